This is an optimization exercise on Yosys and OpenROAD, whose aim is small area, a short achievable clock period and few clock cycles per item, not a production implementation. At most, simulation tests tie the RTL to the original design; equivalence was not proved. Order is by start time. A run may have started before the one above it ended, and the first run may already hold edits. Some runs may be left out. An edit can pass the tests and still lose a function that they never use. The RTL of runs 2 to 8, 11 to 13, 15, 16, 24 and 28 was laid out without a check of its function.

[design/flow/config.mk]
export PLATFORM = sky130hd
export DESIGN_NAME = aes_encrypt_core
export DESIGN_NICKNAME = aes_encrypt_core
export VERILOG_FILES = /design/flow/design.v
export SDC_FILE = /design/flow/constraint.sdc
export NUM_CORES = 4
export LEC_CHECK = 0
export CAP_MARGIN = 20
export CORE_MARGIN = 2
export CORE_UTILIZATION = 25
export PLACE_DENSITY = 0.35
export SLEW_MARGIN = 20
[design/flow/constraint.sdc]
create_clock -name core_clock -period 6.0 [get_ports {clk}]
set_input_delay 1.2000 -clock core_clock [delete_from_list [all_inputs] [get_ports {clk}]]
set_output_delay 1.2000 -clock core_clock [all_outputs]
set_load 0.01 [all_outputs]
[design/flow/design.v]
module aes_sbox (
    input  wire [7:0] in,
    output reg  [7:0] out
);
    always @(*) begin
        case (in)
            8'h00: out = 8'h63;
            8'h01: out = 8'h7c;
            8'h02: out = 8'h77;
            8'h03: out = 8'h7b;
            8'h04: out = 8'hf2;
            8'h05: out = 8'h6b;
            8'h06: out = 8'h6f;
            8'h07: out = 8'hc5;
            8'h08: out = 8'h30;
            8'h09: out = 8'h01;
            8'h0a: out = 8'h67;
            8'h0b: out = 8'h2b;
            8'h0c: out = 8'hfe;
            8'h0d: out = 8'hd7;
            8'h0e: out = 8'hab;
            8'h0f: out = 8'h76;
            8'h10: out = 8'hca;
            8'h11: out = 8'h82;
            8'h12: out = 8'hc9;
            8'h13: out = 8'h7d;
            8'h14: out = 8'hfa;
            8'h15: out = 8'h59;
            8'h16: out = 8'h47;
            8'h17: out = 8'hf0;
            8'h18: out = 8'had;
            8'h19: out = 8'hd4;
            8'h1a: out = 8'ha2;
            8'h1b: out = 8'haf;
            8'h1c: out = 8'h9c;
            8'h1d: out = 8'ha4;
            8'h1e: out = 8'h72;
            8'h1f: out = 8'hc0;
            8'h20: out = 8'hb7;
            8'h21: out = 8'hfd;
            8'h22: out = 8'h93;
            8'h23: out = 8'h26;
            8'h24: out = 8'h36;
            8'h25: out = 8'h3f;
            8'h26: out = 8'hf7;
            8'h27: out = 8'hcc;
            8'h28: out = 8'h34;
            8'h29: out = 8'ha5;
            8'h2a: out = 8'he5;
            8'h2b: out = 8'hf1;
            8'h2c: out = 8'h71;
            8'h2d: out = 8'hd8;
            8'h2e: out = 8'h31;
            8'h2f: out = 8'h15;
            8'h30: out = 8'h04;
            8'h31: out = 8'hc7;
            8'h32: out = 8'h23;
            8'h33: out = 8'hc3;
            8'h34: out = 8'h18;
            8'h35: out = 8'h96;
            8'h36: out = 8'h05;
            8'h37: out = 8'h9a;
            8'h38: out = 8'h07;
            8'h39: out = 8'h12;
            8'h3a: out = 8'h80;
            8'h3b: out = 8'he2;
            8'h3c: out = 8'heb;
            8'h3d: out = 8'h27;
            8'h3e: out = 8'hb2;
            8'h3f: out = 8'h75;
            8'h40: out = 8'h09;
            8'h41: out = 8'h83;
            8'h42: out = 8'h2c;
            8'h43: out = 8'h1a;
            8'h44: out = 8'h1b;
            8'h45: out = 8'h6e;
            8'h46: out = 8'h5a;
            8'h47: out = 8'ha0;
            8'h48: out = 8'h52;
            8'h49: out = 8'h3b;
            8'h4a: out = 8'hd6;
            8'h4b: out = 8'hb3;
            8'h4c: out = 8'h29;
            8'h4d: out = 8'he3;
            8'h4e: out = 8'h2f;
            8'h4f: out = 8'h84;
            8'h50: out = 8'h53;
            8'h51: out = 8'hd1;
            8'h52: out = 8'h00;
            8'h53: out = 8'hed;
            8'h54: out = 8'h20;
            8'h55: out = 8'hfc;
            8'h56: out = 8'hb1;
            8'h57: out = 8'h5b;
            8'h58: out = 8'h6a;
            8'h59: out = 8'hcb;
            8'h5a: out = 8'hbe;
            8'h5b: out = 8'h39;
            8'h5c: out = 8'h4a;
            8'h5d: out = 8'h4c;
            8'h5e: out = 8'h58;
            8'h5f: out = 8'hcf;
            8'h60: out = 8'hd0;
            8'h61: out = 8'hef;
            8'h62: out = 8'haa;
            8'h63: out = 8'hfb;
            8'h64: out = 8'h43;
            8'h65: out = 8'h4d;
            8'h66: out = 8'h33;
            8'h67: out = 8'h85;
            8'h68: out = 8'h45;
            8'h69: out = 8'hf9;
            8'h6a: out = 8'h02;
            8'h6b: out = 8'h7f;
            8'h6c: out = 8'h50;
            8'h6d: out = 8'h3c;
            8'h6e: out = 8'h9f;
            8'h6f: out = 8'ha8;
            8'h70: out = 8'h51;
            8'h71: out = 8'ha3;
            8'h72: out = 8'h40;
            8'h73: out = 8'h8f;
            8'h74: out = 8'h92;
            8'h75: out = 8'h9d;
            8'h76: out = 8'h38;
            8'h77: out = 8'hf5;
            8'h78: out = 8'hbc;
            8'h79: out = 8'hb6;
            8'h7a: out = 8'hda;
            8'h7b: out = 8'h21;
            8'h7c: out = 8'h10;
            8'h7d: out = 8'hff;
            8'h7e: out = 8'hf3;
            8'h7f: out = 8'hd2;
            8'h80: out = 8'hcd;
            8'h81: out = 8'h0c;
            8'h82: out = 8'h13;
            8'h83: out = 8'hec;
            8'h84: out = 8'h5f;
            8'h85: out = 8'h97;
            8'h86: out = 8'h44;
            8'h87: out = 8'h17;
            8'h88: out = 8'hc4;
            8'h89: out = 8'ha7;
            8'h8a: out = 8'h7e;
            8'h8b: out = 8'h3d;
            8'h8c: out = 8'h64;
            8'h8d: out = 8'h5d;
            8'h8e: out = 8'h19;
            8'h8f: out = 8'h73;
            8'h90: out = 8'h60;
            8'h91: out = 8'h81;
            8'h92: out = 8'h4f;
            8'h93: out = 8'hdc;
            8'h94: out = 8'h22;
            8'h95: out = 8'h2a;
            8'h96: out = 8'h90;
            8'h97: out = 8'h88;
            8'h98: out = 8'h46;
            8'h99: out = 8'hee;
            8'h9a: out = 8'hb8;
            8'h9b: out = 8'h14;
            8'h9c: out = 8'hde;
            8'h9d: out = 8'h5e;
            8'h9e: out = 8'h0b;
            8'h9f: out = 8'hdb;
            8'ha0: out = 8'he0;
            8'ha1: out = 8'h32;
            8'ha2: out = 8'h3a;
            8'ha3: out = 8'h0a;
            8'ha4: out = 8'h49;
            8'ha5: out = 8'h06;
            8'ha6: out = 8'h24;
            8'ha7: out = 8'h5c;
            8'ha8: out = 8'hc2;
            8'ha9: out = 8'hd3;
            8'haa: out = 8'hac;
            8'hab: out = 8'h62;
            8'hac: out = 8'h91;
            8'had: out = 8'h95;
            8'hae: out = 8'he4;
            8'haf: out = 8'h79;
            8'hb0: out = 8'he7;
            8'hb1: out = 8'hc8;
            8'hb2: out = 8'h37;
            8'hb3: out = 8'h6d;
            8'hb4: out = 8'h8d;
            8'hb5: out = 8'hd5;
            8'hb6: out = 8'h4e;
            8'hb7: out = 8'ha9;
            8'hb8: out = 8'h6c;
            8'hb9: out = 8'h56;
            8'hba: out = 8'hf4;
            8'hbb: out = 8'hea;
            8'hbc: out = 8'h65;
            8'hbd: out = 8'h7a;
            8'hbe: out = 8'hae;
            8'hbf: out = 8'h08;
            8'hc0: out = 8'hba;
            8'hc1: out = 8'h78;
            8'hc2: out = 8'h25;
            8'hc3: out = 8'h2e;
            8'hc4: out = 8'h1c;
            8'hc5: out = 8'ha6;
            8'hc6: out = 8'hb4;
            8'hc7: out = 8'hc6;
            8'hc8: out = 8'he8;
            8'hc9: out = 8'hdd;
            8'hca: out = 8'h74;
            8'hcb: out = 8'h1f;
            8'hcc: out = 8'h4b;
            8'hcd: out = 8'hbd;
            8'hce: out = 8'h8b;
            8'hcf: out = 8'h8a;
            8'hd0: out = 8'h70;
            8'hd1: out = 8'h3e;
            8'hd2: out = 8'hb5;
            8'hd3: out = 8'h66;
            8'hd4: out = 8'h48;
            8'hd5: out = 8'h03;
            8'hd6: out = 8'hf6;
            8'hd7: out = 8'h0e;
            8'hd8: out = 8'h61;
            8'hd9: out = 8'h35;
            8'hda: out = 8'h57;
            8'hdb: out = 8'hb9;
            8'hdc: out = 8'h86;
            8'hdd: out = 8'hc1;
            8'hde: out = 8'h1d;
            8'hdf: out = 8'h9e;
            8'he0: out = 8'he1;
            8'he1: out = 8'hf8;
            8'he2: out = 8'h98;
            8'he3: out = 8'h11;
            8'he4: out = 8'h69;
            8'he5: out = 8'hd9;
            8'he6: out = 8'h8e;
            8'he7: out = 8'h94;
            8'he8: out = 8'h9b;
            8'he9: out = 8'h1e;
            8'hea: out = 8'h87;
            8'heb: out = 8'he9;
            8'hec: out = 8'hce;
            8'hed: out = 8'h55;
            8'hee: out = 8'h28;
            8'hef: out = 8'hdf;
            8'hf0: out = 8'h8c;
            8'hf1: out = 8'ha1;
            8'hf2: out = 8'h89;
            8'hf3: out = 8'h0d;
            8'hf4: out = 8'hbf;
            8'hf5: out = 8'he6;
            8'hf6: out = 8'h42;
            8'hf7: out = 8'h68;
            8'hf8: out = 8'h41;
            8'hf9: out = 8'h99;
            8'hfa: out = 8'h2d;
            8'hfb: out = 8'h0f;
            8'hfc: out = 8'hb0;
            8'hfd: out = 8'h54;
            8'hfe: out = 8'hbb;
            8'hff: out = 8'h16;
            default: out = 8'h00;
        endcase
    end
endmodule
module aes_round (
    input  wire [127:0] in,
    input  wire         final_round,
    output wire [127:0] out
);
    wire [127:0] sub;
    reg  [127:0] shifted;
    reg  [127:0] mixed;
    genvar g;
    generate
        for (g = 0; g < 16; g = g + 1) begin : g_sbox
            aes_sbox u_sbox (
                .in (in[127 - 8*g -: 8]),
                .out(sub[127 - 8*g -: 8])
            );
        end
    endgenerate
    function [7:0] xtime;
        input [7:0] b;
        begin
            xtime = {b[6:0], 1'b0} ^ (b[7] ? 8'h1b : 8'h00);
        end
    endfunction
    integer r, c;
    reg [7:0] a0, a1, a2, a3;
    always @(*) begin
        for (c = 0; c < 4; c = c + 1)
            for (r = 0; r < 4; r = r + 1)
                shifted[127 - 8*(r + 4*c) -: 8] = sub[127 - 8*(r + 4*((c + r) % 4)) -: 8];
        for (c = 0; c < 4; c = c + 1) begin
            a0 = shifted[127 - 8*(4*c + 0) -: 8];
            a1 = shifted[127 - 8*(4*c + 1) -: 8];
            a2 = shifted[127 - 8*(4*c + 2) -: 8];
            a3 = shifted[127 - 8*(4*c + 3) -: 8];
            mixed[127 - 8*(4*c + 0) -: 8] = xtime(a0) ^ xtime(a1) ^ a1 ^ a2 ^ a3;
            mixed[127 - 8*(4*c + 1) -: 8] = a0 ^ xtime(a1) ^ xtime(a2) ^ a2 ^ a3;
            mixed[127 - 8*(4*c + 2) -: 8] = a0 ^ a1 ^ xtime(a2) ^ xtime(a3) ^ a3;
            mixed[127 - 8*(4*c + 3) -: 8] = xtime(a0) ^ a0 ^ a1 ^ a2 ^ xtime(a3);
        end
    end
    assign out = final_round ? shifted : mixed;
endmodule
module aes_key_expand (
    input  wire [127:0] base,
    input  wire [31:0]  last,
    input  wire         rot,
    input  wire [7:0]   rcon,
    output wire [127:0] next
);
    wire [31:0] word_in = rot ? {last[23:0], last[31:24]} : last;
    wire [31:0] word_sub;
    genvar g;
    generate
        for (g = 0; g < 4; g = g + 1) begin : g_sbox
            aes_sbox u_sbox (
                .in (word_in[31 - 8*g -: 8]),
                .out(word_sub[31 - 8*g -: 8])
            );
        end
    endgenerate
    wire [31:0] t  = word_sub ^ (rot ? {rcon, 24'h000000} : 32'h00000000);
    wire [31:0] n0 = base[127:96] ^ t;
    wire [31:0] n1 = base[95:64]  ^ n0;
    wire [31:0] n2 = base[63:32]  ^ n1;
    wire [31:0] n3 = base[31:0]   ^ n2;
    assign next = {n0, n1, n2, n3};
endmodule
module aes_encrypt_core (
    input  wire         clk,
    input  wire         rst,         
    input  wire         start,
    input  wire         key_256,     
    input  wire [255:0] key,
    input  wire [127:0] block_in,
    output wire         ready,
    output wire         done,
    output wire [127:0] block_out
);
    reg [127:0] state;
    reg [127:0] rk_prev;     
    reg [127:0] rk_cur;      
    reg [7:0]   rcon;
    reg [3:0]   round;       
    reg         mode_256;
    reg         busy;
    reg         done_q;
    wire        accept     = start && !busy;
    wire [3:0]  nr         = mode_256 ? 4'd14 : 4'd10;
    wire        last_round = (round == nr);
    wire [127:0] round_out;
    aes_round u_round (
        .in         (state),
        .final_round(last_round),
        .out        (round_out)
    );
    wire         step_rot = !mode_256 || round[0];    
    wire [127:0] ke_base  = busy ? (mode_256 ? rk_prev : rk_cur) : key[255:128];
    wire [31:0]  ke_last  = busy ? rk_cur[31:0] : key[159:128];
    wire         ke_rot   = busy ? step_rot : 1'b1;
    wire [7:0]   ke_rcon  = busy ? rcon : 8'h01;
    wire [127:0] ke_next;
    aes_key_expand u_key_expand (
        .base(ke_base),
        .last(ke_last),
        .rot (ke_rot),
        .rcon(ke_rcon),
        .next(ke_next)
    );
    function [7:0] xtime;
        input [7:0] b;
        begin
            xtime = {b[6:0], 1'b0} ^ (b[7] ? 8'h1b : 8'h00);
        end
    endfunction
    always @(posedge clk) begin
        if (rst) begin
            busy   <= 1'b0;
            done_q <= 1'b0;
        end else begin
            done_q <= 1'b0;
            if (accept) begin
                state    <= block_in ^ key[255:128];
                rk_prev  <= key[255:128];
                rk_cur   <= key_256 ? key[127:0] : ke_next;
                rcon     <= key_256 ? 8'h01 : 8'h02;
                mode_256 <= key_256;
                round    <= 4'd1;
                busy     <= 1'b1;
            end else if (busy) begin
                state   <= round_out ^ rk_cur;
                rk_prev <= rk_cur;
                rk_cur  <= ke_next;
                if (step_rot)
                    rcon <= xtime(rcon);
                round   <= round + 4'd1;
                if (last_round) begin
                    busy   <= 1'b0;
                    done_q <= 1'b1;
                end
            end
        end
    end
    assign ready     = !busy;
    assign done      = done_q;
    assign block_out = state;
endmodule
[design/flow/run.sh]
#!/bin/bash
# synth_recipe.tcl (not shown) runs the flow's synth.tcl, then flattens the netlist and writes it again
# the make line also repeats each setting of config.mk as NAME=value (left out here)
make -C /OpenROAD-flow-scripts/flow DESIGN_CONFIG=/design/flow/config.mk WORK_HOME=/design/flow/orfs CLKGATE_MAP_FILE= SYNTH_SCRIPT=/design/flow/synth_recipe.tcl finish
==> results of run 1 <==
[worst max-delay path, cell delays in order, from the launching register on]
cell	delay, ps
sky130_fd_sc_hd__edfxtp_1	530
sky130_fd_sc_hd__buf_4	400
sky130_fd_sc_hd__buf_4	310
sky130_fd_sc_hd__nor4bb_1	90
sky130_fd_sc_hd__buf_4	170
sky130_fd_sc_hd__a311oi_2	190
sky130_fd_sc_hd__buf_4	260
sky130_fd_sc_hd__ha_1	330
sky130_fd_sc_hd__clkinv_1	370
sky130_fd_sc_hd__mux2_2	380
sky130_fd_sc_hd__a221oi_1	240
sky130_fd_sc_hd__a311o_1	180
sky130_fd_sc_hd__o311ai_0	220
sky130_fd_sc_hd__buf_4	200
sky130_fd_sc_hd__o211ai_1	100
sky130_fd_sc_hd__o31a_1	320
sky130_fd_sc_hd__xnor2_2	110
sky130_fd_sc_hd__buf_12	190
sky130_fd_sc_hd__o21ai_0	890
sky130_fd_sc_hd__buf_4	250
[registers in the layout, summed over array words and instances (netlist names)]
| name | flops |
|---|---|
| u_round.a0 | 8 |
| u_round.a3 | 8 |
| u_round.a1 | 8 |
| rcon | 8 |
| state | 128 |
| rk_prev | 128 |
| round | 4 |
| done_q | 1 |
| mode_256 | 1 |
| u_round.g_sbox.u_sbox.out | 96 |
| rk_cur | 128 |
| u_round.a2 | 8 |
| busy | 1 |
[layout make-up]
cell class                      instances  area (µm²)
Antenna cell                           15        37.5
Clock buffer                          116        2480
Clock inverter                         41         473
Fill cell                           44000      268000
Inverter                              130         500
Multi-Input combinational cell      12900       78600
Sequential cell                       527       14500
Tap cell                             5242        6560
Timing Repair Buffer                 2884       24900
[timing repair]
action / 4_1_cts / 5_1_grt
gates resized for setup: 0 / 0
endpoints found under the setup margin: 0 / 1
hold endpoints to repair: 0 / 0
setup buffers: 0 / 1
[per-layer routing]
layer / part of all wire [%] / global-route usage (%)
met1: 41 / 52.1
met4: 7.1 / 22.5
met3: 9.0 / 7.06
met2: 43 / 60.5
met5: 0.031 / 0
[synthesized netlist by cell type, types with 363 or more instances]
| cell | number |
|---|---|
| sky130_fd_sc_hd__nand2_1 | 2211 |
| sky130_fd_sc_hd__nor2_1 | 1636 |
| sky130_fd_sc_hd__a21oi_1 | 1579 |
| sky130_fd_sc_hd__o21ai_0 | 1405 |
| sky130_fd_sc_hd__clkbuf_1 | 843 |
| sky130_fd_sc_hd__xnor2_1 | 545 |
| sky130_fd_sc_hd__buf_2 | 477 |
| sky130_fd_sc_hd__nand3_1 | 465 |
| sky130_fd_sc_hd__nor3_1 | 446 |
| sky130_fd_sc_hd__edfxtp_1 | 397 |
| sky130_fd_sc_hd__a31oi_1 | 380 |
| sky130_fd_sc_hd__o211ai_1 | 363 |
[cells by family (layout without fill, tap and decap cells)]
family,after synthesis,count (layout),synth area share [%]
AND/OR/NAND/NOR,5498,5498,24.1
XOR/XNOR,893,893,8.93
multiplexers,232,232,2.40
other,0,15,0
flip-flops,527,527,14.6
adder cells (fa/ha/maj),255,255,3.21
buffers and inverters,1707,3171,7.37
AO/OA/AOI/OAI,5988,5988,39.4
[placed cells by master (no fill, tap or decap), types with 92 or more instances in the layout]
cell                              count
sky130_fd_sc_hd__o21ai_0           1391
sky130_fd_sc_hd__a211oi_1           270
sky130_fd_sc_hd__a31oi_1            378
sky130_fd_sc_hd__nor4_1              92
sky130_fd_sc_hd__a21oi_1           1561
sky130_fd_sc_hd__inv_1               93
sky130_fd_sc_hd__mux2i_1            205
sky130_fd_sc_hd__xnor2_1            540
sky130_fd_sc_hd__clkdlybuf4s50_1    515
sky130_fd_sc_hd__a311oi_1           163
sky130_fd_sc_hd__nor3_1             445
sky130_fd_sc_hd__clkbuf_16           92
sky130_fd_sc_hd__o22ai_1            172
sky130_fd_sc_hd__o211ai_1           363
sky130_fd_sc_hd__buf_12             159
sky130_fd_sc_hd__o311ai_0           149
sky130_fd_sc_hd__xor2_1             267
sky130_fd_sc_hd__buf_4             2209
sky130_fd_sc_hd__nor2_1            1632
sky130_fd_sc_hd__a221oi_1           172
sky130_fd_sc_hd__dfxtp_1            129
sky130_fd_sc_hd__nand2_1           2208
sky130_fd_sc_hd__nand3_1            463
sky130_fd_sc_hd__o2111ai_1          124
sky130_fd_sc_hd__o221ai_1           140
sky130_fd_sc_hd__ha_1               255
sky130_fd_sc_hd__edfxtp_1           397
sky130_fd_sc_hd__o31ai_1             97
sky130_fd_sc_hd__nand2b_1           102
[per-stage QoR]
step / instance area (µm²) / hold slack [ps] / instances / setup WS [ps]
after floorplan: 99400 / 549 / 15100 / 262
after global placement: 125000 / 591 / 21600 / -287
after detailed placement: 125000 / 587 / 21600 / -196
after CTS: 128000 / 606 / 21800 / 61.8
after global routing: 128000 / 619 / 21800 / 6.66
final: 128000 / 615 / 21800 / 52.1
[worst max path at each step]
| stage | startpoint | end | slack (ps) |
|---|---|---|---|
| floorplan | start | u_round.g_sbox[3].u_sbox.out[6] | 260 |
| global placement | key[145] | rk_cur[29] | -290 |
| detailed placement | key[153] | rk_cur[96] | -200 |
| CTS | round[2] | u_round.a2[5] | 60 |
| global route | round[0] | rk_cur[96] | 7 |
| finish | round[0] | rk_cur[96] | 50 |
==> PnR_summary.wiki, run 1 <==
{| class="wikitable"
! Metric !! Value
|-
| Status || finished clean
|-
| Total count of hold-check failures in the final report || 0
|-
| Data required time at the worst endpoint || 6710 ps
|-
| Worst hold path stage count || 2
|-
| Worst slew margin || approximately 15%
|-
| Final weighted congestion in routability-driven placement || 1.04
|-
| Post-Synthesis Cell Area || 99400 µm²
|-
| Worst Tran Pin Value || around 1300 ps
|-
| Residual antenna-violating net count after detailed routing || 0
|-
| Pin count of the biggest net entering global routing || 75
|-
| Drt total wl || 836000 µm
|-
| Setup total negative slack || 0 ps
|-
| Max Clk Rate || 168 MHz
|-
| Most used flip-flop cell after synthesis || sky130_fd_sc_hd__edfxtp_1
|-
| Post-Syn Instances || 15100
|-
| Maximum capacitance violations || 0
|-
| Total CTS buffers || 87
|-
| Clock input transition at the sequential cells of the worst setup and hold paths || about 60 ps
|-
| Initial core utilization || 25.1%
|-
| CTS sink cnt || 527
|-
| 1st-pass router iterations || 9
|-
| Drt wl/cell || 38.3 µm
|-
| Final max-slew violation count || 0
|-
| Count of input and output buffers || 517
|-
| H-tree lvl count || 3
|-
| RSZ-0062 raised after global routing || no
|-
| Root buffer cell || sky130_fd_sc_hd__clkbuf_16
|-
| Worst-case clock buffer depth || 4
|-
| Share of the synthesized area in the top cell type || 12.0%
|-
| I/O pin cnt || 518
|-
| Data arrival time of the critical path || 6660 ps
|-
| Final period utilization || 99.1%
|-
| Width of the die || roughly 630 µm
|-
| Library cell occupying the most area in the post-synthesis netlist || sky130_fd_sc_hd__edfxtp_1
|-
| Vertical die dimension || 635 µm
|-
| Peak fanout along the critical path || 24
|-
| Number of DRC markers after the initial detailed-route iteration || between 20000 and 25000
|-
| Clock network latency to the later pin of the worst-skew pair || 880 ps
|-
| Hold endpoint || rk_prev[77]
|-
| GR Util All Layers || 39.6%
|-
| Remaining global-route overflow || 0
|-
| Crit Reg-Reg Endpoint || rk_cur[96]
|-
| Final setup viols || 0
|-
| Worst reg-to-reg path cell count || 19
|-
| Area growth syn-to-layout || 28.9%
|-
| Critical Path Source Type || flip-flop
|-
| Post-route DRC || 0
|-
| DR vias/cell || 6.40
|-
| Clock tree from TritonCTS || built
|-
| Core Footprint || a little under 400000 µm²
|-
| Synthesized area divided by synthesized cell count || 6.58 µm²
|-
| Post-detailed-placement half-perimeter wirelength || 662000 µm
|-
| Count of warnings emitted by yosys || 3
|-
| Number of hold-repair buffers added at the cts stage || 0
|-
| Clock skew after layout || around 66 ps
|-
| Class of the worst hold path || reg2reg
|-
| Number of unique standard cell types used by synthesis || approximately 120
|-
| Die ar. || 403000 µm²
|-
| Number of enable-type register cells in the synthesized netlist || about 400
|-
| Category of the worst setup path capture point || flip-flop
|-
| Final nets || 17100
|-
| Sequential-to-total area share from yosys stat || 14.6%
|-
| Share of final-layout standard cells stronger than drive strength 1 || between 15 and 20%
|-
| Count of state elements after synthesis || 527
|-
| Count of vias placed by the detailed router || 140000
|-
| Synth Net Count || ~16000
|-
| FP Rows || 231
|-
| Number of antenna violations at the first check in global routing || 40
|-
| Reg2Reg Launch Point || round[0]
|-
| Utilization of the core after routing || 32.4%
|-
| Wire length of the first global-routing pass || 1140000 µm
|-
| Register-to-register setup slack || 50 ps
|-
| Proportion of synthesized flip-flops having asynchronous set or reset || 0%
|-
| Ranking of synthesized cells by area || sky130_fd_sc_hd__edfxtp_1 12%, sky130_fd_sc_hd__nand2_1 8.3%, sky130_fd_sc_hd__a21oi_1 7.9%, sky130_fd_sc_hd__o21ai_0 7.1%, sky130_fd_sc_hd__nor2_1 6.2%
|-
| Start point of the worst hold path || rk_cur[77]
|-
| Post-layout min period || 5950 ps
|-
| Via count of the first global-routing pass || 131000
|-
| Critical path class || reg2reg
|}
Testbench counts, summed over its fixed seeds: cycles 31,192, items 2,400.
Power of run 1 is not shown: the default activity estimate is doubtful for this run.
==> inputs of run 2 (changes only) <==
==> design/flow/design.v (replaced) <==
module aes_sbox_a (
    input  wire [7:0]  in,
    output wire [21:0] cut
);
    wire U0 = in[7], U1 = in[6], U2 = in[5], U3 = in[4];
    wire U4 = in[3], U5 = in[2], U6 = in[1], U7 = in[0];
    wire T1, T2, T3, T4, T5, T6, T7, T8, T9, T10, T11, T12;
    wire T13, T14, T15, T16, T17, T18, T19, T20, T21, T22, T23, T24;
    wire T25, T26, T27, M1, M2, M3, M4, M5, M6, M7, M8, M9;
    wire M10, M11, M12, M13, M14, M15, M16, M17, M18, M19, M20, M21;
    wire M22, M23, M24, M25, M26, M27, M28, M29, M30, M31, M32, M33;
    wire M34, M35, M36, M37, M38, M39, M40;
    aes_xor2 g_T1 (.a(U0), .b(U3), .y(T1));
    aes_xor2 g_T2 (.a(U0), .b(U5), .y(T2));
    aes_xor2 g_T3 (.a(U0), .b(U6), .y(T3));
    aes_xor2 g_T4 (.a(U3), .b(U5), .y(T4));
    aes_xor2 g_T5 (.a(U4), .b(U6), .y(T5));
    aes_xor2 g_T6 (.a(T1), .b(T5), .y(T6));
    aes_xor2 g_T7 (.a(U1), .b(U2), .y(T7));
    aes_xor2 g_T8 (.a(U7), .b(T6), .y(T8));
    aes_xor2 g_T9 (.a(U7), .b(T7), .y(T9));
    aes_xor2 g_T10 (.a(T6), .b(T7), .y(T10));
    aes_xor2 g_T11 (.a(U1), .b(U5), .y(T11));
    aes_xor2 g_T12 (.a(U2), .b(U5), .y(T12));
    aes_xor2 g_T13 (.a(T3), .b(T4), .y(T13));
    aes_xor2 g_T14 (.a(T6), .b(T11), .y(T14));
    aes_xor2 g_T15 (.a(T5), .b(T11), .y(T15));
    aes_xor2 g_T16 (.a(T5), .b(T12), .y(T16));
    aes_xor2 g_T17 (.a(T9), .b(T16), .y(T17));
    aes_xor2 g_T18 (.a(U3), .b(U7), .y(T18));
    aes_xor2 g_T19 (.a(T7), .b(T18), .y(T19));
    aes_xor2 g_T20 (.a(T1), .b(T19), .y(T20));
    aes_xor2 g_T21 (.a(U6), .b(U7), .y(T21));
    aes_xor2 g_T22 (.a(T7), .b(T21), .y(T22));
    aes_xor2 g_T23 (.a(T2), .b(T22), .y(T23));
    aes_xor2 g_T24 (.a(T2), .b(T10), .y(T24));
    aes_xor2 g_T25 (.a(T20), .b(T17), .y(T25));
    aes_xor2 g_T26 (.a(T3), .b(T16), .y(T26));
    aes_xor2 g_T27 (.a(T1), .b(T12), .y(T27));
    aes_nand2 g_M1 (.a(T13), .b(T6), .y(M1));
    aes_nand2 g_M2 (.a(T23), .b(T8), .y(M2));
    aes_xnor2 g_M3 (.a(T14), .b(M1), .y(M3));
    aes_nand2 g_M4 (.a(T19), .b(U7), .y(M4));
    aes_xor2 g_M5 (.a(M4), .b(M1), .y(M5));
    aes_nand2 g_M6 (.a(T3), .b(T16), .y(M6));
    aes_nand2 g_M7 (.a(T22), .b(T9), .y(M7));
    aes_xnor2 g_M8 (.a(T26), .b(M6), .y(M8));
    aes_nand2 g_M9 (.a(T20), .b(T17), .y(M9));
    aes_xor2 g_M10 (.a(M9), .b(M6), .y(M10));
    aes_nand2 g_M11 (.a(T1), .b(T15), .y(M11));
    aes_nand2 g_M12 (.a(T4), .b(T27), .y(M12));
    aes_xor2 g_M13 (.a(M12), .b(M11), .y(M13));
    aes_nand2 g_M14 (.a(T2), .b(T10), .y(M14));
    aes_xor2 g_M15 (.a(M14), .b(M11), .y(M15));
    aes_xnor2 g_M16 (.a(M3), .b(M2), .y(M16));
    aes_xor2 g_M17 (.a(M5), .b(T24), .y(M17));
    aes_xnor2 g_M18 (.a(M8), .b(M7), .y(M18));
    aes_xor2 g_M19 (.a(M10), .b(M15), .y(M19));
    aes_xor2 g_M20 (.a(M16), .b(M13), .y(M20));
    aes_xor2 g_M21 (.a(M17), .b(M15), .y(M21));
    aes_xor2 g_M22 (.a(M18), .b(M13), .y(M22));
    aes_xor2 g_M23 (.a(M19), .b(T25), .y(M23));
    aes_xnor2 g_M24 (.a(M22), .b(M23), .y(M24));
    aes_nand2 g_M25 (.a(M22), .b(M20), .y(M25));
    aes_xor2 g_M26 (.a(M21), .b(M25), .y(M26));
    aes_xnor2 g_M27 (.a(M20), .b(M21), .y(M27));
    aes_xor2 g_M28 (.a(M23), .b(M25), .y(M28));
    aes_nor2 g_M29 (.a(M28), .b(M27), .y(M29));
    aes_nor2 g_M30 (.a(M26), .b(M24), .y(M30));
    aes_nand2 g_M31 (.a(M20), .b(M23), .y(M31));
    aes_nor2 g_M32 (.a(M27), .b(M31), .y(M32));
    aes_xor2 g_M33 (.a(M27), .b(M25), .y(M33));
    aes_nand2 g_M34 (.a(M21), .b(M22), .y(M34));
    aes_nor2 g_M35 (.a(M24), .b(M34), .y(M35));
    aes_xor2 g_M36 (.a(M24), .b(M25), .y(M36));
    aes_xor2 g_M37 (.a(M21), .b(M29), .y(M37));
    aes_xor2 g_M38 (.a(M32), .b(M33), .y(M38));
    aes_xor2 g_M39 (.a(M23), .b(M30), .y(M39));
    aes_xor2 g_M40 (.a(M35), .b(M36), .y(M40));
    assign cut = {M37, M38, M39, M40, T6, T8, U7, T16, T9, T17, T15, T27, T10, T13, T23, T19, T3, T22, T20, T1, T4, T2};
endmodule
module aes_sbox_b (
    input  wire [21:0] cut,
    output wire [7:0]  out
);
    wire M37, M38, M39, M40, T6, T8, U7, T16, T9, T17, T15, T27;
    wire T10, T13, T23, T19, T3, T22, T20, T1, T4, T2;
    assign {M37, M38, M39, M40, T6, T8, U7, T16, T9, T17, T15, T27, T10, T13, T23, T19, T3, T22, T20, T1, T4, T2} = cut;
    wire M41, M42, M43, M44, M45, M46, M47, M48, M49, M50, M51, M52;
    wire M53, M54, M55, M56, M57, M58, M59, M60, M61, M62, M63, L0;
    wire L1, L2, L3, L4, L5, L6, L7, L8, L9, L10, L11, L12;
    wire L13, L14, L15, L16, L17, L18, L19, L20, L21, L22, L23, L24;
    wire L25, L26, L27, L28, L29, S0, S1, S2, S3, S4, S5, S6;
    wire S7;
    aes_xor2 g_M41 (.a(M38), .b(M40), .y(M41));
    aes_xor2 g_M42 (.a(M37), .b(M39), .y(M42));
    aes_xor2 g_M43 (.a(M37), .b(M38), .y(M43));
    aes_xor2 g_M44 (.a(M39), .b(M40), .y(M44));
    aes_xor2 g_M45 (.a(M42), .b(M41), .y(M45));
    aes_nand2 g_M46 (.a(M44), .b(T6), .y(M46));
    aes_nand2 g_M47 (.a(M40), .b(T8), .y(M47));
    aes_nand2 g_M48 (.a(M39), .b(U7), .y(M48));
    aes_nand2 g_M49 (.a(M43), .b(T16), .y(M49));
    aes_nand2 g_M50 (.a(M38), .b(T9), .y(M50));
    aes_nand2 g_M51 (.a(M37), .b(T17), .y(M51));
    aes_nand2 g_M52 (.a(M42), .b(T15), .y(M52));
    aes_nand2 g_M53 (.a(M45), .b(T27), .y(M53));
    aes_nand2 g_M54 (.a(M41), .b(T10), .y(M54));
    aes_nand2 g_M55 (.a(M44), .b(T13), .y(M55));
    aes_nand2 g_M56 (.a(M40), .b(T23), .y(M56));
    aes_nand2 g_M57 (.a(M39), .b(T19), .y(M57));
    aes_nand2 g_M58 (.a(M43), .b(T3), .y(M58));
    aes_nand2 g_M59 (.a(M38), .b(T22), .y(M59));
    aes_nand2 g_M60 (.a(M37), .b(T20), .y(M60));
    aes_nand2 g_M61 (.a(M42), .b(T1), .y(M61));
    aes_nand2 g_M62 (.a(M45), .b(T4), .y(M62));
    aes_nand2 g_M63 (.a(M41), .b(T2), .y(M63));
    aes_xor2 g_L0 (.a(M61), .b(M62), .y(L0));
    aes_xor2 g_L1 (.a(M50), .b(M56), .y(L1));
    aes_xor2 g_L2 (.a(M46), .b(M48), .y(L2));
    aes_xor2 g_L3 (.a(M47), .b(M55), .y(L3));
    aes_xor2 g_L4 (.a(M54), .b(M58), .y(L4));
    aes_xor2 g_L5 (.a(M49), .b(M61), .y(L5));
    aes_xnor2 g_L6 (.a(M62), .b(L5), .y(L6));
    aes_xnor2 g_L7 (.a(M46), .b(L3), .y(L7));
    aes_xor2 g_L8 (.a(M51), .b(M59), .y(L8));
    aes_xor2 g_L9 (.a(M52), .b(M53), .y(L9));
    aes_xnor2 g_L10 (.a(M53), .b(L4), .y(L10));
    aes_xnor2 g_L11 (.a(M60), .b(L2), .y(L11));
    aes_xor2 g_L12 (.a(M48), .b(M51), .y(L12));
    aes_xnor2 g_L13 (.a(M50), .b(L0), .y(L13));
    aes_xor2 g_L14 (.a(M52), .b(M61), .y(L14));
    aes_xnor2 g_L15 (.a(M55), .b(L1), .y(L15));
    aes_xnor2 g_L16 (.a(M56), .b(L0), .y(L16));
    aes_xnor2 g_L17 (.a(M57), .b(L1), .y(L17));
    aes_xnor2 g_L18 (.a(M58), .b(L8), .y(L18));
    aes_xnor2 g_L19 (.a(M63), .b(L4), .y(L19));
    aes_xor2 g_L20 (.a(L0), .b(L1), .y(L20));
    aes_xor2 g_L21 (.a(L1), .b(L7), .y(L21));
    aes_xor2 g_L22 (.a(L3), .b(L12), .y(L22));
    aes_xor2 g_L23 (.a(L18), .b(L2), .y(L23));
    aes_xor2 g_L24 (.a(L15), .b(L9), .y(L24));
    aes_xor2 g_L25 (.a(L6), .b(L10), .y(L25));
    aes_xor2 g_L26 (.a(L7), .b(L9), .y(L26));
    aes_xor2 g_L27 (.a(L8), .b(L10), .y(L27));
    aes_xor2 g_L28 (.a(L11), .b(L14), .y(L28));
    aes_xor2 g_L29 (.a(L11), .b(L17), .y(L29));
    aes_xor2 g_S0 (.a(L6), .b(L24), .y(S0));
    aes_xnor2 g_S1 (.a(L16), .b(L26), .y(S1));
    aes_xnor2 g_S2 (.a(L19), .b(L28), .y(S2));
    aes_xor2 g_S3 (.a(L6), .b(L21), .y(S3));
    aes_xor2 g_S4 (.a(L20), .b(L22), .y(S4));
    aes_xor2 g_S5 (.a(L25), .b(L29), .y(S5));
    aes_xnor2 g_S6 (.a(L13), .b(L27), .y(S6));
    aes_xnor2 g_S7 (.a(L6), .b(L23), .y(S7));
    assign out = {S0, S1, S2, S3, S4, S5, S6, S7};
endmodule
module aes_xor2 (input wire a, input wire b, output wire y);
    assign y = a ^ b;
endmodule
module aes_xnor2 (input wire a, input wire b, output wire y);
    assign y = ~(a ^ b);
endmodule
module aes_nand2 (input wire a, input wire b, output wire y);
    assign y = ~(a & b);
endmodule
module aes_nor2 (input wire a, input wire b, output wire y);
    assign y = ~(a | b);
endmodule
module aes_round_a (
    input  wire [127:0] in,
    output wire [351:0] cut
);
    genvar g;
    generate
        for (g = 0; g < 16; g = g + 1) begin : g_sbox
            aes_sbox_a u_sbox (
                .in (in[127 - 8*g -: 8]),
                .cut(cut[351 - 22*g -: 22])
            );
        end
    endgenerate
endmodule
module aes_round_b (
    input  wire [351:0] cut,
    output wire [127:0] shifted,    
    output wire [127:0] mixed       
);
    wire [127:0] sub;
    genvar g, r, c;
    generate
        for (g = 0; g < 16; g = g + 1) begin : g_sbox
            aes_sbox_b u_sbox (
                .cut(cut[351 - 22*g -: 22]),
                .out(sub[127 - 8*g -: 8])
            );
        end
        for (c = 0; c < 4; c = c + 1) begin : g_col
            for (r = 0; r < 4; r = r + 1) begin : g_row
                assign shifted[127 - 8*(r + 4*c) -: 8] = sub[127 - 8*(r + 4*((c + r) % 4)) -: 8];
            end
            aes_mix_column u_mix (
                .in (shifted[127 - 32*c -: 32]),
                .out(mixed[127 - 32*c -: 32])
            );
        end
    endgenerate
endmodule
module aes_mix_column (
    input  wire [31:0] in,
    output wire [31:0] out
);
    wire [7:0] a0 = in[31:24], a1 = in[23:16], a2 = in[15:8], a3 = in[7:0];
    wire [7:0] p01, p12, p23, p30, q0, q1, q2, q3, x0, x1, x2, x3, b0, b1, b2, b3;
    aes_xor8  u_p01 (.a(a0), .b(a1), .y(p01));
    aes_xor8  u_p12 (.a(a1), .b(a2), .y(p12));
    aes_xor8  u_p23 (.a(a2), .b(a3), .y(p23));
    aes_xor8  u_p30 (.a(a3), .b(a0), .y(p30));
    aes_xor8  u_q0  (.a(a1), .b(p23), .y(q0));
    aes_xor8  u_q1  (.a(a2), .b(p30), .y(q1));
    aes_xor8  u_q2  (.a(a3), .b(p01), .y(q2));
    aes_xor8  u_q3  (.a(a0), .b(p12), .y(q3));
    aes_xtime u_x0  (.a(p01), .y(x0));
    aes_xtime u_x1  (.a(p12), .y(x1));
    aes_xtime u_x2  (.a(p23), .y(x2));
    aes_xtime u_x3  (.a(p30), .y(x3));
    aes_xor8  u_b0  (.a(x0), .b(q0), .y(b0));
    aes_xor8  u_b1  (.a(x1), .b(q1), .y(b1));
    aes_xor8  u_b2  (.a(x2), .b(q2), .y(b2));
    aes_xor8  u_b3  (.a(x3), .b(q3), .y(b3));
    assign out = {b0, b1, b2, b3};
endmodule
module aes_xtime (
    input  wire [7:0] a,
    output wire [7:0] y
);
    assign y = {a[6:0], 1'b0} ^ {3'b000, a[7], a[7], 1'b0, a[7], a[7]};
endmodule
module aes_xor8 (
    input  wire [7:0] a,
    input  wire [7:0] b,
    output wire [7:0] y
);
    assign y = a ^ b;
endmodule
module aes_key_expand_a (
    input  wire [31:0] word,
    output wire [87:0] cut
);
    genvar g;
    generate
        for (g = 0; g < 4; g = g + 1) begin : g_sbox
            aes_sbox_a u_sbox (
                .in (word[31 - 8*g -: 8]),
                .cut(cut[87 - 22*g -: 22])
            );
        end
    endgenerate
endmodule
module aes_key_expand_b (
    input  wire [87:0]  cut,
    input  wire [127:0] base,
    input  wire [7:0]   rcon,
    output wire [127:0] next
);
    wire [31:0] word_sub;
    genvar g;
    generate
        for (g = 0; g < 4; g = g + 1) begin : g_sbox
            aes_sbox_b u_sbox (
                .cut(cut[87 - 22*g -: 22]),
                .out(word_sub[31 - 8*g -: 8])
            );
        end
    endgenerate
    wire [31:0] p0 = base[127:96] ^ {rcon, 24'h000000};
    wire [31:0] p1 = p0 ^ base[95:64];
    wire [31:0] p2 = p1 ^ base[63:32];
    wire [31:0] p3 = p2 ^ base[31:0];
    assign next = {p0 ^ word_sub, p1 ^ word_sub, p2 ^ word_sub, p3 ^ word_sub};
endmodule
module aes_encrypt_core (
    input  wire         clk,
    input  wire         rst,         
    input  wire         start,
    input  wire         key_256,     
    input  wire [255:0] key,
    input  wire [127:0] block_in,
    output wire         ready,
    output wire         done,
    output wire [127:0] block_out
);
    reg [127:0] m1;          
    reg [127:0] ka1;         
    reg [127:0] kb1;         
    reg [7:0]   rcon1;       
    reg [3:0]   rnd1;
    reg         mode1;       
    reg         v1;          
    reg [351:0] d2;          
    reg [87:0]  kc2;         
    reg [127:0] ka2;
    reg [127:0] kb2;
    reg [7:0]   rcon2;       
    reg [7:0]   rcon_n2;     
    reg [3:0]   rnd2;
    reg         mode2;
    reg         last2;       
    reg         v2;
    reg [127:0] result;
    reg         done_q;
    reg         ready_q;
    wire ld     = !v2 || last2;
    wire accept = start && ready_q;
    function [7:0] xtime;
        input [7:0] b;
        begin
            xtime = {b[6:0], 1'b0} ^ (b[7] ? 8'h1b : 8'h00);
        end
    endfunction
    wire [127:0] x1;
    aes_xor128 u_ark (.a(m1), .b(ka1), .y(x1));
    wire [351:0] d1;
    aes_round_a u_round_a (.in(x1), .cut(d1));
    wire        rot1  = !mode1 || rnd1[0];
    wire [31:0] lastw = mode1 ? kb1[31:0] : ka1[31:0];
    wire [31:0] kw1   = rot1 ? {lastw[23:0], lastw[31:24]} : lastw;
    wire [87:0] kc1;
    aes_key_expand_a u_key_a (.word(kw1), .cut(kc1));
    wire last1 = (rnd1 == (mode1 ? 4'd14 : 4'd10));
    always @(posedge clk) begin
        d2      <= d1;
        kc2     <= kc1;
        ka2     <= ka1;
        kb2     <= kb1;
        rcon2   <= rot1 ? rcon1 : 8'h00;
        rcon_n2 <= rot1 ? xtime(rcon1) : rcon1;
        rnd2    <= rnd1;
        mode2   <= mode1;
        last2   <= last1;
    end
    wire [127:0] shifted, mixed;
    aes_round_b u_round_b (.cut(d2), .shifted(shifted), .mixed(mixed));
    wire [127:0] ke_next;
    aes_key_expand_b u_key_b (.cut(kc2), .base(ka2), .rcon(rcon2), .next(ke_next));
    wire [127:0] rk2 = mode2 ? kb2 : ke_next;    
    wire [127:0] res2;
    aes_xor128 u_ark_last (.a(shifted), .b(rk2), .y(res2));
    always @(posedge clk) begin
        result <= res2;
        if (ld) begin
            m1    <= block_in;
            ka1   <= key[255:128];
            kb1   <= key[127:0];
            rcon1 <= 8'h01;
            rnd1  <= 4'd1;
            mode1 <= key_256;
        end else begin
            m1    <= mixed;
            ka1   <= rk2;
            kb1   <= ke_next;
            rcon1 <= rcon_n2;
            rnd1  <= rnd2 + 4'd1;
            mode1 <= mode2;
        end
    end
    wire       v1_n    = ld ? accept : v2;
    wire       mode1_n = ld ? key_256 : mode2;
    wire [3:0] rnd1_n  = ld ? 4'd1 : rnd2 + 4'd1;
    wire       ready_n = (!v1 || last1) && (!v1_n || !mode1_n || rnd1_n >= 4'd5);
    always @(posedge clk) begin
        if (rst) begin
            v1      <= 1'b0;
            v2      <= 1'b0;
            done_q  <= 1'b0;
            ready_q <= 1'b1;
        end else begin
            v1      <= v1_n;
            v2      <= v1;
            done_q  <= v2 && last2;
            ready_q <= ready_n;
        end
    end
    assign ready     = ready_q;
    assign done      = done_q;
    assign block_out = result;
endmodule
module aes_xor128 (
    input  wire [127:0] a,
    input  wire [127:0] b,
    output wire [127:0] y
);
    assign y = a ^ b;
endmodule
--- a/design/flow/config.mk
+++ b/design/flow/config.mk
@@ -7,6 +7,8 @@
 export LEC_CHECK = 0
 export CAP_MARGIN = 20
 export CORE_MARGIN = 2
-export CORE_UTILIZATION = 25
-export PLACE_DENSITY = 0.35
+export CORE_UTILIZATION = 50
+export PLACE_DENSITY = 0.6
 export SLEW_MARGIN = 20
+export SYNTH_HIERARCHICAL = 1
+export SYNTH_MINIMUM_KEEP_SIZE = 0
==> PnR_summary.wiki, run 2 <==
{| class="wikitable"
! Metric !! Value
|-
| Clock skew after layout || 40.8 ps
|-
| Library cell occupying the most area in the post-synthesis netlist || sky130_fd_sc_hd__dfxtp_1
|-
| Ranking of synthesized cells by area || sky130_fd_sc_hd__dfxtp_1 39%, sky130_fd_sc_hd__xor2_1 30%, sky130_fd_sc_hd__nand2_1 10%, sky130_fd_sc_hd__buf_4 8.2%, sky130_fd_sc_hd__xnor2_1 6.5%
|-
| Count of input and output buffers || 517
|-
| Final weighted congestion in routability-driven placement || just over 0.9
|-
| Vertical die dimension || 363 µm
|-
| Max Clk Rate || 221 MHz
|-
| Number of unique standard cell types used by synthesis || 27
|-
| Width of the die || 363 µm
|-
| Register-to-register setup slack || 1470 ps
|-
| Critical Path Source Type || flip-flop
|-
| Most frequently used cell type in the post-synthesis netlist || sky130_fd_sc_hd__xor2_1
|-
| Post-detailed-placement half-perimeter wirelength || between 150000 and 200000 µm
|-
| Core Footprint || 128000 µm²
|-
| Final max-slew violation count || 0
|-
| Remaining global-route overflow || 0
|-
| Launch point of the worst path || rnd1[0]
|-
| I/O pin cnt || just over 500
|-
| Number of enable-type register cells in the synthesized netlist || 0
|-
| Cell repeated most along the worst path || sky130_fd_sc_hd__xor2_1
|-
| Drt total wl || between 150000 and 200000 µm
|-
| 1st-pass router iterations || 6
|-
| Clock network latency to the later pin of the worst-skew pair || 770 ps
|-
| Initial core utilization || 50.5%
|-
| DR vias/cell || 4.77
|-
| Worst Tran Pin Value || 1260 ps
|-
| Critical path's top delay family || XOR/XNOR gates
|-
| Drt wl/cell || 22.6 µm
|-
| Class of the worst hold path || reg2reg
|-
| Total count of hold-check failures in the final report || 0
|-
| Peak fanout along the critical path || 35
|-
| Worst-case clock buffer depth || 3
|-
| Reg2Reg Launch Point || rnd1[0]
|-
| Number of DRC markers after the initial detailed-route iteration || approximately 2700
|-
| Data required time at the worst endpoint || about 6700 ps
|-
| Share of the synthesized area in the top cell type || 38.7%
|-
| Number of cells in the finished layout apart from fillers || 8566
|-
| Maximum capacitance violations || 0
|-
| Max FFs per register || 352
|-
| Most used flip-flop cell after synthesis || sky130_fd_sc_hd__dfxtp_1
|-
| Post-placement cell count || 8320
|-
| Wire length of the first global-routing pass || 277000 µm
|-
| Post-Syn Instances || 6896
|-
| Cell chain of the critical path || mux2i_1 > a21oi_1 > xor2_1 > xor2_1 > xor2_1 > nand2_1 > xor2_1 > xor2_1 > xor2_1 > xnor2_1 > xor2_1 > xor2_1
|-
| Sequential-to-total area share from yosys stat || approximately two fifths
|-
| Post-CTS Repair Setup Buffers || 0
|-
| Synthesized area divided by synthesized cell count || 9.36 µm²
|-
| Clock input transition at the sequential cells of the worst setup and hold paths || about 60 ps
|-
| Leading cell types in the layout, fill and taps excluded || 2226 x sky130_fd_sc_hd__xor2_1, 1756 x sky130_fd_sc_hd__nand2_1, 1244 x sky130_fd_sc_hd__dfxtp_1, 517 x sky130_fd_sc_hd__clkdlybuf4s50_1, 473 x sky130_fd_sc_hd__xnor2_1
|-
| CTS sink cnt || 1247
|-
| Setup total negative slack || 0 ps
|-
| Data arrival time of the critical path || 5200 ps
|-
| Final period utilization || between 70% and 80%
|-
| Worst slew margin || 15.1%
|-
| Root buffer cell || sky130_fd_sc_hd__clkbuf_16
|-
| Stage delay of the slowest cell on the critical path || 1000 ps
|-
| Proportion of synthesized flip-flops having asynchronous set or reset || 0%
|-
| Clock tree from TritonCTS || built
|-
| Post-Synthesis Cell Area || 64500 µm²
|-
| Count of state elements after synthesis || 1247
|-
| Start point of the worst hold path || kb1[34]
|-
| H-tree lvl count || 4
|-
| Number of antenna violations at the first check in global routing || 4
|-
| Most numerous cell types in the synthesized netlist || 2226 x sky130_fd_sc_hd__xor2_1, 1756 x sky130_fd_sc_hd__nand2_1, 1247 x sky130_fd_sc_hd__dfxtp_1
|-
| Share of final-layout standard cells stronger than drive strength 1 || 6.20%
|-
| Status || finished clean
|-
| Slowest cell on the critical path || sky130_fd_sc_hd__dfxtp_2
|-
| Leading cell type in the layout, fill and taps excluded || sky130_fd_sc_hd__xor2_1
|-
| Residual antenna-violating net count after detailed routing || 0
|-
| Via count of the first global-routing pass || 41300
|-
| Post-cts gate resize count || 0
|-
| Die ar. || 132000 µm²
|-
| Number of hold-repair buffers added at the cts stage || 0
|-
| Count of vias placed by the detailed router || 40900
|-
| Register ranked first by flip-flop count || d2
|-
| Final setup viols || 0
|-
| Post-route DRC || 0
|-
| Count of warnings emitted by yosys || 7
|-
| GR Util All Layers || 28.8%
|-
| FP Rows || 131
|-
| Pin count of the biggest net entering global routing || between 150 and 200
|-
| Final nets || approximately 7000
|-
| Synth Net Count || 7285
|-
| Total CTS buffers || 135
|-
| Post-layout min period || 4530 ps
|-
| RSZ-0062 raised after global routing || no
|-
| Category of the worst setup path capture point || flip-flop
|-
| Area growth syn-to-layout || 10.1%
|-
| Crit path buf inv count || 0
|-
| Critical path class || reg2reg
|}
run 2: cells by family (layout without fill, tap and decap cells):
group / Yosys count / in the layout / share of synthesized area [%]
AOI/OAI and AO/OA: 38 / 38 / 0.314
xor gates and xnor gates: 2750 / 2750 / 37.9
adders and majority gates: 1 / 1 / 0.0194
buffers and inverters: 796 / 802 / 9.02
DFF: 1247 / 1247 / 38.7
muxes: 166 / 166 / 2.96
other: 0 / 2 / 0
and+or+nand+nor: 1898 / 1898 / 11.1
run 2: final timing paths:
| kind | end | cells past startpoint |
|---|---|---|
| worst max register to register | kc2[40] | 12 |
| worst min register to register | kb2[34] | 0 |
| worst min-delay path | kb2[34] | 0 |
| worst max-delay path | kc2[40] | 12 |
run 2: Yosys stat by module (local to each module, per instance), excerpt:
module	flops+latches	area [µm²]	copies in the design	cells inside
aes_nor2	0	3.75	80	1
aes_sbox_b	0	60.1	20	8
aes_encrypt_core	1247	32500	1	2792
aes_sbox_a	0	165	20	22
aes_key_expand_b	0	1900	1	176
aes_xor2	0	8.76	1480	1
aes_xor8	0	70.1	48	8
aes_xnor2	0	8.76	400	1
aes_xor128	0	1120	2	128
aes_nand2	0	3.75	600	1
aes_xtime	0	63.8	16	8
run 2: cell type report:
cell class	count	area (µm²)
fillers	11600	56800
multi-input cells	4853	33800
flip-flops and latches	1247	25000
repair buffers	557	5510
clock buffers	180	3800
well taps	1662	2080
clock inverters	64	843
diodes	2	5.00
inverters	1	3.75
run 2: metrics by stage:
step	instance area (µm²)	hold slack [ps]	setup WS [ps]	utilization, %
floorplan	64500	310	2350	-
global placement	66300	310	1720	51.9
detailed placement	66400	312	1580	51.9
CTS	71000	315	1480	55.5
global route	71000	325	1070	55.6
finish	71000	312	1470	55.6
run 2: layer usage:
| metal | global-route usage, % | up-vias | part of all wire (%) |
|---|---|---|---|
| met5 | 0 | - | 0.0057 |
| met4 | 9.68 | 2 | 3.2 |
| met3 | 4.62 | 233 | 5.4 |
| met2 | 46.5 | 1114 | 46 |
| met1 | 39.1 | 19400 | 46 |
| li1 | - | 20100 | - |
Power of run 2 is left out: the tool's default activity adds up to more than one toggle a clock period on the data nets, which glitch-free logic cannot reach.
==> inputs of run 3 (changes only) <==
--- a/design/flow/config.mk
+++ b/design/flow/config.mk
@@ -9,6 +9,7 @@
 export CORE_MARGIN = 2
 export CORE_UTILIZATION = 50
 export PLACE_DENSITY = 0.6
+export SETUP_SLACK_MARGIN = 2.5
 export SLEW_MARGIN = 20
 export SYNTH_HIERARCHICAL = 1
 export SYNTH_MINIMUM_KEEP_SIZE = 0
==> PnR_summary.wiki, run 3 <==
{| class="wikitable"
! Metric !! Value
|-
| 1st-pass router iterations || 5
|-
| Critical Path Source Type || flip-flop
|-
| Leading cell type in the layout, fill and taps excluded || sky130_fd_sc_hd__xor2_1
|-
| Register ranked first by flip-flop count || d2
|-
| Count of warnings emitted by yosys || 7
|-
| Start point of the worst hold path || kb1[123]
|-
| Initial core utilization || 50.5%
|-
| Setup total negative slack || 0 ps
|-
| Final period utilization || 58.3%
|-
| Register-to-register setup slack || 2500 ps
|-
| Synthesized area divided by synthesized cell count || approximately 9.4 µm²
|-
| Max Clk Rate || roughly 290 MHz
|-
| Clock skew after layout || between 30 and 40 ps
|-
| Crit path buf inv count || 1
|-
| Remaining global-route overflow || 0
|-
| Pin count of the biggest net entering global routing || 176
|-
| Cell repeated most along the worst path || sky130_fd_sc_hd__xnor2_2
|-
| Die ar. || ~130000 µm²
|-
| Residual antenna-violating net count after detailed routing || 0
|-
| Proportion of synthesized flip-flops having asynchronous set or reset || 0%
|-
| Final setup viols || 0
|-
| Number of unique standard cell types used by synthesis || 27
|-
| Library cell occupying the most area in the post-synthesis netlist || sky130_fd_sc_hd__dfxtp_1
|-
| Share of final-layout standard cells stronger than drive strength 1 || between 10% and 20%
|-
| Leading cell types in the layout, fill and taps excluded || 1891 x sky130_fd_sc_hd__xor2_1, 1753 x sky130_fd_sc_hd__nand2_1, 1235 x sky130_fd_sc_hd__dfxtp_1, 517 x sky130_fd_sc_hd__clkdlybuf4s50_1, 410 x sky130_fd_sc_hd__xnor2_1
|-
| Stage delay of the slowest cell on the critical path || 460 ps
|-
| Clock network latency to the later pin of the worst-skew pair || around 770 ps
|-
| Worst slew margin || 29.6%
|-
| Count of state elements after synthesis || around 1200
|-
| Clock input transition at the sequential cells of the worst setup and hold paths || 60 ps
|-
| Sequential-to-total area share from yosys stat || 38.7%
|-
| GR Util All Layers || a little under 30%
|-
| Vertical die dimension || 363 µm
|-
| Post-detailed-placement half-perimeter wirelength || 159000 µm
|-
| Data arrival time of the critical path || 4130 ps
|-
| Peak fanout along the critical path || 4
|-
| Post-layout min period || 3500 ps
|-
| Total count of hold-check failures in the final report || 0
|-
| Drt total wl || 199000 µm
|-
| Wire length of the first global-routing pass || 282000 µm
|-
| Post-Syn Instances || 6896
|-
| Post-Synthesis Cell Area || 64500 µm²
|-
| Number of DRC markers after the initial detailed-route iteration || 3080
|-
| Post-route DRC || 0
|-
| Final max-slew violation count || 0
|-
| Final weighted congestion in routability-driven placement || 0.943
|-
| RSZ-0062 raised after global routing || yes
|-
| Count of input and output buffers || 517
|-
| Share of the synthesized area in the top cell type || 38.7%
|-
| Crit Reg-Reg Endpoint || result[24]
|-
| Worst Tran Pin Value || 1050 ps
|-
| Worst reg-to-reg path cell count || 11
|-
| Slowest cell on the critical path || sky130_fd_sc_hd__xnor2_4
|-
| Max FFs per register || 352
|-
| Area growth syn-to-layout || 18.3%
|-
| Most numerous cell types in the synthesized netlist || 2226 x sky130_fd_sc_hd__xor2_1, 1756 x sky130_fd_sc_hd__nand2_1, 1247 x sky130_fd_sc_hd__dfxtp_1
|-
| Number of antenna violations at the first check in global routing || 5
|-
| Core Footprint || 128000 µm²
|-
| Class of the worst hold path || reg2reg
|-
| Count of vias placed by the detailed router || 41400
|-
| I/O pin cnt || 518
|-
| DR vias/cell || 4.78
|-
| Reg2Reg Launch Point || kc2[85]
|-
| Ranking of synthesized cells by area || sky130_fd_sc_hd__dfxtp_1 39%, sky130_fd_sc_hd__xor2_1 30%, sky130_fd_sc_hd__nand2_1 10%, sky130_fd_sc_hd__buf_4 8.2%, sky130_fd_sc_hd__xnor2_1 6.5%
|-
| Critical path's top delay family || XOR/XNOR gates
|-
| Status || finished clean
|-
| Cell chain of the critical path || xor2_2 > nand2_1 > xor2_1 > xnor2_2 > xnor2_1 > xnor2_2 > xnor2_4 > buf_4 > xnor2_2 > mux2_2 > xor2_1
|-
| Maximum capacitance violations || 0
|-
| H-tree lvl count || 4
|-
| Most frequently used cell type in the post-synthesis netlist || sky130_fd_sc_hd__xor2_1
|-
| Category of the worst setup path capture point || flip-flop
|-
| Final nets || between 7000 and 8000
|-
| Drt wl/cell || 23.0 µm
|-
| Width of the die || between 300 and 400 µm
|-
| Worst-case clock buffer depth || 3
|-
| Synth Net Count || 7285
|-
| Clock tree from TritonCTS || built
|-
| Number of enable-type register cells in the synthesized netlist || 0
|-
| Hold endpoint || kb2[123]
|-
| FP Rows || 131
|-
| Total CTS buffers || 136
|-
| Root buffer cell || sky130_fd_sc_hd__clkbuf_16
|-
| Worst hold path stage count || 0
|-
| Data required time at the worst endpoint || 6630 ps
|-
| Critical path class || reg2reg
|-
| CTS sink cnt || 1247
|-
| Via count of the first global-routing pass || 42100
|-
| Most used flip-flop cell after synthesis || sky130_fd_sc_hd__dfxtp_1
|}
-- run 3: cell count changes in the layout (fill, tap and decap cells not counted), moves of 22 or more --
cell | before | now
sky130_fd_sc_hd__xor2_2 | 32 | 277
sky130_fd_sc_hd__buf_4 | 37 | 137
sky130_fd_sc_hd__xor2_4 | 0 | 90
sky130_fd_sc_hd__xnor2_1 | 473 | 410
sky130_fd_sc_hd__a21oi_1 | 35 | 5
sky130_fd_sc_hd__xor2_1 | 2226 | 1891
sky130_fd_sc_hd__xnor2_2 | 17 | 64
sky130_fd_sc_hd__a21oi_2 | 1 | 23
-- run 3: final cells by class --
type	count	area (µm²)
fill	11000	51500
multi-input combinational	4853	38200
sequential	1247	25000
timing repair buffer	670	6520
clock buffer	186	3940
tap	1662	2080
clock inverter	49	647
antenna	2	5.00
inverter	1	3.75
-- run 3: worst reg2reg max path, stage by stage, from the launching register on --
cell	delay, ps
sky130_fd_sc_hd__dfxtp_1	430
sky130_fd_sc_hd__xor2_2	210
sky130_fd_sc_hd__nand2_1	170
sky130_fd_sc_hd__xor2_1	290
sky130_fd_sc_hd__xnor2_2	160
sky130_fd_sc_hd__xnor2_1	320
sky130_fd_sc_hd__xnor2_2	210
sky130_fd_sc_hd__xnor2_4	460
sky130_fd_sc_hd__buf_4	310
sky130_fd_sc_hd__xnor2_2	170
sky130_fd_sc_hd__mux2_2	320
sky130_fd_sc_hd__xor2_1	320
-- run 3: cells by family (layout without fill, tap and decap cells) --
| group | Yosys count | in the layout | share of synthesized area [%] |
|---|---|---|---|
| and+or+nand+nor | 1898 | 1898 | 11.1 |
| muxes | 166 | 166 | 2.96 |
| buffers and inverters | 796 | 906 | 9.02 |
| xor gates and xnor gates | 2750 | 2750 | 37.9 |
| DFF | 1247 | 1247 | 38.7 |
| other | 0 | 2 | 0 |
| AOI/OAI and AO/OA | 38 | 38 | 0.314 |
| adders and majority gates | 1 | 1 | 0.0194 |
-- run 3: what timing repair did --
action | 4_1_cts | 5_1_grt
setup buffers | 29 | 79
hold buffers | 0 | 0
gates resized for setup | 184 | 356
pin swaps | 20 | 67
endpoints found under the setup margin | 197 | 241
-- run 3: modules after synthesis, one instance, submodules excluded, a selection --
module	times used	cell area, µm²
aes_key_expand_b	1	1900
aes_xor128	2	1120
aes_sbox_a	20	165
aes_xor8	48	70.1
aes_xtime	16	63.8
aes_sbox_b	20	60.1
aes_xnor2	400	8.76
aes_xor2	1480	8.76
aes_nand2	600	3.75
aes_nor2	80	3.75
-- run 3: worst max-delay path by stage --
stage / startpoint / to / slack [ps] / cells past startpoint
2_1_floorplan: mode1 / kc2[40] / 2520 / 15
3_3_place_gp: mode1 / kc2[84] / 1850 / 12
4_1_cts: mode1 / kc2[62] / 2360 / 13
5_1_grt: rnd1[0] / kc2[63] / 2360 / 15
3_5_place_dp: mode1 / kc2[62] / 1780 / 12
6_report: kc2[85] / result[24] / 2500 / 11
-- run 3: per-layer routing --
metal | part of all wire [%] | GRT usage (%) | vias up
li1 | - | - | 20100
met1 | 45 | 40.1 | 20000
met2 | 46 | 47.5 | 1142
met3 | 5.2 | 4.16 | 273
met4 | 3.9 | 10.7 | 2
met5 | 0.010 | 0 | -
-- run 3: per-stage QoR --
stage | std cells | hold slack [ps] | setup slack (ps) | instance area, µm² | util (%)
after floorplan | 6896 | 310 | 2520 | 64600 | -
after global placement | 8325 | 310 | 1850 | 66500 | 52.0
after detailed placement | 8325 | 312 | 1780 | 66500 | 52.0
after CTS | 8589 | 322 | 2360 | 72800 | 56.9
after global routing | 8668 | 325 | 2360 | 76400 | 59.7
final | 8670 | 318 | 2500 | 76400 | 59.7
Power of run 3 is left out for the same reason.
==> inputs of run 4 (changes only) <==
--- a/design/flow/config.mk
+++ b/design/flow/config.mk
@@ -9,7 +9,7 @@
 export CORE_MARGIN = 2
 export CORE_UTILIZATION = 50
 export PLACE_DENSITY = 0.6
-export SETUP_SLACK_MARGIN = 2.5
+export SETUP_SLACK_MARGIN = 3.0
 export SLEW_MARGIN = 20
 export SYNTH_HIERARCHICAL = 1
 export SYNTH_MINIMUM_KEEP_SIZE = 0
==> PnR_summary.wiki, run 4 <==
{| class="wikitable"
! Metric !! Value
|-
| Final max-slew violation count || 0
|-
| Crit path buf inv count || 3
|-
| 1st-pass router iterations || 6
|-
| Core Footprint || 128000 µm²
|-
| Category of the worst setup path capture point || flip-flop
|-
| Count of vias placed by the detailed router || 46400
|-
| Critical Path Source Type || flip-flop
|-
| Worst slew margin || 23.5%
|-
| Leading cell type in the layout, fill and taps excluded || sky130_fd_sc_hd__nand2_1
|-
| Number of hold-repair buffers added at the cts stage || 0
|-
| Area growth syn-to-layout || 48.3%
|-
| Clock network latency to the later pin of the worst-skew pair || 750 ps
|-
| Critical path class || reg2reg
|-
| Count of state elements after synthesis || roughly 1200
|-
| Ranking of synthesized cells by area || sky130_fd_sc_hd__dfxtp_1 39%, sky130_fd_sc_hd__xor2_1 30%, sky130_fd_sc_hd__nand2_1 10%, sky130_fd_sc_hd__buf_4 8.2%, sky130_fd_sc_hd__xnor2_1 6.5%
|-
| Number of DRC markers after the initial detailed-route iteration || 3626
|-
| Synthesized area divided by synthesized cell count || 9.36 µm²
|-
| Clock input transition at the sequential cells of the worst setup and hold paths || ~60 ps
|-
| Total count of hold-check failures in the final report || 0
|-
| I/O pin cnt || 518
|-
| Slowest cell on the critical path || sky130_fd_sc_hd__dfxtp_4
|-
| Post-Syn Instances || 6896
|-
| Count of warnings emitted by yosys || 7
|-
| Total CTS buffers || 138
|-
| Register ranked first by flip-flop count || d2
|-
| Number of unique standard cell types used by synthesis || 27
|-
| Stage delay of the slowest cell on the critical path || 440 ps
|-
| Data arrival time of the critical path || 4080 ps
|-
| Setup total negative slack || 0 ps
|-
| Most numerous cell types in the synthesized netlist || 2226 x sky130_fd_sc_hd__xor2_1, 1756 x sky130_fd_sc_hd__nand2_1, 1247 x sky130_fd_sc_hd__dfxtp_1
|-
| Post-Synthesis Cell Area || 64500 µm²
|-
| Status || finished clean
|-
| Class of the worst hold path || reg2reg
|-
| Post-route DRC || 0
|-
| Critical path's top delay family || XOR/XNOR gates
|-
| FP Rows || 131
|-
| Final nets || around 8000
|-
| Worst Tran Pin Value || roughly 1100 ps
|-
| Via count of the first global-routing pass || 45300
|-
| Worst-case clock buffer depth || 3
|-
| Proportion of synthesized flip-flops having asynchronous set or reset || 0%
|-
| Number of enable-type register cells in the synthesized netlist || 0
|-
| GR Util All Layers || 31.1%
|-
| Width of the die || 363 µm
|-
| Maximum capacitance violations || 0
|-
| DR vias/cell || 4.88
|-
| Share of the synthesized area in the top cell type || 38.7%
|-
| Residual antenna-violating net count after detailed routing || 0
|-
| Post-detailed-placement half-perimeter wirelength || roughly 160000 µm
|-
| Clock tree from TritonCTS || built
|-
| Most used flip-flop cell after synthesis || sky130_fd_sc_hd__dfxtp_1
|-
| Pin count of the biggest net entering global routing || 188
|-
| Leading cell types in the layout, fill and taps excluded || 1607 x sky130_fd_sc_hd__nand2_1, 1168 x sky130_fd_sc_hd__xor2_1, 1002 x sky130_fd_sc_hd__dfxtp_1, 813 x sky130_fd_sc_hd__buf_4, 698 x sky130_fd_sc_hd__xor2_2
|-
| Sequential-to-total area share from yosys stat || about two fifths
|-
| Remaining global-route overflow || 0
|-
| Drt wl/cell || 23.9 µm
|-
| Count of input and output buffers || 517
|-
| CTS sink cnt || between 1000 and 1500
|-
| Cell chain of the critical path || buf_12 > mux2i_1 > a21oi_2 > xor2_2 > buf_6 > xor2_4 > xor2_2 > nand2_1 > xor2_2 > xor2_2 > xor2_2 > buf_4 > nand2_1 > nor2_1 > xor2_1
|-
| RSZ-0062 raised after global routing || yes
|-
| Final period utilization || 57.0%
|-
| Data required time at the worst endpoint || between 6000 and 7000 ps
|-
| Library cell occupying the most area in the post-synthesis netlist || sky130_fd_sc_hd__dfxtp_1
|-
| Drt total wl || 227000 µm
|-
| Most frequently used cell type in the post-synthesis netlist || sky130_fd_sc_hd__xor2_1
|-
| Synth Net Count || 7285
|-
| Number of antenna violations at the first check in global routing || 9
|-
| Max FFs per register || 352
|-
| Wire length of the first global-routing pass || 298000 µm
|-
| Die ar. || 132000 µm²
|-
| Clock skew after layout || 29.2 ps
|-
| Share of final-layout standard cells stronger than drive strength 1 || 39.3%
|-
| Initial core utilization || about half
|-
| Final setup viols || 0
|-
| Cell repeated most along the worst path || sky130_fd_sc_hd__xor2_2
|-
| Vertical die dimension || roughly 360 µm
|-
| Peak fanout along the critical path || 10
|-
| Final weighted congestion in routability-driven placement || 0.923
|-
| H-tree lvl count || 4
|-
| Max Clk Rate || 292 MHz
|-
| Post-layout min period || ~3400 ps
|-
| Root buffer cell || sky130_fd_sc_hd__clkbuf_16
|}
run 4: stage by stage:
step	instance area [µm²]	hold WS (ps)	setup slack (ps)	std cells	utilization [%]
after floorplan	65700	310	2740	6896	-
after global placement	67500	310	1830	8320	52.8
after detailed placement	67500	312	1750	8320	52.8
after CTS	83800	323	2750	9046	65.5
after global routing	95700	326	2500	9494	74.8
final	95700	314	2580	9498	74.9
run 4: kinds of logic after synthesis:
kind of cell               synth area share, %
xor gates and xnor gates                  37.9
AOI/OAI and AO/OA                        0.314
DFF                                       38.7
muxes                                     2.96
buffers and inverters                     9.02
adders and majority gates               0.0194
and+or+nand+nor                           11.1
run 4: timing repair:
action | 4_1_cts | 5_1_grt
cloned | 1 | 0
setup endpoints to repair | 492 | 375
pin swaps | 375 | 654
gates resized for setup | 992 | 1293
setup buffers | 478 | 448
run 4: Yosys stat by module, one instance, submodules excluded, excerpt:
module            cells  cell area, µm²  times used  flops+latches
aes_xnor2             1            8.76         400              0
aes_xor128          128            1120           2              0
aes_encrypt_core   2792           32500           1           1247
aes_sbox_b            8            60.1          20              0
aes_sbox_a           22             165          20              0
aes_xor8              8            70.1          48              0
aes_xor2              1            8.76        1480              0
aes_xtime             8            63.8          16              0
aes_nor2              1            3.75          80              0
aes_key_expand_b    176            1900           1              0
aes_nand2             1            3.75         600              0
run 4: path summary, 6_finish.rpt:
check / cells after the start / start / slack, ps / end
hold / removal: 0 / kb1[117] / 310 / kb2[117]
setup / recovery: 15 / rnd1[0] / 2580 / kc2[64]
hold reg to reg: 0 / kb1[117] / 310 / kb2[117]
setup reg to reg: 15 / rnd1[0] / 2580 / kc2[64]
run 4: final cells by class:
cell class                 count  area [µm²]
multi-input combinational   4853       49600
clock inverter                60         833
sequential                  1247       25400
antenna                        4        10.0
timing repair buffer        1484       13800
fill                        8112       32100
tap                         1662        2080
inverter                       1        3.75
clock buffer                 187        3910
run 4: layer usage:
metal	share of wire (%)	GRT usage (%)	vias up	routed length, µm
met5	0.0057	0	-	13
met4	5.0	13.1	2	11400
met3	6.1	4.58	417	14000
met2	47	49.8	1677	107000
met1	41	42.1	23200	94100
li1	-	-	21100	-
Power of run 4 is left out for the same reason.
==> inputs of run 5 (changes only) <==
--- a/design/flow/design.v
+++ b/design/flow/design.v
@@ -261,15 +261,15 @@
     input  wire [87:0]  cut,
     input  wire [127:0] base,
     input  wire [7:0]   rcon,
-    output wire [127:0] next
+    output wire [127:0] pre,     
+    output wire [31:0]  sub      
 );
-    wire [31:0] word_sub;
     genvar g;
     generate
         for (g = 0; g < 4; g = g + 1) begin : g_sbox
             aes_sbox_b u_sbox (
                 .cut(cut[87 - 22*g -: 22]),
-                .out(word_sub[31 - 8*g -: 8])
+                .out(sub[31 - 8*g -: 8])
             );
         end
     endgenerate
@@ -277,7 +277,7 @@
     wire [31:0] p1 = p0 ^ base[95:64];
     wire [31:0] p2 = p1 ^ base[63:32];
     wire [31:0] p3 = p2 ^ base[31:0];
-    assign next = {p0 ^ word_sub, p1 ^ word_sub, p2 ^ word_sub, p3 ^ word_sub};
+    assign pre = {p0, p1, p2, p3};
 endmodule
 module aes_encrypt_core (
     input  wire         clk,
@@ -296,6 +296,7 @@
     reg [7:0]   rcon1;       
     reg [3:0]   rnd1;
     reg         mode1;       
+    reg         rot1;        
     reg         v1;          
     reg [351:0] d2;          
     reg [87:0]  kc2;         
@@ -322,9 +323,8 @@
     aes_xor128 u_ark (.a(m1), .b(ka1), .y(x1));
     wire [351:0] d1;
     aes_round_a u_round_a (.in(x1), .cut(d1));
-    wire        rot1  = !mode1 || rnd1[0];
-    wire [31:0] lastw = mode1 ? kb1[31:0] : ka1[31:0];
-    wire [31:0] kw1   = rot1 ? {lastw[23:0], lastw[31:24]} : lastw;
+    wire [31:0] kw1 = !mode1         ? {ka1[23:0], ka1[31:24]} :
+                      rot1           ? {kb1[23:0], kb1[31:24]} : kb1[31:0];
     wire [87:0] kc1;
     aes_key_expand_a u_key_a (.word(kw1), .cut(kc1));
     wire last1 = (rnd1 == (mode1 ? 4'd14 : 4'd10));
@@ -341,11 +341,13 @@
     end
     wire [127:0] shifted, mixed;
     aes_round_b u_round_b (.cut(d2), .shifted(shifted), .mixed(mixed));
-    wire [127:0] ke_next;
-    aes_key_expand_b u_key_b (.cut(kc2), .base(ka2), .rcon(rcon2), .next(ke_next));
-    wire [127:0] rk2 = mode2 ? kb2 : ke_next;    
-    wire [127:0] res2;
-    aes_xor128 u_ark_last (.a(shifted), .b(rk2), .y(res2));
+    wire [127:0] ke_pre;
+    wire [31:0]  ke_sub;
+    aes_key_expand_b u_key_b (.cut(kc2), .base(ka2), .rcon(rcon2), .pre(ke_pre), .sub(ke_sub));
+    wire [127:0] ke_next = ke_pre ^ {4{ke_sub}};
+    wire [127:0] rk_pre = mode2 ? kb2 : ke_pre;
+    wire [127:0] rk_sub = mode2 ? 128'd0 : {4{ke_sub}};
+    wire [127:0] res2 = (shifted ^ rk_pre) ^ rk_sub;
     always @(posedge clk) begin
         result <= res2;
         if (ld) begin
@@ -355,13 +357,15 @@
             rcon1 <= 8'h01;
             rnd1  <= 4'd1;
             mode1 <= key_256;
+            rot1  <= 1'b1;
         end else begin
             m1    <= mixed;
-            ka1   <= rk2;
+            ka1   <= rk_pre ^ rk_sub;
             kb1   <= ke_next;
             rcon1 <= rcon_n2;
             rnd1  <= rnd2 + 4'd1;
             mode1 <= mode2;
+            rot1  <= !mode2 || !rnd2[0];
         end
     end
     wire       v1_n    = ld ? accept : v2;
--- a/design/flow/config.mk
+++ b/design/flow/config.mk
@@ -9,7 +9,7 @@
 export CORE_MARGIN = 2
 export CORE_UTILIZATION = 50
 export PLACE_DENSITY = 0.6
-export SETUP_SLACK_MARGIN = 3.0
+export SETUP_SLACK_MARGIN = 2.5
 export SLEW_MARGIN = 20
 export SYNTH_HIERARCHICAL = 1
 export SYNTH_MINIMUM_KEEP_SIZE = 0
==> PnR_summary.wiki, run 5 <==
{| class="wikitable"
! Metric !! Value
|-
| Ranking of synthesized cells by area || sky130_fd_sc_hd__dfxtp_1 38%, sky130_fd_sc_hd__xor2_1 29%, sky130_fd_sc_hd__nand2_1 8.7%, sky130_fd_sc_hd__buf_4 8.4%, sky130_fd_sc_hd__xnor2_1 8.0%
|-
| Stage delay of the slowest cell on the critical path || ~470 ps
|-
| Sequential-to-total area share from yosys stat || 38.4%
|-
| Final period utilization || 58.5%
|-
| Number of hold-repair buffers added at the cts stage || 0
|-
| Category of the worst setup path capture point || flip-flop
|-
| Area growth syn-to-layout || 17.5%
|-
| Drt total wl || 207000 µm
|-
| Status || finished clean
|-
| Leading cell type in the layout, fill and taps excluded || sky130_fd_sc_hd__xor2_1
|-
| Critical path's top delay family || XOR/XNOR gates
|-
| Residual antenna-violating net count after detailed routing || 0
|-
| Worst-case clock buffer depth || 3
|-
| Worst Tran Pin Value || 1200 ps
|-
| FP Rows || 132
|-
| Maximum capacitance violations || 0
|-
| Post-route DRC || 0
|-
| I/O pin cnt || 518
|-
| Synth Net Count || 7271
|-
| Count of input and output buffers || between 500 and 600
|-
| Root buffer cell || sky130_fd_sc_hd__clkbuf_16
|-
| Count of state elements after synthesis || approximately 1200
|-
| Register ranked first by flip-flop count || d2
|-
| Clock skew after layout || 30.7 ps
|-
| Most used flip-flop cell after synthesis || sky130_fd_sc_hd__dfxtp_1
|-
| Critical Path Source Type || flip-flop
|-
| Most numerous cell types in the synthesized netlist || 2177 x sky130_fd_sc_hd__xor2_1, 1499 x sky130_fd_sc_hd__nand2_1, 1248 x sky130_fd_sc_hd__dfxtp_1
|-
| Wire length of the first global-routing pass || 288000 µm
|-
| Number of unique standard cell types used by synthesis || 31
|-
| Initial core utilization || 50.3%
|-
| Total count of hold-check failures in the final report || 0
|-
| Count of vias placed by the detailed router || 41900
|-
| Critical path class || reg2reg
|-
| Cell chain of the critical path || xor2_1 > xor2_1 > nand2_1 > xor2_1 > xor2_1 > xor2_4 > xor2_2 > xor2_1 > xor2_1 > nand2_1 > nand2_1
|-
| Die ar. || about 130000 µm²
|-
| CTS sink cnt || roughly 1200
|-
| Most frequently used cell type in the post-synthesis netlist || sky130_fd_sc_hd__xor2_1
|-
| Class of the worst hold path || reg2reg
|-
| Data arrival time of the critical path || ~4200 ps
|-
| Total CTS buffers || 137
|-
| Setup total negative slack || 0 ps
|-
| Remaining global-route overflow || 0
|-
| Final max-slew violation count || 0
|-
| Final nets || 7258
|-
| Synthesized area divided by synthesized cell count || 9.45 µm²
|-
| Clock network latency to the later pin of the worst-skew pair || 780 ps
|-
| Crit path buf inv count || 0
|-
| Worst slew margin || 19.5%
|-
| Post-layout min period || 3510 ps
|-
| Post-detailed-placement half-perimeter wirelength || between 150000 and 200000 µm
|-
| Post-Synthesis Cell Area || around 65000 µm²
|-
| Count of warnings emitted by yosys || 7
|-
| Leading cell types in the layout, fill and taps excluded || 1847 x sky130_fd_sc_hd__xor2_1, 1498 x sky130_fd_sc_hd__nand2_1, 1232 x sky130_fd_sc_hd__dfxtp_1, 547 x sky130_fd_sc_hd__xnor2_1, 517 x sky130_fd_sc_hd__clkdlybuf4s50_1
|-
| Library cell occupying the most area in the post-synthesis netlist || sky130_fd_sc_hd__dfxtp_1
|-
| Share of final-layout standard cells stronger than drive strength 1 || 12.0%
|-
| Via count of the first global-routing pass || ~42000
|-
| 1st-pass router iterations || 7
|-
| H-tree lvl count || 4
|-
| Utilization of the core after routing || 59.1%
|-
| Drt wl/cell || ~24 µm
|-
| RSZ-0062 raised after global routing || yes
|-
| DR vias/cell || between 4 and 5
|-
| Slowest cell on the critical path || sky130_fd_sc_hd__dfxtp_1
|-
| Data required time at the worst endpoint || 6680 ps
|-
| Number of DRC markers after the initial detailed-route iteration || 3296
|-
| GR Util All Layers || 30.4%
|-
| Cell repeated most along the worst path || sky130_fd_sc_hd__xor2_1
|-
| Share of the synthesized area in the top cell type || 38.4%
|-
| Post-Syn Instances || between 6000 and 7000
|-
| Number of antenna violations at the first check in global routing || 6
|-
| Final weighted congestion in routability-driven placement || 0.948
|-
| Number of enable-type register cells in the synthesized netlist || 0
|-
| Peak fanout along the critical path || 5
|-
| Clock input transition at the sequential cells of the worst setup and hold paths || about 60 ps
|-
| Pin count of the biggest net entering global routing || 169
|-
| Width of the die || approximately 360 µm
|-
| Vertical die dimension || 365 µm
|-
| Max FFs per register || 352
|-
| Proportion of synthesized flip-flops having asynchronous set or reset || 0%
|-
| Max Clk Rate || approximately 280 MHz
|-
| Clock tree from TritonCTS || built
|-
| Final setup viols || 0
|-
| Core Footprint || between 100000 and 150000 µm²
|}
run 5: cell count changes after synthesis, moves of 32 or more:
cell	before	now
sky130_fd_sc_hd__xnor3_1	0	32
sky130_fd_sc_hd__mux2i_1	32	159
sky130_fd_sc_hd__o21ai_0	0	129
sky130_fd_sc_hd__nand2_1	1756	1499
sky130_fd_sc_hd__buf_2	75	35
sky130_fd_sc_hd__xnor2_1	476	597
sky130_fd_sc_hd__mux2_2	88	5
sky130_fd_sc_hd__xor2_1	2226	2177
run 5: Yosys stat by module, one instance, submodules excluded, excerpt:
module	cells inside	flip-flops and latches
aes_encrypt_core	2922	1248
aes_key_expand_b	160	0
aes_xor128	128	0
aes_sbox_a	22	0
aes_xor8	8	0
aes_xtime	8	0
aes_sbox_b	8	0
aes_xnor2	1	0
aes_xor2	1	0
aes_nand2	1	0
aes_nor2	1	0
run 5: area by class of cell:
type                            count  area, µm²
Antenna cell                        4       10.0
Timing Repair Buffer              667       6460
Multi-Input combinational cell   4789      37900
Clock buffer                      194       4070
Clock inverter                     55        744
Inverter                           26        103
Tap cell                         1742       2180
Sequential cell                  1248      25000
Fill cell                       11200      52900
run 5: path summary, 6_finish.rpt:
path | from | end | slack, ps | cells after the start
hold / removal | kb1[117] | kb2[117] | 320 | 0
setup reg to reg | d2[106] | m1[23] | 2490 | 11
hold reg to reg | kb1[117] | kb2[117] | 320 | 0
setup / recovery | d2[106] | m1[23] | 2490 | 11
run 5: repair_timing:
item                                    in CTS  in global routing
resized for setup                          140                354
pin swaps                                    9                 67
endpoints found under the setup margin     152                214
setup buffers                               20                 82
run 5: layer usage:
metal | wire, µm | track usage [%] | up-vias
li1 | - | - | 20100
met2 | 94800 | 48.7 | 1287
met5 | 0 | 0 | -
met3 | 11300 | 3.65 | 316
met4 | 8720 | 12.1 | 0
met1 | 92600 | 41.6 | 20200
run 5: kinds of logic (layout without fill, tap and decap cells):
| family | Yosys count | after routing | share of synthesized area, % |
|---|---|---|---|
| multiplexers | 165 | 165 | 2.56 |
| AO/OA/AOI/OAI | 168 | 168 | 1.31 |
| XOR/XNOR | 2814 | 2814 | 38.7 |
| other | 0 | 4 | 0 |
| buffers and inverters | 845 | 942 | 9.48 |
| flip-flops | 1248 | 1248 | 38.4 |
| AND/OR/NAND/NOR | 1641 | 1641 | 9.57 |
| adder cells (fa/ha/maj) | 1 | 1 | 0.0192 |
run 5: metrics by stage:
stage	instance area [µm²]	hold WS, ps	cells	setup WS (ps)
floorplan	65200	310	6882	2510
global placement	67000	310	8370	1810
detailed placement	67000	312	8370	1760
CTS	73100	313	8639	2440
global route	76500	325	8722	2410
finish	76500	316	8725	2490
Power of run 5 is left out for the same reason.
==> inputs of run 6 (changes only) <==
--- a/design/flow/config.mk
+++ b/design/flow/config.mk
@@ -9,7 +9,7 @@
 export CORE_MARGIN = 2
 export CORE_UTILIZATION = 50
 export PLACE_DENSITY = 0.6
-export SETUP_SLACK_MARGIN = 2.5
+export SETUP_SLACK_MARGIN = 2.7
 export SLEW_MARGIN = 20
 export SYNTH_HIERARCHICAL = 1
 export SYNTH_MINIMUM_KEEP_SIZE = 0
==> PnR_summary.wiki, run 6 <==
{| class="wikitable"
! Metric !! Value
|-
| Post-placement cell count || roughly 8400
|-
| Number of cells in the finished layout apart from fillers || 8931
|-
| Worst Tran Pin Value || about 1100 ps
|-
| Cell chain of the critical path || buf_4 > clkbuf_16 > mux2i_2 > a21oi_2 > buf_4 > xor2_4 > xor2_4 > xor2_2 > buf_4 > xor2_2 > xor2_1 > xor2_2 > buf_4 > xor2_1 > nor2_1 > xor2_1
|-
| Core Footprint || roughly 130000 µm²
|-
| Post-route DRC || 0
|-
| Synth Net Count || 7271
|-
| Post-detailed-placement half-perimeter wirelength || 166000 µm
|-
| Register ranked first by flip-flop count || d2
|-
| Stage delay of the slowest cell on the critical path || around 410 ps
|-
| H-tree lvl count || 4
|-
| Final setup viols || 0
|-
| Register-to-register setup slack || ~2500 ps
|-
| Number of enable-type register cells in the synthesized netlist || 0
|-
| Setup total negative slack || 0 ps
|-
| Root buffer cell || sky130_fd_sc_hd__clkbuf_16
|-
| Final nets || 7465
|-
| Synthesized area divided by synthesized cell count || 9.45 µm²
|-
| Slowest cell on the critical path || sky130_fd_sc_hd__dfxtp_4
|-
| Worst setup slack after placement || approximately 1800 ps
|-
| Via count of the first global-routing pass || 42500
|-
| Post-Synthesis Cell Area || 65000 µm²
|-
| Max Clk Rate || 290 MHz
|-
| Total count of hold-check failures in the final report || 0
|-
| GR Util All Layers || a little under a third
|-
| Category of the worst setup path capture point || flip-flop
|-
| Sequential-to-total area share from yosys stat || 38.4%
|-
| Count of state elements after synthesis || 1248
|-
| DR vias/cell || 4.82
|-
| Crit Reg-Reg Endpoint || kc2[41]
|-
| Count of vias placed by the detailed router || about 43000
|-
| Initial core utilization || between 50% and 60%
|-
| Final Worst Setup Slack || 2550 ps
|-
| Post-DP Area || between 60000 and 70000 µm²
|-
| Drt wl/cell || roughly 24 µm
|-
| Reg2Reg Launch Point || rot1
|-
| Final weighted congestion in routability-driven placement || 0.931
|-
| Data arrival time of the critical path || 4090 ps
|-
| Cell repeated most along the worst path || sky130_fd_sc_hd__buf_4
|-
| Leading cell type in the layout, fill and taps excluded || sky130_fd_sc_hd__xor2_1
|-
| Data required time at the worst endpoint || 6640 ps
|-
| Leading cell types in the layout, fill and taps excluded || 1629 x sky130_fd_sc_hd__xor2_1, 1486 x sky130_fd_sc_hd__nand2_1, 1191 x sky130_fd_sc_hd__dfxtp_1, 517 x sky130_fd_sc_hd__xnor2_1, 517 x sky130_fd_sc_hd__clkdlybuf4s50_1
|-
| Width of the die || between 300 and 400 µm
|-
| Start point of the worst hold path || kb1[55]
|-
| Peak fanout along the critical path || 8
|-
| CTS sink cnt || approximately 1200
|-
| Most numerous cell types in the synthesized netlist || 2177 x sky130_fd_sc_hd__xor2_1, 1499 x sky130_fd_sc_hd__nand2_1, 1248 x sky130_fd_sc_hd__dfxtp_1
|-
| Vertical die dimension || ~360 µm
|-
| Clock input transition at the sequential cells of the worst setup and hold paths || around 60 ps
|-
| Number of antenna violations at the first check in global routing || 8
|-
| Status || finished clean
|-
| Post-layout min period || 3450 ps
|-
| Share of final-layout standard cells stronger than drive strength 1 || between 10% and 20%
|-
| Number of DRC markers after the initial detailed-route iteration || 3195
|-
| Proportion of synthesized flip-flops having asynchronous set or reset || 0%
|-
| Final period utilization || a little under three fifths
|-
| Area growth syn-to-layout || 25.7%
|-
| Critical Path Source Type || flip-flop
|-
| Count of warnings emitted by yosys || 7
|-
| Wire length of the first global-routing pass || 290000 µm
|-
| Residual antenna-violating net count after detailed routing || 0
|-
| Class of the worst hold path || reg2reg
|-
| Worst-case clock buffer depth || 3
|-
| Post-Syn Instances || 6882
|-
| Clock skew after layout || around 28 ps
|-
| RSZ-0062 raised after global routing || yes
|-
| Maximum capacitance violations || 0
|-
| Clock tree from TritonCTS || built
|-
| Worst reg-to-reg path cell count || 16
|-
| Clock network latency to the later pin of the worst-skew pair || around 760 ps
|-
| Ranking of synthesized cells by area || sky130_fd_sc_hd__dfxtp_1 38%, sky130_fd_sc_hd__xor2_1 29%, sky130_fd_sc_hd__nand2_1 8.7%, sky130_fd_sc_hd__buf_4 8.4%, sky130_fd_sc_hd__xnor2_1 8.0%
|-
| Die ar. || 133000 µm²
|-
| Cell area after layout || 81800 µm²
|-
| Drt total wl || 212000 µm
|-
| 1st-pass router iterations || 5
|-
| Most used flip-flop cell after synthesis || sky130_fd_sc_hd__dfxtp_1
|-
| I/O pin cnt || 518
|-
| Worst hold path stage count || 0
|-
| FP Rows || 132
|-
| Pin count of the biggest net entering global routing || 145
|-
| Worst slew margin || approximately 28%
|-
| Total CTS buffers || 138
|-
| Library cell occupying the most area in the post-synthesis netlist || sky130_fd_sc_hd__dfxtp_1
|-
| Number of unique standard cell types used by synthesis || 31
|-
| Most frequently used cell type in the post-synthesis netlist || sky130_fd_sc_hd__xor2_1
|-
| Hold endpoint || kb2[55]
|-
| Count of input and output buffers || 517
|-
| Critical path class || reg2reg
|-
| Remaining global-route overflow || 0
|-
| Share of the synthesized area in the top cell type || 38.4%
|-
| Max FFs per register || about 350
|-
| Final max-slew violation count || 0
|}
## run 6: timing repair
action / in CTS / in global routing
setup endpoints to repair: 269 / 278
hold buffers: 0 / 0
pin swaps: 40 / 169
cloned: 1 / 1
setup buffers: 57 / 252
resized for setup: 384 / 573
## run 6: how the worst max path moves through the flow
stage / start / to / slack (ps) / cells past startpoint
after CTS: mode1 / kc2[40] / 2660 / 14
final: rot1 / kc2[41] / 2550 / 16
after global placement: mode1 / kc2[62] / 1900 / 13
after floorplan: rot1 / kc2[18] / 2700 / 15
after global routing: rot1 / kc2[84] / 2410 / 15
after detailed placement: mode1 / kc2[84] / 1760 / 13
## run 6: layout make-up
cell class,count,area [µm²]
fillers,10500,47500
multi-input cells,4789,41300
flip-flops and latches,1248,25100
repair buffers,873,8200
clock buffers,189,3990
well taps,1742,2180
clock inverters,62,903
inverters,26,105
diodes,2,5.00
## run 6: modules after synthesis, one instance, submodules excluded, a selection
module | cell area [µm²] | cells inside | copies in the design | flops+latches
aes_xnor2 | 8.76 | 1 | 400 | 0
aes_xor2 | 8.76 | 1 | 1480 | 0
aes_xtime | 63.8 | 8 | 16 | 0
aes_nor2 | 3.75 | 1 | 80 | 0
aes_xor8 | 70.1 | 8 | 48 | 0
aes_nand2 | 3.75 | 1 | 600 | 0
aes_xor128 | 1120 | 128 | 1 | 0
aes_sbox_a | 165 | 22 | 20 | 0
aes_key_expand_b | 1750 | 160 | 1 | 0
aes_sbox_b | 60.1 | 8 | 20 | 0
aes_encrypt_core | 34300 | 2922 | 1 | 1248
## run 6: critical path: cells and delay by family (launching register included)
kind	cells	cell delay [ps]
and+or+nand+nor	1	70
muxes	1	220
buffers and inverters	5	810
AOI/OAI and AO/OA	1	70
xor gates and xnor gates	8	1770
DFF	1	410
## run 6: metal layers
layer  global-route usage [%]  share of wire [%]
met5                        0              0.017
met4                     11.7                4.0
met3                     4.71                6.0
met2                     49.5                 47
met1                     40.8                 43
## run 6: stage by stage
stage          util, %  hold WS (ps)
6_report          63.2           320
5_1_grt           63.2           327
4_1_cts           58.1           325
3_5_place_dp      51.8           312
3_3_place_gp      51.8           310
2_1_floorplan        -           310
## run 6: logic make-up (layout without fill, tap and decap cells)
family,after synthesis,in the layout,share of synthesized area (%)
AO/OA/AOI/OAI,168,168,1.31
flip-flops,1248,1248,38.4
adder cells (fa/ha/maj),1,1,0.0192
AND/OR/NAND/NOR,1641,1641,9.57
multiplexers,165,165,2.56
XOR/XNOR,2814,2814,38.7
buffers and inverters,845,1150,9.48
other,0,2,0
Power of run 6 is left out for the same reason.
==> inputs of run 7 (changes only) <==
==> design/flow/design.v: back to that of run 2 <==
--- a/design/flow/config.mk
+++ b/design/flow/config.mk
@@ -7,9 +7,9 @@
 export LEC_CHECK = 0
 export CAP_MARGIN = 20
 export CORE_MARGIN = 2
-export CORE_UTILIZATION = 50
-export PLACE_DENSITY = 0.6
-export SETUP_SLACK_MARGIN = 2.7
+export CORE_UTILIZATION = 65
+export PLACE_DENSITY = 0.75
+export SETUP_SLACK_MARGIN = 2.5
 export SLEW_MARGIN = 20
 export SYNTH_HIERARCHICAL = 1
 export SYNTH_MINIMUM_KEEP_SIZE = 0
==> PnR_summary.wiki, run 7 <==
{| class="wikitable"
! Metric !! Value
|-
| Post-Synthesis Cell Area || 64500 µm²
|-
| Post-Syn Instances || 6896
|-
| Clock network latency to the later pin of the worst-skew pair || 710 ps
|-
| Worst reg-to-reg path cell count || 11
|-
| Total CTS buffers || 120
|-
| Worst-case clock buffer depth || 3
|-
| Number of hold-repair buffers added at the cts stage || 0
|-
| Most used flip-flop cell after synthesis || sky130_fd_sc_hd__dfxtp_1
|-
| FP Rows || 115
|-
| Worst Tran Pin Value || 1090 ps
|-
| Via count of the first global-routing pass || 42000
|-
| DR vias/cell || 5.10
|-
| Area growth syn-to-layout || 16.1%
|-
| Drt wl/cell || around 22 µm
|-
| Count of warnings emitted by yosys || 7
|-
| Reg2Reg Launch Point || d2[305]
|-
| Synthesized area divided by synthesized cell count || 9.36 µm²
|-
| Synth Net Count || 7285
|-
| Wire length of the first global-routing pass || about 260000 µm
|-
| Post-detailed-placement half-perimeter wirelength || between 100000 and 150000 µm
|-
| Width of the die || roughly 320 µm
|-
| Register ranked first by flip-flop count || d2
|-
| Post-route DRC || 0
|-
| Proportion of synthesized flip-flops having asynchronous set or reset || 0%
|-
| Total count of hold-check failures in the final report || 0
|-
| Register-to-register setup slack || 2550 ps
|-
| Initial core utilization || between 60% and 70%
|-
| Count of vias placed by the detailed router || around 42000
|-
| Root buffer cell || sky130_fd_sc_hd__clkbuf_16
|-
| Core Footprint || 98400 µm²
|-
| Data required time at the worst endpoint || 6660 ps
|-
| Pin count of the biggest net entering global routing || ~200
|-
| Stage delay of the slowest cell on the critical path || 620 ps
|-
| Most numerous cell types in the synthesized netlist || 2226 x sky130_fd_sc_hd__xor2_1, 1756 x sky130_fd_sc_hd__nand2_1, 1247 x sky130_fd_sc_hd__dfxtp_1
|-
| Remaining global-route overflow || 0
|-
| Sequential-to-total area share from yosys stat || between 30 and 40%
|-
| Leading cell types in the layout, fill and taps excluded || 1916 x sky130_fd_sc_hd__xor2_1, 1753 x sky130_fd_sc_hd__nand2_1, 1235 x sky130_fd_sc_hd__dfxtp_1, 517 x sky130_fd_sc_hd__clkdlybuf4s50_1, 420 x sky130_fd_sc_hd__xnor2_1
|-
| Utilization of the core after routing || 76.1%
|-
| GR Util All Layers || between 30% and 40%
|-
| Status || finished clean
|-
| Number of unique standard cell types used by synthesis || 27
|-
| Final setup viols || 0
|-
| Number of enable-type register cells in the synthesized netlist || 0
|-
| Number of fill cells || 6942
|-
| Most frequently used cell type in the post-synthesis netlist || sky130_fd_sc_hd__xor2_1
|-
| Final max-slew violation count || 0
|-
| Max Clk Rate || 290 MHz
|-
| Clock skew after layout || 18.1 ps
|-
| Final nets || 7274
|-
| Post-placement cell count || 7950
|-
| Vertical die dimension || 319 µm
|-
| Critical Path Source Type || flip-flop
|-
| Cell repeated most along the worst path || sky130_fd_sc_hd__xor2_1
|-
| Clock tree from TritonCTS || built
|-
| Peak fanout along the critical path || 4
|-
| Clock input transition at the sequential cells of the worst setup and hold paths || 70 ps
|-
| Class of the worst hold path || reg2reg
|-
| Maximum capacitance violations || 0
|-
| Crit Reg-Reg Endpoint || m1[36]
|-
| Post-layout min period || between 3000 and 4000 ps
|-
| Count of state elements after synthesis || 1247
|-
| Die ar. || a little over 100000 µm²
|-
| Share of final-layout standard cells stronger than drive strength 1 || 13.1%
|-
| Critical path class || reg2reg
|-
| Max FFs per register || 352
|-
| Leading cell type in the layout, fill and taps excluded || sky130_fd_sc_hd__xor2_1
|-
| Cell chain of the critical path || xor2_1 > nand2_1 > xor2_1 > xnor2_1 > xor2_1 > xor2_2 > xor2_1 > xor2_1 > xor2_1 > nand2_1 > nand2_1
|-
| Drt total wl || 186000 µm
|-
| Setup total negative slack || 0 ps
|-
| Launch point of the worst path || d2[305]
|-
| I/O pin cnt || just over 500
|-
| Worst setup path end || m1[36]
|-
| Category of the worst setup path capture point || flip-flop
|-
| Final period utilization || 57.5%
|-
| H-tree lvl count || 3
|-
| Slowest cell on the critical path || sky130_fd_sc_hd__xor2_2
|-
| Library cell occupying the most area in the post-synthesis netlist || sky130_fd_sc_hd__dfxtp_1
|-
| Residual antenna-violating net count after detailed routing || 0
|-
| RSZ-0062 raised after global routing || yes
|-
| Number of DRC markers after the initial detailed-route iteration || around 3400
|-
| Share of the synthesized area in the top cell type || 38.7%
|-
| 1st-pass router iterations || 5
|-
| Ranking of synthesized cells by area || sky130_fd_sc_hd__dfxtp_1 39%, sky130_fd_sc_hd__xor2_1 30%, sky130_fd_sc_hd__nand2_1 10%, sky130_fd_sc_hd__buf_4 8.2%, sky130_fd_sc_hd__xnor2_1 6.5%
|-
| Count of input and output buffers || 517
|-
| Number of antenna violations at the first check in global routing || 3
|-
| Worst slew margin || 26.7%
|-
| Final weighted congestion in routability-driven placement || between 0.9 and 1
|-
| CTS sink cnt || 1247
|-
| Number of cells in the finished layout apart from fillers || 8273
|-
| Data arrival time of the critical path || ~4100 ps
|}
[run 7: cell families (layout without fill, tap and decap cells)]
logic type	after synthesis	in the layout	synth area share, %
compound gates	38	38	0.314
xor+xnor	2750	2750	37.9
fa+ha+maj	1	1	0.0194
buf+inv	796	883	9.02
flops	1247	1247	38.7
mux	166	166	2.96
other cells	0	3	0
simple gates	1898	1898	11.1
[run 7: through the flow]
| step | area, µm² | worst slack (ps) | hold slack [ps] |
|---|---|---|---|
| after global routing | 74900 | 2320 | 328 |
| after floorplan | 64600 | 2520 | 310 |
| after detailed placement | 66000 | 1760 | 312 |
| final | 74900 | 2550 | 321 |
| after CTS | 71500 | 2470 | 326 |
| after global placement | 66000 | 1870 | 310 |
[run 7: how the worst min path moves through the flow]
stage	from	to	slack [ps]	depth (start not counted)
after floorplan	kb1[100]	kb2[100]	310	0
after global placement	kb1[65]	kb2[65]	310	0
after detailed placement	kb1[126]	kb2[126]	310	0
after CTS	kb1[57]	kb2[57]	330	0
after global routing	kb1[51]	kb2[51]	330	0
final	kb1[72]	kb2[72]	320	0
[run 7: final cells by class]
| type | count | area, µm² | share of cell area (%) |
|---|---|---|---|
| Antenna cell | 3 | 7.51 | 0.0100 |
| Clock buffer | 172 | 3510 | 4.69 |
| Clock inverter | 48 | 684 | 0.913 |
| Inverter | 1 | 3.75 | 0.00501 |
| Multi-Input combinational cell | 4853 | 37700 | 50.3 |
| Sequential cell | 1247 | 25000 | 33.3 |
| Tap cell | 1287 | 1610 | 2.15 |
| Timing Repair Buffer | 662 | 6430 | 8.58 |
[run 7: worst max-delay path: cells and delay by family (launching register included)]
family                    cells  cell delay (ps)
and+or+nand+nor               3              320
DFF                           1              430
xor gates and xnor gates      8             2630
[run 7: modules after synthesis, one instance, submodules excluded, excerpt]
module / area [µm²] / cells
aes_sbox_b: 60.1 / 8
aes_xor128: 1120 / 128
aes_xtime: 63.8 / 8
aes_xor2: 8.76 / 1
aes_xor8: 70.1 / 8
aes_nand2: 3.75 / 1
aes_nor2: 3.75 / 1
aes_encrypt_core: 32500 / 2792
aes_sbox_a: 165 / 22
aes_xnor2: 8.76 / 1
aes_key_expand_b: 1900 / 176
[run 7: layer usage]
layer  track usage, %  part of all wire, %
met4             16.0                  5.8
met2             56.0                   46
met1             46.0                   42
met3             5.48                  6.7
met5                0                    0
[run 7: what timing repair did]
| item | in CTS | in global routing |
|---|---|---|
| gates resized for setup | 144 | 346 |
| pin swaps | 17 | 76 |
| endpoints found under the hold margin | 0 | 0 |
| endpoints found under the setup margin | 166 | 234 |
| setup buffers | 24 | 76 |
Power of run 7 is left out for the same reason.
==> inputs of run 8 (changes only) <==
--- a/design/flow/config.mk
+++ b/design/flow/config.mk
@@ -7,9 +7,9 @@
 export LEC_CHECK = 0
 export CAP_MARGIN = 20
 export CORE_MARGIN = 2
-export CORE_UTILIZATION = 65
-export PLACE_DENSITY = 0.75
-export SETUP_SLACK_MARGIN = 2.5
+export CORE_UTILIZATION = 50
+export PLACE_DENSITY = 0.6
+export SETUP_SLACK_MARGIN = 2.3
 export SLEW_MARGIN = 20
 export SYNTH_HIERARCHICAL = 1
 export SYNTH_MINIMUM_KEEP_SIZE = 0
==> PnR_summary.wiki, run 8 <==
{| class="wikitable"
! Metric !! Value
|-
| Data arrival time of the critical path || 4250 ps
|-
| I/O pin cnt || around 520
|-
| Register-to-register setup slack || 2390 ps
|-
| Crit Reg-Reg Endpoint || result[15]
|-
| Number of DRC markers after the initial detailed-route iteration || 2651
|-
| Wire length of the first global-routing pass || 278000 µm
|-
| Post-Synthesis Cell Area || 64500 µm²
|-
| Fraction of synthesized area in multiplexers || under 10%
|-
| H-tree lvl count || 4
|-
| Maximum capacitance violations || 0
|-
| Post-detailed-placement half-perimeter wirelength || 157000 µm
|-
| Cell chain of the critical path || xor2_1 > xor2_1 > nand2_1 > xor2_1 > xor2_1 > xor2_1 > xor2_4 > xnor2_1 > buf_4 > xor2_1 > mux2_2 > xor2_1
|-
| Total CTS buffers || 135
|-
| Count of input and output buffers || 517
|-
| Drt total wl || 195000 µm
|-
| Worst slew margin || 19.1%
|-
| Setup total negative slack || 0 ps
|-
| Post-route DRC || 0
|-
| Synthesized-area fraction occupied by adder cells || 0.0194%
|-
| Initial core utilization || about half
|-
| Post-layout min period || between 3000 and 4000 ps
|-
| Die ar. || 132000 µm²
|-
| Largest family of logic cells by synthesized area || XOR/XNOR gates
|-
| Synth Net Count || 7285
|-
| Final weighted congestion in routability-driven placement || 0.936
|-
| Clock network latency to the later pin of the worst-skew pair || 770 ps
|-
| Remaining global-route overflow || 0
|-
| Share of the synthesized area in the top cell type || 38.7%
|-
| Drt wl/cell || roughly 23 µm
|-
| Data required time at the worst endpoint || 6630 ps
|-
| Ranking of synthesized cells by area || sky130_fd_sc_hd__dfxtp_1 39%, sky130_fd_sc_hd__xor2_1 30%, sky130_fd_sc_hd__nand2_1 10%, sky130_fd_sc_hd__buf_4 8.2%, sky130_fd_sc_hd__xnor2_1 6.5%
|-
| GR Util All Layers || 28.9%
|-
| Peak fanout along the critical path || 4
|-
| Simple-Gate Fraction of Synth Area || about 11%
|-
| Width of the die || between 300 and 400 µm
|-
| Compound-cell area share of the yosys netlist || less than 1%
|-
| Share of final-layout standard cells stronger than drive strength 1 || 9.80%
|-
| Max FFs per register || about 350
|-
| Synthesized area divided by synthesized cell count || 9.36 µm²
|-
| Via count of the first global-routing pass || between 40000 and 50000
|-
| Category of the worst setup path capture point || flip-flop
|-
| Start point of the worst hold path || kb1[49]
|-
| Residual antenna-violating net count after detailed routing || 0
|-
| Final max-slew violation count || 0
|-
| Root buffer cell || sky130_fd_sc_hd__clkbuf_16
|-
| Clock skew after layout || 44.8 ps
|-
| Count of state elements after synthesis || 1247
|-
| Cell repeated most along the worst path || sky130_fd_sc_hd__xor2_1
|-
| Leading cell types in the layout, fill and taps excluded || 2057 x sky130_fd_sc_hd__xor2_1, 1756 x sky130_fd_sc_hd__nand2_1, 1241 x sky130_fd_sc_hd__dfxtp_1, 517 x sky130_fd_sc_hd__clkdlybuf4s50_1, 453 x sky130_fd_sc_hd__xnor2_1
|-
| Post-placement cell count || about 8300
|-
| Vertical die dimension || 363 µm
|-
| Number of enable-type register cells in the synthesized netlist || 0
|-
| Count of vias placed by the detailed router || 41100
|-
| Worst hold margin || 306 ps
|-
| Core Footprint || 128000 µm²
|-
| Number of unique standard cell types used by synthesis || 27
|-
| Leading cell type in the layout, fill and taps excluded || sky130_fd_sc_hd__xor2_1
|-
| Final nets || around 7200
|-
| Worst Tran Pin Value || about 1200 ps
|-
| Launch point of the worst path || kc2[40]
|-
| Total count of hold-check failures in the final report || 0
|-
| Count of warnings emitted by yosys || 7
|-
| Most frequently used cell type in the post-synthesis netlist || sky130_fd_sc_hd__xor2_1
|-
| Area growth syn-to-layout || 13.6%
|-
| Worst hold path stage count || 0
|-
| Most numerous cell types in the synthesized netlist || 2226 x sky130_fd_sc_hd__xor2_1, 1756 x sky130_fd_sc_hd__nand2_1, 1247 x sky130_fd_sc_hd__dfxtp_1
|-
| 1st-pass router iterations || 5
|-
| Post-Syn Instances || 6896
|-
| Hold endpoint || kb2[49]
|-
| Proportion of synthesized flip-flops having asynchronous set or reset || 0%
|-
| CTS sink cnt || 1247
|-
| Clock input transition at the sequential cells of the worst setup and hold paths || around 60 ps
|-
| Class of the worst hold path || reg2reg
|-
| Final setup viols || 0
|-
| Number of antenna violations at the first check in global routing || 5
|-
| Clock tree from TritonCTS || built
|-
| Status || finished clean
|-
| Max Clk Rate || 277 MHz
|-
| RSZ-0062 raised after global routing || yes
|-
| Worst reg-to-reg path cell count || 12
|-
| Library cell occupying the most area in the post-synthesis netlist || sky130_fd_sc_hd__dfxtp_1
|-
| Final period utilization || between 60% and 70%
|-
| DR vias/cell || around 4.8
|-
| Stage delay of the slowest cell on the critical path || about 470 ps
|-
| Worst-case clock buffer depth || 3
|-
| Pin count of the biggest net entering global routing || 163
|-
| Critical Path Source Type || flip-flop
|-
| Sequential-to-total area share from yosys stat || 38.7%
|-
| Critical path class || reg2reg
|-
| Register ranked first by flip-flop count || d2
|-
| Reg2Reg Launch Point || kc2[40]
|-
| FP Rows || 131
|-
| Most used flip-flop cell after synthesis || sky130_fd_sc_hd__dfxtp_1
|-
| Parity-gate share of the synthesized area counting xor and xnor cells || between 30% and 40%
|-
| Slowest cell on the critical path || sky130_fd_sc_hd__xor2_1
|-
| Number of cells in the finished layout apart from fillers || around 8600
|}
[run 8: per-stage QoR]
stage                     worst slack (ps)  util [%]  instance area (µm²)
final                                 2390      57.3                73300
after detailed placement              1580      51.9                66400
after floorplan                       2350         -                64500
after CTS                             2210      56.0                71600
after global routing                  2170      57.3                73300
after global placement                1720      51.9                66300
[run 8: worst max-delay path by stage]
stage | endpoint | slack, ps | cells past startpoint
global placement | kc2[62] | 1720 | 12
global route | kc2[40] | 2170 | 13
floorplan | kc2[18] | 2350 | 15
finish | result[15] | 2390 | 12
detailed placement | kc2[40] | 1580 | 12
CTS | kc2[40] | 2210 | 12
[run 8: final cells by class]
class / instances / area [µm²]
antenna: 2 / 5.00
inverter: 1 / 3.75
multi-input combinational: 4853 / 35700
fill: 11400 / 54500
sequential: 1247 / 25000
clock buffer: 180 / 3800
tap: 1662 / 2080
timing repair buffer: 594 / 5940
clock inverter: 64 / 843
[run 8: kinds of logic after synthesis]
logic type                 Yosys count
xor gates and xnor gates          2750
and+or+nand+nor                   1898
DFF                               1247
buffers and inverters              796
muxes                              166
AOI/OAI and AO/OA                   38
adders and majority gates            1
[run 8: critical path, delay by kind of cell, from the launching register on]
family	cells	cell delay (ps)
buffers and inverters	1	240
DFF	1	420
xor gates and xnor gates	9	2410
and+or+nand+nor	1	130
muxes	1	290
[run 8: per-module statistics from Yosys (local to each module, per instance), a selection]
module | cell area (µm²) | cells inside | flops+latches | copies in the design
aes_encrypt_core | 32500 | 2792 | 1247 | 1
aes_key_expand_b | 1900 | 176 | 0 | 1
aes_nand2 | 3.75 | 1 | 0 | 600
aes_nor2 | 3.75 | 1 | 0 | 80
aes_sbox_a | 165 | 22 | 0 | 20
aes_sbox_b | 60.1 | 8 | 0 | 20
aes_xnor2 | 8.76 | 1 | 0 | 400
aes_xor128 | 1120 | 128 | 0 | 2
aes_xor2 | 8.76 | 1 | 0 | 1480
aes_xor8 | 70.1 | 8 | 0 | 48
aes_xtime | 63.8 | 8 | 0 | 16
[run 8: repair_timing]
| item | 4_1_cts | 5_1_grt |
|---|---|---|
| pin swaps | 5 | 26 |
| endpoints found under the setup margin | 98 | 180 |
| resized for setup | 72 | 177 |
| setup buffers | 4 | 33 |
| hold buffers | 0 | 0 |
[run 8: routing by layer]
layer  routed length, µm  vias to the layer above  track usage [%]
met3               10500                      234             4.24
met4                5950                        2             9.48
met5                  11                        -                0
li1                    -                    20000                -
met2               89900                     1155             46.8
met1               88800                    19700             39.5
Power of run 8 is left out for the same reason.
==> inputs of run 9 (changes only) <==
--- a/design/flow/design.v
+++ b/design/flow/design.v
@@ -1,6 +1,6 @@
 module aes_sbox_a (
     input  wire [7:0]  in,
-    output wire [21:0] cut
+    output wire [13:0] cut
 );
     wire U0 = in[7], U1 = in[6], U2 = in[5], U3 = in[4];
     wire U4 = in[3], U5 = in[2], U6 = in[1], U7 = in[0];
@@ -77,15 +77,24 @@
     aes_xor2 g_M38 (.a(M32), .b(M33), .y(M38));
     aes_xor2 g_M39 (.a(M23), .b(M30), .y(M39));
     aes_xor2 g_M40 (.a(M35), .b(M36), .y(M40));
-    assign cut = {M37, M38, M39, M40, T6, T8, U7, T16, T9, T17, T15, T27, T10, T13, T23, T19, T3, T22, T20, T1, T4, T2};
+    assign cut = {M37, M38, M39, M40, U7, T16, T9, T27, T10, T13, T19, T3, T20, T2};
 endmodule
 module aes_sbox_b (
-    input  wire [21:0] cut,
+    input  wire [13:0] cut,
     output wire [7:0]  out
 );
-    wire M37, M38, M39, M40, T6, T8, U7, T16, T9, T17, T15, T27;
-    wire T10, T13, T23, T19, T3, T22, T20, T1, T4, T2;
-    assign {M37, M38, M39, M40, T6, T8, U7, T16, T9, T17, T15, T27, T10, T13, T23, T19, T3, T22, T20, T1, T4, T2} = cut;
+    wire M37, M38, M39, M40, U7, T16, T9, T27, T10, T13, T19, T3;
+    wire T20, T2;
+    assign {M37, M38, M39, M40, U7, T16, T9, T27, T10, T13, T19, T3, T20, T2} = cut;
+    wire T6, T8, T17, T15, T23, T22, T1, T4;
+    aes_xor2 g_T6 (.a(T16), .b(T27), .y(T6));
+    aes_xor2 g_T8 (.a(T9), .b(T10), .y(T8));
+    aes_xor2 g_T17 (.a(T16), .b(T9), .y(T17));
+    aes_xor2 g_T15 (.a(T27), .b(T10), .y(T15));
+    aes_xor2 g_T23 (.a(T13), .b(T19), .y(T23));
+    aes_xor2 g_T22 (.a(T3), .b(T20), .y(T22));
+    aes_xor2 g_T1 (.a(T19), .b(T20), .y(T1));
+    aes_xor2 g_T4 (.a(T13), .b(T3), .y(T4));
     wire M41, M42, M43, M44, M45, M46, M47, M48, M49, M50, M51, M52;
     wire M53, M54, M55, M56, M57, M58, M59, M60, M61, M62, M63, L0;
     wire L1, L2, L3, L4, L5, L6, L7, L8, L9, L10, L11, L12;
@@ -169,20 +178,20 @@
 endmodule
 module aes_round_a (
     input  wire [127:0] in,
-    output wire [351:0] cut
+    output wire [223:0] cut
 );
     genvar g;
     generate
         for (g = 0; g < 16; g = g + 1) begin : g_sbox
             aes_sbox_a u_sbox (
                 .in (in[127 - 8*g -: 8]),
-                .cut(cut[351 - 22*g -: 22])
+                .cut(cut[223 - 14*g -: 14])
             );
         end
     endgenerate
 endmodule
 module aes_round_b (
-    input  wire [351:0] cut,
+    input  wire [223:0] cut,
     output wire [127:0] shifted,    
     output wire [127:0] mixed       
 );
@@ -191,7 +200,7 @@
     generate
         for (g = 0; g < 16; g = g + 1) begin : g_sbox
             aes_sbox_b u_sbox (
-                .cut(cut[351 - 22*g -: 22]),
+                .cut(cut[223 - 14*g -: 14]),
                 .out(sub[127 - 8*g -: 8])
             );
         end
@@ -245,31 +254,31 @@
 endmodule
 module aes_key_expand_a (
     input  wire [31:0] word,
-    output wire [87:0] cut
+    output wire [55:0] cut
 );
     genvar g;
     generate
         for (g = 0; g < 4; g = g + 1) begin : g_sbox
             aes_sbox_a u_sbox (
                 .in (word[31 - 8*g -: 8]),
-                .cut(cut[87 - 22*g -: 22])
+                .cut(cut[55 - 14*g -: 14])
             );
         end
     endgenerate
 endmodule
 module aes_key_expand_b (
-    input  wire [87:0]  cut,
+    input  wire [55:0]  cut,
     input  wire [127:0] base,
     input  wire [7:0]   rcon,
-    output wire [127:0] next
+    output wire [127:0] pre,     
+    output wire [31:0]  sub      
 );
-    wire [31:0] word_sub;
     genvar g;
     generate
         for (g = 0; g < 4; g = g + 1) begin : g_sbox
             aes_sbox_b u_sbox (
-                .cut(cut[87 - 22*g -: 22]),
-                .out(word_sub[31 - 8*g -: 8])
+                .cut(cut[55 - 14*g -: 14]),
+                .out(sub[31 - 8*g -: 8])
             );
         end
     endgenerate
@@ -277,7 +286,7 @@
     wire [31:0] p1 = p0 ^ base[95:64];
     wire [31:0] p2 = p1 ^ base[63:32];
     wire [31:0] p3 = p2 ^ base[31:0];
-    assign next = {p0 ^ word_sub, p1 ^ word_sub, p2 ^ word_sub, p3 ^ word_sub};
+    assign pre = {p0, p1, p2, p3};
 endmodule
 module aes_encrypt_core (
     input  wire         clk,
@@ -296,9 +305,10 @@
     reg [7:0]   rcon1;       
     reg [3:0]   rnd1;
     reg         mode1;       
+    reg         rot1;        
     reg         v1;          
-    reg [351:0] d2;          
-    reg [87:0]  kc2;         
+    reg [223:0] d2;          
+    reg [55:0]  kc2;         
     reg [127:0] ka2;
     reg [127:0] kb2;
     reg [7:0]   rcon2;       
@@ -320,12 +330,11 @@
     endfunction
     wire [127:0] x1;
     aes_xor128 u_ark (.a(m1), .b(ka1), .y(x1));
-    wire [351:0] d1;
+    wire [223:0] d1;
     aes_round_a u_round_a (.in(x1), .cut(d1));
-    wire        rot1  = !mode1 || rnd1[0];
-    wire [31:0] lastw = mode1 ? kb1[31:0] : ka1[31:0];
-    wire [31:0] kw1   = rot1 ? {lastw[23:0], lastw[31:24]} : lastw;
-    wire [87:0] kc1;
+    wire [31:0] kw1 = !mode1         ? {ka1[23:0], ka1[31:24]} :
+                      rot1           ? {kb1[23:0], kb1[31:24]} : kb1[31:0];
+    wire [55:0] kc1;
     aes_key_expand_a u_key_a (.word(kw1), .cut(kc1));
     wire last1 = (rnd1 == (mode1 ? 4'd14 : 4'd10));
     always @(posedge clk) begin
@@ -341,11 +350,13 @@
     end
     wire [127:0] shifted, mixed;
     aes_round_b u_round_b (.cut(d2), .shifted(shifted), .mixed(mixed));
-    wire [127:0] ke_next;
-    aes_key_expand_b u_key_b (.cut(kc2), .base(ka2), .rcon(rcon2), .next(ke_next));
-    wire [127:0] rk2 = mode2 ? kb2 : ke_next;    
-    wire [127:0] res2;
-    aes_xor128 u_ark_last (.a(shifted), .b(rk2), .y(res2));
+    wire [127:0] ke_pre;
+    wire [31:0]  ke_sub;
+    aes_key_expand_b u_key_b (.cut(kc2), .base(ka2), .rcon(rcon2), .pre(ke_pre), .sub(ke_sub));
+    wire [127:0] ke_next = ke_pre ^ {4{ke_sub}};
+    wire [127:0] rk_pre = mode2 ? kb2 : ke_pre;
+    wire [127:0] rk_sub = mode2 ? 128'd0 : {4{ke_sub}};
+    wire [127:0] res2 = (shifted ^ rk_pre) ^ rk_sub;
     always @(posedge clk) begin
         result <= res2;
         if (ld) begin
@@ -355,13 +366,15 @@
             rcon1 <= 8'h01;
             rnd1  <= 4'd1;
             mode1 <= key_256;
+            rot1  <= 1'b1;
         end else begin
             m1    <= mixed;
-            ka1   <= rk2;
+            ka1   <= rk_pre ^ rk_sub;
             kb1   <= ke_next;
             rcon1 <= rcon_n2;
             rnd1  <= rnd2 + 4'd1;
             mode1 <= mode2;
+            rot1  <= !mode2 || !rnd2[0];
         end
     end
     wire       v1_n    = ld ? accept : v2;
--- a/design/flow/config.mk
+++ b/design/flow/config.mk
@@ -8,8 +8,10 @@
 export CAP_MARGIN = 20
 export CORE_MARGIN = 2
 export CORE_UTILIZATION = 50
+export CTS_BUF_LIST = sky130_fd_sc_hd__clkbuf_8
+export CTS_CLUSTER_SIZE = 30
 export PLACE_DENSITY = 0.6
-export SETUP_SLACK_MARGIN = 2.3
+export SETUP_SLACK_MARGIN = 2.5
 export SLEW_MARGIN = 20
 export SYNTH_HIERARCHICAL = 1
 export SYNTH_MINIMUM_KEEP_SIZE = 0
==> PnR_summary.wiki, run 9 <==
{| class="wikitable"
! Metric !! Value
|-
| Cell chain of the critical path || xor2_1 > nand2_1 > xor2_1 > xnor2_1 > xor2_1 > xor2_1 > mux2i_1 > xnor2_1
|-
| Count of state elements after synthesis || 1088
|-
| Post-Synthesis Cell Area || 62000 µm²
|-
| Drt total wl || 201000 µm
|-
| 1st-pass router iterations || 6
|-
| Post-Syn Instances || 6722
|-
| Data required time at the worst endpoint || 6750 ps
|-
| Critical Path Source Type || flip-flop
|-
| Register ranked first by flip-flop count || d2
|-
| Core Footprint || 123000 µm²
|-
| Proportion of synthesized flip-flops having asynchronous set or reset || 0%
|-
| Max Clk Rate || 280 MHz
|-
| Cell repeated most along the worst path || sky130_fd_sc_hd__xor2_1
|-
| Stage delay of the slowest cell on the critical path || between 800 and 900 ps
|-
| Sequential-to-total area share from yosys stat || 35.1%
|-
| Leading cell types in the layout, fill and taps excluded || 2016 x sky130_fd_sc_hd__xor2_1, 1494 x sky130_fd_sc_hd__nand2_1, 1058 x sky130_fd_sc_hd__dfxtp_1, 551 x sky130_fd_sc_hd__xnor2_1, 517 x sky130_fd_sc_hd__clkdlybuf4s50_1
|-
| Library cell occupying the most area in the post-synthesis netlist || sky130_fd_sc_hd__dfxtp_1
|-
| Width of the die || ~360 µm
|-
| Data arrival time of the critical path || between 4000 and 5000 ps
|-
| I/O pin cnt || 518
|-
| Status || finished clean
|-
| Post-route DRC || 0
|-
| Wire length of the first global-routing pass || around 280000 µm
|-
| Slowest cell on the critical path || sky130_fd_sc_hd__xor2_1
|-
| Final period utilization || 59.5%
|-
| FP Rows || 129
|-
| Class of the worst hold path || reg2reg
|-
| Final nets || 7288
|-
| Share of final-layout standard cells stronger than drive strength 1 || 12.3%
|-
| Pin count of the biggest net entering global routing || approximately 170
|-
| Critical path class || reg2reg
|-
| Ranking of synthesized cells by area || sky130_fd_sc_hd__dfxtp_1 35%, sky130_fd_sc_hd__xor2_1 33%, sky130_fd_sc_hd__nand2_1 9.1%, sky130_fd_sc_hd__xnor2_1 8.4%, sky130_fd_sc_hd__buf_4 6.9%
|-
| Peak fanout along the critical path || 4
|-
| Category of the worst setup path capture point || flip-flop
|-
| H-tree lvl count || 4
|-
| Worst Tran Pin Value || 1270 ps
|-
| DR vias/cell || 4.80
|-
| CTS sink cnt || between 1000 and 1500
|-
| Final setup viols || 0
|-
| Total count of hold-check failures in the final report || 0
|-
| Final weighted congestion in routability-driven placement || 0.962
|-
| Drt wl/cell || 23.1 µm
|-
| Clock tree from TritonCTS || built
|-
| Most numerous cell types in the synthesized netlist || 2337 x sky130_fd_sc_hd__xor2_1, 1499 x sky130_fd_sc_hd__nand2_1, 1088 x sky130_fd_sc_hd__dfxtp_1
|-
| Synth Net Count || 7111
|-
| Via count of the first global-routing pass || between 40000 and 50000
|-
| Number of unique standard cell types used by synthesis || 31
|-
| Clock skew after layout || 31.7 ps
|-
| Number of enable-type register cells in the synthesized netlist || 0
|-
| Die ar. || roughly 130000 µm²
|-
| Residual antenna-violating net count after detailed routing || 0
|-
| Leading cell type in the layout, fill and taps excluded || sky130_fd_sc_hd__xor2_1
|-
| Total CTS buffers || between 150 and 200
|-
| Count of warnings emitted by yosys || 7
|-
| Initial core utilization || 50.2%
|-
| Number of fill cells || between 10000 and 15000
|-
| Number of hold-repair buffers added at the cts stage || 0
|-
| Root buffer cell || sky130_fd_sc_hd__clkbuf_8
|-
| GR Util All Layers || 30.6%
|-
| Number of DRC markers after the initial detailed-route iteration || roughly 2800
|-
| Post-layout min period || 3570 ps
|-
| Clock network latency to the later pin of the worst-skew pair || 880 ps
|-
| Count of input and output buffers || ~520
|-
| Worst slew margin || between 10% and 20%
|-
| Setup total negative slack || 0 ps
|-
| RSZ-0062 raised after global routing || yes
|-
| Most frequently used cell type in the post-synthesis netlist || sky130_fd_sc_hd__xor2_1
|-
| Vertical die dimension || 356 µm
|-
| Post-detailed-placement half-perimeter wirelength || ~160000 µm
|-
| Max FFs per register || 224
|-
| Clock input transition at the sequential cells of the worst setup and hold paths || 60 ps
|-
| Count of vias placed by the detailed router || about 42000
|-
| Most used flip-flop cell after synthesis || sky130_fd_sc_hd__dfxtp_1
|-
| Share of the synthesized area in the top cell type || 35.1%
|-
| Remaining global-route overflow || 0
|-
| Final max-slew violation count || 0
|-
| Number of antenna violations at the first check in global routing || 15
|-
| Worst-case clock buffer depth || 3
|-
| Area growth syn-to-layout || 17.6%
|-
| Maximum capacitance violations || 0
|-
| Synthesized area divided by synthesized cell count || 9.23 µm²
|}
==> run 9: cell types whose count changed after synthesis, sizes merged, moves of 20 or more <==
cell and delta:
xnor2 +105, o21ai +130, mux2i +127, xor2 +87, mux2 -128, clkbuf +20
inv +25, dfxtp -159, buf -156, nand2 -257, xnor3 +32
==> run 9: cell type report <==
| type | count | area (µm²) | area share, % |
|---|---|---|---|
| flip-flops and latches | 1088 | 21800 | 29.9 |
| diodes | 3 | 7.51 | 0.0103 |
| clock inverters | 94 | 594 | 0.815 |
| well taps | 1637 | 2050 | 2.81 |
| inverters | 26 | 105 | 0.144 |
| repair buffers | 648 | 6340 | 8.69 |
| multi-input cells | 4949 | 38900 | 53.3 |
| clock buffers | 228 | 3140 | 4.30 |
==> run 9: final timing paths <==
kind	from	end	slack, ps	depth (start not counted)
max reg2reg	kc2[39]	result[23]	2430	8
max	kc2[39]	result[23]	2430	8
min	kb1[49]	kb2[49]	320	0
min reg2reg	kb1[49]	kb2[49]	320	0
==> run 9: stage by stage <==
stage	area (µm²)	setup WS [ps]	hold slack, ps	util (%)	std cells
2_1_floorplan	62200	2490	310	-	6722
3_3_place_gp	64900	1810	310	52.6	8261
3_5_place_dp	65000	1800	312	52.6	8261
4_1_cts	69800	2400	306	56.5	8593
5_1_grt	72900	2300	322	59.1	8671
6_report	72900	2430	318	59.1	8673
==> run 9: kinds of logic after synthesis <==
family / synth area share (%)
xor+xnor: 42.8
simple gates: 10.0
flops: 35.1
buf+inv: 8.00
compound gates: 1.38
mux: 2.68
fa+ha+maj: 0.0202
==> run 9: Yosys stat by module, one instance, submodules excluded, excerpt <==
module            flops+latches  cell area, µm²
aes_xor8                      0            70.1
aes_xnor2                     0            8.76
aes_nor2                      0            3.75
aes_xtime                     0            63.8
aes_sbox_a                    0             105
aes_xor2                      0            8.76
aes_sbox_b                    0            60.1
aes_xor128                    0            1120
aes_nand2                     0            3.75
aes_encrypt_core           1088           31100
aes_key_expand_b              0            1750
==> run 9: timing repair <==
action                     4_1_cts  5_1_grt
resized for setup              138      342
setup endpoints to repair      117      231
pin swaps                        2       68
setup buffers                   10       77
==> run 9: critical path: cells and delay by family, from the launching register on <==
kind             cells  cell delay (ps)
flip-flops           1              400
AND/OR/NAND/NOR      1              180
XOR/XNOR             6             2630
multiplexers         1              250
==> run 9: metal layers <==
layer / share of wire (%) / GRT usage (%) / vias up
met2: 46 / 49.0 / 1264
met1: 45 / 41.5 / 19900
li1: - / - / 20100
met4: 4.3 / 12.6 / 2
met3: 5.4 / 4.21 / 315
met5: 0.0045 / 0 / -
Testbench counts for the RTL of run 9, summed over its fixed seeds: cycles 29,754, items 2,400.
Power of run 9 is left out for the same reason.
==> inputs of run 10 (changes only) <==
--- a/design/flow/config.mk
+++ b/design/flow/config.mk
@@ -8,8 +8,6 @@
 export CAP_MARGIN = 20
 export CORE_MARGIN = 2
 export CORE_UTILIZATION = 50
-export CTS_BUF_LIST = sky130_fd_sc_hd__clkbuf_8
-export CTS_CLUSTER_SIZE = 30
 export PLACE_DENSITY = 0.6
 export SETUP_SLACK_MARGIN = 2.5
 export SLEW_MARGIN = 20
==> PnR_summary.wiki, run 10 <==
{| class="wikitable"
! Metric !! Value
|-
| Number of enable-type register cells in the synthesized netlist || 0
|-
| Root buffer cell || sky130_fd_sc_hd__clkbuf_16
|-
| Cell repeated most along the worst path || sky130_fd_sc_hd__xor2_1
|-
| Simple-Gate Fraction of Synth Area || 10.0%
|-
| Final weighted congestion in routability-driven placement || just under 1
|-
| Number of hold-repair buffers added at the cts stage || 0
|-
| Worst Tran Pin Value || 1260 ps
|-
| Wire length of the first global-routing pass || 279000 µm
|-
| Final max-slew violation count || 0
|-
| Critical path class || reg2reg
|-
| I/O pin cnt || between 500 and 600
|-
| Worst-case clock buffer depth || 3
|-
| Clock input transition at the sequential cells of the worst setup and hold paths || ~60 ps
|-
| Drt wl/cell || 23.2 µm
|-
| Count of vias placed by the detailed router || 41200
|-
| Clock skew after layout || about 20 ps
|-
| Max Clk Rate || 277 MHz
|-
| Status || finished clean
|-
| Count of state elements after synthesis || ~1100
|-
| Library cell occupying the most area in the post-synthesis netlist || sky130_fd_sc_hd__dfxtp_1
|-
| Maximum capacitance violations || 0
|-
| Initial core utilization || 50.2%
|-
| Synthesized area divided by synthesized cell count || around 9.2 µm²
|-
| Fraction of synthesized area in multiplexers || under 10%
|-
| Total count of hold-check failures in the final report || 0
|-
| Register ranked first by flip-flop count || d2
|-
| DR vias/cell || 4.80
|-
| Final nets || approximately 7200
|-
| Slowest cell on the critical path || sky130_fd_sc_hd__mux2i_1
|-
| Clock network latency to the later pin of the worst-skew pair || 710 ps
|-
| Most numerous cell types in the synthesized netlist || 2337 x sky130_fd_sc_hd__xor2_1, 1499 x sky130_fd_sc_hd__nand2_1, 1088 x sky130_fd_sc_hd__dfxtp_1
|-
| Data required time at the worst endpoint || 6510 ps
|-
| Worst hold margin || 320 ps
|-
| Number of unique standard cell types used by synthesis || 31
|-
| Parity-gate share of the synthesized area counting xor and xnor cells || a little over two fifths
|-
| Residual antenna-violating net count after detailed routing || 0
|-
| Most used flip-flop cell after synthesis || sky130_fd_sc_hd__dfxtp_1
|-
| Remaining global-route overflow || 0
|-
| Share of final-layout standard cells stronger than drive strength 1 || 11.3%
|-
| Post-route DRC || 0
|-
| H-tree lvl count || 3
|-
| CTS sink cnt || between 1000 and 1500
|-
| Ranking of synthesized cells by area || sky130_fd_sc_hd__dfxtp_1 35%, sky130_fd_sc_hd__xor2_1 33%, sky130_fd_sc_hd__nand2_1 9.1%, sky130_fd_sc_hd__xnor2_1 8.4%, sky130_fd_sc_hd__buf_4 6.9%
|-
| Utilization of the core after routing || 59.3%
|-
| Sequential-to-total area share from yosys stat || 35.1%
|-
| Die ar. || 127000 µm²
|-
| FP Rows || 129
|-
| 1st-pass router iterations || 5
|-
| Via count of the first global-routing pass || approximately 41000
|-
| Number of antenna violations at the first check in global routing || 16
|-
| Register-to-register setup slack || 2390 ps
|-
| Count of warnings emitted by yosys || 7
|-
| Largest family of logic cells by synthesized area || XOR/XNOR gates
|-
| Synth Net Count || around 7000
|-
| Most frequently used cell type in the post-synthesis netlist || sky130_fd_sc_hd__xor2_1
|-
| Max FFs per register || 224
|-
| Compound-cell area share of the yosys netlist || around 1.4%
|-
| Leading cell types in the layout, fill and taps excluded || 2020 x sky130_fd_sc_hd__xor2_1, 1496 x sky130_fd_sc_hd__nand2_1, 1061 x sky130_fd_sc_hd__dfxtp_1, 552 x sky130_fd_sc_hd__xnor2_1, 517 x sky130_fd_sc_hd__clkdlybuf4s50_1
|-
| Cell chain of the critical path || xor2_1 > xor2_1 > nand2_1 > xor2_1 > xor2_1 > xor2_2 > xor2_1 > mux2i_1 > o21ai_0
|-
| RSZ-0062 raised after global routing || yes
|-
| Setup total negative slack || 0 ps
|-
| Post-Synthesis Cell Area || about 62000 µm²
|-
| Post-detailed-placement half-perimeter wirelength || about 160000 µm
|-
| Data arrival time of the critical path || 4120 ps
|-
| Leading cell type in the layout, fill and taps excluded || sky130_fd_sc_hd__xor2_1
|-
| Stage delay of the slowest cell on the critical path || 660 ps
|-
| Number of fill cells || 10900
|-
| Width of the die || 356 µm
|-
| Peak fanout along the critical path || 4
|-
| Number of DRC markers after the initial detailed-route iteration || around 2900
|-
| Post-layout min period || 3610 ps
|-
| GR Util All Layers || 30.3%
|-
| Critical Path Source Type || flip-flop
|-
| Final period utilization || 60.2%
|-
| Category of the worst setup path capture point || flip-flop
|-
| Final setup viols || 0
|-
| Count of input and output buffers || 517
|-
| Proportion of synthesized flip-flops having asynchronous set or reset || 0%
|-
| Class of the worst hold path || reg2reg
|-
| Worst slew margin || 16.1%
|-
| Vertical die dimension || 356 µm
|-
| Total CTS buffers || 117
|-
| Synthesized-area fraction occupied by adder cells || less than 1%
|-
| Share of the synthesized area in the top cell type || between 30% and 40%
|-
| Area growth syn-to-layout || 18.1%
|-
| Pin count of the biggest net entering global routing || 174
|-
| Clock tree from TritonCTS || built
|-
| Core Footprint || 123000 µm²
|-
| Post-Syn Instances || 6722
|-
| Drt total wl || 199000 µm
|}
==> run 10: repair_timing <==
item                                    CTS  global route
endpoints found under the setup margin  115           229
gates cloned                              0             0
pin swaps                                 4            71
resized for setup                       133           330
setup buffers                            10            78
==> run 10: cell type report <==
| class | instances | area [µm²] | share of cell area [%] |
|---|---|---|---|
| diodes | 5 | 12.5 | 0.0171 |
| clock inverters | 55 | 779 | 1.06 |
| flip-flops and latches | 1088 | 21800 | 29.8 |
| clock buffers | 162 | 3390 | 4.63 |
| inverters | 26 | 105 | 0.143 |
| multi-input cells | 4949 | 38800 | 52.9 |
| repair buffers | 649 | 6330 | 8.64 |
| well taps | 1637 | 2050 | 2.80 |
==> run 10: routing by layer <==
metal  track usage, %  routed length [µm]  vias up
met3             3.94               11000      276
met4             11.5                8120        4
met2             49.0               91600     1154
met1             41.2               88500    19700
li1                 -                   -    20000
met5                0                  32        -
==> run 10: final timing paths <==
check | start | to | depth (start not counted)
worst max-delay path | kc2[10] | ka1[39] | 9
worst min-delay path | kb1[96] | kb2[96] | 0
worst max register to register | kc2[10] | ka1[39] | 9
worst min register to register | kb1[96] | kb2[96] | 0
==> run 10: per-module statistics from Yosys, one instance, submodules excluded, a selection <==
module	area, µm²	flip-flops and latches	copies in the design	cells
aes_encrypt_core	31100	1088	1	2762
aes_sbox_b	60.1	0	20	8
aes_key_expand_b	1750	0	1	160
aes_xnor2	8.76	0	400	1
aes_xor2	8.76	0	1640	1
aes_xtime	63.8	0	16	8
aes_sbox_a	105	0	20	14
aes_xor128	1120	0	1	128
aes_nor2	3.75	0	80	1
aes_xor8	70.1	0	48	8
aes_nand2	3.75	0	600	1
==> run 10: cell families (layout without fill, tap and decap cells) <==
logic type               Yosys count  in the layout
other                              0              5
buffers and inverters            685            892
AO/OA/AOI/OAI                    168            168
XOR/XNOR                        2974           2974
flip-flops                      1088           1088
adder cells (fa/ha/maj)            1              1
multiplexers                     165            165
AND/OR/NAND/NOR                 1641           1641
==> run 10: stage by stage <==
| stage | area, µm² | std cells | worst slack (ps) |
|---|---|---|---|
| after global placement | 64900 | 8261 | 1810 |
| after floorplan | 62200 | 6722 | 2490 |
| after CTS | 70200 | 8488 | 2380 |
| after detailed placement | 65000 | 8261 | 1800 |
| final | 73300 | 8571 | 2390 |
| after global routing | 73300 | 8566 | 2330 |
==> run 10: critical path: cells and delay by family, from the launching register on <==
kind                      cells  cell delay, ps
and+or+nand+nor               1             130
AOI/OAI and AO/OA             1             340
DFF                           1             420
xor gates and xnor gates      6            1850
muxes                         1             660
Power of run 10 is left out for the same reason.
==> inputs of run 11 (changes only) <==
--- a/design/flow/design.v
+++ b/design/flow/design.v
@@ -8,8 +8,7 @@
     wire T13, T14, T15, T16, T17, T18, T19, T20, T21, T22, T23, T24;
     wire T25, T26, T27, M1, M2, M3, M4, M5, M6, M7, M8, M9;
     wire M10, M11, M12, M13, M14, M15, M16, M17, M18, M19, M20, M21;
-    wire M22, M23, M24, M25, M26, M27, M28, M29, M30, M31, M32, M33;
-    wire M34, M35, M36, M37, M38, M39, M40;
+    wire M22;
     aes_xor2 g_T1 (.a(U0), .b(U3), .y(T1));
     aes_xor2 g_T2 (.a(U0), .b(U5), .y(T2));
     aes_xor2 g_T3 (.a(U0), .b(U6), .y(T3));
@@ -59,6 +58,30 @@
     aes_xor2 g_M20 (.a(M16), .b(M13), .y(M20));
     aes_xor2 g_M21 (.a(M17), .b(M15), .y(M21));
     aes_xor2 g_M22 (.a(M18), .b(M13), .y(M22));
+    assign cut = {M19, T25, M22, M20, M21, T6, T8, T27, T10, T13, T23, T20, T4, T2};
+endmodule
+module aes_sbox_b (
+    input  wire [13:0] cut_a,
+    output wire [19:0] cut_b
+);
+    wire M19, T25, M22, M20, M21, T6, T8, T27, T10, T13, T23, T20;
+    wire T4, T2;
+    assign {M19, T25, M22, M20, M21, T6, T8, T27, T10, T13, T23, T20, T4, T2} = cut_a;
+    wire U7, T16, T9, T17, T15, T19, T3, T22, T1;
+    aes_xor2 g_U7 (.a(T6), .b(T8), .y(U7));
+    aes_xor2 g_T16 (.a(T6), .b(T27), .y(T16));
+    aes_xor2 g_T9 (.a(T8), .b(T10), .y(T9));
+    aes_xor2 g_T17 (.a(T25), .b(T20), .y(T17));
+    aes_xor2 g_T15 (.a(T27), .b(T10), .y(T15));
+    aes_xor2 g_T19 (.a(T13), .b(T23), .y(T19));
+    aes_xor2 g_T3 (.a(T13), .b(T4), .y(T3));
+    aes_xor2 g_T22 (.a(T23), .b(T2), .y(T22));
+    aes_xor2 g_T1 (.a(T4), .b(T2), .y(T1));
+    wire M23, M24, M25, M26, M27, M28, M29, M30, M31, M32, M33, M34;
+    wire M35, M36, M37, M38, M39, M40, M41, M42, M43, M44, M45, M46;
+    wire M47, M48, M49, M50, M51, M52, M53, M54, M55, M56, M57, M58;
+    wire M59, M60, M61, M62, M63, L1, L2, L3, L4, L5, L8, L12;
+    wire L14, L15, L17, L18;
     aes_xor2 g_M23 (.a(M19), .b(T25), .y(M23));
     aes_xnor2 g_M24 (.a(M22), .b(M23), .y(M24));
     aes_nand2 g_M25 (.a(M22), .b(M20), .y(M25));
@@ -77,30 +100,6 @@
     aes_xor2 g_M38 (.a(M32), .b(M33), .y(M38));
     aes_xor2 g_M39 (.a(M23), .b(M30), .y(M39));
     aes_xor2 g_M40 (.a(M35), .b(M36), .y(M40));
-    assign cut = {M37, M38, M39, M40, U7, T16, T9, T27, T10, T13, T19, T3, T20, T2};
-endmodule
-module aes_sbox_b (
-    input  wire [13:0] cut,
-    output wire [7:0]  out
-);
-    wire M37, M38, M39, M40, U7, T16, T9, T27, T10, T13, T19, T3;
-    wire T20, T2;
-    assign {M37, M38, M39, M40, U7, T16, T9, T27, T10, T13, T19, T3, T20, T2} = cut;
-    wire T6, T8, T17, T15, T23, T22, T1, T4;
-    aes_xor2 g_T6 (.a(T16), .b(T27), .y(T6));
-    aes_xor2 g_T8 (.a(T9), .b(T10), .y(T8));
-    aes_xor2 g_T17 (.a(T16), .b(T9), .y(T17));
-    aes_xor2 g_T15 (.a(T27), .b(T10), .y(T15));
-    aes_xor2 g_T23 (.a(T13), .b(T19), .y(T23));
-    aes_xor2 g_T22 (.a(T3), .b(T20), .y(T22));
-    aes_xor2 g_T1 (.a(T19), .b(T20), .y(T1));
-    aes_xor2 g_T4 (.a(T13), .b(T3), .y(T4));
-    wire M41, M42, M43, M44, M45, M46, M47, M48, M49, M50, M51, M52;
-    wire M53, M54, M55, M56, M57, M58, M59, M60, M61, M62, M63, L0;
-    wire L1, L2, L3, L4, L5, L6, L7, L8, L9, L10, L11, L12;
-    wire L13, L14, L15, L16, L17, L18, L19, L20, L21, L22, L23, L24;
-    wire L25, L26, L27, L28, L29, S0, S1, S2, S3, S4, S5, S6;
-    wire S7;
     aes_xor2 g_M41 (.a(M38), .b(M40), .y(M41));
     aes_xor2 g_M42 (.a(M37), .b(M39), .y(M42));
     aes_xor2 g_M43 (.a(M37), .b(M38), .y(M43));
@@ -124,25 +123,37 @@
     aes_nand2 g_M61 (.a(M42), .b(T1), .y(M61));
     aes_nand2 g_M62 (.a(M45), .b(T4), .y(M62));
     aes_nand2 g_M63 (.a(M41), .b(T2), .y(M63));
-    aes_xor2 g_L0 (.a(M61), .b(M62), .y(L0));
     aes_xor2 g_L1 (.a(M50), .b(M56), .y(L1));
     aes_xor2 g_L2 (.a(M46), .b(M48), .y(L2));
     aes_xor2 g_L3 (.a(M47), .b(M55), .y(L3));
     aes_xor2 g_L4 (.a(M54), .b(M58), .y(L4));
     aes_xor2 g_L5 (.a(M49), .b(M61), .y(L5));
+    aes_xor2 g_L8 (.a(M51), .b(M59), .y(L8));
+    aes_xor2 g_L12 (.a(M48), .b(M51), .y(L12));
+    aes_xor2 g_L14 (.a(M52), .b(M61), .y(L14));
+    aes_xnor2 g_L15 (.a(M55), .b(L1), .y(L15));
+    aes_xnor2 g_L17 (.a(M57), .b(L1), .y(L17));
+    aes_xnor2 g_L18 (.a(M58), .b(L8), .y(L18));
+    assign cut_b = {M61, M62, L5, M46, L3, M52, M53, L4, M60, L2, M50, M56, M63, L1, L12, L18, L15, L8, L14, L17};
+endmodule
+module aes_sbox_c (
+    input  wire [19:0] cut,
+    output wire [7:0]  out
+);
+    wire M61, M62, L5, M46, L3, M52, M53, L4, M60, L2, M50, M56;
+    wire M63, L1, L12, L18, L15, L8, L14, L17;
+    assign {M61, M62, L5, M46, L3, M52, M53, L4, M60, L2, M50, M56, M63, L1, L12, L18, L15, L8, L14, L17} = cut;
+    wire L0, L6, L7, L9, L10, L11, L13, L16, L19, L20, L21, L22;
+    wire L23, L24, L25, L26, L27, L28, L29, S0, S1, S2, S3, S4;
+    wire S5, S6, S7;
+    aes_xor2 g_L0 (.a(M61), .b(M62), .y(L0));
     aes_xnor2 g_L6 (.a(M62), .b(L5), .y(L6));
     aes_xnor2 g_L7 (.a(M46), .b(L3), .y(L7));
-    aes_xor2 g_L8 (.a(M51), .b(M59), .y(L8));
     aes_xor2 g_L9 (.a(M52), .b(M53), .y(L9));
     aes_xnor2 g_L10 (.a(M53), .b(L4), .y(L10));
     aes_xnor2 g_L11 (.a(M60), .b(L2), .y(L11));
-    aes_xor2 g_L12 (.a(M48), .b(M51), .y(L12));
     aes_xnor2 g_L13 (.a(M50), .b(L0), .y(L13));
-    aes_xor2 g_L14 (.a(M52), .b(M61), .y(L14));
-    aes_xnor2 g_L15 (.a(M55), .b(L1), .y(L15));
     aes_xnor2 g_L16 (.a(M56), .b(L0), .y(L16));
-    aes_xnor2 g_L17 (.a(M57), .b(L1), .y(L17));
-    aes_xnor2 g_L18 (.a(M58), .b(L8), .y(L18));
     aes_xnor2 g_L19 (.a(M63), .b(L4), .y(L19));
     aes_xor2 g_L20 (.a(L0), .b(L1), .y(L20));
     aes_xor2 g_L21 (.a(L1), .b(L7), .y(L21));
@@ -191,7 +202,21 @@
     endgenerate
 endmodule
 module aes_round_b (
-    input  wire [223:0] cut,
+    input  wire [223:0] cut_a,
+    output wire [319:0] cut_b
+);
+    genvar g;
+    generate
+        for (g = 0; g < 16; g = g + 1) begin : g_sbox
+            aes_sbox_b u_sbox (
+                .cut_a(cut_a[223 - 14*g -: 14]),
+                .cut_b(cut_b[319 - 20*g -: 20])
+            );
+        end
+    endgenerate
+endmodule
+module aes_round_c (
+    input  wire [319:0] cut,
     output wire [127:0] shifted,    
     output wire [127:0] mixed       
 );
@@ -199,8 +224,8 @@
     genvar g, r, c;
     generate
         for (g = 0; g < 16; g = g + 1) begin : g_sbox
-            aes_sbox_b u_sbox (
-                .cut(cut[223 - 14*g -: 14]),
+            aes_sbox_c u_sbox (
+                .cut(cut[319 - 20*g -: 20]),
                 .out(sub[127 - 8*g -: 8])
             );
         end
@@ -267,7 +292,21 @@
     endgenerate
 endmodule
 module aes_key_expand_b (
-    input  wire [55:0]  cut,
+    input  wire [55:0] cut_a,
+    output wire [79:0] cut_b
+);
+    genvar g;
+    generate
+        for (g = 0; g < 4; g = g + 1) begin : g_sbox
+            aes_sbox_b u_sbox (
+                .cut_a(cut_a[55 - 14*g -: 14]),
+                .cut_b(cut_b[79 - 20*g -: 20])
+            );
+        end
+    endgenerate
+endmodule
+module aes_key_expand_c (
+    input  wire [79:0]  cut,
     input  wire [127:0] base,
     input  wire [7:0]   rcon,
     output wire [127:0] pre,     
@@ -276,8 +315,8 @@
     genvar g;
     generate
         for (g = 0; g < 4; g = g + 1) begin : g_sbox
-            aes_sbox_b u_sbox (
-                .cut(cut[55 - 14*g -: 14]),
+            aes_sbox_c u_sbox (
+                .cut(cut[79 - 20*g -: 20]),
                 .out(sub[31 - 8*g -: 8])
             );
         end
@@ -317,10 +356,20 @@
     reg         mode2;
     reg         last2;       
     reg         v2;
+    reg [319:0] d3;          
+    reg [79:0]  kc3;         
+    reg [127:0] ka3;
+    reg [127:0] kb3;
+    reg [7:0]   rcon3;
+    reg [7:0]   rcon_n3;
+    reg [3:0]   rnd3;
+    reg         mode3;
+    reg         last3;
+    reg         v3;
     reg [127:0] result;
     reg         done_q;
     reg         ready_q;
-    wire ld     = !v2 || last2;
+    wire ld     = !v3 || last3;
     wire accept = start && ready_q;
     function [7:0] xtime;
         input [7:0] b;
@@ -348,20 +397,37 @@
         mode2   <= mode1;
         last2   <= last1;
     end
+    wire [319:0] dd2;
+    aes_round_b u_round_b (.cut_a(d2), .cut_b(dd2));
+    wire [79:0] kcc2;
+    aes_key_expand_b u_key_b (.cut_a(kc2), .cut_b(kcc2));
+    always @(posedge clk) begin
+        d3      <= dd2;
+        kc3     <= kcc2;
+        ka3     <= ka2;
+        kb3     <= kb2;
+        rcon3   <= rcon2;
+        rcon_n3 <= rcon_n2;
+        rnd3    <= rnd2;
+        mode3   <= mode2;
+        last3   <= last2;
+    end
     wire [127:0] shifted, mixed;
-    aes_round_b u_round_b (.cut(d2), .shifted(shifted), .mixed(mixed));
+    aes_round_c u_round_c (.cut(d3), .shifted(shifted), .mixed(mixed));
     wire [127:0] ke_pre;
     wire [31:0]  ke_sub;
-    aes_key_expand_b u_key_b (.cut(kc2), .base(ka2), .rcon(rcon2), .pre(ke_pre), .sub(ke_sub));
+    aes_key_expand_c u_key_c (.cut(kc3), .base(ka3), .rcon(rcon3), .pre(ke_pre), .sub(ke_sub));
     wire [127:0] ke_next = ke_pre ^ {4{ke_sub}};
-    wire [127:0] rk_pre = mode2 ? kb2 : ke_pre;
-    wire [127:0] rk_sub = mode2 ? 128'd0 : {4{ke_sub}};
-    wire [127:0] res2 = (shifted ^ rk_pre) ^ rk_sub;
+    wire [127:0] rk_pre = mode3 ? kb3 : ke_pre;
+    wire [127:0] rk_sub = mode3 ? 128'd0 : {4{ke_sub}};
+    wire [127:0] res3 = (shifted ^ rk_pre) ^ rk_sub;
+    wire [127:0] ka1_pre = ld ? key[255:128] : rk_pre;
+    wire [127:0] ka1_sub = (ld || mode3) ? 128'd0 : {4{ke_sub}};
     always @(posedge clk) begin
-        result <= res2;
+        result <= res3;
+        ka1    <= ka1_pre ^ ka1_sub;
         if (ld) begin
             m1    <= block_in;
-            ka1   <= key[255:128];
             kb1   <= key[127:0];
             rcon1 <= 8'h01;
             rnd1  <= 4'd1;
@@ -369,28 +435,31 @@
             rot1  <= 1'b1;
         end else begin
             m1    <= mixed;
-            ka1   <= rk_pre ^ rk_sub;
             kb1   <= ke_next;
-            rcon1 <= rcon_n2;
-            rnd1  <= rnd2 + 4'd1;
-            mode1 <= mode2;
-            rot1  <= !mode2 || !rnd2[0];
+            rcon1 <= rcon_n3;
+            rnd1  <= rnd3 + 4'd1;
+            mode1 <= mode3;
+            rot1  <= !mode3 || !rnd3[0];
         end
     end
-    wire       v1_n    = ld ? accept : v2;
-    wire       mode1_n = ld ? key_256 : mode2;
-    wire [3:0] rnd1_n  = ld ? 4'd1 : rnd2 + 4'd1;
-    wire       ready_n = (!v1 || last1) && (!v1_n || !mode1_n || rnd1_n >= 4'd5);
+    wire       v1_n    = ld ? accept : v3;
+    wire       mode1_n = ld ? key_256 : mode3;
+    wire [3:0] rnd1_n  = ld ? 4'd1 : rnd3 + 4'd1;
+    wire       ready_n = (!v2 || last2) &&
+                         (!v1_n || !mode1_n || rnd1_n >= 4'd5) &&
+                         (!v1 || !mode1 || rnd1 >= 4'd5);
     always @(posedge clk) begin
         if (rst) begin
             v1      <= 1'b0;
             v2      <= 1'b0;
+            v3      <= 1'b0;
             done_q  <= 1'b0;
             ready_q <= 1'b1;
         end else begin
             v1      <= v1_n;
             v2      <= v1;
-            done_q  <= v2 && last2;
+            v3      <= v2;
+            done_q  <= v3 && last3;
             ready_q <= ready_n;
         end
     end
--- a/design/flow/config.mk
+++ b/design/flow/config.mk
@@ -8,8 +8,10 @@
 export CAP_MARGIN = 20
 export CORE_MARGIN = 2
 export CORE_UTILIZATION = 50
+export CTS_BUF_LIST = sky130_fd_sc_hd__clkbuf_8
+export CTS_CLUSTER_SIZE = 30
 export PLACE_DENSITY = 0.6
-export SETUP_SLACK_MARGIN = 2.5
+export SETUP_SLACK_MARGIN = 3.0
 export SLEW_MARGIN = 20
 export SYNTH_HIERARCHICAL = 1
 export SYNTH_MINIMUM_KEEP_SIZE = 0
==> PnR_summary.wiki, run 11 <==
{| class="wikitable"
! Metric !! Value
|-
| Drt wl/cell || 22.6 µm
|-
| CTS sink cnt || 1767
|-
| Maximum capacitance violations || 0
|-
| Initial core utilization || approximately 50%
|-
| GR Util All Layers || 27.4%
|-
| Leading cell types in the layout, fill and taps excluded || 2205 x sky130_fd_sc_hd__xor2_1, 1755 x sky130_fd_sc_hd__dfxtp_1, 1375 x sky130_fd_sc_hd__nand2_1, 718 x sky130_fd_sc_hd__xnor2_1, 394 x sky130_fd_sc_hd__clkbuf_8
|-
| Setup total negative slack || 0 ps
|-
| Library cell occupying the most area in the post-synthesis netlist || sky130_fd_sc_hd__dfxtp_1
|-
| Clock network latency to the later pin of the worst-skew pair || 1000 ps
|-
| Proportion of synthesized flip-flops having asynchronous set or reset || 0%
|-
| Ranking of synthesized cells by area || sky130_fd_sc_hd__dfxtp_1 45%, sky130_fd_sc_hd__xor2_1 25%, sky130_fd_sc_hd__buf_4 9.0%, sky130_fd_sc_hd__xnor2_1 8.1%, sky130_fd_sc_hd__nand2_1 6.6%
|-
| Final nets || approximately 8000
|-
| Slowest cell on the critical path || sky130_fd_sc_hd__xor2_1
|-
| Max Clk Rate || approximately 340 MHz
|-
| Remaining global-route overflow || 0
|-
| Number of enable-type register cells in the synthesized netlist || 0
|-
| Die ar. || between 150000 and 200000 µm²
|-
| Worst slew margin || 19.1%
|-
| Critical path class || reg2reg
|-
| Category of the worst setup path capture point || flip-flop
|-
| Max FFs per register || 320
|-
| Count of vias placed by the detailed router || 46700
|-
| Post-detailed-placement half-perimeter wirelength || about 180000 µm
|-
| Post-layout min period || 2920 ps
|-
| Worst Tran Pin Value || 1210 ps
|-
| Number of hold-repair buffers added at the cts stage || 0
|-
| Share of final-layout standard cells stronger than drive strength 1 || 7.68%
|-
| Post-Syn Instances || 7876
|-
| I/O pin cnt || 518
|-
| H-tree lvl count || 5
|-
| Data required time at the worst endpoint || 6850 ps
|-
| Largest registers || d3 x320, d2 x224
|-
| Number of unique standard cell types used by synthesis || 31
|-
| Count of input and output buffers || 517
|-
| Residual antenna-violating net count after detailed routing || 0
|-
| Cell chain of the critical path || xnor2_1 > xor2_1 > xor2_1 > xnor2_1 > nand2_1 > o21ai_1 > xnor2_1
|-
| Final max-slew violation count || 0
|-
| Drt total wl || 224000 µm
|-
| Core Footprint || 156000 µm²
|-
| Cell repeated most along the worst path || sky130_fd_sc_hd__xnor2_1
|-
| Final period utilization || 48.7%
|-
| Count of warnings emitted by yosys || 7
|-
| Wire length of the first global-routing pass || roughly 310000 µm
|-
| Final Worst Setup Slack || 3080 ps
|-
| Number of fill cells || approximately 14000
|-
| Root buffer cell || sky130_fd_sc_hd__clkbuf_8
|-
| Worst-case clock buffer depth || 4
|-
| Total count of hold-check failures in the final report || 0
|-
| Sequential-to-total area share from yosys stat || 45.1%
|-
| Most numerous cell types in the synthesized netlist || 2230 x sky130_fd_sc_hd__xor2_1, 1767 x sky130_fd_sc_hd__dfxtp_1, 1375 x sky130_fd_sc_hd__nand2_1
|-
| Data arrival time of the critical path || 3770 ps
|-
| Clock tree from TritonCTS || built
|-
| Most used flip-flop cell after synthesis || sky130_fd_sc_hd__dfxtp_1
|-
| Worst setup slack after placement || 2440 ps
|-
| Peak fanout along the critical path || 4
|-
| Number of DRC markers after the initial detailed-route iteration || 3083
|-
| Class of the worst hold path || reg2reg
|-
| Pin count of the biggest net entering global routing || 141
|-
| Status || finished clean
|-
| Total CTS buffers || 310
|-
| Worst reg-to-reg path cell count || 7
|-
| Clock input transition at the sequential cells of the worst setup and hold paths || 60 ps
|-
| Area growth syn-to-layout || 8.56%
|-
| Synthesized area divided by synthesized cell count || ~10 µm²
|-
| Post-route DRC || 0
|-
| Stage delay of the slowest cell on the critical path || 650 ps
|-
| Register ranked first by flip-flop count || d3
|-
| Final setup viols || 0
|-
| Post-Synthesis Cell Area || 78500 µm²
|-
| FP Rows || 145
|-
| Worst hold path stage count || 0
|-
| Post-placement cell count || 9389
|-
| 1st-pass router iterations || 5
|-
| Clock skew after layout || between 70 and 80 ps
|-
| Width of the die || 400 µm
|-
| RSZ-0062 raised after global routing || no
|-
| Synth Net Count || slightly above 8000
|-
| Most frequently used cell type in the post-synthesis netlist || sky130_fd_sc_hd__xor2_1
|-
| Count of state elements after synthesis || 1767
|-
| Via count of the first global-routing pass || 47000
|-
| Share of the synthesized area in the top cell type || 45.1%
|-
| Number of cells in the finished layout apart from fillers || 9922
|-
| Critical Path Source Type || flip-flop
|-
| Number of antenna violations at the first check in global routing || 11
|-
| Vertical die dimension || 400 µm
|-
| Leading cell type in the layout, fill and taps excluded || sky130_fd_sc_hd__xor2_1
|-
| DR vias/cell || 4.71
|-
| Final weighted congestion in routability-driven placement || 0.943
|}
[run 11: cells by family (layout without fill, tap and decap cells)]
| family | after synthesis | in the layout | share of synthesized area (%) |
|---|---|---|---|
| AOI/OAI and AO/OA | 424 | 424 | 2.90 |
| xor gates and xnor gates | 2994 | 2994 | 34.1 |
| adders and majority gates | 1 | 1 | 0.0159 |
| buffers and inverters | 1132 | 1110 | 10.1 |
| DFF | 1767 | 1767 | 45.1 |
| muxes | 37 | 37 | 0.480 |
| other | 0 | 10 | 0 |
| and+or+nand+nor | 1521 | 1521 | 7.36 |
[run 11: worst max-delay path, delay by kind of cell, from the launching register on]
family	cells	cell delay (ps)
flops	1	320
compound gates	1	210
xor+xnor	5	2120
simple gates	1	150
[run 11: modules after synthesis (local to each module, per instance), excerpt]
| module | cell area [µm²] | times used | cells inside |
|---|---|---|---|
| aes_encrypt_core | 44300 | 1 | 3496 |
| aes_key_expand_c | 1750 | 1 | 160 |
| aes_nand2 | 3.75 | 600 | 1 |
| aes_nor2 | 3.75 | 80 | 1 |
| aes_sbox_a | 105 | 20 | 14 |
| aes_sbox_c | 60.1 | 20 | 8 |
| aes_xnor2 | 8.76 | 400 | 1 |
| aes_xor2 | 8.76 | 1660 | 1 |
| aes_xor8 | 70.1 | 48 | 8 |
[run 11: final cells by class]
type / count / area [µm²] / share of cell area (%)
Multi-Input combinational cell: 4977 / 35500 / 41.6
Sequential cell: 1767 / 35400 / 41.5
Timing Repair Buffer: 571 / 5510 / 6.47
Clock buffer: 394 / 5420 / 6.37
Tap cell: 2058 / 2570 / 3.02
Clock inverter: 119 / 703 / 0.825
Inverter: 26 / 105 / 0.123
Antenna cell: 10 / 25.0 / 0.0294
[run 11: stage by stage]
stage                     util (%)  hold slack, ps  instance area (µm²)
after floorplan                  -             310                78500
after global placement        50.5             310                78800
after detailed placement      50.6             312                78900
after CTS                     54.4             289                84900
after global routing          54.6             300                85200
final                         54.6             286                85200
[run 11: per-layer routing]
metal / track usage (%) / vias to the layer above / wire length [µm]
li1: - / 22900 / -
met1: 36.1 / 22100 / 99400
met2: 43.9 / 1333 / 102000
met3: 4.69 / 397 / 12300
met4: 12.2 / 2 / 9950
met5: 0 / - / 12
[run 11: repair_timing]
action	in CTS	in global routing
gates cloned	0	0
pin swaps	0	1
setup buffers	2	8
resized for setup	150	28
endpoints found under the hold margin	0	0
setup endpoints to repair	150	48
[run 11: final timing paths]
kind            from   endpoint  slack [ps]
max reg2reg  kc3[18]  result[2]        3080
max          kc3[18]  result[2]        3080
min          kb1[83]    kb2[83]         290
min reg2reg  kb1[83]    kb2[83]         290
Power of run 11 is left out for the same reason.
==> inputs of run 12 (changes only) <==
==> design/flow/flow/run.sh (new file) <==
#!/bin/bash
# The standard layout (standard.sh, unchanged synthesis), with the input and
# output port buffers made from the smallest buffer cell.
set -euo pipefail
export BUFFER_PORTS_ARGS="-buffer_cell sky130_fd_sc_hd__buf_1"
bash standard.sh > standard.log 2>&1
==> design/flow/standard.sh (new file) <==
#!/bin/bash
# synth_recipe.tcl (not shown) runs the flow's synth.tcl, then flattens the netlist and writes it again
# the make line also repeats each setting of config.mk as NAME=value (left out here)
make -C /OpenROAD-flow-scripts/flow DESIGN_CONFIG=/design/flow/config.mk WORK_HOME=/design/flow/orfs CLKGATE_MAP_FILE= SYNTH_SCRIPT=/design/flow/synth_recipe.tcl "${@:-finish}"
--- a/design/flow/config.mk
+++ b/design/flow/config.mk
@@ -11,7 +11,7 @@
 export CTS_BUF_LIST = sky130_fd_sc_hd__clkbuf_8
 export CTS_CLUSTER_SIZE = 30
 export PLACE_DENSITY = 0.6
-export SETUP_SLACK_MARGIN = 3.0
+export SETUP_SLACK_MARGIN = 3.6
 export SLEW_MARGIN = 20
 export SYNTH_HIERARCHICAL = 1
 export SYNTH_MINIMUM_KEEP_SIZE = 0
removed: design/flow/run.sh
==> PnR_summary.wiki, run 12 <==
{| class="wikitable"
! Metric !! Value
|-
| Status || finished clean
|-
| Leading cell types in the layout, fill and taps excluded || 1811 x sky130_fd_sc_hd__xor2_1, 1644 x sky130_fd_sc_hd__dfxtp_1, 1369 x sky130_fd_sc_hd__nand2_1, 583 x sky130_fd_sc_hd__xnor2_1, 387 x sky130_fd_sc_hd__buf_1
|-
| 1st-pass router iterations || 6
|-
| Post-Syn Instances || 7876
|-
| Vertical die dimension || 400 µm
|-
| Leading cell type in the layout, fill and taps excluded || sky130_fd_sc_hd__xor2_1
|-
| Category of the worst setup path capture point || output pin
|-
| Utilization of the core after routing || 58.4%
|-
| Synthesized area divided by synthesized cell count || 9.96 µm²
|-
| Slowest cell on the critical path || sky130_fd_sc_hd__dfxtp_4
|-
| Max FFs per register || 320
|-
| Most numerous cell types in the synthesized netlist || 2230 x sky130_fd_sc_hd__xor2_1, 1767 x sky130_fd_sc_hd__dfxtp_1, 1375 x sky130_fd_sc_hd__nand2_1
|-
| Count of warnings emitted by yosys || 7
|-
| Share of the synthesized area in the top cell type || 45.1%
|-
| Max Clk Rate || 368 MHz
|-
| Compound-cell area share of the yosys netlist || 2.90%
|-
| Critical path class || reg2out
|-
| Parity-gate share of the synthesized area counting xor and xnor cells || 34.1%
|-
| Post-route DRC || 0
|-
| Count of input and output buffers || a little over 500
|-
| Root buffer cell || sky130_fd_sc_hd__clkbuf_8
|-
| Clock input transition at the sequential cells of the worst setup and hold paths || 60 ps
|-
| I/O pin cnt || 518
|-
| Largest family of logic cells by synthesized area || XOR/XNOR gates
|-
| Worst slew margin || 35.1%
|-
| Die ar. || 160000 µm²
|-
| Final period utilization || 45.3%
|-
| Total CTS buffers || 307
|-
| Final weighted congestion in routability-driven placement || 0.976
|-
| GR Util All Layers || ~28%
|-
| Worst setup slack after placement || 2870 ps
|-
| Final Worst Setup Slack || between 3000 and 4000 ps
|-
| Drt total wl || approximately 230000 µm
|-
| Via count of the first global-routing pass || 47900
|-
| Simple-Gate Fraction of Synth Area || 7.36%
|-
| Worst-case clock buffer depth || 4
|-
| Clock tree from TritonCTS || built
|-
| Data required time at the worst endpoint || 4800 ps
|-
| DR vias/cell || around 4.7
|-
| Final setup viols || 0
|-
| Count of vias placed by the detailed router || 48300
|-
| Final nets || 8344
|-
| Critical Path Source Type || flip-flop
|-
| FP Rows || 145
|-
| Flip-flop and latch area || approximately 36000 µm²
|-
| Class of the worst hold path || reg2reg
|-
| Data arrival time of the critical path || around 1500 ps
|-
| Area growth syn-to-layout || 16.2%
|-
| Number of hold-repair buffers added at the cts stage || 0
|-
| Sequential-to-total area share from yosys stat || 45.1%
|-
| Largest registers || d3 x320, d2 x224
|-
| Cell chain of the critical path || buf_6
|-
| Proportion of synthesized flip-flops having asynchronous set or reset || 0%
|-
| Setup total negative slack || 0 ps
|-
| Share of final-layout standard cells stronger than drive strength 1 || 20.9%
|-
| H-tree lvl count || 5
|-
| Critical path's top delay family || flip-flops
|-
| Fraction of synthesized area in multiplexers || 0.480%
|-
| Pin count of the biggest net entering global routing || 187
|-
| Drt wl/cell || between 20 and 25 µm
|-
| RSZ-0062 raised after global routing || yes
|-
| Number of enable-type register cells in the synthesized netlist || 0
|-
| Start point of the worst hold path || ka2[112]
|-
| Most used flip-flop cell after synthesis || sky130_fd_sc_hd__dfxtp_1
|-
| Residual antenna-violating net count after detailed routing || 0
|-
| Peak fanout along the critical path || 1
|-
| Synthesized-area fraction occupied by adder cells || less than 1%
|-
| Total count of hold-check failures in the final report || 0
|-
| Initial core utilization || just over 50%
|-
| Register ranked first by flip-flop count || d3
|-
| Most frequently used cell type in the post-synthesis netlist || sky130_fd_sc_hd__xor2_1
|-
| Count of state elements after synthesis || 1767
|-
| Width of the die || 400 µm
|-
| Combined area of the multi-input logic cells || 41100 µm²
|-
| Final max-slew violation count || 0
|-
| Worst Tran Pin Value || 967 ps
|-
| CTS sink cnt || 1767
|-
| Post-detailed-placement half-perimeter wirelength || approximately 180000 µm
|-
| Clock network latency to the later pin of the worst-skew pair || 1030 ps
|-
| Launch point of the worst path || result[3]
|-
| Post-Synthesis Cell Area || 78500 µm²
|-
| Number of unique standard cell types used by synthesis || 31
|-
| Library cell occupying the most area in the post-synthesis netlist || sky130_fd_sc_hd__dfxtp_1
|-
| Clock skew after layout || 82.2 ps
|-
| Synth Net Count || roughly 8300
|-
| Number of DRC markers after the initial detailed-route iteration || 3510
|-
| Maximum capacitance violations || 0
|-
| Core Footprint || approximately 160000 µm²
|-
| Reg2Reg Launch Point || rot1
|-
| Remaining global-route overflow || 0
|-
| Number of antenna violations at the first check in global routing || 13
|-
| Ranking of synthesized cells by area || sky130_fd_sc_hd__dfxtp_1 45%, sky130_fd_sc_hd__xor2_1 25%, sky130_fd_sc_hd__buf_4 9.0%, sky130_fd_sc_hd__xnor2_1 8.1%, sky130_fd_sc_hd__nand2_1 6.6%
|-
| Stage delay of the slowest cell on the critical path || ~400 ps
|-
| Crit path buf inv count || 1
|-
| Wire length of the first global-routing pass || approximately 320000 µm
|-
| Number of fill cells || 13300
|-
| Post-layout min period || ~2700 ps
|}
run 12: cells by family after synthesis:
logic type,Yosys count
simple gates,1521
flops,1767
fa+ha+maj,1
compound gates,424
xor+xnor,2994
buf+inv,1132
mux,37
run 12: cell type report:
class | instances | share of cell area, %
well taps | 2058 | 2.82
multi-input cells | 4980 | 45.1
diodes | 6 | 0.0165
repair buffers | 873 | 6.41
inverters | 26 | 0.121
clock inverters | 145 | 0.972
flip-flops and latches | 1767 | 39.0
clock buffers | 366 | 5.53
run 12: repair_timing:
action                                  4_1_cts  5_1_grt
setup buffers                               120      162
pin swaps                                    53      161
endpoints found under the setup margin      509      522
gates cloned                                  3        5
endpoints found under the hold margin         0        0
gates resized for setup                     682      435
run 12: Yosys stat by module (local to each module, per instance), a selection:
| module | flops+latches | times used |
|---|---|---|
| aes_encrypt_core | 1767 | 1 |
| aes_key_expand_c | 0 | 1 |
| aes_xor128 | 0 | 1 |
| aes_sbox_b | 0 | 20 |
| aes_sbox_a | 0 | 20 |
| aes_xor8 | 0 | 48 |
| aes_xtime | 0 | 16 |
| aes_sbox_c | 0 | 20 |
| aes_xnor2 | 0 | 400 |
| aes_xor2 | 0 | 1660 |
| aes_nand2 | 0 | 600 |
| aes_nor2 | 0 | 80 |
run 12: stage by stage:
step | std cells | instance area [µm²] | hold slack [ps]
2_1_floorplan | 7876 | 78700 | 310
6_report | 10200 | 91200 | 279
4_1_cts | 10000 | 86600 | 274
3_3_place_gp | 9414 | 76000 | 310
5_1_grt | 10200 | 91100 | 284
3_5_place_dp | 9414 | 76000 | 312
run 12: layer usage:
metal | share of wire, % | up-vias | global-route usage, %
li1 | - | 23100 | -
met1 | 43 | 23200 | 36.9
met2 | 46 | 1535 | 44.7
met3 | 5.5 | 408 | 4.38
met4 | 4.9 | 2 | 13.1
met5 | 0.0056 | - | 0
run 12: path summary, 6_finish.rpt:
check             cells after the start  slack, ps            to
hold / removal                        0        280      ka3[112]
setup / recovery                      1       3280  block_out[3]
hold reg to reg                       0        280      ka3[112]
setup reg to reg                     12       3430       kc2[13]
Power of run 12 is left out for the same reason.
==> inputs of run 13 (changes only) <==
--- a/design/flow/config.mk
+++ b/design/flow/config.mk
@@ -11,7 +11,7 @@
 export CTS_BUF_LIST = sky130_fd_sc_hd__clkbuf_8
 export CTS_CLUSTER_SIZE = 30
 export PLACE_DENSITY = 0.6
-export SETUP_SLACK_MARGIN = 3.6
+export SETUP_SLACK_MARGIN = 3.3
 export SLEW_MARGIN = 20
 export SYNTH_HIERARCHICAL = 1
 export SYNTH_MINIMUM_KEEP_SIZE = 0
==> PnR_summary.wiki, run 13 <==
{| class="wikitable"
! Metric !! Value
|-
| Status || finished clean
|-
| Ranking of synthesized cells by area || sky130_fd_sc_hd__dfxtp_1 45%, sky130_fd_sc_hd__xor2_1 25%, sky130_fd_sc_hd__buf_4 9.0%, sky130_fd_sc_hd__xnor2_1 8.1%, sky130_fd_sc_hd__nand2_1 6.6%
|-
| Simple-Gate Fraction of Synth Area || 7.36%
|-
| Proportion of synthesized flip-flops having asynchronous set or reset || 0%
|-
| Most frequently used cell type in the post-synthesis netlist || sky130_fd_sc_hd__xor2_1
|-
| Total CTS buffers || slightly above 300
|-
| Synthesized-area fraction occupied by adder cells || 0.0159%
|-
| GR Util All Layers || about 27%
|-
| Vertical die dimension || 400 µm
|-
| Clock skew after layout || 117 ps
|-
| Critical path's top delay family || XOR/XNOR gates
|-
| Crit Reg-Reg Endpoint || m1[4]
|-
| Final period utilization || 45.9%
|-
| Launch point of the worst path || d3[98]
|-
| Synth Net Count || 8265
|-
| Clock input transition at the sequential cells of the worst setup and hold paths || 60 ps
|-
| Number of DRC markers after the initial detailed-route iteration || 3353
|-
| Library cell occupying the most area in the post-synthesis netlist || sky130_fd_sc_hd__dfxtp_1
|-
| CTS sink cnt || about 1800
|-
| Leading cell types in the layout, fill and taps excluded || 2082 x sky130_fd_sc_hd__xor2_1, 1693 x sky130_fd_sc_hd__dfxtp_1, 1375 x sky130_fd_sc_hd__nand2_1, 672 x sky130_fd_sc_hd__xnor2_1, 392 x sky130_fd_sc_hd__clkbuf_8
|-
| Final max-slew violation count || 0
|-
| Fraction of synthesized area in multiplexers || less than 1%
|-
| Critical Path Source Type || flip-flop
|-
| Number of unique standard cell types used by synthesis || 31
|-
| Logic depth of the worst setup path including buffers || 8
|-
| Number of antenna violations at the first check in global routing || 9
|-
| Sequential-to-total area share from yosys stat || a little under half
|-
| Count of input and output buffers || 517
|-
| Data arrival time of the critical path || approximately 3700 ps
|-
| Class of the worst hold path || reg2reg
|-
| Final setup viols || 0
|-
| DR vias/cell || between 4 and 5
|-
| Via count of the first global-routing pass || 47100
|-
| Category of the worst setup path capture point || flip-flop
|-
| Max FFs per register || 320
|-
| Max Clk Rate || 363 MHz
|-
| Worst Tran Pin Value || 1200 ps
|-
| FP Rows || 145
|-
| Total count of hold-check failures in the final report || 0
|-
| Final nets || 8078
|-
| Width of the die || about 400 µm
|-
| Worst reg-to-reg path cell count || 8
|-
| Parity-gate share of the synthesized area counting xor and xnor cells || 34.1%
|-
| Largest registers || d3 x320, d2 x224
|-
| Core Footprint || between 150000 and 200000 µm²
|-
| Share of the synthesized area in the top cell type || a little under half
|-
| Utilization of the core after routing || 54.3%
|-
| Wire length of the first global-routing pass || 311000 µm
|-
| RSZ-0062 raised after global routing || yes
|-
| Worst slew margin || 19.1%
|-
| Data required time at the worst endpoint || 6920 ps
|-
| Peak fanout along the critical path || 4
|-
| Remaining global-route overflow || 0
|-
| Area growth syn-to-layout || 7.99%
|-
| Synthesized area divided by synthesized cell count || 9.96 µm²
|-
| Die ar. || 160000 µm²
|-
| Largest family of logic cells by synthesized area || XOR/XNOR gates
|-
| Worst hold margin || between 200 and 300 ps
|-
| I/O pin cnt || just over 500
|-
| Clock tree from TritonCTS || built
|-
| Post-detailed-placement half-perimeter wirelength || roughly 180000 µm
|-
| Pin count of the biggest net entering global routing || between 150 and 200
|-
| Post-Synthesis Cell Area || 78500 µm²
|-
| Register-to-register setup slack || 3250 ps
|-
| Most numerous cell types in the synthesized netlist || 2230 x sky130_fd_sc_hd__xor2_1, 1767 x sky130_fd_sc_hd__dfxtp_1, 1375 x sky130_fd_sc_hd__nand2_1
|-
| Cell chain of the critical path || xor2_1 > xor2_1 > xor2_1 > xor2_1 > xor2_1 > xor2_1 > nand2_1 > nand2_1
|-
| Worst-case clock buffer depth || 4
|-
| Number of enable-type register cells in the synthesized netlist || 0
|-
| Drt total wl || 222000 µm
|-
| Post-Syn Instances || 7876
|-
| Count of warnings emitted by yosys || 7
|-
| Clock network latency to the later pin of the worst-skew pair || roughly 1100 ps
|-
| Number of hold-repair buffers added at the cts stage || 0
|-
| Root buffer cell || sky130_fd_sc_hd__clkbuf_8
|-
| Reg2Reg Launch Point || d3[98]
|-
| Maximum capacitance violations || 0
|-
| Slowest cell on the critical path || sky130_fd_sc_hd__xor2_1
|-
| Most used flip-flop cell after synthesis || sky130_fd_sc_hd__dfxtp_1
|-
| Register ranked first by flip-flop count || d3
|-
| 1st-pass router iterations || 5
|-
| Compound-cell area share of the yosys netlist || 2.90%
|-
| Critical path class || reg2reg
|-
| Drt wl/cell || 22.3 µm
|-
| Post-layout min period || 2750 ps
|-
| H-tree lvl count || 5
|-
| Count of state elements after synthesis || around 1800
|-
| Count of vias placed by the detailed router || 46800
|-
| Initial core utilization || 50.3%
|-
| Residual antenna-violating net count after detailed routing || 0
|-
| Start point of the worst hold path || ka2[62]
|-
| Crit path buf inv count || 0
|-
| Cell repeated most along the worst path || sky130_fd_sc_hd__xor2_1
|-
| Share of final-layout standard cells stronger than drive strength 1 || roughly 13%
|-
| Final weighted congestion in routability-driven placement || just under 1
|-
| Number of fill cells || about 14000
|-
| Setup total negative slack || 0 ps
|-
| Post-route DRC || 0
|-
| Leading cell type in the layout, fill and taps excluded || sky130_fd_sc_hd__xor2_1
|-
| Worst setup path end || m1[4]
|-
| Stage delay of the slowest cell on the critical path || 600 ps
|}
-- run 13: cell count changes in the layout (fill, tap and decap cells not counted), moves of 26 or more --
cell	before	now
sky130_fd_sc_hd__xnor2_2	108	51
sky130_fd_sc_hd__xnor2_4	33	1
sky130_fd_sc_hd__xor2_2	337	143
sky130_fd_sc_hd__clkbuf_8	366	392
sky130_fd_sc_hd__xnor2_1	583	672
sky130_fd_sc_hd__xor2_1	1811	2082
sky130_fd_sc_hd__dfxtp_2	97	53
sky130_fd_sc_hd__buf_2	31	61
sky130_fd_sc_hd__dfxtp_1	1644	1693
sky130_fd_sc_hd__buf_4	317	80
sky130_fd_sc_hd__buf_6	110	68
sky130_fd_sc_hd__xor2_4	90	13
-- run 13: final cells by class --
cell class | instances | area, µm² | area share [%]
multi-input cells | 4977 | 36900 | 43.6
flip-flops and latches | 1767 | 35500 | 41.9
clock buffers | 392 | 5400 | 6.37
repair buffers | 609 | 3320 | 3.92
well taps | 2058 | 2570 | 3.04
clock inverters | 129 | 872 | 1.03
inverters | 26 | 105 | 0.124
diodes | 5 | 12.5 | 0.0148
-- run 13: through the flow --
stage	area, µm²	instances	setup WS [ps]
6_report	84700	9963	3250
5_1_grt	84700	9960	3140
4_1_cts	83500	9920	3170
3_5_place_dp	75800	9390	2770
3_3_place_gp	75700	9390	2770
2_1_floorplan	78600	7876	3320
-- run 13: logic make-up (layout without fill, tap and decap cells) --
logic type               count (synthesis)  in the layout
AO/OA/AOI/OAI                          424            424
XOR/XNOR                              2994           2994
adder cells (fa/ha/maj)                  1              1
buffers and inverters                 1132           1156
flip-flops                            1767           1767
multiplexers                            37             37
other                                    0              5
AND/OR/NAND/NOR                       1521           1521
-- run 13: how the worst min path moves through the flow --
stage,cells after the start,endpoint
2_1_floorplan,0,ka3[0]
3_3_place_gp,0,kb2[35]
3_5_place_dp,0,ka3[55]
4_1_cts,0,ka3[62]
5_1_grt,0,ka3[62]
6_report,0,ka3[62]
-- run 13: modules after synthesis, one instance, submodules excluded, excerpt --
| module | flip-flops and latches | copies in the design | area (µm²) | cells |
|---|---|---|---|---|
| aes_key_expand_c | 0 | 1 | 1750 | 160 |
| aes_nand2 | 0 | 600 | 3.75 | 1 |
| aes_nor2 | 0 | 80 | 3.75 | 1 |
| aes_sbox_b | 0 | 20 | 150 | 20 |
| aes_sbox_c | 0 | 20 | 60.1 | 8 |
| aes_xor128 | 0 | 1 | 1120 | 128 |
-- run 13: routing by layer --
metal | routed length, µm | vias to the layer above | global-route usage, %
met5 | 0 | - | 0
met3 | 12400 | 368 | 4.82
li1 | - | 22800 | -
met2 | 103000 | 1337 | 43.8
met1 | 96900 | 22300 | 35.2
met4 | 10500 | 0 | 12.7
-- run 13: repair_timing --
action,in CTS,in global routing
setup buffers,9,36
setup endpoints to repair,306,234
pin swaps,7,13
gates resized for setup,367,141
gates cloned,0,2
Power of run 13 is left out for the same reason.
==> inputs of run 14 (changes only) <==
==> design/flow/design.v: back to that of run 9 <==
--- a/design/flow/config.mk
+++ b/design/flow/config.mk
@@ -11,7 +11,7 @@
 export CTS_BUF_LIST = sky130_fd_sc_hd__clkbuf_8
 export CTS_CLUSTER_SIZE = 30
 export PLACE_DENSITY = 0.6
-export SETUP_SLACK_MARGIN = 3.3
+export SETUP_SLACK_MARGIN = 2.5
 export SLEW_MARGIN = 20
 export SYNTH_HIERARCHICAL = 1
 export SYNTH_MINIMUM_KEEP_SIZE = 0
==> PnR_summary.wiki, run 14 <==
{| class="wikitable"
! Metric !! Value
|-
| Count of warnings emitted by yosys || 7
|-
| Peak fanout along the critical path || 4
|-
| Data arrival time of the critical path || approximately 4300 ps
|-
| Clock skew after layout || 36.5 ps
|-
| DR vias/cell || about 4.8
|-
| Remaining global-route overflow || 0
|-
| Worst reg-to-reg path cell count || 10
|-
| CTS sink cnt || 1088
|-
| Share of the synthesized area in the top cell type || 35.1%
|-
| Start point of the worst hold path || kb1[47]
|-
| Initial core utilization || 50.2%
|-
| Final max-slew violation count || 0
|-
| Post-Synthesis Cell Area || 62000 µm²
|-
| Clock network latency to the later pin of the worst-skew pair || 910 ps
|-
| Critical path class || reg2reg
|-
| Width of the die || 356 µm
|-
| Die ar. || 127000 µm²
|-
| I/O pin cnt || 518
|-
| Number of DRC markers after the initial detailed-route iteration || around 3100
|-
| Critical Path Source Type || flip-flop
|-
| Status || finished clean
|-
| Leading cell types in the layout, fill and taps excluded || 2031 x sky130_fd_sc_hd__xor2_1, 1498 x sky130_fd_sc_hd__nand2_1, 1067 x sky130_fd_sc_hd__dfxtp_1, 558 x sky130_fd_sc_hd__xnor2_1, 517 x sky130_fd_sc_hd__buf_1
|-
| Post-layout min period || 3560 ps
|-
| Register-to-register setup slack || approximately 2400 ps
|-
| Final weighted congestion in routability-driven placement || 0.979
|-
| Max FFs per register || between 200 and 250
|-
| Drt total wl || 197000 µm
|-
| Sequential-to-total area share from yosys stat || 35.1%
|-
| GR Util All Layers || 30.0%
|-
| Wire length of the first global-routing pass || 276000 µm
|-
| Synthesized area divided by synthesized cell count || 9.23 µm²
|-
| Most used flip-flop cell after synthesis || sky130_fd_sc_hd__dfxtp_1
|-
| Register ranked first by flip-flop count || d2
|-
| Synth Net Count || 7111
|-
| Post-detailed-placement half-perimeter wirelength || 159000 µm
|-
| Post-Syn Instances || roughly 6700
|-
| Most numerous cell types in the synthesized netlist || 2337 x sky130_fd_sc_hd__xor2_1, 1499 x sky130_fd_sc_hd__nand2_1, 1088 x sky130_fd_sc_hd__dfxtp_1
|-
| Reg2Reg Launch Point || d2[39]
|-
| Hold endpoint || kb2[47]
|-
| Total count of hold-check failures in the final report || 0
|-
| Worst hold margin || about 320 ps
|-
| Category of the worst setup path capture point || flip-flop
|-
| Worst-case clock buffer depth || 3
|-
| Vertical die dimension || roughly 360 µm
|-
| Post-route DRC || 0
|-
| Number of antenna violations at the first check in global routing || 13
|-
| Clock tree from TritonCTS || built
|-
| Worst slew margin || 22.4%
|-
| Number of unique standard cell types used by synthesis || 31
|-
| Worst Tran Pin Value || 1160 ps
|-
| Clock input transition at the sequential cells of the worst setup and hold paths || 70 ps
|-
| Core Footprint || 123000 µm²
|-
| Data required time at the worst endpoint || 6730 ps
|-
| Worst hold path stage count || 0
|-
| RSZ-0062 raised after global routing || yes
|-
| Count of input and output buffers || 517
|-
| Library cell occupying the most area in the post-synthesis netlist || sky130_fd_sc_hd__dfxtp_1
|-
| Final nets || 7277
|-
| Maximum capacitance violations || 0
|-
| Worst setup slack after placement || 1880 ps
|-
| Final setup viols || 0
|-
| Drt wl/cell || 22.7 µm
|-
| Setup total negative slack || 0 ps
|-
| Proportion of synthesized flip-flops having asynchronous set or reset || 0%
|-
| Total CTS buffers || 184
|-
| Pin count of the biggest net entering global routing || 170
|-
| Most frequently used cell type in the post-synthesis netlist || sky130_fd_sc_hd__xor2_1
|-
| Number of enable-type register cells in the synthesized netlist || 0
|-
| Flip-flop and latch area || 21800 µm²
|-
| Class of the worst hold path || reg2reg
|-
| Ranking of synthesized cells by area || sky130_fd_sc_hd__dfxtp_1 35%, sky130_fd_sc_hd__xor2_1 33%, sky130_fd_sc_hd__nand2_1 9.1%, sky130_fd_sc_hd__xnor2_1 8.4%, sky130_fd_sc_hd__buf_4 6.9%
|-
| Combined area of the multi-input logic cells || 38200 µm²
|-
| Count of vias placed by the detailed router || 42000
|-
| Area growth syn-to-layout || 11.5%
|-
| 1st-pass router iterations || 5
|-
| Number of hold-repair buffers added at the cts stage || 0
|-
| Share of final-layout standard cells stronger than drive strength 1 || 11.8%
|-
| Via count of the first global-routing pass || 41400
|-
| Leading cell type in the layout, fill and taps excluded || sky130_fd_sc_hd__xor2_1
|-
| Max Clk Rate || 281 MHz
|-
| Count of state elements after synthesis || between 1000 and 1500
|-
| H-tree lvl count || 4
|-
| Root buffer cell || sky130_fd_sc_hd__clkbuf_8
|-
| Residual antenna-violating net count after detailed routing || 0
|-
| Final period utilization || between 50% and 60%
|-
| Crit Reg-Reg Endpoint || m1[36]
|-
| FP Rows || ~130
|-
| Final Worst Setup Slack || ~2400 ps
|-
| Number of fill cells || 11300
|}
-- run 14: worst max-delay path by stage --
stage	cells past startpoint	to	start	slack [ps]
2_1_floorplan	15	kc2[10]	rot1	2490
3_3_place_gp	13	kc2[10]	rot1	1890
3_5_place_dp	13	kc2[10]	rot1	1880
4_1_cts	8	result[20]	kc2[39]	2420
5_1_grt	10	m1[39]	d2[41]	2280
6_report	10	m1[36]	d2[39]	2440
-- run 14: Yosys stat by module, one instance, submodules excluded, a selection --
module,times used,cells
aes_sbox_a,20,14
aes_sbox_b,20,8
aes_nor2,80,1
aes_nand2,600,1
aes_xor2,1640,1
aes_key_expand_b,1,160
aes_xor8,48,8
-- run 14: worst max-delay path, stage by stage (launching register included) --
cell and delay, ps:
sky130_fd_sc_hd__dfxtp_1 410, sky130_fd_sc_hd__xor2_1 290, sky130_fd_sc_hd__nand2_1 190, sky130_fd_sc_hd__xor2_1 200, sky130_fd_sc_hd__xnor2_1 470, sky130_fd_sc_hd__xor2_1 670
sky130_fd_sc_hd__xor2_1 300, sky130_fd_sc_hd__xor2_1 230, sky130_fd_sc_hd__xor2_1 180, sky130_fd_sc_hd__nand2_1 70, sky130_fd_sc_hd__nand2_1 390
-- run 14: stage by stage --
step	cell area, µm²	cells	utilization [%]
finish	69200	8682	56.0
global route	69200	8678	56.0
CTS	66700	8613	54.0
detailed placement	61700	8261	50.0
global placement	61700	8261	50.0
floorplan	62200	6722	-
-- run 14: what timing repair did --
item,in CTS,in global routing
setup buffers,14,63
pin swaps,14,40
cloned,0,1
resized for setup,121,284
endpoints found under the setup margin,116,217
-- run 14: kinds of logic (layout without fill, tap and decap cells) --
family                     Yosys count  in the layout  share of synthesized area [%]
AOI/OAI and AO/OA                  168            168                           1.38
xor gates and xnor gates          2974           2974                           42.8
adders and majority gates            1              1                         0.0202
buffers and inverters              685           1003                           8.00
DFF                               1088           1088                           35.1
muxes                              165            165                           2.68
other                                0              5                              0
and+or+nand+nor                   1641           1641                           10.0
-- run 14: cell type report --
type | count | area share (%)
multi-input combinational | 4949 | 55.2
clock inverter | 105 | 1.18
tap | 1637 | 2.96
antenna | 5 | 0.0181
timing repair buffer | 639 | 4.31
sequential | 1088 | 31.5
clock buffer | 233 | 4.63
inverter | 26 | 0.152
-- run 14: metal layers --
metal | vias up | GRT usage (%) | part of all wire [%]
met4 | 0 | 14.6 | 5.3
met1 | 20200 | 40.8 | 44
met3 | 338 | 4.01 | 5.5
li1 | 20200 | - | -
met5 | - | 0 | 0
met2 | 1352 | 47.0 | 45
Testbench counts for the RTL of run 14, summed over its fixed seeds: cycles 29,754, items 2,400.
Power of run 14 is left out for the same reason.
==> inputs of run 15 (changes only) <==
--- a/design/flow/design.v
+++ b/design/flow/design.v
@@ -353,24 +353,29 @@
     wire [127:0] ke_pre;
     wire [31:0]  ke_sub;
     aes_key_expand_b u_key_b (.cut(kc2), .base(ka2), .rcon(rcon2), .pre(ke_pre), .sub(ke_sub));
-    wire [127:0] ke_next = ke_pre ^ {4{ke_sub}};
     wire [127:0] rk_pre = mode2 ? kb2 : ke_pre;
-    wire [127:0] rk_sub = mode2 ? 128'd0 : {4{ke_sub}};
-    wire [127:0] res2 = (shifted ^ rk_pre) ^ rk_sub;
+    wire [31:0]  sub_rk, sub_ka1, sub_kb1;
+    aes_and32 u_sub_rk  (.a(ke_sub), .en(!mode2), .y(sub_rk));
+    aes_and32 u_sub_ka1 (.a(ke_sub), .en(!(ld || mode2)), .y(sub_ka1));
+    aes_and32 u_sub_kb1 (.a(ke_sub), .en(!ld), .y(sub_kb1));
+    wire [127:0] res_pre, res2;
+    aes_xor128 u_res_pre (.a(shifted), .b(rk_pre), .y(res_pre));
+    aes_xor128 u_res     (.a(res_pre), .b({4{sub_rk}}), .y(res2));
+    wire [127:0] ka1_d, kb1_d;
+    aes_xor128 u_ka1 (.a(ld ? key[255:128] : rk_pre), .b({4{sub_ka1}}), .y(ka1_d));
+    aes_xor128 u_kb1 (.a(ld ? key[127:0] : ke_pre), .b({4{sub_kb1}}), .y(kb1_d));
     always @(posedge clk) begin
         result <= res2;
+        ka1    <= ka1_d;
+        kb1    <= kb1_d;
         if (ld) begin
             m1    <= block_in;
-            ka1   <= key[255:128];
-            kb1   <= key[127:0];
             rcon1 <= 8'h01;
             rnd1  <= 4'd1;
             mode1 <= key_256;
             rot1  <= 1'b1;
         end else begin
             m1    <= mixed;
-            ka1   <= rk_pre ^ rk_sub;
-            kb1   <= ke_next;
             rcon1 <= rcon_n2;
             rnd1  <= rnd2 + 4'd1;
             mode1 <= mode2;
@@ -405,3 +410,10 @@
 );
     assign y = a ^ b;
 endmodule
+module aes_and32 (
+    input  wire [31:0] a,
+    input  wire        en,
+    output wire [31:0] y
+);
+    assign y = a & {32{en}};
+endmodule
==> PnR_summary.wiki, run 15 <==
{| class="wikitable"
! Metric !! Value
|-
| GR Util met1 || 42.6%
|-
| Count of vias placed by the detailed router || 44700
|-
| Number of hold-repair buffers added at the cts stage || 0
|-
| GR Util met3 || 5.17%
|-
| Worst-case clock buffer depth || 3
|-
| RSZ-0062 raised after global routing || yes
|-
| Max Clk Rate || about 290 MHz
|-
| Category of the worst setup path capture point || flip-flop
|-
| Final weighted congestion in routability-driven placement || 0.952
|-
| Clock tree from TritonCTS || built
|-
| Post-Synthesis Cell Area || around 66000 µm²
|-
| Drt wl/cell || 22.8 µm
|-
| Data required time at the worst endpoint || 6890 ps
|-
| Most numerous cell types in the synthesized netlist || 2722 x sky130_fd_sc_hd__xor2_1, 1756 x sky130_fd_sc_hd__nand2_1, 1088 x sky130_fd_sc_hd__dfxtp_1
|-
| Total count of hold-check failures in the final report || 0
|-
| GR Util All Layers || 30.5%
|-
| Combined area of the multi-input logic cells || about 42000 µm²
|-
| Proportion of synthesized flip-flops having asynchronous set or reset || 0%
|-
| Clock network latency to the later pin of the worst-skew pair || 960 ps
|-
| Final period utilization || a little under 60%
|-
| Worst Tran Pin Value || between 1000 and 1500 ps
|-
| Post-layout min period || 3510 ps
|-
| Most frequently used cell type in the post-synthesis netlist || sky130_fd_sc_hd__xor2_1
|-
| Global-route layer with the greatest usage || met2
|-
| Status || finished clean
|-
| Share of final-layout standard cells stronger than drive strength 1 || 13.6%
|-
| CTS sink cnt || 1088
|-
| Width of the die || between 300 and 400 µm
|-
| Area growth syn-to-layout || 11.2%
|-
| Number of enable-type register cells in the synthesized netlist || 0
|-
| Class of the worst hold path || reg2reg
|-
| Max FFs per register || 224
|-
| Leading cell types in the layout, fill and taps excluded || 2456 x sky130_fd_sc_hd__xor2_1, 1756 x sky130_fd_sc_hd__nand2_1, 1064 x sky130_fd_sc_hd__dfxtp_1, 517 x sky130_fd_sc_hd__buf_1, 427 x sky130_fd_sc_hd__xnor2_1
|-
| I/O pin cnt || 518
|-
| Sequential-to-total area share from yosys stat || between 30% and 40%
|-
| Post-route DRC || 0
|-
| H-tree lvl count || 4
|-
| Cell chain of the critical path || xor2_1 > xor2_1 > nand2_1 > xor2_1 > xor2_1 > xor2_2 > xor2_1 > xor2_1 > xor2_1 > nand2_1 > nand2_1
|-
| Library cell occupying the most area in the post-synthesis netlist || sky130_fd_sc_hd__xor2_1
|-
| Pin count of the biggest net entering global routing || between 150 and 200
|-
| Setup total negative slack || 0 ps
|-
| Leading cell type in the layout, fill and taps excluded || sky130_fd_sc_hd__xor2_1
|-
| Post-Syn Instances || roughly 7200
|-
| Synth Net Count || 7601
|-
| Final setup viols || 0
|-
| Cell repeated most along the worst path || sky130_fd_sc_hd__xor2_1
|-
| Slowest cell on the critical path || sky130_fd_sc_hd__xor2_2
|-
| Initial core utilization || around half
|-
| Wire length of the first global-routing pass || 297000 µm
|-
| Share of the synthesized area in the top cell type || roughly 36%
|-
| FP Rows || 133
|-
| Die ar. || 134000 µm²
|-
| Drt total wl || 212000 µm
|-
| Number of fill cells || 12000
|-
| Worst slew margin || approximately 28%
|-
| Clock skew after layout || 52.0 ps
|-
| Root buffer cell || sky130_fd_sc_hd__clkbuf_8
|-
| Number of DRC markers after the initial detailed-route iteration || 3306
|-
| Post-detailed-placement half-perimeter wirelength || 172000 µm
|-
| Number of unique standard cell types used by synthesis || 29
|-
| Maximum capacitance violations || 0
|-
| Residual antenna-violating net count after detailed routing || 0
|-
| Stage delay of the slowest cell on the critical path || 610 ps
|-
| Most used flip-flop cell after synthesis || sky130_fd_sc_hd__dfxtp_1
|-
| 1st-pass router iterations || 5
|-
| Synthesized area divided by synthesized cell count || a little over 9 µm²
|-
| Data arrival time of the critical path || 4400 ps
|-
| DR vias/cell || 4.81
|-
| Count of input and output buffers || 517
|-
| Clock input transition at the sequential cells of the worst setup and hold paths || 60 ps
|-
| Final max-slew violation count || 0
|-
| Register ranked first by flip-flop count || d2
|-
| Count of state elements after synthesis || between 1000 and 1500
|-
| Peak fanout along the critical path || 4
|-
| Critical path class || reg2reg
|-
| Core Footprint || between 100000 and 150000 µm²
|-
| Number of antenna violations at the first check in global routing || 8
|-
| Critical Path Source Type || flip-flop
|-
| Vertical die dimension || about 370 µm
|-
| Flip-flop and latch area || 21800 µm²
|-
| Worst hold path stage count || 0
|-
| Met2 GRT Util || 46.4%
|-
| Worst reg-to-reg path cell count || 11
|-
| Ranking of synthesized cells by area || sky130_fd_sc_hd__xor2_1 36%, sky130_fd_sc_hd__dfxtp_1 33%, sky130_fd_sc_hd__nand2_1 10%, sky130_fd_sc_hd__buf_4 6.5%, sky130_fd_sc_hd__xnor2_1 6.2%
|-
| Remaining global-route overflow || 0
|-
| Count of warnings emitted by yosys || 7
|-
| Via count of the first global-routing pass || 44100
|-
| Total CTS buffers || 187
|-
| Final nets || about 7800
|}
==> run 15: changes by cell type after synthesis, sizes merged, moves of 7 or more <==
| cell | change |
|---|---|
| nand2 | +257 |
| buf | +7 |
| o21ai | -130 |
| xor2 | +385 |
| mux2 | +128 |
| mux2i | -127 |
| xnor2 | -129 |
| and2 | +96 |
==> run 15: final cells by class <==
| cell class | count | area share [%] |
|---|---|---|
| flip-flops and latches | 1088 | 29.9 |
| diodes | 7 | 0.0240 |
| multi-input cells | 5429 | 57.2 |
| repair buffers | 658 | 4.27 |
| well taps | 1755 | 3.01 |
| clock buffers | 235 | 4.43 |
| inverters | 27 | 0.149 |
| clock inverters | 93 | 1.03 |
==> run 15: path summary, 6_finish.rpt <==
path | slack (ps) | endpoint | from
setup / recovery | 2490 | m1[91] | d2[26]
hold / removal | 300 | kb2[33] | kb1[33]
setup reg to reg | 2490 | m1[91] | d2[26]
hold reg to reg | 300 | kb2[33] | kb1[33]
==> run 15: routing by layer <==
layer / wire length, µm / up-vias
met3: 13300 / 312
met2: 92500 / 1355
met5: 13 / -
met4: 8890 / 2
met1: 97000 / 21400
li1: - / 21600
==> run 15: critical path: cells and delay by family (launching register included) <==
family / cells / cell delay (ps)
XOR/XNOR: 8 / 2740
flip-flops: 1 / 410
AND/OR/NAND/NOR: 3 / 320
==> run 15: kinds of logic (layout without fill, tap and decap cells) <==
logic type	after synthesis	count (layout)	share of synthesized area, %
AO/OA/AOI/OAI	38	38	0.303
XOR/XNOR	3230	3230	43.8
adder cells (fa/ha/maj)	1	1	0.0190
buffers and inverters	695	1013	7.45
flip-flops	1088	1088	33.2
multiplexers	166	166	3.22
other	0	7	0
AND/OR/NAND/NOR	1994	1994	12.0
==> run 15: Yosys stat by module (local to each module, per instance), excerpt <==
module / cells / copies in the design
aes_nand2: 1 / 600
aes_nor2: 1 / 80
aes_xor128: 128 / 5
aes_xnor2: 1 / 400
aes_xtime: 8 / 16
aes_and32: 35 / 3
aes_sbox_b: 8 / 20
aes_encrypt_core: 2635 / 1
aes_key_expand_b: 160 / 1
aes_xor8: 8 / 48
aes_xor2: 1 / 1640
aes_sbox_a: 14 / 20
==> run 15: what timing repair did <==
action,in CTS,in global routing
resized for setup,113,252
setup endpoints to repair,108,168
pin swaps,9,47
setup buffers,13,56
==> run 15: metrics by stage <==
step / setup WS (ps) / std cells / hold WS (ps) / instance area, µm² / utilization [%]
after floorplan: 2490 / 7212 / 310 / 65800 / -
after global placement: 1800 / 8887 / 310 / 65800 / 50.2
after detailed placement: 1730 / 8888 / 312 / 65800 / 50.3
after CTS: 2450 / 9229 / 301 / 70700 / 54.0
after global routing: 2380 / 9290 / 312 / 73000 / 55.8
final: 2490 / 9292 / 304 / 73000 / 55.8
Power of run 15 is left out for the same reason.
==> inputs of run 16 (changes only) <==
--- a/design/flow/design.v
+++ b/design/flow/design.v
@@ -8,8 +8,7 @@
     wire T13, T14, T15, T16, T17, T18, T19, T20, T21, T22, T23, T24;
     wire T25, T26, T27, M1, M2, M3, M4, M5, M6, M7, M8, M9;
     wire M10, M11, M12, M13, M14, M15, M16, M17, M18, M19, M20, M21;
-    wire M22, M23, M24, M25, M26, M27, M28, M29, M30, M31, M32, M33;
-    wire M34, M35, M36, M37, M38, M39, M40;
+    wire M22;
     aes_xor2 g_T1 (.a(U0), .b(U3), .y(T1));
     aes_xor2 g_T2 (.a(U0), .b(U5), .y(T2));
     aes_xor2 g_T3 (.a(U0), .b(U6), .y(T3));
@@ -59,6 +58,30 @@
     aes_xor2 g_M20 (.a(M16), .b(M13), .y(M20));
     aes_xor2 g_M21 (.a(M17), .b(M15), .y(M21));
     aes_xor2 g_M22 (.a(M18), .b(M13), .y(M22));
+    assign cut = {M19, T25, M22, M20, M21, T6, T8, T27, T10, T13, T23, T20, T4, T2};
+endmodule
+module aes_sbox_b (
+    input  wire [13:0] cut_a,
+    output wire [19:0] cut_b
+);
+    wire M19, T25, M22, M20, M21, T6, T8, T27, T10, T13, T23, T20;
+    wire T4, T2;
+    assign {M19, T25, M22, M20, M21, T6, T8, T27, T10, T13, T23, T20, T4, T2} = cut_a;
+    wire U7, T16, T9, T17, T15, T19, T3, T22, T1;
+    aes_xor2 g_U7 (.a(T6), .b(T8), .y(U7));
+    aes_xor2 g_T16 (.a(T6), .b(T27), .y(T16));
+    aes_xor2 g_T9 (.a(T8), .b(T10), .y(T9));
+    aes_xor2 g_T17 (.a(T25), .b(T20), .y(T17));
+    aes_xor2 g_T15 (.a(T27), .b(T10), .y(T15));
+    aes_xor2 g_T19 (.a(T13), .b(T23), .y(T19));
+    aes_xor2 g_T3 (.a(T13), .b(T4), .y(T3));
+    aes_xor2 g_T22 (.a(T23), .b(T2), .y(T22));
+    aes_xor2 g_T1 (.a(T4), .b(T2), .y(T1));
+    wire M23, M24, M25, M26, M27, M28, M29, M30, M31, M32, M33, M34;
+    wire M35, M36, M37, M38, M39, M40, M41, M42, M43, M44, M45, M46;
+    wire M47, M48, M49, M50, M51, M52, M53, M54, M55, M56, M57, M58;
+    wire M59, M60, M61, M62, M63, L1, L2, L3, L4, L5, L8, L12;
+    wire L14, L15, L17, L18;
     aes_xor2 g_M23 (.a(M19), .b(T25), .y(M23));
     aes_xnor2 g_M24 (.a(M22), .b(M23), .y(M24));
     aes_nand2 g_M25 (.a(M22), .b(M20), .y(M25));
@@ -77,30 +100,6 @@
     aes_xor2 g_M38 (.a(M32), .b(M33), .y(M38));
     aes_xor2 g_M39 (.a(M23), .b(M30), .y(M39));
     aes_xor2 g_M40 (.a(M35), .b(M36), .y(M40));
-    assign cut = {M37, M38, M39, M40, U7, T16, T9, T27, T10, T13, T19, T3, T20, T2};
-endmodule
-module aes_sbox_b (
-    input  wire [13:0] cut,
-    output wire [7:0]  out
-);
-    wire M37, M38, M39, M40, U7, T16, T9, T27, T10, T13, T19, T3;
-    wire T20, T2;
-    assign {M37, M38, M39, M40, U7, T16, T9, T27, T10, T13, T19, T3, T20, T2} = cut;
-    wire T6, T8, T17, T15, T23, T22, T1, T4;
-    aes_xor2 g_T6 (.a(T16), .b(T27), .y(T6));
-    aes_xor2 g_T8 (.a(T9), .b(T10), .y(T8));
-    aes_xor2 g_T17 (.a(T16), .b(T9), .y(T17));
-    aes_xor2 g_T15 (.a(T27), .b(T10), .y(T15));
-    aes_xor2 g_T23 (.a(T13), .b(T19), .y(T23));
-    aes_xor2 g_T22 (.a(T3), .b(T20), .y(T22));
-    aes_xor2 g_T1 (.a(T19), .b(T20), .y(T1));
-    aes_xor2 g_T4 (.a(T13), .b(T3), .y(T4));
-    wire M41, M42, M43, M44, M45, M46, M47, M48, M49, M50, M51, M52;
-    wire M53, M54, M55, M56, M57, M58, M59, M60, M61, M62, M63, L0;
-    wire L1, L2, L3, L4, L5, L6, L7, L8, L9, L10, L11, L12;
-    wire L13, L14, L15, L16, L17, L18, L19, L20, L21, L22, L23, L24;
-    wire L25, L26, L27, L28, L29, S0, S1, S2, S3, S4, S5, S6;
-    wire S7;
     aes_xor2 g_M41 (.a(M38), .b(M40), .y(M41));
     aes_xor2 g_M42 (.a(M37), .b(M39), .y(M42));
     aes_xor2 g_M43 (.a(M37), .b(M38), .y(M43));
@@ -124,25 +123,37 @@
     aes_nand2 g_M61 (.a(M42), .b(T1), .y(M61));
     aes_nand2 g_M62 (.a(M45), .b(T4), .y(M62));
     aes_nand2 g_M63 (.a(M41), .b(T2), .y(M63));
-    aes_xor2 g_L0 (.a(M61), .b(M62), .y(L0));
     aes_xor2 g_L1 (.a(M50), .b(M56), .y(L1));
     aes_xor2 g_L2 (.a(M46), .b(M48), .y(L2));
     aes_xor2 g_L3 (.a(M47), .b(M55), .y(L3));
     aes_xor2 g_L4 (.a(M54), .b(M58), .y(L4));
     aes_xor2 g_L5 (.a(M49), .b(M61), .y(L5));
+    aes_xor2 g_L8 (.a(M51), .b(M59), .y(L8));
+    aes_xor2 g_L12 (.a(M48), .b(M51), .y(L12));
+    aes_xor2 g_L14 (.a(M52), .b(M61), .y(L14));
+    aes_xnor2 g_L15 (.a(M55), .b(L1), .y(L15));
+    aes_xnor2 g_L17 (.a(M57), .b(L1), .y(L17));
+    aes_xnor2 g_L18 (.a(M58), .b(L8), .y(L18));
+    assign cut_b = {M61, M62, L5, M46, L3, M52, M53, L4, M60, L2, M50, M56, M63, L1, L12, L18, L15, L8, L14, L17};
+endmodule
+module aes_sbox_c (
+    input  wire [19:0] cut,
+    output wire [7:0]  out
+);
+    wire M61, M62, L5, M46, L3, M52, M53, L4, M60, L2, M50, M56;
+    wire M63, L1, L12, L18, L15, L8, L14, L17;
+    assign {M61, M62, L5, M46, L3, M52, M53, L4, M60, L2, M50, M56, M63, L1, L12, L18, L15, L8, L14, L17} = cut;
+    wire L0, L6, L7, L9, L10, L11, L13, L16, L19, L20, L21, L22;
+    wire L23, L24, L25, L26, L27, L28, L29, S0, S1, S2, S3, S4;
+    wire S5, S6, S7;
+    aes_xor2 g_L0 (.a(M61), .b(M62), .y(L0));
     aes_xnor2 g_L6 (.a(M62), .b(L5), .y(L6));
     aes_xnor2 g_L7 (.a(M46), .b(L3), .y(L7));
-    aes_xor2 g_L8 (.a(M51), .b(M59), .y(L8));
     aes_xor2 g_L9 (.a(M52), .b(M53), .y(L9));
     aes_xnor2 g_L10 (.a(M53), .b(L4), .y(L10));
     aes_xnor2 g_L11 (.a(M60), .b(L2), .y(L11));
-    aes_xor2 g_L12 (.a(M48), .b(M51), .y(L12));
     aes_xnor2 g_L13 (.a(M50), .b(L0), .y(L13));
-    aes_xor2 g_L14 (.a(M52), .b(M61), .y(L14));
-    aes_xnor2 g_L15 (.a(M55), .b(L1), .y(L15));
     aes_xnor2 g_L16 (.a(M56), .b(L0), .y(L16));
-    aes_xnor2 g_L17 (.a(M57), .b(L1), .y(L17));
-    aes_xnor2 g_L18 (.a(M58), .b(L8), .y(L18));
     aes_xnor2 g_L19 (.a(M63), .b(L4), .y(L19));
     aes_xor2 g_L20 (.a(L0), .b(L1), .y(L20));
     aes_xor2 g_L21 (.a(L1), .b(L7), .y(L21));
@@ -191,7 +202,21 @@
     endgenerate
 endmodule
 module aes_round_b (
-    input  wire [223:0] cut,
+    input  wire [223:0] cut_a,
+    output wire [319:0] cut_b
+);
+    genvar g;
+    generate
+        for (g = 0; g < 16; g = g + 1) begin : g_sbox
+            aes_sbox_b u_sbox (
+                .cut_a(cut_a[223 - 14*g -: 14]),
+                .cut_b(cut_b[319 - 20*g -: 20])
+            );
+        end
+    endgenerate
+endmodule
+module aes_round_c (
+    input  wire [319:0] cut,
     output wire [127:0] shifted,    
     output wire [127:0] mixed       
 );
@@ -199,8 +224,8 @@
     genvar g, r, c;
     generate
         for (g = 0; g < 16; g = g + 1) begin : g_sbox
-            aes_sbox_b u_sbox (
-                .cut(cut[223 - 14*g -: 14]),
+            aes_sbox_c u_sbox (
+                .cut(cut[319 - 20*g -: 20]),
                 .out(sub[127 - 8*g -: 8])
             );
         end
@@ -267,7 +292,21 @@
     endgenerate
 endmodule
 module aes_key_expand_b (
-    input  wire [55:0]  cut,
+    input  wire [55:0] cut_a,
+    output wire [79:0] cut_b
+);
+    genvar g;
+    generate
+        for (g = 0; g < 4; g = g + 1) begin : g_sbox
+            aes_sbox_b u_sbox (
+                .cut_a(cut_a[55 - 14*g -: 14]),
+                .cut_b(cut_b[79 - 20*g -: 20])
+            );
+        end
+    endgenerate
+endmodule
+module aes_key_expand_c (
+    input  wire [79:0]  cut,
     input  wire [127:0] base,
     input  wire [7:0]   rcon,
     output wire [127:0] pre,     
@@ -276,8 +315,8 @@
     genvar g;
     generate
         for (g = 0; g < 4; g = g + 1) begin : g_sbox
-            aes_sbox_b u_sbox (
-                .cut(cut[55 - 14*g -: 14]),
+            aes_sbox_c u_sbox (
+                .cut(cut[79 - 20*g -: 20]),
                 .out(sub[31 - 8*g -: 8])
             );
         end
@@ -317,10 +356,20 @@
     reg         mode2;
     reg         last2;       
     reg         v2;
+    reg [319:0] d3;          
+    reg [79:0]  kc3;         
+    reg [127:0] ka3;
+    reg [127:0] kb3;
+    reg [7:0]   rcon3;
+    reg [7:0]   rcon_n3;
+    reg [3:0]   rnd3;
+    reg         mode3;
+    reg         last3;
+    reg         v3;
     reg [127:0] result;
     reg         done_q;
     reg         ready_q;
-    wire ld     = !v2 || last2;
+    wire ld     = !v3 || last3;
     wire accept = start && ready_q;
     function [7:0] xtime;
         input [7:0] b;
@@ -348,24 +397,39 @@
         mode2   <= mode1;
         last2   <= last1;
     end
+    wire [319:0] dd2;
+    aes_round_b u_round_b (.cut_a(d2), .cut_b(dd2));
+    wire [79:0] kcc2;
+    aes_key_expand_b u_key_b (.cut_a(kc2), .cut_b(kcc2));
+    always @(posedge clk) begin
+        d3      <= dd2;
+        kc3     <= kcc2;
+        ka3     <= ka2;
+        kb3     <= kb2;
+        rcon3   <= rcon2;
+        rcon_n3 <= rcon_n2;
+        rnd3    <= rnd2;
+        mode3   <= mode2;
+        last3   <= last2;
+    end
     wire [127:0] shifted, mixed;
-    aes_round_b u_round_b (.cut(d2), .shifted(shifted), .mixed(mixed));
+    aes_round_c u_round_c (.cut(d3), .shifted(shifted), .mixed(mixed));
     wire [127:0] ke_pre;
     wire [31:0]  ke_sub;
-    aes_key_expand_b u_key_b (.cut(kc2), .base(ka2), .rcon(rcon2), .pre(ke_pre), .sub(ke_sub));
-    wire [127:0] rk_pre = mode2 ? kb2 : ke_pre;
+    aes_key_expand_c u_key_c (.cut(kc3), .base(ka3), .rcon(rcon3), .pre(ke_pre), .sub(ke_sub));
+    wire [127:0] rk_pre = mode3 ? kb3 : ke_pre;
     wire [31:0]  sub_rk, sub_ka1, sub_kb1;
-    aes_and32 u_sub_rk  (.a(ke_sub), .en(!mode2), .y(sub_rk));
-    aes_and32 u_sub_ka1 (.a(ke_sub), .en(!(ld || mode2)), .y(sub_ka1));
+    aes_and32 u_sub_rk  (.a(ke_sub), .en(!mode3), .y(sub_rk));
+    aes_and32 u_sub_ka1 (.a(ke_sub), .en(!(ld || mode3)), .y(sub_ka1));
     aes_and32 u_sub_kb1 (.a(ke_sub), .en(!ld), .y(sub_kb1));
-    wire [127:0] res_pre, res2;
+    wire [127:0] res_pre, res3;
     aes_xor128 u_res_pre (.a(shifted), .b(rk_pre), .y(res_pre));
-    aes_xor128 u_res     (.a(res_pre), .b({4{sub_rk}}), .y(res2));
+    aes_xor128 u_res     (.a(res_pre), .b({4{sub_rk}}), .y(res3));
     wire [127:0] ka1_d, kb1_d;
     aes_xor128 u_ka1 (.a(ld ? key[255:128] : rk_pre), .b({4{sub_ka1}}), .y(ka1_d));
     aes_xor128 u_kb1 (.a(ld ? key[127:0] : ke_pre), .b({4{sub_kb1}}), .y(kb1_d));
     always @(posedge clk) begin
-        result <= res2;
+        result <= res3;
         ka1    <= ka1_d;
         kb1    <= kb1_d;
         if (ld) begin
@@ -376,26 +440,30 @@
             rot1  <= 1'b1;
         end else begin
             m1    <= mixed;
-            rcon1 <= rcon_n2;
-            rnd1  <= rnd2 + 4'd1;
-            mode1 <= mode2;
-            rot1  <= !mode2 || !rnd2[0];
+            rcon1 <= rcon_n3;
+            rnd1  <= rnd3 + 4'd1;
+            mode1 <= mode3;
+            rot1  <= !mode3 || !rnd3[0];
         end
     end
-    wire       v1_n    = ld ? accept : v2;
-    wire       mode1_n = ld ? key_256 : mode2;
-    wire [3:0] rnd1_n  = ld ? 4'd1 : rnd2 + 4'd1;
-    wire       ready_n = (!v1 || last1) && (!v1_n || !mode1_n || rnd1_n >= 4'd5);
+    wire       v1_n    = ld ? accept : v3;
+    wire       mode1_n = ld ? key_256 : mode3;
+    wire [3:0] rnd1_n  = ld ? 4'd1 : rnd3 + 4'd1;
+    wire       ready_n = (!v2 || last2) &&
+                         (!v1_n || !mode1_n || rnd1_n >= 4'd5) &&
+                         (!v1 || !mode1 || rnd1 >= 4'd5);
     always @(posedge clk) begin
         if (rst) begin
             v1      <= 1'b0;
             v2      <= 1'b0;
+            v3      <= 1'b0;
             done_q  <= 1'b0;
             ready_q <= 1'b1;
         end else begin
             v1      <= v1_n;
             v2      <= v1;
-            done_q  <= v2 && last2;
+            v3      <= v2;
+            done_q  <= v3 && last3;
             ready_q <= ready_n;
         end
     end
--- a/design/flow/config.mk
+++ b/design/flow/config.mk
@@ -11,7 +11,7 @@
 export CTS_BUF_LIST = sky130_fd_sc_hd__clkbuf_8
 export CTS_CLUSTER_SIZE = 30
 export PLACE_DENSITY = 0.6
-export SETUP_SLACK_MARGIN = 2.5
+export SETUP_SLACK_MARGIN = 3.3
 export SLEW_MARGIN = 20
 export SYNTH_HIERARCHICAL = 1
 export SYNTH_MINIMUM_KEEP_SIZE = 0
==> PnR_summary.wiki, run 16 <==
{| class="wikitable"
! Metric !! Value
|-
| Worst slew margin || 18.0%
|-
| Number of DRC markers after the initial detailed-route iteration || roughly 3800
|-
| Width of the die || 410 µm
|-
| Most frequently used cell type in the post-synthesis netlist || sky130_fd_sc_hd__xor2_1
|-
| Clock skew after layout || roughly 73 ps
|-
| Most numerous cell types in the synthesized netlist || 2742 x sky130_fd_sc_hd__xor2_1, 1767 x sky130_fd_sc_hd__dfxtp_1, 1759 x sky130_fd_sc_hd__nand2_1
|-
| Data required time at the worst endpoint || 6840 ps
|-
| Final setup viols || 0
|-
| Critical path's top delay family || XOR/XNOR gates
|-
| Cell chain of the critical path || xnor2_1 > xnor3_1 > mux2_2 > xor2_1 > xor2_1
|-
| Final max-slew violation count || 0
|-
| Class of the worst hold path || reg2reg
|-
| Critical path class || reg2reg
|-
| Most used flip-flop cell after synthesis || sky130_fd_sc_hd__dfxtp_1
|-
| Ranking of synthesized cells by area || sky130_fd_sc_hd__dfxtp_1 43%, sky130_fd_sc_hd__xor2_1 29%, sky130_fd_sc_hd__buf_4 8.7%, sky130_fd_sc_hd__nand2_1 8.0%, sky130_fd_sc_hd__xnor2_1 5.0%
|-
| Total count of hold-check failures in the final report || 0
|-
| Area growth syn-to-layout || 7.93%
|-
| Post-layout min period || roughly 2700 ps
|-
| FP Rows || ~150
|-
| RSZ-0062 raised after global routing || yes
|-
| Initial core utilization || 50.2%
|-
| Leading cell types in the layout, fill and taps excluded || 2596 x sky130_fd_sc_hd__xor2_1, 1758 x sky130_fd_sc_hd__nand2_1, 1693 x sky130_fd_sc_hd__dfxtp_1, 424 x sky130_fd_sc_hd__xnor2_1
|-
| Peak fanout along the critical path || 3
|-
| 1st-pass router iterations || 6
|-
| GR Util met3 || between 5 and 6%
|-
| Number of unique standard cell types used by synthesis || 30
|-
| Max Clk Rate || approximately 370 MHz
|-
| Pin count of the biggest net entering global routing || 162
|-
| Register ranked first by flip-flop count || d3
|-
| Final nets || 8581
|-
| Count of vias placed by the detailed router || 50000
|-
| CTS sink cnt || 1767
|-
| Slowest cell on the critical path || sky130_fd_sc_hd__xnor2_1
|-
| Setup total negative slack || 0 ps
|-
| Register-to-register setup slack || 3270 ps
|-
| Final period utilization || around 45%
|-
| Worst Tran Pin Value || ~1200 ps
|-
| Leading cell type in the layout, fill and taps excluded || sky130_fd_sc_hd__xor2_1
|-
| Number of enable-type register cells in the synthesized netlist || 0
|-
| Remaining global-route overflow || 0
|-
| Crit Reg-Reg Endpoint || result[19]
|-
| Via count of the first global-routing pass || a little under 50000
|-
| Total CTS buffers || 307
|-
| Vertical die dimension || 410 µm
|-
| Wire length of the first global-routing pass || 336000 µm
|-
| Maximum capacitance violations || 0
|-
| Clock network latency to the later pin of the worst-skew pair || about 1100 ps
|-
| Post-Syn Instances || 8320
|-
| Status || finished clean
|-
| Share of the synthesized area in the top cell type || 42.9%
|-
| Post-route DRC || 0
|-
| Synth Net Count || slightly below 9000
|-
| Count of warnings emitted by yosys || 7
|-
| Cell repeated most along the worst path || sky130_fd_sc_hd__xor2_1
|-
| Clock input transition at the sequential cells of the worst setup and hold paths || 60 ps
|-
| Count of input and output buffers || a little over 500
|-
| Final weighted congestion in routability-driven placement || 0.955
|-
| Met2 GRT Util || 42.3%
|-
| I/O pin cnt || 518
|-
| Data arrival time of the critical path || 3570 ps
|-
| Launch point of the worst path || ka3[115]
|-
| Synthesized area divided by synthesized cell count || 9.92 µm²
|-
| Post-Synthesis Cell Area || 82500 µm²
|-
| GR Util met1 || between 30% and 40%
|-
| Root buffer cell || sky130_fd_sc_hd__clkbuf_8
|-
| Number of antenna violations at the first check in global routing || 10
|-
| Drt wl/cell || approximately 23 µm
|-
| H-tree lvl count || 5
|-
| Sequential-to-total area share from yosys stat || a little over two fifths
|-
| Category of the worst setup path capture point || flip-flop
|-
| Reg2Reg Launch Point || ka3[115]
|-
| Global-route layer with the greatest usage || met2
|-
| Count of state elements after synthesis || 1767
|-
| GR Util All Layers || 27.8%
|-
| Worst reg-to-reg path cell count || 5
|-
| Residual antenna-violating net count after detailed routing || 0
|-
| Max FFs per register || 320
|-
| Share of final-layout standard cells stronger than drive strength 1 || 14.5%
|-
| Worst setup path end || result[19]
|-
| Post-detailed-placement half-perimeter wirelength || roughly 190000 µm
|-
| Worst-case clock buffer depth || 4
|-
| Logic depth of the worst setup path including buffers || 5
|-
| Largest registers || d3 x320, d2 x224
|-
| Core Footprint || 164000 µm²
|-
| Drt total wl || 241000 µm
|-
| Die ar. || 168000 µm²
|-
| Clock tree from TritonCTS || built
|-
| Critical Path Source Type || flip-flop
|-
| Proportion of synthesized flip-flops having asynchronous set or reset || 0%
|-
| Crit path buf inv count || 0
|-
| DR vias/cell || ~4.7
|-
| Library cell occupying the most area in the post-synthesis netlist || sky130_fd_sc_hd__dfxtp_1
|-
| Stage delay of the slowest cell on the critical path || 940 ps
|}
## run 16: cell types whose count changed after synthesis, moves of 2 or more
cell,change
sky130_fd_sc_hd__buf_6,+3
sky130_fd_sc_hd__dfxtp_1,+679
sky130_fd_sc_hd__xor2_1,+20
sky130_fd_sc_hd__buf_1,-7
sky130_fd_sc_hd__nand2_1,+3
sky130_fd_sc_hd__buf_4,+386
sky130_fd_sc_hd__nor2b_1,+2
sky130_fd_sc_hd__buf_2,+18
## run 16: per-stage QoR
step           area (µm²)  hold slack [ps]  util, %  cells  setup slack (ps)
6_report            89000              280     54.2  10600              3270
5_1_grt             89000              294     54.2  10600              3210
4_1_cts             87700              283     53.4  10600              3180
3_5_place_dp        80200              312     48.8  10000              2530
3_3_place_gp        80200              310     48.8  10000              2580
2_1_floorplan       82600              310        -   8320              3290
## run 16: kinds of logic (layout without fill, tap and decap cells)
family,after synthesis,after routing,share of synthesized area [%]
buffers and inverters,1096,1179,9.58
AOI/OAI and AO/OA,40,40,0.252
other,0,5,0
adders and majority gates,1,1,0.0152
DFF,1767,1767,42.9
xor gates and xnor gates,3250,3250,35.1
and+or+nand+nor,2001,2001,9.62
muxes,165,165,2.55
## run 16: per-layer routing
layer | wire length (µm) | up-vias | share of wire [%]
met1 | 110000 | 24000 | 46
met2 | 104000 | 1601 | 43
met3 | 15500 | 378 | 6.4
met4 | 11000 | 2 | 4.6
li1 | - | 24100 | -
met5 | 14 | - | 0.0058
## run 16: how the worst min path moves through the flow
| stage | startpoint | to | slack, ps | depth (start not counted) |
|---|---|---|---|---|
| final | ka2[2] | ka3[2] | 280 | 0 |
| after global routing | kb1[78] | kb2[78] | 290 | 0 |
| after CTS | ka2[20] | ka3[20] | 280 | 0 |
| after detailed placement | ka2[114] | ka3[114] | 310 | 0 |
| after global placement | kb2[43] | kb3[43] | 310 | 0 |
| after floorplan | ka2[0] | ka3[0] | 310 | 0 |
## run 16: modules after synthesis (local to each module, per instance), a selection
module / cell area, µm² / times used / cells
aes_and32: 255 / 3 / 35
aes_encrypt_core: 43100 / 1 / 3323
aes_xnor2: 8.76 / 400 / 1
aes_sbox_c: 60.1 / 20 / 8
aes_sbox_a: 105 / 20 / 14
aes_xor2: 8.76 / 1660 / 1
aes_nand2: 3.75 / 600 / 1
aes_xor128: 1120 / 5 / 128
aes_sbox_b: 150 / 20 / 20
aes_xtime: 63.8 / 16 / 8
aes_xor8: 70.1 / 48 / 8
aes_nor2: 3.75 / 80 / 1
aes_key_expand_c: 1750 / 1 / 160
## run 16: timing repair
| item | 4_1_cts | 5_1_grt |
|---|---|---|
| resized for setup | 345 | 162 |
| setup endpoints to repair | 306 | 266 |
| endpoints found under the hold margin | 0 | 0 |
| pin swaps | 4 | 21 |
| hold buffers | 0 | 0 |
| setup buffers | 7 | 31 |
| cloned | 0 | 1 |
## run 16: area by class of cell
| type | count | area [µm²] |
|---|---|---|
| Multi-Input combinational cell | 5457 | 40900 |
| Clock buffer | 387 | 5330 |
| Clock inverter | 133 | 902 |
| Sequential cell | 1767 | 35500 |
| Fill cell | 14900 | 75400 |
| Antenna cell | 5 | 12.5 |
| Timing Repair Buffer | 632 | 3530 |
| Tap cell | 2189 | 2740 |
| Inverter | 27 | 118 |
Power of run 16 is left out for the same reason.
==> inputs of run 17 (changes only) <==
==> design/flow/design.v: back to that of run 9 <==
--- a/design/flow/config.mk
+++ b/design/flow/config.mk
@@ -7,11 +7,11 @@
 export LEC_CHECK = 0
 export CAP_MARGIN = 20
 export CORE_MARGIN = 2
-export CORE_UTILIZATION = 50
+export CORE_UTILIZATION = 65
 export CTS_BUF_LIST = sky130_fd_sc_hd__clkbuf_8
 export CTS_CLUSTER_SIZE = 30
-export PLACE_DENSITY = 0.6
-export SETUP_SLACK_MARGIN = 3.3
+export PLACE_DENSITY = 0.75
+export SETUP_SLACK_MARGIN = 2.5
 export SLEW_MARGIN = 20
 export SYNTH_HIERARCHICAL = 1
 export SYNTH_MINIMUM_KEEP_SIZE = 0
==> PnR_summary.wiki, run 17 <==
{| class="wikitable"
! Metric !! Value
|-
| Category of the worst setup path capture point || flip-flop
|-
| Via count of the first global-routing pass || 42400
|-
| Wire length of the first global-routing pass || roughly 260000 µm
|-
| Worst Tran Pin Value || 1230 ps
|-
| Root buffer cell || sky130_fd_sc_hd__clkbuf_8
|-
| Setup total negative slack || 0 ps
|-
| Remaining global-route overflow || 0
|-
| Post-layout min period || between 3000 and 4000 ps
|-
| Slowest cell on the critical path || sky130_fd_sc_hd__mux2i_2
|-
| Final period utilization || about three fifths
|-
| Clock network latency to the later pin of the worst-skew pair || 870 ps
|-
| Final weighted congestion in routability-driven placement || 1.01
|-
| Launch point of the worst path || kc2[11]
|-
| Ranking of synthesized cells by area || sky130_fd_sc_hd__dfxtp_1 35%, sky130_fd_sc_hd__xor2_1 33%, sky130_fd_sc_hd__nand2_1 9.1%, sky130_fd_sc_hd__xnor2_1 8.4%, sky130_fd_sc_hd__buf_4 6.9%
|-
| Register ranked first by flip-flop count || d2
|-
| DR vias/cell || 5.21
|-
| Worst hold path stage count || 0
|-
| RSZ-0062 raised after global routing || yes
|-
| Post-Syn Instances || 6722
|-
| Number of DRC markers after the initial detailed-route iteration || 4042
|-
| Register-to-register setup slack || between 2000 and 2500 ps
|-
| 1st-pass router iterations || 5
|-
| Share of final-layout standard cells stronger than drive strength 1 || 11.3%
|-
| Synth Net Count || roughly 7100
|-
| Number of unique standard cell types used by synthesis || 31
|-
| Worst setup path end || result[38]
|-
| Cell repeated most along the worst path || sky130_fd_sc_hd__xor2_1
|-
| Clock input transition at the sequential cells of the worst setup and hold paths || 60 ps
|-
| Max FFs per register || 224
|-
| Pin count of the biggest net entering global routing || 189
|-
| Final max-slew violation count || 0
|-
| Die ar. || 97900 µm²
|-
| Final setup viols || 0
|-
| Share of the synthesized area in the top cell type || 35.1%
|-
| Number of antenna violations at the first check in global routing || 14
|-
| Post-route DRC || 0
|-
| Synthesized area divided by synthesized cell count || 9.23 µm²
|-
| Crit Reg-Reg Endpoint || result[38]
|-
| Class of the worst hold path || reg2reg
|-
| I/O pin cnt || 518
|-
| CTS sink cnt || 1088
|-
| Post-detailed-placement half-perimeter wirelength || 147000 µm
|-
| GR Util All Layers || roughly 37%
|-
| Area growth syn-to-layout || 10.7%
|-
| Maximum capacitance violations || 0
|-
| Initial core utilization || 65.5%
|-
| Total CTS buffers || 175
|-
| Critical path class || reg2reg
|-
| Sequential-to-total area share from yosys stat || 35.1%
|-
| Count of vias placed by the detailed router || 43100
|-
| Drt wl/cell || 22.6 µm
|-
| Proportion of synthesized flip-flops having asynchronous set or reset || 0%
|-
| Status || finished clean
|-
| Most numerous cell types in the synthesized netlist || 2337 x sky130_fd_sc_hd__xor2_1, 1499 x sky130_fd_sc_hd__nand2_1, 1088 x sky130_fd_sc_hd__dfxtp_1
|-
| Library cell occupying the most area in the post-synthesis netlist || sky130_fd_sc_hd__dfxtp_1
|-
| Count of input and output buffers || 517
|-
| Peak fanout along the critical path || 4
|-
| Count of warnings emitted by yosys || 7
|-
| Count of state elements after synthesis || ~1100
|-
| Core Footprint || 94700 µm²
|-
| Critical Path Source Type || flip-flop
|-
| Most used flip-flop cell after synthesis || sky130_fd_sc_hd__dfxtp_1
|-
| FP Rows || approximately 110
|-
| Total count of hold-check failures in the final report || 0
|-
| Stage delay of the slowest cell on the critical path || 700 ps
|-
| Clock skew after layout || 59.7 ps
|-
| Residual antenna-violating net count after detailed routing || 0
|-
| Worst slew margin || 17.7%
|-
| Cell chain of the critical path || xor2_1 > xor2_1 > nand2_1 > xor2_1 > xnor2_1 > xnor2_1 > xor2_1 > mux2i_2 > xnor2_1
|-
| Final nets || 7245
|-
| Start point of the worst hold path || kb1[67]
|-
| Most frequently used cell type in the post-synthesis netlist || sky130_fd_sc_hd__xor2_1
|-
| Data arrival time of the critical path || 4300 ps
|-
| Width of the die || 313 µm
|-
| Leading cell type in the layout, fill and taps excluded || sky130_fd_sc_hd__xor2_1
|-
| H-tree lvl count || 4
|-
| Number of enable-type register cells in the synthesized netlist || 0
|-
| Data required time at the worst endpoint || roughly 6700 ps
|-
| Vertical die dimension || 313 µm
|-
| Drt total wl || 187000 µm
|-
| Max Clk Rate || 277 MHz
|-
| Worst reg-to-reg path cell count || 9
|-
| Reg2Reg Launch Point || kc2[11]
|-
| Leading cell types in the layout, fill and taps excluded || 2043 x sky130_fd_sc_hd__xor2_1, 1498 x sky130_fd_sc_hd__nand2_1, 1064 x sky130_fd_sc_hd__dfxtp_1, 553 x sky130_fd_sc_hd__xnor2_1, 517 x sky130_fd_sc_hd__buf_1
|-
| Post-Synthesis Cell Area || 62000 µm²
|-
| Clock tree from TritonCTS || built
|-
| Worst-case clock buffer depth || 3
|}
[run 17: through the flow]
stage	setup WS [ps]	std cells	util (%)	hold slack [ps]	instance area, µm²
2_1_floorplan	2490	6722	-	310	62200
3_3_place_gp	1860	7874	64.5	310	61100
3_5_place_dp	1810	7874	64.5	312	61100
4_1_cts	2420	8199	69.4	317	65800
5_1_grt	2180	8263	72.5	322	68700
6_report	2390	8263	72.5	310	68700
[run 17: worst min-delay path by stage]
| stage | end | slack, ps |
|---|---|---|
| detailed placement | kb2[106] | 310 |
| floorplan | kb2[100] | 310 |
| CTS | kb2[102] | 320 |
| finish | kb2[67] | 310 |
| global route | kb2[100] | 320 |
| global placement | kb2[37] | 310 |
[run 17: repair_timing]
action                                  4_1_cts  5_1_grt
endpoints found under the setup margin      104      215
cloned                                        0        0
setup buffers                                10       60
hold buffers                                  0        0
resized for setup                           111      331
pin swaps                                     4       42
[run 17: logic make-up after synthesis]
group	synth area share, %
flip-flops	35.1
buffers and inverters	8.00
multiplexers	2.68
adder cells (fa/ha/maj)	0.0202
AND/OR/NAND/NOR	10.0
AO/OA/AOI/OAI	1.38
XOR/XNOR	42.8
[run 17: layer usage]
layer / up-vias / track usage (%) / share of wire (%) / wire length, µm
met5: - / 0 / 0.0059 / 11
met4: 2 / 20.7 / 6.3 / 11800
met3: 442 / 6.29 / 7.6 / 14200
met2: 1860 / 56.7 / 44 / 83000
met1: 20700 / 48.3 / 42 / 77800
li1: 20100 / - / - / -
[run 17: Yosys stat by module, one instance, submodules excluded, a selection]
module,area (µm²),flip-flops and latches,cells,copies in the design
aes_xnor2,8.76,0,1,400
aes_xor2,8.76,0,1,1640
aes_nand2,3.75,0,1,600
aes_xor8,70.1,0,8,48
aes_xtime,63.8,0,8,16
aes_xor128,1120,0,128,1
aes_encrypt_core,31100,1088,2762,1
aes_sbox_a,105,0,14,20
aes_sbox_b,60.1,0,8,20
aes_key_expand_b,1750,0,160,1
aes_nor2,3.75,0,1,80
[run 17: critical path: cells and delay by family (launching register included)]
kind | cells | cell delay (ps)
flip-flops | 1 | 400
XOR/XNOR | 7 | 2140
AND/OR/NAND/NOR | 1 | 160
multiplexers | 1 | 700
[run 17: final cells by class]
class	count	area, µm²
Tap cell	1265	1580
Clock inverter	94	683
Sequential cell	1088	21800
Timing Repair Buffer	616	2820
Clock buffer	221	3040
Inverter	26	105
Fill cell	7172	26000
Antenna cell	4	10.0
Multi-Input combinational cell	4949	38600
Testbench counts for the RTL of run 17, summed over its fixed seeds: cycles 29,754, items 2,400.
Power of run 17 is left out for the same reason.
==> inputs of run 18 (changes only) <==
--- a/design/flow/design.v
+++ b/design/flow/design.v
@@ -8,8 +8,7 @@
     wire T13, T14, T15, T16, T17, T18, T19, T20, T21, T22, T23, T24;
     wire T25, T26, T27, M1, M2, M3, M4, M5, M6, M7, M8, M9;
     wire M10, M11, M12, M13, M14, M15, M16, M17, M18, M19, M20, M21;
-    wire M22, M23, M24, M25, M26, M27, M28, M29, M30, M31, M32, M33;
-    wire M34, M35, M36, M37, M38, M39, M40;
+    wire M22;
     aes_xor2 g_T1 (.a(U0), .b(U3), .y(T1));
     aes_xor2 g_T2 (.a(U0), .b(U5), .y(T2));
     aes_xor2 g_T3 (.a(U0), .b(U6), .y(T3));
@@ -59,6 +58,31 @@
     aes_xor2 g_M20 (.a(M16), .b(M13), .y(M20));
     aes_xor2 g_M21 (.a(M17), .b(M15), .y(M21));
     aes_xor2 g_M22 (.a(M18), .b(M13), .y(M22));
+    assign cut = {M19, T25, M22, M20, M21, T6, T8, T27, T10, T13, T23, T20, T4, T2};
+endmodule
+module aes_sbox_b (
+    input  wire [13:0] cut_a,
+    output wire [15:0] cut_b
+);
+    wire M19, T25, M22, M20, M21, T6, T8, T27, T10, T13, T23, T20;
+    wire T4, T2;
+    assign {M19, T25, M22, M20, M21, T6, T8, T27, T10, T13, T23, T20, T4, T2} = cut_a;
+    wire U7, T16, T9, T17, T15, T19, T3, T22, T1;
+    aes_xor2 g_U7 (.a(T6), .b(T8), .y(U7));
+    aes_xor2 g_T16 (.a(T6), .b(T27), .y(T16));
+    aes_xor2 g_T9 (.a(T8), .b(T10), .y(T9));
+    aes_xor2 g_T17 (.a(T25), .b(T20), .y(T17));
+    aes_xor2 g_T15 (.a(T27), .b(T10), .y(T15));
+    aes_xor2 g_T19 (.a(T13), .b(T23), .y(T19));
+    aes_xor2 g_T3 (.a(T13), .b(T4), .y(T3));
+    aes_xor2 g_T22 (.a(T23), .b(T2), .y(T22));
+    aes_xor2 g_T1 (.a(T4), .b(T2), .y(T1));
+    wire M23, M24, M25, M26, M27, M28, M29, M30, M31, M32, M33, M34;
+    wire M35, M36, M37, M38, M39, M40, M41, M42, M43, M44, M45, M46;
+    wire M47, M48, M49, M50, M51, M52, M53, M54, M55, M56, M57, M58;
+    wire M59, M60, M61, M62, M63, L0, L1, L2, L3, L4, L5, L6;
+    wire L7, L8, L9, L10, L11, L12, L14, L15, L17, L18, L19, L22;
+    wire L23;
     aes_xor2 g_M23 (.a(M19), .b(T25), .y(M23));
     aes_xnor2 g_M24 (.a(M22), .b(M23), .y(M24));
     aes_nand2 g_M25 (.a(M22), .b(M20), .y(M25));
@@ -77,30 +101,6 @@
     aes_xor2 g_M38 (.a(M32), .b(M33), .y(M38));
     aes_xor2 g_M39 (.a(M23), .b(M30), .y(M39));
     aes_xor2 g_M40 (.a(M35), .b(M36), .y(M40));
-    assign cut = {M37, M38, M39, M40, U7, T16, T9, T27, T10, T13, T19, T3, T20, T2};
-endmodule
-module aes_sbox_b (
-    input  wire [13:0] cut,
-    output wire [7:0]  out
-);
-    wire M37, M38, M39, M40, U7, T16, T9, T27, T10, T13, T19, T3;
-    wire T20, T2;
-    assign {M37, M38, M39, M40, U7, T16, T9, T27, T10, T13, T19, T3, T20, T2} = cut;
-    wire T6, T8, T17, T15, T23, T22, T1, T4;
-    aes_xor2 g_T6 (.a(T16), .b(T27), .y(T6));
-    aes_xor2 g_T8 (.a(T9), .b(T10), .y(T8));
-    aes_xor2 g_T17 (.a(T16), .b(T9), .y(T17));
-    aes_xor2 g_T15 (.a(T27), .b(T10), .y(T15));
-    aes_xor2 g_T23 (.a(T13), .b(T19), .y(T23));
-    aes_xor2 g_T22 (.a(T3), .b(T20), .y(T22));
-    aes_xor2 g_T1 (.a(T19), .b(T20), .y(T1));
-    aes_xor2 g_T4 (.a(T13), .b(T3), .y(T4));
-    wire M41, M42, M43, M44, M45, M46, M47, M48, M49, M50, M51, M52;
-    wire M53, M54, M55, M56, M57, M58, M59, M60, M61, M62, M63, L0;
-    wire L1, L2, L3, L4, L5, L6, L7, L8, L9, L10, L11, L12;
-    wire L13, L14, L15, L16, L17, L18, L19, L20, L21, L22, L23, L24;
-    wire L25, L26, L27, L28, L29, S0, S1, S2, S3, S4, S5, S6;
-    wire S7;
     aes_xor2 g_M41 (.a(M38), .b(M40), .y(M41));
     aes_xor2 g_M42 (.a(M37), .b(M39), .y(M42));
     aes_xor2 g_M43 (.a(M37), .b(M38), .y(M43));
@@ -137,17 +137,28 @@
     aes_xnor2 g_L10 (.a(M53), .b(L4), .y(L10));
     aes_xnor2 g_L11 (.a(M60), .b(L2), .y(L11));
     aes_xor2 g_L12 (.a(M48), .b(M51), .y(L12));
-    aes_xnor2 g_L13 (.a(M50), .b(L0), .y(L13));
     aes_xor2 g_L14 (.a(M52), .b(M61), .y(L14));
     aes_xnor2 g_L15 (.a(M55), .b(L1), .y(L15));
-    aes_xnor2 g_L16 (.a(M56), .b(L0), .y(L16));
     aes_xnor2 g_L17 (.a(M57), .b(L1), .y(L17));
     aes_xnor2 g_L18 (.a(M58), .b(L8), .y(L18));
     aes_xnor2 g_L19 (.a(M63), .b(L4), .y(L19));
-    aes_xor2 g_L20 (.a(L0), .b(L1), .y(L20));
-    aes_xor2 g_L21 (.a(L1), .b(L7), .y(L21));
     aes_xor2 g_L22 (.a(L3), .b(L12), .y(L22));
     aes_xor2 g_L23 (.a(L18), .b(L2), .y(L23));
+    assign cut_b = {M50, L0, M56, L1, L7, L15, L9, L6, L10, L8, L11, L14, L17, L19, L22, L23};
+endmodule
+module aes_sbox_c (
+    input  wire [15:0] cut,
+    output wire [7:0]  out
+);
+    wire M50, L0, M56, L1, L7, L15, L9, L6, L10, L8, L11, L14;
+    wire L17, L19, L22, L23;
+    assign {M50, L0, M56, L1, L7, L15, L9, L6, L10, L8, L11, L14, L17, L19, L22, L23} = cut;
+    wire L13, L16, L20, L21, L24, L25, L26, L27, L28, L29, S0, S1;
+    wire S2, S3, S4, S5, S6, S7;
+    aes_xnor2 g_L13 (.a(M50), .b(L0), .y(L13));
+    aes_xnor2 g_L16 (.a(M56), .b(L0), .y(L16));
+    aes_xor2 g_L20 (.a(L0), .b(L1), .y(L20));
+    aes_xor2 g_L21 (.a(L1), .b(L7), .y(L21));
     aes_xor2 g_L24 (.a(L15), .b(L9), .y(L24));
     aes_xor2 g_L25 (.a(L6), .b(L10), .y(L25));
     aes_xor2 g_L26 (.a(L7), .b(L9), .y(L26));
@@ -191,7 +202,21 @@
     endgenerate
 endmodule
 module aes_round_b (
-    input  wire [223:0] cut,
+    input  wire [223:0] cut_a,
+    output wire [255:0] cut_b
+);
+    genvar g;
+    generate
+        for (g = 0; g < 16; g = g + 1) begin : g_sbox
+            aes_sbox_b u_sbox (
+                .cut_a(cut_a[223 - 14*g -: 14]),
+                .cut_b(cut_b[255 - 16*g -: 16])
+            );
+        end
+    endgenerate
+endmodule
+module aes_round_c (
+    input  wire [255:0] cut,
     output wire [127:0] shifted,    
     output wire [127:0] mixed       
 );
@@ -199,8 +224,8 @@
     genvar g, r, c;
     generate
         for (g = 0; g < 16; g = g + 1) begin : g_sbox
-            aes_sbox_b u_sbox (
-                .cut(cut[223 - 14*g -: 14]),
+            aes_sbox_c u_sbox (
+                .cut(cut[255 - 16*g -: 16]),
                 .out(sub[127 - 8*g -: 8])
             );
         end
@@ -267,7 +292,21 @@
     endgenerate
 endmodule
 module aes_key_expand_b (
-    input  wire [55:0]  cut,
+    input  wire [55:0] cut_a,
+    output wire [63:0] cut_b
+);
+    genvar g;
+    generate
+        for (g = 0; g < 4; g = g + 1) begin : g_sbox
+            aes_sbox_b u_sbox (
+                .cut_a(cut_a[55 - 14*g -: 14]),
+                .cut_b(cut_b[63 - 16*g -: 16])
+            );
+        end
+    endgenerate
+endmodule
+module aes_key_expand_c (
+    input  wire [63:0]  cut,
     input  wire [127:0] base,
     input  wire [7:0]   rcon,
     output wire [127:0] pre,     
@@ -276,8 +315,8 @@
     genvar g;
     generate
         for (g = 0; g < 4; g = g + 1) begin : g_sbox
-            aes_sbox_b u_sbox (
-                .cut(cut[55 - 14*g -: 14]),
+            aes_sbox_c u_sbox (
+                .cut(cut[63 - 16*g -: 16]),
                 .out(sub[31 - 8*g -: 8])
             );
         end
@@ -317,10 +356,20 @@
     reg         mode2;
     reg         last2;       
     reg         v2;
+    reg [255:0] d3;          
+    reg [63:0]  kc3;         
+    reg [127:0] ka3;
+    reg [127:0] kb3;
+    reg [7:0]   rcon3;
+    reg [7:0]   rcon_n3;
+    reg [3:0]   rnd3;
+    reg         mode3;
+    reg         last3;
+    reg         v3;
     reg [127:0] result;
     reg         done_q;
     reg         ready_q;
-    wire ld     = !v2 || last2;
+    wire ld     = !v3 || last3;
     wire accept = start && ready_q;
     function [7:0] xtime;
         input [7:0] b;
@@ -348,20 +397,37 @@
         mode2   <= mode1;
         last2   <= last1;
     end
+    wire [255:0] dd2;
+    aes_round_b u_round_b (.cut_a(d2), .cut_b(dd2));
+    wire [63:0] kcc2;
+    aes_key_expand_b u_key_b (.cut_a(kc2), .cut_b(kcc2));
+    always @(posedge clk) begin
+        d3      <= dd2;
+        kc3     <= kcc2;
+        ka3     <= ka2;
+        kb3     <= kb2;
+        rcon3   <= rcon2;
+        rcon_n3 <= rcon_n2;
+        rnd3    <= rnd2;
+        mode3   <= mode2;
+        last3   <= last2;
+    end
     wire [127:0] shifted, mixed;
-    aes_round_b u_round_b (.cut(d2), .shifted(shifted), .mixed(mixed));
+    aes_round_c u_round_c (.cut(d3), .shifted(shifted), .mixed(mixed));
     wire [127:0] ke_pre;
     wire [31:0]  ke_sub;
-    aes_key_expand_b u_key_b (.cut(kc2), .base(ka2), .rcon(rcon2), .pre(ke_pre), .sub(ke_sub));
+    aes_key_expand_c u_key_c (.cut(kc3), .base(ka3), .rcon(rcon3), .pre(ke_pre), .sub(ke_sub));
     wire [127:0] ke_next = ke_pre ^ {4{ke_sub}};
-    wire [127:0] rk_pre = mode2 ? kb2 : ke_pre;
-    wire [127:0] rk_sub = mode2 ? 128'd0 : {4{ke_sub}};
-    wire [127:0] res2 = (shifted ^ rk_pre) ^ rk_sub;
+    wire [127:0] rk_pre = mode3 ? kb3 : ke_pre;
+    wire [127:0] rk_sub = mode3 ? 128'd0 : {4{ke_sub}};
+    wire [127:0] res3 = (shifted ^ rk_pre) ^ rk_sub;
+    wire [127:0] ka1_pre = ld ? key[255:128] : rk_pre;
+    wire [127:0] ka1_sub = (ld || mode3) ? 128'd0 : {4{ke_sub}};
     always @(posedge clk) begin
-        result <= res2;
+        result <= res3;
+        ka1    <= ka1_pre ^ ka1_sub;
         if (ld) begin
             m1    <= block_in;
-            ka1   <= key[255:128];
             kb1   <= key[127:0];
             rcon1 <= 8'h01;
             rnd1  <= 4'd1;
@@ -369,28 +435,31 @@
             rot1  <= 1'b1;
         end else begin
             m1    <= mixed;
-            ka1   <= rk_pre ^ rk_sub;
             kb1   <= ke_next;
-            rcon1 <= rcon_n2;
-            rnd1  <= rnd2 + 4'd1;
-            mode1 <= mode2;
-            rot1  <= !mode2 || !rnd2[0];
+            rcon1 <= rcon_n3;
+            rnd1  <= rnd3 + 4'd1;
+            mode1 <= mode3;
+            rot1  <= !mode3 || !rnd3[0];
         end
     end
-    wire       v1_n    = ld ? accept : v2;
-    wire       mode1_n = ld ? key_256 : mode2;
-    wire [3:0] rnd1_n  = ld ? 4'd1 : rnd2 + 4'd1;
-    wire       ready_n = (!v1 || last1) && (!v1_n || !mode1_n || rnd1_n >= 4'd5);
+    wire       v1_n    = ld ? accept : v3;
+    wire       mode1_n = ld ? key_256 : mode3;
+    wire [3:0] rnd1_n  = ld ? 4'd1 : rnd3 + 4'd1;
+    wire       ready_n = (!v2 || last2) &&
+                         (!v1_n || !mode1_n || rnd1_n >= 4'd5) &&
+                         (!v1 || !mode1 || rnd1 >= 4'd5);
     always @(posedge clk) begin
         if (rst) begin
             v1      <= 1'b0;
             v2      <= 1'b0;
+            v3      <= 1'b0;
             done_q  <= 1'b0;
             ready_q <= 1'b1;
         end else begin
             v1      <= v1_n;
             v2      <= v1;
-            done_q  <= v2 && last2;
+            v3      <= v2;
+            done_q  <= v3 && last3;
             ready_q <= ready_n;
         end
     end
--- a/design/flow/config.mk
+++ b/design/flow/config.mk
@@ -7,11 +7,11 @@
 export LEC_CHECK = 0
 export CAP_MARGIN = 20
 export CORE_MARGIN = 2
-export CORE_UTILIZATION = 65
+export CORE_UTILIZATION = 50
 export CTS_BUF_LIST = sky130_fd_sc_hd__clkbuf_8
 export CTS_CLUSTER_SIZE = 30
-export PLACE_DENSITY = 0.75
-export SETUP_SLACK_MARGIN = 2.5
+export PLACE_DENSITY = 0.6
+export SETUP_SLACK_MARGIN = 3.3
 export SLEW_MARGIN = 20
 export SYNTH_HIERARCHICAL = 1
 export SYNTH_MINIMUM_KEEP_SIZE = 0
==> PnR_summary.wiki, run 18 <==
{| class="wikitable"
! Metric !! Value
|-
| Max Clk Rate || 372 MHz
|-
| Worst Tran Pin Value || 1310 ps
|-
| Count of state elements after synthesis || 1687
|-
| Slowest cell on the critical path || sky130_fd_sc_hd__xor2_2
|-
| Die ar. || between 150000 and 200000 µm²
|-
| Library cell occupying the most area in the post-synthesis netlist || sky130_fd_sc_hd__dfxtp_1
|-
| Critical path's top delay family || XOR/XNOR gates
|-
| Final setup viols || 0
|-
| Clock network latency to the later pin of the worst-skew pair || 1010 ps
|-
| Worst-case clock buffer depth || 4
|-
| Most numerous cell types in the synthesized netlist || 2230 x sky130_fd_sc_hd__xor2_1, 1687 x sky130_fd_sc_hd__dfxtp_1, 1375 x sky130_fd_sc_hd__nand2_1
|-
| Critical Path Source Type || flip-flop
|-
| Via count of the first global-routing pass || between 40000 and 50000
|-
| Final period utilization || 44.8%
|-
| Count of input and output buffers || between 500 and 600
|-
| Ranking of synthesized cells by area || sky130_fd_sc_hd__dfxtp_1 44%, sky130_fd_sc_hd__xor2_1 26%, sky130_fd_sc_hd__buf_4 8.5%, sky130_fd_sc_hd__xnor2_1 8.3%, sky130_fd_sc_hd__nand2_1 6.8%
|-
| GR Util met3 || 4.67%
|-
| Number of cells in the finished layout apart from fillers || about 10000
|-
| Post-detailed-placement half-perimeter wirelength || 174000 µm
|-
| FP Rows || 143
|-
| CTS sink cnt || 1687
|-
| Wire length of the first global-routing pass || about 300000 µm
|-
| Leading cell types in the layout, fill and taps excluded || 2131 x sky130_fd_sc_hd__xor2_1, 1604 x sky130_fd_sc_hd__dfxtp_1, 1375 x sky130_fd_sc_hd__nand2_1, 715 x sky130_fd_sc_hd__xnor2_1, 398 x sky130_fd_sc_hd__buf_1
|-
| Total count of hold-check failures in the final report || 0
|-
| Utilization of the core after routing || 54.1%
|-
| 1st-pass router iterations || 5
|-
| Final Worst Setup Slack || 3310 ps
|-
| Global-route layer with the greatest usage || met2
|-
| Peak fanout along the critical path || 4
|-
| Start point of the worst hold path || kb2[106]
|-
| Register ranked first by flip-flop count || d3
|-
| Root buffer cell || sky130_fd_sc_hd__clkbuf_8
|-
| Largest registers || d3 x256, d2 x224
|-
| Data required time at the worst endpoint || ~7000 ps
|-
| Worst slew margin || 12.8%
|-
| Clock tree from TritonCTS || built
|-
| Crit path buf inv count || 0
|-
| Number of antenna violations at the first check in global routing || 14
|-
| Residual antenna-violating net count after detailed routing || 0
|-
| GR Util met1 || 35.7%
|-
| Worst setup slack after placement || 2560 ps
|-
| Status || finished clean
|-
| Clock input transition at the sequential cells of the worst setup and hold paths || ~60 ps
|-
| Pin count of the biggest net entering global routing || around 160
|-
| Cell chain of the critical path || xor2_2 > xnor3_1 > xnor2_1 > nand2_1 > o21ai_1 > o21ai_0
|-
| Max FFs per register || 256
|-
| Width of the die || 395 µm
|-
| Total CTS buffers || 295
|-
| Class of the worst hold path || reg2reg
|-
| DR vias/cell || 4.68
|-
| Post-placement cell count || 9297
|-
| Post-Synthesis Cell Area || roughly 76000 µm²
|-
| Setup total negative slack || 0 ps
|-
| Number of enable-type register cells in the synthesized netlist || 0
|-
| Post-layout min period || 2690 ps
|-
| Synthesized area divided by synthesized cell count || 9.89 µm²
|-
| GR Util All Layers || 27.4%
|-
| Post-Syn Instances || between 7000 and 8000
|-
| Reg2Reg Launch Point || ka3[120]
|-
| Final weighted congestion in routability-driven placement || ~0.94
|-
| Proportion of synthesized flip-flops having asynchronous set or reset || 0%
|-
| Initial core utilization || 50.3%
|-
| Drt total wl || ~220000 µm
|-
| Number of DRC markers after the initial detailed-route iteration || between 3000 and 4000
|-
| Critical path class || reg2reg
|-
| Hold endpoint || kb3[106]
|-
| Remaining global-route overflow || 0
|-
| Category of the worst setup path capture point || flip-flop
|-
| Clock skew after layout || 73.8 ps
|-
| Share of final-layout standard cells stronger than drive strength 1 || 11.7%
|-
| Crit Reg-Reg Endpoint || ka1[24]
|-
| Worst reg-to-reg path cell count || 6
|-
| Count of vias placed by the detailed router || 46100
|-
| Vertical die dimension || 395 µm
|-
| Drt wl/cell || around 22 µm
|-
| Synth Net Count || about 8100
|-
| Data arrival time of the critical path || between 3000 and 4000 ps
|-
| H-tree lvl count || 5
|-
| Leading cell type in the layout, fill and taps excluded || sky130_fd_sc_hd__xor2_1
|-
| Share of the synthesized area in the top cell type || 44.3%
|-
| Post-route DRC || 0
|-
| Worst hold path stage count || 0
|-
| Final max-slew violation count || 0
|-
| Area growth syn-to-layout || 7.56%
|-
| Number of hold-repair buffers added at the cts stage || 0
|-
| Core Footprint || 152000 µm²
|-
| Most frequently used cell type in the post-synthesis netlist || sky130_fd_sc_hd__xor2_1
|-
| Sequential-to-total area share from yosys stat || 44.3%
|-
| Count of warnings emitted by yosys || 7
|-
| RSZ-0062 raised after global routing || yes
|-
| Most used flip-flop cell after synthesis || sky130_fd_sc_hd__dfxtp_1
|-
| Maximum capacitance violations || 0
|-
| Stage delay of the slowest cell on the critical path || about 1000 ps
|-
| Met2 GRT Util || 44.6%
|-
| Final nets || 7985
|-
| Register-to-register setup slack || 3310 ps
|-
| I/O pin cnt || around 520
|-
| Number of unique standard cell types used by synthesis || 31
|}
-- run 18: cell types whose count changed after synthesis, moves of 4 or more --
cell / change
sky130_fd_sc_hd__clkbuf_2: +4
sky130_fd_sc_hd__mux2i_1: -127
sky130_fd_sc_hd__buf_2: +24
sky130_fd_sc_hd__o21ai_1: +60
sky130_fd_sc_hd__nand2_1: -124
sky130_fd_sc_hd__xnor2_1: +127
sky130_fd_sc_hd__xor2_1: -107
sky130_fd_sc_hd__o21ai_2: +40
sky130_fd_sc_hd__dfxtp_1: +599
sky130_fd_sc_hd__o21ai_0: +155
sky130_fd_sc_hd__buf_4: +293
sky130_fd_sc_hd__clkbuf_1: +32
sky130_fd_sc_hd__buf_1: +33
sky130_fd_sc_hd__buf_6: -19
-- run 18: through the flow --
stage	hold WS [ps]	cell area (µm²)
3_5_place_dp	312	74200
5_1_grt	289	82000
3_3_place_gp	310	74200
6_report	275	82000
4_1_cts	271	81100
2_1_floorplan	310	76400
-- run 18: what timing repair did --
action	4_1_cts	5_1_grt
setup endpoints to repair	157	218
gates resized for setup	288	114
pin swaps	5	11
setup buffers	10	22
cloned	0	0
-- run 18: worst max path at each step --
stage | from | end | slack, ps | depth (start not counted)
floorplan | rot1 | kc2[9] | 3320 | 11
global placement | rot1 | kc2[9] | 2570 | 9
detailed placement | rot1 | kc2[9] | 2560 | 9
CTS | result[71] | block_out[71] | 3220 | 1
global route | result[71] | block_out[71] | 3250 | 1
finish | ka3[120] | ka1[24] | 3310 | 6
-- run 18: per-layer routing --
metal	vias to the layer above	wire length [µm]
met3	332	11300
li1	22600	-
met4	2	9800
met2	1230	101000
met5	-	13
met1	21900	96300
-- run 18: kinds of logic (layout without fill, tap and decap cells) --
group / after synthesis / in the layout / synth area share [%]
other: 0 / 6 / 0
xor gates and xnor gates: 2994 / 2994 / 35.0
adders and majority gates: 1 / 1 / 0.0164
buffers and inverters: 1052 / 1134 / 9.62
DFF: 1687 / 1687 / 44.3
and+or+nand+nor: 1521 / 1521 / 7.58
AOI/OAI and AO/OA: 424 / 424 / 2.99
muxes: 37 / 37 / 0.494
-- run 18: Yosys stat by module (local to each module, per instance), a selection --
module	cells inside	flops+latches	times used
aes_key_expand_c	160	0	1
aes_nand2	1	0	600
aes_sbox_a	14	0	20
aes_sbox_c	8	0	20
aes_xor128	128	0	1
aes_xor2	1	0	1660
-- run 18: worst reg2reg max path, stage by stage, from the launching register on --
cell and delay [ps]:
sky130_fd_sc_hd__dfxtp_1 350, sky130_fd_sc_hd__xor2_2 1010, sky130_fd_sc_hd__xnor3_1 490, sky130_fd_sc_hd__xnor2_1 380, sky130_fd_sc_hd__nand2_1 100, sky130_fd_sc_hd__o21ai_1 120, sky130_fd_sc_hd__o21ai_0 110
-- run 18: final cells by class --
cell class                      instances  area, µm²
Clock buffer                          364       5010
Sequential cell                      1687      33900
Antenna cell                            6       15.0
Inverter                               26        105
Fill cell                           13900      69700
Tap cell                             2030       2540
Multi-Input combinational cell       4977      36100
Clock inverter                        135        970
Timing Repair Buffer                  609       3360
Testbench counts for the RTL of run 18, summed over its fixed seeds: cycles 30,968, items 2,400.
Power of run 18 is left out for the same reason.
==> inputs of run 19 (changes only) <==
--- a/design/flow/config.mk
+++ b/design/flow/config.mk
@@ -11,7 +11,7 @@
 export CTS_BUF_LIST = sky130_fd_sc_hd__clkbuf_8
 export CTS_CLUSTER_SIZE = 30
 export PLACE_DENSITY = 0.6
-export SETUP_SLACK_MARGIN = 3.3
+export SETUP_SLACK_MARGIN = 3.5
 export SLEW_MARGIN = 20
 export SYNTH_HIERARCHICAL = 1
 export SYNTH_MINIMUM_KEEP_SIZE = 0
==> PnR_summary.wiki, run 19 <==
{| class="wikitable"
! Metric !! Value
|-
| Status || finished clean
|-
| Share of final-layout standard cells stronger than drive strength 1 || between 10% and 20%
|-
| Reg2Reg Launch Point || rot1
|-
| I/O pin cnt || 518
|-
| Final Worst Setup Slack || 3270 ps
|-
| Remaining global-route overflow || 0
|-
| Width of the die || 395 µm
|-
| Die ar. || ~160000 µm²
|-
| Register-to-register setup slack || 3370 ps
|-
| Post-Synthesis Cell Area || 76300 µm²
|-
| Leading cell type in the layout, fill and taps excluded || sky130_fd_sc_hd__xor2_1
|-
| Vertical die dimension || between 300 and 400 µm
|-
| Total CTS buffers || 295
|-
| Max Clk Rate || 366 MHz
|-
| FP Rows || approximately 140
|-
| DR vias/cell || 4.73
|-
| Worst reg-to-reg path cell count || 11
|-
| Final weighted congestion in routability-driven placement || 0.951
|-
| Launch point of the worst path || result[62]
|-
| Post-Syn Instances || 7716
|-
| Area growth syn-to-layout || 11.7%
|-
| Clock network latency to the later pin of the worst-skew pair || 1010 ps
|-
| Class of the worst hold path || reg2reg
|-
| Routed wire length on met3 || 11200 µm
|-
| Synth Net Count || 8105
|-
| Detailed-routing wirelength on met1 || 99500 µm
|-
| Root buffer cell || sky130_fd_sc_hd__clkbuf_8
|-
| Number of antenna violations at the first check in global routing || 21
|-
| Peak fanout along the critical path || 1
|-
| GR Util All Layers || 28.0%
|-
| Post-route DRC || 0
|-
| Most used flip-flop cell after synthesis || sky130_fd_sc_hd__dfxtp_1
|-
| Number of DRC markers after the initial detailed-route iteration || 3343
|-
| Worst setup slack after placement || 2860 ps
|-
| Core Footprint || 152000 µm²
|-
| Drt wl/cell || approximately 23 µm
|-
| Proportion of synthesized flip-flops having asynchronous set or reset || 0%
|-
| Register ranked first by flip-flop count || d3
|-
| Library cell occupying the most area in the post-synthesis netlist || sky130_fd_sc_hd__dfxtp_1
|-
| Final setup viols || 0
|-
| Final max-slew violation count || 0
|-
| Ranking of synthesized cells by area || sky130_fd_sc_hd__dfxtp_1 44%, sky130_fd_sc_hd__xor2_1 26%, sky130_fd_sc_hd__buf_4 8.5%, sky130_fd_sc_hd__xnor2_1 8.3%, sky130_fd_sc_hd__nand2_1 6.8%
|-
| Share of the synthesized area in the top cell type || 44.3%
|-
| Total count of hold-check failures in the final report || 0
|-
| Via count of the first global-routing pass || 46800
|-
| Post-layout min period || 2730 ps
|-
| Setup total negative slack || 0 ps
|-
| Worst setup path end || block_out[62]
|-
| Count of input and output buffers || 517
|-
| H-tree lvl count || 5
|-
| Category of the worst setup path capture point || output pin
|-
| Final period utilization || a little under half
|-
| Critical path's top delay family || flip-flops
|-
| Data required time at the worst endpoint || 4800 ps
|-
| Critical Path Source Type || flip-flop
|-
| Clock tree from TritonCTS || built
|-
| Wire length of the first global-routing pass || 316000 µm
|-
| Max FFs per register || about 260
|-
| Critical path class || reg2out
|-
| Met2 routed WL || 105000 µm
|-
| Worst Tran Pin Value || 1170 ps
|-
| Crit Reg-Reg Endpoint || kc2[52]
|-
| Data arrival time of the critical path || 1530 ps
|-
| Post-detailed-placement half-perimeter wirelength || about 180000 µm
|-
| Drt total wl || approximately 230000 µm
|-
| Stage delay of the slowest cell on the critical path || 380 ps
|-
| Leading cell types in the layout, fill and taps excluded || 1930 x sky130_fd_sc_hd__xor2_1, 1585 x sky130_fd_sc_hd__dfxtp_1, 1374 x sky130_fd_sc_hd__nand2_1, 694 x sky130_fd_sc_hd__xnor2_1, 387 x sky130_fd_sc_hd__buf_1
|-
| Slowest cell on the critical path || sky130_fd_sc_hd__dfxtp_4
|-
| Top layer in use || met4
|-
| Worst-case clock buffer depth || 4
|-
| Initial core utilization || 50.3%
|-
| Number of fill cells || 13500
|-
| Pin count of the biggest net entering global routing || 141
|-
| Count of vias placed by the detailed router || ~47000
|-
| Number of unique standard cell types used by synthesis || 31
|-
| Most numerous cell types in the synthesized netlist || 2230 x sky130_fd_sc_hd__xor2_1, 1687 x sky130_fd_sc_hd__dfxtp_1, 1375 x sky130_fd_sc_hd__nand2_1
|-
| Final nets || 8076
|-
| Residual antenna-violating net count after detailed routing || 0
|-
| Most frequently used cell type in the post-synthesis netlist || sky130_fd_sc_hd__xor2_1
|-
| Logic depth of the worst setup path including buffers || 1
|-
| Maximum capacitance violations || 0
|-
| Count of state elements after synthesis || 1687
|-
| 1st-pass router iterations || 7
|-
| CTS sink cnt || 1687
|-
| Worst slew margin || 21.6%
|-
| RSZ-0062 raised after global routing || yes
|-
| Count of warnings emitted by yosys || 7
|-
| Clock skew after layout || approximately 83 ps
|-
| Clock input transition at the sequential cells of the worst setup and hold paths || 60 ps
|-
| Crit path buf inv count || 1
|-
| Synthesized area divided by synthesized cell count || just under 10 µm²
|-
| Cell chain of the critical path || buf_6
|-
| Largest registers || d3 x256, d2 x224
|-
| Sequential-to-total area share from yosys stat || between 40% and 50%
|-
| Number of enable-type register cells in the synthesized netlist || 0
|}
## run 19: cell types whose count changed in the layout (fill, tap and decap cells not counted), sizes merged
cell,previous run,this run
clkinvlp,11,7
nand2b,2,4
bufinv,14,12
clkinv,39,33
inv,97,94
buf,609,692
clkbuf,364,379
bufbuf,0,1
diode,6,10
## run 19: final cells by class
type,count,area (µm²),share of cell area (%)
tap,2030,2540,2.98
multi-input combinational,4979,38400,45.0
inverter,26,105,0.123
antenna,10,25.0,0.0294
timing repair buffer,698,4260,5.00
clock buffer,374,5150,6.04
sequential,1687,33900,39.8
clock inverter,120,837,0.982
## run 19: timing repair
action	4_1_cts	5_1_grt
gates cloned	4	7
pin swaps	21	94
hold buffers	0	0
gates resized for setup	394	346
endpoints found under the setup margin	336	420
hold endpoints to repair	0	0
setup buffers	26	80
## run 19: per-module statistics from Yosys, one instance, submodules excluded, a selection
module | cells inside | copies in the design
aes_xnor2 | 1 | 400
aes_xtime | 8 | 16
aes_nand2 | 1 | 600
aes_sbox_a | 14 | 20
aes_xor8 | 8 | 48
aes_xor2 | 1 | 1660
aes_sbox_c | 8 | 20
aes_encrypt_core | 3416 | 1
aes_xor128 | 128 | 1
aes_nor2 | 1 | 80
aes_key_expand_c | 160 | 1
aes_sbox_b | 16 | 20
## run 19: logic make-up after synthesis
| logic type | Yosys count | share of synthesized area, % |
|---|---|---|
| xor+xnor | 2994 | 35.0 |
| flops | 1687 | 44.3 |
| simple gates | 1521 | 7.58 |
| buf+inv | 1052 | 9.62 |
| compound gates | 424 | 2.99 |
| mux | 37 | 0.494 |
| fa+ha+maj | 1 | 0.0164 |
## run 19: per-stage QoR
stage / instances / hold WS [ps] / utilization, % / cell area, µm²
floorplan: 7716 / 310 / - / 76400
global placement: 9303 / 310 / 49.0 / 74300
detailed placement: 9303 / 312 / 49.0 / 74300
CTS: 9827 / 265 / 54.1 / 82100
global route: 9916 / 278 / 56.2 / 85200
finish: 9924 / 285 / 56.2 / 85200
## run 19: worst min-delay path by stage
stage,start,endpoint,depth (start not counted)
final,kb2[7],kb3[7],0
after global routing,kb1[36],kb2[36],0
after CTS,key[57],kb1[57],3
after detailed placement,ka2[36],ka3[36],0
after global placement,kb1[110],kb2[110],0
after floorplan,ka2[0],ka3[0],0
## run 19: metal layers
layer	vias up	global-route usage, %
met5	-	0
met4	0	12.7
met3	404	3.87
met2	1380	45.3
met1	22600	37.3
li1	22600	-
Power of run 19 is left out for the same reason.
==> inputs of run 20 (changes only) <==
--- a/design/flow/config.mk
+++ b/design/flow/config.mk
@@ -8,10 +8,11 @@
 export CAP_MARGIN = 20
 export CORE_MARGIN = 2
 export CORE_UTILIZATION = 50
-export CTS_BUF_LIST = sky130_fd_sc_hd__clkbuf_8
+export CTS_BUF_LIST = sky130_fd_sc_hd__clkbuf_16
+export CTS_CLUSTER_DIAMETER = 100
 export CTS_CLUSTER_SIZE = 30
 export PLACE_DENSITY = 0.6
-export SETUP_SLACK_MARGIN = 3.5
+export SETUP_SLACK_MARGIN = 3.3
 export SLEW_MARGIN = 20
 export SYNTH_HIERARCHICAL = 1
 export SYNTH_MINIMUM_KEEP_SIZE = 0
==> PnR_summary.wiki, run 20 <==
{| class="wikitable"
! Metric !! Value
|-
| Status || finished clean
|-
| Number of enable-type register cells in the synthesized netlist || 0
|-
| Via count of the first global-routing pass || roughly 44000
|-
| Drt total wl || 214000 µm
|-
| Width of the die || between 300 and 400 µm
|-
| Slowest cell on the critical path || sky130_fd_sc_hd__o21ai_0
|-
| Residual antenna-violating net count after detailed routing || 0
|-
| RSZ-0062 raised after global routing || yes
|-
| I/O pin cnt || 518
|-
| Post-layout min period || approximately 2700 ps
|-
| Most numerous cell types in the synthesized netlist || 2230 x sky130_fd_sc_hd__xor2_1, 1687 x sky130_fd_sc_hd__dfxtp_1, 1375 x sky130_fd_sc_hd__nand2_1
|-
| Stage delay of the slowest cell on the critical path || 690 ps
|-
| DR vias/cell || 4.73
|-
| Remaining global-route overflow || 0
|-
| Maximum capacitance violations || 0
|-
| Drt wl/cell || 22.7 µm
|-
| Share of the synthesized area in the top cell type || between 40 and 50%
|-
| Worst Tran Pin Value || 1250 ps
|-
| Post-detailed-placement half-perimeter wirelength || 174000 µm
|-
| Synthesized area divided by synthesized cell count || 9.89 µm²
|-
| Cell repeated most along the worst path || sky130_fd_sc_hd__o21ai_0
|-
| Critical path class || reg2reg
|-
| Share of final-layout standard cells stronger than drive strength 1 || 5.07%
|-
| Number of fill cells || 14300
|-
| Number of antenna violations at the first check in global routing || 10
|-
| Proportion of synthesized flip-flops having asynchronous set or reset || 0%
|-
| H-tree lvl count || 3
|-
| Core Footprint || about 150000 µm²
|-
| Leading cell types in the layout, fill and taps excluded || 2126 x sky130_fd_sc_hd__xor2_1, 1685 x sky130_fd_sc_hd__dfxtp_1, 1375 x sky130_fd_sc_hd__nand2_1, 715 x sky130_fd_sc_hd__xnor2_1, 517 x sky130_fd_sc_hd__buf_1
|-
| Register ranked first by flip-flop count || d3
|-
| Final weighted congestion in routability-driven placement || roughly 0.94
|-
| Most frequently used cell type in the post-synthesis netlist || sky130_fd_sc_hd__xor2_1
|-
| Total CTS buffers || 68
|-
| Cell chain of the critical path || inv_8 > buf_4 > o21ai_0 > o21ai_0
|-
| Vertical die dimension || 395 µm
|-
| Peak fanout along the critical path || between 80 and 90
|-
| Post-Synthesis Cell Area || between 70000 and 80000 µm²
|-
| Final max-slew violation count || 0
|-
| Count of input and output buffers || 517
|-
| Final period utilization || between 40% and 50%
|-
| Worst hold margin || 321 ps
|-
| Synth Net Count || 8105
|-
| Max Clk Rate || 373 MHz
|-
| Worst slew margin || 16.2%
|-
| Worst-case clock buffer depth || 3
|-
| Setup total negative slack || 0 ps
|-
| Clock input transition at the sequential cells of the worst setup and hold paths || 110 ps
|-
| Area growth syn-to-layout || 1.40%
|-
| Category of the worst setup path capture point || flip-flop
|-
| Combined area of the multi-input logic cells || 36200 µm²
|-
| Wire length of the first global-routing pass || between 300000 and 400000 µm
|-
| Final nets || 7760
|-
| Count of state elements after synthesis || 1687
|-
| Post-Syn Instances || 7716
|-
| Die ar. || 156000 µm²
|-
| Leading cell type in the layout, fill and taps excluded || sky130_fd_sc_hd__xor2_1
|-
| Pin count of the biggest net entering global routing || 158
|-
| Final setup viols || 0
|-
| Class of the worst hold path || reg2reg
|-
| Most used flip-flop cell after synthesis || sky130_fd_sc_hd__dfxtp_1
|-
| Flip-flop and latch area || 33800 µm²
|-
| Ranking of synthesized cells by area || sky130_fd_sc_hd__dfxtp_1 44%, sky130_fd_sc_hd__xor2_1 26%, sky130_fd_sc_hd__buf_4 8.5%, sky130_fd_sc_hd__xnor2_1 8.3%, sky130_fd_sc_hd__nand2_1 6.8%
|-
| GR Util All Layers || 26.7%
|-
| FP Rows || 143
|-
| Post-route DRC || 0
|-
| Largest registers || d3 x256, d2 x224
|-
| Total count of hold-check failures in the final report || 0
|-
| Data required time at the worst endpoint || roughly 6500 ps
|-
| Max FFs per register || 256
|-
| Root buffer cell || sky130_fd_sc_hd__clkbuf_16
|-
| Clock network latency to the later pin of the worst-skew pair || 730 ps
|-
| Number of hold-repair buffers added at the cts stage || 0
|-
| Clock tree from TritonCTS || built
|-
| Library cell occupying the most area in the post-synthesis netlist || sky130_fd_sc_hd__dfxtp_1
|-
| Number of DRC markers after the initial detailed-route iteration || 2925
|-
| Count of vias placed by the detailed router || 44500
|-
| Clock skew after layout || 36.8 ps
|-
| Initial core utilization || approximately half
|-
| Sequential-to-total area share from yosys stat || 44.3%
|-
| Count of warnings emitted by yosys || 7
|-
| CTS sink cnt || between 1500 and 2000
|-
| Data arrival time of the critical path || 3220 ps
|-
| Number of unique standard cell types used by synthesis || 31
|-
| Critical Path Source Type || flip-flop
|-
| 1st-pass router iterations || 8
|}
## run 20: changes by cell type in the layout (fill, tap and decap cells not counted), moves of 32 or more
cell | before | now
sky130_fd_sc_hd__dfxtp_1 | 1585 | 1685
sky130_fd_sc_hd__buf_4 | 156 | 84
sky130_fd_sc_hd__dfxtp_2 | 88 | 0
sky130_fd_sc_hd__xor2_4 | 39 | 7
sky130_fd_sc_hd__clkinv_2 | 32 | 0
sky130_fd_sc_hd__clkbuf_8 | 374 | 0
sky130_fd_sc_hd__xor2_2 | 269 | 105
sky130_fd_sc_hd__buf_1 | 387 | 517
sky130_fd_sc_hd__clkbuf_16 | 5 | 71
sky130_fd_sc_hd__buf_2 | 49 | 1
sky130_fd_sc_hd__buf_6 | 90 | 2
sky130_fd_sc_hd__inv_1 | 93 | 28
sky130_fd_sc_hd__xor2_1 | 1930 | 2126
## run 20: timing repair
| action | in CTS | in global routing |
|---|---|---|
| pin swaps | 6 | 18 |
| setup buffers | 10 | 24 |
| endpoints found under the setup margin | 40 | 169 |
| cloned | 0 | 0 |
| resized for setup | 20 | 102 |
## run 20: critical path, delay by kind of cell (launching register included)
| kind | cells | cell delay [ps] |
|---|---|---|
| buffers and inverters | 2 | 960 |
| AO/OA/AOI/OAI | 2 | 940 |
| flip-flops | 1 | 390 |
## run 20: area by class of cell
type                       count  share of cell area [%]
sequential                  1687                    43.7
inverter                      26                   0.136
clock buffer                  71                    2.30
timing repair buffer         611                    3.53
antenna                        1                 0.00324
tap                         2030                    3.28
multi-input combinational   4977                    46.8
clock inverter                18                   0.248
## run 20: Yosys stat by module, one instance, submodules excluded, excerpt
| module | cells inside | area, µm² | flip-flops and latches | times used |
|---|---|---|---|---|
| aes_key_expand_c | 160 | 1750 | 0 | 1 |
| aes_nand2 | 1 | 3.75 | 0 | 600 |
| aes_sbox_a | 14 | 105 | 0 | 20 |
| aes_sbox_c | 8 | 60.1 | 0 | 20 |
| aes_xnor2 | 1 | 8.76 | 0 | 400 |
| aes_xtime | 8 | 63.8 | 0 | 16 |
| aes_xor2 | 1 | 8.76 | 0 | 1660 |
| aes_xor128 | 128 | 1120 | 0 | 1 |
| aes_encrypt_core | 3416 | 42700 | 1687 | 1 |
## run 20: cells by family after synthesis
group	synth area share [%]
adder cells (fa/ha/maj)	0.0164
multiplexers	0.494
XOR/XNOR	35.0
AND/OR/NAND/NOR	7.58
buffers and inverters	9.62
flip-flops	44.3
AO/OA/AOI/OAI	2.99
## run 20: worst paths after layout
check	endpoint	slack, ps	from	cells past startpoint
worst min-delay path	ka3[71]	320	ka2[71]	0
worst min register to register	ka3[71]	320	ka2[71]	0
worst max-delay path	ka1[76]	3320	mode3	4
worst max register to register	ka1[76]	3320	mode3	4
## run 20: stage by stage
stage	worst slack, ps	cell area, µm²	cells	utilization, %
floorplan	3320	76400	7716	-
detailed placement	2560	74200	9297	48.9
global placement	2570	74200	9296	48.9
CTS	3260	76400	9396	50.4
finish	3320	77300	9421	51.0
global route	3240	77300	9420	51.0
## run 20: metal layers
layer  routed length, µm  GRT usage, %
met1               96300          35.6
met2               99500          44.1
met3                9130          3.09
met4                9000          10.4
met5                  13             0
Power of run 20 is left out for the same reason.
==> inputs of run 21 (changes only) <==
--- a/design/flow/config.mk
+++ b/design/flow/config.mk
@@ -9,8 +9,8 @@
 export CORE_MARGIN = 2
 export CORE_UTILIZATION = 50
 export CTS_BUF_LIST = sky130_fd_sc_hd__clkbuf_16
-export CTS_CLUSTER_DIAMETER = 100
-export CTS_CLUSTER_SIZE = 30
+export CTS_CLUSTER_DIAMETER = 80
+export CTS_CLUSTER_SIZE = 20
 export PLACE_DENSITY = 0.6
 export SETUP_SLACK_MARGIN = 3.3
 export SLEW_MARGIN = 20
==> PnR_summary.wiki, run 21 <==
{| class="wikitable"
! Metric !! Value
|-
| Ranking of synthesized cells by area || sky130_fd_sc_hd__dfxtp_1 44%, sky130_fd_sc_hd__xor2_1 26%, sky130_fd_sc_hd__buf_4 8.5%, sky130_fd_sc_hd__xnor2_1 8.3%, sky130_fd_sc_hd__nand2_1 6.8%
|-
| Top layer in use || met5
|-
| Wire length of the first global-routing pass || about 300000 µm
|-
| Max FFs per register || around 260
|-
| Post-Syn Instances || 7716
|-
| Setup total negative slack || 0 ps
|-
| Via count of the first global-routing pass || roughly 45000
|-
| I/O pin cnt || 518
|-
| Peak fanout along the critical path || 4
|-
| Final max-slew violation count || 0
|-
| Library cell occupying the most area in the post-synthesis netlist || sky130_fd_sc_hd__dfxtp_1
|-
| Class of the worst hold path || reg2reg
|-
| Cell repeated most along the worst path || sky130_fd_sc_hd__xor2_1
|-
| Final nets || 7789
|-
| Clock network latency to the later pin of the worst-skew pair || 750 ps
|-
| Clock input transition at the sequential cells of the worst setup and hold paths || 90 ps
|-
| Stage delay of the slowest cell on the critical path || 850 ps
|-
| Final setup viols || 0
|-
| Number of fill cells || 14200
|-
| Detailed-routing wirelength on met1 || 96800 µm
|-
| Total count of hold-check failures in the final report || 0
|-
| Most used flip-flop cell after synthesis || sky130_fd_sc_hd__dfxtp_1
|-
| CTS sink cnt || 1687
|-
| H-tree lvl count || 3
|-
| Final period utilization || 44.5%
|-
| Pin count of the biggest net entering global routing || 158
|-
| Most numerous cell types in the synthesized netlist || 2230 x sky130_fd_sc_hd__xor2_1, 1687 x sky130_fd_sc_hd__dfxtp_1, 1375 x sky130_fd_sc_hd__nand2_1
|-
| Final Worst Setup Slack || 3330 ps
|-
| Residual antenna-violating net count after detailed routing || 0
|-
| Worst setup slack after placement || 2560 ps
|-
| Width of the die || 395 µm
|-
| FP Rows || 143
|-
| Most frequently used cell type in the post-synthesis netlist || sky130_fd_sc_hd__xor2_1
|-
| Root buffer cell || sky130_fd_sc_hd__clkbuf_16
|-
| Final weighted congestion in routability-driven placement || 0.939
|-
| Proportion of synthesized flip-flops having asynchronous set or reset || 0%
|-
| Number of antenna cells inserted || 0
|-
| Slowest cell on the critical path || sky130_fd_sc_hd__xor2_1
|-
| Critical path class || reg2reg
|-
| Status || finished clean
|-
| Worst Tran Pin Value || about 1200 ps
|-
| Count of input and output buffers || 517
|-
| Clock tree from TritonCTS || built
|-
| Clock skew after layout || 33.9 ps
|-
| Synthesized area divided by synthesized cell count || 9.89 µm²
|-
| Remaining global-route overflow || 0
|-
| Vertical die dimension || 395 µm
|-
| Share of final-layout standard cells stronger than drive strength 1 || approximately 5.5%
|-
| Reg2Reg Launch Point || d3[158]
|-
| Number of antenna violations at the first check in global routing || 11
|-
| Routed wire length on met3 || 8670 µm
|-
| Largest registers || d3 x256, d2 x224
|-
| Leading cell types in the layout, fill and taps excluded || 2129 x sky130_fd_sc_hd__xor2_1, 1685 x sky130_fd_sc_hd__dfxtp_1, 1375 x sky130_fd_sc_hd__nand2_1, 716 x sky130_fd_sc_hd__xnor2_1, 517 x sky130_fd_sc_hd__buf_1
|-
| Number of DRC markers after the initial detailed-route iteration || 2964
|-
| Drt wl/cell || 22.7 µm
|-
| Post-detailed-placement half-perimeter wirelength || ~170000 µm
|-
| Core Footprint || 152000 µm²
|-
| Count of state elements after synthesis || 1687
|-
| Data arrival time of the critical path || about 3400 ps
|-
| Leading cell type in the layout, fill and taps excluded || sky130_fd_sc_hd__xor2_1
|-
| Count of vias placed by the detailed router || approximately 45000
|-
| Synth Net Count || around 8000
|-
| Crit path buf inv count || 0
|-
| Post-Synthesis Cell Area || 76300 µm²
|-
| RSZ-0062 raised after global routing || yes
|-
| Worst reg-to-reg path cell count || 7
|-
| Critical path's top delay family || XOR/XNOR gates
|-
| Share of the synthesized area in the top cell type || between 40% and 50%
|-
| Hold endpoint || kb3[106]
|-
| Max Clk Rate || 374 MHz
|-
| Initial core utilization || 50.3%
|-
| Number of unique standard cell types used by synthesis || 31
|-
| Count of warnings emitted by yosys || 7
|-
| Area growth syn-to-layout || 2.65%
|-
| Register-to-register setup slack || roughly 3300 ps
|-
| GR Util All Layers || 26.8%
|-
| Post-route DRC || 0
|-
| Sequential-to-total area share from yosys stat || 44.3%
|-
| Worst hold path stage count || 0
|-
| Data required time at the worst endpoint || 6680 ps
|-
| Crit Reg-Reg Endpoint || m1[3]
|-
| Total CTS buffers || 102
|-
| Drt total wl || 215000 µm
|-
| Number of enable-type register cells in the synthesized netlist || 0
|-
| Die ar. || ~160000 µm²
|-
| Category of the worst setup path capture point || flip-flop
|-
| Worst-case clock buffer depth || 3
|-
| Start point of the worst hold path || kb2[106]
|-
| Worst slew margin || between 10% and 20%
|-
| DR vias/cell || 4.73
|-
| Post-layout min period || ~2700 ps
|-
| Register ranked first by flip-flop count || d3
|-
| Cell chain of the critical path || xor2_1 > xor2_1 > xor2_1 > xor2_1 > xor2_1 > nand2_1 > nand2_1
|-
| Maximum capacitance violations || 0
|-
| Met2 routed WL || 100000 µm
|-
| 1st-pass router iterations || 7
|-
| Critical Path Source Type || flip-flop
|}
## run 21: kinds of logic (layout without fill, tap and decap cells)
kind of cell,count (synthesis),count (layout),synth area share (%)
AO/OA/AOI/OAI,424,424,2.99
multiplexers,37,37,0.494
buffers and inverters,1052,775,9.62
AND/OR/NAND/NOR,1521,1521,7.58
XOR/XNOR,2994,2994,35.0
flip-flops,1687,1687,44.3
adder cells (fa/ha/maj),1,1,0.0164
## run 21: modules after synthesis, one instance, submodules excluded, a selection
| module | cell area [µm²] | copies in the design | flip-flops and latches | cells |
|---|---|---|---|---|
| aes_sbox_b | 120 | 20 | 0 | 16 |
| aes_sbox_c | 60.1 | 20 | 0 | 8 |
| aes_xor128 | 1120 | 1 | 0 | 128 |
| aes_xnor2 | 8.76 | 400 | 0 | 1 |
| aes_nand2 | 3.75 | 600 | 0 | 1 |
| aes_xtime | 63.8 | 16 | 0 | 8 |
| aes_key_expand_c | 1750 | 1 | 0 | 160 |
| aes_xor2 | 8.76 | 1660 | 0 | 1 |
| aes_sbox_a | 105 | 20 | 0 | 14 |
## run 21: cell type report
class / count / area, µm² / area share [%]
inverter: 26 / 105 / 0.134
clock inverter: 40 / 434 / 0.554
timing repair buffer: 606 / 2680 / 3.42
tap: 2030 / 2540 / 3.24
clock buffer: 103 / 2580 / 3.29
sequential: 1687 / 33800 / 43.1
multi-input combinational: 4977 / 36200 / 46.2
## run 21: what timing repair did
action / CTS / global route
endpoints found under the setup margin: 36 / 172
setup buffers: 8 / 21
resized for setup: 18 / 97
cloned: 0 / 0
pin swaps: 4 / 13
hold endpoints to repair: 0 / 0
hold buffers: 0 / 0
## run 21: worst max path at each step
| stage | to | depth (start not counted) | startpoint | slack [ps] |
|---|---|---|---|---|
| 5_1_grt | kc2[23] | 10 | rot1 | 3160 |
| 3_5_place_dp | kc2[9] | 9 | rot1 | 2560 |
| 2_1_floorplan | kc2[9] | 11 | rot1 | 3320 |
| 3_3_place_gp | kc2[9] | 9 | rot1 | 2570 |
| 6_report | m1[3] | 7 | d3[158] | 3330 |
| 4_1_cts | kc2[55] | 9 | rot1 | 3300 |
## run 21: layer usage
layer	track usage, %	vias to the layer above
li1	-	22000
met2	44.4	1020
met1	35.8	21400
met3	3.06	296
met5	0	-
met4	10.5	2
## run 21: per-stage QoR
| stage | instance area (µm²) | std cells | hold WS [ps] | utilization (%) |
|---|---|---|---|---|
| 5_1_grt | 78300 | 9469 | 319 | 51.6 |
| 6_report | 78300 | 9469 | 310 | 51.6 |
| 2_1_floorplan | 76400 | 7716 | 310 | - |
| 3_5_place_dp | 74200 | 9297 | 312 | 48.9 |
| 4_1_cts | 77400 | 9448 | 310 | 51.0 |
| 3_3_place_gp | 74200 | 9296 | 310 | 48.9 |
## run 21: worst register-to-register path: stages (launching register included)
cell and delay, ps:
sky130_fd_sc_hd__dfxtp_1 400, sky130_fd_sc_hd__xor2_1 190, sky130_fd_sc_hd__xor2_1 850, sky130_fd_sc_hd__xor2_1 330
sky130_fd_sc_hd__xor2_1 210, sky130_fd_sc_hd__xor2_1 420, sky130_fd_sc_hd__nand2_1 120, sky130_fd_sc_hd__nand2_1 80
Power of run 21 is left out for the same reason.
==> inputs of run 22 (changes only) <==
--- a/design/flow/config.mk
+++ b/design/flow/config.mk
@@ -8,9 +8,9 @@
 export CAP_MARGIN = 20
 export CORE_MARGIN = 2
 export CORE_UTILIZATION = 50
-export CTS_BUF_LIST = sky130_fd_sc_hd__clkbuf_16
-export CTS_CLUSTER_DIAMETER = 80
-export CTS_CLUSTER_SIZE = 20
+export CTS_BUF_LIST = sky130_fd_sc_hd__clkbuf_8
+export CTS_CLUSTER_DIAMETER = 60
+export CTS_CLUSTER_SIZE = 15
 export PLACE_DENSITY = 0.6
 export SETUP_SLACK_MARGIN = 3.3
 export SLEW_MARGIN = 20
==> PnR_summary.wiki, run 22 <==
{| class="wikitable"
! Metric !! Value
|-
| Status || finished clean
|-
| Worst Tran Pin Value || ~1300 ps
|-
| Post-Synthesis Cell Area || 76300 µm²
|-
| Share of the synthesized area in the top cell type || 44.3%
|-
| FP Rows || 143
|-
| Number of fill cells || 14200
|-
| Post-route DRC || 0
|-
| Largest registers || d3 x256, d2 x224
|-
| Sequential-to-total area share from yosys stat || 44.3%
|-
| 1st-pass router iterations || 5
|-
| Drt total wl || 215000 µm
|-
| Ranking of synthesized cells by area || sky130_fd_sc_hd__dfxtp_1 44%, sky130_fd_sc_hd__xor2_1 26%, sky130_fd_sc_hd__buf_4 8.5%, sky130_fd_sc_hd__xnor2_1 8.3%, sky130_fd_sc_hd__nand2_1 6.8%
|-
| Post-detailed-placement half-perimeter wirelength || 174000 µm
|-
| Cell area after layout || 78400 µm²
|-
| Most frequently used cell type in the post-synthesis netlist || sky130_fd_sc_hd__xor2_1
|-
| Proportion of synthesized flip-flops having asynchronous set or reset || 0%
|-
| Via count of the first global-routing pass || 45100
|-
| Post-Syn Instances || 7716
|-
| Leading cell types in the layout, fill and taps excluded || 2120 x sky130_fd_sc_hd__xor2_1, 1639 x sky130_fd_sc_hd__dfxtp_1, 1375 x sky130_fd_sc_hd__nand2_1, 715 x sky130_fd_sc_hd__xnor2_1, 438 x sky130_fd_sc_hd__buf_1
|-
| I/O pin cnt || 518
|-
| Routed wire length on met3 || 9690 µm
|-
| Max Clk Rate || approximately 370 MHz
|-
| Register ranked first by flip-flop count || d3
|-
| Final setup viols || 0
|-
| Data arrival time of the critical path || 3520 ps
|-
| Critical path's top delay family || XOR/XNOR gates
|-
| Residual antenna-violating net count after detailed routing || 0
|-
| Clock input transition at the sequential cells of the worst setup and hold paths || 100 ps
|-
| RSZ-0062 raised after global routing || yes
|-
| Detailed-routing wirelength on met1 || between 90000 and 100000 µm
|-
| Worst slew margin || 15.1%
|-
| Clock network latency to the later pin of the worst-skew pair || 930 ps
|-
| Post-layout min period || approximately 2700 ps
|-
| Share of final-layout standard cells stronger than drive strength 1 || 8.19%
|-
| Initial core utilization || 50.3%
|-
| Most used flip-flop cell after synthesis || sky130_fd_sc_hd__dfxtp_1
|-
| Number of enable-type register cells in the synthesized netlist || 0
|-
| Count of input and output buffers || 517
|-
| H-tree lvl count || 4
|-
| Width of the die || 395 µm
|-
| CTS sink cnt || 1687
|-
| Category of the worst setup path capture point || flip-flop
|-
| Number of hold-repair buffers added at the cts stage || 0
|-
| Data required time at the worst endpoint || roughly 6800 ps
|-
| Top layer in use || met5
|-
| Slowest cell on the critical path || sky130_fd_sc_hd__dfxtp_4
|-
| Met2 routed WL || 99100 µm
|-
| Max FFs per register || 256
|-
| Final max-slew violation count || 0
|-
| Library cell occupying the most area in the post-synthesis netlist || sky130_fd_sc_hd__dfxtp_1
|-
| Root buffer cell || sky130_fd_sc_hd__clkbuf_8
|-
| Setup total negative slack || 0 ps
|-
| Cell chain of the critical path || clkbuf_4 > buf_4 > mux2i_1 > a21oi_2 > xor2_2 > xor2_2 > xor2_2 > xor2_1 > xor2_1 > xor2_1
|-
| Clock skew after layout || 48.6 ps
|-
| Post-DP Area || approximately 74000 µm²
|-
| Drt wl/cell || ~23 µm
|-
| DR vias/cell || 4.71
|-
| Area growth syn-to-layout || 2.82%
|-
| Maximum capacitance violations || 0
|-
| Leading cell type in the layout, fill and taps excluded || sky130_fd_sc_hd__xor2_1
|-
| Utilization of the core after routing || 51.7%
|-
| Final period utilization || between 40 and 50%
|-
| Number of antenna violations at the first check in global routing || 13
|-
| Final weighted congestion in routability-driven placement || 0.939
|-
| Pin count of the biggest net entering global routing || 158
|-
| Peak fanout along the critical path || 6
|-
| Worst-case clock buffer depth || 3
|-
| Count of vias placed by the detailed router || about 45000
|-
| Count of state elements after synthesis || around 1700
|-
| Synthesized area divided by synthesized cell count || ~10 µm²
|-
| Critical path class || reg2reg
|-
| Critical Path Source Type || flip-flop
|-
| Number of unique standard cell types used by synthesis || 31
|-
| Remaining global-route overflow || 0
|-
| Core Footprint || around 150000 µm²
|-
| Stage delay of the slowest cell on the critical path || 450 ps
|-
| Die ar. || roughly 160000 µm²
|-
| Total CTS buffers || around 140
|-
| Synth Net Count || 8105
|-
| Number of DRC markers after the initial detailed-route iteration || 2899
|-
| Most numerous cell types in the synthesized netlist || 2230 x sky130_fd_sc_hd__xor2_1, 1687 x sky130_fd_sc_hd__dfxtp_1, 1375 x sky130_fd_sc_hd__nand2_1
|-
| Wire length of the first global-routing pass || 303000 µm
|-
| Total count of hold-check failures in the final report || 0
|-
| Vertical die dimension || 395 µm
|-
| GR Util All Layers || 27.0%
|-
| Clock tree from TritonCTS || built
|-
| Crit path buf inv count || 2
|-
| Class of the worst hold path || reg2reg
|-
| Final nets || 7835
|-
| Count of warnings emitted by yosys || 7
|}
==> run 22: cell counts after synthesis <==
Identical to the previous run, type by type.
==> run 22: layout make-up <==
class / instances / area, µm² / share of cell area [%]
Inverter: 26 / 105 / 0.134
Multi-Input combinational cell: 4977 / 36200 / 46.2
Sequential cell: 1687 / 33900 / 43.2
Tap cell: 2030 / 2540 / 3.24
Clock buffer: 158 / 2170 / 2.77
Clock inverter: 47 / 478 / 0.609
Antenna cell: 3 / 7.51 / 0.00957
Timing Repair Buffer: 611 / 3030 / 3.86
==> run 22: worst paths after layout <==
kind	startpoint	end	slack [ps]	cells past startpoint
max	rot1	kc2[37]	3310	10
min	kb1[48]	kb2[48]	310	0
max reg2reg	rot1	kc2[37]	3310	10
min reg2reg	kb1[48]	kb2[48]	310	0
==> run 22: kinds of logic (layout without fill, tap and decap cells) <==
group / Yosys count / after routing / share of synthesized area (%)
XOR/XNOR: 2994 / 2994 / 35.0
flip-flops: 1687 / 1687 / 44.3
AND/OR/NAND/NOR: 1521 / 1521 / 7.58
buffers and inverters: 1052 / 842 / 9.62
AO/OA/AOI/OAI: 424 / 424 / 2.99
multiplexers: 37 / 37 / 0.494
adder cells (fa/ha/maj): 1 / 1 / 0.0164
other: 0 / 3 / 0
==> run 22: timing repair <==
action | in CTS | in global routing
endpoints found under the setup margin | 120 | 172
gates cloned | 0 | 0
gates resized for setup | 188 | 102
setup buffers | 8 | 26
pin swaps | 4 | 18
==> run 22: stage by stage <==
step | hold slack, ps | instances | setup WS (ps)
final | 311 | 9539 | 3310
after global placement | 310 | 9296 | 2570
after CTS | 308 | 9510 | 3270
after detailed placement | 312 | 9297 | 2560
after global routing | 311 | 9538 | 3190
after floorplan | 310 | 7716 | 3320
==> run 22: modules after synthesis, one instance, submodules excluded, excerpt <==
| module | copies in the design | flip-flops and latches | area, µm² |
|---|---|---|---|
| aes_xtime | 16 | 0 | 63.8 |
| aes_sbox_a | 20 | 0 | 105 |
| aes_key_expand_c | 1 | 0 | 1750 |
| aes_xor8 | 48 | 0 | 70.1 |
| aes_xor2 | 1660 | 0 | 8.76 |
| aes_nor2 | 80 | 0 | 3.75 |
| aes_sbox_c | 20 | 0 | 60.1 |
| aes_xor128 | 1 | 0 | 1120 |
| aes_sbox_b | 20 | 0 | 120 |
| aes_xnor2 | 400 | 0 | 8.76 |
| aes_nand2 | 600 | 0 | 3.75 |
| aes_encrypt_core | 1 | 1687 | 42700 |
==> run 22: routing by layer <==
metal  vias to the layer above  GRT usage (%)
li1                      22100              -
met1                     21400           35.7
met2                      1085           44.0
met3                       316           3.69
met4                         2           11.5
met5                         -              0
Power of run 22 is left out for the same reason.
==> inputs of run 23 (changes only) <==
==> design/flow/config.mk (replaced) <==
export PLATFORM = sky130hd
export DESIGN_NAME = aes_encrypt_core
export DESIGN_NICKNAME = aes_encrypt_core
export VERILOG_FILES = /design/flow/design.v
export SDC_FILE = /design/flow/constraint.sdc
export NUM_CORES = 4
export LEC_CHECK = 0
export CAP_MARGIN = 20
export CORE_MARGIN = 2
export CORE_UTILIZATION = 60
export CTS_BUF_LIST = sky130_fd_sc_hd__clkbuf_16
export CTS_CLUSTER_DIAMETER = 80
export CTS_CLUSTER_SIZE = 20
export PLACE_DENSITY = 0.7
export SETUP_SLACK_MARGIN = 3.3
export SLEW_MARGIN = 20
export SYNTH_HIERARCHICAL = 1
export SYNTH_MINIMUM_KEEP_SIZE = 0
==> PnR_summary.wiki, run 23 <==
{| class="wikitable"
! Metric !! Value
|-
| Initial core utilization || 60.6%
|-
| Most used flip-flop cell after synthesis || sky130_fd_sc_hd__dfxtp_1
|-
| Via count of the first global-routing pass || roughly 45000
|-
| Worst Tran Pin Value || 1270 ps
|-
| Post-route DRC || 0
|-
| Status || finished clean
|-
| Number of unique standard cell types used by synthesis || 31
|-
| Cell chain of the critical path || xnor2_1 > xnor2_1 > xnor2_1 > nand2_1 > o21ai_0 > o21ai_0
|-
| Final setup viols || 0
|-
| Number of DRC markers after the initial detailed-route iteration || 3387
|-
| Ranking of synthesized cells by area || sky130_fd_sc_hd__dfxtp_1 44%, sky130_fd_sc_hd__xor2_1 26%, sky130_fd_sc_hd__buf_4 8.5%, sky130_fd_sc_hd__xnor2_1 8.3%, sky130_fd_sc_hd__nand2_1 6.8%
|-
| FP Rows || 130
|-
| Worst-case clock buffer depth || 3
|-
| Peak fanout along the critical path || 2
|-
| Synthesized area divided by synthesized cell count || between 9 and 10 µm²
|-
| Maximum capacitance violations || 0
|-
| Vertical die dimension || around 360 µm
|-
| Leading cell type in the layout, fill and taps excluded || sky130_fd_sc_hd__xor2_1
|-
| Post-Syn Instances || 7716
|-
| I/O pin cnt || 518
|-
| CTS sink cnt || 1687
|-
| Library cell occupying the most area in the post-synthesis netlist || sky130_fd_sc_hd__dfxtp_1
|-
| DR vias/cell || between 4 and 5
|-
| Class of the worst hold path || reg2reg
|-
| Data required time at the worst endpoint || 6520 ps
|-
| Cell repeated most along the worst path || sky130_fd_sc_hd__xnor2_1
|-
| Final period utilization || 44.9%
|-
| Drt wl/cell || 22.6 µm
|-
| Critical path's top delay family || XOR/XNOR gates
|-
| Drt total wl || 205000 µm
|-
| Die ar. || 130000 µm²
|-
| Clock skew after layout || 22.8 ps
|-
| Count of vias placed by the detailed router || 45200
|-
| Post-detailed-placement half-perimeter wirelength || 165000 µm
|-
| Max FFs per register || 256
|-
| Slowest cell on the critical path || sky130_fd_sc_hd__xnor2_1
|-
| Post-Synthesis Cell Area || between 70000 and 80000 µm²
|-
| Most frequently used cell type in the post-synthesis netlist || sky130_fd_sc_hd__xor2_1
|-
| Share of the synthesized area in the top cell type || around 44%
|-
| Residual antenna-violating net count after detailed routing || 0
|-
| Count of state elements after synthesis || between 1500 and 2000
|-
| Crit path buf inv count || 0
|-
| Number of enable-type register cells in the synthesized netlist || 0
|-
| Worst reg-to-reg path cell count || 6
|-
| Launch point of the worst path || ka3[94]
|-
| Critical Path Source Type || flip-flop
|-
| Proportion of synthesized flip-flops having asynchronous set or reset || 0%
|-
| RSZ-0062 raised after global routing || yes
|-
| Final weighted congestion in routability-driven placement || 0.980
|-
| Post-layout min period || 2700 ps
|-
| Final max-slew violation count || 0
|-
| Most numerous cell types in the synthesized netlist || 2230 x sky130_fd_sc_hd__xor2_1, 1687 x sky130_fd_sc_hd__dfxtp_1, 1375 x sky130_fd_sc_hd__nand2_1
|-
| Data arrival time of the critical path || around 3200 ps
|-
| Remaining global-route overflow || 0
|-
| Clock input transition at the sequential cells of the worst setup and hold paths || 80 ps
|-
| 1st-pass router iterations || 5
|-
| Wire length of the first global-routing pass || roughly 290000 µm
|-
| Register ranked first by flip-flop count || d3
|-
| Clock network latency to the later pin of the worst-skew pair || about 700 ps
|-
| Max Clk Rate || 371 MHz
|-
| Largest registers || d3 x256, d2 x224
|-
| H-tree lvl count || 3
|-
| Stage delay of the slowest cell on the critical path || roughly 900 ps
|-
| Number of antenna violations at the first check in global routing || 6
|-
| Sequential-to-total area share from yosys stat || roughly 44%
|-
| Area growth syn-to-layout || 1.51%
|-
| Critical path class || reg2reg
|-
| Core Footprint || between 100000 and 150000 µm²
|-
| Final nets || 7779
|-
| Crit Reg-Reg Endpoint || ka1[62]
|-
| Width of the die || between 300 and 400 µm
|-
| Worst slew margin || 15.0%
|-
| Count of input and output buffers || 517
|-
| Worst setup path end || ka1[62]
|-
| Category of the worst setup path capture point || flip-flop
|-
| Root buffer cell || sky130_fd_sc_hd__clkbuf_16
|-
| Leading cell types in the layout, fill and taps excluded || 2138 x sky130_fd_sc_hd__xor2_1, 1685 x sky130_fd_sc_hd__dfxtp_1, 1375 x sky130_fd_sc_hd__nand2_1, 719 x sky130_fd_sc_hd__xnor2_1, 517 x sky130_fd_sc_hd__buf_1
|-
| Setup total negative slack || 0 ps
|-
| Reg2Reg Launch Point || ka3[94]
|-
| Synth Net Count || 8105
|-
| Share of final-layout standard cells stronger than drive strength 1 || 5.08%
|-
| Total count of hold-check failures in the final report || 0
|-
| Pin count of the biggest net entering global routing || 147
|-
| Count of warnings emitted by yosys || 7
|-
| Register-to-register setup slack || around 3300 ps
|-
| Total CTS buffers || 98
|-
| GR Util All Layers || 30.6%
|-
| Clock tree from TritonCTS || built
|-
| Logic depth of the worst setup path including buffers || 6
|}
run 23: worst min path at each step:
stage	from	depth (start not counted)	end
5_1_grt	kb2[14]	0	kb3[14]
2_1_floorplan	ka2[0]	0	ka3[0]
3_3_place_gp	kb1[89]	0	kb2[89]
6_report	kb2[5]	0	kb3[5]
4_1_cts	kb1[122]	0	kb2[122]
3_5_place_dp	ka2[76]	0	ka3[76]
run 23: cell type report:
class | instances | area (µm²)
Fill cell | 10700 | 48500
Clock buffer | 101 | 2530
Multi-Input combinational cell | 4977 | 36100
Tap cell | 1650 | 2060
Timing Repair Buffer | 600 | 2660
Inverter | 26 | 105
Clock inverter | 17 | 214
Antenna cell | 3 | 7.51
Sequential cell | 1687 | 33800
run 23: cells by family (layout without fill, tap and decap cells):
logic type / after synthesis / count (layout) / synth area share (%)
DFF: 1687 / 1687 / 44.3
buffers and inverters: 1052 / 744 / 9.62
xor gates and xnor gates: 2994 / 2994 / 35.0
other: 0 / 3 / 0
AOI/OAI and AO/OA: 424 / 424 / 2.99
adders and majority gates: 1 / 1 / 0.0164
and+or+nand+nor: 1521 / 1521 / 7.58
muxes: 37 / 37 / 0.494
run 23: metal layers:
| layer | vias to the layer above | track usage [%] | share of wire (%) |
|---|---|---|---|
| met1 | 21500 | 40.1 | 43 |
| met4 | 0 | 14.8 | 5.3 |
| li1 | 22000 | - | - |
| met5 | - | 0 | 0 |
| met3 | 341 | 4.47 | 5.6 |
| met2 | 1319 | 49.6 | 46 |
run 23: timing repair:
item	4_1_cts	5_1_grt
setup endpoints to repair	33	153
hold buffers	0	0
gates cloned	0	1
setup buffers	8	25
gates resized for setup	15	88
pin swaps	0	15
endpoints found under the hold margin	0	0
run 23: through the flow:
| step | instance area, µm² | util, % | hold WS, ps | instances | worst slack (ps) |
|---|---|---|---|---|---|
| after floorplan | 76400 | - | 310 | 7716 | 3320 |
| after global placement | 73700 | 58.5 | 310 | 8906 | 2590 |
| after detailed placement | 73700 | 58.5 | 312 | 8906 | 2560 |
| after CTS | 76600 | 60.8 | 328 | 9032 | 3310 |
| after global routing | 77400 | 61.5 | 322 | 9059 | 3260 |
| final | 77400 | 61.5 | 325 | 9061 | 3300 |
run 23: Yosys stat by module, one instance, submodules excluded, a selection:
module	area (µm²)	times used	flops+latches
aes_nand2	3.75	600	0
aes_sbox_b	120	20	0
aes_sbox_c	60.1	20	0
aes_key_expand_c	1750	1	0
aes_xor8	70.1	48	0
aes_encrypt_core	42700	1	1687
Power of run 23 is left out for the same reason.
==> inputs of run 24 (changes only) <==
--- a/design/flow/design.v
+++ b/design/flow/design.v
@@ -417,17 +417,16 @@
     wire [127:0] ke_pre;
     wire [31:0]  ke_sub;
     aes_key_expand_c u_key_c (.cut(kc3), .base(ka3), .rcon(rcon3), .pre(ke_pre), .sub(ke_sub));
-    wire [127:0] ke_next = ke_pre ^ {4{ke_sub}};
-    wire [127:0] rk_pre = mode3 ? kb3 : ke_pre;
-    wire [127:0] rk_sub = mode3 ? 128'd0 : {4{ke_sub}};
-    wire [127:0] res3 = (shifted ^ rk_pre) ^ rk_sub;
-    wire [127:0] ka1_pre = ld ? key[255:128] : rk_pre;
-    wire [127:0] ka1_sub = (ld || mode3) ? 128'd0 : {4{ke_sub}};
+    wire [127:0] ke_next;
+    aes_xor128 u_ke (.a(ke_pre), .b({4{ke_sub}}), .y(ke_next));
+    wire [127:0] rk3 = mode3 ? kb3 : ke_next;    
+    wire [127:0] res3;
+    aes_xor128 u_ark_last (.a(shifted), .b(rk3), .y(res3));
     always @(posedge clk) begin
         result <= res3;
-        ka1    <= ka1_pre ^ ka1_sub;
         if (ld) begin
             m1    <= block_in;
+            ka1   <= key[255:128];
             kb1   <= key[127:0];
             rcon1 <= 8'h01;
             rnd1  <= 4'd1;
@@ -435,6 +434,7 @@
             rot1  <= 1'b1;
         end else begin
             m1    <= mixed;
+            ka1   <= rk3;
             kb1   <= ke_next;
             rcon1 <= rcon_n3;
             rnd1  <= rnd3 + 4'd1;
--- a/design/flow/config.mk
+++ b/design/flow/config.mk
@@ -7,11 +7,11 @@
 export LEC_CHECK = 0
 export CAP_MARGIN = 20
 export CORE_MARGIN = 2
-export CORE_UTILIZATION = 60
+export CORE_UTILIZATION = 50
 export CTS_BUF_LIST = sky130_fd_sc_hd__clkbuf_16
 export CTS_CLUSTER_DIAMETER = 80
 export CTS_CLUSTER_SIZE = 20
-export PLACE_DENSITY = 0.7
+export PLACE_DENSITY = 0.6
 export SETUP_SLACK_MARGIN = 3.3
 export SLEW_MARGIN = 20
 export SYNTH_HIERARCHICAL = 1
==> PnR_summary.wiki, run 24 <==
{| class="wikitable"
! Metric !! Value
|-
| Global-route layer with the greatest usage || met2
|-
| Parity-gate share of the synthesized area counting xor and xnor cells || 34.7%
|-
| Clock tree from TritonCTS || built
|-
| Critical path class || reg2reg
|-
| GR Util met3 || 2.98%
|-
| Synthesized area divided by synthesized cell count || around 10 µm²
|-
| 1st-pass router iterations || 5
|-
| Drt wl/cell || 22.6 µm
|-
| DR vias/cell || 4.70
|-
| Remaining global-route overflow || 0
|-
| Final weighted congestion in routability-driven placement || 0.928
|-
| Peak fanout along the critical path || 4
|-
| Leading cell types in the layout, fill and taps excluded || 2383 x sky130_fd_sc_hd__xor2_1, 1759 x sky130_fd_sc_hd__nand2_1, 1684 x sky130_fd_sc_hd__dfxtp_1, 517 x sky130_fd_sc_hd__buf_1, 460 x sky130_fd_sc_hd__xnor2_1
|-
| Drt total wl || 216000 µm
|-
| Most frequently used cell type in the post-synthesis netlist || sky130_fd_sc_hd__xor2_1
|-
| Largest family of logic cells by synthesized area || XOR/XNOR gates
|-
| Data arrival time of the critical path || 3330 ps
|-
| Proportion of synthesized flip-flops having asynchronous set or reset || 0%
|-
| Ranking of synthesized cells by area || sky130_fd_sc_hd__dfxtp_1 44%, sky130_fd_sc_hd__xor2_1 28%, sky130_fd_sc_hd__nand2_1 8.6%, sky130_fd_sc_hd__buf_4 8.6%, sky130_fd_sc_hd__xnor2_1 5.3%
|-
| Critical Path Source Type || flip-flop
|-
| Pin count of the biggest net entering global routing || 137
|-
| Final period utilization || a little under half
|-
| Flip-flop and latch area || around 34000 µm²
|-
| Setup total negative slack || 0 ps
|-
| Number of unique standard cell types used by synthesis || 28
|-
| Core Footprint || 152000 µm²
|-
| Final setup viols || 0
|-
| Synth Net Count || 8185
|-
| Most used flip-flop cell after synthesis || sky130_fd_sc_hd__dfxtp_1
|-
| RSZ-0062 raised after global routing || no
|-
| Initial core utilization || 50.5%
|-
| Residual antenna-violating net count after detailed routing || 0
|-
| Category of the worst setup path capture point || flip-flop
|-
| Clock input transition at the sequential cells of the worst setup and hold paths || 80 ps
|-
| Fraction of synthesized area in multiplexers || under 10%
|-
| Maximum capacitance violations || 0
|-
| Count of state elements after synthesis || approximately 1700
|-
| Register ranked first by flip-flop count || d3
|-
| Worst-case clock buffer depth || 3
|-
| Worst slew margin || 13.7%
|-
| Clock network latency to the later pin of the worst-skew pair || 760 ps
|-
| Number of antenna violations at the first check in global routing || 8
|-
| Final max-slew violation count || 0
|-
| GR Util met1 || between 30 and 40%
|-
| Total CTS buffers || between 100 and 150
|-
| Cell area after layout || 79100 µm²
|-
| H-tree lvl count || 3
|-
| Max Clk Rate || ~360 MHz
|-
| Met2 GRT Util || ~44%
|-
| Post-route DRC || 0
|-
| Final Worst Setup Slack || 3260 ps
|-
| Most numerous cell types in the synthesized netlist || 2486 x sky130_fd_sc_hd__xor2_1, 1759 x sky130_fd_sc_hd__nand2_1, 1687 x sky130_fd_sc_hd__dfxtp_1
|-
| Number of enable-type register cells in the synthesized netlist || 0
|-
| Data required time at the worst endpoint || 6590 ps
|-
| I/O pin cnt || 518
|-
| Worst hold margin || 312 ps
|-
| Final nets || 7904
|-
| Class of the worst hold path || reg2reg
|-
| Number of fill cells || 14000
|-
| Width of the die || roughly 400 µm
|-
| Post-detailed-placement half-perimeter wirelength || roughly 180000 µm
|-
| Compound-cell area share of the yosys netlist || 0.270%
|-
| Largest registers || d3 x256, d2 x224
|-
| Count of vias placed by the detailed router || 45100
|-
| Post-layout min period || about 2700 ps
|-
| Post-Synthesis Cell Area || 76900 µm²
|-
| Via count of the first global-routing pass || 45200
|-
| Number of DRC markers after the initial detailed-route iteration || 2987
|-
| Post-DP Area || 75000 µm²
|-
| Combined area of the multi-input logic cells || 36900 µm²
|-
| CTS sink cnt || 1687
|-
| Max FFs per register || 256
|-
| Clock skew after layout || 29.7 ps
|-
| Count of input and output buffers || ~520
|-
| Simple-Gate Fraction of Synth Area || 9.39%
|-
| Worst Tran Pin Value || 1290 ps
|-
| Vertical die dimension || a little under 400 µm
|-
| Number of hold-repair buffers added at the cts stage || 0
|-
| Share of the synthesized area in the top cell type || 43.9%
|-
| Wire length of the first global-routing pass || 306000 µm
|-
| Total count of hold-check failures in the final report || 0
|-
| Leading cell type in the layout, fill and taps excluded || sky130_fd_sc_hd__xor2_1
|-
| GR Util All Layers || a little over a quarter
|-
| Root buffer cell || sky130_fd_sc_hd__clkbuf_16
|-
| Post-Syn Instances || 7796
|-
| Die ar. || around 160000 µm²
|-
| Share of final-layout standard cells stronger than drive strength 1 || 5.39%
|-
| Area growth syn-to-layout || 2.84%
|-
| Worst setup slack after placement || 2720 ps
|-
| FP Rows || 143
|-
| Count of warnings emitted by yosys || 7
|-
| Status || finished clean
|-
| Synthesized-area fraction occupied by adder cells || 0.0163%
|-
| Sequential-to-total area share from yosys stat || 43.9%
|-
| Library cell occupying the most area in the post-synthesis netlist || sky130_fd_sc_hd__dfxtp_1
|}
[run 24: cell types whose count changed after synthesis, moves of 6 or more]
| cell | delta |
|---|---|
| sky130_fd_sc_hd__nand2_1 | +384 |
| sky130_fd_sc_hd__o21ai_2 | -40 |
| sky130_fd_sc_hd__buf_2 | +9 |
| sky130_fd_sc_hd__mux2_1 | +86 |
| sky130_fd_sc_hd__buf_6 | -6 |
| sky130_fd_sc_hd__o21ai_0 | -283 |
| sky130_fd_sc_hd__mux2_2 | +42 |
| sky130_fd_sc_hd__xnor2_1 | -256 |
| sky130_fd_sc_hd__buf_1 | -34 |
| sky130_fd_sc_hd__clkbuf_1 | -24 |
| sky130_fd_sc_hd__xor2_1 | +256 |
| sky130_fd_sc_hd__buf_4 | +12 |
| sky130_fd_sc_hd__o21ai_1 | -61 |
[run 24: path summary, 6_finish.rpt]
path                            startpoint          to  slack [ps]  cells past startpoint
worst min-delay path                kb2[6]      kb3[6]         310                      0
worst min register to register      kb2[6]      kb3[6]         310                      0
worst max-delay path               kc3[59]  result[92]        3260                      5
worst max register to register     kc3[59]  result[92]        3260                      5
[run 24: cells by family (layout without fill, tap and decap cells)]
logic type / after synthesis / after routing
AO/OA/AOI/OAI: 40 / 40
XOR/XNOR: 2994 / 2994
adder cells (fa/ha/maj): 1 / 1
buffers and inverters: 1004 / 766
flip-flops: 1687 / 1687
multiplexers: 165 / 165
other: 0 / 6
AND/OR/NAND/NOR: 1905 / 1905
[run 24: repair_timing]
action,in CTS,in global routing
setup buffers,4,16
gates resized for setup,33,79
pin swaps,3,12
setup endpoints to repair,43,152
cloned,0,1
[run 24: Yosys stat by module (local to each module, per instance), a selection]
module	flops+latches	cells
aes_key_expand_c	0	160
aes_nand2	0	1
aes_xor8	0	8
aes_sbox_a	0	14
aes_xor128	0	128
aes_xnor2	0	1
aes_encrypt_core	1687	3240
aes_xtime	0	8
aes_xor2	0	1
[run 24: final cells by class]
class	count	area share, %
multi-input cells	5105	46.7
flip-flops and latches	1687	42.7
repair buffers	592	3.32
clock buffers	105	3.32
well taps	2030	3.21
clock inverters	44	0.641
inverters	25	0.119
diodes	6	0.0190
[run 24: per-stage QoR]
step / utilization, % / std cells
final: 51.9 / 9594
after global routing: 51.9 / 9589
after CTS: 51.5 / 9571
after detailed placement: 49.3 / 9418
after global placement: 49.3 / 9417
after floorplan: - / 7796
[run 24: critical path: stages (launching register included)]
cell	delay (ps)
sky130_fd_sc_hd__dfxtp_1	380
sky130_fd_sc_hd__xor2_1	250
sky130_fd_sc_hd__xor2_2	890
sky130_fd_sc_hd__xor2_1	460
sky130_fd_sc_hd__mux2_1	440
sky130_fd_sc_hd__xor2_1	170
[run 24: layer usage]
| layer | routed length [µm] | up-vias |
|---|---|---|
| li1 | - | 22200 |
| met1 | 99400 | 21600 |
| met2 | 100000 | 1023 |
| met3 | 9180 | 262 |
| met4 | 7550 | 0 |
| met5 | 0 | - |
Power of run 24 is left out for the same reason.
==> inputs of run 25 (changes only) <==
--- a/design/flow/design.v
+++ b/design/flow/design.v
@@ -417,16 +417,17 @@
     wire [127:0] ke_pre;
     wire [31:0]  ke_sub;
     aes_key_expand_c u_key_c (.cut(kc3), .base(ka3), .rcon(rcon3), .pre(ke_pre), .sub(ke_sub));
-    wire [127:0] ke_next;
-    aes_xor128 u_ke (.a(ke_pre), .b({4{ke_sub}}), .y(ke_next));
-    wire [127:0] rk3 = mode3 ? kb3 : ke_next;    
-    wire [127:0] res3;
-    aes_xor128 u_ark_last (.a(shifted), .b(rk3), .y(res3));
+    wire [127:0] ke_next = ke_pre ^ {4{ke_sub}};
+    wire [127:0] rk_pre = mode3 ? kb3 : ke_pre;
+    wire [127:0] rk_sub = mode3 ? 128'd0 : {4{ke_sub}};
+    wire [127:0] res3 = (shifted ^ rk_pre) ^ rk_sub;
+    wire [127:0] ka1_pre = ld ? key[255:128] : rk_pre;
+    wire [127:0] ka1_sub = (ld || mode3) ? 128'd0 : {4{ke_sub}};
     always @(posedge clk) begin
         result <= res3;
+        ka1    <= ka1_pre ^ ka1_sub;
         if (ld) begin
             m1    <= block_in;
-            ka1   <= key[255:128];
             kb1   <= key[127:0];
             rcon1 <= 8'h01;
             rnd1  <= 4'd1;
@@ -434,7 +435,6 @@
             rot1  <= 1'b1;
         end else begin
             m1    <= mixed;
-            ka1   <= rk3;
             kb1   <= ke_next;
             rcon1 <= rcon_n3;
             rnd1  <= rnd3 + 4'd1;
--- a/design/flow/config.mk
+++ b/design/flow/config.mk
@@ -5,6 +5,7 @@
 export SDC_FILE = /design/flow/constraint.sdc
 export NUM_CORES = 4
 export LEC_CHECK = 0
+export ABC_AREA = 1
 export CAP_MARGIN = 20
 export CORE_MARGIN = 2
 export CORE_UTILIZATION = 50
==> PnR_summary.wiki, run 25 <==
{| class="wikitable"
! Metric !! Value
|-
| Remaining global-route overflow || 0
|-
| Cell chain of the critical path || buf_1
|-
| Number of antenna violations at the first check in global routing || 38
|-
| Count of warnings emitted by yosys || 7
|-
| I/O pin cnt || just over 500
|-
| Class of the worst hold path || reg2reg
|-
| Leading cell type in the layout, fill and taps excluded || sky130_fd_sc_hd__nand2_1
|-
| Worst setup slack after placement || about 3000 ps
|-
| Reg2Reg Launch Point || last3
|-
| GR Util All Layers || a little under a third
|-
| Total count of hold-check failures in the final report || 0
|-
| Fraction of synthesized area in multiplexers || 0%
|-
| Ranking of synthesized cells by area || sky130_fd_sc_hd__nand2_1 34%, sky130_fd_sc_hd__dfxtp_1 32%, sky130_fd_sc_hd__inv_1 19%, sky130_fd_sc_hd__buf_4 6.2%, sky130_fd_sc_hd__xnor2_1 2.3%
|-
| Critical Path Source Type || flip-flop
|-
| Post-route DRC || 0
|-
| Final Worst Setup Slack || around 3400 ps
|-
| Slowest cell on the critical path || sky130_fd_sc_hd__dfxtp_2
|-
| Final weighted congestion in routability-driven placement || 0.958
|-
| Die ar. || roughly 220000 µm²
|-
| Data required time at the worst endpoint || between 4000 and 5000 ps
|-
| Start point of the worst hold path || kb1[107]
|-
| Compound-cell area share of the yosys netlist || under 10%
|-
| Max Clk Rate || roughly 380 MHz
|-
| Simple-Gate Fraction of Synth Area || 36.4%
|-
| Count of vias placed by the detailed router || 92900
|-
| RSZ-0062 raised after global routing || yes
|-
| Vertical die dimension || 464 µm
|-
| Final period utilization || 44.1%
|-
| Proportion of synthesized flip-flops having asynchronous set or reset || 0%
|-
| Drt wl/cell || 15.7 µm
|-
| Share of the synthesized area in the top cell type || 34.4%
|-
| Register ranked first by flip-flop count || d3
|-
| DR vias/cell || 4.32
|-
| Crit Reg-Reg Endpoint || m1[59]
|-
| Parity-gate share of the synthesized area counting xor and xnor cells || 3.76%
|-
| 1st-pass router iterations || 6
|-
| Post-Syn Instances || 19000
|-
| Drt total wl || approximately 340000 µm
|-
| Number of DRC markers after the initial detailed-route iteration || 7660
|-
| Total CTS buffers || 115
|-
| Pin count of the biggest net entering global routing || between 100 and 150
|-
| Most used flip-flop cell after synthesis || sky130_fd_sc_hd__dfxtp_1
|-
| Share of final-layout standard cells stronger than drive strength 1 || 2.29%
|-
| Most frequently used cell type in the post-synthesis netlist || sky130_fd_sc_hd__nand2_1
|-
| CTS sink cnt || 1687
|-
| Root buffer cell || sky130_fd_sc_hd__clkbuf_16
|-
| Clock input transition at the sequential cells of the worst setup and hold paths || 80 ps
|-
| Worst reg-to-reg path cell count || 5
|-
| Via count of the first global-routing pass || 79100
|-
| Final nets || 19000
|-
| Register-to-register setup slack || 3420 ps
|-
| Critical path class || reg2out
|-
| FP Rows || between 150 and 200
|-
| Post-Synthesis Cell Area || between 100000 and 150000 µm²
|-
| Count of input and output buffers || 517
|-
| H-tree lvl count || 3
|-
| Maximum capacitance violations || 0
|-
| Final setup viols || 0
|-
| Most numerous cell types in the synthesized netlist || 9678 x sky130_fd_sc_hd__nand2_1, 5311 x sky130_fd_sc_hd__inv_1, 1687 x sky130_fd_sc_hd__dfxtp_1
|-
| Peak fanout along the critical path || 1
|-
| Largest registers || d3 x256, d2 x224
|-
| Max FFs per register || 256
|-
| Number of enable-type register cells in the synthesized netlist || 0
|-
| Initial core utilization || 50.4%
|-
| Category of the worst setup path capture point || output pin
|-
| Number of unique standard cell types used by synthesis || 25
|-
| Width of the die || 464 µm
|-
| Worst-case clock buffer depth || 3
|-
| Clock skew after layout || 48.4 ps
|-
| Data arrival time of the critical path || 1450 ps
|-
| Area growth syn-to-layout || 2.55%
|-
| Hold endpoint || kb2[107]
|-
| Post-layout min period || roughly 2600 ps
|-
| Residual antenna-violating net count after detailed routing || 0
|-
| Library cell occupying the most area in the post-synthesis netlist || sky130_fd_sc_hd__nand2_1
|-
| Synthesized-area fraction occupied by adder cells || 0.0118%
|-
| Core Footprint || 210000 µm²
|-
| Sequential-to-total area share from yosys stat || a little under a third
|-
| Setup total negative slack || 0 ps
|-
| Worst Tran Pin Value || 943 ps
|-
| Worst slew margin || between 30% and 40%
|-
| Crit path buf inv count || 1
|-
| Final max-slew violation count || 0
|-
| Clock network latency to the later pin of the worst-skew pair || 820 ps
|-
| Count of state elements after synthesis || 1687
|-
| Clock tree from TritonCTS || built
|-
| Largest family of logic cells by synthesized area || simple AND/OR/NAND/NOR gates
|-
| Stage delay of the slowest cell on the critical path || 460 ps
|-
| Status || finished clean
|-
| Leading cell types in the layout, fill and taps excluded || 9671 x sky130_fd_sc_hd__nand2_1, 5312 x sky130_fd_sc_hd__inv_1, 1627 x sky130_fd_sc_hd__dfxtp_1, 503 x sky130_fd_sc_hd__buf_1, 280 x sky130_fd_sc_hd__xnor2_1
|-
| Synth Net Count || 19400
|-
| Post-detailed-placement half-perimeter wirelength || 276000 µm
|-
| Critical path's top delay family || flip-flops
|-
| Wire length of the first global-routing pass || 494000 µm
|-
| Worst hold path stage count || 0
|-
| Synthesized area divided by synthesized cell count || 5.57 µm²
|}
## run 25: kinds of logic (layout without fill, tap and decap cells)
kind of cell | Yosys count | after routing
other | 0 | 27
AOI/OAI and AO/OA | 393 | 393
adders and majority gates | 1 | 1
and+or+nand+nor | 10100 | 10100
xor gates and xnor gates | 433 | 433
buffers and inverters | 6362 | 6061
DFF | 1687 | 1687
## run 25: metal layers
layer	GRT usage, %	up-vias	share of wire, %
met5	0	-	0.014
met4	15.2	8	6.0
met3	2.82	451	5.5
met2	48.2	2131	42
met1	42.1	39500	46
li1	-	50800	-
## run 25: timing repair
| item | in CTS | in global routing |
|---|---|---|
| endpoints found under the setup margin | 205 | 53 |
| hold buffers | 0 | 0 |
| setup buffers | 0 | 2 |
| resized for setup | 96 | 48 |
| pin swaps | 0 | 0 |
| gates cloned | 0 | 2 |
## run 25: worst max path at each step
| stage | start | endpoint | cells past startpoint |
|---|---|---|---|
| floorplan | mode1 | kc2[23] | 22 |
| global placement | mode3 | ka1[77] | 6 |
| detailed placement | mode3 | ka1[45] | 6 |
| CTS | result[14] | block_out[14] | 1 |
| global route | d3[41] | m1[59] | 17 |
| finish | result[71] | block_out[71] | 1 |
## run 25: layout make-up
class | instances | area (µm²)
Antenna cell | 27 | 67.6
Clock buffer | 115 | 2880
Clock inverter | 70 | 795
Fill cell | 22100 | 101000
Inverter | 5330 | 20000
Multi-Input combinational cell | 10900 | 44900
Sequential cell | 1687 | 33900
Tap cell | 2805 | 3510
Timing Repair Buffer | 546 | 2300
## run 25: per-stage QoR
step                hold WS, ps  cells  area (µm²)  util [%]
CTS                         309  21500      108000      51.5
global route                317  21500      108000      51.6
finish                      315  21500      108000      51.6
detailed placement          312  21300      104000      49.6
floorplan                   310  19000      106000         -
global placement            310  21300      104000      49.6
## run 25: per-module statistics from Yosys, one instance, submodules excluded, a selection
module / copies in the design / flops+latches
aes_encrypt_core: 1 / 1687
aes_key_expand_c: 1 / 0
aes_nand2: 600 / 0
aes_nor2: 80 / 0
aes_sbox_a: 20 / 0
aes_sbox_b: 20 / 0
aes_sbox_c: 20 / 0
aes_xnor2: 400 / 0
aes_xor128: 1 / 0
aes_xor2: 1660 / 0
aes_xor8: 48 / 0
aes_xtime: 16 / 0
Testbench counts for the RTL of run 25, summed over its fixed seeds: cycles 30,968, items 2,400.
Power of run 25 is not shown: the default activity estimate is doubtful for this run.
==> inputs of run 26 (changes only) <==
--- a/design/flow/config.mk
+++ b/design/flow/config.mk
@@ -5,7 +5,6 @@
 export SDC_FILE = /design/flow/constraint.sdc
 export NUM_CORES = 4
 export LEC_CHECK = 0
-export ABC_AREA = 1
 export CAP_MARGIN = 20
 export CORE_MARGIN = 2
 export CORE_UTILIZATION = 50
@@ -13,7 +12,7 @@
 export CTS_CLUSTER_DIAMETER = 80
 export CTS_CLUSTER_SIZE = 20
 export PLACE_DENSITY = 0.6
-export SETUP_SLACK_MARGIN = 3.3
+export SETUP_SLACK_MARGIN = 3.2
 export SLEW_MARGIN = 20
 export SYNTH_HIERARCHICAL = 1
 export SYNTH_MINIMUM_KEEP_SIZE = 0
==> PnR_summary.wiki, run 26 <==
{| class="wikitable"
! Metric !! Value
|-
| Status || finished clean
|-
| Global-route layer with the greatest usage || met2
|-
| Drt total wl || between 200000 and 250000 µm
|-
| Die ar. || 156000 µm²
|-
| H-tree lvl count || 3
|-
| Final nets || 7790
|-
| Clock input transition at the sequential cells of the worst setup and hold paths || 80 ps
|-
| Post-route DRC || 0
|-
| Number of unique standard cell types used by synthesis || 31
|-
| Number of antenna violations at the first check in global routing || 12
|-
| Area growth syn-to-layout || 2.15%
|-
| Share of the synthesized area in the top cell type || between 40 and 50%
|-
| Share of final-layout standard cells stronger than drive strength 1 || between 4 and 5%
|-
| Pin count of the biggest net entering global routing || about 180
|-
| Most frequently used cell type in the post-synthesis netlist || sky130_fd_sc_hd__xor2_1
|-
| Data required time at the worst endpoint || 6600 ps
|-
| Count of vias placed by the detailed router || between 40000 and 50000
|-
| Ranking of synthesized cells by area || sky130_fd_sc_hd__dfxtp_1 44%, sky130_fd_sc_hd__xor2_1 26%, sky130_fd_sc_hd__buf_4 8.5%, sky130_fd_sc_hd__xnor2_1 8.3%, sky130_fd_sc_hd__nand2_1 6.8%
|-
| Initial core utilization || about half
|-
| Clock network latency to the later pin of the worst-skew pair || 740 ps
|-
| Width of the die || just under 400 µm
|-
| Largest family of logic cells by synthesized area || XOR/XNOR gates
|-
| 1st-pass router iterations || 6
|-
| Sequential-to-total area share from yosys stat || 44.3%
|-
| Core Footprint || 152000 µm²
|-
| Number of DRC markers after the initial detailed-route iteration || approximately 2900
|-
| GR Util All Layers || 26.9%
|-
| GR Util met1 || 36.4%
|-
| Data arrival time of the critical path || approximately 3300 ps
|-
| Leading cell type in the layout, fill and taps excluded || sky130_fd_sc_hd__xor2_1
|-
| Worst-case clock buffer depth || 3
|-
| Count of input and output buffers || 517
|-
| Library cell occupying the most area in the post-synthesis netlist || sky130_fd_sc_hd__dfxtp_1
|-
| Final period utilization || between 40% and 50%
|-
| RSZ-0062 raised after global routing || yes
|-
| Critical path class || reg2reg
|-
| Clock tree from TritonCTS || built
|-
| Final setup viols || 0
|-
| Simple-Gate Fraction of Synth Area || 7.58%
|-
| Worst reg-to-reg path cell count || 10
|-
| Post-Synthesis Cell Area || 76300 µm²
|-
| Critical Path Source Type || flip-flop
|-
| Wire length of the first global-routing pass || 304000 µm
|-
| Compound-cell area share of the yosys netlist || roughly 3.0%
|-
| Proportion of synthesized flip-flops having asynchronous set or reset || 0%
|-
| Post-detailed-placement half-perimeter wirelength || 175000 µm
|-
| Post-Syn Instances || 7716
|-
| I/O pin cnt || roughly 520
|-
| Category of the worst setup path capture point || flip-flop
|-
| FP Rows || around 140
|-
| Worst Tran Pin Value || 1190 ps
|-
| Clock skew after layout || 37.4 ps
|-
| Final max-slew violation count || 0
|-
| Post-layout min period || 2730 ps
|-
| Max FFs per register || 256
|-
| Parity-gate share of the synthesized area counting xor and xnor cells || 35.0%
|-
| Most used flip-flop cell after synthesis || sky130_fd_sc_hd__dfxtp_1
|-
| Slowest cell on the critical path || sky130_fd_sc_hd__dfxtp_4
|-
| Remaining global-route overflow || 0
|-
| Leading cell types in the layout, fill and taps excluded || 2175 x sky130_fd_sc_hd__xor2_1, 1685 x sky130_fd_sc_hd__dfxtp_1, 1375 x sky130_fd_sc_hd__nand2_1, 714 x sky130_fd_sc_hd__xnor2_1, 517 x sky130_fd_sc_hd__buf_1
|-
| DR vias/cell || ~4.7
|-
| GR Util met3 || 2.81%
|-
| Peak fanout along the critical path || 30
|-
| Synthesized-area fraction occupied by adder cells || 0.0164%
|-
| Setup total negative slack || 0 ps
|-
| Most numerous cell types in the synthesized netlist || 2230 x sky130_fd_sc_hd__xor2_1, 1687 x sky130_fd_sc_hd__dfxtp_1, 1375 x sky130_fd_sc_hd__nand2_1
|-
| Total count of hold-check failures in the final report || 0
|-
| Fraction of synthesized area in multiplexers || less than 1%
|-
| Count of warnings emitted by yosys || 7
|-
| Cell repeated most along the worst path || sky130_fd_sc_hd__xor2_1
|-
| Synthesized area divided by synthesized cell count || 9.89 µm²
|-
| Class of the worst hold path || reg2reg
|-
| Via count of the first global-routing pass || 44900
|-
| Register ranked first by flip-flop count || d3
|-
| Largest registers || d3 x256, d2 x224
|-
| Worst hold path stage count || 0
|-
| Number of enable-type register cells in the synthesized netlist || 0
|-
| Worst slew margin || 19.8%
|-
| Maximum capacitance violations || 0
|-
| CTS sink cnt || 1687
|-
| Total CTS buffers || between 100 and 150
|-
| Count of state elements after synthesis || 1687
|-
| Residual antenna-violating net count after detailed routing || 0
|-
| Cell chain of the critical path || buf_12 > mux2i_1 > a21oi_1 > xor2_2 > buf_4 > xor2_1 > xor2_1 > nand2_1 > xor2_1 > xor2_1
|-
| Root buffer cell || sky130_fd_sc_hd__clkbuf_16
|-
| Final weighted congestion in routability-driven placement || 0.946
|-
| Met2 GRT Util || 44.6%
|-
| Max Clk Rate || 366 MHz
|-
| Drt wl/cell || 22.7 µm
|-
| Synth Net Count || 8105
|-
| Stage delay of the slowest cell on the critical path || 480 ps
|-
| Vertical die dimension || just under 400 µm
|}
-- run 26: cell count changes in the layout (fill, tap and decap cells not counted), sizes merged, moves of 32 or more --
cell / delta
xor2: +2085
nor2: -155
mux2i: +32
buf: +62
a21oi: +35
o21ai: +155
nand2: -8341
o211ai: -32
nand3: -107
inv: -5324
o22ai: -96
xnor2: +444
xnor3: +32
a31oi: -33
-- run 26: final cells by class --
type / count / area [µm²]
multi-input combinational: 4977 / 35800
clock buffer: 105 / 2630
fill: 14100 / 73800
tap: 2030 / 2540
clock inverter: 33 / 348
antenna: 2 / 5.00
inverter: 26 / 105
sequential: 1687 / 33800
timing repair buffer: 607 / 2700
-- run 26: Yosys stat by module, one instance, submodules excluded, a selection --
module	times used	cells	cell area [µm²]	flip-flops and latches
aes_xor128	1	128	1120	0
aes_xtime	16	8	63.8	0
aes_sbox_c	20	8	60.1	0
aes_sbox_b	20	16	120	0
aes_sbox_a	20	14	105	0
aes_xnor2	400	1	8.76	0
aes_nor2	80	1	3.75	0
aes_key_expand_c	1	160	1750	0
aes_encrypt_core	1	3416	42700	1687
aes_xor2	1660	1	8.76	0
aes_xor8	48	8	70.1	0
aes_nand2	600	1	3.75	0
-- run 26: worst paths after layout --
check	start	to	slack (ps)
setup / recovery	rot1	kc2[13]	3270
hold / removal	ka2[62]	ka3[62]	310
setup reg to reg	rot1	kc2[13]	3270
hold reg to reg	ka2[62]	ka3[62]	310
-- run 26: metrics by stage --
| step | instance area (µm²) | setup slack [ps] | util [%] | std cells | hold slack (ps) |
|---|---|---|---|---|---|
| global placement | 74300 | 2780 | 49.0 | 9302 | 310 |
| global route | 77900 | 3140 | 51.4 | 9465 | 318 |
| floorplan | 76400 | 3200 | - | 7716 | 310 |
| detailed placement | 74300 | 2610 | 49.0 | 9302 | 312 |
| CTS | 77400 | 3160 | 51.0 | 9443 | 317 |
| finish | 77900 | 3270 | 51.4 | 9467 | 309 |
-- run 26: logic make-up after synthesis --
group | count (synthesis)
AO/OA/AOI/OAI | 424
XOR/XNOR | 2994
adder cells (fa/ha/maj) | 1
buffers and inverters | 1052
flip-flops | 1687
multiplexers | 37
AND/OR/NAND/NOR | 1521
-- run 26: repair_timing --
| action | in CTS | in global routing |
|---|---|---|
| gates resized for setup | 18 | 50 |
| hold endpoints to repair | 0 | 0 |
| setup buffers | 3 | 22 |
| hold buffers | 0 | 0 |
| endpoints found under the setup margin | 25 | 66 |
| pin swaps | 2 | 18 |
-- run 26: per-layer routing --
layer | wire, µm | share of wire [%]
met5 | 0 | 0
met4 | 7350 | 3.4
met3 | 9920 | 4.6
met2 | 101000 | 47
met1 | 97100 | 45
-- run 26: critical path, delay by kind of cell (launching register included) --
family	cells	cell delay, ps
buf+inv	2	440
xor+xnor	5	1050
compound gates	1	400
simple gates	1	100
flops	1	480
mux	1	100
Power of run 26 is not shown: default switching activity piles up to over one toggle a cycle in this logic, so the estimate is an artifact.
==> inputs of run 27 (changes only) <==
==> design/flow/flow/run.sh (replaced) <==
#!/bin/bash
# The standard layout (standard.sh, unchanged synthesis), with the input and
# output port buffers made from the smallest buffer cell, and a clock tree
# without dummy balancing loads.
set -euo pipefail
export BUFFER_PORTS_ARGS="-buffer_cell sky130_fd_sc_hd__buf_1"
export CTS_ARGS="-sink_clustering_enable -repair_clock_nets -sink_clustering_size 20 -sink_clustering_max_diameter 80 -buf_list sky130_fd_sc_hd__clkbuf_16 -dont_use_dummy_load"
bash standard.sh > standard.log 2>&1
--- a/design/flow/config.mk
+++ b/design/flow/config.mk
@@ -12,7 +12,7 @@
 export CTS_CLUSTER_DIAMETER = 80
 export CTS_CLUSTER_SIZE = 20
 export PLACE_DENSITY = 0.6
-export SETUP_SLACK_MARGIN = 3.2
+export SETUP_SLACK_MARGIN = 3.3
 export SLEW_MARGIN = 20
 export SYNTH_HIERARCHICAL = 1
 export SYNTH_MINIMUM_KEEP_SIZE = 0
==> PnR_summary.wiki, run 27 <==
{| class="wikitable"
! Metric !! Value
|-
| Critical path's top delay family || XOR/XNOR gates
|-
| Leading cell types in the layout, fill and taps excluded || 2126 x sky130_fd_sc_hd__xor2_1, 1685 x sky130_fd_sc_hd__dfxtp_1, 1375 x sky130_fd_sc_hd__nand2_1, 716 x sky130_fd_sc_hd__xnor2_1, 517 x sky130_fd_sc_hd__buf_1
|-
| Data arrival time of the critical path || 3180 ps
|-
| Final period utilization || between 40% and 50%
|-
| Total count of hold-check failures in the final report || 0
|-
| Clock skew after layout || 70.9 ps
|-
| CTS sink cnt || roughly 1700
|-
| FP Rows || 143
|-
| Drt total wl || 215000 µm
|-
| Remaining global-route overflow || 0
|-
| Setup total negative slack || 0 ps
|-
| Die ar. || approximately 160000 µm²
|-
| Register-to-register setup slack || roughly 3300 ps
|-
| Worst setup slack after placement || 2560 ps
|-
| Worst-case clock buffer depth || 3
|-
| Post-detailed-placement half-perimeter wirelength || between 150000 and 200000 µm
|-
| Clock input transition at the sequential cells of the worst setup and hold paths || ~80 ps
|-
| Final setup viols || 0
|-
| Pin count of the biggest net entering global routing || 158
|-
| Number of unique standard cell types used by synthesis || 31
|-
| Initial core utilization || 50.3%
|-
| Critical path class || reg2reg
|-
| Leading cell type in the layout, fill and taps excluded || sky130_fd_sc_hd__xor2_1
|-
| Most used flip-flop cell after synthesis || sky130_fd_sc_hd__dfxtp_1
|-
| Most numerous cell types in the synthesized netlist || 2230 x sky130_fd_sc_hd__xor2_1, 1687 x sky130_fd_sc_hd__dfxtp_1, 1375 x sky130_fd_sc_hd__nand2_1
|-
| Sequential-to-total area share from yosys stat || 44.3%
|-
| Clock tree from TritonCTS || built
|-
| Count of state elements after synthesis || 1687
|-
| Hold endpoint || ka3[71]
|-
| Synthesized area divided by synthesized cell count || roughly 10 µm²
|-
| Final nets || 7792
|-
| Core Footprint || 152000 µm²
|-
| Number of fill cells || ~14000
|-
| Worst hold path stage count || 0
|-
| Drt wl/cell || approximately 23 µm
|-
| Root buffer cell || sky130_fd_sc_hd__clkbuf_16
|-
| Share of the synthesized area in the top cell type || 44.3%
|-
| Total CTS buffers || slightly above 100
|-
| GR Util All Layers || 26.8%
|-
| Vertical die dimension || 395 µm
|-
| Post-Synthesis Cell Area || around 76000 µm²
|-
| Number of hold-repair buffers added at the cts stage || 0
|-
| Residual antenna-violating net count after detailed routing || 0
|-
| Most frequently used cell type in the post-synthesis netlist || sky130_fd_sc_hd__xor2_1
|-
| Logic depth of the worst setup path including buffers || 6
|-
| Crit Reg-Reg Endpoint || ka1[53]
|-
| Status || finished clean
|-
| 1st-pass router iterations || 5
|-
| Stage delay of the slowest cell on the critical path || 750 ps
|-
| Via count of the first global-routing pass || ~45000
|-
| Post-Syn Instances || 7716
|-
| Count of vias placed by the detailed router || between 40000 and 50000
|-
| Number of DRC markers after the initial detailed-route iteration || 2919
|-
| Cell repeated most along the worst path || sky130_fd_sc_hd__xnor2_1
|-
| Largest registers || d3 x256, d2 x224
|-
| Data required time at the worst endpoint || 6510 ps
|-
| Worst reg-to-reg path cell count || 6
|-
| Worst Tran Pin Value || between 1000 and 1500 ps
|-
| Register ranked first by flip-flop count || d3
|-
| Final Worst Setup Slack || 3320 ps
|-
| Maximum capacitance violations || 0
|-
| Class of the worst hold path || reg2reg
|-
| Max Clk Rate || 373 MHz
|-
| Wire length of the first global-routing pass || 302000 µm
|-
| Crit path buf inv count || 0
|-
| Category of the worst setup path capture point || flip-flop
|-
| Number of antenna violations at the first check in global routing || 11
|-
| Count of input and output buffers || 517
|-
| RSZ-0062 raised after global routing || yes
|-
| Critical Path Source Type || flip-flop
|-
| DR vias/cell || around 4.7
|-
| Width of the die || 395 µm
|-
| Final max-slew violation count || 0
|-
| Peak fanout along the critical path || 3
|-
| Count of warnings emitted by yosys || 7
|-
| Share of final-layout standard cells stronger than drive strength 1 || 5.26%
|-
| Synth Net Count || 8105
|-
| Number of enable-type register cells in the synthesized netlist || 0
|-
| Library cell occupying the most area in the post-synthesis netlist || sky130_fd_sc_hd__dfxtp_1
|-
| Slowest cell on the critical path || sky130_fd_sc_hd__xnor2_1
|-
| Final weighted congestion in routability-driven placement || around 0.94
|-
| Proportion of synthesized flip-flops having asynchronous set or reset || 0%
|-
| Cell chain of the critical path || xnor2_1 > xnor2_1 > xnor2_1 > nand2_1 > o21ai_0 > o21ai_0
|-
| Ranking of synthesized cells by area || sky130_fd_sc_hd__dfxtp_1 44%, sky130_fd_sc_hd__xor2_1 26%, sky130_fd_sc_hd__buf_4 8.5%, sky130_fd_sc_hd__xnor2_1 8.3%, sky130_fd_sc_hd__nand2_1 6.8%
|-
| Area growth syn-to-layout || 2.20%
|-
| Post-layout min period || 2680 ps
|-
| Start point of the worst hold path || ka2[71]
|-
| I/O pin cnt || 518
|-
| Post-route DRC || 0
|-
| H-tree lvl count || 3
|-
| Max FFs per register || roughly 260
|-
| Reg2Reg Launch Point || ka3[117]
|-
| Clock network latency to the later pin of the worst-skew pair || 760 ps
|-
| Worst slew margin || 15.2%
|}
run 27: routing by layer:
metal | up-vias | track usage (%) | wire length [µm]
met5 | - | 0 | 13
met4 | 2 | 10.0 | 9250
met3 | 286 | 3.17 | 9210
met2 | 983 | 44.5 | 100000
met1 | 21400 | 35.8 | 96100
li1 | 22000 | - | -
run 27: metrics by stage:
step / util [%] / hold slack [ps] / std cells / cell area (µm²)
finish: 51.4 / 287 / 9433 / 78000
global route: 51.4 / 299 / 9431 / 77900
CTS: 50.7 / 289 / 9407 / 77000
detailed placement: 48.9 / 312 / 9297 / 74200
global placement: 48.9 / 310 / 9296 / 74200
floorplan: - / 310 / 7716 / 76400
run 27: cell families after synthesis:
kind of cell / Yosys count / synth area share, %
fa+ha+maj: 1 / 0.0164
simple gates: 1521 / 7.58
compound gates: 424 / 2.99
buf+inv: 1052 / 9.62
xor+xnor: 2994 / 35.0
flops: 1687 / 44.3
mux: 37 / 0.494
run 27: layout make-up:
class / instances / area [µm²] / share of cell area, %
Clock buffer: 102 / 2550 / 3.27
Inverter: 26 / 105 / 0.135
Timing Repair Buffer: 609 / 2720 / 3.49
Tap cell: 2030 / 2540 / 3.26
Sequential cell: 1687 / 33800 / 43.3
Multi-Input combinational cell: 4977 / 36300 / 46.5
Antenna cell: 2 / 5.00 / 0.00642
run 27: how the worst max path moves through the flow:
stage / end / slack, ps / from
floorplan: kc2[9] / 3320 / rot1
global placement: kc2[9] / 2570 / rot1
detailed placement: kc2[9] / 2560 / rot1
CTS: d2[93] / 3300 / ka1[52]
global route: d2[97] / 3280 / ka1[49]
finish: ka1[53] / 3320 / ka3[117]
run 27: modules after synthesis, one instance, submodules excluded, excerpt:
module | cell area, µm² | cells
aes_xnor2 | 8.76 | 1
aes_xor2 | 8.76 | 1
aes_sbox_c | 60.1 | 8
aes_nor2 | 3.75 | 1
aes_key_expand_c | 1750 | 160
aes_sbox_a | 105 | 14
aes_encrypt_core | 42700 | 3416
run 27: what timing repair did:
| action | in CTS | in global routing |
|---|---|---|
| endpoints found under the setup margin | 36 | 170 |
| pin swaps | 4 | 15 |
| cloned | 0 | 0 |
| gates resized for setup | 15 | 111 |
| setup buffers | 8 | 24 |
Power of run 27 is left out for the same reason.
==> inputs of run 28 (changes only) <==
--- a/design/flow/design.v
+++ b/design/flow/design.v
@@ -417,17 +417,16 @@
     wire [127:0] ke_pre;
     wire [31:0]  ke_sub;
     aes_key_expand_c u_key_c (.cut(kc3), .base(ka3), .rcon(rcon3), .pre(ke_pre), .sub(ke_sub));
-    wire [127:0] ke_next = ke_pre ^ {4{ke_sub}};
-    wire [127:0] rk_pre = mode3 ? kb3 : ke_pre;
-    wire [127:0] rk_sub = mode3 ? 128'd0 : {4{ke_sub}};
-    wire [127:0] res3 = (shifted ^ rk_pre) ^ rk_sub;
-    wire [127:0] ka1_pre = ld ? key[255:128] : rk_pre;
-    wire [127:0] ka1_sub = (ld || mode3) ? 128'd0 : {4{ke_sub}};
+    wire [127:0] ke_next;
+    aes_xor128 u_ke (.a(ke_pre), .b({4{ke_sub}}), .y(ke_next));
+    wire [127:0] rk3 = mode3 ? kb3 : ke_next;    
+    wire [127:0] res3;
+    aes_xor128 u_ark_last (.a(shifted), .b(rk3), .y(res3));
     always @(posedge clk) begin
         result <= res3;
-        ka1    <= ka1_pre ^ ka1_sub;
         if (ld) begin
             m1    <= block_in;
+            ka1   <= key[255:128];
             kb1   <= key[127:0];
             rcon1 <= 8'h01;
             rnd1  <= 4'd1;
@@ -435,6 +434,7 @@
             rot1  <= 1'b1;
         end else begin
             m1    <= mixed;
+            ka1   <= rk3;
             kb1   <= ke_next;
             rcon1 <= rcon_n3;
             rnd1  <= rnd3 + 4'd1;
==> PnR_summary.wiki, run 28 <==
{| class="wikitable"
! Metric !! Value
|-
| Total CTS buffers || 104
|-
| Ranking of synthesized cells by area || sky130_fd_sc_hd__dfxtp_1 44%, sky130_fd_sc_hd__xor2_1 28%, sky130_fd_sc_hd__nand2_1 8.6%, sky130_fd_sc_hd__buf_4 8.6%, sky130_fd_sc_hd__xnor2_1 5.3%
|-
| Critical path class || reg2reg
|-
| Number of unique standard cell types used by synthesis || 28
|-
| Peak fanout along the critical path || 4
|-
| Synthesized area divided by synthesized cell count || 9.87 µm²
|-
| Class of the worst hold path || reg2reg
|-
| Core Footprint || 152000 µm²
|-
| Final period utilization || 45.4%
|-
| Leading cell types in the layout, fill and taps excluded || 2382 x sky130_fd_sc_hd__xor2_1, 1759 x sky130_fd_sc_hd__nand2_1, 1684 x sky130_fd_sc_hd__dfxtp_1, 517 x sky130_fd_sc_hd__buf_1, 460 x sky130_fd_sc_hd__xnor2_1
|-
| I/O pin cnt || between 500 and 600
|-
| Pin count of the biggest net entering global routing || 137
|-
| Width of the die || ~400 µm
|-
| Count of state elements after synthesis || between 1500 and 2000
|-
| Number of hold-repair buffers added at the cts stage || 0
|-
| Post-Syn Instances || 7796
|-
| Share of final-layout standard cells stronger than drive strength 1 || under 10%
|-
| Area growth syn-to-layout || 2.16%
|-
| Setup total negative slack || 0 ps
|-
| Clock tree from TritonCTS || built
|-
| Worst slew margin || 13.9%
|-
| Sequential-to-total area share from yosys stat || 43.9%
|-
| Synth Net Count || 8185
|-
| Post-detailed-placement half-perimeter wirelength || 176000 µm
|-
| Crit Reg-Reg Endpoint || result[92]
|-
| Via count of the first global-routing pass || 45100
|-
| Die ar. || 157000 µm²
|-
| Max FFs per register || 256
|-
| Vertical die dimension || ~400 µm
|-
| Maximum capacitance violations || 0
|-
| Post-layout min period || 2720 ps
|-
| Clock input transition at the sequential cells of the worst setup and hold paths || around 90 ps
|-
| H-tree lvl count || 3
|-
| Drt total wl || around 220000 µm
|-
| 1st-pass router iterations || 5
|-
| FP Rows || 143
|-
| Number of antenna violations at the first check in global routing || 8
|-
| Category of the worst setup path capture point || flip-flop
|-
| CTS sink cnt || 1687
|-
| Post-Synthesis Cell Area || 76900 µm²
|-
| Launch point of the worst path || kc3[59]
|-
| Register-to-register setup slack || between 3000 and 4000 ps
|-
| Register ranked first by flip-flop count || d3
|-
| Cell area after layout || 78600 µm²
|-
| Final weighted congestion in routability-driven placement || 0.928
|-
| GR Util All Layers || 26.9%
|-
| Count of vias placed by the detailed router || 45000
|-
| Number of fill cells || 14000
|-
| Combined area of the multi-input logic cells || 36900 µm²
|-
| Initial core utilization || between 50% and 60%
|-
| Hold endpoint || kb3[6]
|-
| Largest registers || d3 x256, d2 x224
|-
| Worst reg-to-reg path cell count || 5
|-
| RSZ-0062 raised after global routing || yes
|-
| Most numerous cell types in the synthesized netlist || 2486 x sky130_fd_sc_hd__xor2_1, 1759 x sky130_fd_sc_hd__nand2_1, 1687 x sky130_fd_sc_hd__dfxtp_1
|-
| Status || finished clean
|-
| Clock network latency to the later pin of the worst-skew pair || 760 ps
|-
| Count of warnings emitted by yosys || 7
|-
| Count of input and output buffers || 517
|-
| Leading cell type in the layout, fill and taps excluded || sky130_fd_sc_hd__xor2_1
|-
| Number of enable-type register cells in the synthesized netlist || 0
|-
| Data arrival time of the critical path || about 3300 ps
|-
| Start point of the worst hold path || kb2[6]
|-
| Number of DRC markers after the initial detailed-route iteration || slightly below 3000
|-
| Clock skew after layout || approximately 66 ps
|-
| Proportion of synthesized flip-flops having asynchronous set or reset || 0%
|-
| Root buffer cell || sky130_fd_sc_hd__clkbuf_16
|-
| Drt wl/cell || 22.7 µm
|-
| Residual antenna-violating net count after detailed routing || 0
|-
| Share of the synthesized area in the top cell type || 43.9%
|-
| Max Clk Rate || approximately 370 MHz
|-
| Worst-case clock buffer depth || 3
|-
| Worst hold path stage count || 0
|-
| Final nets || around 7900
|-
| Reg2Reg Launch Point || kc3[59]
|-
| Most used flip-flop cell after synthesis || sky130_fd_sc_hd__dfxtp_1
|-
| Data required time at the worst endpoint || between 6000 and 7000 ps
|-
| Most frequently used cell type in the post-synthesis netlist || sky130_fd_sc_hd__xor2_1
|-
| DR vias/cell || 4.71
|-
| Worst Tran Pin Value || between 1000 and 1500 ps
|-
| Flip-flop and latch area || 33800 µm²
|-
| Total count of hold-check failures in the final report || 0
|-
| Wire length of the first global-routing pass || roughly 310000 µm
|-
| Post-DP Area || 75000 µm²
|-
| Critical Path Source Type || flip-flop
|-
| Final setup viols || 0
|-
| Final max-slew violation count || 0
|-
| Post-route DRC || 0
|-
| Library cell occupying the most area in the post-synthesis netlist || sky130_fd_sc_hd__dfxtp_1
|-
| Remaining global-route overflow || 0
|}
run 28: cell count changes in the layout (fill, tap and decap cells not counted), moves of 20 or more:
| cell | delta |
|---|---|
| sky130_fd_sc_hd__o21ai_2 | -40 |
| sky130_fd_sc_hd__o21ai_1 | -61 |
| sky130_fd_sc_hd__xnor2_1 | -256 |
| sky130_fd_sc_hd__xor2_1 | +256 |
| sky130_fd_sc_hd__mux2_1 | +86 |
| sky130_fd_sc_hd__o21ai_0 | -283 |
| sky130_fd_sc_hd__buf_4 | -20 |
| sky130_fd_sc_hd__nand2_1 | +384 |
| sky130_fd_sc_hd__mux2_2 | +42 |
run 28: per-layer routing:
layer	vias up	wire length [µm]	GRT usage, %
met1	21600	98500	36.8
met5	-	0	0
met4	0	7550	8.27
li1	22100	-	-
met2	1050	100000	44.3
met3	263	9940	3.06
run 28: repair_timing:
item / 4_1_cts / 5_1_grt
setup buffers: 2 / 15
endpoints found under the setup margin: 40 / 147
resized for setup: 33 / 81
pin swaps: 1 / 10
cloned: 0 / 2
run 28: worst max-delay path by stage:
stage	endpoint	slack [ps]	cells after the start
2_1_floorplan	kc2[23]	3310	11
3_3_place_gp	kc2[9]	2750	9
3_5_place_dp	kc2[9]	2720	9
4_1_cts	kc2[37]	3310	9
5_1_grt	d2[137]	3290	7
6_report	result[92]	3280	5
run 28: modules after synthesis, one instance, submodules excluded, excerpt:
module,cell area [µm²],copies in the design
aes_xor2,8.76,1660
aes_xnor2,8.76,400
aes_nor2,3.75,80
aes_xor8,70.1,48
aes_xor128,1120,3
aes_xtime,63.8,16
run 28: critical path, cell delays in order, from the launching register on:
cell and delay, ps:
sky130_fd_sc_hd__dfxtp_1 370, sky130_fd_sc_hd__xor2_1 250, sky130_fd_sc_hd__xor2_2 860, sky130_fd_sc_hd__xor2_1 440, sky130_fd_sc_hd__mux2_1 440, sky130_fd_sc_hd__xor2_1 170
run 28: cells by family (layout without fill, tap and decap cells):
logic type,after synthesis,after routing,share of synthesized area [%]
xor+xnor,2994,2994,34.7
simple gates,1905,1905,9.39
flops,1687,1687,43.9
buf+inv,1004,719,9.31
mux,165,165,2.36
compound gates,40,40,0.270
fa+ha+maj,1,1,0.0163
other cells,0,5,0
run 28: area by class of cell:
class	instances	area share [%]
antenna	5	0.0159
clock buffer	104	3.31
inverter	25	0.119
multi-input combinational	5105	47.0
sequential	1687	43.0
tap	2030	3.23
timing repair buffer	590	3.34
run 28: stage by stage:
stage	setup slack [ps]	std cells	utilization (%)	hold slack, ps
2_1_floorplan	3310	7796	-	310
3_3_place_gp	2750	9417	49.3	310
3_5_place_dp	2720	9418	49.3	312
4_1_cts	3310	9524	51.1	297
5_1_grt	3290	9542	51.6	306
6_report	3280	9546	51.6	292
Power of run 28 is left out for the same reason.

-- re-timing with driven ports --
Ports are ideal in the flow. The routed layouts listed here were re-timed in OpenROAD. Step 1 sets driving cells, clkbuf_16 on the clock port and buf_2 on the other inputs (assumed; they add their load-dependent delay and slew). Step 2 adds t to the input delays and takes it off the output delays; t is the mean of the earliest and latest rising clock arrival at the registers after step 1. Input paths then give back, and output paths get back, about the clock's delay inside the block. a / b / c = ideal / step 1 / step 2; a / b = the first two.
run | t (ns) | setup slack, ns | worst register clock-pin slew, ns | pins driven straight from the clock port
run 1 | 0.944 | 0.052 / 0.052 / -0.496 | 0.08 / 0.08 | 1
run 2 | 0.832 | 1.471 / 1.471 / 1.471 | 0.07 / 0.07 | 1
run 3 | 0.833 | 2.504 / 2.504 / 2.504 | 0.07 / 0.07 | 1
run 4 | 0.823 | 2.581 / 2.581 / 2.581 | 0.07 / 0.07 | 1
run 5 | 0.849 | 2.488 / 2.488 / 2.488 | 0.07 / 0.07 | 1
run 6 | 0.828 | 2.547 / 2.547 / 2.547 | 0.07 / 0.07 | 1
run 7 | 0.780 | 2.550 / 2.550 / 2.550 | 0.07 / 0.07 | 1
run 8 | 0.833 | 2.386 / 2.386 / 2.386 | 0.07 / 0.07 | 1
run 9 | 0.941 | 2.431 / 2.431 / 2.431 | 0.07 / 0.07 | 1
run 10 | 0.787 | 2.390 / 2.390 / 2.390 | 0.07 / 0.07 | 1
run 11 | 1.042 | 3.078 / 3.044 / 3.078 | 0.07 / 0.07 | 1
run 12 | 1.063 | 3.284 / 3.209 / 3.431 | 0.07 / 0.07 | 1
run 13 | 1.069 | 3.247 / 3.187 / 3.247 | 0.07 / 0.07 | 1
run 14 | 0.967 | 2.444 / 2.444 / 2.444 | 0.07 / 0.07 | 1
run 15 | 1.011 | 2.494 / 2.494 / 2.494 | 0.07 / 0.07 | 1
run 16 | 1.097 | 3.272 / 3.187 / 3.272 | 0.07 / 0.07 | 1
run 17 | 0.929 | 2.393 / 2.393 / 2.393 | 0.07 / 0.07 | 1
run 18 | 1.051 | 3.313 / 3.242 / 3.313 | 0.07 / 0.07 | 1
run 19 | 1.054 | 3.271 / 3.196 / 3.374 | 0.07 / 0.07 | 1
run 20 | 0.786 | 3.323 / 3.323 / 3.323 | 0.12 / 0.12 | 1
run 21 | 0.815 | 3.328 / 3.328 / 3.328 | 0.09 / 0.09 | 1
run 22 | 0.986 | 3.314 / 3.308 / 3.314 | 0.10 / 0.10 | 1
run 23 | 0.770 | 3.303 / 3.303 / 3.303 | 0.09 / 0.09 | 1
run 24 | 0.833 | 3.260 / 3.260 / 3.260 | 0.09 / 0.09 | 1
run 25 | 0.886 | 3.351 / 3.259 / 3.418 | 0.09 / 0.09 | 1
run 26 | 0.807 | 3.271 / 3.219 / 3.271 | 0.10 / 0.10 | 1
run 27 | 0.794 | 3.322 / 3.322 / 3.322 | 0.09 / 0.09 | 1
run 28 | 0.805 | 3.279 / 3.279 / 3.279 | 0.09 / 0.09 | 1
With both steps, setup timing fails in run 1, where it was met with ideal ports. For run 1, which loses most, drivers alone change the setup slack by 0.000 ns; drivers and shift together by -0.548 ns.
